Context: an optimization exercise on an open-source flow, tuned for small area, a short achievable clock period and few clock cycles per item. The choices shown serve that exercise and are no tape-out recipe. At most, simulation tests tie the RTL to the original design; equivalence was not proved. Runs are listed by start time; runs that overlapped did not see each other's results, and the first one shown may already differ from the original design. The series may have gaps, and a smaller design here may also do less where the tests do not look. Function not checked in runs 11 to 13, 17, 27, 34 and 38: the RTL went through the layout flow alone. Power figures rest on the tool's default switching activity, not on a simulated workload.

$ cat design.v
module fp32_divsqrt (
    input  wire        clk,
    input  wire        rst,
    input  wire        in_valid,
    output wire        in_ready,
    input  wire        in_op,         
    input  wire [31:0] in_a,
    input  wire [31:0] in_b,
    output reg         out_valid,
    output reg  [31:0] out_result,
    output reg  [3:0]  out_flags      
);
    localparam [31:0] QNAN = 32'h7FC0_0000;
    localparam [1:0] S_IDLE = 2'd0,
                     S_RUN  = 2'd1,
                     S_ROUND = 2'd2;
    reg  [1:0]  state;
    assign in_ready = (state == S_IDLE);
    wire accept = in_valid && in_ready;
    wire       as = in_a[31], bs = in_b[31];
    wire [7:0] ae = in_a[30:23], be = in_b[30:23];
    wire       a_zero = (ae == 8'd0);
    wire       b_zero = (be == 8'd0);
    wire       a_inf  = (ae == 8'hFF) && (in_a[22:0] == 23'd0);
    wire       b_inf  = (be == 8'hFF) && (in_b[22:0] == 23'd0);
    wire       a_nan  = (ae == 8'hFF) && (in_a[22:0] != 23'd0);
    wire       b_nan  = (be == 8'hFF) && (in_b[22:0] != 23'd0);
    wire [23:0] am = {1'b1, in_a[22:0]};
    wire [23:0] bm = {1'b1, in_b[22:0]};
    wire        qs = as ^ bs;
    reg        sp_hit;
    reg [31:0] sp_res;
    reg [3:0]  sp_flg;
    always @(*) begin
        sp_hit = 1'b1;
        sp_res = QNAN;
        sp_flg = 4'b0000;
        if (!in_op) begin
            if (a_nan || b_nan) begin
                sp_res = QNAN;
            end else if ((a_zero && b_zero) || (a_inf && b_inf)) begin
                sp_flg = 4'b0100;
            end else if (b_zero) begin
                sp_res = {qs, 8'hFF, 23'd0};
                if (!a_inf) sp_flg = 4'b1000;
            end else if (a_inf) begin
                sp_res = {qs, 8'hFF, 23'd0};
            end else if (b_inf || a_zero) begin
                sp_res = {qs, 31'd0};
            end else begin
                sp_hit = 1'b0;
            end
        end else begin
            if (a_nan) begin
                sp_res = QNAN;
            end else if (a_zero) begin
                sp_res = {as, 31'd0};
            end else if (as) begin
                sp_flg = 4'b0100;
            end else if (a_inf) begin
                sp_res = 32'h7F80_0000;
            end else begin
                sp_hit = 1'b0;
            end
        end
    end
    reg               op_r;
    reg               sign_r;
    reg signed [9:0]  exp_r;      
    reg [4:0]         cnt;
    reg [24:0]        q;          
    reg [28:0]        rem;        
    reg [23:0]        dvs;        
    reg [49:0]        rad;        
    wire              a_lt_b = (am < bm);
    wire [24:0]       div_rem0 = a_lt_b ? {am, 1'b0} : {1'b0, am};
    wire signed [9:0] div_exp0 = $signed({2'b00, ae}) - $signed({2'b00, be}) - (a_lt_b ? 10'sd1 : 10'sd0);
    wire signed [9:0] a_unb    = $signed({2'b00, ae}) - 10'sd127;
    wire [49:0]       sq_rad0  = a_unb[0] ? {am, 26'd0} : {1'b0, am, 25'd0};
    wire signed [9:0] sq_exp0  = a_unb >>> 1;
    wire [28:0] d_diff = rem - {5'd0, dvs};
    wire        d_ge   = !d_diff[28];
    wire [28:0] d_next = d_ge ? {d_diff[27:0], 1'b0} : {rem[27:0], 1'b0};
    wire [28:0] s_cur  = {rem[26:0], rad[49:48]};
    wire [28:0] s_try  = {2'b00, q[24:0], 2'b01};
    wire [28:0] s_diff = s_cur - s_try;
    wire        s_ge   = (s_cur >= s_try);
    wire        stk    = (rem != 29'd0);
    wire        inc    = q[0] & (stk | q[1]);
    wire [24:0] rmant  = {1'b0, q[24:1]} + {24'd0, inc};
    wire [22:0] rfrac  = rmant[24] ? rmant[23:1] : rmant[22:0];
    wire signed [9:0] rexp = rmant[24] ? exp_r + 10'sd1 : exp_r;
    wire        r_ovf  = (rexp > 10'sd127);
    wire        r_unf  = (rexp < -10'sd126);
    wire [7:0]  rbexp  = rexp[7:0] + 8'd127;
    always @(posedge clk) begin
        if (rst) begin
            state     <= S_IDLE;
            out_valid <= 1'b0;
        end else begin
            out_valid <= 1'b0;
            case (state)
                S_IDLE: begin
                    if (accept) begin
                        if (sp_hit) begin
                            out_valid  <= 1'b1;
                            out_result <= sp_res;
                            out_flags  <= sp_flg;
                        end else begin
                            state <= S_RUN;
                        end
                    end
                end
                S_RUN: begin
                    if (cnt == 5'd0) state <= S_ROUND;
                end
                S_ROUND: begin
                    state     <= S_IDLE;
                    out_valid <= 1'b1;
                    if (r_ovf) begin
                        out_result <= {sign_r, 8'hFF, 23'd0};
                        out_flags  <= 4'b0001;
                    end else if (r_unf) begin
                        out_result <= {sign_r, 31'd0};
                        out_flags  <= 4'b0010;
                    end else begin
                        out_result <= {sign_r, rbexp, rfrac};
                        out_flags  <= 4'b0000;
                    end
                end
                default: state <= S_IDLE;
            endcase
        end
    end
    always @(posedge clk) begin
        if (state == S_IDLE) begin
            op_r <= in_op;
            cnt  <= 5'd24;
            q    <= 25'd0;
            dvs  <= bm;
            if (!in_op) begin
                sign_r <= qs;
                exp_r  <= div_exp0;
                rem    <= {4'd0, div_rem0};
                rad    <= 50'd0;
            end else begin
                sign_r <= 1'b0;
                exp_r  <= sq_exp0;
                rem    <= 29'd0;
                rad    <= sq_rad0;
            end
        end else if (state == S_RUN) begin
            cnt <= cnt - 5'd1;
            if (!op_r) begin
                q   <= {q[23:0], d_ge};
                rem <= d_next;
            end else begin
                q   <= {q[23:0], s_ge};
                rem <= s_ge ? s_diff : s_cur;
                rad <= {rad[47:0], 2'b00};
            end
        end
    end
endmodule
$ cat run.sh
#!/bin/bash
# synth_recipe.tcl (not shown) runs the flow's synth.tcl, then flattens the netlist and writes it again
# the make line also repeats each setting of config.mk as NAME=value (left out here)
make -C /OpenROAD-flow-scripts/flow DESIGN_CONFIG=/design/flow/config.mk WORK_HOME=/design/flow/orfs CLKGATE_MAP_FILE= SYNTH_SCRIPT=/design/flow/synth_recipe.tcl finish
$ cat config.mk
export PLATFORM = sky130hd
export DESIGN_NAME = fp32_divsqrt
export DESIGN_NICKNAME = fp32_divsqrt
export VERILOG_FILES = /design/flow/design.v
export SDC_FILE = /design/flow/constraint.sdc
export NUM_CORES = 4
export LEC_CHECK = 0
export CAP_MARGIN = 20
export CORE_MARGIN = 2
export CORE_UTILIZATION = 40
export SLEW_MARGIN = 20
$ cat constraint.sdc
create_clock -name core_clock -period 10.0 [get_ports {clk}]
set_input_delay 2.0000 -clock core_clock [delete_from_list [all_inputs] [get_ports {clk}]]
set_output_delay 2.0000 -clock core_clock [all_outputs]
set_load 0.01 [all_outputs]
==> out/results.tsv, run 1 <==
stage	metric	value	unit
timing	Final Max Tran Viols	0	
logic_synthesis	leading area contributor after synthesis	edfxtp_1	
timing	Least-Margin Pin Slew	1.09	ns
grt	number of global-route vias before repair	10072	
timing	Final WS setup	4.56	ns
logic_synthesis	Yosys cell types	89	
logic_synthesis	Synth Register Bits	158	
cts	H-tree depth	4	
grt	pin count of the biggest net entering global routing	57	
timing	setup TNS	0	ns
drt	vias	10733	
job	Max-Cap Viols	0	
critical_path	CP bufs+invs	2	
grt	first-pass GRT wire length	55.2	mm
grt	GRT Util Overall	21.1	%
drt	initial detailed-routing violation count	792	
logic_synthesis	Area contributors post-synth	edfxtp_1 30%, ha_1 9.0%, mux2i_1 5.6%	
timing	RSZ-0062 raised after global routing	no	
die	boundary pin count	106	
critical_path	CP Capture Type	flip-flop	
critical_path	crit-path cells	clkdlybuf4s50_1 -> ha_1 -> a21oi_1 -> o21ai_0 -> o221a_2 -> a211o_1 -> a221oi_4 -> buf_4 -> ha_1 -> ha_1 -> nand3b_1 -> nor4_1 -> xnor2_1 -> o21ai_0	
timing	Max-slew headroom	27.1	%
logic_synthesis	sequential area share after synthesis	35.5	%
critical_path	Worst path top cell family by delay	compound AO/OA/AOI/OAI gates	
timing	final setup vio count	0	
critical_path	Slowest Stage Delay on Critical Path	0.53	ns
logic_synthesis	Synth Instances	1399	
placed_design	Placer Congestion	0.935	
die	row cnt	64	
critical_path	Setup CP Type	in2reg	
die	Initial Utilization	40.6	%
cts	clk sinks	158	
finish	Layout Utilization	47.3	%
critical_path	Slowest-stage cell, CP	clkdlybuf4s50_1	
timing	Period Utilization, post-route	54.4	%
placed_design	worst slack, placed	4.16	ns
logic_synthesis	post-synthesis async set-or-reset flop share	0	%
drt	Vias/cell	5.68	
drt	drt wl/cell	18.2	µm
die	die area	32500	µm²
cts	CTS root buffer	clkbuf_16	
drt	final wirelength	34.5	mm
logic_synthesis	post-synth top area share	30.2	%
power	LEAKAGE	5.53	nW
logic_synthesis	Post-Syn Area	12400	µm²
cts	Worst-Skew Late Latency	0.44	ns
drt	DRC Markers	0	
cts	Clock Pin Slew Worst Setup and Hold Paths	0.07	ns
die	die height	180	µm
cts	PostCTS Resize Cnt	0	
finish	Area Overhead vs Synth	16.5	%
hold_path	hold crit path type	reg2reg	
logic_synthesis	number of enable flip-flop cells after synthesis	125	
cts	hold-fix buffers at CTS	0	
finish	Antenna Cells	0	
logic_synthesis	Syn. warnings	1	
timing	Worst Skew	0.0177	ns
critical_path	worst path required time	10.15	ns
critical_path	Crit Path Max Fanout	26	
timing	crit path time final	5.44	ns
placed_design	IO buf count	105	
cts	TritonCTS clock tree	done	
die	die width	180	µm
power	Pwr Density	178	nW/µm²
grt	initial antenna violation count	0	
finish	Layout Nets	1641	
placed_design	dpl hpwl	26.8	mm
timing	Final Hold Viols	0	
grt	GRT overflow	0	
logic_synthesis	syn_nets	1558	
timing	FMAX	184	MHz
finish	layout cell share with drive strength beyond 1	6.22	%
power	VDD IR-drop max	0.118	mV
logic_synthesis	Synth Flop Type	edfxtp_1	
run_status	status	timing/DRC/antenna clean	
critical_path	crit-path most repeated cell	ha_1	
die	core area	30600	µm²
cts	TritonCTS buffer count	17	
critical_path	CP startpoint kind	primary input	
cts	Max Buffers Root-to-Sink	2	
logic_synthesis	syn avg cell area	8.88	µm²
drt	1st-pass router iterations	5	
drt	Post-DRT Antenna Nets	0	
critical_path	Arr. time, crit path	5.58	ns
cts	setup bufs post-CTS	0	
-- report_power, final --
part	total [mW]	internal, mW	leakage [nW]	switching [mW]
sequential	0.864	0.784	1.57	0.0805
combinational	1.04	0.453	3.66	0.589
clock	0.666	0.354	0.293	0.312
-- Yosys cell counts (21+ instances only) --
cell type / instances
clkbuf_1: 37
xor2_1: 30
ha_1: 89
nand3_1: 42
nor4_1: 28
nor3_1: 40
mux2i_1: 70
nand4_1: 21
inv_1: 101
a21o_1: 24
a21oi_1: 68
dfxtp_1: 33
nand2_1: 150
xnor2_1: 63
edfxtp_1: 125
o21ai_0: 125
nor2_1: 95
-- per-layer routing --
layer  vias up  global-route usage [%]  share of wire [%]
met2       311                    33.0                 45
met1      5065                    30.7                 49
met3        42                    2.77                4.8
met4         0                    5.74                2.0
met5         -                       0                  0
li1       5315                       -                  -
-- cells by family after synthesis --
| kind of cell | share of synthesized area [%] |
|---|---|
| buffers and inverters | 4.93 |
| xor gates and xnor gates | 6.56 |
| AOI/OAI and AO/OA | 18.1 |
| muxes | 6.91 |
| DFF | 35.5 |
| adders and majority gates | 9.29 |
| and+or+nand+nor | 18.7 |
-- flip-flops by register name, indices dropped and copies added (netlist names) --
| register | flops |
|---|---|
| op_r | 1 |
| exp_r | 10 |
| q | 25 |
| out_result | 32 |
| sign_r | 1 |
| state | 2 |
| dvs | 23 |
| rad | 25 |
| cnt | 5 |
| rem | 29 |
| out_flags | 4 |
| out_valid | 1 |
-- worst register-to-register path, cell delays in order (launching register included) --
cell,delay (ns)
edfxtp_1,0.45
inv_1,0.07
ha_1,0.23
fa_1,0.40
nand2b_1,0.18
a21o_1,0.20
a211oi_2,0.29
o21ai_0,0.22
a21oi_1,0.36
nor3_2,0.19
nor2_2,0.86
mux2_2,0.43
a221o_1,0.35
-- metrics by stage --
step	hold WS [ns]	cells	instance area [µm²]	total power, mW
final	0.488	1891	14500	2.57
after global routing	0.532	1891	14500	2.73
after CTS	0.490	1891	14500	2.56
after detailed placement	0.481	1859	13900	1.90
after global placement	0.471	1859	13900	1.89
after floorplan	0.440	1399	12400	1.63
-- worst paths after layout --
| kind | slack, ns | cells after the start | startpoint | end |
|---|---|---|---|---|
| min | 0.49 | 2 | q[0] | q[1] |
| max reg2reg | 5.52 | 12 | rem[0] | rem[17] |
| min reg2reg | 0.49 | 2 | q[0] | q[1] |
| max | 4.56 | 14 | in_a[10] | exp_r[8] |
-- layout by cell type, fill, tap and decap left out, types with 9 or more instances in the layout --
cell / n
nand2_1: 150
o21ai_0: 125
edfxtp_1: 125
clkdlybuf4s50_1: 105
inv_1: 100
nor2_1: 95
ha_1: 89
mux2i_1: 70
a21oi_1: 67
xnor2_1: 63
nand3_1: 42
nor3_1: 39
dfxtp_1: 33
xor2_1: 30
nor4_1: 28
a21o_1: 24
nand4_1: 21
clkbuf_16: 18
o211ai_1: 16
nand2b_1: 14
mux2_2: 14
a211oi_1: 12
and2_1: 11
a31oi_1: 11
buf_4: 11
o22ai_1: 10
nor2b_1: 10
or2_2: 9
o21a_1: 9
or3_1: 9
-- cell type report --
class	instances	area, µm²
fill	2963	16100
multi-input combinational	1085	7430
inverter	104	390
clock inverter	13	136
timing repair buffer	116	1130
tap	396	495
sequential	158	4410
clock buffer	19	464
Testbench counts, summed over its fixed seeds: cycles 64,806, ops 2,400.
==> inputs of run 2 (changes only) <==
==> design.v (replaced) <==
module fp32_divsqrt (
    input  wire        clk,
    input  wire        rst,
    input  wire        in_valid,
    output wire        in_ready,
    input  wire        in_op,         
    input  wire [31:0] in_a,
    input  wire [31:0] in_b,
    output reg         out_valid,
    output wire [31:0] out_result,
    output wire [3:0]  out_flags      
);
    reg               busy;
    reg               op_r;
    reg               sign_r;
    reg        [4:0]  cnt;
    reg signed [9:0]  exp_r;
    reg        [25:0] W;
    reg        [25:0] D;
    reg        [24:0] Q;
    reg        [3:0]  flg;
    assign in_ready   = !busy;
    assign out_result = {sign_r, exp_r[7:0], Q[22:0]};
    assign out_flags  = flg;
    wire [22:0] fa = in_a[22:0];
    wire [25:0] w_load = !in_op    ? {2'b00, 1'b1, fa} :
                         in_a[23]  ? {2'b00, fa, 1'b0} :
                                     {fa[22], !fa[22], fa[21:0], 2'b00};
    wire [25:0] d_load = in_op ? 26'h2800000 : {1'b0, 1'b1, in_b[22:0], 1'b0};
    wire [24:0] q_load = {16'd0, in_b[30:23], 1'b1};
    wire [4:0]  c_load = in_op ? 5'd23 : 5'd25;
    wire [26:0] S    = {W, 1'b0};
    wire [27:0] diff = {1'b0, S} - {2'b00, D};
    wire        s    = !diff[27];
    wire [25:0] w_nx = s ? diff[25:0] : S[25:0];
    wire [25:0] dec  = 26'd1 << cnt;
    wire [25:0] d_sq = ((D & ~dec & ~{dec[24:0], 1'b0}) | ({dec[24:0], 1'b0} & {26{s}}) | {1'b0, dec[25:1]});
    wire        stk_s  = (S[26:0] != {1'b0, D});
    wire        inc    = s & (stk_s | Q[0]);
    wire        ones   = &Q[22:0];
    wire        carry  = inc & ones;
    wire [22:0] frac_r = Q[22:0] + {22'd0, inc};
    wire        e_big  = (exp_r >= 10'sd255);
    wire        e_254  = (exp_r == 10'sd254);
    wire        e_neg  = (exp_r < 10'sd0);
    wire        e_0    = (exp_r == 10'sd0);
    wire        clamp  = e_big | e_neg | e_0;
    wire        r_ovf  = e_big | (e_254 & carry);
    wire        r_unf  = e_neg | (e_0 & !carry);
    wire [7:0]  e_inc  = exp_r[7:0] + 8'd1;
    wire [7:0]  r_exp  = r_ovf ? 8'hFF : r_unf ? 8'h00 : carry ? e_inc : exp_r[7:0];
    wire [22:0] r_frac = clamp ? 23'd0 : frac_r;
    wire [7:0] ea     = exp_r[7:0];
    wire [7:0] eb     = Q[8:1];
    wire       a_frnz = op_r ? ((|W[23:2]) | (ea[0] ? W[1] : W[25])) : (|W[22:0]);
    wire       b_frnz = |D[23:1];
    wire       a_zero = (ea == 8'd0);
    wire       b_zero = (eb == 8'd0);
    wire       a_max  = (ea == 8'hFF);
    wire       b_max  = (eb == 8'hFF);
    wire       a_inf  = a_max & !a_frnz;
    wire       b_inf  = b_max & !b_frnz;
    wire       a_nan  = a_max & a_frnz;
    wire       b_nan  = b_max & b_frnz;
    reg        sp_hit;
    reg        sp_nan;      
    reg        sp_inf;      
    reg [3:0]  sp_flg;
    always @(*) begin
        sp_hit = 1'b1;
        sp_nan = 1'b0;
        sp_inf = 1'b0;
        sp_flg = 4'b0000;
        if (!op_r) begin
            if (a_nan || b_nan) begin
                sp_nan = 1'b1;
            end else if ((a_zero && b_zero) || (a_inf && b_inf)) begin
                sp_nan = 1'b1;
                sp_flg = 4'b0100;
            end else if (b_zero) begin
                sp_inf = 1'b1;
                if (!a_inf) sp_flg = 4'b1000;
            end else if (a_inf) begin
                sp_inf = 1'b1;
            end else if (b_inf || a_zero) begin
                sp_inf = 1'b0;
            end else begin
                sp_hit = 1'b0;
            end
        end else begin
            if (a_nan) begin
                sp_nan = 1'b1;
            end else if (a_zero) begin
                sp_inf = 1'b0;
            end else if (sign_r) begin
                sp_nan = 1'b1;
                sp_flg = 4'b0100;
            end else if (a_inf) begin
                sp_inf = 1'b1;
            end else begin
                sp_hit = 1'b0;
            end
        end
    end
    wire first  = op_r ? (cnt == 5'd23) : (cnt == 5'd25);
    wire second = !op_r && (cnt == 5'd24);
    wire last   = (cnt == 5'd0);
    wire sp     = first && sp_hit;
    wire signed [9:0] e_first = op_r ? ($signed({3'b000, ea[7:1]}) + 10'sd63 + $signed({9'd0, ea[0]}))
                                     : ($signed({2'b00, ea}) - $signed({2'b00, eb}) + 10'sd127);
    wire signed [9:0] e_second = exp_r - $signed({9'd0, !Q[0]});
    always @(posedge clk) begin
        if (rst) begin
            busy      <= 1'b0;
            out_valid <= 1'b0;
        end else if (!busy) begin
            busy      <= in_valid;
            out_valid <= 1'b0;
        end else begin
            busy      <= !(sp || last);
            out_valid <= sp || last;
        end
    end
    always @(posedge clk) begin
        flg <= sp ? sp_flg : {2'b00, r_unf, r_ovf};
        if (!busy) begin
            op_r   <= in_op;
            sign_r <= in_a[31] ^ (in_b[31] & !in_op);
            cnt    <= c_load;
            exp_r  <= {2'b00, in_a[30:23]};
            W      <= w_load;
            D      <= d_load;
            Q      <= q_load;
        end else begin
            cnt <= cnt - 5'd1 - {4'd0, second & Q[0]};
            W   <= w_nx;
            if (op_r) D <= d_sq;
            if (sp) begin
                Q[22:0]    <= {sp_nan, 22'd0};
                exp_r[7:0] <= (sp_nan || sp_inf) ? 8'hFF : 8'h00;
                if (sp_nan) sign_r <= 1'b0;
            end else if (last) begin
                Q[22:0]    <= r_frac;
                exp_r[7:0] <= r_exp;
            end else begin
                Q <= {Q[23:0], s};
                if (first)  exp_r <= e_first;
                if (second) exp_r <= e_second;
            end
        end
    end
endmodule
==> run 2 against run 1 <==
Routed wire length shrank 23%. Critical path depth grew 3. Setup slack gained 1.6 ns. Count of clock-buffer cells in the layout shrank 9. Sequential share of layout area down 6.7 points. Clock skew is 0.0051 ns lower. Final cell count fell by 25%. Non-clock buffer count is 2 lower. Critical path type is now reg2reg.
==> out/results.tsv, run 2 <==
stage	metric	value	unit	change
grt	GRT Util Overall	24.3	%	was 21.1%
cts	Clock Pin Slew Worst Setup and Hold Paths	0.08	ns	was 0.07 ns
critical_path	worst path required time	10.30	ns	was 10.15 ns
drt	initial detailed-routing violation count	722		was 792
cts	TritonCTS buffer count	9		was 17
logic_synthesis	Syn. warnings	1		unchanged
placed_design	IO buf count	105		unchanged
drt	vias	8258		was 10,733
drt	drt wl/cell	18.8	µm	was 18.2 µm
critical_path	Setup CP Type	reg2reg		was in2reg
die	boundary pin count	106		unchanged
logic_synthesis	leading area contributor after synthesis	dfxtp_1		was edfxtp_1
grt	GRT overflow	0		unchanged
cts	setup bufs post-CTS	0		unchanged
finish	Layout Nets	1248		was 1,641
die	die height	148	µm	was 180 µm
finish	layout cell share with drive strength beyond 1	4.65	%	was 6.22%
job	Max-Cap Viols	0		unchanged
logic_synthesis	Synth Register Bits	98		was 158
logic_synthesis	most common cell in the netlist	nand2_1		unchanged
timing	Max-slew headroom	26.1	%	was 27.1%
finish	Non-Filler Instances	1409		was 1,891
logic_synthesis	Area contributors post-synth	dfxtp_1 15%, edfxtp_1 13%, ha_1 6.6%		was edfxtp_1 30%, ha_1 9.0%, mux2i_1 5.6%
run_status	status	timing/DRC/antenna clean		unchanged
timing	setup TNS	0	ns	unchanged
grt	number of global-route vias before repair	7628		was 10,072
logic_synthesis	Synth Instances	1078		was 1,399
critical_path	CP startpoint kind	flip-flop		was primary input
power	VDD IR-drop max	0.0986	mV	was 0.118 mV
die	die area	22000	µm²	was 32,500 µm²
timing	FMAX	259	MHz	was 184 MHz
finish	commonest non-fill, non-tap cell in the layout	nand2_1		unchanged
logic_synthesis	syn_nets	1192		was 1,558
critical_path	Arr. time, crit path	4.17	ns	was 5.58 ns
drt	Vias/cell	5.86		was 5.68
cts	PostCTS Resize Cnt	0		unchanged
timing	Period Utilization, post-route	38.6	%	was 54.4%
grt	pin count of the biggest net entering global routing	88		was 57
placed_design	Placer Congestion	0.908		was 0.935
cts	TritonCTS clock tree	done		unchanged
logic_synthesis	post-synth top area share	14.9	%	was 30.2%
cts	H-tree depth	3		was 4
timing	final setup vio count	0		unchanged
logic_synthesis	number of enable flip-flop cells after synthesis	36		was 125
finish	Area Overhead vs Synth	17.2	%	was 16.5%
logic_synthesis	sequential area share after synthesis	27.9	%	was 35.5%
drt	final wirelength	26.6	mm	was 34.5 mm
power	Pwr Total	1.88	mW	was 2.57 mW
die	Initial Utilization	40.9	%	was 40.6%
finish	commonest non-fill, non-tap cells in the layout	109 x nand2_1, 104 x clkdlybuf4s50_1, 98 x nor2_1		was 150 x nand2_1, 125 x o21ai_0, 125 x edfxtp_1
power	Pwr Density	192	nW/µm²	was 178 nW/µm²
cts	Worst-Skew Late Latency	0.37	ns	was 0.44 ns
logic_synthesis	Synth Flop Type	dfxtp_1		was edfxtp_1
logic_synthesis	Post-Syn Area	8330	µm²	was 12,400 µm²
timing	Least-Margin Pin Slew	1.10	ns	was 1.09 ns
finish	Antenna Cells	0		unchanged
cts	CTS root buffer	clkbuf_16		unchanged
logic_synthesis	syn avg cell area	7.73	µm²	was 8.88 µm²
logic_synthesis	Yosys cell types	82		was 89
die	core area	20400	µm²	was 30,600 µm²
die	die width	148	µm	was 180 µm
hold_path	hold crit path type	reg2reg		unchanged
cts	Max Buffers Root-to-Sink	2		unchanged
timing	RSZ-0062 raised after global routing	no		unchanged
grt	initial antenna violation count	0		unchanged
die	row cnt	52		was 64
logic_synthesis	post-synthesis async set-or-reset flop share	0	%	unchanged
timing	Final Hold Viols	0		unchanged
finish	final instance area	9760	µm²	was 14,500 µm²
drt	DRC Markers	0		unchanged
drt	Post-DRT Antenna Nets	0		unchanged
placed_design	dpl hpwl	19.6	mm	was 26.8 mm
critical_path	CP Capture Type	flip-flop		unchanged
timing	Final Max Tran Viols	0		unchanged
cts	clk sinks	98		was 158
timing	crit path time final	3.86	ns	was 5.44 ns
placed_design	dpl cells	1392		was 1,859
power	LEAKAGE	3.68	nW	was 5.53 nW
critical_path	Crit Path Max Fanout	8		was 26
grt	first-pass GRT wire length	42.6	mm	was 55.2 mm
drt	1st-pass router iterations	5		unchanged
placed_design	DP Area	9440	µm²	was 13,900 µm²
cts	hold-fix buffers at CTS	0		unchanged
timing	Worst Skew	0.0126	ns	was 0.0177 ns
logic_synthesis	top post-synthesis cells by count	110 x nand2_1, 99 x nor2_1, 95 x a21oi_1		was 150 x nand2_1, 125 x edfxtp_1, 125 x o21ai_0
run 2: cell count changes after synthesis, moves of 27 or more:
cell and delta:
xnor2_1 -27, inv_1 -42, edfxtp_1 -89, a21oi_1 +27, mux2i_1 -44, nand2_1 -40
ha_1 -45, o21ai_0 -80, dfxtp_1 +29
run 2: worst max-delay path, stage by stage, from the launching register on:
cell and delay (ns):
edfxtp_1 0.39, inv_1 0.07, ha_1 0.40, nand4_1 0.19, o221ai_1 0.41, o211ai_1 0.21, nand3_2 0.15, nand2_1 0.08
nor2_1 0.20, ha_1 0.23, nand3_1 0.15, nor2_1 0.19, nand2_1 0.15, nor2_1 0.43, nand3_1 0.17, nor3_1 0.16
o21ai_0 0.11, a21oi_1 0.13
run 2: path summary, 6_finish.rpt:
check        start              to  slack, ns  cells past startpoint
max           D[9]  out_result[16]       6.14                     17
min          W[11]           W[12]       0.51                      2
max reg2reg   D[9]  out_result[16]       6.14                     17
min reg2reg  W[11]           W[12]       0.51                      2
run 2: cell type report:
| cell class | instances | area [µm²] |
|---|---|---|
| fillers | 2036 | 10600 |
| multi-input cells | 849 | 5440 |
| flip-flops and latches | 98 | 2320 |
| repair buffers | 114 | 1120 |
| well taps | 270 | 338 |
| clock buffers | 10 | 250 |
| inverters | 62 | 235 |
| clock inverters | 6 | 53.8 |
run 2: logic make-up after synthesis:
group	count (synthesis)	share of synthesized area (%)
buffers and inverters	131	6.85
muxes	29	3.53
xor gates and xnor gates	57	5.99
and+or+nand+nor	393	23.0
adders and majority gates	46	7.09
AOI/OAI and AO/OA	324	25.6
DFF	98	27.9
run 2: routing by layer:
metal	vias up	part of all wire [%]	global-route usage [%]
met5	-	0	0
met4	0	2.1	7.00
met3	38	7.8	3.68
met2	341	41	35.0
met1	3801	49	37.3
li1	4078	-	-
run 2: stage by stage:
step / util, % / hold WS, ns / worst slack [ns]
after floorplan: - / 0.465 / 6.63
after CTS: 47.9 / 0.510 / 6.16
after detailed placement: 46.4 / 0.499 / 6.17
after global routing: 47.9 / 0.531 / 5.73
final: 47.9 / 0.507 / 6.14
after global placement: 46.4 / 0.491 / 6.20
run 2: power by group:
group / leakage (nW) / internal (mW) / total (mW) / switching (mW)
registers: 0.902 / 0.480 / 0.573 / 0.0924
logic: 2.63 / 0.382 / 0.935 / 0.553
clock network: 0.149 / 0.190 / 0.371 / 0.181
Testbench counts for the RTL of run 2, summed over its fixed seeds: cycles 62,573, ops 2,400.
==> inputs of run 3 (changes only) <==
--- a/design.v
+++ b/design.v
@@ -14,7 +14,10 @@
     reg               op_r;
     reg               sign_r;
     reg        [4:0]  cnt;
-    reg signed [9:0]  exp_r;
+    reg               first;      
+    reg               second;     
+    reg               last;       
+    reg        [9:0]  exp_r;      
     reg        [25:0] W;
     reg        [25:0] D;
     reg        [24:0] Q;
@@ -29,26 +32,32 @@
     wire [25:0] d_load = in_op ? 26'h2800000 : {1'b0, 1'b1, in_b[22:0], 1'b0};
     wire [24:0] q_load = {16'd0, in_b[30:23], 1'b1};
     wire [4:0]  c_load = in_op ? 5'd23 : 5'd25;
+    wire [4:0] cnt_nx = cnt - 5'd1 - {4'd0, second & Q[0]};
     wire [26:0] S    = {W, 1'b0};
-    wire [27:0] diff = {1'b0, S} - {2'b00, D};
-    wire        s    = !diff[27];
-    wire [25:0] w_nx = s ? diff[25:0] : S[25:0];
-    wire [25:0] dec  = 26'd1 << cnt;
-    wire [25:0] d_sq = ((D & ~dec & ~{dec[24:0], 1'b0}) | ({dec[24:0], 1'b0} & {26{s}}) | {1'b0, dec[25:1]});
-    wire        stk_s  = (S[26:0] != {1'b0, D});
-    wire        inc    = s & (stk_s | Q[0]);
-    wire        ones   = &Q[22:0];
-    wire        carry  = inc & ones;
-    wire [22:0] frac_r = Q[22:0] + {22'd0, inc};
-    wire        e_big  = (exp_r >= 10'sd255);
-    wire        e_254  = (exp_r == 10'sd254);
-    wire        e_neg  = (exp_r < 10'sd0);
-    wire        e_0    = (exp_r == 10'sd0);
-    wire        clamp  = e_big | e_neg | e_0;
-    wire        r_ovf  = e_big | (e_254 & carry);
-    wire        r_unf  = e_neg | (e_0 & !carry);
-    wire [7:0]  e_inc  = exp_r[7:0] + 8'd1;
-    wire [7:0]  r_exp  = r_ovf ? 8'hFF : r_unf ? 8'h00 : carry ? e_inc : exp_r[7:0];
+    wire        ci   = !last | Q[0];
+    wire [27:0] sum  = {1'b0, S} + {1'b0, ~{1'b0, D}} + {27'd0, ci};
+    wire        s    = sum[27];
+    wire [25:0] w_nx = s ? sum[25:0] : S[25:0];
+    wire [25:0] dec  = {25'd0, op_r} << cnt;
+    wire [25:0] d_nx = (D & ~dec) | ({dec[24:0], 1'b0} & {26{s}}) | {1'b0, dec[25:1]};
+    wire        inc = s;
+    wire [22:0] ones;
+    assign ones[0] = 1'b1;
+    genvar gi;
+    generate for (gi = 1; gi < 23; gi = gi + 1) begin : g_ones
+        assign ones[gi] = ones[gi-1] & Q[gi-1];
+    end endgenerate
+    wire        carry  = inc & ones[22] & Q[22];
+    wire [22:0] frac_r = Q[22:0] ^ (ones & {23{inc}});
+    wire        x_big  = !exp_r[9] && exp_r[8];                        
+    wire        x_255  = (exp_r == 10'd255);
+    wire        x_le1  = exp_r[9] || (exp_r[8:1] == 8'd0);              
+    wire        x_1    = (exp_r == 10'd1);
+    wire        clamp  = x_big || x_le1;
+    wire        r_ovf  = x_big || (x_255 && carry);
+    wire        r_unf  = (x_le1 && !x_1) || (x_1 && !carry);
+    wire [7:0]  x_dec  = exp_r[7:0] - 8'd1;
+    wire [7:0]  r_exp  = r_ovf ? 8'hFF : r_unf ? 8'h00 : carry ? exp_r[7:0] : x_dec;
     wire [22:0] r_frac = clamp ? 23'd0 : frac_r;
     wire [7:0] ea     = exp_r[7:0];
     wire [7:0] eb     = Q[8:1];
@@ -102,13 +111,12 @@
             end
         end
     end
-    wire first  = op_r ? (cnt == 5'd23) : (cnt == 5'd25);
-    wire second = !op_r && (cnt == 5'd24);
-    wire last   = (cnt == 5'd0);
-    wire sp     = first && sp_hit;
-    wire signed [9:0] e_first = op_r ? ($signed({3'b000, ea[7:1]}) + 10'sd63 + $signed({9'd0, ea[0]}))
-                                     : ($signed({2'b00, ea}) - $signed({2'b00, eb}) + 10'sd127);
-    wire signed [9:0] e_second = exp_r - $signed({9'd0, !Q[0]});
+    wire sp = first && sp_hit;
+    wire       e_en = first || second;
+    wire [9:0] e_a  = (first && op_r) ? {2'b00, ea[7], !ea[7], ea[6:1]} : exp_r;
+    wire [9:0] e_b  = (first && !op_r) ? {eb[7], eb[7], eb[7], ~eb[6:0]} :
+                      {9'd0, first ? ea[0] : Q[0]};
+    wire [9:0] e_nx = e_a + e_b;
     always @(posedge clk) begin
         if (rst) begin
             busy      <= 1'b0;
@@ -127,14 +135,20 @@
             op_r   <= in_op;
             sign_r <= in_a[31] ^ (in_b[31] & !in_op);
             cnt    <= c_load;
+            first  <= 1'b1;
+            second <= 1'b0;
+            last   <= 1'b0;
             exp_r  <= {2'b00, in_a[30:23]};
             W      <= w_load;
             D      <= d_load;
             Q      <= q_load;
         end else begin
-            cnt <= cnt - 5'd1 - {4'd0, second & Q[0]};
+            cnt    <= cnt_nx;
+            first  <= 1'b0;
+            second <= first && !op_r;
+            last   <= (cnt_nx == 5'd0);
             W   <= w_nx;
-            if (op_r) D <= d_sq;
+            D   <= d_nx;
             if (sp) begin
                 Q[22:0]    <= {sp_nan, 22'd0};
                 exp_r[7:0] <= (sp_nan || sp_inf) ? 8'hFF : 8'h00;
@@ -144,8 +158,7 @@
                 exp_r[7:0] <= r_exp;
             end else begin
                 Q <= {Q[23:0], s};
-                if (first)  exp_r <= e_first;
-                if (second) exp_r <= e_second;
+                if (e_en) exp_r <= e_nx;
             end
         end
     end
==> flow/run.sh (new file) <==
#!/bin/bash
# Own layout flow: the standard synthesis, its combinational logic re-mapped
# for area (registers untouched), then the standard layout steps with timing
# repair aimed below the clock period.
set -euo pipefail
MARGIN=7
R=orfs/results/$FLOW_PLATFORM/fp32_divsqrt/base
bash standard.sh synth > synth_standard.log 2>&1
bash flow/resyn.sh $R flow > resyn.log 2>&1
rm -f $R/1_synth.odb $R/1_synth.sdc
bash standard.sh synth > synth_odb.log 2>&1
bash standard.sh SETUP_SLACK_MARGIN=$MARGIN finish > layout.log 2>&1
==> flow/minilib.py (new file) <==
import re, sys
lib = open(sys.argv[1]).read()
keep = set(sys.argv[3].split(','))
out = []
i = 0
m = re.compile(r'\n\s*cell\s*\(\s*"?([A-Za-z0-9_]+)"?\s*\)\s*\{')
pos = 0
first = m.search(lib)
out.append(lib[:first.start()])
while True:
    mm = m.search(lib, pos)
    if not mm: break
    # find matching brace
    j = mm.end(); depth = 1
    while depth:
        c = lib[j]
        if c == '{': depth += 1
        elif c == '}': depth -= 1
        j += 1
    if mm.group(1) in keep:
        out.append(lib[mm.start():j])
    pos = j
out.append('\n}\n')
open(sys.argv[2], 'w').write(''.join(out))
==> flow/resyn.sh (new file) <==
#!/bin/bash
# Re-map the combinational logic of the standard synthesis netlist for area,
# keeping every register instance (name and cell) as it is.
# usage: resyn.sh results_dir flow_dir
set -euo pipefail
R=$1; F=$2
LIB=$FLOW_HOME/platforms/sky130hd/lib/sky130_fd_sc_hd__tt_025C_1v80.lib
YOSYS=${YOSYS_EXE:-$FLOW_HOME/../tools/install/yosys/bin/yosys}
T=$(pwd)/resyn_tmp; mkdir -p $T
cp $R/1_2_yosys.v $T/in.v
ALL=$(grep -o "sky130_fd_sc_hd__[a-z0-9_]*" $T/in.v | sort -u)
SEQ=$(echo "$ALL" | grep -E "__(df|edf|sdf|dl|sdl|ebuf|conb)" | tr '\n' ',' || true)
COMB=$(echo "$ALL" | grep -v -E "__(df|edf|sdf|dl|sdl|ebuf|conb)" | tr '\n' ',' || true)
python3 $F/minilib.py $LIB $T/comb.lib "$COMB"
python3 $F/minilib.py $LIB $T/seq.lib "$SEQ,sky130_fd_sc_hd__conb_1"
DU=$(sed -n '/DONT_USE_CELLS/,/^$/p' $FLOW_HOME/platforms/sky130hd/config.mk | grep -o "sky130_fd_sc_hd__[a-z0-9_]*" | sed 's/^/-dont_use /' | tr '\n' ' ')
printf 'strash\ndch -f\namap\n' > $T/area.abc
cat > $T/resyn.ys <<EOS
read_liberty $T/comb.lib
read_liberty -lib $T/seq.lib
read_verilog $T/in.v
hierarchy -top $FLOW_TOP
blackbox $(echo $SEQ | tr ',' ' ') sky130_fd_sc_hd__conb_1
flatten
opt -purge
abc -script $T/area.abc -liberty $LIB $DU
opt_clean -purge
hilomap -singleton -hicell sky130_fd_sc_hd__conb_1 HI -locell sky130_fd_sc_hd__conb_1 LO
opt_clean -purge
stat -liberty $LIB
write_verilog -noattr -nohex -nodec $T/out.v
EOS
$YOSYS -q -l $T/resyn.log $T/resyn.ys > /dev/null
cp $R/1_2_yosys.v $R/1_2_yosys_standard.v
cp $T/out.v $R/1_2_yosys.v
==> standard.sh (new file) <==
#!/bin/bash
# synth_recipe.tcl (not shown) runs the flow's synth.tcl, then flattens the netlist and writes it again
# the make line also repeats each setting of config.mk as NAME=value (left out here)
make -C /OpenROAD-flow-scripts/flow DESIGN_CONFIG=/design/flow/config.mk WORK_HOME=/design/flow/orfs CLKGATE_MAP_FILE= SYNTH_SCRIPT=/design/flow/synth_recipe.tcl "${@:-finish}"
removed: run.sh
==> run 3 against run 2 <==
Still clean. Clock power rose by 18%. Non-clock buffer count increased by 127. Combinational power increased by about 30%. Sequential power is 2% lower. Sequential cell count is 3 higher. Synthesized cell count is 12% lower. Core utilization is 20 points higher. Setup slack worse by 0.29 ns. Critical path depth increased by 9. Via count is 3.9% higher. Synthesized area shrank 22%. Power grew 18%. Critical path type unchanged. Highest routed layer unchanged.
==> out/results.tsv, run 3 <==
stage	metric	value	unit	change
logic_synthesis	syn_nets	1018		was 1,192
hold_path	hold crit path type	reg2reg		unchanged
timing	setup TNS	0	ns	unchanged
logic_synthesis	Synth Instances	950		was 1,078
power	combinational power share	55.0	%	was 49.8%
die	die area	17200	µm²	was 22,000 µm²
drt	Vias/cell	6.02		was 5.86
finish	Antenna Cells	0		unchanged
critical_path	reg-to-reg slack, setup	5.85	ns	was 6.14 ns
critical_path	Arr. time, crit path	4.42	ns	was 4.17 ns
timing	Final Max Tran Viols	0		unchanged
timing	crit path time final	4.15	ns	was 3.86 ns
critical_path	R2R Path End	out_result[19]		was out_result[16]
finish	commonest non-fill, non-tap cell in the layout	nor2_1		was nand2_1
timing	RSZ-0062 raised after global routing	yes		was no
finish	layout cell share with drive strength beyond 1	32.3	%	was 4.65%
grt	number of global-route vias before repair	7728		was 7,628
run_status	status	timing/DRC/antenna clean		unchanged
hold_path	Hold Path Sink	out_result[14]		was W[12]
power	Seq pwr share	25.2	%	was 30.5%
timing	Period Utilization, post-route	41.5	%	was 38.6%
critical_path	Worst Reg-to-Reg Cells	26		was 17
finish	Area Overhead vs Synth	66.6	%	was 17.2%
placed_design	IO buf count	105		unchanged
grt	GRT Util Overall	30.3	%	was 24.3%
timing	FMAX	241	MHz	was 259 MHz
cts	Worst-Skew Late Latency	0.37	ns	about the same
drt	initial detailed-routing violation count	754		was 722
timing	Least-Margin Pin Slew	0.850	ns	was 1.10 ns
logic_synthesis	Syn. warnings	1		unchanged
drt	1st-pass router iterations	7		was 5
power	Pint	1.31	mW	was 1.05 mW
drt	Post-DRT Antenna Nets	0		unchanged
critical_path	CP startpoint kind	flip-flop		unchanged
power	LEAKAGE	3.94	nW	was 3.68 nW
grt	initial antenna violation count	0		unchanged
grt	pin count of the biggest net entering global routing	29		was 88
placed_design	dpl hpwl	17.4	mm	was 19.6 mm
cts	H-tree depth	3		unchanged
power	Net Sw Power	906	µW	was 827 µW
finish	commonest non-fill, non-tap cells in the layout	159 x nor2_1, 89 x clkinv_1, 74 x buf_4		was 109 x nand2_1, 104 x clkdlybuf4s50_1, 98 x nor2_1
cts	clk sinks	101		was 98
finish	Layout Utilization	67.9	%	was 47.9%
critical_path	Crit Path Max Fanout	3		was 8
cts	CTS root buffer	clkbuf_16		unchanged
die	die width	131	µm	was 148 µm
die	core area	15900	µm²	was 20,400 µm²
logic_synthesis	Post-Syn Area	6480	µm²	was 8330 µm²
logic_synthesis	syn avg cell area	6.82	µm²	was 7.73 µm²
critical_path	Setup CP Type	reg2reg		unchanged
drt	final wirelength	28.7	mm	was 26.6 mm
timing	Final Hold Viols	0		unchanged
critical_path	R2R Path Start	D[1]		was D[9]
drt	drt wl/cell	20.1	µm	was 18.8 µm
hold_path	hold depth	2		unchanged
critical_path	CP Capture Type	flip-flop		unchanged
drt	vias	8579		was 8,258
grt	GRT overflow	0		unchanged
die	Initial Utilization	40.8	%	was 40.9%
die	die height	131	µm	was 148 µm
die	row cnt	46		was 52
power	Clk pwr share	19.8	%	was 19.7%
critical_path	worst path required time	10.27	ns	was 10.30 ns
power	Net Sw Frac	40.8	%	was 44.0%
cts	Max Buffers Root-to-Sink	2		unchanged
power	Pwr Density	206	nW/µm²	was 192 nW/µm²
hold_path	min-delay src	out_result[13]		was W[11]
timing	final setup vio count	0		unchanged
timing	Max-slew headroom	43.1	%	was 26.1%
cts	Clock Pin Slew Worst Setup and Hold Paths	0.07	ns	was 0.08 ns
cts	TritonCTS clock tree	done		unchanged
power	VDD IR-drop max	0.116	mV	was 0.0986 mV
cts	TritonCTS buffer count	9		unchanged
die	boundary pin count	106		unchanged
finish	Layout Nets	1273		was 1,248
drt	DRC Markers	0		unchanged
placed_design	Placer Congestion	0.932		was 0.908
job	Max-Cap Viols	0		unchanged
timing	Worst Skew	0.0111	ns	was 0.0126 ns
grt	first-pass GRT wire length	41.6	mm	was 42.6 mm
run 3: timing repair:
action,CTS,global route
setup buffers,82,48
gates cloned,5,0
hold buffers,0,0
pin swaps,61,70
gates resized for setup,271,189
endpoints found under the setup margin,138,126
run 3: worst max path at each step:
stage / start / endpoint / slack (ns)
floorplan: D[1] / exp_r[0] / 5.91
global placement: last / exp_r[3] / 5.38
detailed placement: last / exp_r[3] / 5.39
CTS: D[1] / exp_r[3] / 5.83
global route: D[1] / exp_r[2] / 5.61
finish: D[1] / out_result[19] / 5.85
run 3: metal layers:
layer / GRT usage, % / part of all wire [%] / vias to the layer above
met3: 5.48 / 7.0 / 106
met5: 0 / 0 / -
met1: 37.2 / 39 / 3984
met2: 50.9 / 48 / 441
li1: - / - / 4048
met4: 15.6 / 5.9 / 0
run 3: power by group through the flow:
stage / combinational, mW / clock (mW) / sequential [mW]
floorplan: 0.460 / 0 / 0.548
global placement: 0.668 / 0 / 0.574
detailed placement: 0.665 / 0 / 0.572
CTS: 1.00 / 0.439 / 0.554
global route: 1.30 / 0.458 / 0.567
finish: 1.22 / 0.439 / 0.559
run 3: through the flow:
stage / hold WS (ns) / setup WS [ns] / std cells / cell area [µm²] / total power [mW]
2_1_floorplan: 0.477 / 5.91 / 950 / 6710 / 1.01
3_3_place_gp: 0.497 / 5.38 / 1275 / 8060 / 1.24
3_5_place_dp: 0.497 / 5.39 / 1275 / 8060 / 1.24
4_1_cts: 0.508 / 5.83 / 1378 / 9790 / 1.99
5_1_grt: 0.526 / 5.61 / 1426 / 10800 / 2.32
6_report: 0.494 / 5.85 / 1426 / 10800 / 2.22
run 3: final cells by class:
type / instances / area [µm²]
Fill cell: 1310 / 5090
Tap cell: 216 / 270
Timing Repair inverter: 3 / 48.8
Inverter: 118 / 556
Clock buffer: 10 / 250
Clock inverter: 6 / 115
Timing Repair Buffer: 241 / 2380
Sequential cell: 101 / 2180
Multi-Input combinational cell: 731 / 4990
run 3: critical path, cell delays in order (launching register included):
cell	delay (ns)
dfxtp_2	0.36
clkinv_4	0.07
nand2_4	0.07
o21ai_4	0.07
o31ai_4	0.20
a21oi_2	0.12
o21ai_2	0.18
nand2_1	0.10
o21ai_2	0.11
a222oi_1	0.13
or3_4	0.37
a31oi_4	0.20
o21ai_4	0.11
buf_6	0.12
buf_6	0.10
buf_6	0.10
buf_6	0.10
buf_6	0.10
buf_6	0.10
buf_6	0.11
buf_12	0.11
or4_4	0.45
nor2_4	0.14
nand3_4	0.11
nor3_4	0.15
nor2_1	0.07
o32ai_1	0.20
Testbench counts for the RTL of run 3, summed over its fixed seeds: cycles 62,573, ops 2,400.
==> inputs of run 4 (changes only) <==
--- a/flow/run.sh
+++ b/flow/run.sh
@@ -3,7 +3,7 @@
 # for area (registers untouched), then the standard layout steps with timing
 # repair aimed below the clock period.
 set -euo pipefail
-MARGIN=7
+MARGIN=6.5
 R=orfs/results/$FLOW_PLATFORM/fp32_divsqrt/base
 bash standard.sh synth > synth_standard.log 2>&1
 bash flow/resyn.sh $R flow > resyn.log 2>&1
==> flow/abc.constr (new file) <==
set_driving_cell sky130_fd_sc_hd__buf_1
set_load 5
==> flow/resyn.abc (new file) <==
&get -n; &st; &dch; &nf; &put; topo; stime -c; buffer -c; upsize -c -D 2500; dnsize -c -D 2500
--- a/flow/resyn.sh
+++ b/flow/resyn.sh
@@ -14,7 +14,7 @@
 python3 $F/minilib.py $LIB $T/comb.lib "$COMB"
 python3 $F/minilib.py $LIB $T/seq.lib "$SEQ,sky130_fd_sc_hd__conb_1"
 DU=$(sed -n '/DONT_USE_CELLS/,/^$/p' $FLOW_HOME/platforms/sky130hd/config.mk | grep -o "sky130_fd_sc_hd__[a-z0-9_]*" | sed 's/^/-dont_use /' | tr '\n' ' ')
-printf 'strash\ndch -f\namap\n' > $T/area.abc
+tr ';' '\n' < $F/resyn.abc > $T/area.abc
 cat > $T/resyn.ys <<EOS
 read_liberty $T/comb.lib
 read_liberty -lib $T/seq.lib
@@ -23,7 +23,7 @@
 blackbox $(echo $SEQ | tr ',' ' ') sky130_fd_sc_hd__conb_1
 flatten
 opt -purge
-abc -script $T/area.abc -liberty $LIB $DU
+abc -script $T/area.abc -constr $F/abc.constr -liberty $LIB $DU
 opt_clean -purge
 hilomap -singleton -hicell sky130_fd_sc_hd__conb_1 HI -locell sky130_fd_sc_hd__conb_1 LO
 opt_clean -purge
==> run 4 against run 3 <==
Synthesized cell count is 1.4% higher. Core utilization shrank 16 points. Cell area shrank 16%. Maximum frequency grew 20%. Die area increased by 10%. Routed wire length is 15% lower. Clock skew hardly changed. Via count fell by 12%. Non-clock buffer count down 102. Power is 19% lower.
==> out/results.tsv, run 4 <==
stage	metric	value	unit	change
logic_synthesis	Synth Instances	963		was 950
cts	H-tree depth	3		unchanged
placed_design	IO buf count	105		unchanged
drt	initial detailed-routing violation count	559		was 754
power	Net Sw Frac	41.8	%	was 40.8%
timing	crit path time final	3.45	ns	was 4.15 ns
critical_path	Worst path top cell family by delay	buffers and inverters		was simple AND/OR/NAND/NOR gates
logic_synthesis	syn_nets	1031		was 1,018
timing	RSZ-0062 raised after global routing	yes		unchanged
timing	Least-Margin Pin Slew	0.799	ns	was 0.850 ns
timing	setup TNS	0	ns	unchanged
drt	1st-pass router iterations	5		was 7
finish	commonest non-fill, non-tap cell in the layout	nand2_1		was nor2_1
critical_path	Crit. Startpoint	out_result[22]		was D[1]
drt	drt wl/cell	18.9	µm	was 20.1 µm
die	Initial Utilization	41.1	%	was 40.8%
timing	Period Utilization, post-route	34.5	%	was 41.5%
timing	Worst Skew	0.0112	ns	was 0.0111 ns
grt	number of global-route vias before repair	6803		was 7,728
timing	FMAX	290	MHz	was 241 MHz
logic_synthesis	syn avg cell area	7.44	µm²	was 6.82 µm²
power	Net Sw Power	755	µW	was 906 µW
timing	Max-slew headroom	46.2	%	was 43.1%
drt	DRC Markers	0		unchanged
timing	Worst Hold Slack	0.496	ns	was 0.494 ns
finish	total area of sequential cells	2150	µm²	was 2180 µm²
run_status	status	timing/DRC/antenna clean		unchanged
finish	Area Overhead vs Synth	26.0	%	was 66.6%
critical_path	crit-path cells	clkdlybuf4s50_1		
timing	Final Hold Viols	0		unchanged
critical_path	Slowest-stage cell, CP	clkdlybuf4s50_1		was or4_4
finish	multi-input combinational cell area	4830	µm²	was 4990 µm²
critical_path	CP Capture Type	output pin		was flip-flop
grt	initial antenna violation count	0		unchanged
cts	hold-fix buffers at CTS	0		unchanged
hold_path	hold crit path type	reg2reg		unchanged
power	Pint	1.05	mW	was 1.31 mW
power	Pwr Density	200	nW/µm²	was 206 nW/µm²
cts	Worst-Skew Late Latency	0.36	ns	was 0.37 ns
cts	Max Buffers Root-to-Sink	2		unchanged
grt	GRT overflow	0		unchanged
job	Max-Cap Viols	0		unchanged
critical_path	reg-to-reg slack, setup	6.60	ns	was 5.85 ns
die	row cnt	48		was 46
finish	Layout Nets	1122		was 1,273
power	LEAKAGE	3.30	nW	was 3.94 nW
grt	pin count of the biggest net entering global routing	68		was 29
grt	GRT Util Overall	25.5	%	was 30.3%
power	Clk pwr share	21.6	%	was 19.8%
critical_path	R2R Path Start	W[12]		was D[1]
grt	first-pass GRT wire length	37.2	mm	was 41.6 mm
logic_synthesis	Post-Syn Area	7160	µm²	was 6480 µm²
cts	clk sinks	101		unchanged
power	Seq pwr share	32.2	%	was 25.2%
die	core area	17400	µm²	was 15,900 µm²
drt	Vias/cell	5.89		was 6.02
drt	Post-DRT Antenna Nets	0		unchanged
drt	final wirelength	24.3	mm	was 28.7 mm
critical_path	Crit Path Max Fanout	5		was 3
finish	commonest non-fill, non-tap cells in the layout	123 x nand2_1, 105 x clkdlybuf4s50_1, 82 x a21oi_1		was 159 x nor2_1, 89 x clkinv_1, 74 x buf_4
die	die width	138	µm	was 131 µm
die	boundary pin count	106		unchanged
finish	Antenna Cells	0		unchanged
critical_path	Arr. time, crit path	1.45	ns	was 4.42 ns
logic_synthesis	Syn. warnings	1		unchanged
critical_path	worst path required time	8.00	ns	was 10.27 ns
placed_design	dpl hpwl	17.5	mm	was 17.4 mm
drt	vias	7564		was 8,579
cts	CTS root buffer	clkbuf_16		unchanged
die	die area	19000	µm²	was 17,200 µm²
timing	Final Max Tran Viols	0		unchanged
power	combinational power share	46.2	%	was 55.0%
cts	Clock Pin Slew Worst Setup and Hold Paths	0.08	ns	was 0.07 ns
power	VDD IR-drop max	0.109	mV	was 0.116 mV
hold_path	min-delay src	out_result[17]		was out_result[13]
cts	TritonCTS clock tree	done		unchanged
critical_path	Slowest Stage Delay on Critical Path	0.60	ns	was 0.45 ns
critical_path	CP bufs+invs	1		was 9
timing	final setup vio count	0		unchanged
critical_path	CP startpoint kind	flip-flop		unchanged
die	die height	138	µm	was 131 µm
critical_path	Setup CP Type	reg2out		was reg2reg
finish	Layout fillers	1750		was 1,310
finish	layout cell share with drive strength beyond 1	10.1	%	was 32.3%
placed_design	Placer Congestion	0.919		was 0.932
cts	TritonCTS buffer count	9		unchanged
[run 4: cell count changes in the layout (fill, tap and decap cells not counted), sizes merged, moves of 13 or more]
cell	delta
nor2	-126
buf	-113
clkinv	-106
nand2	+40
clkdlybuf4s50	+39
nand2b	+32
o22ai	-32
xnor2	+32
nor2b	+24
xor2	+24
a21oi	+20
inv	+15
nor3	-13
[run 4: worst paths after layout]
path	endpoint	depth (start not counted)
setup / recovery	out_result[22]	1
hold / removal	out_result[18]	2
setup reg to reg	exp_r[4]	13
hold reg to reg	out_result[18]	2
[run 4: final cells by class]
type | instances | area share (%)
Multi-Input combinational cell | 774 | 53.5
Sequential cell | 101 | 23.8
Timing Repair Buffer | 139 | 14.7
Tap cell | 225 | 3.12
Clock buffer | 11 | 2.93
Inverter | 29 | 1.25
Clock inverter | 5 | 0.707
[run 4: power groups by stage]
stage,sequential (mW),combinational (mW),clock (mW)
global placement,0.605,0.737,0
floorplan,0.549,0.563,0
detailed placement,0.605,0.739,0
global route,0.593,0.912,0.409
finish,0.583,0.836,0.390
CTS,0.581,0.784,0.394
[run 4: metal layers]
metal | vias up | track usage [%] | part of all wire, %
met5 | - | 0 | 0
met4 | 0 | 7.20 | 1.4
met3 | 22 | 4.30 | 7.1
met2 | 267 | 38.8 | 44
met1 | 3548 | 36.9 | 47
li1 | 3727 | - | -
[run 4: repair_timing]
action,4_1_cts,5_1_grt
pin swaps,8,13
setup buffers,10,17
resized for setup,19,28
endpoints found under the setup margin,69,72
[run 4: metrics by stage]
stage	setup WS (ns)	util [%]	area (µm²)	instances	total power, mW
after global placement	5.95	47.8	8320	1241	1.34
after global routing	6.44	51.8	9020	1284	1.91
after floorplan	6.79	-	7160	963	1.11
after detailed placement	5.89	47.8	8320	1241	1.34
after CTS	6.50	50.5	8790	1267	1.76
final	6.55	51.8	9020	1284	1.81
==> inputs of run 5 (changes only) <==
--- a/flow/run.sh
+++ b/flow/run.sh
@@ -3,7 +3,7 @@
 # for area (registers untouched), then the standard layout steps with timing
 # repair aimed below the clock period.
 set -euo pipefail
-MARGIN=6.5
+MARGIN=7.0
 R=orfs/results/$FLOW_PLATFORM/fp32_divsqrt/base
 bash standard.sh synth > synth_standard.log 2>&1
 bash flow/resyn.sh $R flow > resyn.log 2>&1
==> run 5 against run 4 <==
Clock power barely moved. Worst hold slack got worse by 0.020 ns. Synthesized cell count unchanged. Combinational power up 42%. Setup slack gained 0.13 ns. Critical endpoint is now exp_r[0]. Largest power group unchanged. Highest routed layer unchanged.
==> out/results.tsv, run 5 <==
stage	metric	value	unit	change
cts	Clock Pin Slew Worst Setup and Hold Paths	0.07	ns	was 0.08 ns
timing	final setup vio count	0		unchanged
die	row cnt	48		unchanged
critical_path	R2R Path End	exp_r[0]		was exp_r[4]
placed_design	Placer Congestion	0.939		was 0.919
logic_synthesis	syn avg cell area	7.44	µm²	unchanged
logic_synthesis	Syn. warnings	1		unchanged
grt	pin count of the biggest net entering global routing	68		unchanged
power	VDD IR-drop max	0.139	mV	was 0.109 mV
die	die width	138	µm	unchanged
finish	multi-input combinational cell area	5240	µm²	was 4830 µm²
grt	GRT Util Overall	27.3	%	was 25.5%
finish	total area of sequential cells	2230	µm²	was 2150 µm²
cts	hold-fix buffers at CTS	0		unchanged
finish	Layout Nets	1187		was 1,122
die	core area	17400	µm²	unchanged
placed_design	IO buf count	105		unchanged
cts	Worst-Skew Late Latency	0.37	ns	was 0.36 ns
drt	vias	8169		was 7,564
finish	commonest non-fill, non-tap cells in the layout	111 x nand2_1, 76 x a21oi_1, 70 x buf_4		was 123 x nand2_1, 105 x clkdlybuf4s50_1, 82 x a21oi_1
finish	Antenna Cells	0		unchanged
power	LEAKAGE	3.86	nW	was 3.30 nW
critical_path	Crit Path Max Fanout	8		was 5
drt	Post-DRT Antenna Nets	0		unchanged
critical_path	crit-path cells	nor2b_4 -> o311ai_4 -> o211ai_4 -> a211o_1 -> a211oi_4 -> buf_6 -> o2111ai_4 -> a2111oi_4 -> buf_4 -> nand4b_1 -> buf_4 -> o2111ai_4 -> o2111ai_2 -> a22oi_1		was clkdlybuf4s50_1
logic_synthesis	syn_nets	1031		unchanged
critical_path	Worst Reg-to-Reg Cells	14		was 13
timing	Least-Margin Pin Slew	0.861	ns	was 0.799 ns
finish	Layout Utilization	58.2	%	was 51.8%
critical_path	Slowest-stage cell, CP	a211o_1		was clkdlybuf4s50_1
finish	final instance area	10100	µm²	was 9020 µm²
drt	1st-pass router iterations	5		unchanged
drt	final wirelength	27.0	mm	was 24.3 mm
finish	Area Overhead vs Synth	41.7	%	was 26.0%
cts	clk sinks	101		unchanged
critical_path	reg-to-reg slack, setup	6.68	ns	was 6.60 ns
critical_path	Crit. Startpoint	last		was out_result[22]
timing	crit path time final	3.32	ns	was 3.45 ns
cts	TritonCTS clock tree	done		unchanged
critical_path	CP bufs+invs	3		was 1
power	Pwr Total	2.17	mW	was 1.81 mW
timing	Period Utilization, post-route	33.2	%	was 34.5%
timing	Final Max Tran Viols	0		unchanged
timing	RSZ-0062 raised after global routing	yes		unchanged
finish	Layout fillers	1648		was 1,750
placed_design	dpl hpwl	17.5	mm	about the same
grt	number of global-route vias before repair	7146		was 6,803
cts	CTS root buffer	clkbuf_16		unchanged
critical_path	CP Capture Type	flip-flop		was output pin
hold_path	hold crit path type	reg2reg		unchanged
cts	H-tree depth	3		unchanged
die	die area	19000	µm²	unchanged
timing	Max-slew headroom	42.6	%	was 46.2%
job	Max-Cap Viols	0		unchanged
run_status	status	timing/DRC/antenna clean		unchanged
critical_path	R2R Path Start	last		was W[12]
die	Initial Utilization	41.1	%	unchanged
critical_path	Worst path top cell family by delay	compound AO/OA/AOI/OAI gates		was buffers and inverters
placed_design	DP Area	8380	µm²	was 8320 µm²
critical_path	stages on the worst setup path	14		was 1
timing	Worst Skew	0.0123	ns	was 0.0112 ns
grt	GRT overflow	0		unchanged
drt	initial detailed-routing violation count	738		was 559
critical_path	Setup CP Type	reg2reg		was reg2out
power	Pwr Density	213	nW/µm²	was 200 nW/µm²
cts	TritonCTS buffer count	9		unchanged
die	die height	138	µm	unchanged
finish	commonest non-fill, non-tap cell in the layout	nand2_1		unchanged
die	boundary pin count	106		unchanged
timing	Worst Hold Slack	0.476	ns	was 0.496 ns
critical_path	CP Capture Point	exp_r[0]		was out_result[22]
critical_path	CP startpoint kind	flip-flop		unchanged
timing	FMAX	301	MHz	was 290 MHz
logic_synthesis	Post-Syn Area	7160	µm²	unchanged
critical_path	worst path required time	10.20	ns	was 8.00 ns
logic_synthesis	Synth Instances	963		unchanged
drt	DRC Markers	0		unchanged
grt	initial antenna violation count	1		was 0
critical_path	Arr. time, crit path	3.52	ns	was 1.45 ns
finish	layout cell share with drive strength beyond 1	25.2	%	was 10.1%
drt	drt wl/cell	20.0	µm	was 18.9 µm
timing	setup TNS	0	ns	unchanged
timing	Final Hold Viols	0		unchanged
drt	Vias/cell	6.06		was 5.89
critical_path	Slowest Stage Delay on Critical Path	0.36	ns	was 0.60 ns
grt	first-pass GRT wire length	39.6	mm	was 37.2 mm
cts	Max Buffers Root-to-Sink	2		unchanged
-- run 5: what timing repair did --
item	4_1_cts	5_1_grt
gates resized for setup	209	114
endpoints found under the setup margin	132	105
cloned	2	2
pin swaps	32	57
setup buffers	46	42
hold endpoints to repair	0	0
-- run 5: final cells by class --
type | count | area share (%)
multi-input combinational | 774 | 51.6
clock inverter | 5 | 0.641
clock buffer | 11 | 2.60
sequential | 101 | 22.0
tap | 225 | 2.78
inverter | 29 | 1.11
timing repair buffer | 204 | 19.2
-- run 5: stage by stage --
step | worst slack, ns | instances
final | 6.68 | 1349
after detailed placement | 5.87 | 1241
after CTS | 6.75 | 1305
after global placement | 5.91 | 1241
after floorplan | 6.99 | 963
after global routing | 6.58 | 1349
-- run 5: worst min path at each step --
stage	from	to	slack, ns	cells after the start
final	out_result[17]	out_result[18]	0.48	2
after global routing	out_result[17]	out_result[18]	0.51	2
after CTS	out_result[10]	out_result[11]	0.48	2
after detailed placement	out_result[17]	out_result[18]	0.48	2
after global placement	out_result[17]	out_result[18]	0.49	2
after floorplan	W[11]	W[12]	0.47	2
-- run 5: power by group --
group          internal, mW  leakage (nW)  switching (mW)
Clock                 0.219         0.161           0.173
Combinational         0.574          2.82           0.621
Sequential            0.481         0.878          0.0987
Total                  1.27          3.86           0.892
-- run 5: layer usage --
layer	up-vias	track usage, %	wire [µm]
met3	54	4.56	2100
li1	3855	-	-
met5	-	0	0
met2	367	41.5	12400
met1	3893	39.2	12000
met4	0	9.01	572
-- run 5: tightest hold or removal path, delay by kind of cell (launching register included) --
family / cells / cell delay, ns
DFF: 1 / 0.34
AOI/OAI and AO/OA: 1 / 0.05
and+or+nand+nor: 1 / 0.05
==> inputs of run 6 (changes only) <==
==> flow/run.sh (replaced) <==
#!/bin/bash
# Own layout flow: the standard synthesis, its combinational logic re-mapped
# for area (registers untouched), then the standard layout steps with timing
# repair aimed below the clock period.
set -euo pipefail
MARGIN=6.5
R=orfs/results/$FLOW_PLATFORM/fp32_divsqrt/base
bash standard.sh synth > synth_standard.log 2>&1
bash flow/resyn.sh $R flow > resyn.log 2>&1
rm -f $R/1_synth.odb $R/1_synth.sdc
bash standard.sh synth > synth_odb.log 2>&1
bash standard.sh SETUP_SLACK_MARGIN=$MARGIN BUFFER_PORTS_ARGS="-buffer_cell sky130_fd_sc_hd__buf_4" finish > layout.log 2>&1
==> run 6 against run 5 <==
Largest cell class unchanged. Clock power fell by about 10%. Still clean. Routed wire length down 9.5%. Worst hold slack gained 0.014 ns. First-iteration DRC count is 20% lower.
==> out/results.tsv, run 6 <==
stage	metric	value	unit	change
run_status	status	timing/DRC/antenna clean		unchanged
finish	commonest non-fill, non-tap cells in the layout	123 x nand2_1, 123 x buf_4, 82 x a21oi_1		was 111 x nand2_1, 76 x a21oi_1, 70 x buf_4
timing	Period Utilization, post-route	34.3	%	was 33.2%
die	row cnt	48		unchanged
cts	TritonCTS clock tree	done		unchanged
critical_path	CP startpoint kind	flip-flop		unchanged
power	LEAKAGE	3.31	nW	was 3.86 nW
placed_design	dpl hpwl	17.4	mm	was 17.5 mm
drt	initial detailed-routing violation count	591		was 738
finish	layout cell share with drive strength beyond 1	17.6	%	was 25.2%
logic_synthesis	Synth Instances	963		unchanged
finish	Non-Filler Instances	1269		was 1,349
power	Pwr Total	1.72	mW	was 2.17 mW
cts	hold-fix buffers at CTS	0		unchanged
timing	Max-slew headroom	46.9	%	was 42.6%
grt	GRT Util Overall	25.9	%	was 27.3%
cts	Clock Pin Slew Worst Setup and Hold Paths	0.08	ns	was 0.07 ns
timing	setup TNS	0	ns	unchanged
drt	final wirelength	24.5	mm	was 27.0 mm
cts	H-tree depth	3		unchanged
hold_path	hold crit path type	reg2reg		unchanged
grt	first-pass GRT wire length	37.8	mm	was 39.6 mm
cts	TritonCTS buffer count	9		unchanged
finish	Antenna Cells	0		unchanged
timing	Least-Margin Pin Slew	0.793	ns	was 0.861 ns
critical_path	Setup CP Type	reg2reg		unchanged
die	Initial Utilization	41.1	%	unchanged
timing	FMAX	292	MHz	was 301 MHz
die	die height	138	µm	unchanged
logic_synthesis	syn avg cell area	7.44	µm²	unchanged
timing	final setup vio count	0		unchanged
placed_design	Placer Congestion	0.952		was 0.939
grt	initial antenna violation count	0		was 1
cts	clk sinks	101		unchanged
power	Pwr Density	202	nW/µm²	was 213 nW/µm²
logic_synthesis	Syn. warnings	1		unchanged
placed_design	IO buf count	105		unchanged
grt	pin count of the biggest net entering global routing	44		was 68
critical_path	CP Capture Type	flip-flop		unchanged
power	VDD IR-drop max	0.117	mV	was 0.139 mV
drt	Post-DRT Antenna Nets	0		unchanged
job	Max-Cap Viols	0		unchanged
timing	Worst Skew	0.0104	ns	was 0.0123 ns
finish	Layout Nets	1107		was 1,187
drt	drt wl/cell	19.3	µm	was 20.0 µm
critical_path	worst path required time	10.12	ns	was 10.20 ns
timing	Final Hold Viols	0		unchanged
logic_synthesis	Post-Syn Area	7160	µm²	unchanged
die	core area	17400	µm²	unchanged
critical_path	Arr. time, crit path	3.55	ns	was 3.52 ns
placed_design	dpl cells	1240		was 1,241
die	die area	19000	µm²	unchanged
finish	Layout Utilization	49.1	%	was 58.2%
die	boundary pin count	106		unchanged
die	die width	138	µm	unchanged
cts	CTS root buffer	clkbuf_16		unchanged
grt	GRT overflow	0		unchanged
timing	RSZ-0062 raised after global routing	yes		unchanged
drt	vias	7587		was 8,169
finish	Area Overhead vs Synth	19.4	%	was 41.7%
timing	crit path time final	3.43	ns	was 3.32 ns
critical_path	Crit Path Max Fanout	8		unchanged
logic_synthesis	syn_nets	1031		unchanged
timing	Final Max Tran Viols	0		unchanged
grt	number of global-route vias before repair	6978		was 7,146
drt	DRC Markers	0		unchanged
cts	Max Buffers Root-to-Sink	2		unchanged
drt	1st-pass router iterations	7		was 5
cts	Worst-Skew Late Latency	0.37	ns	about the same
drt	Vias/cell	5.98		was 6.06
run 6: through the flow:
step	hold slack [ns]	area, µm²	worst slack, ns
3_5_place_dp	0.481	8050	5.83
5_1_grt	0.511	8550	6.47
2_1_floorplan	0.466	7160	6.79
4_1_cts	0.495	8400	6.50
6_report	0.490	8550	6.57
3_3_place_gp	0.482	8050	5.96
run 6: report_power, final:
| part | switching, mW | total, mW | internal, mW |
|---|---|---|---|
| Sequential | 0.125 | 0.605 | 0.480 |
| Clock | 0.173 | 0.351 | 0.178 |
| Combinational | 0.445 | 0.768 | 0.322 |
run 6: per-layer routing:
| metal | track usage [%] | up-vias | routed length (µm) |
|---|---|---|---|
| li1 | - | 3682 | - |
| met1 | 36.0 | 3611 | 11200 |
| met2 | 40.0 | 263 | 10900 |
| met3 | 6.62 | 31 | 1930 |
| met4 | 6.63 | 0 | 391 |
| met5 | 0 | - | 0 |
run 6: final timing paths:
| path | start | end | slack [ns] | cells after the start |
|---|---|---|---|---|
| max | D[15] | exp_r[3] | 6.57 | 11 |
| min | out_result[17] | out_result[18] | 0.49 | 2 |
| max reg2reg | D[15] | exp_r[3] | 6.57 | 11 |
| min reg2reg | out_result[17] | out_result[18] | 0.49 | 2 |
run 6: repair_timing:
action,CTS,global route
setup buffers,2,11
pin swaps,5,15
gates resized for setup,13,23
setup endpoints to repair,71,49
hold endpoints to repair,0,0
run 6: area by class of cell:
type	instances	area (µm²)
clock buffer	12	246
clock inverter	4	31.3
fill	1815	8860
inverter	29	109
multi-input combinational	774	4790
sequential	101	2150
tap	225	282
timing repair buffer	124	943
run 6: critical path, stage by stage, from the launching register on:
cell and delay (ns):
dfxtp_4 0.38, xor2_2 0.21, or3_4 0.35, nand4b_1 0.33, o211ai_1 0.25, buf_4 0.16
o2111ai_2 0.15, a2111oi_4 0.53, nand4b_1 0.27, nand2_1 0.13, nand4_1 0.11, o21a_4 0.29
==> inputs of run 7 (changes only) <==
--- a/flow/run.sh
+++ b/flow/run.sh
@@ -3,7 +3,7 @@
 # for area (registers untouched), then the standard layout steps with timing
 # repair aimed below the clock period.
 set -euo pipefail
-MARGIN=6.5
+MARGIN=7.0
 R=orfs/results/$FLOW_PLATFORM/fp32_divsqrt/base
 bash standard.sh synth > synth_standard.log 2>&1
 bash flow/resyn.sh $R flow > resyn.log 2>&1
==> run 7 against run 6 <==
Routed wire length grew 11%. Cell area grew 15%. Die area is the same. Power grew 29%. Largest power group unchanged. Critical path depth grew 2. Non-clock buffer count grew 68. Clock power grew 18%. Register-to-register slack gained 0.08 ns. Global-route usage grew 2.1 points. Maximum frequency grew 2.3%. Largest cell class unchanged. Clock skew shrank 0.0015 ns.
==> out/results.tsv, run 7 <==
stage	metric	value	unit	change
run_status	status	timing/DRC/antenna clean		unchanged
timing	final setup vio count	0		unchanged
timing	Least-Margin Pin Slew	0.731	ns	was 0.793 ns
power	Pwr Total	2.22	mW	was 1.72 mW
timing	crit path time final	3.35	ns	was 3.43 ns
critical_path	R2R Path Start	W[14]		was D[15]
power	LEAKAGE	3.86	nW	was 3.31 nW
placed_design	dpl hpwl	17.8	mm	was 17.4 mm
drt	Vias/cell	6.13		was 5.98
critical_path	CP Capture Type	flip-flop		unchanged
critical_path	reg-to-reg slack, setup	6.65	ns	was 6.57 ns
grt	initial antenna violation count	0		unchanged
cts	Clock Pin Slew Worst Setup and Hold Paths	0.07	ns	was 0.08 ns
grt	GRT overflow	0		unchanged
cts	TritonCTS buffer count	9		unchanged
logic_synthesis	syn_nets	1031		unchanged
job	Max-Cap Viols	0		unchanged
grt	GRT Util Overall	28.0	%	was 25.9%
hold_path	min-delay src	out_result[17]		unchanged
power	Pint	1.32	mW	was 980 µW
power	Clk pwr share	18.6	%	was 20.4%
drt	vias	8213		was 7,587
hold_path	hold depth	2		unchanged
drt	drt wl/cell	20.3	µm	was 19.3 µm
cts	H-tree depth	3		unchanged
logic_synthesis	Syn. warnings	1		unchanged
critical_path	Arr. time, crit path	3.47	ns	was 3.55 ns
power	VDD IR-drop max	0.129	mV	was 0.117 mV
timing	Max-slew headroom	50.9	%	was 46.9%
finish	commonest non-fill, non-tap cell in the layout	buf_4		
finish	Layout Utilization	56.4	%	was 49.1%
power	Net Sw Power	905	µW	was 743 µW
critical_path	R2R Path End	exp_r[7]		was exp_r[3]
critical_path	Setup CP Type	reg2reg		unchanged
drt	final wirelength	27.3	mm	was 24.5 mm
cts	Max Buffers Root-to-Sink	2		unchanged
die	core area	17400	µm²	unchanged
placed_design	worst slack, placed	6.30	ns	was 5.83 ns
critical_path	Worst Reg-to-Reg Cells	13		was 11
finish	final instance area	9830	µm²	was 8550 µm²
grt	pin count of the biggest net entering global routing	44		unchanged
power	Seq pwr share	26.4	%	was 35.1%
timing	Final Max Tran Viols	0		unchanged
finish	Layout Nets	1177		was 1,107
timing	Final Hold Viols	0		unchanged
critical_path	CP startpoint kind	flip-flop		unchanged
die	die area	19000	µm²	unchanged
logic_synthesis	syn avg cell area	7.44	µm²	unchanged
timing	FMAX	298	MHz	was 292 MHz
timing	Worst Skew	0.00891	ns	was 0.0104 ns
placed_design	IO buf count	105		unchanged
die	row cnt	48		unchanged
die	boundary pin count	106		unchanged
cts	CTS root buffer	clkbuf_16		unchanged
power	Pwr Density	226	nW/µm²	was 202 nW/µm²
die	die height	138	µm	unchanged
timing	RSZ-0062 raised after global routing	yes		unchanged
timing	Final WS setup	6.65	ns	was 6.57 ns
drt	initial detailed-routing violation count	700		was 591
hold_path	hold crit path type	reg2reg		unchanged
finish	multi-input combinational cell area	5240	µm²	was 4790 µm²
critical_path	worst path required time	10.11	ns	was 10.12 ns
drt	1st-pass router iterations	6		was 7
finish	layout cell share with drive strength beyond 1	31.0	%	was 17.6%
die	Initial Utilization	41.1	%	unchanged
placed_design	Placer Congestion	0.953		was 0.952
logic_synthesis	Post-Syn Area	7160	µm²	unchanged
critical_path	Crit. Startpoint	W[14]		was D[15]
finish	Layout fillers	1636		was 1,815
placed_design	DP Area	8110	µm²	was 8050 µm²
timing	setup TNS	0	ns	unchanged
logic_synthesis	Synth Instances	963		unchanged
timing	Period Utilization, post-route	33.5	%	was 34.3%
die	die width	138	µm	unchanged
power	combinational power share	55.0	%	was 44.5%
drt	DRC Markers	0		unchanged
cts	hold-fix buffers at CTS	0		unchanged
grt	first-pass GRT wire length	40.8	mm	was 37.8 mm
grt	number of global-route vias before repair	7495		was 6,978
drt	Post-DRT Antenna Nets	0		unchanged
critical_path	CP Capture Point	exp_r[7]		was exp_r[3]
finish	total area of sequential cells	2200	µm²	was 2150 µm²
power	Net Sw Frac	40.7	%	was 43.1%
finish	commonest non-fill, non-tap cells in the layout	165 x buf_4, 120 x nand2_1, 74 x a21oi_1		was 123 x nand2_1, 123 x buf_4, 82 x a21oi_1
cts	clk sinks	101		unchanged
cts	TritonCTS clock tree	done		unchanged
cts	Worst-Skew Late Latency	0.36	ns	was 0.37 ns
critical_path	Crit Path Max Fanout	8		unchanged
finish	Area Overhead vs Synth	37.3	%	was 19.4%
run 7: worst min path at each step:
stage          slack (ns)             end
2_1_floorplan        0.47           W[12]
3_3_place_gp         0.50  out_result[18]
3_5_place_dp         0.49  out_result[18]
4_1_cts              0.50  out_result[18]
5_1_grt              0.54           D[25]
6_report             0.50  out_result[18]
run 7: power groups by stage:
stage | combinational, mW | sequential (mW) | clock [mW]
after floorplan | 0.570 | 0.550 | 0
after global placement | 0.724 | 0.609 | 0
after detailed placement | 0.726 | 0.609 | 0
after CTS | 1.06 | 0.575 | 0.413
after global routing | 1.30 | 0.596 | 0.429
final | 1.22 | 0.587 | 0.413
run 7: layout make-up:
cell class / count / area share, %
repair inverters: 1 / 0.0764
clock inverters: 6 / 0.916
diodes: 1 / 0.0255
flip-flops and latches: 101 / 22.4
multi-input cells: 775 / 53.3
inverters: 29 / 1.15
clock buffers: 10 / 2.55
repair buffers: 192 / 16.8
well taps: 225 / 2.86
run 7: worst max-delay path: stages, from the launching register on:
cell and delay [ns]:
dfxtp_4 0.38, xor2_4 0.18, or3_1 0.33, nand4b_1 0.26
buf_4 0.21, a211oi_4 0.21, buf_4 0.17, o21a_4 0.14
a21oi_4 0.07, buf_12 0.14, nor4b_4 0.29, and4_4 0.29
nand4_1 0.12, o21a_4 0.31
run 7: timing repair:
| action | CTS | global route |
|---|---|---|
| setup buffers | 59 | 19 |
| gates cloned | 3 | 2 |
| endpoints found under the setup margin | 111 | 98 |
| resized for setup | 90 | 96 |
| pin swaps | 45 | 49 |
run 7: per-layer routing:
| metal | up-vias | track usage (%) | share of wire, % |
|---|---|---|---|
| met5 | - | 0 | 0 |
| met1 | 3929 | 37.9 | 43 |
| met4 | 0 | 10.1 | 2.5 |
| li1 | 3832 | - | - |
| met3 | 56 | 4.49 | 7.9 |
| met2 | 396 | 45.0 | 46 |
run 7: per-stage QoR:
stage	cells	hold slack (ns)
2_1_floorplan	963	0.466
5_1_grt	1339	0.540
6_report	1340	0.502
4_1_cts	1318	0.503
3_5_place_dp	1240	0.491
3_3_place_gp	1240	0.500
==> inputs of run 8 (changes only) <==
==> flow/run.sh (replaced) <==
#!/bin/bash
# Own layout flow: the standard synthesis, its combinational logic re-mapped
# for area (registers untouched), then the standard layout steps with timing
# repair aimed below the clock period.
set -euo pipefail
MARGIN=6.0
R=orfs/results/$FLOW_PLATFORM/fp32_divsqrt/base
bash standard.sh synth > synth_standard.log 2>&1
bash flow/resyn.sh $R flow > resyn.log 2>&1
rm -f $R/1_synth.odb $R/1_synth.sdc
bash standard.sh synth > synth_odb.log 2>&1
bash standard.sh SETUP_SLACK_MARGIN=$MARGIN BUFFER_PORTS_ARGS="-buffer_cell sky130_fd_sc_hd__buf_1" finish > layout.log 2>&1
==> run 8 against run 7 <==
Setup slack got worse by 0.44 ns. Sequential cell count is the same. Routed wire length down 13%. Largest power group unchanged. Maximum frequency decreased by 12%. Critical endpoint is now exp_r[5].
==> out/results.tsv, run 8 <==
stage	metric	value	unit	change
die	die width	138	µm	unchanged
cts	setup bufs post-CTS	0		was 59
placed_design	DP Area	7670	µm²	was 8110 µm²
finish	Layout Utilization	46.1	%	was 56.4%
cts	H-tree depth	3		unchanged
cts	hold-fix buffers at CTS	0		unchanged
logic_synthesis	Post-Syn Area	7160	µm²	unchanged
timing	final setup vio count	0		unchanged
critical_path	worst path required time	10.06	ns	was 10.11 ns
critical_path	Crit Path Max Fanout	25		was 8
timing	crit path time final	3.80	ns	was 3.35 ns
timing	FMAX	263	MHz	was 298 MHz
die	Initial Utilization	41.1	%	unchanged
job	Max-Cap Viols	0		unchanged
run_status	status	timing/DRC/antenna clean		unchanged
grt	initial antenna violation count	0		unchanged
placed_design	Placer Congestion	0.915		was 0.953
logic_synthesis	Syn. warnings	1		unchanged
grt	GRT overflow	0		unchanged
critical_path	R2R Path Start	last		was W[14]
drt	drt wl/cell	18.8	µm	was 20.3 µm
timing	RSZ-0062 raised after global routing	no		was yes
logic_synthesis	syn_nets	1031		unchanged
hold_path	hold depth	2		unchanged
grt	GRT Max-Usage Layer	met2		unchanged
critical_path	Worst path top cell family by delay	compound AO/OA/AOI/OAI gates		was simple AND/OR/NAND/NOR gates
critical_path	crit-path cells	nor2b_4 -> o311ai_4 -> o211ai_2 -> a211o_1 -> a211oi_4 -> o2111ai_2 -> a2111oi_4 -> a31oi_2 -> o21ai_4 -> o21a_2		was xor2_4 -> or3_1 -> nand4b_1 -> buf_4 -> a211oi_4 -> buf_4 -> o21a_4 -> a21oi_4 -> buf_12 -> nor4b_4 -> and4_4 -> nand4_1 -> o21a_4
placed_design	dpl cells	1241		was 1,240
critical_path	Arr. time, crit path	3.85	ns	was 3.47 ns
die	die area	19000	µm²	unchanged
drt	final wirelength	23.7	mm	was 27.3 mm
placed_design	worst slack, placed	5.81	ns	was 6.30 ns
die	core area	17400	µm²	unchanged
grt	routing usage on met1	36.5	%	was 37.9%
power	Pwr Density	213	nW/µm²	was 226 nW/µm²
grt	number of global-route vias before repair	6839		was 7,495
critical_path	CP bufs+invs	0		was 3
finish	final instance area	8020	µm²	was 9830 µm²
critical_path	Slowest Stage Delay on Critical Path	0.53	ns	was 0.38 ns
critical_path	CP startpoint kind	flip-flop		unchanged
cts	Worst-Skew Late Latency	0.36	ns	about the same
critical_path	Slowest-stage cell, CP	a2111oi_4		was dfxtp_4
grt	pin count of the biggest net entering global routing	67		was 44
critical_path	reg-to-reg slack, setup	6.20	ns	was 6.65 ns
die	die height	138	µm	unchanged
critical_path	Worst Reg-to-Reg Cells	10		was 13
finish	layout cell share with drive strength beyond 1	4.75	%	was 31.0%
drt	Vias/cell	5.96		was 6.13
placed_design	dpl hpwl	17.3	mm	was 17.8 mm
cts	clk sinks	101		unchanged
die	boundary pin count	106		unchanged
timing	Worst Hold Slack	0.495	ns	was 0.502 ns
finish	commonest non-fill, non-tap cells in the layout	126 x nand2_1, 105 x buf_1, 89 x dfxtp_1		was 165 x buf_4, 120 x nand2_1, 74 x a21oi_1
logic_synthesis	Synth Instances	963		unchanged
drt	Post-DRT Antenna Nets	0		unchanged
placed_design	IO buf count	105		unchanged
cts	PostCTS Resize Cnt	1		was 90
finish	Area Overhead vs Synth	12.0	%	was 37.3%
power	VDD IR-drop max	0.0950	mV	was 0.129 mV
grt	GRT Util Overall	25.2	%	was 28.0%
cts	TritonCTS buffer count	9		unchanged
grt	met3 usage	3.57	%	was 4.49%
drt	DRC Markers	0		unchanged
timing	Final Hold Viols	0		unchanged
timing	setup TNS	0	ns	unchanged
cts	CTS root buffer	clkbuf_16		unchanged
drt	vias	7491		was 8,213
grt	GR Layer Usage met2	38.7	%	was 45.0%
power	LEAKAGE	2.86	nW	was 3.86 nW
finish	Layout Nets	1095		was 1,177
critical_path	CP Capture Type	flip-flop		unchanged
cts	TritonCTS clock tree	done		unchanged
timing	Least-Margin Pin Slew	0.803	ns	was 0.731 ns
power	Pwr Total	1.71	mW	was 2.22 mW
timing	Final WS setup	6.20	ns	was 6.65 ns
finish	Non-Filler Instances	1257		was 1,340
cts	Max Buffers Root-to-Sink	2		unchanged
drt	1st-pass router iterations	7		was 6
grt	first-pass GRT wire length	37.0	mm	was 40.8 mm
finish	Layout fillers	1825		was 1,636
finish	Antenna Cells	0		was 1
timing	Worst Skew	0.00867	ns	was 0.00891 ns
critical_path	R2R Path End	exp_r[5]		was exp_r[7]
logic_synthesis	syn avg cell area	7.44	µm²	unchanged
finish	commonest non-fill, non-tap cell in the layout	nand2_1		was buf_4
die	row cnt	48		unchanged
timing	Max-slew headroom	46.5	%	was 50.9%
cts	Clock Pin Slew Worst Setup and Hold Paths	0.07	ns	about the same
drt	initial detailed-routing violation count	733		was 700
timing	Final Max Tran Viols	0		unchanged
timing	Period Utilization, post-route	38.0	%	was 33.5%
hold_path	min-delay src	out_result[17]		unchanged
critical_path	Setup CP Type	reg2reg		unchanged
hold_path	hold crit path type	reg2reg		unchanged
hold_path	Hold Path Sink	out_result[18]		unchanged
## run 8: metal layers
| layer | part of all wire [%] | vias to the layer above |
|---|---|---|
| met2 | 46 | 231 |
| met4 | 1.8 | 0 |
| met1 | 47 | 3570 |
| li1 | - | 3663 |
| met5 | 0 | - |
| met3 | 5.3 | 27 |
## run 8: layout make-up
cell class / count / area [µm²] / share of cell area [%]
Clock buffer: 13 / 292 / 3.63
Clock inverter: 3 / 46.3 / 0.577
Inverter: 29 / 109 / 1.36
Multi-Input combinational cell: 774 / 4720 / 58.9
Sequential cell: 101 / 2120 / 26.5
Tap cell: 225 / 282 / 3.51
Timing Repair Buffer: 112 / 447 / 5.57
## run 8: worst min-delay path: cells and delay by family, from the launching register on
kind	cells	cell delay (ns)
AND/OR/NAND/NOR	1	0.06
flip-flops	1	0.34
AO/OA/AOI/OAI	1	0.05
## run 8: where the power goes
| part | internal [mW] | switching [mW] | leakage, nW |
|---|---|---|---|
| logic | 0.276 | 0.433 | 1.84 |
| clock network | 0.231 | 0.169 | 0.164 |
| registers | 0.478 | 0.119 | 0.861 |
## run 8: worst max path at each step
stage          startpoint        to  depth (start not counted)
5_1_grt              last  exp_r[5]                         10
6_report             last  exp_r[5]                         10
3_3_place_gp         last  exp_r[3]                         10
2_1_floorplan        last  exp_r[0]                         10
3_5_place_dp         last  exp_r[3]                         10
4_1_cts              last  exp_r[2]                         10
==> inputs of run 9 (changes only) <==
--- a/flow/run.sh
+++ b/flow/run.sh
@@ -3,7 +3,7 @@
 # for area (registers untouched), then the standard layout steps with timing
 # repair aimed below the clock period.
 set -euo pipefail
-MARGIN=6.0
+MARGIN=6.5
 R=orfs/results/$FLOW_PLATFORM/fp32_divsqrt/base
 bash standard.sh synth > synth_standard.log 2>&1
 bash flow/resyn.sh $R flow > resyn.log 2>&1
==> run 9 against run 8 <==
Largest cell class unchanged. Highest routed layer unchanged. Power rose by 2.2%. Combinational power rose by 4.9%. Count of clock-buffer cells in the layout did not move. Largest power group unchanged. Final cell count rose by 0.88%. Synthesized area did not move.
==> out/results.tsv, run 9 <==
stage	metric	value	unit	change
grt	GR Layer Usage met2	39.2	%	was 38.7%
timing	Final Max Tran Viols	0		unchanged
cts	hold-fix buffers at CTS	0		unchanged
critical_path	Worst Reg-to-Reg Cells	11		was 10
grt	GRT Util Overall	25.3	%	was 25.2%
power	VDD IR-drop max	0.100	mV	was 0.0950 mV
drt	drt wl/cell	18.9	µm	was 18.8 µm
drt	Vias/cell	5.98		was 5.96
drt	initial detailed-routing violation count	764		was 733
logic_synthesis	Synth Instances	963		unchanged
timing	crit path time final	3.39	ns	was 3.80 ns
critical_path	Crit Path Max Fanout	8		was 25
drt	final wirelength	24.0	mm	was 23.7 mm
grt	pin count of the biggest net entering global routing	67		unchanged
grt	GRT Max-Usage Layer	met2		unchanged
timing	Max-slew headroom	47.8	%	was 46.5%
cts	clk sinks	101		unchanged
critical_path	Setup CP Type	reg2reg		unchanged
timing	RSZ-0062 raised after global routing	yes		was no
finish	Non-Filler Instances	1268		was 1,257
placed_design	IO buf count	105		unchanged
critical_path	crit-path cells	nor2b_1 -> o311ai_4 -> o211ai_2 -> a211o_1 -> a211oi_4 -> o21a_1 -> a21oi_2 -> nor4b_4 -> and4_4 -> nand4_1 -> o21a_4		was nor2b_4 -> o311ai_4 -> o211ai_2 -> a211o_1 -> a211oi_4 -> o2111ai_2 -> a2111oi_4 -> a31oi_2 -> o21ai_4 -> o21a_2
critical_path	Slowest-stage cell, CP	nor4b_4		was a2111oi_4
critical_path	CP startpoint kind	flip-flop		unchanged
finish	multi-input combinational cell area	4810	µm²	was 4720 µm²
cts	Worst-Skew Late Latency	0.36	ns	about the same
cts	H-tree depth	3		unchanged
logic_synthesis	Post-Syn Area	7160	µm²	unchanged
cts	Clock Pin Slew Worst Setup and Hold Paths	0.07	ns	about the same
critical_path	reg-to-reg slack, setup	6.61	ns	was 6.20 ns
hold_path	min-delay src	out_result[17]		unchanged
logic_synthesis	Syn. warnings	1		unchanged
cts	TritonCTS clock tree	done		unchanged
critical_path	Arr. time, crit path	3.51	ns	was 3.85 ns
critical_path	Slowest Stage Delay on Critical Path	0.39	ns	was 0.53 ns
die	die height	138	µm	unchanged
finish	Layout Nets	1106		was 1,095
drt	DRC Markers	0		unchanged
grt	met3 usage	3.72	%	was 3.57%
die	row cnt	48		unchanged
die	die area	19000	µm²	unchanged
finish	commonest non-fill, non-tap cells in the layout	124 x nand2_1, 105 x buf_1, 82 x a21oi_1		was 126 x nand2_1, 105 x buf_1, 89 x dfxtp_1
finish	total area of sequential cells	2140	µm²	was 2120 µm²
grt	initial antenna violation count	0		unchanged
placed_design	worst slack, placed	5.81	ns	unchanged
finish	final instance area	8230	µm²	was 8020 µm²
critical_path	CP Capture Type	flip-flop		unchanged
grt	number of global-route vias before repair	6871		was 6,839
run_status	status	timing/DRC/antenna clean		unchanged
grt	first-pass GRT wire length	37.2	mm	was 37.0 mm
die	boundary pin count	106		unchanged
grt	GRT overflow	0		unchanged
timing	Least-Margin Pin Slew	0.780	ns	was 0.803 ns
power	Pwr Density	212	nW/µm²	was 213 nW/µm²
grt	routing usage on met1	36.5	%	about the same
critical_path	worst path required time	10.12	ns	was 10.06 ns
finish	Layout fillers	1806		was 1,825
critical_path	CP bufs+invs	0		unchanged
hold_path	hold crit path type	reg2reg		unchanged
critical_path	Worst path top cell family by delay	compound AO/OA/AOI/OAI gates		unchanged
placed_design	DP Area	7670	µm²	unchanged
die	Initial Utilization	41.1	%	unchanged
drt	Post-DRT Antenna Nets	0		unchanged
drt	vias	7584		was 7,491
power	LEAKAGE	2.94	nW	was 2.86 nW
hold_path	Hold Path Sink	out_result[18]		unchanged
timing	Final WS setup	6.61	ns	was 6.20 ns
finish	commonest non-fill, non-tap cell in the layout	nand2_1		unchanged
placed_design	Placer Congestion	0.915		unchanged
timing	Worst Skew	0.00795	ns	was 0.00867 ns
timing	setup TNS	0	ns	unchanged
finish	Area Overhead vs Synth	14.9	%	was 12.0%
job	Max-Cap Viols	0		unchanged
hold_path	hold depth	2		unchanged
critical_path	R2R Path Start	D[1]		was last
timing	Final Hold Viols	0		unchanged
critical_path	R2R Path End	exp_r[3]		was exp_r[5]
drt	1st-pass router iterations	6		was 7
die	core area	17400	µm²	unchanged
finish	Antenna Cells	0		unchanged
logic_synthesis	syn avg cell area	7.44	µm²	unchanged
critical_path	stages on the worst setup path	11		was 10
cts	TritonCTS buffer count	9		unchanged
cts	CTS root buffer	clkbuf_16		unchanged
placed_design	dpl hpwl	17.3	mm	unchanged
timing	final setup vio count	0		unchanged
placed_design	dpl cells	1241		unchanged
timing	Period Utilization, post-route	33.9	%	was 38.0%
logic_synthesis	syn_nets	1031		unchanged
die	die width	138	µm	unchanged
cts	Max Buffers Root-to-Sink	2		unchanged
timing	FMAX	295	MHz	was 263 MHz
finish	layout cell share with drive strength beyond 1	8.05	%	was 4.75%
-- run 9: metal layers --
metal | wire length (µm) | part of all wire (%)
met4 | 456 | 1.9
met2 | 10900 | 45
met1 | 11000 | 46
met5 | 0 | 0
met3 | 1680 | 7.0
-- run 9: tightest hold or removal path: cells and delay by family (launching register included) --
family          cells  cell delay [ns]
flops               1             0.34
simple gates        1             0.06
compound gates      1             0.05
-- run 9: worst max path at each step --
stage,from,end
final,D[1],exp_r[3]
after global routing,D[1],exp_r[0]
after CTS,last,exp_r[2]
after detailed placement,last,exp_r[3]
after global placement,last,exp_r[3]
after floorplan,last,exp_r[0]
-- run 9: through the flow --
step                      power [mW]  utilization [%]  hold slack [ns]
final                           1.74             47.2            0.493
after global routing            1.85             47.2            0.516
after CTS                       1.70             46.4            0.501
after detailed placement        1.30             44.0            0.487
after global placement          1.30             44.0            0.480
after floorplan                 1.11                -            0.466
-- run 9: power breakdown --
| part | leakage, nW | internal (mW) | total [mW] | switching (mW) |
|---|---|---|---|---|
| Clock | 0.164 | 0.231 | 0.400 | 0.169 |
| Sequential | 0.863 | 0.480 | 0.600 | 0.120 |
| Combinational | 1.92 | 0.299 | 0.744 | 0.446 |
| Total | 2.94 | 1.01 | 1.74 | 0.734 |
-- run 9: layout make-up --
cell class / count / share of cell area, %
Tap cell: 225 / 3.42
Multi-Input combinational cell: 774 / 58.5
Sequential cell: 101 / 26.1
Inverter: 29 / 1.32
Clock buffer: 13 / 3.54
Clock inverter: 3 / 0.563
Timing Repair Buffer: 123 / 6.63
-- run 9: what timing repair did --
item,4_1_cts,5_1_grt
endpoints found under the setup margin,60,55
gates resized for setup,12,27
setup buffers,2,9
pin swaps,4,13
==> inputs of run 10 (changes only) <==
--- a/design.v
+++ b/design.v
@@ -15,31 +15,34 @@
     reg               sign_r;
     reg        [4:0]  cnt;
     reg               first;      
-    reg               second;     
     reg               last;       
-    reg        [9:0]  exp_r;      
+    reg        [8:0]  exp_r;      
     reg        [25:0] W;
-    reg        [25:0] D;
+    reg        [24:0] D;          
     reg        [24:0] Q;
     reg        [3:0]  flg;
     assign in_ready   = !busy;
     assign out_result = {sign_r, exp_r[7:0], Q[22:0]};
     assign out_flags  = flg;
     wire [22:0] fa = in_a[22:0];
-    wire [25:0] w_load = !in_op    ? {2'b00, 1'b1, fa} :
+    wire [25:0] w_load = !in_op    ? {2'b01, fa, 1'b0} :
                          in_a[23]  ? {2'b00, fa, 1'b0} :
                                      {fa[22], !fa[22], fa[21:0], 2'b00};
-    wire [25:0] d_load = in_op ? 26'h2800000 : {1'b0, 1'b1, in_b[22:0], 1'b0};
-    wire [24:0] q_load = {16'd0, in_b[30:23], 1'b1};
+    wire [24:0] d_load = in_op ? 25'h0800000 : {in_b[22:0], 2'b00};
+    wire [7:0]  eb_in  = in_b[30:23];
+    wire [24:0] q_load = {16'd0, eb_in[0], eb_in[1], eb_in[2], eb_in[3],
+                          eb_in[4], eb_in[5], eb_in[6], eb_in[7], 1'b1};
+    wire [8:0]  e_load = in_op ? {in_a[23], 1'b0, in_a[30:24]} : {1'b0, in_a[30:23]};
     wire [4:0]  c_load = in_op ? 5'd23 : 5'd25;
-    wire [4:0] cnt_nx = cnt - 5'd1 - {4'd0, second & Q[0]};
     wire [26:0] S    = {W, 1'b0};
+    wire [26:0] T    = {1'b0, 1'b1, D};
     wire        ci   = !last | Q[0];
-    wire [27:0] sum  = {1'b0, S} + {1'b0, ~{1'b0, D}} + {27'd0, ci};
+    wire [27:0] sum  = {1'b0, S} + {1'b0, ~T} + {27'd0, ci};
     wire        s    = sum[27];
     wire [25:0] w_nx = s ? sum[25:0] : S[25:0];
     wire [25:0] dec  = {25'd0, op_r} << cnt;
-    wire [25:0] d_nx = (D & ~dec) | ({dec[24:0], 1'b0} & {26{s}}) | {1'b0, dec[25:1]};
+    wire [24:0] d_nx = (D & ~dec[24:0]) | ({dec[23:0], 1'b0} & {25{s}}) | dec[25:1];
+    wire [4:0]  cnt_nx = cnt - 5'd1 - {4'd0, !op_r && cnt == 5'd15 && Q[9]};
     wire        inc = s;
     wire [22:0] ones;
     assign ones[0] = 1'b1;
@@ -49,23 +52,24 @@
     end endgenerate
     wire        carry  = inc & ones[22] & Q[22];
     wire [22:0] frac_r = Q[22:0] ^ (ones & {23{inc}});
-    wire        x_big  = !exp_r[9] && exp_r[8];                        
-    wire        x_255  = (exp_r == 10'd255);
-    wire        x_le1  = exp_r[9] || (exp_r[8:1] == 8'd0);              
-    wire        x_1    = (exp_r == 10'd1);
-    wire        clamp  = x_big || x_le1;
-    wire        r_ovf  = x_big || (x_255 && carry);
-    wire        r_unf  = (x_le1 && !x_1) || (x_1 && !carry);
+    wire        x_big  = (exp_r >= 9'd384);
+    wire        x_383  = (exp_r == 9'd383);
+    wire        x_le129 = (exp_r <= 9'd129);
+    wire        x_129  = (exp_r == 9'd129);
+    wire        clamp  = x_big || x_le129;
+    wire        r_ovf  = x_big || (x_383 && carry);
+    wire        r_unf  = (x_le129 && !x_129) || (x_129 && !carry);
     wire [7:0]  x_dec  = exp_r[7:0] - 8'd1;
-    wire [7:0]  r_exp  = r_ovf ? 8'hFF : r_unf ? 8'h00 : carry ? exp_r[7:0] : x_dec;
+    wire [7:0]  r_exp  = r_ovf ? 8'hFF : r_unf ? 8'h00 :
+                         carry ? {!exp_r[7], exp_r[6:0]} : {!x_dec[7], x_dec[6:0]};
     wire [22:0] r_frac = clamp ? 23'd0 : frac_r;
-    wire [7:0] ea     = exp_r[7:0];
-    wire [7:0] eb     = Q[8:1];
-    wire       a_frnz = op_r ? ((|W[23:2]) | (ea[0] ? W[1] : W[25])) : (|W[22:0]);
-    wire       b_frnz = |D[23:1];
-    wire       a_zero = (ea == 8'd0);
+    wire       ea0    = exp_r[8];           
+    wire [7:0] eb     = Q[8:1];             
+    wire       a_frnz = (|W[23:2]) | ((op_r && !ea0) ? W[25] : W[1]);
+    wire       b_frnz = |D[24:2];
+    wire       a_zero = (exp_r[7:0] == 8'd0) && !(op_r && ea0);
     wire       b_zero = (eb == 8'd0);
-    wire       a_max  = (ea == 8'hFF);
+    wire       a_max  = (exp_r[6:0] == 7'h7F) && (op_r ? ea0 : exp_r[7]);
     wire       b_max  = (eb == 8'hFF);
     wire       a_inf  = a_max & !a_frnz;
     wire       b_inf  = b_max & !b_frnz;
@@ -112,11 +116,12 @@
         end
     end
     wire sp = first && sp_hit;
-    wire       e_en = first || second;
-    wire [9:0] e_a  = (first && op_r) ? {2'b00, ea[7], !ea[7], ea[6:1]} : exp_r;
-    wire [9:0] e_b  = (first && !op_r) ? {eb[7], eb[7], eb[7], ~eb[6:0]} :
-                      {9'd0, first ? ea[0] : Q[0]};
-    wire [9:0] e_nx = e_a + e_b;
+    wire       e_ser = (cnt[4:3] == 2'b10);
+    wire       e_y   = op_r ? (cnt[4:1] == 4'b1000) : !Q[10];
+    wire       e_a   = exp_r[0];
+    wire       e_c   = exp_r[8];
+    wire       e_s   = e_a ^ e_y ^ e_c;
+    wire       e_co  = (e_a & e_y) | (e_a & e_c) | (e_y & e_c);
     always @(posedge clk) begin
         if (rst) begin
             busy      <= 1'b0;
@@ -136,19 +141,17 @@
             sign_r <= in_a[31] ^ (in_b[31] & !in_op);
             cnt    <= c_load;
             first  <= 1'b1;
-            second <= 1'b0;
             last   <= 1'b0;
-            exp_r  <= {2'b00, in_a[30:23]};
+            exp_r  <= e_load;
             W      <= w_load;
             D      <= d_load;
             Q      <= q_load;
         end else begin
             cnt    <= cnt_nx;
             first  <= 1'b0;
-            second <= first && !op_r;
             last   <= (cnt_nx == 5'd0);
-            W   <= w_nx;
-            D   <= d_nx;
+            W      <= w_nx;
+            D      <= d_nx;
             if (sp) begin
                 Q[22:0]    <= {sp_nan, 22'd0};
                 exp_r[7:0] <= (sp_nan || sp_inf) ? 8'hFF : 8'h00;
@@ -158,7 +161,8 @@
                 exp_r[7:0] <= r_exp;
             end else begin
                 Q <= {Q[23:0], s};
-                if (e_en) exp_r <= e_nx;
+                if (e_ser)                     exp_r <= {e_co, e_s, exp_r[7:1]};
+                else if (cnt == 5'd24)         exp_r[8] <= Q[0];
             end
         end
     end
==> run 10 against run 9 <==
Sequential power decreased by about 10%. Non-clock buffer count decreased by 1. Via count decreased by 9.9%. Synthesized area decreased by 8.0%.
==> out/results.tsv, run 10 <==
stage	metric	value	unit	change
power	VDD IR-drop max	0.107	mV	was 0.100 mV
power	Pwr Total	1.42	mW	was 1.74 mW
die	Initial Utilization	41.2	%	was 41.1%
timing	Worst Hold Slack	0.523	ns	was 0.493 ns
cts	hold-fix buffers at CTS	0		unchanged
critical_path	Slowest Stage Delay on Critical Path	0.47	ns	was 0.39 ns
cts	Clock Pin Slew Worst Setup and Hold Paths	0.07	ns	about the same
finish	Area Overhead vs Synth	15.6	%	was 14.9%
job	Max-Cap Viols	0		unchanged
die	die height	132	µm	was 138 µm
finish	Layout fillers	1686		was 1,806
drt	Post-DRT Antenna Nets	0		unchanged
die	core area	16000	µm²	was 17,400 µm²
finish	max reg flops	26		
finish	Layout Utilization	47.6	%	was 47.2%
cts	TritonCTS buffer count	9		unchanged
critical_path	crit-path cells	nor2b_1 -> maj3_1 -> a311o_1 -> nand3_1 -> a211oi_2 -> buf_4 -> o31ai_4 -> nor4b_4 -> and4_4 -> a311o_2 -> a31oi_1 -> o211ai_1		was nor2b_1 -> o311ai_4 -> o211ai_2 -> a211o_1 -> a211oi_4 -> o21a_1 -> a21oi_2 -> nor4b_4 -> and4_4 -> nand4_1 -> o21a_4
finish	layout cell share with drive strength beyond 1	10.0	%	was 8.05%
power	LEAKAGE	2.72	nW	was 2.94 nW
logic_synthesis	syn avg cell area	7.67	µm²	was 7.44 µm²
grt	pin count of the biggest net entering global routing	73		was 67
drt	1st-pass router iterations	6		unchanged
drt	final wirelength	21.6	mm	was 24.0 mm
grt	GRT Util Overall	24.5	%	was 25.3%
logic_synthesis	syn_nets	926		was 1,031
timing	Max-slew headroom	31.3	%	was 47.8%
timing	setup TNS	0	ns	unchanged
grt	number of global-route vias before repair	6242		was 6,871
die	die width	132	µm	was 138 µm
timing	Worst Skew	0.0177	ns	was 0.00795 ns
timing	Least-Margin Pin Slew	1.03	ns	was 0.780 ns
critical_path	worst path required time	10.10	ns	was 10.12 ns
critical_path	Setup CP Type	reg2reg		unchanged
die	die area	17500	µm²	was 19,000 µm²
die	boundary pin count	106		unchanged
critical_path	Slowest-stage cell, CP	a311o_2		was nor4b_4
grt	GRT overflow	0		unchanged
grt	first-pass GRT wire length	34.3	mm	was 37.2 mm
critical_path	Arr. time, crit path	3.47	ns	was 3.51 ns
finish	Layout Nets	1011		was 1,106
cts	H-tree depth	3		unchanged
timing	FMAX	297	MHz	was 295 MHz
placed_design	Placer Congestion	0.922		was 0.915
timing	final setup vio count	0		unchanged
hold_path	hold crit path type	reg2reg		unchanged
cts	Max Buffers Root-to-Sink	2		unchanged
cts	CTS root buffer	clkbuf_16		unchanged
drt	vias	6830		was 7,584
drt	Vias/cell	5.87		was 5.98
finish	Reg with most FFs	W		
timing	Period Utilization, post-route	33.7	%	was 33.9%
critical_path	CP startpoint kind	flip-flop		unchanged
drt	initial detailed-routing violation count	704		was 764
timing	crit path time final	3.37	ns	was 3.39 ns
placed_design	dpl hpwl	15.6	mm	was 17.3 mm
cts	clk sinks	98		was 101
logic_synthesis	Syn. warnings	1		unchanged
critical_path	CP Capture Type	flip-flop		unchanged
power	Pwr Density	186	nW/µm²	was 212 nW/µm²
timing	Final Max Tran Viols	0		unchanged
drt	drt wl/cell	18.6	µm	was 18.9 µm
critical_path	Crit Path Max Fanout	8		unchanged
grt	initial antenna violation count	0		unchanged
finish	commonest non-fill, non-tap cells in the layout	105 x nor2_1, 105 x buf_1, 91 x nand2_1		was 124 x nand2_1, 105 x buf_1, 82 x a21oi_1
cts	Worst-Skew Late Latency	0.38	ns	was 0.36 ns
logic_synthesis	Post-Syn Area	6590	µm²	was 7160 µm²
timing	Final Hold Viols	0		unchanged
timing	RSZ-0062 raised after global routing	no		was yes
logic_synthesis	Synth Instances	858		was 963
finish	Antenna Cells	0		unchanged
drt	DRC Markers	0		unchanged
placed_design	IO buf count	105		unchanged
run_status	status	timing/DRC/antenna clean		unchanged
cts	TritonCTS clock tree	done		unchanged
die	row cnt	46		was 48
-- run 10: final timing paths --
check	startpoint	slack (ns)	end	depth (start not counted)
hold reg to reg	out_result[11]	0.52	out_result[11]	2
setup reg to reg	W[7]	6.63	exp_r[7]	12
setup / recovery	W[7]	6.63	exp_r[7]	12
hold / removal	out_result[11]	0.52	out_result[11]	2
-- run 10: power by group --
group	leakage, nW	total (mW)	switching [mW]	internal (mW)
clock network	0.147	0.368	0.179	0.189
logic	1.73	0.512	0.308	0.205
registers	0.843	0.538	0.0865	0.451
-- run 10: what timing repair did --
item | CTS | global route
pin swaps | 4 | 7
setup buffers | 6 | 4
cloned | 1 | 0
gates resized for setup | 10 | 23
endpoints found under the setup margin | 34 | 29
-- run 10: cell type report --
cell class                      count  area, µm²  area share (%)
Inverter                           17       63.8           0.838
Multi-Input combinational cell    695       4360            57.2
Sequential cell                    98       2090            27.5
Timing Repair Buffer              122        526            6.90
Tap cell                          216        270            3.55
Clock inverter                      6       53.8           0.707
Clock buffer                       10        250            3.29
-- run 10: layer usage --
| metal | GRT usage (%) | share of wire (%) |
|---|---|---|
| met1 | 36.2 | 48 |
| met2 | 36.5 | 42 |
| met3 | 3.69 | 7.5 |
| met4 | 7.89 | 2.4 |
| met5 | 0 | 0 |
-- run 10: through the flow --
| stage | setup slack (ns) | instances | cell area, µm² |
|---|---|---|---|
| 6_report | 6.63 | 1164 | 7610 |
| 5_1_grt | 6.47 | 1164 | 7610 |
| 4_1_cts | 6.50 | 1160 | 7510 |
| 3_5_place_dp | 5.77 | 1137 | 7110 |
| 3_3_place_gp | 5.97 | 1137 | 7110 |
| 2_1_floorplan | 6.54 | 858 | 6590 |
-- run 10: worst max-delay path: cells and delay by family (launching register included) --
| kind | cells | cell delay (ns) |
|---|---|---|
| simple gates | 4 | 0.62 |
| compound gates | 6 | 1.58 |
| buf+inv | 1 | 0.16 |
| flops | 1 | 0.36 |
| fa+ha+maj | 1 | 0.39 |
Testbench counts for the RTL of run 10, summed over its fixed seeds: cycles 62,573, ops 2,400.
==> inputs of run 11 (changes only) <==
--- a/design.v
+++ b/design.v
@@ -17,7 +17,7 @@
     reg               first;      
     reg               last;       
     reg        [8:0]  exp_r;      
-    reg        [25:0] W;
+    reg        [25:1] W;
     reg        [24:0] D;          
     reg        [24:0] Q;
     reg        [3:0]  flg;
@@ -34,12 +34,12 @@
                           eb_in[4], eb_in[5], eb_in[6], eb_in[7], 1'b1};
     wire [8:0]  e_load = in_op ? {in_a[23], 1'b0, in_a[30:24]} : {1'b0, in_a[30:23]};
     wire [4:0]  c_load = in_op ? 5'd23 : 5'd25;
-    wire [26:0] S    = {W, 1'b0};
+    wire [26:0] S    = {W[25:1], 2'b00};
     wire [26:0] T    = {1'b0, 1'b1, D};
     wire        ci   = !last | Q[0];
     wire [27:0] sum  = {1'b0, S} + {1'b0, ~T} + {27'd0, ci};
     wire        s    = sum[27];
-    wire [25:0] w_nx = s ? sum[25:0] : S[25:0];
+    wire [25:1] w_nx = s ? sum[25:1] : S[25:1];
     wire [25:0] dec  = {25'd0, op_r} << cnt;
     wire [24:0] d_nx = (D & ~dec[24:0]) | ({dec[23:0], 1'b0} & {25{s}}) | dec[25:1];
     wire [4:0]  cnt_nx = cnt - 5'd1 - {4'd0, !op_r && cnt == 5'd15 && Q[9]};
@@ -60,8 +60,8 @@
     wire        r_ovf  = x_big || (x_383 && carry);
     wire        r_unf  = (x_le129 && !x_129) || (x_129 && !carry);
     wire [7:0]  x_dec  = exp_r[7:0] - 8'd1;
-    wire [7:0]  r_exp  = r_ovf ? 8'hFF : r_unf ? 8'h00 :
-                         carry ? {!exp_r[7], exp_r[6:0]} : {!x_dec[7], x_dec[6:0]};
+    wire [7:0]  x_inc  = x_dec + {7'd0, carry};
+    wire [7:0]  r_exp  = r_ovf ? 8'hFF : r_unf ? 8'h00 : {!x_inc[7], x_inc[6:0]};
     wire [22:0] r_frac = clamp ? 23'd0 : frac_r;
     wire       ea0    = exp_r[8];           
     wire [7:0] eb     = Q[8:1];             
@@ -143,7 +143,7 @@
             first  <= 1'b1;
             last   <= 1'b0;
             exp_r  <= e_load;
-            W      <= w_load;
+            W      <= w_load[25:1];
             D      <= d_load;
             Q      <= q_load;
         end else begin
--- a/flow/run.sh
+++ b/flow/run.sh
@@ -3,7 +3,7 @@
 # for area (registers untouched), then the standard layout steps with timing
 # repair aimed below the clock period.
 set -euo pipefail
-MARGIN=6.5
+MARGIN=7.0
 R=orfs/results/$FLOW_PLATFORM/fp32_divsqrt/base
 bash standard.sh synth > synth_standard.log 2>&1
 bash flow/resyn.sh $R flow > resyn.log 2>&1
==> run 11 against run 10 <==
Clock power shrank 4%. Clock skew shrank 0.0070 ns. Routed wire length grew 7.0%. Via count grew 3.6%. Register-to-register slack gained 0.096 ns. Maximum frequency grew 2.9%. Sequential power grew 2%. Synthesized cell count shrank 1.3%. Largest power group is now combinational logic.
==> out/results.tsv, run 11 <==
stage	metric	value	unit	change
finish	Area Overhead vs Synth	31.4	%	was 15.6%
timing	Max-slew headroom	34.4	%	was 31.3%
timing	Least-Margin Pin Slew	0.976	ns	was 1.03 ns
cts	Max Buffers Root-to-Sink	2		unchanged
grt	number of global-route vias before repair	6455		was 6,242
timing	Final Max Tran Viols	0		unchanged
drt	drt wl/cell	19.1	µm	was 18.6 µm
finish	layout cell share with drive strength beyond 1	20.0	%	was 10.0%
grt	initial antenna violation count	0		unchanged
placed_design	IO buf count	105		unchanged
timing	setup TNS	0	ns	unchanged
logic_synthesis	Syn. warnings	1		unchanged
logic_synthesis	Post-Syn Area	6250	µm²	was 6590 µm²
job	Max-Cap Viols	0		unchanged
drt	Post-DRT Antenna Nets	0		unchanged
grt	first-pass GRT wire length	35.6	mm	was 34.3 mm
cts	H-tree depth	3		unchanged
finish	commonest non-fill, non-tap cells in the layout	109 x nand2_1, 101 x buf_1, 90 x a21oi_1		was 105 x nor2_1, 105 x buf_1, 91 x nand2_1
power	LEAKAGE	3.01	nW	was 2.72 nW
placed_design	Placer Congestion	0.948		was 0.922
critical_path	Arr. time, crit path	3.38	ns	was 3.47 ns
die	die area	16700	µm²	was 17,500 µm²
cts	TritonCTS clock tree	done		unchanged
critical_path	CP Capture Type	flip-flop		unchanged
cts	CTS root buffer	clkbuf_16		unchanged
die	die height	129	µm	was 132 µm
finish	Layout Nets	1063		was 1,011
die	row cnt	45		was 46
cts	TritonCTS buffer count	9		unchanged
placed_design	worst slack, placed	6.03	ns	was 5.77 ns
power	Pwr Density	186	nW/µm²	about the same
logic_synthesis	syn_nets	915		was 926
drt	1st-pass router iterations	5		was 6
timing	crit path time final	3.27	ns	was 3.37 ns
grt	pin count of the biggest net entering global routing	37		was 73
timing	FMAX	306	MHz	was 297 MHz
critical_path	reg-to-reg slack, setup	6.73	ns	was 6.63 ns
critical_path	worst path required time	10.10	ns	about the same
timing	Final Hold Viols	0		unchanged
grt	GRT overflow	0		unchanged
drt	vias	7074		was 6,830
cts	Clock Pin Slew Worst Setup and Hold Paths	0.07	ns	about the same
timing	Worst Skew	0.0107	ns	was 0.0177 ns
drt	initial detailed-routing violation count	736		was 704
die	die width	129	µm	was 132 µm
finish	commonest non-fill, non-tap cell in the layout	nand2_1		
timing	final setup vio count	0		unchanged
grt	GRT Util Overall	27.5	%	was 24.5%
die	core area	15300	µm²	was 16,000 µm²
finish	Antenna Cells	0		unchanged
power	Pwr Total	1.53	mW	was 1.42 mW
placed_design	dpl cells	1132		was 1,137
critical_path	Crit Path Max Fanout	8		unchanged
critical_path	Setup CP Type	reg2reg		unchanged
hold_path	hold crit path type	reg2reg		unchanged
cts	clk sinks	97		was 98
timing	Period Utilization, post-route	32.7	%	was 33.7%
timing	RSZ-0062 raised after global routing	yes		was no
drt	DRC Markers	0		unchanged
logic_synthesis	Synth Instances	847		was 858
logic_synthesis	syn avg cell area	7.38	µm²	was 7.67 µm²
die	Initial Utilization	41.0	%	was 41.2%
timing	Final WS setup	6.73	ns	was 6.63 ns
finish	Non-Filler Instances	1211		was 1,164
drt	final wirelength	23.1	mm	was 21.6 mm
die	boundary pin count	106		unchanged
drt	Vias/cell	5.84		was 5.87
power	VDD IR-drop max	0.0993	mV	was 0.107 mV
run_status	status	timing/DRC/antenna clean		unchanged
placed_design	dpl hpwl	15.1	mm	was 15.6 mm
cts	Worst-Skew Late Latency	0.37	ns	was 0.38 ns
critical_path	CP startpoint kind	flip-flop		unchanged
[run 11: final cells by class]
class,instances,area (µm²)
repair buffers,173,1050
clock buffers,10,239
multi-input cells,699,4460
flip-flops and latches,97,2100
clock inverters,6,50.0
inverters,15,58.8
fillers,1472,7040
well taps,211,264
[run 11: per-stage QoR]
stage	hold WS, ns	area [µm²]	util (%)
finish	0.488	8220	53.8
global route	0.521	8220	53.8
CTS	0.498	7870	51.6
detailed placement	0.490	6870	45.0
global placement	0.484	6870	45.0
floorplan	0.483	6300	-
[run 11: where the power goes]
group	internal (mW)	switching [mW]	leakage, nW
clock	0.179	0.174	0.141
sequential	0.453	0.0949	0.841
combinational	0.277	0.353	2.03
[run 11: final timing paths]
| check | startpoint | to | cells past startpoint |
|---|---|---|---|
| max | op_r | exp_r[3] | 11 |
| min | out_result[9] | out_result[10] | 2 |
| max reg2reg | op_r | exp_r[3] | 11 |
| min reg2reg | out_result[9] | out_result[10] | 2 |
[run 11: repair_timing]
item                       4_1_cts  5_1_grt
setup endpoints to repair      107      102
cloned                           4        0
hold buffers                     0        0
setup buffers                   44       15
gates resized for setup         82       65
pin swaps                       39       19
[run 11: metal layers]
metal	part of all wire, %	vias to the layer above	routed length (µm)	track usage [%]
met5	0	-	0	0
met4	2.8	0	651	9.34
met3	9.1	47	2100	5.86
met2	44	334	10100	41.5
met1	44	3283	10300	39.0
li1	-	3410	-	-
[run 11: critical path, stage by stage (launching register included)]
cell and delay, ns:
edfxtp_1 0.46, nand2b_1 0.19, mux2i_2 0.33, nand3_2 0.14
nor2_4 0.15, nor2b_1 0.09, or4b_2 0.68, a21oi_4 0.17
nor3_2 0.08, o211a_4 0.30, a221oi_1 0.28, o21ai_1 0.13
==> inputs of run 12 (changes only) <==
--- a/flow/run.sh
+++ b/flow/run.sh
@@ -3,7 +3,7 @@
 # for area (registers untouched), then the standard layout steps with timing
 # repair aimed below the clock period.
 set -euo pipefail
-MARGIN=7.0
+MARGIN=6.5
 R=orfs/results/$FLOW_PLATFORM/fp32_divsqrt/base
 bash standard.sh synth > synth_standard.log 2>&1
 bash flow/resyn.sh $R flow > resyn.log 2>&1
==> run 12 against run 11 <==
Still clean. Via count down 5.2%. Routed wire length down 9.2%. Synthesized area unchanged. Sequential cell count unchanged. Cell area down 11%. Combinational power down 21%. Sequential power about the same. Die area unchanged. Core utilization down 5.7 points.
==> out/results.tsv, run 12 <==
stage	metric	value	unit	change
job	Max-Cap Viols	0		unchanged
finish	commonest non-fill, non-tap cells in the layout	115 x nand2_1, 105 x buf_1, 93 x a21oi_1		was 109 x nand2_1, 101 x buf_1, 90 x a21oi_1
timing	Worst Hold Slack	0.498	ns	was 0.488 ns
critical_path	Slowest Stage Delay on Critical Path	0.56	ns	was 0.68 ns
power	Seq pwr share	38.3	%	was 35.8%
timing	Least-Margin Pin Slew	0.930	ns	was 0.976 ns
power	Pint	854	µW	was 909 µW
timing	Period Utilization, post-route	34.0	%	was 32.7%
cts	H-tree depth	3		unchanged
die	die height	129	µm	unchanged
critical_path	worst path required time	10.21	ns	was 10.10 ns
drt	initial detailed-routing violation count	606		was 736
placed_design	worst slack, placed	5.92	ns	was 6.03 ns
die	Initial Utilization	41.0	%	unchanged
power	VDD IR-drop max	0.0996	mV	was 0.0993 mV
placed_design	dpl cells	1132		unchanged
timing	Final Hold Viols	0		unchanged
logic_synthesis	Syn. warnings	1		unchanged
critical_path	CP Capture Type	flip-flop		unchanged
drt	1st-pass router iterations	5		unchanged
placed_design	DP Area	6830	µm²	was 6870 µm²
grt	GRT Util Overall	24.7	%	was 27.5%
placed_design	IO buf count	105		unchanged
finish	Antenna Cells	0		unchanged
timing	crit path time final	3.40	ns	was 3.27 ns
placed_design	dpl hpwl	15.0	mm	was 15.1 mm
hold_path	hold depth	2		unchanged
logic_synthesis	syn_nets	915		unchanged
critical_path	Arr. time, crit path	3.61	ns	was 3.38 ns
finish	final instance area	7350	µm²	was 8220 µm²
die	core area	15300	µm²	unchanged
logic_synthesis	syn avg cell area	7.38	µm²	unchanged
run_status	status	timing/DRC/antenna clean		unchanged
cts	CTS root buffer	clkbuf_16		unchanged
hold_path	hold crit path type	reg2reg		unchanged
timing	FMAX	294	MHz	was 306 MHz
die	die area	16700	µm²	unchanged
logic_synthesis	Synth Instances	847		unchanged
critical_path	Worst path top cell family by delay	simple AND/OR/NAND/NOR gates		unchanged
drt	final wirelength	21.0	mm	was 23.1 mm
die	row cnt	45		unchanged
power	Pwr Density	195	nW/µm²	was 186 nW/µm²
cts	TritonCTS buffer count	9		unchanged
finish	Area Overhead vs Synth	17.5	%	was 31.4%
drt	Post-DRT Antenna Nets	0		unchanged
critical_path	CP bufs+invs	3		was 0
timing	Max-slew headroom	38.0	%	was 34.4%
critical_path	Worst Reg-to-Reg Cells	15		was 11
drt	Vias/cell	5.79		was 5.84
drt	vias	6707		was 7,074
finish	Non-Filler Instances	1159		was 1,211
timing	setup TNS	0	ns	unchanged
critical_path	stages on the worst setup path	15		was 11
power	combinational power share	34.7	%	was 41.1%
cts	TritonCTS clock tree	done		unchanged
timing	Worst Skew	0.0123	ns	was 0.0107 ns
cts	Max Buffers Root-to-Sink	2		unchanged
critical_path	Setup CP Type	reg2reg		unchanged
grt	number of global-route vias before repair	6054		was 6,455
die	boundary pin count	106		unchanged
timing	final setup vio count	0		unchanged
logic_synthesis	Post-Syn Area	6250	µm²	unchanged
grt	initial antenna violation count	0		unchanged
cts	Clock Pin Slew Worst Setup and Hold Paths	0.08	ns	was 0.07 ns
finish	Layout Nets	1011		was 1,063
die	die width	129	µm	unchanged
finish	Layout Utilization	48.2	%	was 53.8%
critical_path	crit-path cells	nor2b_1 -> or2_1 -> or4_4 -> nor3_4 -> o31ai_2 -> a21oi_2 -> a31oi_4 -> buf_8 -> nor4_4 -> buf_6 -> nand3_2 -> a21oi_4 -> buf_4 -> a21oi_1 -> o21ai_1		was nand2b_1 -> mux2i_2 -> nand3_2 -> nor2_4 -> nor2b_1 -> or4b_2 -> a21oi_4 -> nor3_2 -> o211a_4 -> a221oi_1 -> o21ai_1
drt	drt wl/cell	18.1	µm	was 19.1 µm
power	Pwr Total	1.43	mW	was 1.53 mW
critical_path	CP startpoint kind	flip-flop		unchanged
placed_design	Placer Congestion	0.881		was 0.948
critical_path	Slowest-stage cell, CP	or4_4		was or4b_2
cts	clk sinks	97		unchanged
power	Net Sw Power	576	µW	was 622 µW
timing	Final WS setup	6.60	ns	was 6.73 ns
cts	Worst-Skew Late Latency	0.37	ns	about the same
power	Clk pwr share	27.0	%	was 23.1%
grt	pin count of the biggest net entering global routing	73		was 37
power	LEAKAGE	2.63	nW	was 3.01 nW
grt	first-pass GRT wire length	32.3	mm	was 35.6 mm
timing	Final Max Tran Viols	0		unchanged
finish	layout cell share with drive strength beyond 1	8.12	%	was 20.0%
finish	commonest non-fill, non-tap cell in the layout	nand2_1		unchanged
power	Net Sw Frac	40.3	%	was 40.6%
critical_path	Crit Path Max Fanout	8		unchanged
drt	DRC Markers	0		unchanged
timing	RSZ-0062 raised after global routing	yes		unchanged
grt	GRT overflow	0		unchanged
## run 12: path summary, 6_finish.rpt
check / start / slack, ns / to
max: D[11] / 6.60 / exp_r[2]
min: out_result[15] / 0.50 / out_result[16]
max reg2reg: D[11] / 6.60 / exp_r[2]
min reg2reg: out_result[15] / 0.50 / out_result[16]
## run 12: worst reg2reg max path, delay by kind of cell, from the launching register on
| kind | cells | cell delay [ns] |
|---|---|---|
| buf+inv | 3 | 0.51 |
| flops | 1 | 0.36 |
| simple gates | 6 | 1.49 |
| compound gates | 6 | 0.89 |
## run 12: metal layers
metal  vias up  track usage, %  wire, µm
li1       3287               -         -
met1      3155            35.6      9800
met2       226            37.7      9420
met3        39            4.83      1360
met4         0            7.29       443
met5         -               0         0
## run 12: cell type report
| class | count | area (µm²) |
|---|---|---|
| tap | 211 | 264 |
| timing repair buffer | 123 | 536 |
| multi-input combinational | 697 | 4110 |
| clock buffer | 9 | 225 |
| inverter | 15 | 56.3 |
| clock inverter | 7 | 92.6 |
| sequential | 97 | 2060 |
| fill | 1611 | 7910 |
## run 12: repair_timing
item,4_1_cts,5_1_grt
pin swaps,2,9
setup buffers,3,7
endpoints found under the setup margin,44,32
resized for setup,13,19
cloned,0,1
hold buffers,0,0
hold endpoints to repair,0,0
## run 12: power groups by stage
stage / Sequential (mW) / Clock [mW] / Combinational (mW)
2_1_floorplan: 0.517 / 0 / 0.349
3_3_place_gp: 0.550 / 0 / 0.454
3_5_place_dp: 0.549 / 0 / 0.454
4_1_cts: 0.541 / 0.388 / 0.464
5_1_grt: 0.556 / 0.404 / 0.548
6_report: 0.548 / 0.386 / 0.497
==> inputs of run 13 (changes only) <==
--- a/flow/run.sh
+++ b/flow/run.sh
@@ -3,7 +3,7 @@
 # for area (registers untouched), then the standard layout steps with timing
 # repair aimed below the clock period.
 set -euo pipefail
-MARGIN=6.5
+MARGIN=6.75
 R=orfs/results/$FLOW_PLATFORM/fp32_divsqrt/base
 bash standard.sh synth > synth_standard.log 2>&1
 bash flow/resyn.sh $R flow > resyn.log 2>&1
==> run 13 against run 12 <==
Still clean on timing, DRC and antenna. Register-to-register slack better by 0.10 ns. Clock power is 7.3% lower. Count of clock-buffer cells in the layout grew 1. Worst hold slack improved by 0.0014 ns. Setup slack improved by 0.10 ns. Critical path depth shrank 1.
==> out/results.tsv, run 13 <==
stage	metric	value	unit	change
finish	commonest non-fill, non-tap cells in the layout	111 x nand2_1, 105 x buf_1, 91 x a21oi_1		was 115 x nand2_1, 105 x buf_1, 93 x a21oi_1
timing	final setup vio count	0		unchanged
finish	layout cell share with drive strength beyond 1	12.0	%	was 8.12%
finish	commonest non-fill, non-tap cell in the layout	nand2_1		unchanged
die	die width	129	µm	unchanged
critical_path	Arr. time, crit path	3.40	ns	was 3.61 ns
timing	crit path time final	3.30	ns	was 3.40 ns
timing	Worst Skew	0.00912	ns	was 0.0123 ns
timing	setup TNS	0	ns	unchanged
grt	GRT Util Overall	25.6	%	was 24.7%
cts	CTS root buffer	clkbuf_16		unchanged
die	die area	16700	µm²	unchanged
critical_path	worst path required time	10.10	ns	was 10.21 ns
power	Clk pwr share	24.8	%	was 27.0%
grt	initial antenna violation count	0		unchanged
die	Initial Utilization	41.0	%	unchanged
power	Pint	861	µW	was 854 µW
drt	1st-pass router iterations	5		unchanged
finish	Antenna Cells	0		unchanged
grt	number of global-route vias before repair	6211		was 6,054
drt	drt wl/cell	18.0	µm	was 18.1 µm
grt	pin count of the biggest net entering global routing	73		unchanged
die	boundary pin count	106		unchanged
timing	Period Utilization, post-route	33.0	%	was 34.0%
logic_synthesis	Syn. warnings	1		unchanged
cts	TritonCTS buffer count	9		unchanged
logic_synthesis	Synth Instances	847		unchanged
drt	final wirelength	21.1	mm	was 21.0 mm
logic_synthesis	syn_nets	915		unchanged
power	combinational power share	37.4	%	was 34.7%
drt	vias	6781		was 6,707
drt	Vias/cell	5.78		was 5.79
placed_design	Placer Congestion	0.916		was 0.881
cts	TritonCTS clock tree	done		unchanged
finish	Non-Filler Instances	1174		was 1,159
die	core area	15300	µm²	unchanged
critical_path	CP Capture Type	flip-flop		unchanged
timing	Final Hold Viols	0		unchanged
cts	Clock Pin Slew Worst Setup and Hold Paths	0.07	ns	was 0.08 ns
cts	Worst-Skew Late Latency	0.36	ns	was 0.37 ns
timing	Max-slew headroom	45.5	%	was 38.0%
timing	RSZ-0062 raised after global routing	yes		unchanged
power	Net Sw Power	582	µW	was 576 µW
timing	Final Max Tran Viols	0		unchanged
logic_synthesis	Post-Syn Area	6250	µm²	unchanged
grt	first-pass GRT wire length	33.4	mm	was 32.3 mm
drt	Post-DRT Antenna Nets	0		unchanged
cts	hold-fix buffers at CTS	0		unchanged
power	VDD IR-drop max	0.0986	mV	was 0.0996 mV
finish	total area of sequential cells	2070	µm²	was 2060 µm²
drt	initial detailed-routing violation count	524		was 606
logic_synthesis	syn avg cell area	7.38	µm²	unchanged
critical_path	Setup CP Type	reg2reg		unchanged
timing	Least-Margin Pin Slew	0.818	ns	was 0.930 ns
placed_design	dpl hpwl	15.0	mm	about the same
power	Net Sw Frac	40.3	%	about the same
cts	Max Buffers Root-to-Sink	2		unchanged
grt	GRT overflow	0		unchanged
cts	H-tree depth	3		unchanged
placed_design	IO buf count	105		unchanged
hold_path	hold crit path type	reg2reg		unchanged
power	Seq pwr share	37.7	%	was 38.3%
placed_design	dpl cells	1133		was 1,132
drt	DRC Markers	0		unchanged
run_status	status	timing/DRC/antenna clean		unchanged
critical_path	Crit Path Max Fanout	7		was 8
timing	FMAX	303	MHz	was 294 MHz
power	LEAKAGE	2.72	nW	was 2.63 nW
finish	Area Overhead vs Synth	21.9	%	was 17.5%
finish	multi-input combinational cell area	4280	µm²	was 4110 µm²
critical_path	CP startpoint kind	flip-flop		unchanged
finish	Layout fillers	1600		was 1,611
job	Max-Cap Viols	0		unchanged
die	die height	129	µm	unchanged
finish	Layout Nets	1026		was 1,011
cts	clk sinks	97		unchanged
die	row cnt	45		unchanged
power	Pwr Density	189	nW/µm²	was 195 nW/µm²
run 13: cell type report:
class,count,area share (%)
clock inverters,6,0.771
inverters,15,0.739
well taps,211,3.46
flip-flops and latches,97,27.2
multi-input cells,698,56.1
clock buffers,10,3.13
repair buffers,137,8.58
run 13: worst paths after layout:
check,startpoint,endpoint,slack (ns),cells after the start
max,D[11],exp_r[4],6.70,14
max reg2reg,D[11],exp_r[4],6.70,14
min reg2reg,out_result[15],out_result[16],0.50,2
min,out_result[15],out_result[16],0.50,2
run 13: critical path, stage by stage (launching register included):
cell      delay [ns]
dfxtp_4         0.37
nor2b_4         0.13
or2_1           0.24
or4_4           0.56
nor3_4          0.25
o31ai_4         0.10
a21oi_2         0.22
a31oi_4         0.13
buf_12          0.16
nor4_4          0.16
buf_6           0.19
a211oi_4        0.10
a21o_1          0.20
a31oi_1         0.15
o21ai_1         0.07
run 13: power by group through the flow:
stage	clock network, mW	registers (mW)	logic, mW
after floorplan	0	0.517	0.349
after global placement	0	0.550	0.457
after detailed placement	0	0.549	0.457
after CTS	0.362	0.541	0.502
after global routing	0.376	0.554	0.591
final	0.358	0.544	0.540
run 13: through the flow:
stage               instance area, µm²  hold slack, ns  setup slack [ns]  power, mW  util (%)
finish                            7620           0.500              6.70       1.44      50.0
global route                      7620           0.523              6.59       1.52      50.0
CTS                               7450           0.503              6.69       1.41      48.8
detailed placement                6840           0.495              6.02       1.01      44.9
global placement                  6840           0.486              6.17       1.01      44.9
floorplan                         6260           0.483              6.79      0.866         -
run 13: timing repair:
| item | in CTS | in global routing |
|---|---|---|
| pin swaps | 24 | 11 |
| setup buffers | 15 | 9 |
| setup endpoints to repair | 62 | 54 |
| gates resized for setup | 45 | 26 |
| gates cloned | 1 | 0 |
run 13: metal layers:
metal  wire length [µm]  global-route usage (%)
met4                354                    6.65
met5                  0                       0
met2               9590                    40.1
met3               1400                    5.24
met1               9780                    36.2
==> inputs of run 14 (changes only) <==
--- a/design.v
+++ b/design.v
@@ -37,8 +37,28 @@
     wire [26:0] S    = {W[25:1], 2'b00};
     wire [26:0] T    = {1'b0, 1'b1, D};
     wire        ci   = !last | Q[0];
-    wire [27:0] sum  = {1'b0, S} + {1'b0, ~T} + {27'd0, ci};
-    wire        s    = sum[27];
+    wire [26:0] a_g  = S & ~T;
+    wire [26:0] a_p  = S ^ ~T;
+    wire [26:0] bg [0:8];
+    wire [26:0] bp [0:8];
+    assign bg[0] = {a_g[26:1], a_g[0] | (a_p[0] & ci)};
+    assign bp[0] = a_p;
+    genvar gk, gj;
+    generate for (gk = 0; gk < 8; gk = gk + 1) begin : g_bk
+        localparam integer SP = (gk < 4) ? (1 << gk) : (1 << (7 - gk));
+        for (gj = 0; gj < 27; gj = gj + 1) begin : g_b
+            if ((gk < 4) ? (((gj + 1) % (2 * SP)) == 0)
+                         : ((((gj + 1) % (2 * SP)) == SP) && (gj > SP))) begin : g_op
+                assign bg[gk+1][gj] = bg[gk][gj] | (bp[gk][gj] & bg[gk][gj-SP]);
+                assign bp[gk+1][gj] = bp[gk][gj] & bp[gk][gj-SP];
+            end else begin : g_pass
+                assign bg[gk+1][gj] = bg[gk][gj];
+                assign bp[gk+1][gj] = bp[gk][gj];
+            end
+        end
+    end endgenerate
+    wire [27:0] sum  = {bg[8][26], a_p ^ {bg[8][25:0], ci}};
+    wire        s    = bg[8][26];
     wire [25:1] w_nx = s ? sum[25:1] : S[25:1];
     wire [25:0] dec  = {25'd0, op_r} << cnt;
     wire [24:0] d_nx = (D & ~dec[24:0]) | ({dec[23:0], 1'b0} & {25{s}}) | dec[25:1];
--- a/flow/run.sh
+++ b/flow/run.sh
@@ -3,7 +3,7 @@
 # for area (registers untouched), then the standard layout steps with timing
 # repair aimed below the clock period.
 set -euo pipefail
-MARGIN=6.75
+MARGIN=6.5
 R=orfs/results/$FLOW_PLATFORM/fp32_divsqrt/base
 bash standard.sh synth > synth_standard.log 2>&1
 bash flow/resyn.sh $R flow > resyn.log 2>&1
==> flow/resyn.abc (replaced) <==
&get -n; &st; &dch; &nf; &put
==> run 14 against run 13 <==
Combinational power decreased by 13%. Setup slack got worse by 0.018 ns. Clock skew increased by 0.0082 ns. Register-to-register slack got worse by 0.02 ns. Synthesized area decreased by 6.1%. Final cell count decreased by 8.9%. Sequential share of layout area increased by 1.8 points. Sequential cell count unchanged. Critical path type unchanged. Critical endpoint is now exp_r[2]. Largest power group unchanged.
==> out/results.tsv, run 14 <==
stage	metric	value	unit	change
run_status	status	timing/DRC/antenna clean		unchanged
critical_path	Arr. time, crit path	3.53	ns	was 3.40 ns
critical_path	crit-path most repeated cell	a21oi_1		
drt	initial detailed-routing violation count	496		was 524
timing	FMAX	302	MHz	was 303 MHz
grt	GRT overflow	0		unchanged
cts	CTS root buffer	clkbuf_16		unchanged
cts	hold-fix buffers at CTS	0		unchanged
grt	number of global-route vias before repair	5575		was 6,211
critical_path	Slowest Stage Delay on Critical Path	0.47	ns	was 0.56 ns
power	VDD IR-drop max	0.102	mV	was 0.0986 mV
critical_path	crit-path cells	xor2_2 -> o211ai_1 -> a21oi_1 -> nor3b_1 -> nor3_2 -> a311oi_4 -> buf_4 -> a311oi_4 -> xnor2_1 -> a21oi_1 -> or3_1 -> a21oi_1		was nor2b_4 -> or2_1 -> or4_4 -> nor3_4 -> o31ai_4 -> a21oi_2 -> a31oi_4 -> buf_12 -> nor4_4 -> buf_6 -> a211oi_4 -> a21o_1 -> a31oi_1 -> o21ai_1
die	Initial Utilization	40.7	%	was 41.0%
critical_path	Worst path top cell family by delay	compound AO/OA/AOI/OAI gates		was simple AND/OR/NAND/NOR gates
critical_path	Crit Path Max Fanout	9		was 7
critical_path	CP bufs+invs	1		was 2
logic_synthesis	syn avg cell area	7.81	µm²	was 7.38 µm²
critical_path	worst path required time	10.21	ns	was 10.10 ns
timing	Worst Skew	0.0173	ns	was 0.00912 ns
critical_path	Setup CP Type	reg2reg		unchanged
die	die height	125	µm	was 129 µm
timing	final setup vio count	0		unchanged
die	row cnt	44		was 45
grt	initial antenna violation count	0		unchanged
power	Pwr Total	1.37	mW	was 1.44 mW
drt	vias	6320		was 6,781
timing	Final Hold Viols	0		unchanged
cts	H-tree depth	3		unchanged
die	die width	125	µm	was 129 µm
timing	Final Max Tran Viols	0		unchanged
logic_synthesis	Synth Instances	752		was 847
finish	commonest non-fill, non-tap cells in the layout	104 x buf_1, 101 x o21ai_0, 83 x dfxtp_1		was 111 x nand2_1, 105 x buf_1, 91 x a21oi_1
placed_design	IO buf count	105		unchanged
timing	setup TNS	0	ns	unchanged
cts	Worst-Skew Late Latency	0.37	ns	was 0.36 ns
grt	GRT Util Overall	24.2	%	was 25.6%
timing	Least-Margin Pin Slew	0.854	ns	was 0.818 ns
die	core area	14400	µm²	was 15,300 µm²
power	Pwr Density	192	nW/µm²	was 189 nW/µm²
die	boundary pin count	106		unchanged
finish	Layout fillers	1517		was 1,600
finish	Antenna Cells	0		unchanged
finish	Layout Nets	948		was 1,026
drt	DRC Markers	0		unchanged
placed_design	dpl hpwl	13.8	mm	was 15.0 mm
drt	drt wl/cell	18.2	µm	was 18.0 µm
finish	Area Overhead vs Synth	21.0	%	was 21.9%
drt	Post-DRT Antenna Nets	0		unchanged
placed_design	Placer Congestion	0.939		was 0.916
job	Max-Cap Viols	0		unchanged
timing	Max-slew headroom	42.5	%	was 45.5%
cts	Max Buffers Root-to-Sink	2		unchanged
grt	pin count of the biggest net entering global routing	64		was 73
die	die area	15700	µm²	was 16,700 µm²
cts	Clock Pin Slew Worst Setup and Hold Paths	0.07	ns	about the same
drt	1st-pass router iterations	9		was 5
grt	first-pass GRT wire length	30.7	mm	was 33.4 mm
critical_path	CP startpoint kind	flip-flop		unchanged
cts	TritonCTS clock tree	done		unchanged
finish	Non-Filler Instances	1069		was 1,174
logic_synthesis	Syn. warnings	1		unchanged
finish	layout cell share with drive strength beyond 1	6.21	%	was 12.0%
drt	Vias/cell	5.91		was 5.78
placed_design	dpl cells	1046		was 1,133
timing	crit path time final	3.31	ns	was 3.30 ns
timing	Period Utilization, post-route	33.1	%	was 33.0%
power	LEAKAGE	2.43	nW	was 2.72 nW
hold_path	hold crit path type	reg2reg		unchanged
logic_synthesis	syn_nets	820		was 915
finish	commonest non-fill, non-tap cell in the layout	buf_1		was nand2_1
cts	clk sinks	97		unchanged
critical_path	Slowest-stage cell, CP	a311oi_4		was or4_4
timing	RSZ-0062 raised after global routing	no		was yes
cts	TritonCTS buffer count	9		unchanged
logic_synthesis	Post-Syn Area	5870	µm²	was 6250 µm²
critical_path	CP Capture Type	flip-flop		unchanged
drt	final wirelength	19.5	mm	was 21.1 mm
## run 14: cell types whose count changed in the layout (fill, tap and decap cells not counted), sizes merged, moves of 13 or more
cell	change
nand2	-34
a21oi	-32
buf	-23
clkinv	+20
inv	-16
a22oi	+14
a221o	+13
## run 14: metrics by stage
| step | hold slack, ns | util [%] | setup WS (ns) | cell area (µm²) |
|---|---|---|---|---|
| finish | 0.487 | 49.3 | 6.69 | 7100 |
| floorplan | 0.467 | - | 6.56 | 5910 |
| CTS | 0.483 | 48.4 | 6.49 | 6980 |
| detailed placement | 0.473 | 45.6 | 5.75 | 6580 |
| global route | 0.529 | 49.3 | 6.42 | 7100 |
| global placement | 0.481 | 45.6 | 5.82 | 6580 |
## run 14: worst paths after layout
| kind | depth (start not counted) | slack (ns) | endpoint | from |
|---|---|---|---|---|
| max | 12 | 6.69 | exp_r[2] | D[17] |
| min | 2 | 0.49 | out_result[20] | out_result[19] |
| max reg2reg | 12 | 6.69 | exp_r[2] | D[17] |
| min reg2reg | 2 | 0.49 | out_result[20] | out_result[19] |
## run 14: repair_timing
action / in CTS / in global routing
endpoints found under the setup margin: 65 / 55
setup buffers: 2 / 3
cloned: 1 / 1
resized for setup: 15 / 15
pin swaps: 2 / 7
## run 14: where the power goes
part	leakage [nW]	switching (mW)	internal, mW
sequential	0.832	0.0900	0.449
combinational	1.45	0.285	0.185
clock	0.153	0.165	0.192
total	2.43	0.539	0.827
## run 14: area by class of cell
| class | instances | area [µm²] | area share [%] |
|---|---|---|---|
| Multi-Input combinational cell | 637 | 3960 | 55.7 |
| Sequential cell | 97 | 2060 | 29.0 |
| Timing Repair Buffer | 115 | 483 | 6.80 |
| Clock buffer | 11 | 264 | 3.72 |
| Tap cell | 184 | 230 | 3.24 |
| Inverter | 20 | 78.8 | 1.11 |
| Clock inverter | 5 | 35.0 | 0.493 |
## run 14: worst reg2reg max path, delay by kind of cell (launching register included)
| kind | cells | cell delay (ns) |
|---|---|---|
| buffers and inverters | 1 | 0.18 |
| xor gates and xnor gates | 2 | 0.43 |
| DFF | 1 | 0.44 |
| AOI/OAI and AO/OA | 6 | 1.25 |
| and+or+nand+nor | 3 | 0.86 |
## run 14: per-layer routing
layer | track usage [%] | up-vias | part of all wire (%)
met4 | 6.47 | 0 | 2.0
met2 | 37.0 | 203 | 44
met5 | 0 | - | 0
li1 | - | 3099 | -
met1 | 34.6 | 2986 | 47
met3 | 5.31 | 32 | 6.2
Testbench counts for the RTL of run 14, summed over its fixed seeds: cycles 62,573, ops 2,400.
==> inputs of run 15 (changes only) <==
==> flow/resyn.abc (replaced) <==
&get -n; &st; &dch; &nf; &put; topo; stime -c; upsize -c -D 2500; dnsize -c -D 2500
==> run 15 against run 14 <==
Setup slack worse by 0.049 ns. Die area is 3.5% higher. Final cell count hardly changed. Global-route usage is 0.70 points lower. Cell area is 1.4% higher. Register-to-register slack worse by 0.05 ns. Count of clock-buffer cells in the layout is 1 higher. Sequential share of layout area is 0.35 points lower. Clock skew is 0.0093 ns lower. Maximum frequency is 1.5% lower. Highest routed layer unchanged. Still clean. Critical path depth is 1 lower.
==> out/results.tsv, run 15 <==
stage	metric	value	unit	change
run_status	status	timing/DRC/antenna clean		unchanged
critical_path	Slowest Stage Delay on Critical Path	0.42	ns	was 0.47 ns
power	Pint	874	µW	was 827 µW
grt	initial antenna violation count	0		unchanged
power	Seq pwr share	38.1	%	was 39.5%
drt	vias	6201		was 6,320
finish	commonest non-fill, non-tap cell in the layout	buf_1		unchanged
grt	GRT Util Overall	23.5	%	was 24.2%
critical_path	CP startpoint kind	flip-flop		unchanged
timing	crit path time final	3.36	ns	was 3.31 ns
drt	final wirelength	19.0	mm	was 19.5 mm
timing	Period Utilization, post-route	33.6	%	was 33.1%
cts	TritonCTS buffer count	9		unchanged
logic_synthesis	Post-Syn Area	6090	µm²	was 5870 µm²
finish	Layout Utilization	47.9	%	was 49.3%
timing	Final Hold Viols	0		unchanged
timing	Max-slew headroom	34.4	%	was 42.5%
critical_path	CP Capture Type	flip-flop		unchanged
cts	TritonCTS clock tree	done		unchanged
grt	GRT overflow	0		unchanged
drt	drt wl/cell	17.8	µm	was 18.2 µm
grt	pin count of the biggest net entering global routing	64		unchanged
critical_path	Worst path top cell family by delay	compound AO/OA/AOI/OAI gates		unchanged
grt	number of global-route vias before repair	5434		was 5,575
finish	Antenna Cells	0		unchanged
cts	clk sinks	97		unchanged
cts	H-tree depth	3		unchanged
power	Clk pwr share	28.0	%	was 26.1%
drt	1st-pass router iterations	5		was 9
placed_design	dpl hpwl	13.5	mm	was 13.8 mm
critical_path	Arr. time, crit path	3.58	ns	was 3.53 ns
logic_synthesis	syn_nets	820		unchanged
power	Pwr Density	196	nW/µm²	was 192 nW/µm²
finish	Layout Nets	945		was 948
critical_path	crit-path most repeated cell	a21oi_1		unchanged
timing	Least-Margin Pin Slew	0.980	ns	was 0.854 ns
timing	Worst Skew	0.00802	ns	was 0.0173 ns
cts	Worst-Skew Late Latency	0.36	ns	was 0.37 ns
power	Net Sw Frac	38.1	%	was 39.5%
power	LEAKAGE	2.46	nW	was 2.43 nW
critical_path	CP bufs+invs	0		was 1
die	die height	127	µm	was 125 µm
timing	FMAX	297	MHz	was 302 MHz
die	die area	16200	µm²	was 15,700 µm²
grt	first-pass GRT wire length	30.1	mm	was 30.7 mm
die	row cnt	45		was 44
finish	layout cell share with drive strength beyond 1	7.26	%	was 6.21%
cts	Max Buffers Root-to-Sink	2		unchanged
placed_design	Placer Congestion	0.869		was 0.939
critical_path	Slowest-stage cell, CP	dfxtp_1		was a311oi_4
power	VDD IR-drop max	0.102	mV	about the same
cts	CTS root buffer	clkbuf_16		unchanged
logic_synthesis	Syn. warnings	1		unchanged
timing	Final Max Tran Viols	0		unchanged
job	Max-Cap Viols	0		unchanged
logic_synthesis	syn avg cell area	8.09	µm²	was 7.81 µm²
critical_path	Setup CP Type	reg2reg		unchanged
power	combinational power share	33.9	%	was 34.4%
finish	commonest non-fill, non-tap cells in the layout	104 x buf_1, 95 x o21ai_0, 80 x dfxtp_1		was 104 x buf_1, 101 x o21ai_0, 83 x dfxtp_1
finish	Area Overhead vs Synth	18.4	%	was 21.0%
critical_path	crit-path cells	xor2_1 -> nor4_2 -> nand3_1 -> a41oi_2 -> o21bai_2 -> a311oi_4 -> and3_4 -> a311o_2 -> a21oi_1 -> or3_1 -> a21oi_1		was xor2_2 -> o211ai_1 -> a21oi_1 -> nor3b_1 -> nor3_2 -> a311oi_4 -> buf_4 -> a311oi_4 -> xnor2_1 -> a21oi_1 -> or3_1 -> a21oi_1
hold_path	hold crit path type	reg2reg		unchanged
cts	Clock Pin Slew Worst Setup and Hold Paths	0.07	ns	about the same
die	core area	15000	µm²	was 14,400 µm²
critical_path	Crit Path Max Fanout	8		was 9
logic_synthesis	Synth Instances	752		unchanged
critical_path	worst path required time	10.21	ns	about the same
die	Initial Utilization	40.5	%	was 40.7%
drt	initial detailed-routing violation count	483		was 496
die	boundary pin count	106		unchanged
cts	hold-fix buffers at CTS	0		unchanged
placed_design	IO buf count	105		unchanged
die	die width	127	µm	was 125 µm
drt	DRC Markers	0		unchanged
finish	total area of sequential cells	2060	µm²	about the same
drt	Post-DRT Antenna Nets	0		unchanged
timing	final setup vio count	0		unchanged
finish	multi-input combinational cell area	4010	µm²	was 3960 µm²
power	Net Sw Power	539	µW	about the same
timing	RSZ-0062 raised after global routing	yes		was no
timing	setup TNS	0	ns	unchanged
timing	Worst Hold Slack	0.489	ns	was 0.487 ns
drt	Vias/cell	5.80		was 5.91
finish	Layout fillers	1539		was 1,517
[run 15: cell types whose count changed in the layout (fill, tap and decap cells not counted), moves of 2 or more]
cell and delta:
nand2_1 -2, buf_4 -2, nand2_2 +2, dfxtp_1 -3, nor2_1 -3, bufinv_16 +3
clkinv_2 -3, o21ai_0 -6, dfxtp_2 +3, o21ai_1 +6
[run 15: cell type report]
class / instances / share of cell area, %
clock buffer: 12 / 3.56
clock inverter: 4 / 1.02
inverter: 20 / 1.41
multi-input combinational: 636 / 55.6
sequential: 97 / 28.6
tap: 188 / 3.27
timing repair buffer: 113 / 6.50
[run 15: repair_timing]
item                       4_1_cts  5_1_grt
resized for setup                5       15
pin swaps                        2        9
setup buffers                    3        3
setup endpoints to repair       30       38
gates cloned                     1        0
[run 15: path summary, 6_finish.rpt]
path / slack [ns] / depth (start not counted) / start / end
setup reg to reg: 6.64 / 11 / W[13] / exp_r[2]
setup / recovery: 6.64 / 11 / W[13] / exp_r[2]
hold reg to reg: 0.49 / 2 / out_result[15] / out_result[16]
hold / removal: 0.49 / 2 / out_result[15] / out_result[16]
[run 15: power by group through the flow]
stage / Sequential [mW] / Clock [mW] / Combinational [mW]
after floorplan: 0.525 / 0 / 0.343
after global placement: 0.542 / 0 / 0.457
after detailed placement: 0.543 / 0 / 0.459
after CTS: 0.535 / 0.401 / 0.469
after global routing: 0.549 / 0.417 / 0.531
final: 0.538 / 0.396 / 0.479
[run 15: tightest hold or removal path, cell delays in order, from the launching register on]
cell and delay (ns):
dfxtp_1 0.34, nand2_1 0.06, nand2_1 0.04
[run 15: stage by stage]
step / setup slack (ns) / cell area (µm²) / power [mW] / cells
floorplan: 6.67 / 6090 / 0.868 / 752
global placement: 6.08 / 6740 / 0.999 / 1047
detailed placement: 6.03 / 6740 / 1.00 / 1047
CTS: 6.45 / 7130 / 1.40 / 1067
global route: 6.48 / 7200 / 1.50 / 1070
finish: 6.64 / 7200 / 1.41 / 1070
[run 15: routing by layer]
layer	routed length, µm	up-vias	part of all wire, %	global-route usage, %
li1	-	3100	-	-
met2	8400	172	44	35.2
met3	937	14	4.9	2.76
met5	0	-	0	0
met1	9410	2915	49	35.3
met4	262	0	1.4	7.11
==> inputs of run 16 (changes only) <==
==> flow/resyn.abc (replaced) <==
&get -n; &st; &dch; &nf; &put; topo; stime -c; buffer -c; upsize -c -D 2500; dnsize -c -D 2500
==> run 16 against run 15 <==
Global-route usage grew 0.11 points. Critical path type unchanged. Core utilization shrank 1.1 points. Setup slack gained 0.0031 ns. Clock power shrank 14%. Sequential power is essentially flat. Clock skew is essentially flat. Final cell count grew 0.37%. Synthesized area grew 1.1%. Power shrank 4.0%. Register-to-register slack is essentially flat. Synthesized cell count grew 5.6%. Still clean on timing, DRC and antenna.
==> out/results.tsv, run 16 <==
stage	metric	value	unit	change
cts	CTS root buffer	clkbuf_16		unchanged
finish	Layout Utilization	46.8	%	was 47.9%
finish	Layout fillers	1577		was 1,539
timing	Least-Margin Pin Slew	0.708	ns	was 0.980 ns
logic_synthesis	syn_nets	862		was 820
drt	1st-pass router iterations	5		unchanged
critical_path	worst path required time	10.22	ns	was 10.21 ns
timing	crit path time final	3.36	ns	about the same
logic_synthesis	syn avg cell area	7.75	µm²	was 8.09 µm²
drt	final wirelength	19.0	mm	about the same
timing	Final Hold Viols	0		unchanged
grt	number of global-route vias before repair	5755		was 5,434
critical_path	Arr. time, crit path	3.59	ns	was 3.58 ns
power	VDD IR-drop max	0.103	mV	was 0.102 mV
finish	Layout Nets	949		was 945
timing	Final WS setup	6.64	ns	about the same
grt	GRT Util Overall	23.6	%	was 23.5%
drt	Post-DRT Antenna Nets	0		unchanged
job	Max-Cap Viols	0		unchanged
finish	final instance area	7060	µm²	was 7200 µm²
timing	Max-slew headroom	52.6	%	was 34.4%
timing	final setup vio count	0		unchanged
cts	hold-fix buffers at CTS	0		unchanged
cts	TritonCTS clock tree	done		unchanged
drt	DRC Markers	0		unchanged
finish	Antenna Cells	0		unchanged
cts	H-tree depth	3		unchanged
logic_synthesis	Syn. warnings	1		unchanged
placed_design	IO buf count	105		unchanged
finish	layout cell share with drive strength beyond 1	6.21	%	was 7.26%
die	core area	15100	µm²	was 15,000 µm²
logic_synthesis	Post-Syn Area	6150	µm²	was 6090 µm²
die	die area	16400	µm²	was 16,200 µm²
hold_path	hold crit path type	reg2reg		unchanged
die	row cnt	45		unchanged
timing	Worst Skew	0.00771	ns	was 0.00802 ns
die	Initial Utilization	40.8	%	was 40.5%
timing	Period Utilization, post-route	33.6	%	about the same
grt	GRT overflow	0		unchanged
grt	pin count of the biggest net entering global routing	64		unchanged
cts	Max Buffers Root-to-Sink	2		unchanged
critical_path	CP Capture Type	flip-flop		unchanged
grt	initial antenna violation count	0		unchanged
run_status	status	timing/DRC/antenna clean		unchanged
cts	Worst-Skew Late Latency	0.36	ns	about the same
timing	Final Max Tran Viols	0		unchanged
timing	setup TNS	0	ns	unchanged
placed_design	dpl hpwl	14.0	mm	was 13.5 mm
timing	RSZ-0062 raised after global routing	yes		unchanged
cts	TritonCTS buffer count	9		unchanged
power	LEAKAGE	2.49	nW	was 2.46 nW
finish	commonest non-fill, non-tap cells in the layout	105 x buf_1, 98 x o21ai_0, 82 x dfxtp_1		was 104 x buf_1, 95 x o21ai_0, 80 x dfxtp_1
cts	Clock Pin Slew Worst Setup and Hold Paths	0.07	ns	about the same
finish	Area Overhead vs Synth	14.8	%	was 18.4%
die	boundary pin count	106		unchanged
drt	Vias/cell	5.86		was 5.80
placed_design	worst slack, placed	6.49	ns	was 6.03 ns
placed_design	Placer Congestion	0.850		was 0.869
drt	vias	6293		was 6,201
timing	FMAX	298	MHz	was 297 MHz
finish	commonest non-fill, non-tap cell in the layout	buf_1		unchanged
die	die height	128	µm	was 127 µm
placed_design	DP Area	6690	µm²	was 6740 µm²
drt	initial detailed-routing violation count	577		was 483
critical_path	Crit Path Max Fanout	8		unchanged
grt	first-pass GRT wire length	30.5	mm	was 30.1 mm
cts	clk sinks	97		unchanged
die	die width	128	µm	was 127 µm
power	Pwr Density	192	nW/µm²	was 196 nW/µm²
critical_path	CP startpoint kind	flip-flop		unchanged
drt	drt wl/cell	17.7	µm	was 17.8 µm
critical_path	Setup CP Type	reg2reg		unchanged
logic_synthesis	Synth Instances	794		was 752
==> run 16: stage by stage <==
step           hold slack, ns  std cells  power, mW
3_5_place_dp            0.491       1052       1.01
3_3_place_gp            0.483       1052       1.00
2_1_floorplan           0.467        794      0.871
4_1_cts                 0.500       1068       1.34
6_report                0.502       1074       1.36
5_1_grt                 0.521       1074       1.44
==> run 16: per-layer routing <==
metal	track usage, %	up-vias	routed length [µm]
li1	-	3103	-
met1	33.1	2942	8630
met2	37.4	227	8730
met3	4.92	21	1310
met4	5.49	0	329
met5	0	-	0
==> run 16: layout make-up <==
| cell class | count | area [µm²] | area share [%] |
|---|---|---|---|
| clock buffer | 14 | 264 | 3.74 |
| timing repair buffer | 118 | 499 | 7.07 |
| inverter | 20 | 77.6 | 1.10 |
| sequential | 97 | 2060 | 29.1 |
| multi-input combinational | 635 | 3920 | 55.5 |
| tap | 188 | 235 | 3.33 |
| clock inverter | 2 | 12.5 | 0.177 |
==> run 16: power by group <==
group          switching [mW]  internal, mW
Clock                   0.159         0.183
Combinational           0.283         0.192
Sequential             0.0909         0.449
==> run 16: final timing paths <==
kind / startpoint / endpoint / slack [ns] / cells after the start
setup / recovery: D[14] / exp_r[2] / 6.64 / 11
hold / removal: out_result[19] / out_result[20] / 0.50 / 2
setup reg to reg: D[14] / exp_r[2] / 6.64 / 11
hold reg to reg: out_result[19] / out_result[20] / 0.50 / 2
==> run 16: what timing repair did <==
item,in CTS,in global routing
resized for setup,1,9
setup buffers,0,5
pin swaps,0,5
setup endpoints to repair,3,15
==> run 16: worst max-delay path, cell delays in order, from the launching register on <==
cell and delay [ns]:
dfxtp_1 0.47, xor2_1 0.17, nor4_2 0.40, nand2_1 0.18
a311oi_4 0.32, o21bai_2 0.17, a311oi_4 0.41, and3_2 0.32
a311o_4 0.26, a21oi_1 0.05, or3_1 0.36, a21oi_2 0.11
==> inputs of run 17 (changes only) <==
--- a/design.v
+++ b/design.v
@@ -77,11 +77,17 @@
     wire        x_le129 = (exp_r <= 9'd129);
     wire        x_129  = (exp_r == 9'd129);
     wire        clamp  = x_big || x_le129;
-    wire        r_ovf  = x_big || (x_383 && carry);
-    wire        r_unf  = (x_le129 && !x_129) || (x_129 && !carry);
     wire [7:0]  x_dec  = exp_r[7:0] - 8'd1;
-    wire [7:0]  x_inc  = x_dec + {7'd0, carry};
-    wire [7:0]  r_exp  = r_ovf ? 8'hFF : r_unf ? 8'h00 : {!x_inc[7], x_inc[6:0]};
+    wire [7:0]  x_inc  = x_dec + 8'd1;
+    wire        ovf0   = x_big;
+    wire        ovf1   = x_big || x_383;
+    wire        unf0   = x_le129;
+    wire        unf1   = x_le129 && !x_129;
+    wire [7:0]  e0     = ovf0 ? 8'hFF : unf0 ? 8'h00 : {!x_dec[7], x_dec[6:0]};
+    wire [7:0]  e1     = ovf1 ? 8'hFF : unf1 ? 8'h00 : {!x_inc[7], x_inc[6:0]};
+    wire        r_ovf  = carry ? ovf1 : ovf0;
+    wire        r_unf  = carry ? unf1 : unf0;
+    wire [7:0]  r_exp  = carry ? e1 : e0;
     wire [22:0] r_frac = clamp ? 23'd0 : frac_r;
     wire       ea0    = exp_r[8];           
     wire [7:0] eb     = Q[8:1];             
==> run 17 against run 16 <==
Setup slack gained 0.024 ns. Sequential power shrank 0.7%. Routed wire length grew 7.1%. Non-clock buffer count shrank 6. Clock power grew 1%. Via count grew 6.7%. Clock skew is essentially flat. Maximum frequency grew 0.72%.
==> out/results.tsv, run 17 <==
stage	metric	value	unit	change
power	LEAKAGE	2.61	nW	was 2.49 nW
drt	Vias/cell	5.71		was 5.86
critical_path	CP Capture Type	flip-flop		unchanged
grt	GRT Util Overall	23.6	%	about the same
critical_path	Setup CP Type	reg2reg		unchanged
critical_path	CP startpoint kind	flip-flop		unchanged
die	die height	131	µm	was 128 µm
power	VDD IR-drop max	0.0950	mV	was 0.103 mV
hold_path	hold crit path type	reg2reg		unchanged
timing	RSZ-0062 raised after global routing	yes		unchanged
timing	Period Utilization, post-route	33.4	%	was 33.6%
placed_design	Placer Congestion	0.913		was 0.850
grt	GRT overflow	0		unchanged
drt	vias	6715		was 6,293
timing	crit path time final	3.34	ns	was 3.36 ns
die	row cnt	46		was 45
drt	1st-pass router iterations	5		unchanged
timing	FMAX	300	MHz	was 298 MHz
logic_synthesis	Post-Syn Area	6460	µm²	was 6150 µm²
grt	pin count of the biggest net entering global routing	88		was 64
finish	final instance area	7310	µm²	was 7060 µm²
hold_path	min-delay src	out_result[20]		was out_result[19]
grt	number of global-route vias before repair	6101		was 5,755
cts	CTS root buffer	clkbuf_16		unchanged
cts	Max Buffers Root-to-Sink	2		unchanged
timing	Max-slew headroom	24.6	%	was 52.6%
timing	Worst Skew	0.00802	ns	was 0.00771 ns
critical_path	Worst Reg-to-Reg Cells	11		unchanged
critical_path	reg-to-reg slack, setup	6.66	ns	was 6.64 ns
finish	Layout fillers	1648		was 1,577
grt	first-pass GRT wire length	32.9	mm	was 30.5 mm
logic_synthesis	syn_nets	951		was 862
run_status	status	timing/DRC/antenna clean		unchanged
timing	final setup vio count	0		unchanged
critical_path	R2R Path End	exp_r[7]		was exp_r[2]
finish	Area Overhead vs Synth	13.1	%	was 14.8%
timing	Final Hold Viols	0		unchanged
finish	commonest non-fill, non-tap cells in the layout	130 x nand2_1, 105 x buf_1, 104 x o21ai_0		was 105 x buf_1, 98 x o21ai_0, 82 x dfxtp_1
cts	TritonCTS buffer count	9		unchanged
die	die width	131	µm	was 128 µm
logic_synthesis	Syn. warnings	1		unchanged
cts	Worst-Skew Late Latency	0.36	ns	about the same
die	boundary pin count	106		unchanged
power	Pwr Density	182	nW/µm²	was 192 nW/µm²
critical_path	Arr. time, crit path	3.46	ns	was 3.59 ns
critical_path	Slowest-stage cell, CP	or4_4		was dfxtp_1
drt	initial detailed-routing violation count	634		was 577
hold_path	hold depth	2		unchanged
timing	Final Max Tran Viols	0		unchanged
finish	multi-input combinational cell area	4190	µm²	was 3920 µm²
cts	Clock Pin Slew Worst Setup and Hold Paths	0.07	ns	about the same
finish	Antenna Cells	0		unchanged
placed_design	dpl hpwl	14.9	mm	was 14.0 mm
cts	H-tree depth	3		unchanged
critical_path	Worst path top cell family by delay	compound AO/OA/AOI/OAI gates		unchanged
critical_path	R2R Path Start	D[21]		was D[14]
timing	setup TNS	0	ns	unchanged
critical_path	Slowest Stage Delay on Critical Path	0.55	ns	was 0.47 ns
critical_path	Crit. Startpoint	D[21]		was D[14]
cts	TritonCTS clock tree	done		unchanged
job	Max-Cap Viols	0		unchanged
placed_design	IO buf count	105		unchanged
logic_synthesis	Synth Instances	883		was 794
hold_path	Hold Path Sink	out_result[21]		was out_result[20]
finish	layout cell share with drive strength beyond 1	4.90	%	was 6.21%
placed_design	DP Area	7000	µm²	was 6690 µm²
drt	DRC Markers	0		unchanged
logic_synthesis	syn avg cell area	7.32	µm²	was 7.75 µm²
critical_path	worst path required time	10.12	ns	was 10.22 ns
critical_path	CP bufs+invs	0		unchanged
die	die area	17200	µm²	was 16,400 µm²
cts	clk sinks	97		unchanged
finish	total area of sequential cells	2050	µm²	was 2060 µm²
critical_path	Crit Path Max Fanout	8		unchanged
cts	setup bufs post-CTS	0		unchanged
timing	Least-Margin Pin Slew	1.13	ns	was 0.708 ns
grt	initial antenna violation count	0		unchanged
drt	Post-DRT Antenna Nets	0		unchanged
die	core area	15800	µm²	was 15,100 µm²
drt	final wirelength	20.4	mm	was 19.0 mm
drt	drt wl/cell	17.3	µm	was 17.7 µm
finish	commonest non-fill, non-tap cell in the layout	nand2_1		was buf_1
finish	Layout Nets	1023		was 949
die	Initial Utilization	40.8	%	about the same
critical_path	crit-path cells	xor2_1 -> or4_4 -> o21bai_1 -> a32oi_2 -> nor3_2 -> a31oi_4 -> nand4_4 -> nand2b_4 -> o211ai_1 -> a21oi_1 -> a221o_1		was xor2_1 -> nor4_2 -> nand2_1 -> a311oi_4 -> o21bai_2 -> a311oi_4 -> and3_2 -> a311o_4 -> a21oi_1 -> or3_1 -> a21oi_2
-- run 17: worst reg2reg max path: cells and delay by family, from the launching register on --
| family | cells | cell delay (ns) |
|---|---|---|
| xor gates and xnor gates | 1 | 0.13 |
| and+or+nand+nor | 4 | 1.15 |
| DFF | 1 | 0.51 |
| AOI/OAI and AO/OA | 6 | 1.32 |
-- run 17: timing repair --
action,CTS,global route
resized for setup,1,7
setup endpoints to repair,5,17
hold buffers,0,0
-- run 17: stage by stage --
step                cells  power (mW)  hold WS (ns)  util (%)  worst slack (ns)
floorplan             883       0.849         0.456         -              6.99
global placement     1160       0.981         0.477      44.2              6.37
detailed placement   1160       0.977         0.477      44.2              6.39
CTS                  1175        1.32         0.488      46.0              6.67
global route         1175        1.41         0.508      46.2              6.47
finish               1175        1.33         0.490      46.2              6.66
-- run 17: area by class of cell --
cell class / count / share of cell area, %
repair buffers: 112 / 6.16
well taps: 216 / 3.70
clock inverters: 5 / 0.411
clock buffers: 10 / 3.42
multi-input cells: 716 / 57.2
inverters: 19 / 0.976
flip-flops and latches: 97 / 28.1
-- run 17: where the power goes --
part / leakage, nW / switching [mW] / internal (mW)
sequential: 0.827 / 0.0902 / 0.446
clock: 0.135 / 0.164 / 0.181
combinational: 1.65 / 0.274 / 0.172
-- run 17: layer usage --
layer / wire length, µm / GRT usage (%) / up-vias
met5: 0 / 0 / -
met4: 414 / 8.39 / 0
met3: 1260 / 3.40 / 24
met2: 8710 / 35.4 / 246
met1: 9970 / 34.5 / 3107
li1: - / - / 3338
-- run 17: how the worst max path moves through the flow --
stage	cells after the start	slack, ns	endpoint
after floorplan	5	6.99	W[20]
after global placement	4	6.37	W[16]
after detailed placement	4	6.39	W[16]
after CTS	11	6.67	D[11]
after global routing	11	6.47	D[11]
final	11	6.66	exp_r[7]
==> inputs of run 18 (changes only) <==
--- a/design.v
+++ b/design.v
@@ -77,17 +77,11 @@
     wire        x_le129 = (exp_r <= 9'd129);
     wire        x_129  = (exp_r == 9'd129);
     wire        clamp  = x_big || x_le129;
+    wire        r_ovf  = x_big || (x_383 && carry);
+    wire        r_unf  = (x_le129 && !x_129) || (x_129 && !carry);
     wire [7:0]  x_dec  = exp_r[7:0] - 8'd1;
-    wire [7:0]  x_inc  = x_dec + 8'd1;
-    wire        ovf0   = x_big;
-    wire        ovf1   = x_big || x_383;
-    wire        unf0   = x_le129;
-    wire        unf1   = x_le129 && !x_129;
-    wire [7:0]  e0     = ovf0 ? 8'hFF : unf0 ? 8'h00 : {!x_dec[7], x_dec[6:0]};
-    wire [7:0]  e1     = ovf1 ? 8'hFF : unf1 ? 8'h00 : {!x_inc[7], x_inc[6:0]};
-    wire        r_ovf  = carry ? ovf1 : ovf0;
-    wire        r_unf  = carry ? unf1 : unf0;
-    wire [7:0]  r_exp  = carry ? e1 : e0;
+    wire [7:0]  x_inc  = x_dec + {7'd0, carry};
+    wire [7:0]  r_exp  = r_ovf ? 8'hFF : r_unf ? 8'h00 : {!x_inc[7], x_inc[6:0]};
     wire [22:0] r_frac = clamp ? 23'd0 : frac_r;
     wire       ea0    = exp_r[8];           
     wire [7:0] eb     = Q[8:1];             
--- a/flow/run.sh
+++ b/flow/run.sh
@@ -9,4 +9,4 @@
 bash flow/resyn.sh $R flow > resyn.log 2>&1
 rm -f $R/1_synth.odb $R/1_synth.sdc
 bash standard.sh synth > synth_odb.log 2>&1
-bash standard.sh SETUP_SLACK_MARGIN=$MARGIN BUFFER_PORTS_ARGS="-buffer_cell sky130_fd_sc_hd__buf_1" finish > layout.log 2>&1
+bash standard.sh SETUP_SLACK_MARGIN=$MARGIN BUFFER_PORTS_ARGS="-buffer_cell sky130_fd_sc_hd__buf_1" CTS_ARGS="-sink_clustering_enable -repair_clock_nets -dont_use_dummy_load" finish > layout.log 2>&1
==> run 18 against run 17 <==
Final cell count is 9.2% lower. Power is 0.69% lower. Global-route usage is 0.090 points lower.
==> out/results.tsv, run 18 <==
stage	metric	value	unit	change
die	Initial Utilization	40.8	%	about the same
logic_synthesis	Syn. warnings	1		unchanged
grt	number of global-route vias before repair	5736		was 6,101
grt	pin count of the biggest net entering global routing	64		was 88
timing	Worst Hold Slack	0.504	ns	was 0.490 ns
cts	clk sinks	97		unchanged
placed_design	DP Area	6690	µm²	was 7000 µm²
critical_path	worst path required time	10.22	ns	was 10.12 ns
cts	TritonCTS clock tree	done		unchanged
power	LEAKAGE	2.46	nW	was 2.61 nW
cts	Max Buffers Root-to-Sink	2		unchanged
hold_path	hold crit path type	reg2reg		unchanged
die	row cnt	45		was 46
die	die height	128	µm	was 131 µm
finish	Area Overhead vs Synth	14.0	%	was 13.1%
logic_synthesis	syn avg cell area	7.75	µm²	was 7.32 µm²
placed_design	Placer Congestion	0.850		was 0.913
timing	setup TNS	0	ns	unchanged
timing	Period Utilization, post-route	33.6	%	was 33.4%
drt	DRC Markers	0		unchanged
drt	drt wl/cell	17.8	µm	was 17.3 µm
timing	crit path time final	3.36	ns	was 3.34 ns
grt	GRT Util Overall	23.5	%	was 23.6%
finish	Layout Nets	949		was 1,023
critical_path	Slowest-stage cell, CP	dfxtp_1		was or4_4
logic_synthesis	Post-Syn Area	6150	µm²	was 6460 µm²
finish	Layout fillers	1579		was 1,648
finish	Layout Utilization	46.5	%	was 46.2%
grt	GRT overflow	0		unchanged
finish	final instance area	7010	µm²	was 7310 µm²
critical_path	crit-path most repeated cell	a311oi_4		
timing	Least-Margin Pin Slew	0.717	ns	was 1.13 ns
critical_path	Arr. time, crit path	3.58	ns	was 3.46 ns
placed_design	dpl cells	1052		was 1,160
power	VDD IR-drop max	0.101	mV	was 0.0950 mV
cts	H-tree depth	3		unchanged
drt	Post-DRT Antenna Nets	0		unchanged
placed_design	worst slack, placed	6.49	ns	was 6.39 ns
timing	Max-slew headroom	52.0	%	was 24.6%
finish	Antenna Cells	0		unchanged
timing	final setup vio count	0		unchanged
cts	CTS root buffer	clkbuf_16		unchanged
logic_synthesis	Synth Instances	794		was 883
run_status	status	timing/DRC/antenna clean		unchanged
drt	initial detailed-routing violation count	542		was 634
finish	commonest non-fill, non-tap cell in the layout	buf_1		was nand2_1
drt	vias	6240		was 6,715
critical_path	Worst path top cell family by delay	compound AO/OA/AOI/OAI gates		unchanged
drt	1st-pass router iterations	5		unchanged
drt	final wirelength	18.9	mm	was 20.4 mm
die	boundary pin count	106		unchanged
critical_path	CP startpoint kind	flip-flop		unchanged
critical_path	Setup CP Type	reg2reg		unchanged
finish	commonest non-fill, non-tap cells in the layout	105 x buf_1, 98 x o21ai_0, 82 x dfxtp_1		was 130 x nand2_1, 105 x buf_1, 104 x o21ai_0
die	die area	16400	µm²	was 17,200 µm²
timing	Final WS setup	6.64	ns	was 6.66 ns
cts	Worst-Skew Late Latency	0.36	ns	about the same
finish	layout cell share with drive strength beyond 1	5.80	%	was 4.90%
timing	Worst Skew	0.0108	ns	was 0.00802 ns
power	Pwr Density	188	nW/µm²	was 182 nW/µm²
cts	Clock Pin Slew Worst Setup and Hold Paths	0.07	ns	about the same
drt	Vias/cell	5.85		was 5.71
timing	Final Hold Viols	0		unchanged
timing	RSZ-0062 raised after global routing	yes		unchanged
job	Max-Cap Viols	0		unchanged
finish	Non-Filler Instances	1067		was 1,175
grt	initial antenna violation count	0		unchanged
critical_path	Slowest Stage Delay on Critical Path	0.47	ns	was 0.55 ns
critical_path	CP Capture Type	flip-flop		unchanged
die	die width	128	µm	was 131 µm
cts	TritonCTS buffer count	9		unchanged
critical_path	crit-path cells	xor2_1 -> nor4_2 -> nand2_1 -> a311oi_4 -> o21bai_2 -> a311oi_4 -> and3_2 -> a311o_4 -> a21oi_1 -> or3_1 -> a21oi_2		was xor2_1 -> or4_4 -> o21bai_1 -> a32oi_2 -> nor3_2 -> a31oi_4 -> nand4_4 -> nand2b_4 -> o211ai_1 -> a21oi_1 -> a221o_1
die	core area	15100	µm²	was 15,800 µm²
critical_path	CP bufs+invs	0		unchanged
power	Pwr Total	1.32	mW	was 1.33 mW
grt	first-pass GRT wire length	30.4	mm	was 32.9 mm
logic_synthesis	syn_nets	862		was 951
placed_design	IO buf count	105		unchanged
placed_design	dpl hpwl	14.0	mm	was 14.9 mm
timing	Final Max Tran Viols	0		unchanged
critical_path	Crit Path Max Fanout	8		unchanged
timing	FMAX	297	MHz	was 300 MHz
[run 18: where the power goes]
part	total (mW)	internal, mW	leakage (nW)	switching, mW
Combinational	0.474	0.192	1.52	0.283
Clock	0.304	0.159	0.111	0.145
Sequential	0.540	0.449	0.832	0.0910
[run 18: path summary, 6_finish.rpt]
check                 startpoint              to  slack [ns]  depth (start not counted)
hold reg to reg   out_result[19]  out_result[20]        0.50                          2
hold / removal    out_result[19]  out_result[20]        0.50                          2
setup / recovery           D[14]        exp_r[2]        6.64                         11
setup reg to reg           D[14]        exp_r[2]        6.64                         11
[run 18: timing repair]
action                                  CTS  global route
pin swaps                                 0             5
hold buffers                              0             0
endpoints found under the setup margin    2            15
resized for setup                         1             9
setup buffers                             0             5
[run 18: tightest hold or removal path, cell delays in order (launching register included)]
cell	delay [ns]
dfxtp_1	0.35
nand2_1	0.07
nand2_1	0.04
[run 18: routing by layer]
layer,share of wire (%),up-vias,wire [µm],track usage [%]
met5,0,-,0,0
met4,1.5,0,284,5.04
met3,7.4,17,1400,5.38
met2,46,224,8720,37.4
met1,45,2905,8530,32.7
li1,-,3094,-,-
[run 18: area by class of cell]
cell class	instances	area (µm²)	share of cell area, %
timing repair buffer	118	499	7.12
inverter	20	77.6	1.11
tap	188	235	3.35
sequential	97	2060	29.3
clock buffer	9	225	3.21
multi-input combinational	635	3920	55.9
Testbench counts for the RTL of run 18, summed over its fixed seeds: cycles 62,573, ops 2,400.
==> inputs of run 19 (changes only) <==
--- a/flow/run.sh
+++ b/flow/run.sh
@@ -9,4 +9,4 @@
 bash flow/resyn.sh $R flow > resyn.log 2>&1
 rm -f $R/1_synth.odb $R/1_synth.sdc
 bash standard.sh synth > synth_odb.log 2>&1
-bash standard.sh SETUP_SLACK_MARGIN=$MARGIN BUFFER_PORTS_ARGS="-buffer_cell sky130_fd_sc_hd__buf_1" CTS_ARGS="-sink_clustering_enable -repair_clock_nets -dont_use_dummy_load" finish > layout.log 2>&1
+bash standard.sh SETUP_SLACK_MARGIN=$MARGIN BUFFER_PORTS_ARGS="-buffer_cell sky130_fd_sc_hd__buf_1" CTS_ARGS="-sink_clustering_enable -repair_clock_nets -dont_use_dummy_load -buf_list sky130_fd_sc_hd__clkbuf_8" finish > layout.log 2>&1
--- a/config.mk
+++ b/config.mk
@@ -7,5 +7,5 @@
 export LEC_CHECK = 0
 export CAP_MARGIN = 20
 export CORE_MARGIN = 2
-export CORE_UTILIZATION = 40
+export CORE_UTILIZATION = 60
 export SLEW_MARGIN = 20
==> run 19 against run 18 <==
Still clean. Non-clock buffer count down 4. Register-to-register slack worse by 0.02 ns. First-iteration DRC count up 13%. Setup slack worse by 0.019 ns. Routed wire length down 2.0%. Synthesized cell count unchanged. Power down 6.7%. Sequential share of layout area up 0.87 points. Synthesized area unchanged. Maximum frequency down 0.57%.
==> out/results.tsv, run 19 <==
stage	metric	value	unit	change
run_status	status	timing/DRC/antenna clean		unchanged
grt	first-pass GRT wire length	29.1	mm	was 30.4 mm
drt	vias	6449		was 6,240
finish	commonest non-fill, non-tap cells in the layout	105 x buf_1, 98 x o21ai_0, 81 x nand2_1		was 105 x buf_1, 98 x o21ai_0, 82 x dfxtp_1
drt	final wirelength	18.6	mm	was 18.9 mm
cts	Max Buffers Root-to-Sink	2		unchanged
critical_path	CP Capture Type	output pin		was flip-flop
logic_synthesis	Syn. warnings	1		unchanged
cts	H-tree depth	3		unchanged
power	Net Sw Power	512	µW	was 518 µW
finish	Area Overhead vs Synth	10.9	%	was 14.0%
die	row cnt	36		was 45
drt	DRC Markers	0		unchanged
timing	setup TNS	0	ns	unchanged
grt	number of global-route vias before repair	5765		was 5,736
grt	pin count of the biggest net entering global routing	65		was 64
cts	TritonCTS buffer count	9		unchanged
finish	layout cell share with drive strength beyond 1	5.83	%	was 5.80%
power	Net Sw Frac	41.6	%	was 39.3%
timing	final setup vio count	0		unchanged
critical_path	crit-path cells	buf_6 -> inv_1 -> buf_1		was xor2_1 -> nor4_2 -> nand2_1 -> a311oi_4 -> o21bai_2 -> a311oi_4 -> and3_2 -> a311o_4 -> a21oi_1 -> or3_1 -> a21oi_2
finish	final instance area	6830	µm²	was 7010 µm²
die	die width	105	µm	was 128 µm
power	VDD IR-drop max	0.0980	mV	was 0.101 mV
die	die height	105	µm	was 128 µm
timing	Least-Margin Pin Slew	0.780	ns	was 0.717 ns
hold_path	hold crit path type	reg2reg		unchanged
logic_synthesis	Synth Instances	794		unchanged
timing	Worst Hold Slack	0.506	ns	was 0.504 ns
cts	Worst-Skew Late Latency	0.38	ns	was 0.36 ns
die	core area	9860	µm²	was 15,100 µm²
critical_path	Slowest Stage Delay on Critical Path	0.38	ns	was 0.47 ns
critical_path	worst path required time	8.00	ns	was 10.22 ns
grt	met3 usage	4.82	%	was 5.38%
placed_design	Placer Congestion	0.970		was 0.850
die	die area	11100	µm²	was 16,400 µm²
critical_path	stages on the worst setup path	3		was 11
finish	Layout Utilization	69.2	%	was 46.5%
logic_synthesis	syn avg cell area	7.75	µm²	unchanged
grt	GR Layer Usage met2	53.4	%	was 37.4%
critical_path	CP startpoint kind	flip-flop		unchanged
cts	Clock Pin Slew Worst Setup and Hold Paths	0.10	ns	was 0.07 ns
grt	GRT Max-Usage Layer	met2		unchanged
grt	GRT overflow	0		unchanged
grt	GRT Util Overall	32.6	%	was 23.5%
finish	Non-Filler Instances	1008		was 1,067
critical_path	R2R Path End	exp_r[5]		was exp_r[2]
cts	CTS root buffer	clkbuf_8		was clkbuf_16
die	boundary pin count	106		unchanged
die	Initial Utilization	62.4	%	was 40.8%
finish	Layout fillers	843		was 1,579
critical_path	R2R Path Start	exp_r[3]		was D[14]
timing	FMAX	296	MHz	was 297 MHz
power	Pint	718	µW	was 800 µW
placed_design	dpl hpwl	13.3	mm	was 14.0 mm
power	combinational power share	39.0	%	was 36.0%
critical_path	Crit. Startpoint	busy		was D[14]
critical_path	reg-to-reg slack, setup	6.62	ns	was 6.64 ns
power	LEAKAGE	2.40	nW	was 2.46 nW
critical_path	Crit Path Max Fanout	64		was 8
placed_design	dpl cells	998		was 1,052
drt	initial detailed-routing violation count	615		was 542
grt	routing usage on met1	42.0	%	was 32.7%
drt	Vias/cell	6.40		was 5.85
grt	initial antenna violation count	0		unchanged
logic_synthesis	Post-Syn Area	6150	µm²	unchanged
cts	TritonCTS clock tree	done		unchanged
finish	total area of sequential cells	2060	µm²	about the same
power	Seq pwr share	43.7	%	was 41.0%
power	Clk pwr share	17.2	%	was 23.0%
finish	Layout Nets	945		was 949
timing	RSZ-0062 raised after global routing	no		was yes
critical_path	Arr. time, crit path	1.38	ns	was 3.58 ns
cts	clk sinks	97		unchanged
finish	commonest non-fill, non-tap cell in the layout	buf_1		unchanged
finish	Antenna Cells	0		unchanged
timing	Final Max Tran Viols	0		unchanged
placed_design	DP Area	6620	µm²	was 6690 µm²
placed_design	IO buf count	105		unchanged
power	Pwr Density	180	nW/µm²	was 188 nW/µm²
logic_synthesis	syn_nets	862		unchanged
critical_path	Worst Reg-to-Reg Cells	9		was 11
critical_path	Worst path top cell family by delay	buffers and inverters		was compound AO/OA/AOI/OAI gates
critical_path	Setup CP Type	reg2out		was reg2reg
timing	Worst Skew	0.0202	ns	was 0.0108 ns
finish	multi-input combinational cell area	3930	µm²	was 3920 µm²
timing	Max-slew headroom	47.5	%	was 52.0%
drt	1st-pass router iterations	7		was 5
timing	Period Utilization, post-route	33.8	%	was 33.6%
critical_path	Slowest-stage cell, CP	buf_6		was dfxtp_1
timing	crit path time final	3.38	ns	was 3.36 ns
timing	Final Hold Viols	0		unchanged
drt	drt wl/cell	18.4	µm	was 17.8 µm
drt	Post-DRT Antenna Nets	0		unchanged
critical_path	CP Capture Point	in_ready		was exp_r[2]
job	Max-Cap Viols	0		unchanged
critical_path	CP bufs+invs	3		was 0
run 19: power groups by stage:
stage	sequential (mW)	combinational, mW	clock (mW)
final	0.538	0.480	0.212
after CTS	0.533	0.464	0.211
after global routing	0.545	0.529	0.227
after detailed placement	0.541	0.460	0
after floorplan	0.510	0.360	0
after global placement	0.539	0.449	0
run 19: metal layers:
layer,vias up,wire length (µm),share of wire [%]
li1,3077,-,-
met1,2966,7600,41
met2,356,8670,47
met3,50,1580,8.5
met4,0,726,3.9
met5,-,0,0
run 19: final cells by class:
class                      instances  share of cell area [%]
multi-input combinational        635                    57.6
sequential                        97                    30.2
timing repair buffer             114                    6.82
tap                              133                    2.44
clock buffer                       9                    1.81
inverter                          20                    1.14
run 19: worst min-delay path, delay by kind of cell (launching register included):
| family | cells | cell delay (ns) |
|---|---|---|
| AND/OR/NAND/NOR | 2 | 0.12 |
| flip-flops | 1 | 0.36 |
run 19: repair_timing:
action | 4_1_cts | 5_1_grt
setup buffers | 0 | 1
pin swaps | 0 | 7
resized for setup | 1 | 15
endpoints found under the setup margin | 1 | 9
hold buffers | 0 | 0
run 19: through the flow:
stage	worst slack (ns)	total power [mW]
3_3_place_gp	6.60	0.988
2_1_floorplan	6.78	0.871
4_1_cts	6.54	1.21
5_1_grt	6.51	1.30
6_report	6.62	1.23
3_5_place_dp	6.50	1.00
run 19: how the worst min path moves through the flow:
stage / slack, ns / to / start / depth (start not counted)
after floorplan: 0.47 / W[24] / W[23] / 2
after global placement: 0.47 / out_result[20] / out_result[19] / 2
final: 0.51 / out_result[20] / out_result[19] / 2
after global routing: 0.54 / out_result[16] / out_result[15] / 2
after CTS: 0.50 / out_result[20] / out_result[19] / 2
after detailed placement: 0.49 / out_result[20] / out_result[19] / 2
==> inputs of run 20 (changes only) <==
--- a/config.mk
+++ b/config.mk
@@ -7,5 +7,5 @@
 export LEC_CHECK = 0
 export CAP_MARGIN = 20
 export CORE_MARGIN = 2
-export CORE_UTILIZATION = 60
+export CORE_UTILIZATION = 40
 export SLEW_MARGIN = 20
==> run 20 against run 19 <==
Sequential cell count stayed put. Still clean. Synthesized cell count stayed put. Maximum frequency is 0.94% higher.
==> out/results.tsv, run 20 <==
stage	metric	value	unit	change
power	Pwr Total	1.23	mW	about the same
finish	Layout Nets	948		was 945
finish	final instance area	6900	µm²	was 6830 µm²
critical_path	CP Capture Point	exp_r[2]		was in_ready
finish	Antenna Cells	0		unchanged
finish	commonest non-fill, non-tap cell in the layout	buf_1		unchanged
drt	1st-pass router iterations	5		was 7
finish	commonest non-fill, non-tap cells in the layout	105 x buf_1, 98 x o21ai_0, 83 x dfxtp_1		was 105 x buf_1, 98 x o21ai_0, 81 x nand2_1
cts	CTS root buffer	clkbuf_8		unchanged
power	Pwr Density	178	nW/µm²	was 180 nW/µm²
timing	Period Utilization, post-route	33.5	%	was 33.8%
drt	drt wl/cell	17.7	µm	was 18.4 µm
critical_path	CP startpoint kind	flip-flop		unchanged
die	die height	128	µm	was 105 µm
timing	RSZ-0062 raised after global routing	yes		was no
critical_path	crit-path most repeated cell	a311oi_4		
cts	TritonCTS clock tree	done		unchanged
logic_synthesis	syn avg cell area	7.75	µm²	unchanged
die	die area	16400	µm²	was 11,100 µm²
finish	Area Overhead vs Synth	12.2	%	was 10.9%
timing	crit path time final	3.35	ns	was 3.38 ns
cts	TritonCTS buffer count	9		unchanged
finish	Layout fillers	1582		was 843
drt	final wirelength	18.9	mm	was 18.6 mm
hold_path	hold crit path type	reg2reg		unchanged
power	combinational power share	38.5	%	was 39.0%
cts	Worst-Skew Late Latency	0.39	ns	was 0.38 ns
timing	Final Hold Viols	0		unchanged
grt	first-pass GRT wire length	30.3	mm	was 29.1 mm
power	Pint	721	µW	was 718 µW
power	Net Sw Frac	41.3	%	was 41.6%
timing	final setup vio count	0		unchanged
drt	vias	6237		was 6,449
critical_path	Crit Path Max Fanout	8		was 64
grt	initial antenna violation count	0		unchanged
power	Net Sw Power	508	µW	was 512 µW
drt	DRC Markers	0		unchanged
timing	Worst Skew	0.0157	ns	was 0.0202 ns
power	VDD IR-drop max	0.0948	mV	was 0.0980 mV
placed_design	dpl hpwl	14.0	mm	was 13.3 mm
die	boundary pin count	106		unchanged
drt	Vias/cell	5.85		was 6.40
drt	Post-DRT Antenna Nets	0		unchanged
die	core area	15100	µm²	was 9860 µm²
grt	GRT Util Overall	23.5	%	was 32.6%
timing	Max-slew headroom	52.8	%	was 47.5%
cts	clk sinks	97		unchanged
timing	Least-Margin Pin Slew	0.706	ns	was 0.780 ns
grt	GRT overflow	0		unchanged
power	LEAKAGE	2.41	nW	was 2.40 nW
critical_path	worst path required time	10.25	ns	was 8.00 ns
grt	number of global-route vias before repair	5727		was 5,765
finish	layout cell share with drive strength beyond 1	5.58	%	was 5.83%
logic_synthesis	syn_nets	862		unchanged
timing	Final WS setup	6.65	ns	was 6.62 ns
timing	Final Max Tran Viols	0		unchanged
placed_design	IO buf count	105		unchanged
grt	pin count of the biggest net entering global routing	64		was 65
cts	Max Buffers Root-to-Sink	2		unchanged
critical_path	reg-to-reg slack, setup	6.65	ns	was 6.62 ns
critical_path	R2R Path End	exp_r[2]		was exp_r[5]
power	Seq pwr share	43.9	%	was 43.7%
die	die width	128	µm	was 105 µm
job	Max-Cap Viols	0		unchanged
critical_path	Slowest Stage Delay on Critical Path	0.47	ns	was 0.38 ns
critical_path	Arr. time, crit path	3.60	ns	was 1.38 ns
placed_design	Placer Congestion	0.850		was 0.970
die	Initial Utilization	40.8	%	was 62.4%
critical_path	Setup CP Type	reg2reg		was reg2out
drt	initial detailed-routing violation count	538		was 615
logic_synthesis	Syn. warnings	1		unchanged
critical_path	Slowest-stage cell, CP	dfxtp_1		was buf_6
logic_synthesis	Synth Instances	794		unchanged
placed_design	DP Area	6690	µm²	was 6620 µm²
die	row cnt	45		was 36
logic_synthesis	Post-Syn Area	6150	µm²	unchanged
critical_path	R2R Path Start	W[14]		was exp_r[3]
critical_path	Worst Reg-to-Reg Cells	11		was 9
cts	hold-fix buffers at CTS	0		unchanged
timing	FMAX	298	MHz	was 296 MHz
critical_path	CP Capture Type	flip-flop		was output pin
cts	H-tree depth	3		unchanged
timing	setup TNS	0	ns	unchanged
power	Clk pwr share	17.6	%	was 17.2%
hold_path	min-delay src	out_result[19]		unchanged
run_status	status	timing/DRC/antenna clean		unchanged
cts	Clock Pin Slew Worst Setup and Hold Paths	0.09	ns	was 0.10 ns
critical_path	Crit. Startpoint	W[14]		was busy
placed_design	worst slack, placed	6.49	ns	was 6.50 ns
critical_path	crit-path cells	xor2_1 -> nor4_2 -> nand2_1 -> a311oi_4 -> o21bai_2 -> a311oi_4 -> and3_2 -> a311o_4 -> a21oi_1 -> or3_1 -> a21oi_2		was buf_6 -> inv_1 -> buf_1
## run 20: power by group through the flow
stage	Sequential (mW)	Clock, mW	Combinational, mW
final	0.539	0.216	0.474
after global routing	0.549	0.235	0.528
after CTS	0.537	0.221	0.463
after detailed placement	0.545	0	0.460
after global placement	0.545	0	0.457
after floorplan	0.510	0	0.360
## run 20: cell type report
cell class | count | area, µm² | share of cell area [%]
inverters | 20 | 77.6 | 1.12
multi-input cells | 635 | 3920 | 56.8
well taps | 188 | 235 | 3.41
repair buffers | 117 | 492 | 7.12
flip-flops and latches | 97 | 2060 | 29.8
clock buffers | 9 | 124 | 1.79
## run 20: worst max-delay path: cells and delay by family (launching register included)
family          cells  cell delay [ns]
compound gates      6             1.30
xor+xnor            1             0.17
flops               1             0.47
simple gates        4             1.27
## run 20: worst min path at each step
stage | end | slack, ns | depth (start not counted)
2_1_floorplan | W[24] | 0.47 | 2
3_3_place_gp | out_result[20] | 0.48 | 2
3_5_place_dp | out_result[20] | 0.49 | 2
4_1_cts | out_result[20] | 0.50 | 2
5_1_grt | out_result[20] | 0.53 | 2
6_report | out_result[20] | 0.51 | 2
## run 20: timing repair
item / CTS / global route
endpoints found under the hold margin: 0 / 0
setup buffers: 0 / 4
pin swaps: 0 / 5
setup endpoints to repair: 2 / 15
gates resized for setup: 1 / 8
## run 20: through the flow
stage / hold slack, ns / utilization [%] / std cells
floorplan: 0.467 / - / 794
global placement: 0.483 / 44.3 / 1052
detailed placement: 0.491 / 44.3 / 1052
CTS: 0.504 / 45.2 / 1061
global route: 0.526 / 45.7 / 1066
finish: 0.511 / 45.7 / 1066
## run 20: per-layer routing
layer,GRT usage (%),wire length (µm),vias to the layer above
met5,0,0,-
met2,37.1,8640,220
met3,4.42,1240,21
li1,-,-,3090
met4,6.08,310,0
met1,33.0,8700,2906
==> inputs of run 21 (changes only) <==
--- a/config.mk
+++ b/config.mk
@@ -5,7 +5,7 @@
 export SDC_FILE = /design/flow/constraint.sdc
 export NUM_CORES = 4
 export LEC_CHECK = 0
-export CAP_MARGIN = 20
+export CAP_MARGIN = 0
 export CORE_MARGIN = 2
 export CORE_UTILIZATION = 40
-export SLEW_MARGIN = 20
+export SLEW_MARGIN = 0
==> run 21 against run 20 <==
Setup slack got worse by 0.0090 ns. Sequential cell count did not move. Sequential share of layout area hardly changed. Register-to-register slack about the same. Maximum frequency shrank 0.27%. Cell area is 0.16% lower. Clock power barely moved. Largest power group unchanged. Highest routed layer unchanged.
==> out/results.tsv, run 21 <==
stage	metric	value	unit	change
drt	Post-DRT Antenna Nets	0		unchanged
critical_path	stages on the worst setup path	11		unchanged
die	Initial Utilization	40.8	%	unchanged
drt	drt wl/cell	17.7	µm	about the same
grt	GRT Util Overall	23.5	%	unchanged
power	LEAKAGE	2.41	nW	about the same
critical_path	Arr. time, crit path	3.61	ns	was 3.60 ns
die	row cnt	45		unchanged
grt	pin count of the biggest net entering global routing	64		unchanged
drt	DRC Markers	0		unchanged
die	die width	128	µm	unchanged
grt	initial antenna violation count	0		unchanged
critical_path	Worst path top cell family by delay	compound AO/OA/AOI/OAI gates		unchanged
drt	initial detailed-routing violation count	578		was 538
logic_synthesis	Post-Syn Area	6150	µm²	unchanged
finish	Antenna Cells	0		unchanged
timing	RSZ-0062 raised after global routing	yes		unchanged
job	Max-Cap Viols	0		unchanged
grt	number of global-route vias before repair	5727		unchanged
cts	clk sinks	97		unchanged
critical_path	crit-path most repeated cell	a311oi_4		unchanged
timing	Max-slew headroom	27.8	%	was 52.8%
logic_synthesis	syn avg cell area	7.75	µm²	unchanged
finish	layout cell share with drive strength beyond 1	5.47	%	was 5.58%
cts	H-tree depth	3		unchanged
grt	first-pass GRT wire length	30.3	mm	unchanged
power	Pwr Density	178	nW/µm²	about the same
critical_path	worst path required time	10.25	ns	about the same
cts	Worst-Skew Late Latency	0.39	ns	about the same
critical_path	R2R Path Start	W[14]		unchanged
timing	Least-Margin Pin Slew	1.08	ns	was 0.706 ns
power	Pwr Total	1.23	mW	about the same
critical_path	CP Capture Point	exp_r[2]		unchanged
timing	crit path time final	3.36	ns	was 3.35 ns
finish	Layout Nets	947		was 948
critical_path	Worst Reg-to-Reg Cells	11		unchanged
drt	1st-pass router iterations	5		unchanged
timing	Final Max Tran Viols	0		unchanged
finish	Area Overhead vs Synth	12.0	%	was 12.2%
critical_path	CP bufs+invs	0		unchanged
run_status	status	timing/DRC/antenna clean		unchanged
timing	Worst Skew	0.0172	ns	was 0.0157 ns
cts	TritonCTS buffer count	9		unchanged
grt	GRT overflow	0		unchanged
die	boundary pin count	106		unchanged
die	die height	128	µm	unchanged
critical_path	reg-to-reg slack, setup	6.64	ns	was 6.65 ns
critical_path	crit-path cells	xor2_1 -> nor4_2 -> nand2_1 -> a311oi_4 -> o21bai_2 -> a311oi_4 -> and3_2 -> a311o_4 -> a21oi_1 -> or3_1 -> a21oi_2		unchanged
timing	Final Hold Viols	0		unchanged
timing	final setup vio count	0		unchanged
timing	Period Utilization, post-route	33.6	%	was 33.5%
die	core area	15100	µm²	unchanged
logic_synthesis	Syn. warnings	1		unchanged
timing	FMAX	298	MHz	about the same
placed_design	IO buf count	105		unchanged
critical_path	Crit Path Max Fanout	8		unchanged
drt	Vias/cell	5.86		was 5.85
drt	final wirelength	18.9	mm	about the same
cts	CTS root buffer	clkbuf_8		unchanged
die	die area	16400	µm²	unchanged
logic_synthesis	syn_nets	862		unchanged
hold_path	hold crit path type	reg2reg		unchanged
power	VDD IR-drop max	0.0945	mV	was 0.0948 mV
critical_path	R2R Path End	exp_r[2]		unchanged
placed_design	worst slack, placed	6.49	ns	unchanged
cts	Max Buffers Root-to-Sink	2		unchanged
placed_design	dpl hpwl	14.0	mm	unchanged
cts	TritonCTS clock tree	done		unchanged
critical_path	CP startpoint kind	flip-flop		unchanged
critical_path	CP Capture Type	flip-flop		unchanged
finish	commonest non-fill, non-tap cells in the layout	105 x buf_1, 98 x o21ai_0, 83 x dfxtp_1		unchanged
cts	Clock Pin Slew Worst Setup and Hold Paths	0.09	ns	about the same
timing	setup TNS	0	ns	unchanged
finish	Non-Filler Instances	1065		was 1,066
timing	Final WS setup	6.64	ns	was 6.65 ns
critical_path	Slowest Stage Delay on Critical Path	0.47	ns	about the same
finish	commonest non-fill, non-tap cell in the layout	buf_1		unchanged
critical_path	Setup CP Type	reg2reg		unchanged
critical_path	Crit. Startpoint	W[14]		unchanged
drt	vias	6240		was 6,237
logic_synthesis	Synth Instances	794		unchanged
critical_path	Slowest-stage cell, CP	dfxtp_1		unchanged
placed_design	dpl cells	1052		unchanged
placed_design	Placer Congestion	0.850		unchanged
run 21: worst reg2reg max path: cells and delay by family (launching register included):
family | cells | cell delay (ns)
DFF | 1 | 0.47
AOI/OAI and AO/OA | 6 | 1.31
xor gates and xnor gates | 1 | 0.18
and+or+nand+nor | 4 | 1.28
run 21: what timing repair did:
action,in CTS,in global routing
setup buffers,0,4
setup endpoints to repair,2,15
pin swaps,0,5
hold buffers,0,0
resized for setup,1,8
run 21: cell type report:
cell class              count  area [µm²]
multi-input cells         635        3920
repair buffers            116         480
flip-flops and latches     97        2060
fillers                  1583        8200
clock buffers               9         124
well taps                 188         235
inverters                  20        77.6
run 21: power breakdown:
group,switching [mW],internal [mW],total [mW],leakage [nW]
Combinational,0.282,0.191,0.473,1.51
Clock,0.135,0.0811,0.216,0.0647
Sequential,0.0908,0.449,0.540,0.832
Total,0.508,0.721,1.23,2.41
run 21: metal layers:
| layer | wire [µm] | GRT usage, % | part of all wire [%] | vias to the layer above |
|---|---|---|---|---|
| met5 | 0 | 0 | 0 | - |
| met4 | 295 | 6.08 | 1.6 | 0 |
| met3 | 1280 | 4.42 | 6.8 | 20 |
| met2 | 8630 | 37.1 | 46 | 215 |
| met1 | 8690 | 33.0 | 46 | 2917 |
| li1 | - | - | - | 3088 |
run 21: per-stage QoR:
| step | util [%] | area, µm² | hold WS (ns) |
|---|---|---|---|
| finish | 45.7 | 6890 | 0.510 |
| global route | 45.7 | 6890 | 0.526 |
| CTS | 45.2 | 6820 | 0.504 |
| detailed placement | 44.3 | 6690 | 0.491 |
| global placement | 44.3 | 6690 | 0.483 |
| floorplan | - | 6150 | 0.467 |
run 21: how the worst min path moves through the flow:
stage	to	start	cells past startpoint
after floorplan	W[24]	W[23]	2
after global placement	out_result[20]	out_result[19]	2
after detailed placement	out_result[20]	out_result[19]	2
after CTS	out_result[20]	out_result[19]	2
after global routing	out_result[20]	out_result[19]	2
final	out_result[20]	out_result[19]	2
==> inputs of run 22 (changes only) <==
--- a/flow/run.sh
+++ b/flow/run.sh
@@ -3,7 +3,7 @@
 # for area (registers untouched), then the standard layout steps with timing
 # repair aimed below the clock period.
 set -euo pipefail
-MARGIN=6.5
+MARGIN=6.0
 R=orfs/results/$FLOW_PLATFORM/fp32_divsqrt/base
 bash standard.sh synth > synth_standard.log 2>&1
 bash flow/resyn.sh $R flow > resyn.log 2>&1
--- a/config.mk
+++ b/config.mk
@@ -5,7 +5,7 @@
 export SDC_FILE = /design/flow/constraint.sdc
 export NUM_CORES = 4
 export LEC_CHECK = 0
-export CAP_MARGIN = 0
+export CAP_MARGIN = 20
 export CORE_MARGIN = 2
 export CORE_UTILIZATION = 40
-export SLEW_MARGIN = 0
+export SLEW_MARGIN = 20
==> run 22 against run 21 <==
Still clean. Setup slack worse by 0.20 ns. Maximum frequency down 5.7%. Routed wire length down 0.42%. Synthesized area unchanged. Critical path depth up 1. Final cell count down 0.28%. Sequential power about the same. Global-route usage unchanged. Critical path type unchanged.
==> out/results.tsv, run 22 <==
stage	metric	value	unit	change
placed_design	Placer Congestion	0.850		unchanged
drt	1st-pass router iterations	7		was 5
finish	Layout Nets	944		was 947
die	Initial Utilization	40.8	%	unchanged
critical_path	R2R Path Start	out_result[0]		was W[14]
critical_path	Crit Path Max Fanout	32		was 8
finish	commonest non-fill, non-tap cell in the layout	buf_1		unchanged
cts	TritonCTS clock tree	done		unchanged
finish	final instance area	6820	µm²	was 6890 µm²
critical_path	CP Capture Type	flip-flop		unchanged
placed_design	dpl hpwl	14.0	mm	unchanged
grt	number of global-route vias before repair	5727		unchanged
timing	Final Hold Viols	0		unchanged
cts	Max Buffers Root-to-Sink	2		unchanged
placed_design	IO buf count	105		unchanged
finish	Layout fillers	1585		was 1,583
finish	layout cell share with drive strength beyond 1	4.58	%	was 5.47%
timing	Max-slew headroom	53.4	%	was 27.8%
run_status	status	timing/DRC/antenna clean		unchanged
placed_design	DP Area	6690	µm²	unchanged
drt	initial detailed-routing violation count	569		was 578
cts	setup bufs post-CTS	0		unchanged
drt	DRC Markers	0		unchanged
die	die width	128	µm	unchanged
grt	GRT overflow	0		unchanged
grt	pin count of the biggest net entering global routing	64		unchanged
drt	Post-DRT Antenna Nets	0		unchanged
timing	setup TNS	0	ns	unchanged
finish	Area Overhead vs Synth	10.9	%	was 12.0%
grt	initial antenna violation count	0		unchanged
critical_path	Worst path top cell family by delay	compound AO/OA/AOI/OAI gates		unchanged
critical_path	CP startpoint kind	flip-flop		unchanged
timing	Period Utilization, post-route	35.7	%	was 33.6%
logic_synthesis	Synth Instances	794		unchanged
critical_path	Slowest Stage Delay on Critical Path	0.60	ns	was 0.47 ns
die	die area	16400	µm²	unchanged
drt	vias	6209		was 6,240
timing	FMAX	280	MHz	was 298 MHz
cts	hold-fix buffers at CTS	0		unchanged
cts	clk sinks	97		unchanged
timing	final setup vio count	0		unchanged
critical_path	CP bufs+invs	2		was 0
finish	Layout Utilization	45.2	%	was 45.7%
finish	Antenna Cells	0		unchanged
timing	RSZ-0062 raised after global routing	no		was yes
critical_path	Crit. Startpoint	out_result[0]		was W[14]
critical_path	Worst Reg-to-Reg Cells	12		was 11
power	Pwr Density	179	nW/µm²	was 178 nW/µm²
critical_path	Arr. time, crit path	3.89	ns	was 3.61 ns
critical_path	stages on the worst setup path	12		was 11
timing	Final Max Tran Viols	0		unchanged
cts	CTS root buffer	clkbuf_8		unchanged
die	die height	128	µm	unchanged
cts	Worst-Skew Late Latency	0.39	ns	about the same
critical_path	crit-path cells	inv_4 -> a2111oi_4 -> o31ai_2 -> a311oi_4 -> o21bai_2 -> a31oi_4 -> buf_4 -> nand3_1 -> nor3_1 -> o21ai_0 -> a21oi_1 -> a21o_1		was xor2_1 -> nor4_2 -> nand2_1 -> a311oi_4 -> o21bai_2 -> a311oi_4 -> and3_2 -> a311o_4 -> a21oi_1 -> or3_1 -> a21oi_2
logic_synthesis	syn avg cell area	7.75	µm²	unchanged
drt	Vias/cell	5.85		was 5.86
critical_path	Setup CP Type	reg2reg		unchanged
timing	Least-Margin Pin Slew	0.696	ns	was 1.08 ns
finish	commonest non-fill, non-tap cells in the layout	105 x buf_1, 98 x o21ai_0, 85 x dfxtp_1		was 105 x buf_1, 98 x o21ai_0, 83 x dfxtp_1
cts	Clock Pin Slew Worst Setup and Hold Paths	0.09	ns	about the same
logic_synthesis	syn_nets	862		unchanged
cts	TritonCTS buffer count	9		unchanged
job	Max-Cap Viols	0		unchanged
timing	crit path time final	3.57	ns	was 3.36 ns
power	VDD IR-drop max	0.0951	mV	was 0.0945 mV
critical_path	R2R Path End	out_result[12]		was exp_r[2]
critical_path	worst path required time	10.33	ns	was 10.25 ns
timing	Worst Skew	0.0163	ns	was 0.0172 ns
critical_path	CP Capture Point	out_result[12]		was exp_r[2]
power	LEAKAGE	2.38	nW	was 2.41 nW
critical_path	Slowest-stage cell, CP	dfxtp_1		unchanged
placed_design	dpl cells	1052		unchanged
drt	drt wl/cell	17.7	µm	about the same
grt	GRT Util Overall	23.5	%	unchanged
cts	H-tree depth	3		unchanged
die	boundary pin count	106		unchanged
logic_synthesis	Syn. warnings	1		unchanged
grt	first-pass GRT wire length	30.3	mm	unchanged
logic_synthesis	Post-Syn Area	6150	µm²	unchanged
critical_path	reg-to-reg slack, setup	6.43	ns	was 6.64 ns
cts	PostCTS Resize Cnt	0		was 1
finish	Non-Filler Instances	1062		was 1,065
die	core area	15100	µm²	unchanged
drt	final wirelength	18.8	mm	was 18.9 mm
die	row cnt	45		unchanged
hold_path	hold crit path type	reg2reg		unchanged
timing	Worst Hold Slack	0.501	ns	was 0.510 ns
==> run 22: final cells by class <==
cell class | instances | area, µm² | area share [%]
multi-input combinational | 635 | 3870 | 56.8
sequential | 97 | 2050 | 30.1
timing repair buffer | 113 | 458 | 6.71
tap | 188 | 235 | 3.45
clock buffer | 9 | 124 | 1.82
inverter | 20 | 77.6 | 1.14
==> run 22: stage by stage <==
| stage | setup slack, ns | power, mW |
|---|---|---|
| floorplan | 6.78 | 0.871 |
| global placement | 6.53 | 1.00 |
| detailed placement | 6.49 | 1.01 |
| CTS | 6.45 | 1.22 |
| global route | 6.11 | 1.30 |
| finish | 6.43 | 1.22 |
==> run 22: how the worst min path moves through the flow <==
stage,cells after the start,startpoint,to
floorplan,2,W[23],W[24]
global placement,2,out_result[19],out_result[20]
detailed placement,2,out_result[19],out_result[20]
CTS,2,out_result[19],out_result[20]
global route,2,out_result[19],out_result[20]
finish,2,out_result[19],out_result[20]
==> run 22: power breakdown <==
part	total, mW	switching, mW	internal (mW)	leakage, nW
clock	0.217	0.135	0.0811	0.0647
combinational	0.463	0.279	0.184	1.49
sequential	0.538	0.0897	0.449	0.832
==> run 22: worst register-to-register path, stage by stage (launching register included) <==
cell	delay, ns
dfxtp_1	0.60
inv_4	0.08
a2111oi_4	0.39
o31ai_2	0.15
a311oi_4	0.39
o21bai_2	0.18
a31oi_4	0.37
buf_4	0.42
nand3_1	0.24
nor3_1	0.30
o21ai_0	0.12
a21oi_1	0.16
a21o_1	0.10
==> run 22: metal layers <==
| layer | track usage, % | up-vias | share of wire (%) |
|---|---|---|---|
| li1 | - | 3083 | - |
| met1 | 33.0 | 2888 | 46 |
| met2 | 37.1 | 222 | 46 |
| met3 | 4.42 | 16 | 6.7 |
| met4 | 6.08 | 0 | 1.4 |
| met5 | 0 | - | 0 |
==> inputs of run 23 (changes only) <==
--- a/flow/run.sh
+++ b/flow/run.sh
@@ -3,7 +3,7 @@
 # for area (registers untouched), then the standard layout steps with timing
 # repair aimed below the clock period.
 set -euo pipefail
-MARGIN=6.0
+MARGIN=6.5
 R=orfs/results/$FLOW_PLATFORM/fp32_divsqrt/base
 bash standard.sh synth > synth_standard.log 2>&1
 bash flow/resyn.sh $R flow > resyn.log 2>&1
==> flow/resyn.abc (replaced) <==
&get -n; &st; &dch; &nf; &st; &dch; &nf; &put; topo; stime -c; buffer -c; upsize -c -D 2500; dnsize -c -D 2500
==> run 23 against run 22 <==
Combinational power fell by 5.0%. Critical path type is now reg2out. Final cell count is 2.4% lower. Count of clock-buffer cells in the layout unchanged. Critical endpoint is now in_ready. Global-route usage increased by 0.74 points. Cell area shrank 0.27%. Setup slack improved by 0.17 ns. Power fell by 2.1%.
==> out/results.tsv, run 23 <==
stage	metric	value	unit	change
power	LEAKAGE	2.35	nW	was 2.38 nW
finish	Layout fillers	1484		was 1,585
power	VDD IR-drop max	0.0666	mV	was 0.0951 mV
critical_path	CP bufs+invs	4		was 2
critical_path	worst path required time	8.00	ns	was 10.33 ns
critical_path	CP Capture Type	output pin		was flip-flop
die	boundary pin count	106		unchanged
grt	initial antenna violation count	0		unchanged
timing	Least-Margin Pin Slew	0.876	ns	was 0.696 ns
timing	crit path time final	3.39	ns	was 3.57 ns
cts	CTS root buffer	clkbuf_8		unchanged
power	Pwr Density	175	nW/µm²	was 179 nW/µm²
timing	FMAX	295	MHz	was 280 MHz
finish	commonest non-fill, non-tap cells in the layout	105 x buf_1, 91 x o21ai_0, 83 x dfxtp_1		was 105 x buf_1, 98 x o21ai_0, 85 x dfxtp_1
cts	TritonCTS buffer count	9		unchanged
timing	Final Hold Viols	0		unchanged
finish	final instance area	6800	µm²	was 6820 µm²
finish	layout cell share with drive strength beyond 1	5.16	%	was 4.58%
drt	drt wl/cell	18.5	µm	was 17.7 µm
critical_path	Slowest-stage cell, CP	dfxtp_4		was dfxtp_1
cts	Worst-Skew Late Latency	0.40	ns	was 0.39 ns
die	die area	16100	µm²	was 16,400 µm²
critical_path	Crit Path Max Fanout	26		was 32
timing	Max-slew headroom	41.6	%	was 53.4%
hold_path	hold crit path type	reg2reg		unchanged
drt	final wirelength	19.2	mm	was 18.8 mm
finish	Layout Nets	923		was 944
drt	initial detailed-routing violation count	482		was 569
drt	vias	6153		was 6,209
cts	H-tree depth	3		unchanged
logic_synthesis	Synth Instances	770		was 794
critical_path	Setup CP Type	reg2out		was reg2reg
logic_synthesis	syn avg cell area	7.82	µm²	was 7.75 µm²
grt	pin count of the biggest net entering global routing	51		was 64
timing	Period Utilization, post-route	33.9	%	was 35.7%
critical_path	Arr. time, crit path	1.39	ns	was 3.89 ns
finish	Layout Utilization	46.5	%	was 45.2%
finish	Area Overhead vs Synth	13.0	%	was 10.9%
critical_path	Slowest Stage Delay on Critical Path	0.36	ns	was 0.60 ns
timing	Worst Skew	0.0310	ns	was 0.0163 ns
power	Pwr Total	1.19	mW	was 1.22 mW
critical_path	CP startpoint kind	flip-flop		unchanged
timing	Final WS setup	6.61	ns	was 6.43 ns
die	Initial Utilization	41.1	%	was 40.8%
grt	first-pass GRT wire length	30.9	mm	was 30.3 mm
finish	commonest non-fill, non-tap cell in the layout	buf_1		unchanged
die	row cnt	44		was 45
logic_synthesis	Syn. warnings	1		unchanged
drt	DRC Markers	0		unchanged
cts	TritonCTS clock tree	done		unchanged
cts	Max Buffers Root-to-Sink	2		unchanged
timing	RSZ-0062 raised after global routing	no		unchanged
grt	GRT overflow	0		unchanged
die	die height	127	µm	was 128 µm
logic_synthesis	syn_nets	838		was 862
die	core area	14600	µm²	was 15,100 µm²
cts	clk sinks	97		unchanged
placed_design	dpl hpwl	13.8	mm	was 14.0 mm
cts	hold-fix buffers at CTS	0		unchanged
placed_design	Placer Congestion	0.894		was 0.850
placed_design	worst slack, placed	6.35	ns	was 6.49 ns
grt	GRT Util Overall	24.2	%	was 23.5%
drt	1st-pass router iterations	4		was 7
placed_design	DP Area	6540	µm²	was 6690 µm²
placed_design	IO buf count	105		unchanged
critical_path	crit-path cells	buf_12 -> clkinv_1 -> buf_8 -> buf_1		was inv_4 -> a2111oi_4 -> o31ai_2 -> a311oi_4 -> o21bai_2 -> a31oi_4 -> buf_4 -> nand3_1 -> nor3_1 -> o21ai_0 -> a21oi_1 -> a21o_1
timing	setup TNS	0	ns	unchanged
timing	final setup vio count	0		unchanged
timing	Final Max Tran Viols	0		unchanged
grt	number of global-route vias before repair	5788		was 5,727
logic_synthesis	Post-Syn Area	6020	µm²	was 6150 µm²
drt	Post-DRT Antenna Nets	0		unchanged
job	Max-Cap Viols	0		unchanged
die	die width	127	µm	was 128 µm
run_status	status	timing/DRC/antenna clean		unchanged
finish	Antenna Cells	0		unchanged
critical_path	Worst path top cell family by delay	buffers and inverters		was compound AO/OA/AOI/OAI gates
cts	Clock Pin Slew Worst Setup and Hold Paths	0.10	ns	was 0.09 ns
drt	Vias/cell	5.93		was 5.85
==> run 23: metal layers <==
layer | vias up | global-route usage, % | routed length, µm
li1 | 3022 | - | -
met1 | 2881 | 33.3 | 8930
met2 | 230 | 39.0 | 8890
met3 | 20 | 4.77 | 1110
met4 | 0 | 6.66 | 299
met5 | - | 0 | 0
==> run 23: worst reg2reg max path, stage by stage, from the launching register on <==
cell and delay, ns:
dfxtp_1 0.45, xor2_2 0.30, nor3b_1 0.11, nor4_2 0.22, a32oi_1 0.17, a31oi_1 0.41, o21bai_1 0.20, maj3_1 0.42
o21ba_2 0.23, a21oi_1 0.17, xor2_1 0.16, a21oi_1 0.08, a221o_1 0.27
==> run 23: cell type report <==
class	count	area, µm²	area share, %
multi-input combinational	612	3780	55.6
clock buffer	9	124	1.82
timing repair buffer	115	532	7.82
inverter	20	75.1	1.10
tap	184	230	3.38
sequential	97	2060	30.3
==> run 23: worst paths after layout <==
| check | startpoint | end | slack, ns | depth (start not counted) |
|---|---|---|---|---|
| max | busy | in_ready | 6.61 | 4 |
| max reg2reg | W[12] | W[23] | 6.73 | 12 |
| min reg2reg | out_result[14] | out_result[15] | 0.48 | 2 |
| min | out_result[14] | out_result[15] | 0.48 | 2 |
==> run 23: where the power goes <==
group / internal [mW] / total [mW] / leakage (nW) / switching (mW)
sequential: 0.447 / 0.535 / 0.833 / 0.0886
combinational: 0.185 / 0.440 / 1.45 / 0.255
clock: 0.0811 / 0.217 / 0.0647 / 0.136
total: 0.713 / 1.19 / 2.35 / 0.479
==> run 23: per-stage QoR <==
stage	std cells	hold slack, ns
floorplan	770	0.459
global placement	1024	0.466
detailed placement	1024	0.467
CTS	1034	0.484
global route	1037	0.527
finish	1037	0.479
==> run 23: repair_timing <==
item                       4_1_cts  5_1_grt
cloned                           1        1
gates resized for setup          6       10
pin swaps                        0        3
setup endpoints to repair        8       32
setup buffers                    0        2
==> inputs of run 24 (changes only) <==
==> flow/resyn.abc (replaced) <==
&get -n; &st; &dch; &nf; &st; &dch; &nf; &st; &dch; &nf; &st; &dch; &nf; &put; topo; stime -c; buffer -c; upsize -c -D 2500; dnsize -c -D 2500
==> run 24 against run 23 <==
Highest routed layer unchanged. Final cell count is 2.1% higher. Sequential power hardly changed. Critical path type is now reg2reg. Largest cell class unchanged. Largest power group unchanged. Power grew 6.5%. Count of clock-buffer cells in the layout is the same. Cell area rose by 3.5%. Critical endpoint is now exp_r[2]. Non-clock buffer count grew 17.
==> out/results.tsv, run 24 <==
stage	metric	value	unit	change
placed_design	Placer Congestion	0.940		was 0.894
finish	commonest non-fill, non-tap cells in the layout	105 x buf_1, 85 x o21ai_0, 81 x dfxtp_1		was 105 x buf_1, 91 x o21ai_0, 83 x dfxtp_1
critical_path	Slowest-stage cell, CP	or4_4		was dfxtp_4
drt	final wirelength	19.8	mm	was 19.2 mm
power	Pint	766	µW	was 713 µW
logic_synthesis	Post-Syn Area	5990	µm²	was 6020 µm²
logic_synthesis	syn avg cell area	7.75	µm²	was 7.82 µm²
die	die area	16000	µm²	was 16,100 µm²
die	Initial Utilization	41.0	%	was 41.1%
power	Seq pwr share	42.2	%	was 44.9%
critical_path	crit-path cells	xor2_4 -> or4_4 -> nor4b_4 -> a211oi_2 -> a2bb2oi_2 -> o31a_1 -> a311oi_4 -> nand4_1 -> a21oi_4 -> and2_1 -> o221ai_1 -> a31oi_1		was buf_12 -> clkinv_1 -> buf_8 -> buf_1
critical_path	Crit Path Max Fanout	4		was 26
finish	total area of sequential cells	2070	µm²	was 2060 µm²
timing	Final Hold Viols	0		unchanged
timing	Final Max Tran Viols	0		unchanged
logic_synthesis	Synth Instances	772		was 770
power	Net Sw Frac	39.7	%	was 40.2%
finish	final instance area	7040	µm²	was 6800 µm²
cts	Worst-Skew Late Latency	0.40	ns	about the same
cts	Max Buffers Root-to-Sink	2		unchanged
hold_path	hold crit path type	reg2reg		unchanged
cts	Clock Pin Slew Worst Setup and Hold Paths	0.09	ns	was 0.10 ns
timing	final setup vio count	0		unchanged
critical_path	Setup CP Type	reg2reg		was reg2out
timing	RSZ-0062 raised after global routing	yes		was no
cts	H-tree depth	3		unchanged
run_status	status	timing/DRC/antenna clean		unchanged
critical_path	CP startpoint kind	flip-flop		unchanged
finish	Layout Nets	945		was 923
logic_synthesis	Syn. warnings	1		unchanged
placed_design	IO buf count	105		unchanged
drt	Post-DRT Antenna Nets	0		unchanged
power	Pwr Density	180	nW/µm²	was 175 nW/µm²
timing	Least-Margin Pin Slew	0.863	ns	was 0.876 ns
grt	initial antenna violation count	0		unchanged
grt	pin count of the biggest net entering global routing	57		was 51
drt	drt wl/cell	18.7	µm	was 18.5 µm
placed_design	DP Area	6510	µm²	was 6540 µm²
timing	Period Utilization, post-route	34.8	%	was 33.9%
logic_synthesis	syn_nets	840		was 838
critical_path	Worst path top cell family by delay	compound AO/OA/AOI/OAI gates		was buffers and inverters
power	Net Sw Power	504	µW	was 479 µW
finish	Layout fillers	1478		was 1,484
placed_design	dpl hpwl	13.9	mm	was 13.8 mm
timing	setup TNS	0	ns	unchanged
critical_path	Arr. time, crit path	3.72	ns	was 1.39 ns
finish	commonest non-fill, non-tap cell in the layout	buf_1		unchanged
power	VDD IR-drop max	0.101	mV	was 0.0666 mV
power	combinational power share	41.0	%	was 36.9%
critical_path	worst path required time	10.24	ns	was 8.00 ns
finish	Antenna Cells	0		unchanged
die	boundary pin count	106		unchanged
die	die width	126	µm	was 127 µm
finish	layout cell share with drive strength beyond 1	8.69	%	was 5.16%
power	Clk pwr share	16.8	%	was 18.2%
drt	1st-pass router iterations	5		was 4
drt	Vias/cell	5.99		was 5.93
grt	number of global-route vias before repair	5699		was 5,788
timing	FMAX	287	MHz	was 295 MHz
drt	initial detailed-routing violation count	619		was 482
die	row cnt	44		unchanged
finish	multi-input combinational cell area	3840	µm²	was 3780 µm²
drt	DRC Markers	0		unchanged
finish	Area Overhead vs Synth	17.7	%	was 13.0%
die	core area	14600	µm²	about the same
grt	GRT Util Overall	24.2	%	about the same
grt	GRT overflow	0		unchanged
timing	crit path time final	3.48	ns	was 3.39 ns
cts	TritonCTS buffer count	9		unchanged
grt	first-pass GRT wire length	30.7	mm	was 30.9 mm
power	LEAKAGE	2.52	nW	was 2.35 nW
drt	vias	6342		was 6,153
critical_path	CP Capture Type	flip-flop		was output pin
critical_path	CP bufs+invs	0		was 4
die	die height	126	µm	was 127 µm
cts	clk sinks	97		unchanged
timing	Max-slew headroom	42.5	%	was 41.6%
job	Max-Cap Viols	0		unchanged
cts	CTS root buffer	clkbuf_8		unchanged
critical_path	Slowest Stage Delay on Critical Path	0.56	ns	was 0.36 ns
cts	TritonCTS clock tree	done		unchanged
timing	Worst Skew	0.0320	ns	was 0.0310 ns
[run 24: cell count changes in the layout (fill, tap and decap cells not counted), moves of 5 or more]
cell	before	now
buf_4	6	20
xor2_1	13	18
o21ai_0	91	85
a22o_1	16	11
inv_1	18	25
[run 24: routing by layer]
layer	GRT usage [%]	up-vias	share of wire [%]	wire, µm
met1	36.0	3025	48	9440
met2	36.3	209	45	8920
met4	6.85	0	1.8	347
met3	3.84	25	5.4	1080
li1	-	3083	-	-
met5	0	-	0	0
[run 24: through the flow]
| stage | utilization (%) | power, mW | hold WS (ns) | cells | setup WS [ns] |
|---|---|---|---|---|---|
| final | 48.3 | 1.27 | 0.502 | 1059 | 6.52 |
| after global routing | 48.3 | 1.34 | 0.561 | 1059 | 6.37 |
| after CTS | 46.9 | 1.24 | 0.502 | 1049 | 6.50 |
| after detailed placement | 44.6 | 0.961 | 0.494 | 1028 | 5.84 |
| after global placement | 44.6 | 0.963 | 0.488 | 1028 | 5.91 |
| after floorplan | - | 0.838 | 0.472 | 772 | 6.62 |
[run 24: power groups by stage]
stage                     logic (mW)  registers, mW  clock network, mW
final                          0.521          0.536              0.213
after CTS                      0.491          0.530              0.218
after floorplan                0.330          0.507                  0
after global routing           0.567          0.544              0.229
after detailed placement       0.424          0.537                  0
after global placement         0.425          0.538                  0
[run 24: area by class of cell]
class / count / area share (%)
Multi-Input combinational cell: 611 / 54.5
Inverter: 26 / 1.46
Sequential cell: 97 / 29.3
Tap cell: 184 / 3.27
Clock buffer: 9 / 1.76
Timing Repair Buffer: 132 / 9.70
[run 24: worst min-delay path: cells and delay by family (launching register included)]
family          cells  cell delay, ns
compound gates      1            0.05
flops               1            0.34
simple gates        1            0.06
[run 24: worst paths after layout]
kind                       start              to  slack [ns]  depth (start not counted)
hold / removal    out_result[19]  out_result[20]        0.50                          2
hold reg to reg   out_result[19]  out_result[20]        0.50                          2
setup / recovery           W[12]        exp_r[2]        6.52                         12
setup reg to reg           W[12]        exp_r[2]        6.52                         12
[run 24: timing repair]
item,CTS,global route
gates cloned,2,0
resized for setup,15,34
hold endpoints to repair,0,0
endpoints found under the setup margin,38,44
pin swaps,7,17
hold buffers,0,0
setup buffers,10,10
==> inputs of run 25 (changes only) <==
--- a/flow/run.sh
+++ b/flow/run.sh
@@ -3,7 +3,7 @@
 # for area (registers untouched), then the standard layout steps with timing
 # repair aimed below the clock period.
 set -euo pipefail
-MARGIN=6.5
+MARGIN=6.75
 R=orfs/results/$FLOW_PLATFORM/fp32_divsqrt/base
 bash standard.sh synth > synth_standard.log 2>&1
 bash flow/resyn.sh $R flow > resyn.log 2>&1
==> flow/resyn.abc (replaced) <==
&get -n; &st; &dch; &nf; &st; &dch; &nf; &put; topo; stime -c; buffer -c; upsize -c -D 2500; dnsize -c -D 2500
==> run 25 against run 24 <==
Still clean on timing, DRC and antenna. Setup slack gained 0.27 ns. Core utilization up 0.075 points. Final cell count shrank 0.76%. Global-route usage rose by 0.37 points. Die area grew 0.60%. Worst hold slack worse by 0.022 ns. Combinational power shrank 9.2%. Power is 3.4% lower. Critical endpoint is now in_ready.
==> out/results.tsv, run 25 <==
stage	metric	value	unit	change
run_status	status	timing/DRC/antenna clean		unchanged
critical_path	Arr. time, crit path	1.21	ns	was 3.72 ns
placed_design	dpl hpwl	13.8	mm	was 13.9 mm
critical_path	Slowest-stage cell, CP	dfxtp_4		was or4_4
timing	crit path time final	3.21	ns	was 3.48 ns
placed_design	Placer Congestion	0.894		was 0.940
power	Pwr Density	173	nW/µm²	was 180 nW/µm²
logic_synthesis	Syn. warnings	1		unchanged
timing	Final Max Tran Viols	0		unchanged
die	die area	16100	µm²	was 16,000 µm²
hold_path	hold crit path type	reg2reg		unchanged
drt	initial detailed-routing violation count	541		was 619
placed_design	IO buf count	105		unchanged
logic_synthesis	syn_nets	838		was 840
timing	final setup vio count	0		unchanged
timing	Worst Skew	0.0302	ns	was 0.0320 ns
cts	H-tree depth	3		unchanged
finish	multi-input combinational cell area	3890	µm²	was 3840 µm²
logic_synthesis	Post-Syn Area	6020	µm²	was 5990 µm²
timing	setup TNS	0	ns	unchanged
cts	TritonCTS buffer count	9		unchanged
die	die width	127	µm	was 126 µm
finish	total area of sequential cells	2070	µm²	about the same
drt	1st-pass router iterations	5		unchanged
die	Initial Utilization	41.1	%	was 41.0%
timing	FMAX	311	MHz	was 287 MHz
die	die height	127	µm	was 126 µm
die	boundary pin count	106		unchanged
critical_path	worst path required time	8.00	ns	was 10.24 ns
grt	first-pass GRT wire length	31.2	mm	was 30.7 mm
timing	RSZ-0062 raised after global routing	no		was yes
critical_path	Slowest Stage Delay on Critical Path	0.36	ns	was 0.56 ns
cts	Max Buffers Root-to-Sink	2		unchanged
grt	pin count of the biggest net entering global routing	51		was 57
cts	hold-fix buffers at CTS	0		unchanged
drt	drt wl/cell	18.9	µm	was 18.7 µm
cts	CTS root buffer	clkbuf_8		unchanged
cts	Clock Pin Slew Worst Setup and Hold Paths	0.10	ns	was 0.09 ns
finish	layout cell share with drive strength beyond 1	9.23	%	was 8.69%
drt	Vias/cell	5.96		was 5.99
timing	Max-slew headroom	42.6	%	was 42.5%
timing	Final Hold Viols	0		unchanged
critical_path	crit-path most repeated cell	buf_12		
finish	Area Overhead vs Synth	17.6	%	was 17.7%
logic_synthesis	syn avg cell area	7.82	µm²	was 7.75 µm²
drt	DRC Markers	0		unchanged
finish	Non-Filler Instances	1051		was 1,059
grt	number of global-route vias before repair	5790		was 5,699
power	VDD IR-drop max	0.0701	mV	was 0.101 mV
die	row cnt	44		unchanged
timing	Period Utilization, post-route	32.1	%	was 34.8%
power	LEAKAGE	2.46	nW	was 2.52 nW
critical_path	Crit Path Max Fanout	9		was 4
critical_path	CP startpoint kind	flip-flop		unchanged
grt	GRT overflow	0		unchanged
grt	GRT Util Overall	24.6	%	was 24.2%
grt	initial antenna violation count	0		unchanged
cts	clk sinks	97		unchanged
die	core area	14600	µm²	about the same
placed_design	dpl cells	1024		was 1,028
critical_path	crit-path cells	buf_12 -> inv_6 -> buf_12 -> buf_6		was xor2_4 -> or4_4 -> nor4b_4 -> a211oi_2 -> a2bb2oi_2 -> o31a_1 -> a311oi_4 -> nand4_1 -> a21oi_4 -> and2_1 -> o221ai_1 -> a31oi_1
critical_path	Setup CP Type	reg2out		was reg2reg
timing	Least-Margin Pin Slew	0.861	ns	was 0.863 ns
critical_path	Worst path top cell family by delay	buffers and inverters		was compound AO/OA/AOI/OAI gates
finish	commonest non-fill, non-tap cells in the layout	104 x buf_1, 91 x o21ai_0, 75 x nand2_1		was 105 x buf_1, 85 x o21ai_0, 81 x dfxtp_1
drt	Post-DRT Antenna Nets	0		unchanged
finish	Antenna Cells	0		unchanged
drt	final wirelength	19.9	mm	was 19.8 mm
cts	TritonCTS clock tree	done		unchanged
drt	vias	6262		was 6,342
finish	Layout fillers	1466		was 1,478
cts	Worst-Skew Late Latency	0.40	ns	about the same
finish	commonest non-fill, non-tap cell in the layout	buf_1		unchanged
logic_synthesis	Synth Instances	770		was 772
finish	Layout Nets	937		was 945
job	Max-Cap Viols	0		unchanged
critical_path	CP Capture Type	output pin		was flip-flop
critical_path	CP bufs+invs	4		was 0
[run 25: cell types whose count changed in the layout (fill, tap and decap cells not counted), sizes merged, moves of 5 or more]
cell,previous run,this run
xor2,20,15
a22o,11,16
nor2,52,46
nand2,83,78
o21ai,89,95
inv,26,20
[run 25: final timing paths]
check	start	to	slack, ns	cells after the start
max	busy	in_ready	6.79	4
max reg2reg	D[13]	eb[7]	6.86	12
min	out_result[14]	out_result[15]	0.48	2
min reg2reg	out_result[14]	out_result[15]	0.48	2
[run 25: power breakdown]
part           total, mW  leakage [nW]  switching, mW  internal (mW)
sequential         0.539         0.835         0.0910          0.448
combinational      0.473          1.56          0.267          0.206
clock              0.214        0.0647          0.133         0.0810
[run 25: final cells by class]
class	count	share of cell area (%)
sequential	97	29.3
tap	184	3.25
timing repair buffer	129	9.63
clock buffer	9	1.75
multi-input combinational	612	54.9
inverter	20	1.13
[run 25: what timing repair did]
action,CTS,global route
endpoints found under the setup margin,18,57
resized for setup,16,37
cloned,2,1
pin swaps,2,7
setup buffers,3,12
[run 25: metrics by stage]
step	hold slack [ns]	worst slack, ns	utilization (%)	area (µm²)	total power [mW]
final	0.479	6.79	48.4	7080	1.23
after global routing	0.527	6.71	48.4	7080	1.31
after CTS	0.484	6.71	46.5	6810	1.19
after detailed placement	0.467	6.35	44.6	6540	0.960
after global placement	0.466	6.46	44.6	6540	0.958
after floorplan	0.459	7.07	-	6020	0.839
[run 25: metal layers]
| metal | wire, µm | GRT usage (%) |
|---|---|---|
| met1 | 8950 | 33.4 |
| met2 | 9220 | 39.5 |
| met3 | 1170 | 4.56 |
| met4 | 539 | 8.27 |
| met5 | 0 | 0 |
[run 25: worst register-to-register path, cell delays in order, from the launching register on]
cell	delay, ns
dfxtp_2	0.41
xor2_4	0.24
nor3b_1	0.10
nor4_2	0.27
a32oi_2	0.17
a31o_1	0.25
a211o_1	0.36
and3_1	0.29
and3_1	0.25
and2_1	0.20
a31oi_1	0.18
nor3_1	0.06
a221o_1	0.26
==> inputs of run 26 (changes only) <==
--- a/flow/run.sh
+++ b/flow/run.sh
@@ -3,7 +3,7 @@
 # for area (registers untouched), then the standard layout steps with timing
 # repair aimed below the clock period.
 set -euo pipefail
-MARGIN=6.75
+MARGIN=6.9
 R=orfs/results/$FLOW_PLATFORM/fp32_divsqrt/base
 bash standard.sh synth > synth_standard.log 2>&1
 bash flow/resyn.sh $R flow > resyn.log 2>&1
==> run 26 against run 25 <==
Maximum frequency grew 1.9%. Cell area is 3.3% higher. Critical path depth unchanged. Combinational power rose by 12%. Clock skew about the same. Count of clock-buffer cells in the layout unchanged. Power is 4.4% higher. Clock power hardly changed. Sequential share of layout area decreased by 0.65 points. Via count increased by 2.3%. Synthesized area unchanged. First-iteration DRC count rose by 6.7%. Critical path type unchanged.
==> out/results.tsv, run 26 <==
stage	metric	value	unit	change
run_status	status	timing/DRC/antenna clean		unchanged
hold_path	Hold Path Sink	out_result[15]		unchanged
drt	vias	6405		was 6,262
cts	TritonCTS buffer count	9		unchanged
die	boundary pin count	106		unchanged
drt	1st-pass router iterations	5		unchanged
grt	pin count of the biggest net entering global routing	51		unchanged
die	die width	127	µm	unchanged
logic_synthesis	Syn. warnings	1		unchanged
grt	GRT overflow	0		unchanged
cts	CTS root buffer	clkbuf_8		unchanged
finish	Area Overhead vs Synth	21.4	%	was 17.6%
power	Pwr Total	1.28	mW	was 1.23 mW
timing	Worst Skew	0.0299	ns	was 0.0302 ns
cts	Worst-Skew Late Latency	0.40	ns	about the same
die	Initial Utilization	41.1	%	unchanged
timing	Max-slew headroom	54.0	%	was 42.6%
placed_design	DP Area	6540	µm²	unchanged
drt	Vias/cell	6.01		was 5.96
drt	drt wl/cell	19.2	µm	was 18.9 µm
finish	commonest non-fill, non-tap cell in the layout	buf_1		unchanged
critical_path	Arr. time, crit path	1.15	ns	was 1.21 ns
hold_path	min-delay src	out_result[14]		unchanged
power	Pwr Density	175	nW/µm²	was 173 nW/µm²
critical_path	Crit Path Max Fanout	3		was 9
critical_path	Slowest Stage Delay on Critical Path	0.37	ns	was 0.36 ns
timing	RSZ-0062 raised after global routing	yes		was no
critical_path	crit-path most repeated cell	buf_12		unchanged
timing	Final Max Tran Viols	0		unchanged
cts	Max Buffers Root-to-Sink	2		unchanged
drt	M1 WL	9.16	mm	was 8.95 mm
logic_synthesis	syn avg cell area	7.82	µm²	unchanged
grt	number of global-route vias before repair	5902		was 5,790
power	VDD IR-drop max	0.0673	mV	was 0.0701 mV
drt	met2 wire length	9.57	mm	was 9.22 mm
finish	Layout Nets	952		was 937
drt	Top Metal Used	met4		unchanged
grt	first-pass GRT wire length	32.2	mm	was 31.2 mm
placed_design	dpl hpwl	13.8	mm	unchanged
power	LEAKAGE	2.58	nW	was 2.46 nW
critical_path	reg-to-reg slack, setup	6.94	ns	was 6.86 ns
finish	commonest non-fill, non-tap cells in the layout	104 x buf_1, 90 x o21ai_0, 75 x nand2_1		was 104 x buf_1, 91 x o21ai_0, 75 x nand2_1
die	core area	14600	µm²	unchanged
cts	clk sinks	97		unchanged
die	die height	127	µm	unchanged
timing	setup TNS	0	ns	unchanged
job	Max-Cap Viols	0		unchanged
critical_path	CP Capture Type	output pin		unchanged
hold_path	hold crit path type	reg2reg		unchanged
timing	Final Hold Viols	0		unchanged
timing	crit path time final	3.15	ns	was 3.21 ns
placed_design	IO buf count	105		unchanged
drt	met3 routed wirelength	1.35	mm	was 1.17 mm
critical_path	Worst Reg-to-Reg Cells	12		unchanged
cts	H-tree depth	3		unchanged
critical_path	crit-path cells	buf_12 -> inv_8 -> buf_12 -> buf_6		was buf_12 -> inv_6 -> buf_12 -> buf_6
timing	FMAX	317	MHz	was 311 MHz
critical_path	R2R Path End	eb[7]		unchanged
drt	DRC Markers	0		unchanged
finish	final instance area	7310	µm²	was 7080 µm²
critical_path	R2R Path Start	D[14]		was D[13]
critical_path	worst path required time	8.00	ns	about the same
cts	Clock Pin Slew Worst Setup and Hold Paths	0.10	ns	about the same
logic_synthesis	syn_nets	838		unchanged
drt	Post-DRT Antenna Nets	0		unchanged
logic_synthesis	Post-Syn Area	6020	µm²	unchanged
critical_path	CP startpoint kind	flip-flop		unchanged
critical_path	Slowest-stage cell, CP	dfxtp_4		unchanged
drt	final wirelength	20.5	mm	was 19.9 mm
timing	Period Utilization, post-route	31.5	%	was 32.1%
drt	initial detailed-routing violation count	577		was 541
logic_synthesis	Synth Instances	770		unchanged
grt	initial antenna violation count	0		unchanged
placed_design	Placer Congestion	0.894		unchanged
hold_path	hold depth	2		unchanged
finish	layout cell share with drive strength beyond 1	13.0	%	was 9.23%
die	row cnt	44		unchanged
critical_path	Setup CP Type	reg2out		unchanged
timing	final setup vio count	0		unchanged
grt	GRT Util Overall	25.3	%	was 24.6%
finish	Antenna Cells	0		unchanged
timing	Least-Margin Pin Slew	0.688	ns	was 0.861 ns
die	die area	16100	µm²	unchanged
cts	TritonCTS clock tree	done		unchanged
run 26: repair_timing:
item	4_1_cts	5_1_grt
setup buffers	17	12
pin swaps	10	13
cloned	3	1
endpoints found under the setup margin	71	57
hold buffers	0	0
endpoints found under the hold margin	0	0
gates resized for setup	35	48
run 26: per-stage QoR:
step | utilization, % | hold slack, ns | cells | worst slack, ns
2_1_floorplan | - | 0.459 | 770 | 7.07
3_3_place_gp | 44.6 | 0.466 | 1024 | 6.46
3_5_place_dp | 44.6 | 0.467 | 1024 | 6.35
4_1_cts | 47.8 | 0.484 | 1053 | 6.77
5_1_grt | 49.9 | 0.527 | 1066 | 6.77
6_report | 49.9 | 0.477 | 1066 | 6.85
run 26: cell type report:
cell class              count  area [µm²]
multi-input cells         612        3950
inverters                  20        82.6
fillers                  1455        7330
flip-flops and latches     97        2090
well taps                 184         230
clock buffers               9         124
repair buffers            144         828
run 26: worst max path at each step:
stage	start	end	cells past startpoint
floorplan	in_op	W[15]	4
global placement	last	exp_r[7]	12
detailed placement	last	exp_r[4]	12
CTS	busy	in_ready	4
global route	W[14]	exp_r[4]	12
finish	busy	in_ready	4
run 26: routing by layer:
metal	global-route usage (%)	vias to the layer above
li1	-	3083
met1	34.1	3025
met2	41.4	270
met3	5.15	27
met4	6.79	0
met5	0	-
run 26: power breakdown:
part | internal, mW | switching (mW)
clock | 0.0811 | 0.135
sequential | 0.449 | 0.0851
combinational | 0.239 | 0.292
run 26: worst max-delay path, delay by kind of cell (launching register included):
family                 cells  cell delay [ns]
flip-flops                 1             0.37
buffers and inverters      4             0.38
==> inputs of run 27 (changes only) <==
--- a/design.v
+++ b/design.v
@@ -11,6 +11,7 @@
     output wire [3:0]  out_flags      
 );
     reg               busy;
+    reg               rdy;        
     reg               op_r;
     reg               sign_r;
     reg        [4:0]  cnt;
@@ -21,7 +22,7 @@
     reg        [24:0] D;          
     reg        [24:0] Q;
     reg        [3:0]  flg;
-    assign in_ready   = !busy;
+    assign in_ready   = rdy;
     assign out_result = {sign_r, exp_r[7:0], Q[22:0]};
     assign out_flags  = flg;
     wire [22:0] fa = in_a[22:0];
@@ -145,12 +146,15 @@
     always @(posedge clk) begin
         if (rst) begin
             busy      <= 1'b0;
+            rdy       <= 1'b1;
             out_valid <= 1'b0;
         end else if (!busy) begin
             busy      <= in_valid;
+            rdy       <= !in_valid;
             out_valid <= 1'b0;
         end else begin
             busy      <= !(sp || last);
+            rdy       <= sp || last;
             out_valid <= sp || last;
         end
     end
--- a/flow/run.sh
+++ b/flow/run.sh
@@ -3,7 +3,7 @@
 # for area (registers untouched), then the standard layout steps with timing
 # repair aimed below the clock period.
 set -euo pipefail
-MARGIN=6.9
+MARGIN=6.75
 R=orfs/results/$FLOW_PLATFORM/fp32_divsqrt/base
 bash standard.sh synth > synth_standard.log 2>&1
 bash flow/resyn.sh $R flow > resyn.log 2>&1
==> run 27 against run 26 <==
Still clean on timing, DRC and antenna. Die area grew 2.9%. Cell area is 0.21% lower. Count of clock-buffer cells in the layout did not move. Core utilization fell by 1.9 points. Global-route usage fell by 0.95 points. Sequential power grew 2%. Synthesized cell count up 9.0%. Final cell count up 5.9%. Via count increased by 5.2%. Critical path depth is 1 higher. Power fell by 0.88%. Critical path type is now in2reg. Largest cell class unchanged.
==> out/results.tsv, run 27 <==
stage	metric	value	unit	change
die	boundary pin count	106		unchanged
grt	number of global-route vias before repair	6001		was 5,902
cts	TritonCTS clock tree	done		unchanged
power	LEAKAGE	2.67	nW	was 2.58 nW
cts	clk sinks	98		was 97
job	Max-Cap Viols	0		unchanged
cts	H-tree depth	3		unchanged
logic_synthesis	Post-Syn Area	6200	µm²	was 6020 µm²
placed_design	IO buf count	105		unchanged
placed_design	DP Area	6710	µm²	was 6540 µm²
critical_path	CP startpoint kind	primary input		was flip-flop
drt	initial detailed-routing violation count	652		was 577
timing	Final Hold Viols	0		unchanged
power	Pwr Density	174	nW/µm²	was 175 nW/µm²
timing	Worst Skew	0.0296	ns	was 0.0299 ns
critical_path	worst path required time	10.19	ns	was 8.00 ns
die	die height	129	µm	was 127 µm
drt	DRC Markers	0		unchanged
cts	TritonCTS buffer count	9		unchanged
timing	setup TNS	0	ns	unchanged
cts	Max Buffers Root-to-Sink	2		unchanged
finish	final instance area	7300	µm²	was 7310 µm²
grt	first-pass GRT wire length	31.8	mm	was 32.2 mm
timing	final setup vio count	0		unchanged
hold_path	hold crit path type	reg2reg		unchanged
die	die width	129	µm	was 127 µm
finish	Layout Nets	1011		was 952
grt	initial antenna violation count	0		unchanged
critical_path	Crit Path Max Fanout	10		was 3
drt	1st-pass router iterations	5		unchanged
run_status	status	timing/DRC/antenna clean		unchanged
drt	vias	6741		was 6,405
logic_synthesis	Synth Instances	839		was 770
placed_design	dpl hpwl	14.1	mm	was 13.8 mm
finish	Layout fillers	1594		was 1,455
critical_path	Setup CP Type	in2reg		was reg2out
die	row cnt	45		was 44
cts	Worst-Skew Late Latency	0.39	ns	was 0.40 ns
grt	GRT overflow	0		unchanged
finish	commonest non-fill, non-tap cell in the layout	buf_1		unchanged
cts	CTS root buffer	clkbuf_8		unchanged
logic_synthesis	syn avg cell area	7.39	µm²	was 7.82 µm²
timing	crit path time final	3.20	ns	was 3.15 ns
finish	Antenna Cells	0		unchanged
die	Initial Utilization	40.8	%	was 41.1%
die	die area	16500	µm²	was 16,100 µm²
timing	FMAX	313	MHz	was 317 MHz
timing	Period Utilization, post-route	32.0	%	was 31.5%
logic_synthesis	syn_nets	907		was 838
placed_design	Placer Congestion	0.876		was 0.894
timing	Max-slew headroom	41.4	%	was 54.0%
finish	Area Overhead vs Synth	17.6	%	was 21.4%
timing	Least-Margin Pin Slew	0.878	ns	was 0.688 ns
grt	pin count of the biggest net entering global routing	75		was 51
finish	layout cell share with drive strength beyond 1	13.2	%	was 13.0%
finish	commonest non-fill, non-tap cells in the layout	105 x buf_1, 101 x nand2_1, 90 x nor2_1		was 104 x buf_1, 90 x o21ai_0, 75 x nand2_1
critical_path	Arr. time, crit path	3.39	ns	was 1.15 ns
critical_path	CP Capture Type	flip-flop		was output pin
cts	Clock Pin Slew Worst Setup and Hold Paths	0.10	ns	about the same
timing	Final Max Tran Viols	0		unchanged
timing	RSZ-0062 raised after global routing	yes		unchanged
power	VDD IR-drop max	0.0739	mV	was 0.0673 mV
drt	Post-DRT Antenna Nets	0		unchanged
die	core area	15200	µm²	was 14,600 µm²
logic_synthesis	Syn. warnings	1		unchanged
timing	Worst Hold Slack	0.492	ns	was 0.477 ns
drt	drt wl/cell	18.2	µm	was 19.2 µm
grt	GRT Util Overall	24.3	%	was 25.3%
drt	final wirelength	20.5	mm	about the same
drt	Vias/cell	5.97		was 6.01
run 27: per-stage QoR:
stage | util, % | power [mW] | setup slack (ns) | instances
floorplan | - | 0.854 | 6.84 | 839
global placement | 44.1 | 0.983 | 5.96 | 1090
detailed placement | 44.1 | 0.985 | 5.94 | 1090
CTS | 46.5 | 1.24 | 6.71 | 1117
global route | 48.0 | 1.35 | 6.68 | 1129
finish | 48.0 | 1.27 | 6.80 | 1129
run 27: layer usage:
layer  up-vias  GRT usage, %  share of wire (%)
met4         0          7.42                1.7
met5         -             0                  0
li1       3300             -                  -
met2       230          37.3                 44
met1      3188          35.5                 47
met3        23          3.33                6.5
run 27: worst max-delay path: stages:
cell and delay, ns:
buf_1 0.35, inv_1 0.24, nor2_2 0.46, a22oi_1 0.18
o311ai_1 0.16
run 27: worst paths after layout:
| path | from | to | slack (ns) | cells past startpoint |
|---|---|---|---|---|
| worst max-delay path | in_op | exp_r[6] | 6.80 | 5 |
| worst min-delay path | out_result[12] | out_result[13] | 0.49 | 2 |
| worst max register to register | W[7] | exp_r[5] | 6.83 | 12 |
| worst min register to register | out_result[12] | out_result[13] | 0.49 | 2 |
run 27: cell type report:
| cell class | count | area, µm² | share of cell area [%] |
|---|---|---|---|
| Sequential cell | 98 | 2130 | 29.1 |
| Inverter | 23 | 86.3 | 1.18 |
| Tap cell | 188 | 235 | 3.22 |
| Timing Repair Buffer | 140 | 657 | 9.00 |
| Clock buffer | 9 | 124 | 1.70 |
| Multi-Input combinational cell | 671 | 4070 | 55.7 |
run 27: timing repair:
item / 4_1_cts / 5_1_grt
endpoints found under the hold margin: 0 / 0
hold buffers: 0 / 0
setup buffers: 17 / 12
pin swaps: 16 / 15
cloned: 1 / 0
resized for setup: 45 / 37
setup endpoints to repair: 43 / 51
run 27: where the power goes:
group	internal (mW)	leakage, nW	switching, mW	total, mW
sequential	0.457	0.848	0.0888	0.545
combinational	0.213	1.76	0.295	0.508
clock	0.0812	0.0647	0.135	0.216
total	0.751	2.67	0.519	1.27
==> inputs of run 28 (changes only) <==
--- a/design.v
+++ b/design.v
@@ -11,7 +11,6 @@
     output wire [3:0]  out_flags      
 );
     reg               busy;
-    reg               rdy;        
     reg               op_r;
     reg               sign_r;
     reg        [4:0]  cnt;
@@ -22,7 +21,7 @@
     reg        [24:0] D;          
     reg        [24:0] Q;
     reg        [3:0]  flg;
-    assign in_ready   = rdy;
+    assign in_ready   = !busy;
     assign out_result = {sign_r, exp_r[7:0], Q[22:0]};
     assign out_flags  = flg;
     wire [22:0] fa = in_a[22:0];
@@ -146,15 +145,12 @@
     always @(posedge clk) begin
         if (rst) begin
             busy      <= 1'b0;
-            rdy       <= 1'b1;
             out_valid <= 1'b0;
         end else if (!busy) begin
             busy      <= in_valid;
-            rdy       <= !in_valid;
             out_valid <= 1'b0;
         end else begin
             busy      <= !(sp || last);
-            rdy       <= sp || last;
             out_valid <= sp || last;
         end
     end
--- a/config.mk
+++ b/config.mk
@@ -9,3 +9,4 @@
 export CORE_MARGIN = 2
 export CORE_UTILIZATION = 40
 export SLEW_MARGIN = 20
+export TNS_END_PERCENT = 0
==> run 28 against run 27 <==
Power shrank 4.7%. Register-to-register slack lost 0.02 ns. Clock power is essentially flat. Final cell count shrank 7.8%. Largest cell class unchanged. Clock skew shrank 0.0010 ns. Core utilization shrank 0.70 points. Still clean on timing, DRC and antenna. Synthesized cell count shrank 8.2%. Combinational power shrank about 10%. Cell area shrank 5.1%. Sequential power shrank 1%. Non-clock buffer count shrank 21. First-iteration DRC count shrank 30%.
==> out/results.tsv, run 28 <==
stage	metric	value	unit	change
grt	GRT overflow	0		unchanged
finish	commonest non-fill, non-tap cells in the layout	104 x buf_1, 91 x o21ai_0, 78 x nand2_1		was 105 x buf_1, 101 x nand2_1, 90 x nor2_1
drt	Post-DRT Antenna Nets	0		unchanged
critical_path	crit-path most repeated cell	buf_12		
critical_path	Crit Path Max Fanout	26		was 10
cts	CTS root buffer	clkbuf_8		unchanged
timing	Max-slew headroom	43.5	%	was 41.4%
grt	number of global-route vias before repair	5788		was 6,001
critical_path	crit-path cells	buf_12 -> clkinv_2 -> buf_12 -> buf_2		was buf_1 -> inv_1 -> nor2_2 -> a22oi_1 -> o311ai_1
critical_path	Slowest-stage cell, CP	dfxtp_4		was nor2_2
cts	TritonCTS clock tree	done		unchanged
cts	clk sinks	97		was 98
critical_path	CP Capture Type	output pin		was flip-flop
logic_synthesis	Syn. warnings	1		unchanged
power	Pwr Density	175	nW/µm²	was 174 nW/µm²
finish	commonest non-fill, non-tap cell in the layout	buf_1		unchanged
timing	Least-Margin Pin Slew	0.848	ns	was 0.878 ns
drt	Vias/cell	5.93		was 5.97
timing	setup TNS	0	ns	unchanged
die	core area	14600	µm²	was 15,200 µm²
timing	Period Utilization, post-route	32.9	%	was 32.0%
timing	Worst Skew	0.0286	ns	was 0.0296 ns
grt	GRT Util Overall	24.5	%	was 24.3%
timing	Worst Hold Slack	0.479	ns	was 0.492 ns
critical_path	CP startpoint kind	flip-flop		was primary input
placed_design	worst slack, placed	6.35	ns	was 5.94 ns
die	Initial Utilization	41.1	%	was 40.8%
finish	Antenna Cells	0		unchanged
timing	final setup vio count	0		unchanged
placed_design	IO buf count	105		unchanged
placed_design	Placer Congestion	0.894		was 0.876
drt	final wirelength	19.4	mm	was 20.5 mm
critical_path	worst path required time	8.00	ns	was 10.19 ns
grt	pin count of the biggest net entering global routing	51		was 75
logic_synthesis	Synth Instances	770		was 839
timing	Final Hold Viols	0		unchanged
die	die area	16100	µm²	was 16,500 µm²
cts	Max Buffers Root-to-Sink	2		unchanged
drt	1st-pass router iterations	5		unchanged
logic_synthesis	Post-Syn Area	6020	µm²	was 6200 µm²
die	die width	127	µm	was 129 µm
logic_synthesis	syn avg cell area	7.82	µm²	was 7.39 µm²
grt	first-pass GRT wire length	31.2	mm	was 31.8 mm
grt	initial antenna violation count	0		unchanged
cts	Clock Pin Slew Worst Setup and Hold Paths	0.10	ns	about the same
finish	Layout fillers	1484		was 1,594
critical_path	Slowest Stage Delay on Critical Path	0.36	ns	was 0.46 ns
timing	Final Max Tran Viols	0		unchanged
critical_path	Setup CP Type	reg2out		was in2reg
drt	vias	6170		was 6,741
cts	hold-fix buffers at CTS	0		unchanged
power	LEAKAGE	2.39	nW	was 2.67 nW
job	Max-Cap Viols	0		unchanged
drt	initial detailed-routing violation count	458		was 652
finish	Layout Utilization	47.3	%	was 48.0%
critical_path	Arr. time, crit path	1.29	ns	was 3.39 ns
timing	RSZ-0062 raised after global routing	yes		unchanged
die	row cnt	44		was 45
timing	crit path time final	3.29	ns	was 3.20 ns
power	VDD IR-drop max	0.0669	mV	was 0.0739 mV
run_status	status	timing/DRC/antenna clean		unchanged
timing	Final WS setup	6.71	ns	was 6.80 ns
die	die height	127	µm	was 129 µm
cts	TritonCTS buffer count	9		unchanged
finish	layout cell share with drive strength beyond 1	7.70	%	was 13.2%
finish	Area Overhead vs Synth	15.0	%	was 17.6%
logic_synthesis	syn_nets	838		was 907
timing	FMAX	304	MHz	was 313 MHz
cts	H-tree depth	3		unchanged
placed_design	dpl hpwl	13.8	mm	was 14.1 mm
drt	DRC Markers	0		unchanged
drt	drt wl/cell	18.6	µm	was 18.2 µm
die	boundary pin count	106		unchanged
finish	Layout Nets	927		was 1,011
hold_path	hold crit path type	reg2reg		unchanged
cts	Worst-Skew Late Latency	0.40	ns	was 0.39 ns
run 28: path summary, 6_finish.rpt:
path	from	to	slack [ns]	cells after the start
setup / recovery	busy	in_ready	6.71	4
hold / removal	out_result[14]	out_result[15]	0.48	2
setup reg to reg	D[13]	exp_r[2]	6.81	13
hold reg to reg	out_result[14]	out_result[15]	0.48	2
run 28: worst max-delay path: cells and delay by family (launching register included):
kind	cells	cell delay [ns]
buffers and inverters	4	0.51
DFF	1	0.36
run 28: cell type report:
| type | count | area, µm² | area share, % |
|---|---|---|---|
| Multi-Input combinational cell | 612 | 3850 | 55.5 |
| Sequential cell | 97 | 2070 | 29.9 |
| Timing Repair Buffer | 119 | 579 | 8.36 |
| Tap cell | 184 | 230 | 3.32 |
| Clock buffer | 9 | 124 | 1.79 |
| Inverter | 20 | 76.3 | 1.10 |
run 28: stage by stage:
stage	area, µm²	std cells	power (mW)
5_1_grt	6930	1041	1.29
6_report	6930	1041	1.21
3_3_place_gp	6540	1024	0.958
2_1_floorplan	6020	770	0.839
3_5_place_dp	6540	1024	0.960
4_1_cts	6790	1037	1.19
run 28: per-layer routing:
metal | GRT usage (%) | part of all wire [%]
met1 | 33.4 | 46
met2 | 39.4 | 46
met3 | 4.56 | 5.9
met4 | 8.27 | 2.5
met5 | 0 | 0
run 28: report_power, final:
part | switching [mW] | internal, mW
Clock | 0.136 | 0.0811
Sequential | 0.0900 | 0.448
Combinational | 0.259 | 0.196
Total | 0.485 | 0.725
run 28: what timing repair did:
| action | CTS | global route |
|---|---|---|
| setup buffers | 2 | 4 |
| pin swaps | 1 | 5 |
| cloned | 2 | 0 |
| endpoints found under the setup margin | 18 | 57 |
| gates resized for setup | 14 | 26 |
Testbench counts for the RTL of run 28, summed over its fixed seeds: cycles 62,573, ops 2,400.
==> inputs of run 29 (changes only) <==
--- a/config.mk
+++ b/config.mk
@@ -8,5 +8,5 @@
 export CAP_MARGIN = 20
 export CORE_MARGIN = 2
 export CORE_UTILIZATION = 40
+export PLACE_DENSITY = 0.4
 export SLEW_MARGIN = 20
-export TNS_END_PERCENT = 0
==> run 29 against run 28 <==
Still clean on timing, DRC and antenna. Core utilization rose by 1.4 points. Synthesized area stayed put. Final cell count increased by 1.3%. Die area unchanged. Count of clock-buffer cells in the layout unchanged. First-iteration DRC count fell by 19%. Clock power is essentially flat. Critical path type unchanged. Critical endpoint unchanged.
==> out/results.tsv, run 29 <==
stage	metric	value	unit	change
cts	H-tree depth	3		unchanged
grt	number of global-route vias before repair	5900		was 5,788
drt	1st-pass router iterations	5		unchanged
die	core area	14600	µm²	unchanged
cts	Max Buffers Root-to-Sink	2		unchanged
power	Net Sw Power	513	µW	was 485 µW
logic_synthesis	Synth Instances	770		unchanged
placed_design	Placer Congestion	0.898		was 0.894
power	combinational power share	40.6	%	was 37.6%
logic_synthesis	Post-Syn Area	6020	µm²	unchanged
cts	CTS root buffer	clkbuf_8		unchanged
die	boundary pin count	106		unchanged
finish	layout cell share with drive strength beyond 1	9.87	%	was 7.70%
cts	hold-fix buffers at CTS	0		unchanged
cts	Clock Pin Slew Worst Setup and Hold Paths	0.11	ns	was 0.10 ns
cts	TritonCTS clock tree	done		unchanged
finish	Area Overhead vs Synth	18.4	%	was 15.0%
logic_synthesis	syn_nets	838		unchanged
power	Seq pwr share	42.3	%	was 44.5%
hold_path	hold crit path type	reg2reg		unchanged
die	die height	127	µm	unchanged
timing	setup TNS	0	ns	unchanged
placed_design	dpl cells	1024		unchanged
die	row cnt	44		unchanged
timing	crit path time final	3.14	ns	was 3.29 ns
power	Net Sw Frac	40.4	%	was 40.1%
run_status	status	timing/DRC/antenna clean		unchanged
critical_path	CP startpoint kind	flip-flop		unchanged
timing	FMAX	319	MHz	was 304 MHz
drt	DRC Markers	0		unchanged
die	die area	16100	µm²	unchanged
power	Pwr Density	178	nW/µm²	was 175 nW/µm²
critical_path	worst path required time	8.00	ns	about the same
grt	initial antenna violation count	0		unchanged
critical_path	Crit Path Max Fanout	15		was 26
logic_synthesis	syn avg cell area	7.82	µm²	unchanged
power	LEAKAGE	2.50	nW	was 2.39 nW
grt	first-pass GRT wire length	32.1	mm	was 31.2 mm
finish	Layout Nets	941		was 927
timing	Final Max Tran Viols	0		unchanged
cts	TritonCTS buffer count	9		unchanged
placed_design	dpl hpwl	14.6	mm	was 13.8 mm
drt	drt wl/cell	20.1	µm	was 18.6 µm
finish	Antenna Cells	0		unchanged
drt	vias	6335		was 6,170
critical_path	CP Capture Type	output pin		unchanged
die	die width	127	µm	unchanged
critical_path	Setup CP Type	reg2out		unchanged
drt	Post-DRT Antenna Nets	0		unchanged
critical_path	Arr. time, crit path	1.14	ns	was 1.29 ns
timing	Final Hold Viols	0		unchanged
cts	Worst-Skew Late Latency	0.40	ns	about the same
timing	final setup vio count	0		unchanged
grt	pin count of the biggest net entering global routing	52		was 51
timing	Worst Hold Slack	0.484	ns	was 0.479 ns
finish	Non-Filler Instances	1055		was 1,041
drt	initial detailed-routing violation count	373		was 458
timing	Period Utilization, post-route	31.4	%	was 32.9%
grt	GRT Util Overall	25.5	%	was 24.5%
placed_design	IO buf count	105		unchanged
power	VDD IR-drop max	0.0752	mV	was 0.0669 mV
finish	Layout fillers	1493		was 1,484
die	Initial Utilization	41.1	%	unchanged
timing	Max-slew headroom	50.7	%	was 43.5%
finish	commonest non-fill, non-tap cells in the layout	105 x buf_1, 90 x o21ai_0, 76 x nand2_1		was 104 x buf_1, 91 x o21ai_0, 78 x nand2_1
finish	Layout Utilization	48.7	%	was 47.3%
logic_synthesis	Syn. warnings	1		unchanged
cts	clk sinks	97		unchanged
timing	RSZ-0062 raised after global routing	yes		unchanged
power	Pint	756	µW	was 725 µW
grt	GRT overflow	0		unchanged
timing	Least-Margin Pin Slew	0.738	ns	was 0.848 ns
job	Max-Cap Viols	0		unchanged
drt	final wirelength	21.2	mm	was 19.4 mm
critical_path	reg-to-reg slack, setup	6.87	ns	was 6.81 ns
power	Clk pwr share	17.0	%	was 17.9%
timing	Worst Skew	0.0389	ns	was 0.0286 ns
finish	commonest non-fill, non-tap cell in the layout	buf_1		unchanged
drt	Vias/cell	6.00		was 5.93
==> run 29: cell count changes in the layout (fill, tap and decap cells not counted), moves of 2 or more <==
cell	change
dfxtp_4	+5
xor2_4	+3
nor2_2	-2
nand2_1	-2
dfxtp_1	-3
nor2_1	+2
xor2_2	-3
nand2_2	+2
buf_4	+13
dfxtp_2	-2
==> run 29: final timing paths <==
path | from | to | cells after the start
min | out_result[14] | out_result[15] | 2
max | busy | in_ready | 3
min reg2reg | out_result[14] | out_result[15] | 2
max reg2reg | D[14] | exp_r[3] | 13
==> run 29: critical path, stage by stage (launching register included) <==
cell and delay, ns:
dfxtp_4 0.38, buf_12 0.15, clkinv_1 0.09, buf_1 0.13
==> run 29: layout make-up <==
cell class                      count  area, µm²  area share [%]
Timing Repair Buffer              133        701            9.82
Multi-Input combinational cell    612       3920            54.9
Inverter                           20       75.1            1.05
Sequential cell                    97       2090            29.3
Clock buffer                        9        124            1.74
Tap cell                          184        230            3.23
==> run 29: what timing repair did <==
item | CTS | global route
resized for setup | 15 | 46
gates cloned | 2 | 1
endpoints found under the setup margin | 38 | 44
setup buffers | 1 | 18
pin swaps | 1 | 19
endpoints found under the hold margin | 0 | 0
==> run 29: through the flow <==
| stage | setup slack, ns | total power, mW | cell area, µm² |
|---|---|---|---|
| after global routing | 6.70 | 1.35 | 7130 |
| after CTS | 6.73 | 1.20 | 6800 |
| after global placement | 6.36 | 0.961 | 6540 |
| after detailed placement | 6.33 | 0.966 | 6540 |
| final | 6.86 | 1.27 | 7130 |
| after floorplan | 7.07 | 0.839 | 6020 |
==> run 29: routing by layer <==
| layer | up-vias | wire length [µm] | track usage [%] |
|---|---|---|---|
| met5 | - | 0 | 0 |
| met1 | 3019 | 9300 | 32.8 |
| met4 | 0 | 384 | 8.02 |
| met3 | 29 | 1190 | 5.61 |
| li1 | 3063 | - | - |
| met2 | 224 | 10300 | 42.9 |
==> run 29: power groups by stage <==
stage,registers (mW),clock network [mW],logic [mW]
floorplan,0.508,0,0.331
global placement,0.540,0,0.421
global route,0.545,0.237,0.563
finish,0.537,0.216,0.515
detailed placement,0.540,0,0.426
CTS,0.534,0.222,0.444
==> inputs of run 30 (changes only) <==
--- a/config.mk
+++ b/config.mk
@@ -8,5 +8,6 @@
 export CAP_MARGIN = 20
 export CORE_MARGIN = 2
 export CORE_UTILIZATION = 40
-export PLACE_DENSITY = 0.4
+export PLACE_DENSITY = 0.5
 export SLEW_MARGIN = 20
+export TNS_END_PERCENT = 0
==> run 30 against run 29 <==
Via count is 1.9% lower. Clock power barely moved. Clock skew is 0.0013 ns lower. Cell area fell by 4.2%. Count of clock-buffer cells in the layout is the same. Critical path type unchanged. Largest cell class unchanged.
==> out/results.tsv, run 30 <==
stage	metric	value	unit	change
run_status	status	timing/DRC/antenna clean		unchanged
timing	setup TNS	0	ns	unchanged
critical_path	reg-to-reg slack, setup	6.83	ns	was 6.87 ns
critical_path	Worst Reg-to-Reg Cells	13		unchanged
placed_design	worst slack, placed	6.30	ns	was 6.33 ns
power	Pwr Density	177	nW/µm²	was 178 nW/µm²
timing	Worst Skew	0.0376	ns	was 0.0389 ns
job	Max-Cap Viols	0		unchanged
cts	Worst-Skew Late Latency	0.40	ns	about the same
placed_design	DP Area	6530	µm²	was 6540 µm²
critical_path	Crit. Startpoint	busy		unchanged
die	core area	14600	µm²	unchanged
power	VDD IR-drop max	0.0710	mV	was 0.0752 mV
drt	final wirelength	20.5	mm	was 21.2 mm
logic_synthesis	syn_nets	838		unchanged
finish	Layout fillers	1525		was 1,493
finish	Antenna Cells	0		unchanged
critical_path	Crit Path Max Fanout	17		was 15
cts	H-tree depth	3		unchanged
finish	layout cell share with drive strength beyond 1	6.44	%	was 9.87%
finish	Area Overhead vs Synth	13.4	%	was 18.4%
hold_path	hold crit path type	reg2reg		unchanged
finish	Layout Utilization	46.7	%	was 48.7%
critical_path	R2R Path Start	W[12]		was D[14]
drt	Vias/cell	5.99		was 6.00
drt	initial detailed-routing violation count	429		was 373
grt	number of global-route vias before repair	5920		was 5,900
timing	RSZ-0062 raised after global routing	yes		unchanged
critical_path	worst path required time	8.00	ns	about the same
placed_design	IO buf count	105		unchanged
finish	commonest non-fill, non-tap cell in the layout	buf_1		unchanged
timing	Least-Margin Pin Slew	0.914	ns	was 0.738 ns
timing	FMAX	306	MHz	was 319 MHz
timing	Final Max Tran Viols	0		unchanged
cts	TritonCTS clock tree	done		unchanged
timing	Max-slew headroom	39.1	%	was 50.7%
logic_synthesis	Synth Instances	770		unchanged
finish	Layout Nets	924		was 941
die	boundary pin count	106		unchanged
placed_design	dpl cells	1023		was 1,024
die	Initial Utilization	41.1	%	unchanged
drt	DRC Markers	0		unchanged
die	die height	127	µm	unchanged
timing	Final Hold Viols	0		unchanged
cts	CTS root buffer	clkbuf_8		unchanged
grt	initial antenna violation count	0		unchanged
grt	GRT Util Overall	25.8	%	was 25.5%
cts	Max Buffers Root-to-Sink	2		unchanged
critical_path	CP Capture Type	output pin		unchanged
timing	Period Utilization, post-route	32.6	%	was 31.4%
power	Pwr Total	1.21	mW	was 1.27 mW
timing	Worst Hold Slack	0.472	ns	was 0.484 ns
drt	drt wl/cell	19.7	µm	was 20.1 µm
logic_synthesis	Post-Syn Area	6020	µm²	unchanged
timing	crit path time final	3.26	ns	was 3.14 ns
finish	final instance area	6830	µm²	was 7130 µm²
grt	first-pass GRT wire length	32.6	mm	was 32.1 mm
critical_path	CP startpoint kind	flip-flop		unchanged
placed_design	dpl hpwl	14.7	mm	was 14.6 mm
grt	pin count of the biggest net entering global routing	52		unchanged
drt	vias	6215		was 6,335
critical_path	Arr. time, crit path	1.26	ns	was 1.14 ns
cts	TritonCTS buffer count	9		unchanged
drt	Post-DRT Antenna Nets	0		unchanged
cts	Clock Pin Slew Worst Setup and Hold Paths	0.11	ns	about the same
timing	final setup vio count	0		unchanged
die	die width	127	µm	unchanged
critical_path	R2R Path End	exp_r[3]		unchanged
placed_design	Placer Congestion	0.902		was 0.898
die	row cnt	44		unchanged
logic_synthesis	Syn. warnings	1		unchanged
timing	Final WS setup	6.74	ns	was 6.86 ns
cts	clk sinks	97		unchanged
logic_synthesis	syn avg cell area	7.82	µm²	unchanged
finish	commonest non-fill, non-tap cells in the layout	105 x buf_1, 91 x o21ai_0, 78 x dfxtp_1		was 105 x buf_1, 90 x o21ai_0, 76 x nand2_1
finish	Non-Filler Instances	1038		was 1,055
power	LEAKAGE	2.35	nW	was 2.50 nW
critical_path	Setup CP Type	reg2out		unchanged
drt	1st-pass router iterations	5		unchanged
grt	GRT overflow	0		unchanged
critical_path	CP Capture Point	in_ready		unchanged
die	die area	16100	µm²	unchanged
run 30: cell types whose count changed in the layout (fill, tap and decap cells not counted), sizes merged:
cell    change
buf        -14
bufbuf      -2
clkbuf      -1
run 30: power by group:
group | internal, mW | leakage [nW] | switching [mW]
clock | 0.0811 | 0.0647 | 0.135
combinational | 0.192 | 1.45 | 0.261
sequential | 0.448 | 0.835 | 0.0914
run 30: what timing repair did:
action	4_1_cts	5_1_grt
pin swaps	1	4
setup endpoints to repair	34	68
setup buffers	1	5
resized for setup	8	21
hold buffers	0	0
run 30: layout make-up:
type / instances / area [µm²] / area share, %
Sequential cell: 97 / 2070 / 30.3
Inverter: 20 / 75.1 / 1.10
Timing Repair Buffer: 116 / 505 / 7.40
Tap cell: 184 / 230 / 3.37
Clock buffer: 9 / 124 / 1.81
Multi-Input combinational cell: 612 / 3830 / 56.0
run 30: worst min-delay path by stage:
stage / start / to / slack (ns) / depth (start not counted)
2_1_floorplan: first / flg[1] / 0.46 / 1
3_3_place_gp: out_result[14] / out_result[15] / 0.48 / 2
3_5_place_dp: out_result[14] / out_result[15] / 0.48 / 2
4_1_cts: out_result[14] / out_result[15] / 0.47 / 2
5_1_grt: out_result[14] / out_result[15] / 0.49 / 2
6_report: out_result[14] / out_result[15] / 0.47 / 2
run 30: layer usage:
layer  vias up  track usage (%)  part of all wire, %
li1       3036                -                    -
met1      2932             33.8                   46
met2       205             42.1                   46
met3        42             5.10                  5.4
met4         0             9.95                  3.5
met5         -                0                    0
run 30: critical path: stages (launching register included):
cell	delay, ns
dfxtp_4	0.57
clkinv_1	0.14
buf_1	0.15
==> inputs of run 31 (changes only) <==
--- a/config.mk
+++ b/config.mk
@@ -10,4 +10,3 @@
 export CORE_UTILIZATION = 40
 export PLACE_DENSITY = 0.5
 export SLEW_MARGIN = 20
-export TNS_END_PERCENT = 0
==> run 31 against run 30 <==
Clock power hardly changed. Count of clock-buffer cells in the layout stayed put. Sequential power hardly changed. Combinational power is 7.3% higher. Global-route usage hardly changed. Non-clock buffer count is 7 higher. Setup slack better by 0.13 ns. Cell area is 1.9% higher. Sequential share of layout area is 0.45 points lower. Synthesized area stayed put. Synthesized cell count stayed put. Register-to-register slack better by 0.06 ns. Critical endpoint is now out_result[9]. Largest power group unchanged.
==> out/results.tsv, run 31 <==
stage	metric	value	unit	change
timing	Worst Skew	0.0361	ns	was 0.0376 ns
power	VDD IR-drop max	0.0710	mV	about the same
run_status	status	timing/DRC/antenna clean		unchanged
critical_path	Worst Reg-to-Reg Cells	13		unchanged
grt	routing usage on met1	33.9	%	was 33.8%
cts	TritonCTS buffer count	9		unchanged
timing	Least-Margin Pin Slew	0.734	ns	was 0.914 ns
finish	Layout Nets	931		was 924
power	Pwr Density	178	nW/µm²	was 177 nW/µm²
timing	Final Hold Viols	0		unchanged
timing	Period Utilization, post-route	31.3	%	was 32.6%
finish	Antenna Cells	0		unchanged
critical_path	Crit Path Max Fanout	7		was 17
grt	GRT overflow	0		unchanged
timing	setup TNS	0	ns	unchanged
placed_design	Placer Congestion	0.902		unchanged
drt	drt wl/cell	19.9	µm	was 19.7 µm
critical_path	Slowest Stage Delay on Critical Path	0.54	ns	was 0.57 ns
logic_synthesis	Synth Instances	770		unchanged
drt	vias	6258		was 6,215
cts	Max Buffers Root-to-Sink	2		unchanged
cts	CTS root buffer	clkbuf_8		unchanged
job	Max-Cap Viols	0		unchanged
grt	GRT Util Overall	25.8	%	about the same
hold_path	hold crit path type	reg2reg		unchanged
finish	Layout fillers	1513		was 1,525
critical_path	CP bufs+invs	1		was 2
die	Initial Utilization	41.1	%	unchanged
hold_path	hold depth	2		unchanged
finish	commonest non-fill, non-tap cell in the layout	buf_1		unchanged
timing	Final Max Tran Viols	0		unchanged
cts	Clock Pin Slew Worst Setup and Hold Paths	0.11	ns	about the same
timing	FMAX	320	MHz	was 306 MHz
timing	Max-slew headroom	51.1	%	was 39.1%
drt	initial detailed-routing violation count	458		was 429
die	boundary pin count	106		unchanged
power	LEAKAGE	2.41	nW	was 2.35 nW
logic_synthesis	Syn. warnings	1		unchanged
critical_path	worst path required time	8.00	ns	about the same
finish	layout cell share with drive strength beyond 1	8.13	%	was 6.44%
cts	Worst-Skew Late Latency	0.40	ns	about the same
grt	pin count of the biggest net entering global routing	52		unchanged
die	die height	127	µm	unchanged
logic_synthesis	syn_nets	838		unchanged
finish	multi-input combinational cell area	3880	µm²	was 3830 µm²
critical_path	CP Capture Type	output pin		unchanged
grt	GR Layer Usage met2	42.1	%	about the same
placed_design	dpl hpwl	14.7	mm	unchanged
critical_path	Setup CP Type	reg2out		unchanged
power	Pwr Total	1.24	mW	was 1.21 mW
logic_synthesis	syn avg cell area	7.82	µm²	unchanged
timing	RSZ-0062 raised after global routing	yes		unchanged
drt	final wirelength	20.8	mm	was 20.5 mm
critical_path	stages on the worst setup path	1		was 2
die	core area	14600	µm²	unchanged
drt	1st-pass router iterations	4		was 5
critical_path	CP startpoint kind	flip-flop		unchanged
drt	Post-DRT Antenna Nets	0		unchanged
critical_path	Arr. time, crit path	1.13	ns	was 1.26 ns
die	die area	16100	µm²	unchanged
timing	crit path time final	3.13	ns	was 3.26 ns
finish	commonest non-fill, non-tap cells in the layout	105 x buf_1, 91 x o21ai_0, 77 x dfxtp_1		was 105 x buf_1, 91 x o21ai_0, 78 x dfxtp_1
die	row cnt	44		unchanged
critical_path	Slowest-stage cell, CP	dfxtp_1		was dfxtp_4
timing	final setup vio count	0		unchanged
die	die width	127	µm	unchanged
grt	number of global-route vias before repair	5934		was 5,920
cts	H-tree depth	3		unchanged
logic_synthesis	Post-Syn Area	6020	µm²	unchanged
critical_path	reg-to-reg slack, setup	6.89	ns	was 6.83 ns
grt	GRT Max-Usage Layer	met2		unchanged
grt	initial antenna violation count	0		unchanged
critical_path	crit-path cells	buf_1		was clkinv_1 -> buf_1
grt	met3 usage	5.06	%	was 5.10%
placed_design	IO buf count	105		unchanged
drt	DRC Markers	0		unchanged
critical_path	Worst path top cell family by delay	flip-flops		unchanged
cts	TritonCTS clock tree	done		unchanged
drt	Vias/cell	5.99		about the same
cts	clk sinks	97		unchanged
finish	Area Overhead vs Synth	15.6	%	was 13.4%
grt	first-pass GRT wire length	32.7	mm	was 32.6 mm
finish	total area of sequential cells	2080	µm²	was 2070 µm²
## run 31: where the power goes
part	switching, mW	internal, mW
clock	0.134	0.0811
combinational	0.279	0.207
sequential	0.0875	0.448
## run 31: path summary, 6_finish.rpt
check,startpoint,end
setup reg to reg,W[12],out_result[14]
hold reg to reg,out_result[14],out_result[15]
setup / recovery,out_result[9],out_result[9]
hold / removal,out_result[14],out_result[15]
## run 31: layout make-up
cell class,count,share of cell area (%)
inverter,20,1.08
clock buffer,9,1.78
timing repair buffer,123,8.32
tap,184,3.31
sequential,97,29.8
multi-input combinational,612,55.7
## run 31: metal layers
layer / vias to the layer above / share of wire (%)
met1: 2975 / 45
li1: 3042 / -
met4: 0 / 3.3
met5: - / 0
met2: 200 / 46
met3: 41 / 5.4
## run 31: stage by stage
step	cells	setup WS, ns	utilization [%]	hold slack (ns)	area, µm²
after floorplan	770	7.07	-	0.459	6020
after global placement	1023	6.38	44.6	0.476	6530
after detailed placement	1023	6.30	44.6	0.478	6530
after CTS	1034	6.64	46.1	0.472	6750
after global routing	1045	6.69	47.5	0.488	6960
final	1045	6.87	47.5	0.476	6960
## run 31: repair_timing
| action | in CTS | in global routing |
|---|---|---|
| setup buffers | 2 | 10 |
| hold buffers | 0 | 0 |
| gates cloned | 0 | 1 |
| endpoints found under the setup margin | 34 | 55 |
| resized for setup | 15 | 28 |
| endpoints found under the hold margin | 0 | 0 |
| pin swaps | 2 | 7 |
## run 31: tightest hold or removal path: cells and delay by family, from the launching register on
family | cells | cell delay (ns)
flops | 1 | 0.35
simple gates | 2 | 0.11
==> inputs of run 32 (changes only) <==
--- a/flow/run.sh
+++ b/flow/run.sh
@@ -3,7 +3,7 @@
 # for area (registers untouched), then the standard layout steps with timing
 # repair aimed below the clock period.
 set -euo pipefail
-MARGIN=6.75
+MARGIN=6.85
 R=orfs/results/$FLOW_PLATFORM/fp32_divsqrt/base
 bash standard.sh synth > synth_standard.log 2>&1
 bash flow/resyn.sh $R flow > resyn.log 2>&1
==> run 32 against run 31 <==
Count of clock-buffer cells in the layout is the same. Highest routed layer unchanged. Core utilization grew 1.3 points. Maximum frequency grew 0.38%. Register-to-register slack gained 0.06 ns. Still clean. Largest power group unchanged. Largest cell class unchanged.
==> out/results.tsv, run 32 <==
stage	metric	value	unit	change
drt	final wirelength	21.1	mm	was 20.8 mm
die	die height	127	µm	unchanged
job	Max-Cap Viols	0		unchanged
timing	crit path time final	3.12	ns	was 3.13 ns
die	row cnt	44		unchanged
critical_path	Crit. Startpoint	exp_r[3]		was out_result[9]
finish	Layout Nets	944		was 931
critical_path	R2R Path Start	W[9]		was W[12]
finish	commonest non-fill, non-tap cells in the layout	105 x buf_1, 91 x o21ai_0, 76 x nand2_1		was 105 x buf_1, 91 x o21ai_0, 77 x dfxtp_1
cts	TritonCTS buffer count	9		unchanged
hold_path	min-delay src	out_result[14]		unchanged
logic_synthesis	Syn. warnings	1		unchanged
logic_synthesis	syn_nets	838		unchanged
timing	Final WS setup	6.88	ns	was 6.87 ns
critical_path	Arr. time, crit path	1.12	ns	was 1.13 ns
power	VDD IR-drop max	0.0709	mV	was 0.0710 mV
critical_path	Setup CP Type	reg2out		unchanged
drt	Post-DRT Antenna Nets	0		unchanged
grt	GRT overflow	0		unchanged
finish	Non-Filler Instances	1058		was 1,045
die	core area	14600	µm²	unchanged
die	boundary pin count	106		unchanged
critical_path	CP bufs+invs	1		unchanged
cts	TritonCTS clock tree	done		unchanged
timing	FMAX	321	MHz	was 320 MHz
die	die area	16100	µm²	unchanged
timing	Max-slew headroom	52.6	%	was 51.1%
timing	Worst Skew	0.0363	ns	was 0.0361 ns
logic_synthesis	Synth Instances	770		unchanged
drt	initial detailed-routing violation count	431		was 458
power	Net Sw Frac	40.4	%	about the same
cts	Worst-Skew Late Latency	0.41	ns	was 0.40 ns
timing	Final Hold Viols	0		unchanged
critical_path	Slowest-stage cell, CP	edfxtp_1		was dfxtp_1
power	Seq pwr share	42.2	%	was 43.3%
placed_design	worst slack, placed	6.30	ns	unchanged
power	combinational power share	40.8	%	was 39.3%
power	Net Sw Power	511	µW	was 500 µW
critical_path	Slowest Stage Delay on Critical Path	0.53	ns	was 0.54 ns
finish	Layout fillers	1492		was 1,513
drt	Vias/cell	5.99		about the same
timing	Least-Margin Pin Slew	0.712	ns	was 0.734 ns
critical_path	Crit Path Max Fanout	7		unchanged
critical_path	crit-path cells	buf_1		unchanged
cts	CTS root buffer	clkbuf_8		unchanged
grt	initial antenna violation count	0		unchanged
timing	Final Max Tran Viols	0		unchanged
die	die width	127	µm	unchanged
timing	RSZ-0062 raised after global routing	yes		unchanged
drt	vias	6335		was 6,258
placed_design	IO buf count	105		unchanged
cts	clk sinks	97		unchanged
timing	Period Utilization, post-route	31.2	%	was 31.3%
finish	Antenna Cells	0		unchanged
finish	commonest non-fill, non-tap cell in the layout	buf_1		unchanged
placed_design	Placer Congestion	0.902		unchanged
drt	DRC Markers	0		unchanged
grt	pin count of the biggest net entering global routing	52		unchanged
cts	Max Buffers Root-to-Sink	2		unchanged
run_status	status	timing/DRC/antenna clean		unchanged
power	Pwr Density	177	nW/µm²	was 178 nW/µm²
critical_path	CP startpoint kind	flip-flop		unchanged
grt	number of global-route vias before repair	5985		was 5,934
finish	Layout Utilization	48.8	%	was 47.5%
drt	drt wl/cell	20.0	µm	was 19.9 µm
grt	GRT Util Overall	26.3	%	was 25.8%
logic_synthesis	Post-Syn Area	6020	µm²	unchanged
critical_path	CP Capture Type	output pin		unchanged
power	Clk pwr share	17.0	%	was 17.4%
timing	Worst Hold Slack	0.474	ns	was 0.476 ns
cts	hold-fix buffers at CTS	0		unchanged
logic_synthesis	syn avg cell area	7.82	µm²	unchanged
hold_path	hold crit path type	reg2reg		unchanged
placed_design	dpl cells	1023		unchanged
drt	1st-pass router iterations	5		was 4
grt	first-pass GRT wire length	33.1	mm	was 32.7 mm
timing	final setup vio count	0		unchanged
cts	Clock Pin Slew Worst Setup and Hold Paths	0.11	ns	about the same
power	Pint	755	µW	was 737 µW
timing	setup TNS	0	ns	unchanged
power	LEAKAGE	2.50	nW	was 2.41 nW
critical_path	Worst path top cell family by delay	flip-flops		unchanged
cts	H-tree depth	3		unchanged
finish	layout cell share with drive strength beyond 1	11.6	%	was 8.13%
critical_path	worst path required time	8.00	ns	about the same
finish	Area Overhead vs Synth	18.7	%	was 15.6%
die	Initial Utilization	41.1	%	unchanged
placed_design	dpl hpwl	14.7	mm	unchanged
[run 32: metal layers]
metal  GRT usage (%)  wire (µm)  share of wire [%]  up-vias
li1                -          -                  -     3069
met5               0          0                  0        -
met1            34.2       9310                 44     2989
met4            9.89        712                3.4        0
met2            43.3       9790                 46      233
met3            5.23       1330                6.3       44
[run 32: worst paths after layout]
kind,depth (start not counted),slack [ns],to
worst min-delay path,2,0.47,out_result[15]
worst min register to register,2,0.47,out_result[15]
worst max register to register,13,6.95,W[23]
worst max-delay path,1,6.88,out_result[26]
[run 32: per-stage QoR]
step                      area [µm²]  power, mW
after detailed placement        6530      0.967
after global routing            7150       1.35
after CTS                       6810       1.20
final                           7150       1.27
after global placement          6530      0.962
after floorplan                 6020      0.839
[run 32: power by group through the flow]
stage	combinational [mW]	clock, mW	sequential [mW]
after floorplan	0.331	0	0.508
after global placement	0.416	0	0.546
after detailed placement	0.420	0	0.547
after CTS	0.452	0.220	0.531
after global routing	0.568	0.236	0.543
final	0.516	0.216	0.534
[run 32: area by class of cell]
cell class | count | area (µm²) | area share [%]
clock buffers | 9 | 124 | 1.73
inverters | 20 | 75.1 | 1.05
multi-input cells | 612 | 3950 | 55.3
flip-flops and latches | 97 | 2090 | 29.2
well taps | 184 | 230 | 3.22
repair buffers | 136 | 677 | 9.47
[run 32: repair_timing]
action / in CTS / in global routing
gates resized for setup: 23 / 45
setup endpoints to repair: 66 / 38
gates cloned: 0 / 1
setup buffers: 7 / 18
hold endpoints to repair: 0 / 0
pin swaps: 5 / 6
==> inputs of run 33 (changes only) <==
==> flow/run.sh (replaced) <==
#!/bin/bash
# Own layout flow: the standard synthesis, its combinational logic re-mapped
# for area (registers untouched), then the standard layout steps with timing
# repair aimed below the clock period.
set -euo pipefail
MARGIN=6.75
R=orfs/results/$FLOW_PLATFORM/fp32_divsqrt/base
bash standard.sh synth > synth_standard.log 2>&1
bash flow/resyn.sh $R flow > resyn.log 2>&1
rm -f $R/1_synth.odb $R/1_synth.sdc
bash standard.sh synth > synth_odb.log 2>&1
bash standard.sh SETUP_SLACK_MARGIN=$MARGIN BUFFER_PORTS_ARGS="-buffer_cell sky130_fd_sc_hd__buf_1" CTS_ARGS="-sink_clustering_enable -repair_clock_nets -dont_use_dummy_load -buf_list sky130_fd_sc_hd__clkbuf_8 -sink_clustering_size 25" finish > layout.log 2>&1
==> run 33 against run 32 <==
Synthesized cell count is the same. Maximum frequency shrank 0.38%. Non-clock buffer count shrank 13. Sequential power is essentially flat. First-iteration DRC count grew 6.3%. Cell area shrank 2.6%. Register-to-register slack lost 0.06 ns. Setup slack lost 0.012 ns. Sequential share of layout area grew 0.61 points. Final cell count shrank 1.2%. Critical path depth is the same. Count of clock-buffer cells in the layout is the same. Critical endpoint is now out_result[9]. Highest routed layer unchanged.
==> out/results.tsv, run 33 <==
stage	metric	value	unit	change
run_status	status	timing/DRC/antenna clean		unchanged
critical_path	Slowest-stage cell, CP	dfxtp_1		was edfxtp_1
finish	final instance area	6960	µm²	was 7150 µm²
grt	first-pass GRT wire length	32.7	mm	was 33.1 mm
cts	Worst-Skew Late Latency	0.40	ns	was 0.41 ns
power	LEAKAGE	2.41	nW	was 2.50 nW
drt	Post-DRT Antenna Nets	0		unchanged
critical_path	R2R Path Start	W[12]		was W[9]
critical_path	stages on the worst setup path	1		unchanged
grt	GRT Util Overall	25.8	%	was 26.3%
placed_design	dpl hpwl	14.7	mm	unchanged
die	die height	127	µm	unchanged
cts	hold-fix buffers at CTS	0		unchanged
critical_path	Crit. Startpoint	out_result[9]		was exp_r[3]
placed_design	worst slack, placed	6.30	ns	unchanged
timing	Worst Skew	0.0361	ns	was 0.0363 ns
power	Clk pwr share	17.4	%	was 17.0%
finish	Layout fillers	1513		was 1,492
finish	multi-input combinational cell area	3880	µm²	was 3950 µm²
grt	GR Layer Usage met2	42.1	%	was 43.3%
timing	Period Utilization, post-route	31.3	%	was 31.2%
critical_path	Arr. time, crit path	1.13	ns	was 1.12 ns
timing	Final Max Tran Viols	0		unchanged
timing	Max-slew headroom	51.1	%	was 52.6%
cts	TritonCTS buffer count	9		unchanged
die	core area	14600	µm²	unchanged
hold_path	hold depth	2		unchanged
power	Seq pwr share	43.3	%	was 42.2%
cts	TritonCTS clock tree	done		unchanged
critical_path	Setup CP Type	reg2out		unchanged
timing	Final Hold Viols	0		unchanged
logic_synthesis	Post-Syn Area	6020	µm²	unchanged
drt	Vias/cell	5.99		about the same
placed_design	IO buf count	105		unchanged
critical_path	Crit Path Max Fanout	7		unchanged
logic_synthesis	syn avg cell area	7.82	µm²	unchanged
job	Max-Cap Viols	0		unchanged
drt	initial detailed-routing violation count	458		was 431
drt	drt wl/cell	19.9	µm	was 20.0 µm
die	Initial Utilization	41.1	%	unchanged
critical_path	reg-to-reg slack, setup	6.89	ns	was 6.95 ns
drt	final wirelength	20.8	mm	was 21.1 mm
drt	vias	6258		was 6,335
finish	Layout Utilization	47.5	%	was 48.8%
grt	number of global-route vias before repair	5934		was 5,985
grt	initial antenna violation count	0		unchanged
timing	RSZ-0062 raised after global routing	yes		unchanged
critical_path	Slowest Stage Delay on Critical Path	0.54	ns	was 0.53 ns
placed_design	Placer Congestion	0.902		unchanged
grt	GRT overflow	0		unchanged
finish	total area of sequential cells	2080	µm²	was 2090 µm²
power	VDD IR-drop max	0.0710	mV	was 0.0709 mV
logic_synthesis	Synth Instances	770		unchanged
grt	pin count of the biggest net entering global routing	52		unchanged
power	combinational power share	39.3	%	was 40.8%
hold_path	min-delay src	out_result[14]		unchanged
critical_path	CP bufs+invs	1		unchanged
die	row cnt	44		unchanged
critical_path	CP Capture Type	output pin		unchanged
cts	Clock Pin Slew Worst Setup and Hold Paths	0.11	ns	about the same
critical_path	Worst path top cell family by delay	flip-flops		unchanged
cts	CTS root buffer	clkbuf_8		unchanged
finish	layout cell share with drive strength beyond 1	8.13	%	was 11.6%
finish	Area Overhead vs Synth	15.6	%	was 18.7%
finish	commonest non-fill, non-tap cell in the layout	buf_1		unchanged
finish	Layout Nets	931		was 944
timing	Final WS setup	6.87	ns	was 6.88 ns
critical_path	CP startpoint kind	flip-flop		unchanged
timing	final setup vio count	0		unchanged
power	Net Sw Power	500	µW	was 511 µW
critical_path	worst path required time	8.00	ns	about the same
die	die width	127	µm	unchanged
cts	Max Buffers Root-to-Sink	2		unchanged
cts	H-tree depth	3		unchanged
critical_path	Worst Reg-to-Reg Cells	13		unchanged
logic_synthesis	syn_nets	838		unchanged
die	boundary pin count	106		unchanged
timing	Least-Margin Pin Slew	0.734	ns	was 0.712 ns
power	Pint	737	µW	was 755 µW
power	Pwr Density	178	nW/µm²	was 177 nW/µm²
die	die area	16100	µm²	unchanged
grt	GRT Max-Usage Layer	met2		unchanged
timing	setup TNS	0	ns	unchanged
drt	1st-pass router iterations	4		was 5
finish	commonest non-fill, non-tap cells in the layout	105 x buf_1, 91 x o21ai_0, 77 x dfxtp_1		was 105 x buf_1, 91 x o21ai_0, 76 x nand2_1
power	Net Sw Frac	40.4	%	about the same
hold_path	hold crit path type	reg2reg		unchanged
finish	Antenna Cells	0		unchanged
logic_synthesis	Syn. warnings	1		unchanged
timing	crit path time final	3.13	ns	was 3.12 ns
drt	DRC Markers	0		unchanged
placed_design	DP Area	6530	µm²	unchanged
grt	routing usage on met1	33.9	%	was 34.2%
timing	FMAX	320	MHz	was 321 MHz
critical_path	crit-path cells	buf_1		unchanged
cts	clk sinks	97		unchanged
grt	met3 usage	5.06	%	was 5.23%
==> run 33: power by group through the flow <==
| stage | clock [mW] | combinational [mW] | sequential, mW |
|---|---|---|---|
| after floorplan | 0 | 0.331 | 0.508 |
| after global placement | 0 | 0.416 | 0.546 |
| after detailed placement | 0 | 0.420 | 0.547 |
| after CTS | 0.220 | 0.437 | 0.537 |
| after global routing | 0.235 | 0.536 | 0.546 |
| final | 0.215 | 0.486 | 0.536 |
==> run 33: worst paths after layout <==
path / to
max: out_result[9]
min: out_result[15]
max reg2reg: out_result[14]
min reg2reg: out_result[15]
==> run 33: area by class of cell <==
cell class              instances  area share, %
well taps                     184           3.31
clock buffers                   9           1.78
repair buffers                123           8.32
flip-flops and latches         97           29.8
inverters                      20           1.08
multi-input cells             612           55.7
==> run 33: what timing repair did <==
action,CTS,global route
pin swaps,2,7
gates resized for setup,15,28
setup endpoints to repair,34,55
cloned,0,1
setup buffers,2,10
==> run 33: through the flow <==
step	power [mW]	hold WS [ns]	instances
2_1_floorplan	0.839	0.459	770
3_3_place_gp	0.962	0.476	1023
3_5_place_dp	0.967	0.478	1023
4_1_cts	1.19	0.472	1034
5_1_grt	1.32	0.488	1045
6_report	1.24	0.476	1045
==> run 33: routing by layer <==
layer	wire, µm	vias up
met5	0	-
met4	682	0
met3	1120	41
met2	9600	200
met1	9420	2975
li1	-	3042
==> inputs of run 34 (changes only) <==
--- a/design.v
+++ b/design.v
@@ -28,14 +28,15 @@
     wire [25:0] w_load = !in_op    ? {2'b01, fa, 1'b0} :
                          in_a[23]  ? {2'b00, fa, 1'b0} :
                                      {fa[22], !fa[22], fa[21:0], 2'b00};
-    wire [24:0] d_load = in_op ? 25'h0800000 : {in_b[22:0], 2'b00};
+    wire [24:0] d_load = in_op ? 25'd0 : {in_b[22:0], 2'b00};
     wire [7:0]  eb_in  = in_b[30:23];
     wire [24:0] q_load = {16'd0, eb_in[0], eb_in[1], eb_in[2], eb_in[3],
                           eb_in[4], eb_in[5], eb_in[6], eb_in[7], 1'b1};
     wire [8:0]  e_load = in_op ? {in_a[23], 1'b0, in_a[30:24]} : {1'b0, in_a[30:23]};
     wire [4:0]  c_load = in_op ? 5'd23 : 5'd25;
     wire [26:0] S    = {W[25:1], 2'b00};
-    wire [26:0] T    = {1'b0, 1'b1, D};
+    wire [25:0] dec  = {25'd0, op_r} << cnt;
+    wire [26:0] T    = {1'b0, 1'b1, D | dec[24:0]};
     wire        ci   = !last | Q[0];
     wire [26:0] a_g  = S & ~T;
     wire [26:0] a_p  = S ^ ~T;
@@ -60,8 +61,7 @@
     wire [27:0] sum  = {bg[8][26], a_p ^ {bg[8][25:0], ci}};
     wire        s    = bg[8][26];
     wire [25:1] w_nx = s ? sum[25:1] : S[25:1];
-    wire [25:0] dec  = {25'd0, op_r} << cnt;
-    wire [24:0] d_nx = (D & ~dec[24:0]) | ({dec[23:0], 1'b0} & {25{s}}) | dec[25:1];
+    wire [24:0] d_nx = D | ({dec[23:0], 1'b0} & {25{s}});
     wire [4:0]  cnt_nx = cnt - 5'd1 - {4'd0, !op_r && cnt == 5'd15 && Q[9]};
     wire        inc = s;
     wire [22:0] ones;
--- a/flow/run.sh
+++ b/flow/run.sh
@@ -9,4 +9,4 @@
 bash flow/resyn.sh $R flow > resyn.log 2>&1
 rm -f $R/1_synth.odb $R/1_synth.sdc
 bash standard.sh synth > synth_odb.log 2>&1
-bash standard.sh SETUP_SLACK_MARGIN=$MARGIN BUFFER_PORTS_ARGS="-buffer_cell sky130_fd_sc_hd__buf_1" CTS_ARGS="-sink_clustering_enable -repair_clock_nets -dont_use_dummy_load -buf_list sky130_fd_sc_hd__clkbuf_8 -sink_clustering_size 25" finish > layout.log 2>&1
+bash standard.sh SETUP_SLACK_MARGIN=$MARGIN BUFFER_PORTS_ARGS="-buffer_cell sky130_fd_sc_hd__buf_1" CTS_ARGS="-sink_clustering_enable -repair_clock_nets -dont_use_dummy_load -buf_list sky130_fd_sc_hd__clkbuf_8" finish > layout.log 2>&1
==> run 34 against run 33 <==
Sequential power about the same. Critical endpoint is now exp_r[2]. Routed wire length up 10%. Sequential cell count decreased by 1. Combinational power up 28%. Synthesized area increased by 1.8%. Power up 11%. Via count increased by 9.8%. Final cell count grew 6.8%. Cell area increased by 12%.
==> out/results.tsv, run 34 <==
stage	metric	value	unit	change
run_status	status	timing/DRC/antenna clean		unchanged
cts	hold-fix buffers at CTS	0		unchanged
critical_path	Crit Path Max Fanout	6		was 7
power	Seq pwr share	39.2	%	was 43.3%
timing	Worst Skew	0.0315	ns	was 0.0361 ns
die	die width	128	µm	was 127 µm
timing	RSZ-0062 raised after global routing	yes		unchanged
timing	Least-Margin Pin Slew	0.908	ns	was 0.734 ns
cts	H-tree depth	3		unchanged
cts	Max Buffers Root-to-Sink	2		unchanged
die	die height	128	µm	was 127 µm
die	row cnt	45		was 44
finish	total area of sequential cells	2060	µm²	was 2080 µm²
timing	final setup vio count	0		unchanged
drt	Vias/cell	6.16		was 5.99
power	Clk pwr share	15.7	%	was 17.4%
placed_design	DP Area	6680	µm²	was 6530 µm²
placed_design	IO buf count	105		unchanged
die	die area	16300	µm²	was 16,100 µm²
die	boundary pin count	106		unchanged
critical_path	Arr. time, crit path	3.98	ns	was 1.13 ns
cts	clk sinks	96		was 97
drt	final wirelength	22.9	mm	was 20.8 mm
timing	FMAX	264	MHz	was 320 MHz
cts	TritonCTS buffer count	9		unchanged
critical_path	CP startpoint kind	flip-flop		unchanged
job	Max-Cap Viols	0		unchanged
drt	drt wl/cell	20.5	µm	was 19.9 µm
logic_synthesis	syn_nets	880		was 838
drt	initial detailed-routing violation count	479		was 458
cts	Worst-Skew Late Latency	0.40	ns	about the same
power	Pwr Total	1.38	mW	was 1.24 mW
finish	final instance area	7770	µm²	was 6960 µm²
power	Pwr Density	177	nW/µm²	was 178 nW/µm²
finish	Layout Nets	998		was 931
cts	CTS root buffer	clkbuf_8		unchanged
logic_synthesis	syn avg cell area	7.55	µm²	was 7.82 µm²
finish	Layout fillers	1486		was 1,513
finish	Reg with most FFs	W		
critical_path	worst path required time	10.19	ns	was 8.00 ns
die	core area	15100	µm²	was 14,600 µm²
grt	pin count of the biggest net entering global routing	34		was 52
timing	Period Utilization, post-route	37.8	%	was 31.3%
power	Pint	803	µW	was 737 µW
finish	Area Overhead vs Synth	26.6	%	was 15.6%
cts	TritonCTS clock tree	done		unchanged
finish	layout cell share with drive strength beyond 1	16.9	%	was 8.13%
power	combinational power share	45.1	%	was 39.3%
critical_path	Setup CP Type	reg2reg		was reg2out
timing	Max-slew headroom	39.5	%	was 51.1%
drt	DRC Markers	0		unchanged
timing	Worst Hold Slack	0.500	ns	was 0.476 ns
critical_path	CP Capture Type	flip-flop		was output pin
cts	Clock Pin Slew Worst Setup and Hold Paths	0.11	ns	about the same
placed_design	dpl hpwl	15.1	mm	was 14.7 mm
hold_path	hold crit path type	reg2reg		unchanged
power	Net Sw Frac	41.7	%	was 40.4%
logic_synthesis	Post-Syn Area	6130	µm²	was 6020 µm²
placed_design	Placer Congestion	0.870		was 0.902
power	VDD IR-drop max	0.0917	mV	was 0.0710 mV
drt	Post-DRT Antenna Nets	0		unchanged
finish	Antenna Cells	0		unchanged
timing	Final Max Tran Viols	0		unchanged
drt	1st-pass router iterations	5		was 4
grt	first-pass GRT wire length	35.4	mm	was 32.7 mm
logic_synthesis	Syn. warnings	1		unchanged
logic_synthesis	Synth Instances	812		was 770
grt	GRT Util Overall	27.9	%	was 25.8%
finish	max reg flops	25		
power	Net Sw Power	574	µW	was 500 µW
finish	commonest non-fill, non-tap cells in the layout	104 x buf_1, 96 x nor2_1, 86 x o21ai_0		was 105 x buf_1, 91 x o21ai_0, 77 x dfxtp_1
power	LEAKAGE	2.81	nW	was 2.41 nW
drt	vias	6873		was 6,258
timing	Final Hold Viols	0		unchanged
grt	initial antenna violation count	1		was 0
timing	crit path time final	3.78	ns	was 3.13 ns
grt	number of global-route vias before repair	6625		was 5,934
die	Initial Utilization	40.7	%	was 41.1%
timing	setup TNS	0	ns	unchanged
finish	commonest non-fill, non-tap cell in the layout	buf_1		unchanged
finish	multi-input combinational cell area	4270	µm²	was 3880 µm²
grt	GRT overflow	0		unchanged
==> run 34: per-layer routing <==
layer  routed length (µm)  vias up  track usage (%)  share of wire [%]
met5                    0        -                0                  0
met4                  809        0             12.2                3.5
met3                 1370       53             3.05                6.0
met2                11400      278             49.2                 50
met1                 9370     3321             34.3                 41
li1                     -     3221                -                  -
==> run 34: timing repair <==
item / 4_1_cts / 5_1_grt
setup buffers: 35 / 9
gates resized for setup: 82 / 34
gates cloned: 5 / 0
pin swaps: 24 / 16
endpoints found under the setup margin: 91 / 91
==> run 34: cell type report <==
| cell class | instances | share of cell area (%) |
|---|---|---|
| Tap cell | 188 | 3.03 |
| Clock buffer | 9 | 1.59 |
| Sequential cell | 96 | 26.5 |
| Multi-Input combinational cell | 647 | 54.9 |
| Timing Repair Buffer | 162 | 13.3 |
| Inverter | 14 | 0.725 |
==> run 34: per-stage QoR <==
stage / setup slack (ns) / instances / utilization (%)
detailed placement: 5.44 / 1058 / 44.3
global route: 6.05 / 1116 / 51.5
floorplan: 6.39 / 812 / -
CTS: 6.19 / 1107 / 49.9
finish: 6.22 / 1116 / 51.5
global placement: 5.53 / 1058 / 44.3
==> run 34: power groups by stage <==
stage / clock, mW / sequential [mW] / combinational [mW]
after detailed placement: 0 / 0.542 / 0.480
after global routing: 0.234 / 0.547 / 0.672
after global placement: 0 / 0.541 / 0.478
after floorplan: 0 / 0.508 / 0.370
final: 0.217 / 0.539 / 0.621
after CTS: 0.221 / 0.536 / 0.586
==> run 34: worst paths after layout <==
check / start / to / slack [ns] / cells past startpoint
setup / recovery: op_r / exp_r[2] / 6.22 / 15
hold / removal: out_result[13] / out_result[14] / 0.50 / 2
setup reg to reg: op_r / exp_r[2] / 6.22 / 15
hold reg to reg: out_result[13] / out_result[14] / 0.50 / 2
==> run 34: worst max-delay path, cell delays in order, from the launching register on <==
cell	delay [ns]
edfxtp_1	0.41
buf_6	0.16
buf_6	0.11
and4b_4	0.22
a21oi_4	0.20
xnor2_2	0.11
o41a_1	0.48
a21boi_4	0.24
o211ai_4	0.12
a311oi_4	0.35
nand4_2	0.15
or3_4	0.37
a21oi_4	0.20
buf_6	0.15
a21oi_1	0.06
o311ai_1	0.27
==> inputs of run 35 (changes only) <==
--- a/design.v
+++ b/design.v
@@ -28,15 +28,14 @@
     wire [25:0] w_load = !in_op    ? {2'b01, fa, 1'b0} :
                          in_a[23]  ? {2'b00, fa, 1'b0} :
                                      {fa[22], !fa[22], fa[21:0], 2'b00};
-    wire [24:0] d_load = in_op ? 25'd0 : {in_b[22:0], 2'b00};
+    wire [24:0] d_load = in_op ? 25'h0800000 : {in_b[22:0], 2'b00};
     wire [7:0]  eb_in  = in_b[30:23];
     wire [24:0] q_load = {16'd0, eb_in[0], eb_in[1], eb_in[2], eb_in[3],
                           eb_in[4], eb_in[5], eb_in[6], eb_in[7], 1'b1};
     wire [8:0]  e_load = in_op ? {in_a[23], 1'b0, in_a[30:24]} : {1'b0, in_a[30:23]};
     wire [4:0]  c_load = in_op ? 5'd23 : 5'd25;
     wire [26:0] S    = {W[25:1], 2'b00};
-    wire [25:0] dec  = {25'd0, op_r} << cnt;
-    wire [26:0] T    = {1'b0, 1'b1, D | dec[24:0]};
+    wire [26:0] T    = {1'b0, 1'b1, D};
     wire        ci   = !last | Q[0];
     wire [26:0] a_g  = S & ~T;
     wire [26:0] a_p  = S ^ ~T;
@@ -61,7 +60,8 @@
     wire [27:0] sum  = {bg[8][26], a_p ^ {bg[8][25:0], ci}};
     wire        s    = bg[8][26];
     wire [25:1] w_nx = s ? sum[25:1] : S[25:1];
-    wire [24:0] d_nx = D | ({dec[23:0], 1'b0} & {25{s}});
+    wire [25:0] dec  = {25'd0, op_r} << cnt;
+    wire [24:0] d_nx = (D & ~dec[24:0]) | ({dec[23:0], 1'b0} & {25{s}}) | dec[25:1];
     wire [4:0]  cnt_nx = cnt - 5'd1 - {4'd0, !op_r && cnt == 5'd15 && Q[9]};
     wire        inc = s;
     wire [22:0] ones;
--- a/config.mk
+++ b/config.mk
@@ -7,6 +7,6 @@
 export LEC_CHECK = 0
 export CAP_MARGIN = 20
 export CORE_MARGIN = 2
-export CORE_UTILIZATION = 40
+export CORE_UTILIZATION = 50
 export PLACE_DENSITY = 0.5
 export SLEW_MARGIN = 20
==> run 35 against run 34 <==
Synthesized area fell by 1.8%. Count of clock-buffer cells in the layout did not move. Via count fell by 7.5%. Register-to-register slack improved by 0.58 ns. Sequential cell count rose by 1. Largest power group is now sequential cells.
==> out/results.tsv, run 35 <==
stage	metric	value	unit	change
run_status	status	timing/DRC/antenna clean		unchanged
critical_path	Worst Reg-to-Reg Cells	13		was 15
critical_path	Slowest-stage cell, CP	dfxtp_2		was o41a_1
power	VDD IR-drop max	0.103	mV	was 0.0917 mV
grt	GRT overflow	0		unchanged
drt	vias	6359		was 6,873
die	die width	114	µm	was 128 µm
timing	setup TNS	0	ns	unchanged
timing	Final Max Tran Viols	0		unchanged
placed_design	worst slack, placed	6.34	ns	was 5.44 ns
cts	TritonCTS clock tree	done		unchanged
grt	initial antenna violation count	1		unchanged
placed_design	dpl hpwl	13.9	mm	was 15.1 mm
cts	hold-fix buffers at CTS	0		unchanged
timing	Max-slew headroom	55.1	%	was 39.5%
critical_path	Crit Path Max Fanout	7		was 6
cts	Worst-Skew Late Latency	0.39	ns	was 0.40 ns
timing	final setup vio count	0		unchanged
cts	CTS root buffer	clkbuf_8		unchanged
drt	Post-DRT Antenna Nets	0		unchanged
drt	DRC Markers	0		unchanged
timing	Final WS setup	6.80	ns	was 6.22 ns
timing	Final Hold Viols	0		unchanged
cts	clk sinks	97		was 96
die	boundary pin count	106		unchanged
cts	Clock Pin Slew Worst Setup and Hold Paths	0.09	ns	was 0.11 ns
finish	commonest non-fill, non-tap cell in the layout	buf_1		unchanged
logic_synthesis	syn avg cell area	7.82	µm²	was 7.55 µm²
logic_synthesis	Post-Syn Area	6020	µm²	was 6130 µm²
drt	initial detailed-routing violation count	450		was 479
grt	routing usage on met1	39.4	%	was 34.3%
timing	RSZ-0062 raised after global routing	yes		unchanged
drt	final wirelength	19.6	mm	was 22.9 mm
timing	Worst Hold Slack	0.484	ns	was 0.500 ns
critical_path	worst path required time	10.11	ns	was 10.19 ns
drt	drt wl/cell	19.4	µm	was 20.5 µm
hold_path	hold crit path type	reg2reg		unchanged
die	core area	11900	µm²	was 15,100 µm²
critical_path	CP startpoint kind	flip-flop		unchanged
die	die height	114	µm	was 128 µm
grt	GR Layer Usage met2	51.3	%	was 49.2%
finish	Area Overhead vs Synth	16.3	%	was 26.6%
timing	FMAX	312	MHz	was 264 MHz
critical_path	Slowest Stage Delay on Critical Path	0.37	ns	was 0.48 ns
logic_synthesis	Synth Instances	770		was 812
logic_synthesis	Syn. warnings	1		unchanged
critical_path	CP Capture Type	flip-flop		unchanged
critical_path	Setup CP Type	reg2reg		unchanged
power	Pwr Total	1.24	mW	was 1.38 mW
critical_path	Crit. Startpoint	D[15]		was op_r
finish	layout cell share with drive strength beyond 1	9.03	%	was 16.9%
critical_path	R2R Path End	exp_r[4]		was exp_r[2]
timing	Worst Skew	0.0199	ns	was 0.0315 ns
grt	GRT Max-Usage Layer	met2		unchanged
timing	Period Utilization, post-route	32.0	%	was 37.8%
finish	Layout Nets	934		was 998
grt	number of global-route vias before repair	5979		was 6,625
critical_path	CP Capture Point	exp_r[4]		was exp_r[2]
logic_synthesis	syn_nets	838		was 880
placed_design	IO buf count	105		unchanged
grt	GRT Util Overall	30.7	%	was 27.9%
critical_path	crit-path cells	xor2_2 -> nor4_4 -> nand3_1 -> a32oi_2 -> a31o_1 -> a211o_1 -> and3_4 -> a311oi_4 -> buf_6 -> and2_1 -> or2_1 -> a31oi_1 -> o211ai_1		was buf_6 -> buf_6 -> and4b_4 -> a21oi_4 -> xnor2_2 -> o41a_1 -> a21boi_4 -> o211ai_4 -> a311oi_4 -> nand4_2 -> or3_4 -> a21oi_4 -> buf_6 -> a21oi_1 -> o311ai_1
grt	pin count of the biggest net entering global routing	52		was 34
cts	Max Buffers Root-to-Sink	2		unchanged
grt	first-pass GRT wire length	31.1	mm	was 35.4 mm
die	die area	12900	µm²	was 16,300 µm²
finish	Layout fillers	1156		was 1,486
timing	Least-Margin Pin Slew	0.672	ns	was 0.908 ns
timing	crit path time final	3.20	ns	was 3.78 ns
job	Max-Cap Viols	0		unchanged
grt	met3 usage	5.79	%	was 3.05%
drt	1st-pass router iterations	5		unchanged
hold_path	hold depth	2		unchanged
power	LEAKAGE	2.45	nW	was 2.81 nW
critical_path	R2R Path Start	D[15]		was op_r
critical_path	Arr. time, crit path	3.31	ns	was 3.98 ns
finish	commonest non-fill, non-tap cells in the layout	105 x buf_1, 91 x o21ai_0, 78 x nand2_1		was 104 x buf_1, 96 x nor2_1, 86 x o21ai_0
placed_design	Placer Congestion	0.915		was 0.870
critical_path	reg-to-reg slack, setup	6.80	ns	was 6.22 ns
power	Pwr Density	177	nW/µm²	about the same
cts	TritonCTS buffer count	9		unchanged
die	row cnt	40		was 45
finish	Antenna Cells	0		unchanged
cts	H-tree depth	3		unchanged
die	Initial Utilization	50.8	%	was 40.7%
drt	Vias/cell	6.29		was 6.16
run 35: critical path: cells and delay by family (launching register included):
kind / cells / cell delay (ns)
compound gates: 6 / 1.06
xor+xnor: 1 / 0.21
buf+inv: 1 / 0.16
flops: 1 / 0.37
simple gates: 5 / 1.11
run 35: worst min path at each step:
stage	startpoint	slack, ns	endpoint
2_1_floorplan	first	0.46	flg[1]
3_3_place_gp	out_result[14]	0.47	out_result[15]
3_5_place_dp	out_result[14]	0.48	out_result[15]
4_1_cts	out_result[14]	0.49	out_result[15]
5_1_grt	out_result[14]	0.52	out_result[15]
6_report	out_result[14]	0.48	out_result[15]
run 35: final cells by class:
type / count / area, µm² / share of cell area (%)
inverters: 20 / 75.1 / 1.07
repair buffers: 126 / 631 / 9.00
well taps: 147 / 184 / 2.63
flip-flops and latches: 97 / 2080 / 29.7
multi-input cells: 612 / 3910 / 55.8
clock buffers: 9 / 124 / 1.77
run 35: per-layer routing:
metal	share of wire (%)	wire length [µm]
met1	44	8580
met2	49	9530
met3	5.3	1040
met4	2.4	472
met5	0.066	13
run 35: metrics by stage:
step,area [µm²],utilization [%],instances
6_report,7010,59.1,1011
5_1_grt,7010,59.1,1011
3_5_place_dp,6480,54.6,986
3_3_place_gp,6480,54.6,986
2_1_floorplan,6020,-,770
4_1_cts,6750,56.9,999
run 35: power breakdown:
| group | internal (mW) | switching [mW] | total [mW] |
|---|---|---|---|
| Clock | 0.0810 | 0.134 | 0.215 |
| Combinational | 0.212 | 0.274 | 0.486 |
| Sequential | 0.449 | 0.0885 | 0.537 |
| Total | 0.742 | 0.496 | 1.24 |
run 35: timing repair:
item / in CTS / in global routing
pin swaps: 3 / 16
endpoints found under the setup margin: 23 / 46
setup buffers: 2 / 12
gates cloned: 2 / 0
endpoints found under the hold margin: 0 / 0
gates resized for setup: 16 / 38
Testbench counts for the RTL of run 35, summed over its fixed seeds: cycles 62,573, ops 2,400.
==> inputs of run 36 (changes only) <==
--- a/config.mk
+++ b/config.mk
@@ -7,6 +7,7 @@
 export LEC_CHECK = 0
 export CAP_MARGIN = 20
 export CORE_MARGIN = 2
-export CORE_UTILIZATION = 50
+export CORE_UTILIZATION = 40
+export GPL_ROUTABILITY_DRIVEN = 0
 export PLACE_DENSITY = 0.5
 export SLEW_MARGIN = 20
==> run 36 against run 35 <==
Die area up 24%. Power about the same. Sequential cell count unchanged. Core utilization down 12 points. Still clean. Setup slack gained 0.074 ns. Critical endpoint is now out_result[9]. Worst hold slack worse by 0.0079 ns. First-iteration DRC count up 1.8%. Clock skew rose by 0.016 ns. Register-to-register slack better by 0.09 ns.
==> out/results.tsv, run 36 <==
stage	metric	value	unit	change
critical_path	R2R Path End	out_result[14]		was exp_r[4]
critical_path	Arr. time, crit path	1.13	ns	was 3.31 ns
grt	GRT overflow	0		unchanged
placed_design	dpl cells	1023		was 986
timing	Least-Margin Pin Slew	0.734	ns	was 0.672 ns
timing	Worst Skew	0.0361	ns	was 0.0199 ns
cts	TritonCTS clock tree	done		unchanged
finish	Layout Nets	931		was 934
cts	H-tree depth	3		unchanged
logic_synthesis	syn_nets	838		unchanged
critical_path	Crit Path Max Fanout	7		unchanged
timing	Final WS setup	6.87	ns	was 6.80 ns
power	LEAKAGE	2.41	nW	was 2.45 nW
timing	FMAX	320	MHz	was 312 MHz
timing	Period Utilization, post-route	31.3	%	was 32.0%
timing	final setup vio count	0		unchanged
drt	Vias/cell	5.99		was 6.29
die	die width	127	µm	was 114 µm
hold_path	hold depth	2		unchanged
timing	RSZ-0062 raised after global routing	yes		unchanged
finish	layout cell share with drive strength beyond 1	8.13	%	was 9.03%
job	Max-Cap Viols	0		unchanged
die	Initial Utilization	41.1	%	was 50.8%
cts	CTS root buffer	clkbuf_8		unchanged
die	die height	127	µm	was 114 µm
drt	1st-pass router iterations	4		was 5
drt	final wirelength	20.8	mm	was 19.6 mm
cts	Worst-Skew Late Latency	0.40	ns	was 0.39 ns
drt	Post-DRT Antenna Nets	0		unchanged
power	VDD IR-drop max	0.0710	mV	was 0.103 mV
critical_path	CP Capture Type	output pin		was flip-flop
timing	Final Hold Viols	0		unchanged
placed_design	IO buf count	105		unchanged
hold_path	Hold Path Sink	out_result[15]		unchanged
grt	number of global-route vias before repair	5934		was 5,979
critical_path	worst path required time	8.00	ns	was 10.11 ns
timing	setup TNS	0	ns	unchanged
drt	DRC Markers	0		unchanged
drt	drt wl/cell	19.9	µm	was 19.4 µm
logic_synthesis	Post-Syn Area	6020	µm²	unchanged
cts	clk sinks	97		unchanged
critical_path	CP startpoint kind	flip-flop		unchanged
cts	TritonCTS buffer count	9		unchanged
critical_path	Worst path top cell family by delay	flip-flops		was simple AND/OR/NAND/NOR gates
die	core area	14600	µm²	was 11,900 µm²
grt	first-pass GRT wire length	32.7	mm	was 31.1 mm
finish	commonest non-fill, non-tap cells in the layout	105 x buf_1, 91 x o21ai_0, 77 x dfxtp_1		was 105 x buf_1, 91 x o21ai_0, 78 x nand2_1
die	boundary pin count	106		unchanged
critical_path	Slowest Stage Delay on Critical Path	0.54	ns	was 0.37 ns
hold_path	hold crit path type	reg2reg		unchanged
die	die area	16100	µm²	was 12,900 µm²
placed_design	worst slack, placed	6.30	ns	was 6.34 ns
timing	crit path time final	3.13	ns	was 3.20 ns
drt	initial detailed-routing violation count	458		was 450
grt	GRT Util Overall	25.8	%	was 30.7%
critical_path	reg-to-reg slack, setup	6.89	ns	was 6.80 ns
grt	initial antenna violation count	0		was 1
timing	Final Max Tran Viols	0		unchanged
timing	Worst Hold Slack	0.476	ns	was 0.484 ns
die	row cnt	44		was 40
grt	pin count of the biggest net entering global routing	52		unchanged
hold_path	min-delay src	out_result[14]		unchanged
critical_path	crit-path cells	buf_1		was xor2_2 -> nor4_4 -> nand3_1 -> a32oi_2 -> a31o_1 -> a211o_1 -> and3_4 -> a311oi_4 -> buf_6 -> and2_1 -> or2_1 -> a31oi_1 -> o211ai_1
logic_synthesis	Synth Instances	770		unchanged
critical_path	R2R Path Start	W[12]		was D[15]
critical_path	Setup CP Type	reg2out		was reg2reg
critical_path	Worst Reg-to-Reg Cells	13		unchanged
finish	Non-Filler Instances	1045		was 1,011
power	Pwr Density	178	nW/µm²	was 177 nW/µm²
placed_design	dpl hpwl	14.7	mm	was 13.9 mm
timing	Max-slew headroom	51.1	%	was 55.1%
cts	Clock Pin Slew Worst Setup and Hold Paths	0.11	ns	was 0.09 ns
finish	Antenna Cells	0		unchanged
critical_path	CP bufs+invs	1		unchanged
run_status	status	timing/DRC/antenna clean		unchanged
drt	vias	6258		was 6,359
cts	Max Buffers Root-to-Sink	2		unchanged
critical_path	Slowest-stage cell, CP	dfxtp_1		was dfxtp_2
finish	Area Overhead vs Synth	15.6	%	was 16.3%
logic_synthesis	syn avg cell area	7.82	µm²	unchanged
logic_synthesis	Syn. warnings	1		unchanged
finish	commonest non-fill, non-tap cell in the layout	buf_1		unchanged
## run 36: worst max path at each step
stage / start / to / depth (start not counted)
6_report: out_result[9] / out_result[9] / 1
2_1_floorplan: in_op / W[15] / 4
4_1_cts: busy / in_ready / 2
3_3_place_gp: last / exp_r[4] / 12
5_1_grt: W[12] / out_result[14] / 13
3_5_place_dp: last / exp_r[7] / 12
## run 36: repair_timing
| item | 4_1_cts | 5_1_grt |
|---|---|---|
| hold buffers | 0 | 0 |
| setup buffers | 2 | 10 |
| setup endpoints to repair | 34 | 55 |
| pin swaps | 2 | 7 |
| hold endpoints to repair | 0 | 0 |
| cloned | 0 | 1 |
| resized for setup | 15 | 28 |
## run 36: final cells by class
type	count	area, µm²
fill	1513	7680
multi-input combinational	612	3880
sequential	97	2080
timing repair buffer	123	579
tap	184	230
clock buffer	9	124
inverter	20	75.1
## run 36: where the power goes
part | switching, mW | internal [mW]
combinational | 0.279 | 0.207
sequential | 0.0875 | 0.448
clock | 0.134 | 0.0811
total | 0.500 | 0.737
## run 36: through the flow
stage          area, µm²  power (mW)  utilization, %
6_report            6960        1.24            47.5
5_1_grt             6960        1.32            47.5
4_1_cts             6750        1.19            46.1
3_5_place_dp        6530       0.967            44.6
3_3_place_gp        6530       0.962            44.6
2_1_floorplan       6020       0.839               -
## run 36: per-layer routing
layer / global-route usage, % / up-vias / share of wire, %
li1: - / 3042 / -
met1: 33.9 / 2975 / 45
met2: 42.1 / 200 / 46
met3: 5.06 / 41 / 5.4
met4: 9.95 / 0 / 3.3
met5: 0 / - / 0
==> inputs of run 37 (changes only) <==
--- a/flow/run.sh
+++ b/flow/run.sh
@@ -3,7 +3,7 @@
 # for area (registers untouched), then the standard layout steps with timing
 # repair aimed below the clock period.
 set -euo pipefail
-MARGIN=6.75
+MARGIN=7.0
 R=orfs/results/$FLOW_PLATFORM/fp32_divsqrt/base
 bash standard.sh synth > synth_standard.log 2>&1
 bash flow/resyn.sh $R flow > resyn.log 2>&1
--- a/config.mk
+++ b/config.mk
@@ -8,6 +8,5 @@
 export CAP_MARGIN = 20
 export CORE_MARGIN = 2
 export CORE_UTILIZATION = 40
-export GPL_ROUTABILITY_DRIVEN = 0
 export PLACE_DENSITY = 0.5
 export SLEW_MARGIN = 20
==> run 37 against run 36 <==
Cell area is 8.5% higher. Via count rose by 3.3%. Synthesized area is the same. First-iteration DRC count fell by 33%. Core utilization increased by 4.0 points. Final cell count grew 3.5%. Synthesized cell count did not move. Combinational power up 22%. Setup slack improved by 0.037 ns. Routed wire length increased by 4.0%. Sequential share of layout area is 1.7 points lower. Critical path type is now reg2reg. Critical endpoint is now exp_r[3].
==> out/results.tsv, run 37 <==
stage	metric	value	unit	change
finish	layout cell share with drive strength beyond 1	19.6	%	was 8.13%
grt	number of global-route vias before repair	6200		was 5,934
power	VDD IR-drop max	0.0689	mV	was 0.0710 mV
drt	DRC Markers	0		unchanged
cts	hold-fix buffers at CTS	0		unchanged
logic_synthesis	Syn. warnings	1		unchanged
drt	vias	6464		was 6,258
timing	Worst Skew	0.0319	ns	was 0.0361 ns
cts	H-tree depth	3		unchanged
power	LEAKAGE	2.74	nW	was 2.41 nW
critical_path	Slowest Stage Delay on Critical Path	0.38	ns	was 0.54 ns
die	Initial Utilization	41.1	%	unchanged
hold_path	hold depth	2		unchanged
die	boundary pin count	106		unchanged
critical_path	reg-to-reg slack, setup	6.91	ns	was 6.89 ns
critical_path	Arr. time, crit path	3.32	ns	was 1.13 ns
power	Pwr Total	1.33	mW	was 1.24 mW
cts	Worst-Skew Late Latency	0.40	ns	about the same
cts	clk sinks	97		unchanged
critical_path	Setup CP Type	reg2reg		was reg2out
timing	Least-Margin Pin Slew	0.735	ns	was 0.734 ns
drt	final wirelength	21.7	mm	was 20.8 mm
drt	1st-pass router iterations	5		was 4
die	die width	127	µm	unchanged
die	core area	14600	µm²	unchanged
critical_path	Slowest-stage cell, CP	dfxtp_4		was dfxtp_1
critical_path	CP bufs+invs	1		unchanged
critical_path	R2R Path End	exp_r[3]		was out_result[14]
cts	Max Buffers Root-to-Sink	2		unchanged
die	die height	127	µm	unchanged
grt	met3 usage	5.57	%	was 5.06%
hold_path	Hold Path Sink	out_result[17]		was out_result[15]
drt	Vias/cell	5.97		was 5.99
timing	Period Utilization, post-route	30.9	%	was 31.3%
timing	setup TNS	0	ns	unchanged
cts	TritonCTS clock tree	done		unchanged
timing	final setup vio count	0		unchanged
grt	GR Layer Usage met2	44.9	%	was 42.1%
grt	GRT Max-Usage Layer	met2		unchanged
finish	commonest non-fill, non-tap cell in the layout	o21ai_0		was buf_1
placed_design	dpl cells	1023		unchanged
cts	CTS root buffer	clkbuf_8		unchanged
job	Max-Cap Viols	0		unchanged
placed_design	IO buf count	105		unchanged
drt	initial detailed-routing violation count	305		was 458
grt	GRT Util Overall	27.0	%	was 25.8%
placed_design	Placer Congestion	0.902		
critical_path	Worst Reg-to-Reg Cells	13		unchanged
finish	Non-Filler Instances	1082		was 1,045
critical_path	worst path required time	10.23	ns	was 8.00 ns
hold_path	hold crit path type	reg2reg		unchanged
grt	initial antenna violation count	0		unchanged
drt	drt wl/cell	20.0	µm	was 19.9 µm
grt	routing usage on met1	34.7	%	was 33.9%
cts	Clock Pin Slew Worst Setup and Hold Paths	0.11	ns	about the same
die	row cnt	44		unchanged
placed_design	worst slack, placed	6.30	ns	unchanged
timing	Final Hold Viols	0		unchanged
logic_synthesis	syn_nets	838		unchanged
logic_synthesis	Post-Syn Area	6020	µm²	unchanged
cts	TritonCTS buffer count	9		unchanged
logic_synthesis	syn avg cell area	7.82	µm²	unchanged
finish	Layout Nets	968		was 931
drt	Post-DRT Antenna Nets	0		unchanged
grt	pin count of the biggest net entering global routing	31		was 52
finish	Antenna Cells	0		unchanged
critical_path	crit-path most repeated cell	and3_4		
critical_path	crit-path cells	xor2_4 -> nor4_4 -> nand3_1 -> a32oi_2 -> a31o_1 -> a211o_1 -> and3_4 -> buf_6 -> and3_4 -> nand2_4 -> a21oi_4 -> a31oi_1 -> o211ai_1		was buf_1
timing	FMAX	323	MHz	was 320 MHz
logic_synthesis	Synth Instances	770		unchanged
critical_path	R2R Path Start	D[13]		was W[12]
finish	Area Overhead vs Synth	25.4	%	was 15.6%
grt	first-pass GRT wire length	34.1	mm	was 32.7 mm
finish	commonest non-fill, non-tap cells in the layout	89 x o21ai_0, 87 x buf_1, 73 x nand2_1		was 105 x buf_1, 91 x o21ai_0, 77 x dfxtp_1
timing	crit path time final	3.09	ns	was 3.13 ns
run_status	status	timing/DRC/antenna clean		unchanged
finish	final instance area	7550	µm²	was 6960 µm²
critical_path	Worst path top cell family by delay	compound AO/OA/AOI/OAI gates		was flip-flops
timing	RSZ-0062 raised after global routing	yes		unchanged
critical_path	Crit Path Max Fanout	8		was 7
timing	Final Max Tran Viols	0		unchanged
timing	Final WS setup	6.91	ns	was 6.87 ns
critical_path	CP Capture Type	flip-flop		was output pin
placed_design	dpl hpwl	14.7	mm	unchanged
power	Pwr Density	176	nW/µm²	was 178 nW/µm²
critical_path	CP startpoint kind	flip-flop		unchanged
hold_path	min-delay src	out_result[16]		was out_result[14]
grt	GRT overflow	0		unchanged
placed_design	DP Area	6530	µm²	unchanged
die	die area	16100	µm²	unchanged
timing	Max-slew headroom	51.0	%	was 51.1%
run 37: power breakdown:
part           switching, mW  internal, mW
clock                  0.133        0.0810
sequential            0.0776         0.448
combinational          0.315         0.277
total                  0.526         0.806
run 37: tightest hold or removal path: stages (launching register included):
cell and delay, ns:
dfxtp_2 0.36, nand2_1 0.05, nand2_1 0.04
run 37: what timing repair did:
action | CTS | global route
gates resized for setup | 68 | 72
pin swaps | 16 | 25
gates cloned | 2 | 0
setup endpoints to repair | 109 | 93
setup buffers | 25 | 23
run 37: through the flow:
step                utilization [%]  hold WS (ns)
finish                         51.6         0.472
global route                   51.6         0.493
CTS                            48.7         0.465
detailed placement             44.6         0.478
global placement               44.6         0.476
floorplan                         -         0.459
run 37: how the worst max path moves through the flow:
stage / startpoint / to / slack, ns / depth (start not counted)
detailed placement: last / exp_r[7] / 6.30 / 12
floorplan: in_op / W[15] / 7.07 / 4
CTS: D[14] / exp_r[3] / 6.87 / 13
global route: D[13] / exp_r[3] / 6.72 / 13
finish: D[13] / exp_r[3] / 6.91 / 13
global placement: last / exp_r[4] / 6.38 / 12
run 37: routing by layer:
metal,wire [µm],up-vias
met3,1340,42
met2,10200,223
met4,631,0
met1,9480,3084
met5,0,-
li1,-,3115
run 37: area by class of cell:
| cell class | instances | area [µm²] |
|---|---|---|
| Multi-Input combinational cell | 612 | 4050 |
| Inverter | 20 | 75.1 |
| Clock buffer | 9 | 124 |
| Sequential cell | 97 | 2130 |
| Tap cell | 184 | 230 |
| Timing Repair Buffer | 160 | 946 |
| Fill cell | 1454 | 7090 |
==> inputs of run 38 (changes only) <==
--- a/design.v
+++ b/design.v
@@ -19,7 +19,7 @@
     reg        [8:0]  exp_r;      
     reg        [25:1] W;
     reg        [24:0] D;          
-    reg        [24:0] Q;
+    reg        [22:0] Q;
     reg        [3:0]  flg;
     assign in_ready   = !busy;
     assign out_result = {sign_r, exp_r[7:0], Q[22:0]};
@@ -71,7 +71,6 @@
         assign ones[gi] = ones[gi-1] & Q[gi-1];
     end endgenerate
     wire        carry  = inc & ones[22] & Q[22];
-    wire [22:0] frac_r = Q[22:0] ^ (ones & {23{inc}});
     wire        x_big  = (exp_r >= 9'd384);
     wire        x_383  = (exp_r == 9'd383);
     wire        x_le129 = (exp_r <= 9'd129);
@@ -82,7 +81,6 @@
     wire [7:0]  x_dec  = exp_r[7:0] - 8'd1;
     wire [7:0]  x_inc  = x_dec + {7'd0, carry};
     wire [7:0]  r_exp  = r_ovf ? 8'hFF : r_unf ? 8'h00 : {!x_inc[7], x_inc[6:0]};
-    wire [22:0] r_frac = clamp ? 23'd0 : frac_r;
     wire       ea0    = exp_r[8];           
     wire [7:0] eb     = Q[8:1];             
     wire       a_frnz = (|W[23:2]) | ((op_r && !ea0) ? W[25] : W[1]);
@@ -154,6 +152,11 @@
             out_valid <= sp || last;
         end
     end
+    wire [22:0] q_sh = {Q[21:0], 1'b0};
+    wire [22:0] q_fx = !busy ? q_load[22:0] : {sp_nan, 22'd0};
+    wire [22:0] q_s0 = (!busy || sp) ? q_fx : last ? (Q & ~{23{clamp}})          : q_sh;
+    wire [22:0] q_s1 = (!busy || sp) ? q_fx : last ? ((Q ^ ones) & ~{23{clamp}}) : (q_sh | 23'd1);
+    always @(posedge clk) Q <= s ? q_s1 : q_s0;
     always @(posedge clk) begin
         flg <= sp ? sp_flg : {2'b00, r_unf, r_ovf};
         if (!busy) begin
@@ -165,7 +168,6 @@
             exp_r  <= e_load;
             W      <= w_load[25:1];
             D      <= d_load;
-            Q      <= q_load;
         end else begin
             cnt    <= cnt_nx;
             first  <= 1'b0;
@@ -173,14 +175,11 @@
             W      <= w_nx;
             D      <= d_nx;
             if (sp) begin
-                Q[22:0]    <= {sp_nan, 22'd0};
                 exp_r[7:0] <= (sp_nan || sp_inf) ? 8'hFF : 8'h00;
                 if (sp_nan) sign_r <= 1'b0;
             end else if (last) begin
-                Q[22:0]    <= r_frac;
                 exp_r[7:0] <= r_exp;
             end else begin
-                Q <= {Q[23:0], s};
                 if (e_ser)                     exp_r <= {e_co, e_s, exp_r[7:1]};
                 else if (cnt == 5'd24)         exp_r[8] <= Q[0];
             end
--- a/flow/run.sh
+++ b/flow/run.sh
@@ -3,7 +3,7 @@
 # for area (registers untouched), then the standard layout steps with timing
 # repair aimed below the clock period.
 set -euo pipefail
-MARGIN=7.0
+MARGIN=6.75
 R=orfs/results/$FLOW_PLATFORM/fp32_divsqrt/base
 bash standard.sh synth > synth_standard.log 2>&1
 bash flow/resyn.sh $R flow > resyn.log 2>&1
==> run 38 against run 37 <==
Sequential cell count is the same. Clock power grew 2%. Count of clock-buffer cells in the layout unchanged. Setup slack got worse by 0.21 ns. Worst hold slack lost 0.0029 ns. Die area grew 2.4%. Critical path type unchanged. Highest routed layer unchanged.
==> out/results.tsv, run 38 <==
stage	metric	value	unit	change
timing	crit path time final	3.30	ns	was 3.09 ns
run_status	status	timing/DRC/antenna clean		unchanged
grt	GRT overflow	0		unchanged
timing	FMAX	303	MHz	was 323 MHz
drt	1st-pass router iterations	5		unchanged
finish	Layout Nets	1015		was 968
placed_design	IO buf count	105		unchanged
grt	number of global-route vias before repair	6070		was 6,200
critical_path	Crit Path Max Fanout	6		was 8
cts	H-tree depth	3		unchanged
grt	routing usage on met1	37.2	%	was 34.7%
die	die width	128	µm	was 127 µm
logic_synthesis	Post-Syn Area	6170	µm²	was 6020 µm²
grt	initial antenna violation count	0		unchanged
drt	vias	6681		was 6,464
finish	commonest non-fill, non-tap cell in the layout	nand2_1		was o21ai_0
finish	Layout Utilization	50.1	%	was 51.6%
timing	final setup vio count	0		unchanged
critical_path	CP Capture Type	flip-flop		unchanged
logic_synthesis	Syn. warnings	1		unchanged
grt	GR Layer Usage met2	38.5	%	was 44.9%
logic_synthesis	Synth Instances	824		was 770
placed_design	DP Area	6710	µm²	was 6530 µm²
grt	first-pass GRT wire length	32.9	mm	was 34.1 mm
critical_path	Arr. time, crit path	3.43	ns	was 3.32 ns
die	core area	15100	µm²	was 14,600 µm²
die	boundary pin count	106		unchanged
cts	Clock Pin Slew Worst Setup and Hold Paths	0.10	ns	was 0.11 ns
critical_path	Setup CP Type	reg2reg		unchanged
power	Pwr Density	176	nW/µm²	about the same
cts	clk sinks	97		unchanged
drt	initial detailed-routing violation count	388		was 305
finish	total area of sequential cells	2090	µm²	was 2130 µm²
cts	TritonCTS buffer count	9		unchanged
finish	layout cell share with drive strength beyond 1	15.2	%	was 19.6%
drt	drt wl/cell	18.8	µm	was 20.0 µm
critical_path	worst path required time	10.14	ns	was 10.23 ns
logic_synthesis	syn avg cell area	7.49	µm²	was 7.82 µm²
job	Max-Cap Viols	0		unchanged
cts	CTS root buffer	clkbuf_8		unchanged
timing	Max-slew headroom	40.0	%	was 51.0%
critical_path	CP startpoint kind	flip-flop		unchanged
drt	DRC Markers	0		unchanged
placed_design	Placer Congestion	0.866		was 0.902
grt	met3 usage	3.67	%	was 5.57%
finish	final instance area	7580	µm²	was 7550 µm²
finish	commonest non-fill, non-tap cells in the layout	118 x nand2_1, 105 x buf_1, 81 x a21oi_1		was 89 x o21ai_0, 87 x buf_1, 73 x nand2_1
hold_path	hold crit path type	reg2reg		unchanged
die	row cnt	45		was 44
timing	RSZ-0062 raised after global routing	yes		unchanged
timing	Period Utilization, post-route	33.0	%	was 30.9%
grt	pin count of the biggest net entering global routing	72		was 31
power	VDD IR-drop max	0.0938	mV	was 0.0689 mV
timing	setup TNS	0	ns	unchanged
placed_design	dpl hpwl	14.9	mm	was 14.7 mm
die	die height	128	µm	was 127 µm
grt	GRT Util Overall	25.5	%	was 27.0%
die	Initial Utilization	40.8	%	was 41.1%
drt	Vias/cell	5.90		was 5.97
timing	Final Hold Viols	0		unchanged
timing	Worst Skew	0.0365	ns	was 0.0319 ns
timing	Least-Margin Pin Slew	0.899	ns	was 0.735 ns
power	LEAKAGE	2.75	nW	was 2.74 nW
finish	Layout fillers	1555		was 1,454
cts	Max Buffers Root-to-Sink	2		unchanged
power	Pwr Total	1.34	mW	was 1.33 mW
grt	GRT Max-Usage Layer	met2		unchanged
die	die area	16400	µm²	was 16,100 µm²
cts	TritonCTS clock tree	done		unchanged
drt	Post-DRT Antenna Nets	0		unchanged
finish	Antenna Cells	0		unchanged
drt	final wirelength	21.3	mm	was 21.7 mm
finish	Area Overhead vs Synth	22.9	%	was 25.4%
timing	Final Max Tran Viols	0		unchanged
logic_synthesis	syn_nets	892		was 838
cts	Worst-Skew Late Latency	0.39	ns	was 0.40 ns
finish	multi-input combinational cell area	4240	µm²	was 4050 µm²
==> run 38: cell type report <==
type                            count  area share [%]
Clock buffer                        9            1.63
Inverter                           12           0.643
Multi-Input combinational cell    673            55.9
Sequential cell                    97            27.6
Tap cell                          188            3.10
Timing Repair Buffer              154            11.2
==> run 38: worst paths after layout <==
kind / from / end / slack, ns / cells past startpoint
min: first / flg[3] / 0.47 / 2
max reg2reg: D[2] / exp_r[5] / 6.70 / 13
max: D[2] / exp_r[5] / 6.70 / 13
min reg2reg: first / flg[3] / 0.47 / 2
==> run 38: report_power, final <==
| part | switching [mW] | leakage [nW] | total (mW) | internal [mW] |
|---|---|---|---|---|
| logic | 0.307 | 1.85 | 0.571 | 0.265 |
| clock network | 0.137 | 0.0647 | 0.219 | 0.0812 |
| registers | 0.0965 | 0.835 | 0.548 | 0.451 |
| total | 0.541 | 2.75 | 1.34 | 0.797 |
==> run 38: routing by layer <==
layer	vias to the layer above	part of all wire, %	routed length, µm
li1	3268	-	-
met1	3169	48	10300
met2	213	44	9350
met3	31	5.9	1270
met4	0	1.8	393
met5	-	0	0
==> run 38: through the flow <==
| stage | cells | worst slack, ns | hold WS [ns] |
|---|---|---|---|
| after floorplan | 824 | 6.76 | 0.432 |
| after global placement | 1083 | 6.45 | 0.455 |
| after detailed placement | 1083 | 6.40 | 0.456 |
| after CTS | 1115 | 6.62 | 0.469 |
| after global routing | 1133 | 6.54 | 0.518 |
| final | 1133 | 6.70 | 0.470 |
==> run 38: worst max-delay path: stages, from the launching register on <==
cell,delay [ns]
dfxtp_2,0.34
nor2b_4,0.13
o41ai_4,0.34
o221ai_2,0.17
a31o_4,0.27
a211oi_4,0.22
o211ai_2,0.14
a21oi_4,0.20
a41oi_4,0.18
nor4b_4,0.40
or4_4,0.23
or4_4,0.13
a31oi_1,0.07
a211o_1,0.23
==> run 38: timing repair <==
action / 4_1_cts / 5_1_grt
pin swaps: 20 / 33
resized for setup: 55 / 65
setup buffers: 22 / 17
hold buffers: 0 / 0
cloned: 1 / 1
setup endpoints to repair: 45 / 66
==> inputs of run 39 (changes only) <==
--- a/design.v
+++ b/design.v
@@ -19,7 +19,7 @@
     reg        [8:0]  exp_r;      
     reg        [25:1] W;
     reg        [24:0] D;          
-    reg        [22:0] Q;
+    reg        [24:0] Q;
     reg        [3:0]  flg;
     assign in_ready   = !busy;
     assign out_result = {sign_r, exp_r[7:0], Q[22:0]};
@@ -71,6 +71,7 @@
         assign ones[gi] = ones[gi-1] & Q[gi-1];
     end endgenerate
     wire        carry  = inc & ones[22] & Q[22];
+    wire [22:0] frac_r = Q[22:0] ^ (ones & {23{inc}});
     wire        x_big  = (exp_r >= 9'd384);
     wire        x_383  = (exp_r == 9'd383);
     wire        x_le129 = (exp_r <= 9'd129);
@@ -81,6 +82,7 @@
     wire [7:0]  x_dec  = exp_r[7:0] - 8'd1;
     wire [7:0]  x_inc  = x_dec + {7'd0, carry};
     wire [7:0]  r_exp  = r_ovf ? 8'hFF : r_unf ? 8'h00 : {!x_inc[7], x_inc[6:0]};
+    wire [22:0] r_frac = clamp ? 23'd0 : frac_r;
     wire       ea0    = exp_r[8];           
     wire [7:0] eb     = Q[8:1];             
     wire       a_frnz = (|W[23:2]) | ((op_r && !ea0) ? W[25] : W[1]);
@@ -152,11 +154,6 @@
             out_valid <= sp || last;
         end
     end
-    wire [22:0] q_sh = {Q[21:0], 1'b0};
-    wire [22:0] q_fx = !busy ? q_load[22:0] : {sp_nan, 22'd0};
-    wire [22:0] q_s0 = (!busy || sp) ? q_fx : last ? (Q & ~{23{clamp}})          : q_sh;
-    wire [22:0] q_s1 = (!busy || sp) ? q_fx : last ? ((Q ^ ones) & ~{23{clamp}}) : (q_sh | 23'd1);
-    always @(posedge clk) Q <= s ? q_s1 : q_s0;
     always @(posedge clk) begin
         flg <= sp ? sp_flg : {2'b00, r_unf, r_ovf};
         if (!busy) begin
@@ -168,6 +165,7 @@
             exp_r  <= e_load;
             W      <= w_load[25:1];
             D      <= d_load;
+            Q      <= q_load;
         end else begin
             cnt    <= cnt_nx;
             first  <= 1'b0;
@@ -175,11 +173,14 @@
             W      <= w_nx;
             D      <= d_nx;
             if (sp) begin
+                Q[22:0]    <= {sp_nan, 22'd0};
                 exp_r[7:0] <= (sp_nan || sp_inf) ? 8'hFF : 8'h00;
                 if (sp_nan) sign_r <= 1'b0;
             end else if (last) begin
+                Q[22:0]    <= r_frac;
                 exp_r[7:0] <= r_exp;
             end else begin
+                Q <= {Q[23:0], s};
                 if (e_ser)                     exp_r <= {e_co, e_s, exp_r[7:1]};
                 else if (cnt == 5'd24)         exp_r[8] <= Q[0];
             end
--- a/flow/run.sh
+++ b/flow/run.sh
@@ -9,4 +9,4 @@
 bash flow/resyn.sh $R flow > resyn.log 2>&1
 rm -f $R/1_synth.odb $R/1_synth.sdc
 bash standard.sh synth > synth_odb.log 2>&1
-bash standard.sh SETUP_SLACK_MARGIN=$MARGIN BUFFER_PORTS_ARGS="-buffer_cell sky130_fd_sc_hd__buf_1" CTS_ARGS="-sink_clustering_enable -repair_clock_nets -dont_use_dummy_load -buf_list sky130_fd_sc_hd__clkbuf_8" finish > layout.log 2>&1
+bash standard.sh SETUP_SLACK_MARGIN=$MARGIN BUFFER_PORTS_ARGS="-buffer_cell sky130_fd_sc_hd__buf_1" CTS_ARGS="-sink_clustering_enable -repair_clock_nets -dont_use_dummy_load -buf_list sky130_fd_sc_hd__clkbuf_16 -sink_clustering_size 25" finish > layout.log 2>&1
==> run 39 against run 38 <==
Sequential share of layout area is 2.0 points higher. Core utilization is 1.9 points lower. Worst hold slack better by 0.0070 ns. Via count is 6.2% lower. Sequential cell count stayed put. Synthesized cell count is 6.6% lower. Clock skew is 0.012 ns lower. Register-to-register slack better by 0.16 ns. Maximum frequency is 3.9% higher. Non-clock buffer count is 33 lower. Power is 1.3% lower. Count of clock-buffer cells in the layout stayed put. Largest power group is now sequential cells.
==> out/results.tsv, run 39 <==
stage	metric	value	unit	change
cts	CTS root buffer	clkbuf_16		was clkbuf_8
grt	initial antenna violation count	0		unchanged
grt	number of global-route vias before repair	5938		was 6,070
cts	Worst-Skew Late Latency	0.36	ns	was 0.39 ns
critical_path	Slowest-stage cell, CP	edfxtp_1		was nor4b_4
finish	Area Overhead vs Synth	17.0	%	was 22.9%
critical_path	CP startpoint kind	flip-flop		unchanged
critical_path	CP bufs+invs	1		was 0
critical_path	Worst path top cell family by delay	flip-flops		was compound AO/OA/AOI/OAI gates
drt	Post-DRT Antenna Nets	0		unchanged
die	Initial Utilization	41.1	%	was 40.8%
drt	DRC Markers	0		unchanged
critical_path	Arr. time, crit path	1.17	ns	was 3.43 ns
die	row cnt	44		was 45
finish	Antenna Cells	0		unchanged
timing	final setup vio count	0		unchanged
finish	commonest non-fill, non-tap cells in the layout	105 x buf_1, 91 x o21ai_0, 77 x nand2_1		was 118 x nand2_1, 105 x buf_1, 81 x a21oi_1
critical_path	Setup CP Type	reg2out		was reg2reg
critical_path	CP Capture Type	output pin		was flip-flop
die	die area	16100	µm²	was 16,400 µm²
drt	vias	6266		was 6,681
logic_synthesis	Synth Instances	770		was 824
run_status	status	timing/DRC/antenna clean		unchanged
logic_synthesis	Syn. warnings	1		unchanged
timing	FMAX	315	MHz	was 303 MHz
die	die width	127	µm	was 128 µm
logic_synthesis	syn_nets	838		was 892
cts	clk sinks	97		unchanged
cts	TritonCTS clock tree	done		unchanged
drt	initial detailed-routing violation count	460		was 388
drt	final wirelength	20.8	mm	was 21.3 mm
hold_path	min-delay src	out_result[14]		was first
power	LEAKAGE	2.44	nW	was 2.75 nW
timing	Period Utilization, post-route	31.7	%	was 33.0%
logic_synthesis	syn avg cell area	7.82	µm²	was 7.49 µm²
critical_path	crit-path cells	buf_1		was nor2b_4 -> o41ai_4 -> o221ai_2 -> a31o_4 -> a211oi_4 -> o211ai_2 -> a21oi_4 -> a41oi_4 -> nor4b_4 -> or4_4 -> or4_4 -> a31oi_1 -> a211o_1
drt	drt wl/cell	20.0	µm	was 18.8 µm
finish	Non-Filler Instances	1043		was 1,133
die	boundary pin count	106		unchanged
critical_path	Slowest Stage Delay on Critical Path	0.62	ns	was 0.40 ns
timing	setup TNS	0	ns	unchanged
logic_synthesis	Post-Syn Area	6020	µm²	was 6170 µm²
power	Pwr Density	187	nW/µm²	was 176 nW/µm²
timing	Final Hold Viols	0		unchanged
critical_path	Crit Path Max Fanout	10		was 6
grt	GRT overflow	0		unchanged
finish	commonest non-fill, non-tap cell in the layout	buf_1		was nand2_1
placed_design	Placer Congestion	0.902		was 0.866
job	Max-Cap Viols	0		unchanged
finish	layout cell share with drive strength beyond 1	8.15	%	was 15.2%
timing	RSZ-0062 raised after global routing	yes		unchanged
placed_design	dpl hpwl	14.7	mm	was 14.9 mm
critical_path	Crit. Startpoint	exp_r[0]		was D[2]
grt	GRT Util Overall	26.0	%	was 25.5%
die	die height	127	µm	was 128 µm
timing	Final Max Tran Viols	0		unchanged
cts	Max Buffers Root-to-Sink	2		unchanged
timing	crit path time final	3.17	ns	was 3.30 ns
timing	Worst Skew	0.0246	ns	was 0.0365 ns
critical_path	worst path required time	8.00	ns	was 10.14 ns
cts	Clock Pin Slew Worst Setup and Hold Paths	0.08	ns	was 0.10 ns
drt	Vias/cell	6.01		was 5.90
die	core area	14600	µm²	was 15,100 µm²
placed_design	dpl cells	1023		was 1,083
cts	H-tree depth	3		unchanged
timing	Least-Margin Pin Slew	0.762	ns	was 0.899 ns
finish	Layout Nets	929		was 1,015
placed_design	IO buf count	105		unchanged
hold_path	hold crit path type	reg2reg		unchanged
grt	pin count of the biggest net entering global routing	52		was 72
critical_path	R2R Path Start	last		was D[2]
grt	first-pass GRT wire length	32.8	mm	was 32.9 mm
power	VDD IR-drop max	0.0952	mV	was 0.0938 mV
cts	TritonCTS buffer count	9		unchanged
drt	1st-pass router iterations	5		unchanged
timing	Max-slew headroom	49.2	%	was 40.0%
-- run 39: timing repair --
action,4_1_cts,5_1_grt
hold buffers,0,0
setup endpoints to repair,34,54
pin swaps,2,12
resized for setup,15,30
setup buffers,2,8
gates cloned,0,1
-- run 39: worst paths after layout --
path,endpoint,slack (ns),depth (start not counted)
max,out_result[23],6.83,1
max reg2reg,eb[7],6.86,12
min reg2reg,out_result[15],0.48,2
min,out_result[15],0.48,2
-- run 39: through the flow --
step | area [µm²] | setup WS, ns | power, mW | hold slack [ns] | utilization, %
floorplan | 6020 | 7.07 | 0.839 | 0.459 | -
global placement | 6530 | 6.38 | 0.962 | 0.476 | 44.6
detailed placement | 6530 | 6.30 | 0.967 | 0.478 | 44.6
CTS | 6850 | 6.69 | 1.28 | 0.475 | 46.8
global route | 7050 | 6.67 | 1.40 | 0.490 | 48.1
finish | 7050 | 6.83 | 1.32 | 0.477 | 48.1
-- run 39: layout make-up --
class,instances,area (µm²)
Timing Repair Buffer,121,564
Clock buffer,9,225
Inverter,20,75.1
Sequential cell,97,2080
Fill cell,1491,7590
Tap cell,184,230
Multi-Input combinational cell,612,3870
-- run 39: layer usage --
| layer | up-vias | share of wire, % | global-route usage [%] |
|---|---|---|---|
| met5 | - | 0 | 0 |
| met4 | 0 | 3.2 | 9.95 |
| met3 | 39 | 5.4 | 5.19 |
| met2 | 191 | 46 | 42.3 |
| met1 | 2993 | 46 | 34.1 |
| li1 | 3043 | - | - |
-- run 39: where the power goes --
| part | total [mW] | leakage [nW] | internal, mW | switching, mW |
|---|---|---|---|---|
| Clock | 0.302 | 0.111 | 0.159 | 0.143 |
| Sequential | 0.539 | 0.836 | 0.449 | 0.0896 |
| Combinational | 0.479 | 1.49 | 0.205 | 0.275 |
Testbench counts for the RTL of run 39, summed over its fixed seeds: cycles 62,573, ops 2,400.
==> inputs of run 40 (changes only) <==
--- a/flow/run.sh
+++ b/flow/run.sh
@@ -9,4 +9,4 @@
 bash flow/resyn.sh $R flow > resyn.log 2>&1
 rm -f $R/1_synth.odb $R/1_synth.sdc
 bash standard.sh synth > synth_odb.log 2>&1
-bash standard.sh SETUP_SLACK_MARGIN=$MARGIN BUFFER_PORTS_ARGS="-buffer_cell sky130_fd_sc_hd__buf_1" CTS_ARGS="-sink_clustering_enable -repair_clock_nets -dont_use_dummy_load -buf_list sky130_fd_sc_hd__clkbuf_16 -sink_clustering_size 25" finish > layout.log 2>&1
+bash standard.sh SETUP_SLACK_MARGIN=$MARGIN BUFFER_PORTS_ARGS="-buffer_cell sky130_fd_sc_hd__buf_1" CTS_ARGS="-sink_clustering_enable -repair_clock_nets -dont_use_dummy_load -root_buf sky130_fd_sc_hd__clkbuf_16 -buf_list sky130_fd_sc_hd__clkbuf_8" finish > layout.log 2>&1
==> run 40 against run 39 <==
Combinational power about the same. Routed wire length is the same. Die area did not move. First-iteration DRC count unchanged. Setup slack unchanged.
==> out/results.tsv, run 40 <==
stage	metric	value	unit	change
drt	initial detailed-routing violation count	460		unchanged
grt	GRT overflow	0		unchanged
timing	setup TNS	0	ns	unchanged
grt	number of global-route vias before repair	5938		unchanged
critical_path	Setup CP Type	reg2out		unchanged
placed_design	IO buf count	105		unchanged
logic_synthesis	Syn. warnings	1		unchanged
placed_design	Placer Congestion	0.902		unchanged
grt	first-pass GRT wire length	32.8	mm	unchanged
finish	commonest non-fill, non-tap cells in the layout	105 x buf_1, 91 x o21ai_0, 77 x nand2_1		unchanged
critical_path	Slowest-stage cell, CP	edfxtp_1		unchanged
die	core area	14600	µm²	unchanged
grt	pin count of the biggest net entering global routing	52		unchanged
finish	commonest non-fill, non-tap cell in the layout	buf_1		unchanged
power	Pwr Density	187	nW/µm²	unchanged
finish	Area Overhead vs Synth	17.0	%	unchanged
finish	Layout fillers	1491		unchanged
run_status	status	timing/DRC/antenna clean		unchanged
die	Initial Utilization	41.1	%	unchanged
finish	Layout Nets	929		unchanged
drt	Post-DRT Antenna Nets	0		unchanged
drt	1st-pass router iterations	5		unchanged
job	Max-Cap Viols	0		unchanged
timing	Worst Skew	0.0246	ns	unchanged
logic_synthesis	Post-Syn Area	6020	µm²	unchanged
critical_path	CP startpoint kind	flip-flop		unchanged
finish	multi-input combinational cell area	3870	µm²	unchanged
drt	drt wl/cell	20.0	µm	unchanged
hold_path	hold crit path type	reg2reg		unchanged
finish	Antenna Cells	0		unchanged
logic_synthesis	Synth Instances	770		unchanged
power	VDD IR-drop max	0.0952	mV	unchanged
grt	initial antenna violation count	0		unchanged
critical_path	CP Capture Type	output pin		unchanged
drt	Vias/cell	6.01		unchanged
cts	Clock Pin Slew Worst Setup and Hold Paths	0.08	ns	about the same
placed_design	dpl hpwl	14.7	mm	unchanged
critical_path	worst path required time	8.00	ns	about the same
finish	layout cell share with drive strength beyond 1	8.15	%	unchanged
timing	crit path time final	3.17	ns	unchanged
drt	final wirelength	20.8	mm	unchanged
cts	CTS root buffer	clkbuf_16		unchanged
grt	GRT Util Overall	26.0	%	unchanged
timing	Least-Margin Pin Slew	0.762	ns	unchanged
critical_path	Crit Path Max Fanout	10		unchanged
timing	Final Max Tran Viols	0		unchanged
timing	FMAX	315	MHz	unchanged
drt	vias	6266		unchanged
critical_path	crit-path cells	buf_1		unchanged
cts	TritonCTS buffer count	9		unchanged
die	die area	16100	µm²	unchanged
timing	final setup vio count	0		unchanged
die	boundary pin count	106		unchanged
cts	clk sinks	97		unchanged
timing	RSZ-0062 raised after global routing	yes		unchanged
timing	Max-slew headroom	49.2	%	unchanged
critical_path	Slowest Stage Delay on Critical Path	0.62	ns	about the same
logic_synthesis	syn_nets	838		unchanged
die	die height	127	µm	unchanged
power	LEAKAGE	2.44	nW	unchanged
critical_path	CP bufs+invs	1		unchanged
cts	Worst-Skew Late Latency	0.36	ns	about the same
die	die width	127	µm	unchanged
timing	Period Utilization, post-route	31.7	%	unchanged
critical_path	Arr. time, crit path	1.17	ns	about the same
timing	Final Hold Viols	0		unchanged
cts	TritonCTS clock tree	done		unchanged
die	row cnt	44		unchanged
cts	H-tree depth	3		unchanged
timing	Final WS setup	6.83	ns	unchanged
placed_design	worst slack, placed	6.30	ns	unchanged
critical_path	Worst path top cell family by delay	flip-flops		unchanged
finish	total area of sequential cells	2080	µm²	unchanged
cts	Max Buffers Root-to-Sink	2		unchanged
drt	DRC Markers	0		unchanged
logic_synthesis	syn avg cell area	7.82	µm²	unchanged
-- run 40: final timing paths --
kind / startpoint / endpoint / slack (ns) / cells past startpoint
max: exp_r[0] / out_result[23] / 6.83 / 1
min: out_result[14] / out_result[15] / 0.48 / 2
max reg2reg: last / eb[7] / 6.86 / 12
min reg2reg: out_result[14] / out_result[15] / 0.48 / 2
-- run 40: cell type report --
type	instances	share of cell area, %
timing repair buffer	121	8.00
tap	184	3.27
multi-input combinational	612	54.9
clock buffer	9	3.19
inverter	20	1.06
sequential	97	29.6
-- run 40: power by group --
part	internal (mW)	leakage [nW]	total [mW]	switching [mW]
Sequential	0.449	0.836	0.539	0.0896
Clock	0.159	0.111	0.302	0.143
Combinational	0.205	1.49	0.479	0.275
-- run 40: repair_timing --
action / 4_1_cts / 5_1_grt
pin swaps: 2 / 12
setup buffers: 2 / 8
cloned: 0 / 1
resized for setup: 15 / 30
hold buffers: 0 / 0
setup endpoints to repair: 34 / 54
-- run 40: layer usage --
layer	GRT usage, %	up-vias	share of wire (%)
li1	-	3043	-
met1	34.1	2993	46
met2	42.3	191	46
met3	5.19	39	5.4
met4	9.95	0	3.2
met5	0	-	0
-- run 40: stage by stage --
stage	total power, mW	instances	instance area [µm²]	hold WS, ns	util [%]
finish	1.32	1043	7050	0.477	48.1
detailed placement	0.967	1023	6530	0.478	44.6
global placement	0.962	1023	6530	0.476	44.6
CTS	1.28	1034	6850	0.475	46.8
global route	1.40	1043	7050	0.490	48.1
floorplan	0.839	770	6020	0.459	-

-- port drivers added, routing unchanged --
No port has a modelled driver above. Below, the same layouts with a new extraction and two added sets of constraints.
Step 1 (the two cells are an assumption about what drives the block):
set clk [get_ports {clk}]
set_driving_cell -lib_cell sky130_fd_sc_hd__clkbuf_16 $clk
set_driving_cell -lib_cell sky130_fd_sc_hd__buf_2 [delete_from_list [all_inputs] $clk]
Step 2 also shifts input and output timing later by t, the mid clock arrival at the registers, as if the neighbouring blocks saw the same clock.
Three values: no drivers, after step 1, after step 2; two values: the first two.
run | t, ns | setup WS [ns] | worst hold slack (ns) | worst setup path at the end
run 1 | 0.482 | 4.561 / 4.587 / 4.105 | 0.488 / 0.488 / 0.488 | input to register
run 2 | 0.407 | 6.135 / 6.135 / 6.135 | 0.507 / 0.507 / 0.507 | register to register
run 3 | 0.408 | 5.848 / 5.848 / 5.848 | 0.494 / 0.494 / 0.494 | register to register
run 4 | 0.401 | 6.551 / 6.509 / 6.259 | 0.496 / 0.496 / 0.496 | input to register
run 5 | 0.407 | 6.683 / 6.683 / 6.565 | 0.476 / 0.476 / 0.476 | input to register
run 6 | 0.405 | 6.571 / 6.571 / 6.336 | 0.490 / 0.490 / 0.490 | input to register
run 7 | 0.402 | 6.647 / 6.647 / 6.620 | 0.502 / 0.502 / 0.502 | input to register
run 8 | 0.400 | 6.203 / 6.203 / 6.203 | 0.495 / 0.495 / 0.495 | register to register
run 9 | 0.399 | 6.609 / 6.609 / 6.289 | 0.493 / 0.493 / 0.493 | input to register
run 10 | 0.410 | 6.632 / 6.627 / 6.260 | 0.523 / 0.523 / 0.523 | input to register
run 11 | 0.404 | 6.728 / 6.728 / 6.668 | 0.488 / 0.488 / 0.488 | input to register
run 12 | 0.404 | 6.599 / 6.599 / 6.237 | 0.498 / 0.498 / 0.498 | input to register
run 13 | 0.401 | 6.703 / 6.703 / 6.429 | 0.500 / 0.500 / 0.500 | input to register
run 14 | 0.400 | 6.685 / 6.685 / 6.311 | 0.487 / 0.487 / 0.487 | input to register
run 15 | 0.401 | 6.636 / 6.636 / 6.388 | 0.489 / 0.489 / 0.489 | input to register
run 16 | 0.403 | 6.639 / 6.639 / 6.487 | 0.502 / 0.502 / 0.502 | input to register
run 17 | 0.401 | 6.663 / 6.663 / 6.660 | 0.490 / 0.490 / 0.490 | input to register
run 18 | 0.394 | 6.636 / 6.636 / 6.489 | 0.504 / 0.504 / 0.504 | input to register
run 19 | 0.404 | 6.617 / 6.582 / 6.453 | 0.506 / 0.506 / 0.506 | input to register
run 20 | 0.419 | 6.648 / 6.648 / 6.489 | 0.511 / 0.511 / 0.511 | input to register
run 21 | 0.420 | 6.639 / 6.639 / 6.463 | 0.510 / 0.510 / 0.510 | input to register
run 22 | 0.421 | 6.434 / 6.434 / 6.434 | 0.501 / 0.501 / 0.501 | register to register
run 23 | 0.424 | 6.606 / 6.566 / 6.426 | 0.479 / 0.479 / 0.479 | input to register
run 24 | 0.420 | 6.520 / 6.520 / 6.333 | 0.502 / 0.502 / 0.502 | input to register
run 25 | 0.423 | 6.787 / 6.748 / 6.425 | 0.479 / 0.479 / 0.479 | input to register
run 26 | 0.424 | 6.846 / 6.806 / 6.566 | 0.477 / 0.477 / 0.477 | input to register
run 27 | 0.417 | 6.802 / 6.769 / 6.393 | 0.492 / 0.492 / 0.492 | input to register
run 28 | 0.425 | 6.712 / 6.673 / 6.430 | 0.479 / 0.479 / 0.479 | input to register
run 29 | 0.420 | 6.863 / 6.822 / 6.496 | 0.484 / 0.484 / 0.484 | input to register
run 30 | 0.421 | 6.736 / 6.697 / 6.372 | 0.472 / 0.472 / 0.472 | input to register
run 31 | 0.420 | 6.871 / 6.832 / 6.568 | 0.476 / 0.476 / 0.476 | input to register
run 32 | 0.430 | 6.883 / 6.843 / 6.630 | 0.474 / 0.474 / 0.474 | input to register
run 33 | 0.420 | 6.871 / 6.832 / 6.568 | 0.476 / 0.476 / 0.476 | input to register
run 34 | 0.425 | 6.216 / 6.216 / 6.216 | 0.500 / 0.500 / 0.500 | register to register
run 35 | 0.419 | 6.798 / 6.798 / 6.518 | 0.484 / 0.484 / 0.484 | input to register
run 36 | 0.420 | 6.871 / 6.832 / 6.568 | 0.476 / 0.476 / 0.476 | input to register
run 37 | 0.421 | 6.908 / 6.908 / 6.771 | 0.472 / 0.472 / 0.472 | input to register
run 38 | 0.415 | 6.703 / 6.703 / 6.569 | 0.470 / 0.470 / 0.470 | input to register
run 39 | 0.395 | 6.825 / 6.781 / 6.570 | 0.477 / 0.477 / 0.477 | input to register
run 40 | 0.395 | 6.825 / 6.781 / 6.570 | 0.477 / 0.477 / 0.477 | input to register
After both steps setup and hold are still met in every run listed. The setup slack of run 1, which loses most, moves by +0.026 ns with the drivers and by -0.456 ns with both steps.
